This is an optimization exercise on Yosys and OpenROAD, whose aim is small area, not a production implementation.
Where RTL was checked, it was by simulation tests only, not by an equivalence proof against the original.
Order is by start time. A run may have started before the one above it ended, and the first run may already hold edits.
Some runs may be left out. An edit can pass the tests and still lose a function that they never use.
Function not checked in runs 3, 4 and 7: the RTL went through the layout flow alone.

**flow/design.v**
```verilog
module dpll_lf_gains (
    input  wire        type3,
    input  wire [2:0]  damp,    
    input  wire [4:0]  code,    
    output reg  [15:0] kp_m,
    output reg  [4:0]  kp_s,
    output reg  [15:0] ki_m,
    output reg  [5:0]  ki_s,
    output reg  [15:0] kii_m,
    output reg  [6:0]  kii_s
);
    always @(*) begin
        case ({type3, damp, code})
            {1'b0, 3'd0, 5'd0}: begin kp_m = 16'd62294; kp_s = 5'd23; ki_m = 16'd46259; ki_s = 6'd44; kii_m = 16'd0; kii_s = 7'd0; end
            {1'b0, 3'd0, 5'd1}: begin kp_m = 16'd62294; kp_s = 5'd22; ki_m = 16'd46259; ki_s = 6'd42; kii_m = 16'd0; kii_s = 7'd0; end
            {1'b0, 3'd0, 5'd2}: begin kp_m = 16'd38934; kp_s = 5'd20; ki_m = 16'd36140; ki_s = 6'd39; kii_m = 16'd0; kii_s = 7'd0; end
            {1'b0, 3'd0, 5'd3}: begin kp_m = 16'd38934; kp_s = 5'd19; ki_m = 16'd36140; ki_s = 6'd37; kii_m = 16'd0; kii_s = 7'd0; end
            {1'b0, 3'd0, 5'd4}: begin kp_m = 16'd38934; kp_s = 5'd18; ki_m = 16'd36140; ki_s = 6'd35; kii_m = 16'd0; kii_s = 7'd0; end
            {1'b0, 3'd0, 5'd5}: begin kp_m = 16'd48667; kp_s = 5'd17; ki_m = 16'd56469; ki_s = 6'd33; kii_m = 16'd0; kii_s = 7'd0; end
            {1'b0, 3'd0, 5'd6}: begin kp_m = 16'd48667; kp_s = 5'd16; ki_m = 16'd56469; ki_s = 6'd31; kii_m = 16'd0; kii_s = 7'd0; end
            {1'b0, 3'd0, 5'd7}: begin kp_m = 16'd48667; kp_s = 5'd15; ki_m = 16'd56469; ki_s = 6'd29; kii_m = 16'd0; kii_s = 7'd0; end
            {1'b0, 3'd0, 5'd8}: begin kp_m = 16'd60834; kp_s = 5'd14; ki_m = 16'd44116; ki_s = 6'd26; kii_m = 16'd0; kii_s = 7'd0; end
            {1'b0, 3'd0, 5'd9}: begin kp_m = 16'd60834; kp_s = 5'd13; ki_m = 16'd44116; ki_s = 6'd24; kii_m = 16'd0; kii_s = 7'd0; end
            {1'b0, 3'd0, 5'd10}: begin kp_m = 16'd60834; kp_s = 5'd12; ki_m = 16'd44116; ki_s = 6'd22; kii_m = 16'd0; kii_s = 7'd0; end
            {1'b0, 3'd0, 5'd11}: begin kp_m = 16'd38021; kp_s = 5'd10; ki_m = 16'd34466; ki_s = 6'd19; kii_m = 16'd0; kii_s = 7'd0; end
            {1'b0, 3'd0, 5'd12}: begin kp_m = 16'd38021; kp_s = 5'd9; ki_m = 16'd34466; ki_s = 6'd17; kii_m = 16'd0; kii_s = 7'd0; end
            {1'b0, 3'd0, 5'd13}: begin kp_m = 16'd38021; kp_s = 5'd8; ki_m = 16'd34466; ki_s = 6'd15; kii_m = 16'd0; kii_s = 7'd0; end
            {1'b0, 3'd0, 5'd14}: begin kp_m = 16'd47526; kp_s = 5'd7; ki_m = 16'd53853; ki_s = 6'd13; kii_m = 16'd0; kii_s = 7'd0; end
            {1'b0, 3'd0, 5'd15}: begin kp_m = 16'd47526; kp_s = 5'd6; ki_m = 16'd53853; ki_s = 6'd11; kii_m = 16'd0; kii_s = 7'd0; end
            {1'b0, 3'd0, 5'd16}: begin kp_m = 16'd47526; kp_s = 5'd5; ki_m = 16'd53853; ki_s = 6'd9; kii_m = 16'd0; kii_s = 7'd0; end
            {1'b0, 3'd0, 5'd17}: begin kp_m = 16'd59408; kp_s = 5'd4; ki_m = 16'd42073; ki_s = 6'd6; kii_m = 16'd0; kii_s = 7'd0; end
            {1'b0, 3'd0, 5'd18}: begin kp_m = 16'd59408; kp_s = 5'd3; ki_m = 16'd42073; ki_s = 6'd4; kii_m = 16'd0; kii_s = 7'd0; end
            {1'b0, 3'd0, 5'd19}: begin kp_m = 16'd59408; kp_s = 5'd2; ki_m = 16'd42073; ki_s = 6'd2; kii_m = 16'd0; kii_s = 7'd0; end
            {1'b0, 3'd0, 5'd20}: begin kp_m = 16'd59408; kp_s = 5'd1; ki_m = 16'd42073; ki_s = 6'd0; kii_m = 16'd0; kii_s = 7'd0; end
            {1'b0, 3'd1, 5'd0}: begin kp_m = 16'd38884; kp_s = 5'd22; ki_m = 16'd36059; ki_s = 6'd44; kii_m = 16'd0; kii_s = 7'd0; end
            {1'b0, 3'd1, 5'd1}: begin kp_m = 16'd38884; kp_s = 5'd21; ki_m = 16'd36059; ki_s = 6'd42; kii_m = 16'd0; kii_s = 7'd0; end
            {1'b0, 3'd1, 5'd2}: begin kp_m = 16'd48605; kp_s = 5'd20; ki_m = 16'd56343; ki_s = 6'd40; kii_m = 16'd0; kii_s = 7'd0; end
            {1'b0, 3'd1, 5'd3}: begin kp_m = 16'd48605; kp_s = 5'd19; ki_m = 16'd56343; ki_s = 6'd38; kii_m = 16'd0; kii_s = 7'd0; end
            {1'b0, 3'd1, 5'd4}: begin kp_m = 16'd48605; kp_s = 5'd18; ki_m = 16'd56343; ki_s = 6'd36; kii_m = 16'd0; kii_s = 7'd0; end
            {1'b0, 3'd1, 5'd5}: begin kp_m = 16'd60757; kp_s = 5'd17; ki_m = 16'd44018; ki_s = 6'd33; kii_m = 16'd0; kii_s = 7'd0; end
            {1'b0, 3'd1, 5'd6}: begin kp_m = 16'd60757; kp_s = 5'd16; ki_m = 16'd44018; ki_s = 6'd31; kii_m = 16'd0; kii_s = 7'd0; end
            {1'b0, 3'd1, 5'd7}: begin kp_m = 16'd60757; kp_s = 5'd15; ki_m = 16'd44018; ki_s = 6'd29; kii_m = 16'd0; kii_s = 7'd0; end
            {1'b0, 3'd1, 5'd8}: begin kp_m = 16'd37973; kp_s = 5'd13; ki_m = 16'd34389; ki_s = 6'd26; kii_m = 16'd0; kii_s = 7'd0; end
            {1'b0, 3'd1, 5'd9}: begin kp_m = 16'd37973; kp_s = 5'd12; ki_m = 16'd34389; ki_s = 6'd24; kii_m = 16'd0; kii_s = 7'd0; end
            {1'b0, 3'd1, 5'd10}: begin kp_m = 16'd37973; kp_s = 5'd11; ki_m = 16'd34389; ki_s = 6'd22; kii_m = 16'd0; kii_s = 7'd0; end
            {1'b0, 3'd1, 5'd11}: begin kp_m = 16'd47466; kp_s = 5'd10; ki_m = 16'd53733; ki_s = 6'd20; kii_m = 16'd0; kii_s = 7'd0; end
            {1'b0, 3'd1, 5'd12}: begin kp_m = 16'd47466; kp_s = 5'd9; ki_m = 16'd53733; ki_s = 6'd18; kii_m = 16'd0; kii_s = 7'd0; end
            {1'b0, 3'd1, 5'd13}: begin kp_m = 16'd47466; kp_s = 5'd8; ki_m = 16'd53733; ki_s = 6'd16; kii_m = 16'd0; kii_s = 7'd0; end
            {1'b0, 3'd1, 5'd14}: begin kp_m = 16'd59333; kp_s = 5'd7; ki_m = 16'd41979; ki_s = 6'd13; kii_m = 16'd0; kii_s = 7'd0; end
            {1'b0, 3'd1, 5'd15}: begin kp_m = 16'd59333; kp_s = 5'd6; ki_m = 16'd41979; ki_s = 6'd11; kii_m = 16'd0; kii_s = 7'd0; end
            {1'b0, 3'd1, 5'd16}: begin kp_m = 16'd59333; kp_s = 5'd5; ki_m = 16'd41979; ki_s = 6'd9; kii_m = 16'd0; kii_s = 7'd0; end
            {1'b0, 3'd1, 5'd17}: begin kp_m = 16'd37083; kp_s = 5'd3; ki_m = 16'd32796; ki_s = 6'd6; kii_m = 16'd0; kii_s = 7'd0; end
            {1'b0, 3'd1, 5'd18}: begin kp_m = 16'd37083; kp_s = 5'd2; ki_m = 16'd32796; ki_s = 6'd4; kii_m = 16'd0; kii_s = 7'd0; end
            {1'b0, 3'd1, 5'd19}: begin kp_m = 16'd37083; kp_s = 5'd1; ki_m = 16'd32796; ki_s = 6'd2; kii_m = 16'd0; kii_s = 7'd0; end
            {1'b0, 3'd1, 5'd20}: begin kp_m = 16'd37083; kp_s = 5'd0; ki_m = 16'd32796; ki_s = 6'd0; kii_m = 16'd0; kii_s = 7'd0; end
            {1'b0, 3'd2, 5'd0}: begin kp_m = 16'd45603; kp_s = 5'd22; ki_m = 16'd49583; ki_s = 6'd45; kii_m = 16'd0; kii_s = 7'd0; end
            {1'b0, 3'd2, 5'd1}: begin kp_m = 16'd45603; kp_s = 5'd21; ki_m = 16'd49583; ki_s = 6'd43; kii_m = 16'd0; kii_s = 7'd0; end
            {1'b0, 3'd2, 5'd2}: begin kp_m = 16'd57004; kp_s = 5'd20; ki_m = 16'd38737; ki_s = 6'd40; kii_m = 16'd0; kii_s = 7'd0; end
            {1'b0, 3'd2, 5'd3}: begin kp_m = 16'd57004; kp_s = 5'd19; ki_m = 16'd38737; ki_s = 6'd38; kii_m = 16'd0; kii_s = 7'd0; end
            {1'b0, 3'd2, 5'd4}: begin kp_m = 16'd57004; kp_s = 5'd18; ki_m = 16'd38737; ki_s = 6'd36; kii_m = 16'd0; kii_s = 7'd0; end
            {1'b0, 3'd2, 5'd5}: begin kp_m = 16'd35628; kp_s = 5'd16; ki_m = 16'd60527; ki_s = 6'd34; kii_m = 16'd0; kii_s = 7'd0; end
            {1'b0, 3'd2, 5'd6}: begin kp_m = 16'd35628; kp_s = 5'd15; ki_m = 16'd60527; ki_s = 6'd32; kii_m = 16'd0; kii_s = 7'd0; end
            {1'b0, 3'd2, 5'd7}: begin kp_m = 16'd35628; kp_s = 5'd14; ki_m = 16'd60527; ki_s = 6'd30; kii_m = 16'd0; kii_s = 7'd0; end
            {1'b0, 3'd2, 5'd8}: begin kp_m = 16'd44535; kp_s = 5'd13; ki_m = 16'd47286; ki_s = 6'd27; kii_m = 16'd0; kii_s = 7'd0; end
            {1'b0, 3'd2, 5'd9}: begin kp_m = 16'd44535; kp_s = 5'd12; ki_m = 16'd47286; ki_s = 6'd25; kii_m = 16'd0; kii_s = 7'd0; end
            {1'b0, 3'd2, 5'd10}: begin kp_m = 16'd44535; kp_s = 5'd11; ki_m = 16'd47286; ki_s = 6'd23; kii_m = 16'd0; kii_s = 7'd0; end
            {1'b0, 3'd2, 5'd11}: begin kp_m = 16'd55668; kp_s = 5'd10; ki_m = 16'd36942; ki_s = 6'd20; kii_m = 16'd0; kii_s = 7'd0; end
            {1'b0, 3'd2, 5'd12}: begin kp_m = 16'd55668; kp_s = 5'd9; ki_m = 16'd36942; ki_s = 6'd18; kii_m = 16'd0; kii_s = 7'd0; end
            {1'b0, 3'd2, 5'd13}: begin kp_m = 16'd55668; kp_s = 5'd8; ki_m = 16'd36942; ki_s = 6'd16; kii_m = 16'd0; kii_s = 7'd0; end
            {1'b0, 3'd2, 5'd14}: begin kp_m = 16'd34793; kp_s = 5'd6; ki_m = 16'd57723; ki_s = 6'd14; kii_m = 16'd0; kii_s = 7'd0; end
            {1'b0, 3'd2, 5'd15}: begin kp_m = 16'd34793; kp_s = 5'd5; ki_m = 16'd57723; ki_s = 6'd12; kii_m = 16'd0; kii_s = 7'd0; end
            {1'b0, 3'd2, 5'd16}: begin kp_m = 16'd34793; kp_s = 5'd4; ki_m = 16'd57723; ki_s = 6'd10; kii_m = 16'd0; kii_s = 7'd0; end
            {1'b0, 3'd2, 5'd17}: begin kp_m = 16'd43491; kp_s = 5'd3; ki_m = 16'd45096; ki_s = 6'd7; kii_m = 16'd0; kii_s = 7'd0; end
            {1'b0, 3'd2, 5'd18}: begin kp_m = 16'd43491; kp_s = 5'd2; ki_m = 16'd45096; ki_s = 6'd5; kii_m = 16'd0; kii_s = 7'd0; end
            {1'b0, 3'd2, 5'd19}: begin kp_m = 16'd43491; kp_s = 5'd1; ki_m = 16'd45096; ki_s = 6'd3; kii_m = 16'd0; kii_s = 7'd0; end
            {1'b0, 3'd2, 5'd20}: begin kp_m = 16'd43491; kp_s = 5'd0; ki_m = 16'd45096; ki_s = 6'd1; kii_m = 16'd0; kii_s = 7'd0; end
            {1'b0, 3'd3, 5'd0}: begin kp_m = 16'd53277; kp_s = 5'd22; ki_m = 16'd33837; ki_s = 6'd46; kii_m = 16'd0; kii_s = 7'd0; end
            {1'b0, 3'd3, 5'd1}: begin kp_m = 16'd53277; kp_s = 5'd21; ki_m = 16'd33837; ki_s = 6'd44; kii_m = 16'd0; kii_s = 7'd0; end
            {1'b0, 3'd3, 5'd2}: begin kp_m = 16'd33298; kp_s = 5'd19; ki_m = 16'd52871; ki_s = 6'd42; kii_m = 16'd0; kii_s = 7'd0; end
            {1'b0, 3'd3, 5'd3}: begin kp_m = 16'd33298; kp_s = 5'd18; ki_m = 16'd52871; ki_s = 6'd40; kii_m = 16'd0; kii_s = 7'd0; end
            {1'b0, 3'd3, 5'd4}: begin kp_m = 16'd33298; kp_s = 5'd17; ki_m = 16'd52871; ki_s = 6'd38; kii_m = 16'd0; kii_s = 7'd0; end
            {1'b0, 3'd3, 5'd5}: begin kp_m = 16'd41623; kp_s = 5'd16; ki_m = 16'd41305; ki_s = 6'd35; kii_m = 16'd0; kii_s = 7'd0; end
            {1'b0, 3'd3, 5'd6}: begin kp_m = 16'd41623; kp_s = 5'd15; ki_m = 16'd41305; ki_s = 6'd33; kii_m = 16'd0; kii_s = 7'd0; end
            {1'b0, 3'd3, 5'd7}: begin kp_m = 16'd41623; kp_s = 5'd14; ki_m = 16'd41305; ki_s = 6'd31; kii_m = 16'd0; kii_s = 7'd0; end
            {1'b0, 3'd3, 5'd8}: begin kp_m = 16'd52029; kp_s = 5'd13; ki_m = 16'd64540; ki_s = 6'd29; kii_m = 16'd0; kii_s = 7'd0; end
            {1'b0, 3'd3, 5'd9}: begin kp_m = 16'd52029; kp_s = 5'd12; ki_m = 16'd64540; ki_s = 6'd27; kii_m = 16'd0; kii_s = 7'd0; end
            {1'b0, 3'd3, 5'd10}: begin kp_m = 16'd52029; kp_s = 5'd11; ki_m = 16'd64540; ki_s = 6'd25; kii_m = 16'd0; kii_s = 7'd0; end
            {1'b0, 3'd3, 5'd11}: begin kp_m = 16'd65036; kp_s = 5'd10; ki_m = 16'd50422; ki_s = 6'd22; kii_m = 16'd0; kii_s = 7'd0; end
            {1'b0, 3'd3, 5'd12}: begin kp_m = 16'd65036; kp_s = 5'd9; ki_m = 16'd50422; ki_s = 6'd20; kii_m = 16'd0; kii_s = 7'd0; end
            {1'b0, 3'd3, 5'd13}: begin kp_m = 16'd65036; kp_s = 5'd8; ki_m = 16'd50422; ki_s = 6'd18; kii_m = 16'd0; kii_s = 7'd0; end
            {1'b0, 3'd3, 5'd14}: begin kp_m = 16'd40647; kp_s = 5'd6; ki_m = 16'd39392; ki_s = 6'd15; kii_m = 16'd0; kii_s = 7'd0; end
            {1'b0, 3'd3, 5'd15}: begin kp_m = 16'd40647; kp_s = 5'd5; ki_m = 16'd39392; ki_s = 6'd13; kii_m = 16'd0; kii_s = 7'd0; end
            {1'b0, 3'd3, 5'd16}: begin kp_m = 16'd40647; kp_s = 5'd4; ki_m = 16'd39392; ki_s = 6'd11; kii_m = 16'd0; kii_s = 7'd0; end
            {1'b0, 3'd3, 5'd17}: begin kp_m = 16'd50809; kp_s = 5'd3; ki_m = 16'd61550; ki_s = 6'd9; kii_m = 16'd0; kii_s = 7'd0; end
            {1'b0, 3'd3, 5'd18}: begin kp_m = 16'd50809; kp_s = 5'd2; ki_m = 16'd61550; ki_s = 6'd7; kii_m = 16'd0; kii_s = 7'd0; end
            {1'b0, 3'd3, 5'd19}: begin kp_m = 16'd50809; kp_s = 5'd1; ki_m = 16'd61550; ki_s = 6'd5; kii_m = 16'd0; kii_s = 7'd0; end
            {1'b0, 3'd3, 5'd20}: begin kp_m = 16'd50809; kp_s = 5'd0; ki_m = 16'd61550; ki_s = 6'd3; kii_m = 16'd0; kii_s = 7'd0; end
            {1'b0, 3'd4, 5'd0}: begin kp_m = 16'd55723; kp_s = 5'd22; ki_m = 16'd37015; ki_s = 6'd48; kii_m = 16'd0; kii_s = 7'd0; end
            {1'b0, 3'd4, 5'd1}: begin kp_m = 16'd55723; kp_s = 5'd21; ki_m = 16'd37015; ki_s = 6'd46; kii_m = 16'd0; kii_s = 7'd0; end
            {1'b0, 3'd4, 5'd2}: begin kp_m = 16'd34827; kp_s = 5'd19; ki_m = 16'd57837; ki_s = 6'd44; kii_m = 16'd0; kii_s = 7'd0; end
            {1'b0, 3'd4, 5'd3}: begin kp_m = 16'd34827; kp_s = 5'd18; ki_m = 16'd57837; ki_s = 6'd42; kii_m = 16'd0; kii_s = 7'd0; end
            {1'b0, 3'd4, 5'd4}: begin kp_m = 16'd34827; kp_s = 5'd17; ki_m = 16'd57837; ki_s = 6'd40; kii_m = 16'd0; kii_s = 7'd0; end
            {1'b0, 3'd4, 5'd5}: begin kp_m = 16'd43534; kp_s = 5'd16; ki_m = 16'd45185; ki_s = 6'd37; kii_m = 16'd0; kii_s = 7'd0; end
            {1'b0, 3'd4, 5'd6}: begin kp_m = 16'd43534; kp_s = 5'd15; ki_m = 16'd45185; ki_s = 6'd35; kii_m = 16'd0; kii_s = 7'd0; end
            {1'b0, 3'd4, 5'd7}: begin kp_m = 16'd43534; kp_s = 5'd14; ki_m = 16'd45185; ki_s = 6'd33; kii_m = 16'd0; kii_s = 7'd0; end
            {1'b0, 3'd4, 5'd8}: begin kp_m = 16'd54417; kp_s = 5'd13; ki_m = 16'd35301; ki_s = 6'd30; kii_m = 16'd0; kii_s = 7'd0; end
            {1'b0, 3'd4, 5'd9}: begin kp_m = 16'd54417; kp_s = 5'd12; ki_m = 16'd35301; ki_s = 6'd28; kii_m = 16'd0; kii_s = 7'd0; end
            {1'b0, 3'd4, 5'd10}: begin kp_m = 16'd54417; kp_s = 5'd11; ki_m = 16'd35301; ki_s = 6'd26; kii_m = 16'd0; kii_s = 7'd0; end
            {1'b0, 3'd4, 5'd11}: begin kp_m = 16'd34011; kp_s = 5'd9; ki_m = 16'd55157; ki_s = 6'd24; kii_m = 16'd0; kii_s = 7'd0; end
            {1'b0, 3'd4, 5'd12}: begin kp_m = 16'd34011; kp_s = 5'd8; ki_m = 16'd55157; ki_s = 6'd22; kii_m = 16'd0; kii_s = 7'd0; end
            {1'b0, 3'd4, 5'd13}: begin kp_m = 16'd34011; kp_s = 5'd7; ki_m = 16'd55157; ki_s = 6'd20; kii_m = 16'd0; kii_s = 7'd0; end
            {1'b0, 3'd4, 5'd14}: begin kp_m = 16'd42513; kp_s = 5'd6; ki_m = 16'd43092; ki_s = 6'd17; kii_m = 16'd0; kii_s = 7'd0; end
            {1'b0, 3'd4, 5'd15}: begin kp_m = 16'd42513; kp_s = 5'd5; ki_m = 16'd43092; ki_s = 6'd15; kii_m = 16'd0; kii_s = 7'd0; end
            {1'b0, 3'd4, 5'd16}: begin kp_m = 16'd42513; kp_s = 5'd4; ki_m = 16'd43092; ki_s = 6'd13; kii_m = 16'd0; kii_s = 7'd0; end
            {1'b0, 3'd4, 5'd17}: begin kp_m = 16'd53142; kp_s = 5'd3; ki_m = 16'd33665; ki_s = 6'd10; kii_m = 16'd0; kii_s = 7'd0; end
            {1'b0, 3'd4, 5'd18}: begin kp_m = 16'd53142; kp_s = 5'd2; ki_m = 16'd33665; ki_s = 6'd8; kii_m = 16'd0; kii_s = 7'd0; end
            {1'b0, 3'd4, 5'd19}: begin kp_m = 16'd53142; kp_s = 5'd1; ki_m = 16'd33665; ki_s = 6'd6; kii_m = 16'd0; kii_s = 7'd0; end
            {1'b0, 3'd4, 5'd20}: begin kp_m = 16'd53142; kp_s = 5'd0; ki_m = 16'd33665; ki_s = 6'd4; kii_m = 16'd0; kii_s = 7'd0; end
            {1'b0, 3'd5, 5'd0}: begin kp_m = 16'd56382; kp_s = 5'd22; ki_m = 16'd37896; ki_s = 6'd50; kii_m = 16'd0; kii_s = 7'd0; end
            {1'b0, 3'd5, 5'd1}: begin kp_m = 16'd56382; kp_s = 5'd21; ki_m = 16'd37896; ki_s = 6'd48; kii_m = 16'd0; kii_s = 7'd0; end
            {1'b0, 3'd5, 5'd2}: begin kp_m = 16'd35239; kp_s = 5'd19; ki_m = 16'd59213; ki_s = 6'd46; kii_m = 16'd0; kii_s = 7'd0; end
            {1'b0, 3'd5, 5'd3}: begin kp_m = 16'd35239; kp_s = 5'd18; ki_m = 16'd59213; ki_s = 6'd44; kii_m = 16'd0; kii_s = 7'd0; end
            {1'b0, 3'd5, 5'd4}: begin kp_m = 16'd35239; kp_s = 5'd17; ki_m = 16'd59213; ki_s = 6'd42; kii_m = 16'd0; kii_s = 7'd0; end
            {1'b0, 3'd5, 5'd5}: begin kp_m = 16'd44049; kp_s = 5'd16; ki_m = 16'd46260; ki_s = 6'd39; kii_m = 16'd0; kii_s = 7'd0; end
            {1'b0, 3'd5, 5'd6}: begin kp_m = 16'd44049; kp_s = 5'd15; ki_m = 16'd46260; ki_s = 6'd37; kii_m = 16'd0; kii_s = 7'd0; end
            {1'b0, 3'd5, 5'd7}: begin kp_m = 16'd44049; kp_s = 5'd14; ki_m = 16'd46260; ki_s = 6'd35; kii_m = 16'd0; kii_s = 7'd0; end
            {1'b0, 3'd5, 5'd8}: begin kp_m = 16'd55061; kp_s = 5'd13; ki_m = 16'd36141; ki_s = 6'd32; kii_m = 16'd0; kii_s = 7'd0; end
            {1'b0, 3'd5, 5'd9}: begin kp_m = 16'd55061; kp_s = 5'd12; ki_m = 16'd36141; ki_s = 6'd30; kii_m = 16'd0; kii_s = 7'd0; end
            {1'b0, 3'd5, 5'd10}: begin kp_m = 16'd55061; kp_s = 5'd11; ki_m = 16'd36141; ki_s = 6'd28; kii_m = 16'd0; kii_s = 7'd0; end
            {1'b0, 3'd5, 5'd11}: begin kp_m = 16'd34413; kp_s = 5'd9; ki_m = 16'd56470; ki_s = 6'd26; kii_m = 16'd0; kii_s = 7'd0; end
            {1'b0, 3'd5, 5'd12}: begin kp_m = 16'd34413; kp_s = 5'd8; ki_m = 16'd56470; ki_s = 6'd24; kii_m = 16'd0; kii_s = 7'd0; end
            {1'b0, 3'd5, 5'd13}: begin kp_m = 16'd34413; kp_s = 5'd7; ki_m = 16'd56470; ki_s = 6'd22; kii_m = 16'd0; kii_s = 7'd0; end
            {1'b0, 3'd5, 5'd14}: begin kp_m = 16'd43016; kp_s = 5'd6; ki_m = 16'd44117; ki_s = 6'd19; kii_m = 16'd0; kii_s = 7'd0; end
            {1'b0, 3'd5, 5'd15}: begin kp_m = 16'd43016; kp_s = 5'd5; ki_m = 16'd44117; ki_s = 6'd17; kii_m = 16'd0; kii_s = 7'd0; end
            {1'b0, 3'd5, 5'd16}: begin kp_m = 16'd43016; kp_s = 5'd4; ki_m = 16'd44117; ki_s = 6'd15; kii_m = 16'd0; kii_s = 7'd0; end
            {1'b0, 3'd5, 5'd17}: begin kp_m = 16'd53771; kp_s = 5'd3; ki_m = 16'd34467; ki_s = 6'd12; kii_m = 16'd0; kii_s = 7'd0; end
            {1'b0, 3'd5, 5'd18}: begin kp_m = 16'd53771; kp_s = 5'd2; ki_m = 16'd34467; ki_s = 6'd10; kii_m = 16'd0; kii_s = 7'd0; end
            {1'b0, 3'd5, 5'd19}: begin kp_m = 16'd53771; kp_s = 5'd1; ki_m = 16'd34467; ki_s = 6'd8; kii_m = 16'd0; kii_s = 7'd0; end
            {1'b0, 3'd5, 5'd20}: begin kp_m = 16'd53771; kp_s = 5'd0; ki_m = 16'd34467; ki_s = 6'd6; kii_m = 16'd0; kii_s = 7'd0; end
            {1'b1, 3'd3, 5'd0}: begin kp_m = 16'd47558; kp_s = 5'd22; ki_m = 16'd43140; ki_s = 6'd45; kii_m = 16'd62611; kii_s = 7'd66; end
            {1'b1, 3'd3, 5'd1}: begin kp_m = 16'd47558; kp_s = 5'd21; ki_m = 16'd43140; ki_s = 6'd43; kii_m = 16'd62611; kii_s = 7'd63; end
            {1'b1, 3'd3, 5'd2}: begin kp_m = 16'd59447; kp_s = 5'd20; ki_m = 16'd33703; ki_s = 6'd40; kii_m = 16'd61143; kii_s = 7'd59; end
            {1'b1, 3'd3, 5'd3}: begin kp_m = 16'd59447; kp_s = 5'd19; ki_m = 16'd33703; ki_s = 6'd38; kii_m = 16'd61143; kii_s = 7'd56; end
            {1'b1, 3'd3, 5'd4}: begin kp_m = 16'd59447; kp_s = 5'd18; ki_m = 16'd33703; ki_s = 6'd36; kii_m = 16'd61143; kii_s = 7'd53; end
            {1'b1, 3'd3, 5'd5}: begin kp_m = 16'd37155; kp_s = 5'd16; ki_m = 16'd52661; ki_s = 6'd34; kii_m = 16'd59710; kii_s = 7'd49; end
            {1'b1, 3'd3, 5'd6}: begin kp_m = 16'd37155; kp_s = 5'd15; ki_m = 16'd52661; ki_s = 6'd32; kii_m = 16'd59710; kii_s = 7'd46; end
            {1'b1, 3'd3, 5'd7}: begin kp_m = 16'd37155; kp_s = 5'd14; ki_m = 16'd52661; ki_s = 6'd30; kii_m = 16'd59710; kii_s = 7'd43; end
            {1'b1, 3'd3, 5'd8}: begin kp_m = 16'd46443; kp_s = 5'd13; ki_m = 16'd41141; ki_s = 6'd27; kii_m = 16'd58311; kii_s = 7'd39; end
            {1'b1, 3'd3, 5'd9}: begin kp_m = 16'd46443; kp_s = 5'd12; ki_m = 16'd41141; ki_s = 6'd25; kii_m = 16'd58311; kii_s = 7'd36; end
            {1'b1, 3'd3, 5'd10}: begin kp_m = 16'd46443; kp_s = 5'd11; ki_m = 16'd41141; ki_s = 6'd23; kii_m = 16'd58311; kii_s = 7'd33; end
            {1'b1, 3'd3, 5'd11}: begin kp_m = 16'd58054; kp_s = 5'd10; ki_m = 16'd64283; ki_s = 6'd21; kii_m = 16'd56944; kii_s = 7'd29; end
            {1'b1, 3'd3, 5'd12}: begin kp_m = 16'd58054; kp_s = 5'd9; ki_m = 16'd64283; ki_s = 6'd19; kii_m = 16'd56944; kii_s = 7'd26; end
            {1'b1, 3'd3, 5'd13}: begin kp_m = 16'd58054; kp_s = 5'd8; ki_m = 16'd64283; ki_s = 6'd17; kii_m = 16'd56944; kii_s = 7'd23; end
            {1'b1, 3'd3, 5'd14}: begin kp_m = 16'd36284; kp_s = 5'd6; ki_m = 16'd50221; ki_s = 6'd14; kii_m = 16'd55609; kii_s = 7'd19; end
            {1'b1, 3'd3, 5'd15}: begin kp_m = 16'd36284; kp_s = 5'd5; ki_m = 16'd50221; ki_s = 6'd12; kii_m = 16'd55609; kii_s = 7'd16; end
            {1'b1, 3'd3, 5'd16}: begin kp_m = 16'd36284; kp_s = 5'd4; ki_m = 16'd50221; ki_s = 6'd10; kii_m = 16'd55609; kii_s = 7'd13; end
            {1'b1, 3'd3, 5'd17}: begin kp_m = 16'd45355; kp_s = 5'd3; ki_m = 16'd39235; ki_s = 6'd7; kii_m = 16'd54306; kii_s = 7'd9; end
            {1'b1, 3'd3, 5'd18}: begin kp_m = 16'd45355; kp_s = 5'd2; ki_m = 16'd39235; ki_s = 6'd5; kii_m = 16'd54306; kii_s = 7'd6; end
            {1'b1, 3'd3, 5'd19}: begin kp_m = 16'd45355; kp_s = 5'd1; ki_m = 16'd39235; ki_s = 6'd3; kii_m = 16'd54306; kii_s = 7'd3; end
            {1'b1, 3'd3, 5'd20}: begin kp_m = 16'd45355; kp_s = 5'd0; ki_m = 16'd39235; ki_s = 6'd1; kii_m = 16'd54306; kii_s = 7'd0; end
            {1'b1, 3'd4, 5'd0}: begin kp_m = 16'd51037; kp_s = 5'd22; ki_m = 16'd55201; ki_s = 6'd46; kii_m = 16'd53072; kii_s = 7'd68; end
            {1'b1, 3'd4, 5'd1}: begin kp_m = 16'd51037; kp_s = 5'd21; ki_m = 16'd55201; ki_s = 6'd44; kii_m = 16'd53072; kii_s = 7'd65; end
            {1'b1, 3'd4, 5'd2}: begin kp_m = 16'd63796; kp_s = 5'd20; ki_m = 16'd43126; ki_s = 6'd41; kii_m = 16'd51828; kii_s = 7'd61; end
            {1'b1, 3'd4, 5'd3}: begin kp_m = 16'd63796; kp_s = 5'd19; ki_m = 16'd43126; ki_s = 6'd39; kii_m = 16'd51828; kii_s = 7'd58; end
            {1'b1, 3'd4, 5'd4}: begin kp_m = 16'd63796; kp_s = 5'd18; ki_m = 16'd43126; ki_s = 6'd37; kii_m = 16'd51828; kii_s = 7'd55; end
            {1'b1, 3'd4, 5'd5}: begin kp_m = 16'd39872; kp_s = 5'd16; ki_m = 16'd33692; ki_s = 6'd34; kii_m = 16'd50614; kii_s = 7'd51; end
            {1'b1, 3'd4, 5'd6}: begin kp_m = 16'd39872; kp_s = 5'd15; ki_m = 16'd33692; ki_s = 6'd32; kii_m = 16'd50614; kii_s = 7'd48; end
            {1'b1, 3'd4, 5'd7}: begin kp_m = 16'd39872; kp_s = 5'd14; ki_m = 16'd33692; ki_s = 6'd30; kii_m = 16'd50614; kii_s = 7'd45; end
            {1'b1, 3'd4, 5'd8}: begin kp_m = 16'd49840; kp_s = 5'd13; ki_m = 16'd52644; ki_s = 6'd28; kii_m = 16'd49427; kii_s = 7'd41; end
            {1'b1, 3'd4, 5'd9}: begin kp_m = 16'd49840; kp_s = 5'd12; ki_m = 16'd52644; ki_s = 6'd26; kii_m = 16'd49427; kii_s = 7'd38; end
            {1'b1, 3'd4, 5'd10}: begin kp_m = 16'd49840; kp_s = 5'd11; ki_m = 16'd52644; ki_s = 6'd24; kii_m = 16'd49427; kii_s = 7'd35; end
            {1'b1, 3'd4, 5'd11}: begin kp_m = 16'd62301; kp_s = 5'd10; ki_m = 16'd41128; ki_s = 6'd21; kii_m = 16'd48269; kii_s = 7'd31; end
            {1'b1, 3'd4, 5'd12}: begin kp_m = 16'd62301; kp_s = 5'd9; ki_m = 16'd41128; ki_s = 6'd19; kii_m = 16'd48269; kii_s = 7'd28; end
            {1'b1, 3'd4, 5'd13}: begin kp_m = 16'd62301; kp_s = 5'd8; ki_m = 16'd41128; ki_s = 6'd17; kii_m = 16'd48269; kii_s = 7'd25; end
            {1'b1, 3'd4, 5'd14}: begin kp_m = 16'd38938; kp_s = 5'd6; ki_m = 16'd64263; ki_s = 6'd15; kii_m = 16'd47138; kii_s = 7'd21; end
            {1'b1, 3'd4, 5'd15}: begin kp_m = 16'd38938; kp_s = 5'd5; ki_m = 16'd64263; ki_s = 6'd13; kii_m = 16'd47138; kii_s = 7'd18; end
            {1'b1, 3'd4, 5'd16}: begin kp_m = 16'd38938; kp_s = 5'd4; ki_m = 16'd64263; ki_s = 6'd11; kii_m = 16'd47138; kii_s = 7'd15; end
            {1'b1, 3'd4, 5'd17}: begin kp_m = 16'd48672; kp_s = 5'd3; ki_m = 16'd50205; ki_s = 6'd8; kii_m = 16'd46033; kii_s = 7'd11; end
            {1'b1, 3'd4, 5'd18}: begin kp_m = 16'd48672; kp_s = 5'd2; ki_m = 16'd50205; ki_s = 6'd6; kii_m = 16'd46033; kii_s = 7'd8; end
            {1'b1, 3'd4, 5'd19}: begin kp_m = 16'd48672; kp_s = 5'd1; ki_m = 16'd50205; ki_s = 6'd4; kii_m = 16'd46033; kii_s = 7'd5; end
            {1'b1, 3'd4, 5'd20}: begin kp_m = 16'd48672; kp_s = 5'd0; ki_m = 16'd50205; ki_s = 6'd2; kii_m = 16'd46033; kii_s = 7'd2; end
            {1'b1, 3'd5, 5'd0}: begin kp_m = 16'd53480; kp_s = 5'd22; ki_m = 16'd64178; ki_s = 6'd47; kii_m = 16'd36243; kii_s = 7'd70; end
            {1'b1, 3'd5, 5'd1}: begin kp_m = 16'd53480; kp_s = 5'd21; ki_m = 16'd64178; ki_s = 6'd45; kii_m = 16'd36243; kii_s = 7'd67; end
            {1'b1, 3'd5, 5'd2}: begin kp_m = 16'd33425; kp_s = 5'd19; ki_m = 16'd50139; ki_s = 6'd42; kii_m = 16'd35394; kii_s = 7'd63; end
            {1'b1, 3'd5, 5'd3}: begin kp_m = 16'd33425; kp_s = 5'd18; ki_m = 16'd50139; ki_s = 6'd40; kii_m = 16'd35394; kii_s = 7'd60; end
            {1'b1, 3'd5, 5'd4}: begin kp_m = 16'd33425; kp_s = 5'd17; ki_m = 16'd50139; ki_s = 6'd38; kii_m = 16'd35394; kii_s = 7'd57; end
            {1'b1, 3'd5, 5'd5}: begin kp_m = 16'd41781; kp_s = 5'd16; ki_m = 16'd39171; ki_s = 6'd35; kii_m = 16'd34564; kii_s = 7'd53; end
            {1'b1, 3'd5, 5'd6}: begin kp_m = 16'd41781; kp_s = 5'd15; ki_m = 16'd39171; ki_s = 6'd33; kii_m = 16'd34564; kii_s = 7'd50; end
            {1'b1, 3'd5, 5'd7}: begin kp_m = 16'd41781; kp_s = 5'd14; ki_m = 16'd39171; ki_s = 6'd31; kii_m = 16'd34564; kii_s = 7'd47; end
            {1'b1, 3'd5, 5'd8}: begin kp_m = 16'd52226; kp_s = 5'd13; ki_m = 16'd61205; ki_s = 6'd29; kii_m = 16'd33754; kii_s = 7'd43; end
            {1'b1, 3'd5, 5'd9}: begin kp_m = 16'd52226; kp_s = 5'd12; ki_m = 16'd61205; ki_s = 6'd27; kii_m = 16'd33754; kii_s = 7'd40; end
            {1'b1, 3'd5, 5'd10}: begin kp_m = 16'd52226; kp_s = 5'd11; ki_m = 16'd61205; ki_s = 6'd25; kii_m = 16'd33754; kii_s = 7'd37; end
            {1'b1, 3'd5, 5'd11}: begin kp_m = 16'd65283; kp_s = 5'd10; ki_m = 16'd47816; ki_s = 6'd22; kii_m = 16'd32963; kii_s = 7'd33; end
            {1'b1, 3'd5, 5'd12}: begin kp_m = 16'd65283; kp_s = 5'd9; ki_m = 16'd47816; ki_s = 6'd20; kii_m = 16'd32963; kii_s = 7'd30; end
            {1'b1, 3'd5, 5'd13}: begin kp_m = 16'd65283; kp_s = 5'd8; ki_m = 16'd47816; ki_s = 6'd18; kii_m = 16'd32963; kii_s = 7'd27; end
            {1'b1, 3'd5, 5'd14}: begin kp_m = 16'd40802; kp_s = 5'd6; ki_m = 16'd37356; ki_s = 6'd15; kii_m = 16'd64381; kii_s = 7'd24; end
            {1'b1, 3'd5, 5'd15}: begin kp_m = 16'd40802; kp_s = 5'd5; ki_m = 16'd37356; ki_s = 6'd13; kii_m = 16'd64381; kii_s = 7'd21; end
            {1'b1, 3'd5, 5'd16}: begin kp_m = 16'd40802; kp_s = 5'd4; ki_m = 16'd37356; ki_s = 6'd11; kii_m = 16'd64381; kii_s = 7'd18; end
            {1'b1, 3'd5, 5'd17}: begin kp_m = 16'd51002; kp_s = 5'd3; ki_m = 16'd58370; ki_s = 6'd9; kii_m = 16'd62872; kii_s = 7'd14; end
            {1'b1, 3'd5, 5'd18}: begin kp_m = 16'd51002; kp_s = 5'd2; ki_m = 16'd58370; ki_s = 6'd7; kii_m = 16'd62872; kii_s = 7'd11; end
            {1'b1, 3'd5, 5'd19}: begin kp_m = 16'd51002; kp_s = 5'd1; ki_m = 16'd58370; ki_s = 6'd5; kii_m = 16'd62872; kii_s = 7'd8; end
            {1'b1, 3'd5, 5'd20}: begin kp_m = 16'd51002; kp_s = 5'd0; ki_m = 16'd58370; ki_s = 6'd3; kii_m = 16'd62872; kii_s = 7'd5; end
            default: begin kp_m = 16'd0; kp_s = 5'd0; ki_m = 16'd0; ki_s = 6'd0; kii_m = 16'd0; kii_s = 7'd0; end
        endcase
    end
endmodule
module dpll_loop_filter (
    input  wire               clk,
    input  wire               rst,          
    input  wire               start,        
    input  wire               preset,       
    input  wire signed [31:0] e_loop,       
    input  wire               frozen,       
    input  wire        [4:0]  bw_code,      
    input  wire        [2:0]  damp,         
    input  wire               type3,        
    input  wire        [9:0]  lim_ppm,      
    input  wire signed [47:0] preset_fcw,   
    output reg                done,
    output reg  signed [47:0] fcw,
    output reg                clamp
);
    reg signed [79:0] i1;
    reg signed [95:0] i2;
    reg               prev_valid;
    reg        [8:0]  prev_cfg;             
    wire [4:0] code_n = (bw_code > 5'd20) ? 5'd20 : bw_code;
    wire [2:0] damp_a = (damp > 3'd5) ? 3'd4 : damp;
    wire [2:0] damp_n = (type3 && damp_a < 3'd3) ? 3'd3 : damp_a;
    wire [8:0] cfg    = {type3, damp_n, code_n};
    wire [9:0]  ppm = (lim_ppm == 10'd0) ? 10'd1 : (lim_ppm > 10'd1000) ? 10'd1000 : lim_ppm;
    wire [38:0] lim = ppm * 39'd281474977;                
    wire signed [89:0] lim1 = $signed({19'd0, lim, 32'd0});        
    wire signed [89:0] lim0 = $signed({51'd0, lim});                 
    wire [15:0] kp_m, ki_m, kii_m, kpo_m, kio_m, kiio_m;
    wire [4:0]  kp_s, kpo_s;
    wire [5:0]  ki_s, kio_s;
    wire [6:0]  kii_s, kiio_s;
    dpll_lf_gains u_gain_new (
        .type3(cfg[8]), .damp(cfg[7:5]), .code(cfg[4:0]),
        .kp_m(kp_m), .kp_s(kp_s), .ki_m(ki_m), .ki_s(ki_s), .kii_m(kii_m), .kii_s(kii_s)
    );
    dpll_lf_gains u_gain_old (
        .type3(prev_cfg[8]), .damp(prev_cfg[7:5]), .code(prev_cfg[4:0]),
        .kp_m(kpo_m), .kp_s(kpo_s), .ki_m(kio_m), .ki_s(kio_s), .kii_m(kiio_m), .kii_s(kiio_s)
    );
    wire signed [32:0] e = -$signed({e_loop[31], e_loop});
    wire signed [49:0] p_kp  = e * $signed({1'b0, kp_m});
    wire signed [49:0] p_kpo = e * $signed({1'b0, kpo_m});
    wire signed [49:0] p_ki  = e * $signed({1'b0, ki_m});
    wire signed [49:0] p_kii = e * $signed({1'b0, kii_m});
    wire signed [89:0] x_kp  = p_kp;
    wire signed [89:0] x_kpo = p_kpo;
    wire signed [89:0] x_ki  = p_ki;
    wire signed [95:0] x_kii = p_kii;
    wire signed [89:0] t_p   = (x_kp  <<< 33) >>> kp_s;
    wire signed [89:0] t_po  = (x_kpo <<< 33) >>> kpo_s;
    wire signed [89:0] t_i   = (x_ki  <<< 23) >>> ki_s;
    wire signed [95:0] t_ii  = (x_kii <<< 40) >>> kii_s;
    wire               chg = prev_valid && (cfg != prev_cfg);
    wire signed [89:0] adj = chg ? (t_po - t_p) : 90'sd0;
    wire signed [96:0] i2_sum = $signed({i2[95], i2}) + $signed({t_ii[95], t_ii});
    wire signed [95:0] i2_sat = (i2_sum[96] != i2_sum[95]) ?
                                    (i2_sum[96] ? {1'b1, 95'd0} : {1'b0, {95{1'b1}}}) :
                                    i2_sum[95:0];
    wire signed [95:0] i2_n   = type3 ? i2_sat : 96'sd0;
    wire signed [89:0] i2_i1  = i2_n >>> 32;
    wire signed [89:0] i1_sum = i1 + adj + t_i + i2_i1;
    wire               i1_hi  = i1_sum > lim1;
    wire               i1_lo  = i1_sum < -lim1;
    wire signed [89:0] i1_c   = i1_hi ? lim1 : i1_lo ? -lim1 : i1_sum;
    wire signed [89:0] y      = t_p + i1_c;
    wire signed [89:0] y_r    = (y + 90'sd2147483648) >>> 32;
    wire               y_hi   = y_r > lim0;
    wire               y_lo   = y_r < -lim0;
    wire signed [89:0] y_c    = y_hi ? lim0 : y_lo ? -lim0 : y_r;
    always @(posedge clk) begin
        if (rst) begin
            i1         <= 80'sd0;
            i2         <= 96'sd0;
            prev_valid <= 1'b0;
            prev_cfg   <= 9'd0;
            fcw        <= 48'sd0;
            clamp      <= 1'b0;
            done       <= 1'b0;
        end else begin
            done <= start;
            if (start) begin
                if (!frozen) begin
                    i1         <= i1_c[79:0];
                    i2         <= i2_n;
                    prev_valid <= 1'b1;
                    prev_cfg   <= cfg;
                    fcw        <= y_c[47:0];
                    clamp      <= i1_hi | i1_lo | y_hi | y_lo;
                end
            end else if (preset) begin
                i1         <= $signed(preset_fcw) <<< 32;
                i2         <= 96'sd0;
                prev_valid <= 1'b0;
            end
        end
    end
endmodule
```
**flow/run.sh**
```bash
#!/bin/bash
# synth_recipe.tcl (not shown) runs the flow's synth.tcl, then flattens the netlist and writes it again
# the make line also repeats each setting of config.mk as NAME=value (left out here)
make -C /OpenROAD-flow-scripts/flow DESIGN_CONFIG=/design/flow/config.mk WORK_HOME=/design/flow/orfs CLKGATE_MAP_FILE= SYNTH_SCRIPT=/design/flow/synth_recipe.tcl finish
```
**flow/config.mk**
```make
export PLATFORM = sky130hd
export DESIGN_NAME = dpll_loop_filter
export DESIGN_NICKNAME = dpll_loop_filter
export VERILOG_FILES = /design/flow/design.v
export SDC_FILE = /design/flow/constraint.sdc
export NUM_CORES = 4
export LEC_CHECK = 0
export CAP_MARGIN = 20
export CORE_MARGIN = 2
export CORE_UTILIZATION = 40
export SLEW_MARGIN = 20
export SYNTH_MEMORY_MAX_BITS = 131072
```
**flow/constraint.sdc**
```tcl
create_clock -name core_clock -period 40.0 [get_ports {clk}]
set_input_delay 8.0000 -clock core_clock [delete_from_list [all_inputs] [get_ports {clk}]]
set_output_delay 8.0000 -clock core_clock [all_outputs]
set_load 0.01 [all_outputs]
```
==> results_dict.tcl, run 1 <==
set metrics [dict create \
    cts_tree "done" \
    drt_pass1_iterations 9 \
    fill_cells 36600 \
    yosysWarnings 2 \
    path_max_fanout 19 \
    worst_pin_slew_ns 1.27 \
    drc 0 \
    ys_ff_latch 257 \
    htree_levels 2 \
    core_area_um2 359000 \
    synthMuxAreaShare_pct 4.19 \
    synth_top_area_share_pct 31.3 \
    dpl.hpwl_um 547000 \
    slowest_delay_ns 0.60 \
    grt_pass1_wl_um 961000 \
    synth-simple-area-share_pct 18.2 \
    final_max_slew_viol_count 0 \
    cp_data_arrival_time_ns 39.23 \
    finalSetupViolations 0 \
    slowest_stage "nor2_2" \
    synth_compound_area_share_pct 17.9 \
    fp.dieH_um 605 \
    syn_avg_cell_area_um2 7.67 \
    io_buffers 153 \
    slew_headroom_pct 15.0 \
    ios 154 \
    fin_crit_ns 38.65 \
    required_ns 40.58 \
    fmax_mhz 25.9 \
    critical_path.most_common_cell "buf_4" \
    syn_inst 18800 \
    maxCapViolCount 0 \
    dpl.cell_count 24500 \
    synth_edf_count 0 \
    drt-total-wl_um 656000 \
    cts_root_buffer "clkbuf_16" \
    grt.total_usage_pct 35.5 \
    cts_buffers 37 \
    start_kind "primary input" \
    rrSetupSlack_ns 12.11 \
    final_cells 24600 \
    yosys.area.top_type "fa_1" \
    first_iter_violations 14700 \
    wl_per_cell_um 26.6 \
    synth_xor_area_share_pct 3.51 \
    floorplan.initialDensity_pct 40.2 \
    hold_ws_ns 0.454 \
    routed_via_density 5.79 \
    async_flop_share_pct 0 \
    ys_seq_area_share_pct 3.56 \
    synth.area.top_cells "fa_1 (31%), ha_1 (11%), inv_1 (7.5%)" \
    clockBufferDepth 3 \
    synth.distinct_cells 138 \
    cts.clk_slew.worst_paths_ns 0.06 \
    final_common_cell "inv_1" \
    synth_area_um2 144000 \
    drive_gt1_share_pct 12.2 \
    final-hold-violation-count 0 \
    clock_latency_ns 0.68 \
    gp_congestion 1.09 \
    clock-sinks 257 \
    overflow 0 \
    clock_skew_ns 0.0441 \
    grt_max_degree 82 \
    antenna_found_initial 20 \
    end_kind "flip-flop" \
    grt_pass1_vias 140000 \
    status "timing/DRC/antenna clean" \
    synth_comb_area_leader "adder cells" \
    layout_common_cells "inv_1 (2869), nand2_1 (2517), fa_1 (2254)" \
    synth_flop_cell "dfxtp_1" \
    synthAdderAreaFrac_pct 42.3 \
    area_growth_pct 14.1 \
    final_nets 23400 \
    critical_path_class "in2reg" \
    die-area_um2 366000 \
    post-route-period-util_pct 96.6 \
    via_count 143000 \
    min_path_type "reg2reg" \
    die_w_um 605 \
    syn-num-nets 22400 \
    antenna_left 0 \
    rows 220 \
]
[layout make-up]
class,count,area (µm²),share of cell area [%]
well taps,4773,5970,3.63
clock buffers,50,1020,0.622
inverters,2886,10800,6.58
multi-input cells,14600,126000,76.2
diodes,13,32.5,0.0198
repair buffers,2027,15900,9.64
clock inverters,18,235,0.143
flip-flops and latches,257,5150,3.13
[flip-flops by register name, summed over array words and instances, names as in the netlist]
name and count:
prev_valid 1, kpo_s 5, done 1, kio_m 1, clamp 1, kpo_m 15, i2 96, fcw 48
i1 80, prev_cfg 9
[what timing repair did]
item                                    4_1_cts  5_1_grt
pin swaps                                     0        5
hold buffers                                  0        0
endpoints found under the setup margin       49       49
setup buffers                                 0        3
gates resized for setup                       5       74
gates cloned                                  0        0
[cell usage after synthesis (80+ instances only)]
master,instances
inv_1,2872
nand2_1,2523
fa_1,2254
nor2_1,1610
ha_1,1268
a21oi_1,1266
clkbuf_1,901
o21ai_0,857
mux2i_1,471
xnor2_1,397
a21o_1,369
and2_1,330
nor3_1,305
dfxtp_1,257
nand3_1,227
a211oi_1,211
nand4_1,189
xor2_1,177
nand2b_1,160
o21a_1,142
a31oi_1,137
o21bai_1,135
nor2b_1,105
mux2_2,95
and3_1,94
buf_1,94
o211ai_1,80
[metrics by stage]
step	setup slack, ns	util, %	area [µm²]	setup TNS (ns)
3_3_place_gp	-1.21	45.4	163000	-49.31
2_1_floorplan	3.14	-	144000	0
6_report	1.35	45.8	165000	0
5_1_grt	-0.0235	45.8	165000	-0.0235
4_1_cts	0.207	45.7	164000	0
3_5_place_dp	-1.29	45.4	163000	-51.73
[final timing paths]
kind	from	endpoint	depth (start not counted)
min	fcw[39]$_SDFFE_PP0P_	fcw[39]$_SDFFE_PP0P_	2
max reg2reg	kpo_m[2]$_DFF_P_	fcw[28]$_SDFFE_PP0P_	107
max	bw_code[0]	fcw[28]$_SDFFE_PP0P_	126
min reg2reg	fcw[39]$_SDFFE_PP0P_	fcw[39]$_SDFFE_PP0P_	2
[routing by layer]
| metal | GRT usage, % | share of wire [%] | up-vias | wire length (µm) |
|---|---|---|---|---|
| li1 | - | - | 63900 | - |
| met1 | 47.4 | 42 | 70700 | 272000 |
| met2 | 54.3 | 43 | 6633 | 282000 |
| met3 | 6.07 | 8.4 | 1343 | 55100 |
| met4 | 20.0 | 7.0 | 12 | 46100 |
| met5 | 0 | 0.011 | - | 69 |
[critical path: cells and delay by family]
kind | cells | cell delay [ns]
buffers and inverters | 23 | 4.01
xor gates and xnor gates | 3 | 0.76
muxes | 1 | 0.38
and+or+nand+nor | 31 | 6.76
adders and majority gates | 16 | 6.30
AOI/OAI and AO/OA | 52 | 12.92
[cells by family after synthesis]
kind of cell / count (synthesis)
adder cells (fa/ha/maj): 3522
XOR/XNOR: 576
AO/OA/AOI/OAI: 4034
multiplexers: 579
buffers and inverters: 3945
AND/OR/NAND/NOR: 5897
flip-flops: 257
Power of run 1 is left out: the tool's default activity adds up to more than one toggle a clock period on the data nets, which glitch-free logic cannot reach.
--- run 2: outline of the changes from run 1 ---
flow/design.v: 304 -> 2047 lines; modules unchanged: 0
  dpll_lf_gains: edited, 206 -> 190 lines
  dpll_loop_filter: edited, 98 -> 110 lines
  lf_mul: new, 978 lines, shown in part
  lf_shift: new, 15 lines
  lf_add: new, 534 lines, not shown
  lf_lim: new, 199 lines
  lf_cmp: new, 21 lines
==> module dpll_lf_gains as of run 2 <==
module dpll_lf_gains (
    input  wire [1:0]  gsel,
    input  wire [8:0]  cfg,
    output reg  [14:0] m,
    output wire [6:0]  rsh
);
    reg [2:0] g;
    reg [1:0] p;
    always @(*) begin
        case (cfg[4:0])
            5'd0: begin g = 3'd0; p = 2'd0; end
            5'd1: begin g = 3'd0; p = 2'd1; end
            5'd2: begin g = 3'd1; p = 2'd0; end
            5'd3: begin g = 3'd1; p = 2'd1; end
            5'd4: begin g = 3'd1; p = 2'd2; end
            5'd5: begin g = 3'd2; p = 2'd0; end
            5'd6: begin g = 3'd2; p = 2'd1; end
            5'd7: begin g = 3'd2; p = 2'd2; end
            5'd8: begin g = 3'd3; p = 2'd0; end
            5'd9: begin g = 3'd3; p = 2'd1; end
            5'd10: begin g = 3'd3; p = 2'd2; end
            5'd11: begin g = 3'd4; p = 2'd0; end
            5'd12: begin g = 3'd4; p = 2'd1; end
            5'd13: begin g = 3'd4; p = 2'd2; end
            5'd14: begin g = 3'd5; p = 2'd0; end
            5'd15: begin g = 3'd5; p = 2'd1; end
            5'd16: begin g = 3'd5; p = 2'd2; end
            5'd17: begin g = 3'd6; p = 2'd0; end
            5'd18: begin g = 3'd6; p = 2'd1; end
            5'd19: begin g = 3'd6; p = 2'd2; end
            5'd20: begin g = 3'd6; p = 2'd3; end
            default: begin g = 3'd6; p = 2'd3; end
        endcase
    end
    reg [6:0] rb;
    always @(*) begin
        case ({gsel, cfg[8:5], g})
            {2'd1, 1'b0, 3'd0, 3'd0}: begin m = 15'd13491; rb = 7'd61; end
            {2'd2, 1'b0, 3'd0, 3'd0}: begin m = 15'd29526; rb = 7'd30; end
            {2'd1, 1'b0, 3'd0, 3'd1}: begin m = 15'd3372; rb = 7'd56; end
            {2'd2, 1'b0, 3'd0, 3'd1}: begin m = 15'd6166; rb = 7'd27; end
            {2'd1, 1'b0, 3'd0, 3'd2}: begin m = 15'd23701; rb = 7'd50; end
            {2'd2, 1'b0, 3'd0, 3'd2}: begin m = 15'd15899; rb = 7'd24; end
            {2'd1, 1'b0, 3'd0, 3'd3}: begin m = 15'd11348; rb = 7'd43; end
            {2'd2, 1'b0, 3'd0, 3'd3}: begin m = 15'd28066; rb = 7'd21; end
            {2'd1, 1'b0, 3'd0, 3'd4}: begin m = 15'd1698; rb = 7'd36; end
            {2'd2, 1'b0, 3'd0, 3'd4}: begin m = 15'd5253; rb = 7'd17; end
            {2'd1, 1'b0, 3'd0, 3'd5}: begin m = 15'd21085; rb = 7'd30; end
            {2'd2, 1'b0, 3'd0, 3'd5}: begin m = 15'd14758; rb = 7'd14; end
            {2'd1, 1'b0, 3'd0, 3'd6}: begin m = 15'd9305; rb = 7'd23; end
            {2'd2, 1'b0, 3'd0, 3'd6}: begin m = 15'd26640; rb = 7'd11; end
            {2'd1, 1'b0, 3'd1, 3'd0}: begin m = 15'd3291; rb = 7'd61; end
            {2'd2, 1'b0, 3'd1, 3'd0}: begin m = 15'd6116; rb = 7'd29; end
            {2'd1, 1'b0, 3'd1, 3'd1}: begin m = 15'd23575; rb = 7'd57; end
            {2'd2, 1'b0, 3'd1, 3'd1}: begin m = 15'd15837; rb = 7'd27; end
            {2'd1, 1'b0, 3'd1, 3'd2}: begin m = 15'd11250; rb = 7'd50; end
            {2'd2, 1'b0, 3'd1, 3'd2}: begin m = 15'd27989; rb = 7'd24; end
            {2'd1, 1'b0, 3'd1, 3'd3}: begin m = 15'd1621; rb = 7'd43; end
            {2'd2, 1'b0, 3'd1, 3'd3}: begin m = 15'd5205; rb = 7'd20; end
            {2'd1, 1'b0, 3'd1, 3'd4}: begin m = 15'd20965; rb = 7'd37; end
            {2'd2, 1'b0, 3'd1, 3'd4}: begin m = 15'd14698; rb = 7'd17; end
            {2'd1, 1'b0, 3'd1, 3'd5}: begin m = 15'd9211; rb = 7'd30; end
            {2'd2, 1'b0, 3'd1, 3'd5}: begin m = 15'd26565; rb = 7'd14; end
            {2'd1, 1'b0, 3'd1, 3'd6}: begin m = 15'd28; rb = 7'd23; end
            {2'd2, 1'b0, 3'd1, 3'd6}: begin m = 15'd4315; rb = 7'd10; end
            {2'd1, 1'b0, 3'd2, 3'd0}: begin m = 15'd16815; rb = 7'd62; end
            {2'd2, 1'b0, 3'd2, 3'd0}: begin m = 15'd12835; rb = 7'd29; end
            {2'd1, 1'b0, 3'd2, 3'd1}: begin m = 15'd5969; rb = 7'd57; end
            {2'd2, 1'b0, 3'd2, 3'd1}: begin m = 15'd24236; rb = 7'd27; end
            {2'd1, 1'b0, 3'd2, 3'd2}: begin m = 15'd27759; rb = 7'd51; end
            {2'd2, 1'b0, 3'd2, 3'd2}: begin m = 15'd2860; rb = 7'd23; end
            {2'd1, 1'b0, 3'd2, 3'd3}: begin m = 15'd14518; rb = 7'd44; end
            {2'd2, 1'b0, 3'd2, 3'd3}: begin m = 15'd11767; rb = 7'd20; end
            {2'd1, 1'b0, 3'd2, 3'd4}: begin m = 15'd4174; rb = 7'd37; end
            {2'd2, 1'b0, 3'd2, 3'd4}: begin m = 15'd22900; rb = 7'd17; end
            {2'd1, 1'b0, 3'd2, 3'd5}: begin m = 15'd24955; rb = 7'd31; end
            {2'd2, 1'b0, 3'd2, 3'd5}: begin m = 15'd2025; rb = 7'd13; end
            {2'd1, 1'b0, 3'd2, 3'd6}: begin m = 15'd12328; rb = 7'd24; end
            {2'd2, 1'b0, 3'd2, 3'd6}: begin m = 15'd10723; rb = 7'd10; end
            {2'd1, 1'b0, 3'd3, 3'd0}: begin m = 15'd1069; rb = 7'd63; end
            {2'd2, 1'b0, 3'd3, 3'd0}: begin m = 15'd20509; rb = 7'd29; end
            {2'd1, 1'b0, 3'd3, 3'd1}: begin m = 15'd20103; rb = 7'd59; end
            {2'd2, 1'b0, 3'd3, 3'd1}: begin m = 15'd530; rb = 7'd26; end
            {2'd1, 1'b0, 3'd3, 3'd2}: begin m = 15'd8537; rb = 7'd52; end
            {2'd2, 1'b0, 3'd3, 3'd2}: begin m = 15'd8855; rb = 7'd23; end
            {2'd1, 1'b0, 3'd3, 3'd3}: begin m = 15'd31772; rb = 7'd46; end
            {2'd2, 1'b0, 3'd3, 3'd3}: begin m = 15'd19261; rb = 7'd20; end
            {2'd1, 1'b0, 3'd3, 3'd4}: begin m = 15'd17654; rb = 7'd39; end
            {2'd2, 1'b0, 3'd3, 3'd4}: begin m = 15'd32268; rb = 7'd17; end
            {2'd1, 1'b0, 3'd3, 3'd5}: begin m = 15'd6624; rb = 7'd32; end
            {2'd2, 1'b0, 3'd3, 3'd5}: begin m = 15'd7879; rb = 7'd13; end
            {2'd1, 1'b0, 3'd3, 3'd6}: begin m = 15'd28782; rb = 7'd26; end
            {2'd2, 1'b0, 3'd3, 3'd6}: begin m = 15'd18041; rb = 7'd10; end
            {2'd1, 1'b0, 3'd4, 3'd0}: begin m = 15'd4247; rb = 7'd65; end
            {2'd2, 1'b0, 3'd4, 3'd0}: begin m = 15'd22955; rb = 7'd29; end
            {2'd1, 1'b0, 3'd4, 3'd1}: begin m = 15'd25069; rb = 7'd61; end
            {2'd2, 1'b0, 3'd4, 3'd1}: begin m = 15'd2059; rb = 7'd26; end
            {2'd1, 1'b0, 3'd4, 3'd2}: begin m = 15'd12417; rb = 7'd54; end
            {2'd2, 1'b0, 3'd4, 3'd2}: begin m = 15'd10766; rb = 7'd23; end
            {2'd1, 1'b0, 3'd4, 3'd3}: begin m = 15'd2533; rb = 7'd47; end
            {2'd2, 1'b0, 3'd4, 3'd3}: begin m = 15'd21649; rb = 7'd20; end
            {2'd1, 1'b0, 3'd4, 3'd4}: begin m = 15'd22389; rb = 7'd41; end
            {2'd2, 1'b0, 3'd4, 3'd4}: begin m = 15'd1243; rb = 7'd16; end
            {2'd1, 1'b0, 3'd4, 3'd5}: begin m = 15'd10324; rb = 7'd34; end
            {2'd2, 1'b0, 3'd4, 3'd5}: begin m = 15'd9745; rb = 7'd13; end
            {2'd1, 1'b0, 3'd4, 3'd6}: begin m = 15'd897; rb = 7'd27; end
            {2'd2, 1'b0, 3'd4, 3'd6}: begin m = 15'd20374; rb = 7'd10; end
            {2'd1, 1'b0, 3'd5, 3'd0}: begin m = 15'd5128; rb = 7'd67; end
            {2'd2, 1'b0, 3'd5, 3'd0}: begin m = 15'd23614; rb = 7'd29; end
            {2'd1, 1'b0, 3'd5, 3'd1}: begin m = 15'd26445; rb = 7'd63; end
            {2'd2, 1'b0, 3'd5, 3'd1}: begin m = 15'd2471; rb = 7'd26; end
            {2'd1, 1'b0, 3'd5, 3'd2}: begin m = 15'd13492; rb = 7'd56; end
            {2'd2, 1'b0, 3'd5, 3'd2}: begin m = 15'd11281; rb = 7'd23; end
            {2'd1, 1'b0, 3'd5, 3'd3}: begin m = 15'd3373; rb = 7'd49; end
            {2'd2, 1'b0, 3'd5, 3'd3}: begin m = 15'd22293; rb = 7'd20; end
            {2'd1, 1'b0, 3'd5, 3'd4}: begin m = 15'd23702; rb = 7'd43; end
            {2'd2, 1'b0, 3'd5, 3'd4}: begin m = 15'd1645; rb = 7'd16; end
            {2'd1, 1'b0, 3'd5, 3'd5}: begin m = 15'd11349; rb = 7'd36; end
            {2'd2, 1'b0, 3'd5, 3'd5}: begin m = 15'd10248; rb = 7'd13; end
            {2'd1, 1'b0, 3'd5, 3'd6}: begin m = 15'd1699; rb = 7'd29; end
            {2'd2, 1'b0, 3'd5, 3'd6}: begin m = 15'd21003; rb = 7'd10; end
            {2'd0, 1'b1, 3'd3, 3'd0}: begin m = 15'd29843; rb = 7'd66; end
            {2'd1, 1'b1, 3'd3, 3'd0}: begin m = 15'd10372; rb = 7'd62; end
            {2'd2, 1'b1, 3'd3, 3'd0}: begin m = 15'd14790; rb = 7'd29; end
            {2'd0, 1'b1, 3'd3, 3'd1}: begin m = 15'd28375; rb = 7'd59; end
            {2'd1, 1'b1, 3'd3, 3'd1}: begin m = 15'd935; rb = 7'd57; end
            {2'd2, 1'b1, 3'd3, 3'd1}: begin m = 15'd26679; rb = 7'd27; end
            {2'd0, 1'b1, 3'd3, 3'd2}: begin m = 15'd26942; rb = 7'd49; end
            {2'd1, 1'b1, 3'd3, 3'd2}: begin m = 15'd19893; rb = 7'd51; end
            {2'd2, 1'b1, 3'd3, 3'd2}: begin m = 15'd4387; rb = 7'd23; end
            {2'd0, 1'b1, 3'd3, 3'd3}: begin m = 15'd25543; rb = 7'd39; end
            {2'd1, 1'b1, 3'd3, 3'd3}: begin m = 15'd8373; rb = 7'd44; end
            {2'd2, 1'b1, 3'd3, 3'd3}: begin m = 15'd13675; rb = 7'd20; end
            {2'd0, 1'b1, 3'd3, 3'd4}: begin m = 15'd24176; rb = 7'd29; end
            {2'd1, 1'b1, 3'd3, 3'd4}: begin m = 15'd31515; rb = 7'd38; end
            {2'd2, 1'b1, 3'd3, 3'd4}: begin m = 15'd25286; rb = 7'd17; end
            {2'd0, 1'b1, 3'd3, 3'd5}: begin m = 15'd22841; rb = 7'd19; end
            {2'd1, 1'b1, 3'd3, 3'd5}: begin m = 15'd17453; rb = 7'd31; end
            {2'd2, 1'b1, 3'd3, 3'd5}: begin m = 15'd3516; rb = 7'd13; end
            {2'd0, 1'b1, 3'd3, 3'd6}: begin m = 15'd21538; rb = 7'd9; end
            {2'd1, 1'b1, 3'd3, 3'd6}: begin m = 15'd6467; rb = 7'd24; end
            {2'd2, 1'b1, 3'd3, 3'd6}: begin m = 15'd12587; rb = 7'd10; end
            {2'd0, 1'b1, 3'd4, 3'd0}: begin m = 15'd20304; rb = 7'd68; end
            {2'd1, 1'b1, 3'd4, 3'd0}: begin m = 15'd22433; rb = 7'd63; end
            {2'd2, 1'b1, 3'd4, 3'd0}: begin m = 15'd18269; rb = 7'd29; end
            {2'd0, 1'b1, 3'd4, 3'd1}: begin m = 15'd19060; rb = 7'd61; end
            {2'd1, 1'b1, 3'd4, 3'd1}: begin m = 15'd10358; rb = 7'd58; end
            {2'd2, 1'b1, 3'd4, 3'd1}: begin m = 15'd31028; rb = 7'd27; end
            {2'd0, 1'b1, 3'd4, 3'd2}: begin m = 15'd17846; rb = 7'd51; end
            {2'd1, 1'b1, 3'd4, 3'd2}: begin m = 15'd924; rb = 7'd51; end
            {2'd2, 1'b1, 3'd4, 3'd2}: begin m = 15'd7104; rb = 7'd23; end
            {2'd0, 1'b1, 3'd4, 3'd3}: begin m = 15'd16659; rb = 7'd41; end
            {2'd1, 1'b1, 3'd4, 3'd3}: begin m = 15'd19876; rb = 7'd45; end
            {2'd2, 1'b1, 3'd4, 3'd3}: begin m = 15'd17072; rb = 7'd20; end
            {2'd0, 1'b1, 3'd4, 3'd4}: begin m = 15'd15501; rb = 7'd31; end
            {2'd1, 1'b1, 3'd4, 3'd4}: begin m = 15'd8360; rb = 7'd38; end
            {2'd2, 1'b1, 3'd4, 3'd4}: begin m = 15'd29533; rb = 7'd17; end
            {2'd0, 1'b1, 3'd4, 3'd5}: begin m = 15'd14370; rb = 7'd21; end
            {2'd1, 1'b1, 3'd4, 3'd5}: begin m = 15'd31495; rb = 7'd32; end
            {2'd2, 1'b1, 3'd4, 3'd5}: begin m = 15'd6170; rb = 7'd13; end
            {2'd0, 1'b1, 3'd4, 3'd6}: begin m = 15'd13265; rb = 7'd11; end
            {2'd1, 1'b1, 3'd4, 3'd6}: begin m = 15'd17437; rb = 7'd25; end
            {2'd2, 1'b1, 3'd4, 3'd6}: begin m = 15'd15904; rb = 7'd10; end
            {2'd0, 1'b1, 3'd5, 3'd0}: begin m = 15'd3475; rb = 7'd70; end
            {2'd1, 1'b1, 3'd5, 3'd0}: begin m = 15'd31410; rb = 7'd64; end
            {2'd2, 1'b1, 3'd5, 3'd0}: begin m = 15'd20712; rb = 7'd29; end
            {2'd0, 1'b1, 3'd5, 3'd1}: begin m = 15'd2626; rb = 7'd63; end
            {2'd1, 1'b1, 3'd5, 3'd1}: begin m = 15'd17371; rb = 7'd59; end
            {2'd2, 1'b1, 3'd5, 3'd1}: begin m = 15'd657; rb = 7'd26; end
            {2'd0, 1'b1, 3'd5, 3'd2}: begin m = 15'd1796; rb = 7'd53; end
            {2'd1, 1'b1, 3'd5, 3'd2}: begin m = 15'd6403; rb = 7'd52; end
            {2'd2, 1'b1, 3'd5, 3'd2}: begin m = 15'd9013; rb = 7'd23; end
            {2'd0, 1'b1, 3'd5, 3'd3}: begin m = 15'd986; rb = 7'd43; end
            {2'd1, 1'b1, 3'd5, 3'd3}: begin m = 15'd28437; rb = 7'd46; end
            {2'd2, 1'b1, 3'd5, 3'd3}: begin m = 15'd19458; rb = 7'd20; end
            {2'd0, 1'b1, 3'd5, 3'd4}: begin m = 15'd195; rb = 7'd33; end
            {2'd1, 1'b1, 3'd5, 3'd4}: begin m = 15'd15048; rb = 7'd39; end
            {2'd2, 1'b1, 3'd5, 3'd4}: begin m = 15'd32515; rb = 7'd17; end
            {2'd0, 1'b1, 3'd5, 3'd5}: begin m = 15'd31613; rb = 7'd24; end
            {2'd1, 1'b1, 3'd5, 3'd5}: begin m = 15'd4588; rb = 7'd32; end
            {2'd2, 1'b1, 3'd5, 3'd5}: begin m = 15'd8034; rb = 7'd13; end
            {2'd0, 1'b1, 3'd5, 3'd6}: begin m = 15'd30104; rb = 7'd14; end
            {2'd1, 1'b1, 3'd5, 3'd6}: begin m = 15'd25602; rb = 7'd26; end
            {2'd2, 1'b1, 3'd5, 3'd6}: begin m = 15'd18234; rb = 7'd10; end
            default: begin m = 15'd0; rb = 7'd0; end
        endcase
    end
    wire [3:0] kp = (gsel == 2'd0) ? {1'b0, p, 1'b0} + {2'b0, p} : (gsel == 2'd1) ? {1'b0, p, 1'b0} : {2'b0, p};
    assign rsh = rb - {3'd0, kp};
endmodule
==> module dpll_loop_filter as of run 2 <==
module dpll_loop_filter (
    input  wire               clk,
    input  wire               rst,
    input  wire               start,
    input  wire               preset,
    input  wire signed [31:0] e_loop,
    input  wire               frozen,
    input  wire        [4:0]  bw_code,
    input  wire        [2:0]  damp,
    input  wire               type3,
    input  wire        [9:0]  lim_ppm,
    input  wire signed [47:0] preset_fcw,
    output reg                done,
    output wire signed [47:0] fcw,
    output reg                clamp
);
    reg  [81:0] i1;
    reg  [95:0] i2;
    reg  [39:0] fcw_r;
    reg         prev_valid;
    reg  [8:0]  prev_cfg;
    reg         p1, p2, p3, p4;
    assign fcw = {{8{fcw_r[39]}}, fcw_r};
    wire p0 = start;
    wire [4:0] code_n = (bw_code > 5'd20) ? 5'd20 : bw_code;
    wire [2:0] damp_a = (damp > 3'd5) ? 3'd4 : damp;
    wire [2:0] damp_n = (type3 && damp_a < 3'd3) ? 3'd3 : damp_a;
    wire [8:0] cfg    = {type3, damp_n, code_n};
    wire       chg    = prev_valid && (cfg != prev_cfg);
    wire [1:0] gsel = p0 ? 2'd0 : p1 ? 2'd1 : 2'd2;
    wire [8:0] tcfg = p2 ? prev_cfg : cfg;
    wire [14:0] t_m;
    wire [6:0]  rsh;
    dpll_lf_gains u_gain (.gsel(gsel), .cfg(tcfg), .m(t_m), .rsh(rsh));
    wire        zero_m = p3 & ~chg;
    wire        flip   = ~p3;
    wire [17:0] mb = {1'b0, ~zero_m, t_m & {15{~zero_m}}, 1'b0};
    wire [8:0]  d_one, d_two, d_neg;
    genvar k;
    generate for (k = 0; k < 8; k = k + 1) begin : g_booth
        assign d_one[k] = mb[2*k+1] ^ mb[2*k];
        assign d_two[k] = (mb[2*k+2] ^ mb[2*k+1]) & ~(mb[2*k+1] ^ mb[2*k]);
        assign d_neg[k] = mb[2*k+2] ^ flip;
    end endgenerate
    assign d_one[8] = ~zero_m;
    assign d_two[8] = 1'b0;
    assign d_neg[8] = flip;
    wire [95:0] aop = p0 ? i2 : {{14{i1[81]}}, i1};
    wire [81:0] cop = {{18{p1 & i2[95]}}, p1 ? i2[95:64] : 32'd0, (p1 & i2[63]) | p4, p1 ? i2[62:32] : 31'd0};
    wire [47:0] prod;
    wire [87:0] sho;
    wire [95:0] sum;
    wire [49:0] lim50, nlim50;
    lf_mul   u_mul (.e_loop(e_loop), .d_one(d_one), .d_two(d_two), .d_neg(d_neg), .prod(prod));
    lf_shift u_sh  (.prod(prod), .rsh(rsh), .sho(sho));
    lf_add   u_add (.aop(aop), .sho(sho), .cop(cop), .sum(sum));
    lf_lim   u_lim (.lim_ppm(lim_ppm), .lim50(lim50), .nlim50(nlim50));
    wire [49:0] hs   = sum[81:32];
    wire        hneg = hs[49];
    wire [49:0] hx   = hs ^ {50{hneg}};
    wire        lo_nz = |sum[31:0];
    wire        gt, eq;
    lf_cmp u_cmp (.hx(hx), .lim50(lim50), .gt(gt), .eq(eq));
    wire        over = (p3 | p4) & (gt | (eq & (hneg | (p3 & lo_nz))));
    wire        c_hi = over & ~hneg;
    wire        c_lo = over & hneg;
    wire [49:0] hsel = c_hi ? lim50 : c_lo ? nlim50 : hs;
    wire [31:0] lsel = over ? 32'd0 : sum[31:0];
    wire        ovf  = (aop[95] == sho[87]) && (sum[95] != aop[95]);
    wire [95:0] i2_sat = ovf ? {aop[95], {95{~aop[95]}}} : sum;
    wire act = ~frozen;
    always @(posedge clk) begin
        if (rst) begin
            p1 <= 1'b0; p2 <= 1'b0; p3 <= 1'b0; p4 <= 1'b0; done <= 1'b0;
        end else begin
            p1 <= p0; p2 <= p1; p3 <= p2; p4 <= p3; done <= p4;
        end
    end
    always @(posedge clk) begin
        if (rst) begin
            i1 <= 82'd0;
            i2 <= 96'd0;
            prev_valid <= 1'b0;
            fcw_r <= 40'd0;
            clamp <= 1'b0;
        end else begin
            if (p0 && act)
                i2 <= type3 ? i2_sat : 96'd0;
            else if (preset)
                i2 <= 96'd0;
            if ((p1 || (p2 && chg) || p3) && act)
                i1 <= {hsel, lsel};
            else if (preset)
                i1 <= {{2{preset_fcw[47]}}, preset_fcw, 32'd0};
            if (p3 && act)
                clamp <= over;
            else if (p4 && act)
                clamp <= clamp | over;
            if (p4 && act)
                fcw_r <= hsel[39:0];
            if (p4 && act)
                prev_valid <= 1'b1;
            else if (preset)
                prev_valid <= 1'b0;
        end
    end
    always @(posedge clk)
        if (p4 && act)
            prev_cfg <= cfg;
endmodule
==> module lf_mul as of run 2, first 28 of 978 lines <==
module lf_mul (
    input  wire [31:0] e_loop,
    input  wire [8:0]  d_one,
    input  wire [8:0]  d_two,
    input  wire [8:0]  d_neg,
    output wire [47:0] prod
);
    wire n1 = (d_one[0] & e_loop[0]) ^ d_neg[0];
    wire n2 = ((d_one[0] & e_loop[1]) | (d_two[0] & e_loop[0])) ^ d_neg[0];
    wire n3 = ((d_one[0] & e_loop[2]) | (d_two[0] & e_loop[1])) ^ d_neg[0];
    wire n4 = ((d_one[0] & e_loop[3]) | (d_two[0] & e_loop[2])) ^ d_neg[0];
    wire n5 = ((d_one[0] & e_loop[4]) | (d_two[0] & e_loop[3])) ^ d_neg[0];
    wire n6 = ((d_one[0] & e_loop[5]) | (d_two[0] & e_loop[4])) ^ d_neg[0];
    wire n7 = ((d_one[0] & e_loop[6]) | (d_two[0] & e_loop[5])) ^ d_neg[0];
    wire n8 = ((d_one[0] & e_loop[7]) | (d_two[0] & e_loop[6])) ^ d_neg[0];
    wire n9 = ((d_one[0] & e_loop[8]) | (d_two[0] & e_loop[7])) ^ d_neg[0];
    wire n10 = ((d_one[0] & e_loop[9]) | (d_two[0] & e_loop[8])) ^ d_neg[0];
    wire n11 = ((d_one[0] & e_loop[10]) | (d_two[0] & e_loop[9])) ^ d_neg[0];
    wire n12 = ((d_one[0] & e_loop[11]) | (d_two[0] & e_loop[10])) ^ d_neg[0];
    wire n13 = ((d_one[0] & e_loop[12]) | (d_two[0] & e_loop[11])) ^ d_neg[0];
    wire n14 = ((d_one[0] & e_loop[13]) | (d_two[0] & e_loop[12])) ^ d_neg[0];
    wire n15 = ((d_one[0] & e_loop[14]) | (d_two[0] & e_loop[13])) ^ d_neg[0];
    wire n16 = ((d_one[0] & e_loop[15]) | (d_two[0] & e_loop[14])) ^ d_neg[0];
    wire n17 = ((d_one[0] & e_loop[16]) | (d_two[0] & e_loop[15])) ^ d_neg[0];
    wire n18 = ((d_one[0] & e_loop[17]) | (d_two[0] & e_loop[16])) ^ d_neg[0];
    wire n19 = ((d_one[0] & e_loop[18]) | (d_two[0] & e_loop[17])) ^ d_neg[0];
    wire n20 = ((d_one[0] & e_loop[19]) | (d_two[0] & e_loop[18])) ^ d_neg[0];
    wire n21 = ((d_one[0] & e_loop[20]) | (d_two[0] & e_loop[19])) ^ d_neg[0];
==> module lf_shift as of run 2 <==
module lf_shift (
    input  wire [47:0] prod,
    input  wire [6:0]  rsh,
    output wire [87:0] sho
);
    wire [87:0] sh0 = {prod, 40'd0};
    wire [87:0] sh1 = rsh[0] ? {{1{prod[47]}}, sh0[87:1]} : sh0;
    wire [87:0] sh2 = rsh[1] ? {{2{prod[47]}}, sh1[87:2]} : sh1;
    wire [87:0] sh3 = rsh[2] ? {{4{prod[47]}}, sh2[87:4]} : sh2;
    wire [87:0] sh4 = rsh[3] ? {{8{prod[47]}}, sh3[87:8]} : sh3;
    wire [87:0] sh5 = rsh[4] ? {{16{prod[47]}}, sh4[87:16]} : sh4;
    wire [87:0] sh6 = rsh[5] ? {{32{prod[47]}}, sh5[87:32]} : sh5;
    wire [87:0] sh7 = rsh[6] ? {{64{prod[47]}}, sh6[87:64]} : sh6;
    assign sho = sh7;
endmodule
==> module lf_lim as of run 2 <==
module lf_lim (
    input  wire [9:0]  lim_ppm,
    output wire [49:0] lim50,
    output wire [49:0] nlim50
);
    wire big = (&lim_ppm[9:5]) & (lim_ppm[4] | (lim_ppm[3] & (|lim_ppm[2:0])));
    wire [9:0] ppm = big ? 10'd1000 : {lim_ppm[9:1], lim_ppm[0] | ~(|lim_ppm[9:1])};
    wire n1 = ppm[9] ^ ~ppm[6];
    wire n2 = ppm[9] & ~ppm[6];
    wire n3 = ~ppm[7] ^ ppm[5];
    wire n4 = ~ppm[7] & ppm[5];
    wire n5 = ~ppm[8] ^ ppm[6];
    wire n6 = ~ppm[8] & ppm[6];
    wire n7 = ~ppm[9] ^ ppm[7];
    wire n8 = ~ppm[9] & ppm[7];
    wire n9 = ppm[7] ^ ppm[2];
    wire n10 = ppm[7] & ppm[2];
    wire n11 = ppm[8] ^ ppm[3];
    wire n12 = ppm[8] & ppm[3];
    wire n13 = ppm[9] ^ ppm[4];
    wire n14 = ppm[9] & ppm[4];
    wire n15 = ppm[6] ^ ~ppm[4];
    wire n16 = ppm[6] & ~ppm[4];
    wire n17 = ppm[7] ^ ~ppm[5];
    wire n18 = ppm[7] & ~ppm[5];
    wire n19 = ppm[8] ^ ~ppm[6];
    wire n20 = ppm[8] & ~ppm[6];
    wire n21 = ppm[9] ^ ~ppm[7];
    wire n22 = ppm[9] & ~ppm[7];
    wire n23 = ~ppm[9] ^ ~ppm[5];
    wire n24 = ~ppm[9] & ~ppm[5];
    wire n25 = ~ppm[6] ^ ~ppm[1];
    wire n26 = ~ppm[6] & ~ppm[1];
    wire n27 = ~ppm[7] ^ ~ppm[2];
    wire n28 = ~ppm[7] & ~ppm[2];
    wire n29 = ~ppm[8] ^ ~ppm[3] ^ ppm[0];
    wire n30 = (~ppm[8] & ~ppm[3]) | (~ppm[8] & ppm[0]) | (~ppm[3] & ppm[0]);
    wire n31 = ~ppm[9] ^ ~ppm[4] ^ ppm[1];
    wire n32 = (~ppm[9] & ~ppm[4]) | (~ppm[9] & ppm[1]) | (~ppm[4] & ppm[1]);
    wire n33 = ~ppm[8] ^ ppm[5];
    wire n34 = ~ppm[8] & ppm[5];
    wire n35 = ~ppm[9] ^ ppm[6] ^ ~ppm[3];
    wire n36 = (~ppm[9] & ppm[6]) | (~ppm[9] & ~ppm[3]) | (ppm[6] & ~ppm[3]);
    wire n37 = ppm[7] ^ ~ppm[4] ^ ppm[2];
    wire n38 = (ppm[7] & ~ppm[4]) | (ppm[7] & ppm[2]) | (~ppm[4] & ppm[2]);
    wire n39 = ppm[8] ^ ~ppm[5] ^ ppm[3];
    wire n40 = (ppm[8] & ~ppm[5]) | (ppm[8] & ppm[3]) | (~ppm[5] & ppm[3]);
    wire n41 = n1 ^ ppm[4] ^ ppm[0];
    wire n42 = (n1 & ppm[4]) | (n1 & ppm[0]) | (ppm[4] & ppm[0]);
    wire n43 = n2 ^ n3 ^ ppm[1];
    wire n44 = (n2 & n3) | (n2 & ppm[1]) | (n3 & ppm[1]);
    wire n45 = n4 ^ n5 ^ ppm[2];
    wire n46 = (n4 & n5) | (n4 & ppm[2]) | (n5 & ppm[2]);
    wire n47 = n6 ^ n7 ^ ppm[3];
    wire n48 = (n6 & n7) | (n6 & ppm[3]) | (n7 & ppm[3]);
    wire n49 = n8 ^ ppm[8];
    wire n50 = n8 & ppm[8];
    wire n51 = ppm[9] ^ ppm[5];
    wire n52 = ppm[9] & ppm[5];
    wire n53 = n9 ^ ~ppm[0];
    wire n54 = n9 & ~ppm[0];
    wire n55 = n10 ^ n11 ^ ~ppm[1];
    wire n56 = (n10 & n11) | (n10 & ~ppm[1]) | (n11 & ~ppm[1]);
    wire n57 = n12 ^ n13 ^ ~ppm[2];
    wire n58 = (n12 & n13) | (n12 & ~ppm[2]) | (n13 & ~ppm[2]);
    wire n59 = n14 ^ ppm[5] ^ ~ppm[3];
    wire n60 = (n14 & ppm[5]) | (n14 & ~ppm[3]) | (ppm[5] & ~ppm[3]);
    wire n61 = n15 ^ ~ppm[0] ^ 1'b1;
    wire n62 = (n15 & ~ppm[0]) | (n15 & 1'b1) | (~ppm[0] & 1'b1);
    wire n63 = n16 ^ n17 ^ ~ppm[1];
    wire n64 = (n16 & n17) | (n16 & ~ppm[1]) | (n17 & ~ppm[1]);
    wire n65 = n18 ^ n19 ^ ~ppm[2];
    wire n66 = (n18 & n19) | (n18 & ~ppm[2]) | (n19 & ~ppm[2]);
    wire n67 = n20 ^ n21 ^ ~ppm[3];
    wire n68 = (n20 & n21) | (n20 & ~ppm[3]) | (n21 & ~ppm[3]);
    wire n69 = n22 ^ ~ppm[8] ^ ~ppm[4];
    wire n70 = (n22 & ~ppm[8]) | (n22 & ~ppm[4]) | (~ppm[8] & ~ppm[4]);
    wire n71 = n23 ^ ~ppm[0] ^ 1'b1;
    wire n72 = (n23 & ~ppm[0]) | (n23 & 1'b1) | (~ppm[0] & 1'b1);
    wire n73 = n24 ^ n25 ^ 1'b1;
    wire n74 = (n24 & n25) | (n24 & 1'b1) | (n25 & 1'b1);
    wire n75 = n26 ^ n27 ^ 1'b1;
    wire n76 = (n26 & n27) | (n26 & 1'b1) | (n27 & 1'b1);
    wire n77 = n28 ^ n29 ^ 1'b1;
    wire n78 = (n28 & n29) | (n28 & 1'b1) | (n29 & 1'b1);
    wire n79 = n30 ^ n31 ^ 1'b1;
    wire n80 = (n30 & n31) | (n30 & 1'b1) | (n31 & 1'b1);
    wire n81 = n32 ^ ~ppm[5] ^ ppm[2];
    wire n82 = (n32 & ~ppm[5]) | (n32 & ppm[2]) | (~ppm[5] & ppm[2]);
    wire n83 = ~ppm[6] ^ ppm[3] ^ ~ppm[0];
    wire n84 = (~ppm[6] & ppm[3]) | (~ppm[6] & ~ppm[0]) | (ppm[3] & ~ppm[0]);
    wire n85 = ~ppm[7] ^ ppm[4] ^ ~ppm[1];
    wire n86 = (~ppm[7] & ppm[4]) | (~ppm[7] & ~ppm[1]) | (ppm[4] & ~ppm[1]);
    wire n87 = n33 ^ ~ppm[2] ^ ppm[0];
    wire n88 = (n33 & ~ppm[2]) | (n33 & ppm[0]) | (~ppm[2] & ppm[0]);
    wire n89 = n34 ^ n35 ^ ppm[1];
    wire n90 = (n34 & n35) | (n34 & ppm[1]) | (n35 & ppm[1]);
    wire n91 = n36 ^ n37 ^ 1'b1;
    wire n92 = (n36 & n37) | (n36 & 1'b1) | (n37 & 1'b1);
    wire n93 = n38 ^ n39 ^ 1'b1;
    wire n94 = (n38 & n39) | (n38 & 1'b1) | (n39 & 1'b1);
    wire n95 = n40 ^ n41 ^ 1'b1;
    wire n96 = (n40 & n41) | (n40 & 1'b1) | (n41 & 1'b1);
    wire n97 = n42 ^ n43 ^ 1'b1;
    wire n98 = (n42 & n43) | (n42 & 1'b1) | (n43 & 1'b1);
    wire n99 = n44 ^ n45 ^ 1'b1;
    wire n100 = (n44 & n45) | (n44 & 1'b1) | (n45 & 1'b1);
    wire n101 = n46 ^ n47 ^ 1'b1;
    wire n102 = (n46 & n47) | (n46 & 1'b1) | (n47 & 1'b1);
    wire n103 = n48 ^ n49 ^ ppm[4];
    wire n104 = (n48 & n49) | (n48 & ppm[4]) | (n49 & ppm[4]);
    wire n105 = n50 ^ n51 ^ 1'b1;
    wire n106 = (n50 & n51) | (n50 & 1'b1) | (n51 & 1'b1);
    wire n107 = n52 ^ ppm[6] ^ 1'b1;
    wire n108 = (n52 & ppm[6]) | (n52 & 1'b1) | (ppm[6] & 1'b1);
    wire n109 = ppm[7] ^ 1'b1;
    wire n110 = ppm[7] & 1'b1;
    wire n111 = ppm[8] ^ 1'b1;
    wire n112 = ppm[8] & 1'b1;
    wire n113 = ppm[9] ^ 1'b1;
    wire n114 = ppm[9] & 1'b1;
    wire n115 = ppm[5] ^ ppm[0];
    wire n116 = ppm[5] & ppm[0];
    wire n117 = ppm[6] ^ ppm[1] ^ n116;
    wire n118 = (ppm[6] & ppm[1]) | (ppm[6] & n116) | (ppm[1] & n116);
    wire n119 = n53 ^ 1'b1 ^ n118;
    wire n120 = (n53 & 1'b1) | (n53 & n118) | (1'b1 & n118);
    wire n121 = n54 ^ n55 ^ n120;
    wire n122 = (n54 & n55) | (n54 & n120) | (n55 & n120);
    wire n123 = n56 ^ n57 ^ n122;
    wire n124 = (n56 & n57) | (n56 & n122) | (n57 & n122);
    wire n125 = n58 ^ n59 ^ n124;
    wire n126 = (n58 & n59) | (n58 & n124) | (n59 & n124);
    wire n127 = n60 ^ n61 ^ n126;
    wire n128 = (n60 & n61) | (n60 & n126) | (n61 & n126);
    wire n129 = n62 ^ n63 ^ n128;
    wire n130 = (n62 & n63) | (n62 & n128) | (n63 & n128);
    wire n131 = n64 ^ n65 ^ n130;
    wire n132 = (n64 & n65) | (n64 & n130) | (n65 & n130);
    wire n133 = n66 ^ n67 ^ n132;
    wire n134 = (n66 & n67) | (n66 & n132) | (n67 & n132);
    wire n135 = n68 ^ n69 ^ n134;
    wire n136 = (n68 & n69) | (n68 & n134) | (n69 & n134);
    wire n137 = n70 ^ n71 ^ n136;
    wire n138 = (n70 & n71) | (n70 & n136) | (n71 & n136);
    wire n139 = n72 ^ n73 ^ n138;
    wire n140 = (n72 & n73) | (n72 & n138) | (n73 & n138);
    wire n141 = n74 ^ n75 ^ n140;
    wire n142 = (n74 & n75) | (n74 & n140) | (n75 & n140);
    wire n143 = n76 ^ n77 ^ n142;
    wire n144 = (n76 & n77) | (n76 & n142) | (n77 & n142);
    wire n145 = n78 ^ n79 ^ n144;
    wire n146 = (n78 & n79) | (n78 & n144) | (n79 & n144);
    wire n147 = n80 ^ n81 ^ n146;
    wire n148 = (n80 & n81) | (n80 & n146) | (n81 & n146);
    wire n149 = n82 ^ n83 ^ n148;
    wire n150 = (n82 & n83) | (n82 & n148) | (n83 & n148);
    wire n151 = n84 ^ n85 ^ n150;
    wire n152 = (n84 & n85) | (n84 & n150) | (n85 & n150);
    wire n153 = n86 ^ n87 ^ n152;
    wire n154 = (n86 & n87) | (n86 & n152) | (n87 & n152);
    wire n155 = n88 ^ n89 ^ n154;
    wire n156 = (n88 & n89) | (n88 & n154) | (n89 & n154);
    wire n157 = n90 ^ n91 ^ n156;
    wire n158 = (n90 & n91) | (n90 & n156) | (n91 & n156);
    wire n159 = n92 ^ n93 ^ n158;
    wire n160 = (n92 & n93) | (n92 & n158) | (n93 & n158);
    wire n161 = n94 ^ n95 ^ n160;
    wire n162 = (n94 & n95) | (n94 & n160) | (n95 & n160);
    wire n163 = n96 ^ n97 ^ n162;
    wire n164 = (n96 & n97) | (n96 & n162) | (n97 & n162);
    wire n165 = n98 ^ n99 ^ n164;
    wire n166 = (n98 & n99) | (n98 & n164) | (n99 & n164);
    wire n167 = n100 ^ n101 ^ n166;
    wire n168 = (n100 & n101) | (n100 & n166) | (n101 & n166);
    wire n169 = n102 ^ n103 ^ n168;
    wire n170 = (n102 & n103) | (n102 & n168) | (n103 & n168);
    wire n171 = n104 ^ n105 ^ n170;
    wire n172 = (n104 & n105) | (n104 & n170) | (n105 & n170);
    wire n173 = n106 ^ n107 ^ n172;
    wire n174 = (n106 & n107) | (n106 & n172) | (n107 & n172);
    wire n175 = n108 ^ n109 ^ n174;
    wire n176 = (n108 & n109) | (n108 & n174) | (n109 & n174);
    wire n177 = n110 ^ n111 ^ n176;
    wire n178 = (n110 & n111) | (n110 & n176) | (n111 & n176);
    wire n179 = n112 ^ n113 ^ n178;
    wire n180 = (n112 & n113) | (n112 & n178) | (n113 & n178);
    wire n181 = n114 ^ 1'b1 ^ n180;
    wire n182 = (n114 & 1'b1) | (n114 & n180) | (1'b1 & n180);
    wire [38:0] lim = {n181, n179, n177, n175, n173, n171, n169, n167, n165, n163, n161, n159, n157, n155, n153, n151, n149, n147, n145, n143, n141, n139, n137, n135, n133, n131, n129, n127, n125, n123, n121, n119, n117, n115, ppm[4], ppm[3], ppm[2], ppm[1], ppm[0]};
    assign lim50 = {11'd0, lim};
    wire [38:0] below;
    assign below[0] = 1'b0;
    genvar i;
    generate for (i = 1; i < 39; i = i + 1) begin : g_neg
        assign below[i] = below[i-1] | lim[i-1];
    end endgenerate
    assign nlim50 = {{11{1'b1}}, lim ^ below};
endmodule
==> module lf_cmp as of run 2 <==
module lf_cmp (
    input  wire [49:0] hx,
    input  wire [49:0] lim50,
    output wire        gt,
    output wire        eq
);
    wire [38:0] a = hx[38:0];
    wire [38:0] b = lim50[38:0];
    wire [39:0] g;
    wire [39:0] q;
    assign g[0] = 1'b0;
    assign q[0] = 1'b1;
    genvar i;
    generate for (i = 0; i < 39; i = i + 1) begin : g_c
        assign g[i+1] = (a[i] & ~b[i]) | (~(a[i] ^ b[i]) & g[i]);
        assign q[i+1] = q[i] & ~(a[i] ^ b[i]);
    end endgenerate
    wire hi = |hx[49:39];
    assign gt = hi | g[39];
    assign eq = ~hi & q[39];
endmodule
--- a/flow/config.mk
+++ b/flow/config.mk
@@ -5,6 +5,7 @@
 export SDC_FILE = /design/flow/constraint.sdc
 export NUM_CORES = 4
 export LEC_CHECK = 0
+export ABC_AREA = 1
 export CAP_MARGIN = 20
 export CORE_MARGIN = 2
 export CORE_UTILIZATION = 40
==> results_dict.tcl, run 2 <==
set metrics [dict create \
    status "timing/DRC/antenna clean" \
    regMostFlops "i2" \
    layout_common_cells "nand2_1 (1230), inv_1 (933), o21ai_0 (522)" \
    hold_buffers 0 \
    cp_data_arrival_time_ns 38.57 \
    core_area_um2 103000 \
    synth.distinct_cells 72 \
    slew_headroom_pct 24.4 \
    cts_buffers 30 \
    overflow 0 \
    final_nets 6785 \
    fin_crit_ns 38.05 \
    drc 0 \
    clock_latency_ns 0.60 \
    synth_top_area_share_pct 22.8 \
    start_kind "primary input" \
    gp_congestion 1.04 \
    cts_tree "done" \
    final_common_cell "nand2_1" \
    first_iter_violations 3854 \
    wl_per_cell_um 23.1 \
    io_buffers 153 \
    async_flop_share_pct 0 \
    min_path_type "reg2reg" \
    worst_pin_slew_ns 1.13 \
    syn_inst 5967 \
    final_max_slew_viol_count 0 \
    cts_root_buffer "clkbuf_16" \
    fp.dieH_um 326 \
    drive_gt1_share_pct 7.04 \
    ys_seq_area_share_pct 11.5 \
    cts.clk_slew.worst_paths_ns 0.06 \
    end_kind "flip-flop" \
    critical_path_class "in2reg" \
    synth.area.top_cells "fa_1 (23%), nand2_1 (11%), dfxtp_1 (11%)" \
    final-hold-violation-count 0 \
    min-delay-start "i1[18]$_SDFFE_PP0P_" \
    fill_cells 10800 \
    antenna_left 0 \
    yosysMostFrequentCell "nand2_1" \
    synth_flop_cell "dfxtp_1" \
    syn_avg_cell_area_um2 6.95 \
    drt_pass1_iterations 6 \
    r2r-start "p2$_SDFF_PP0_" \
    floorplan.initialDensity_pct 40.2 \
    antenna_found_initial 1 \
    clockBufferDepth 3 \
    slowest_delay_ns 0.52 \
    path_max_fanout 51 \
    reg_top3 "i2: 96 flops, i1: 82 flops, fcw_r: 40 flops" \
    finalSetupViolations 0 \
    rows 118 \
    drt-total-wl_um 171000 \
    yosysWarnings 2 \
    grt.total_usage_pct 31.6 \
    grt_pass1_wl_um 259000 \
    synth_edf_count 9 \
    clock-sinks 234 \
    area_growth_pct 11.8 \
    rsz0062_at_grt "false" \
    die_w_um 326 \
    die-area_um2 106000 \
    yosys.area.top_type "fa_1" \
    syn-num-nets 6748 \
    largest_reg_flops 96 \
    required_ns 40.52 \
    ys_top_cells_by_count "nand2_1 (1234), inv_1 (940), o21ai_0 (535), fa_1 (473), nor2_1 (355)" \
    htree_levels 1 \
    ys_ff_latch 234 \
    tns_ns 0 \
    ios 154 \
    startpoint "bw_code[1]" \
    synth_area_um2 41500 \
    fmax_mhz 26.3 \
    slowest_stage "fa_1" \
    clock_skew_ns 0.0188 \
    maxCapViolCount 0 \
    via_count 41400 \
    routed_via_density 5.59 \
    grt_pass1_vias 40900 \
    post-route-period-util_pct 95.1 \
    diodes 0 \
    dpl.hpwl_um 134000 \
    grt_max_degree 98 \
]
-- run 2: changes by cell type after synthesis, sizes merged, moves of 628 or more --
| cell | before | now |
|---|---|---|
| inv | 2873 | 960 |
| fa | 2254 | 473 |
| nand2 | 2524 | 1245 |
| nor2 | 1610 | 371 |
| ha | 1268 | 204 |
| a21oi | 1271 | 322 |
| clkbuf | 911 | 283 |
-- run 2: worst max-delay path, delay by kind of cell --
family	cells	cell delay [ns]
xor gates and xnor gates	3	0.54
adders and majority gates	47	18.22
AOI/OAI and AO/OA	9	2.03
muxes	1	0.41
buffers and inverters	15	3.26
and+or+nand+nor	71	5.97
-- run 2: per-layer routing --
metal | vias up | GRT usage (%) | share of wire (%)
met5 | - | 0 | 0
met4 | 0 | 13.8 | 5.2
met3 | 381 | 3.96 | 7.4
met2 | 1774 | 52.0 | 46
met1 | 20000 | 41.6 | 41
li1 | 19300 | - | -
-- run 2: area by class of cell --
class	instances	area (µm²)	area share (%)
tap	1380	1730	3.72
clock inverter	11	138	0.297
multi-input combinational	4384	31800	68.7
timing repair buffer	390	3360	7.25
clock buffer	43	912	1.97
inverter	964	3620	7.81
sequential	234	4780	10.3
-- run 2: repair_timing --
action                                  in CTS  in global routing
endpoints found under the setup margin       0                122
setup buffers                                0                  5
resized for setup                            0                 40
-- run 2: final timing paths --
kind,end,slack (ns),cells past startpoint
max reg2reg,i1[37]$_SDFFE_PP0P_,9.07,144
max,i1[37]$_SDFFE_PP0P_,1.95,146
min,i1[18]$_SDFFE_PP0P_,0.46,2
min reg2reg,i1[18]$_SDFFE_PP0P_,0.46,2
-- run 2: logic make-up (layout without fill, tap and decap cells) --
group / after synthesis / count (layout) / share of synthesized area (%)
AOI/OAI and AO/OA: 1308 / 1308 / 17.7
xor gates and xnor gates: 361 / 361 / 7.72
adders and majority gates: 677 / 677 / 29.0
buffers and inverters: 1349 / 1408 / 12.6
DFF: 234 / 234 / 11.5
muxes: 76 / 76 / 1.84
and+or+nand+nor: 1962 / 1962 / 19.6
-- run 2: through the flow --
step	utilization [%]	setup slack (ns)	cells	hold slack, ns	cell area (µm²)
finish	44.9	1.95	7406	0.463	46400
floorplan	-	2.87	5967	0.444	41500
global placement	43.8	0.599	7347	0.451	45200
detailed placement	43.8	0.440	7347	0.455	45200
global route	44.9	0.0216	7406	0.477	46400
CTS	44.8	1.01	7401	0.464	46200
Power of run 2 is left out for the same reason.
## Run 3: large edit since run 2, in outline
flow/design.v: 2047 -> 2068 lines; modules unchanged: 0
  dpll_loop_filter: edited, 110 -> 2060 lines, shown in part
  lf_fa: new, 4 lines
  lf_ha: new, 4 lines
  removed: dpll_lf_gains, lf_mul, lf_shift, lf_add, lf_lim, lf_cmp
==> module dpll_loop_filter, changes in run 3, first 45 of 2027 lines <==
@@ -14,14 +14,15 @@
     output wire signed [47:0] fcw,
     output reg                clamp
 );
-    reg  [81:0] i1;
+    reg  [81:0] i1;           
     reg  [95:0] i2;
-    reg  [39:0] fcw_r;
+    reg  [39:0] fcw_r;        
     reg         prev_valid;
     reg  [8:0]  prev_cfg;
     reg         p1, p2, p3, p4;
     assign fcw = {{8{fcw_r[39]}}, fcw_r};
-    wire p0 = start;
+    wire p0  = start;
+    wire act = ~frozen;
     wire [4:0] code_n = (bw_code > 5'd20) ? 5'd20 : bw_code;
     wire [2:0] damp_a = (damp > 3'd5) ? 3'd4 : damp;
     wire [2:0] damp_n = (type3 && damp_a < 3'd3) ? 3'd3 : damp_a;
@@ -29,9 +30,192 @@
     wire       chg    = prev_valid && (cfg != prev_cfg);
     wire [1:0] gsel = p0 ? 2'd0 : p1 ? 2'd1 : 2'd2;
     wire [8:0] tcfg = p2 ? prev_cfg : cfg;
-    wire [14:0] t_m;
-    wire [6:0]  rsh;
-    dpll_lf_gains u_gain (.gsel(gsel), .cfg(tcfg), .m(t_m), .rsh(rsh));
+    reg [2:0] tg;
+    reg [1:0] tp;
+    always @(*) begin
+        case (tcfg[4:0])
+            5'd0: begin tg = 3'd0; tp = 2'd0; end
+            5'd1: begin tg = 3'd0; tp = 2'd1; end
+            5'd2: begin tg = 3'd1; tp = 2'd0; end
+            5'd3: begin tg = 3'd1; tp = 2'd1; end
+            5'd4: begin tg = 3'd1; tp = 2'd2; end
+            5'd5: begin tg = 3'd2; tp = 2'd0; end
+            5'd6: begin tg = 3'd2; tp = 2'd1; end
+            5'd7: begin tg = 3'd2; tp = 2'd2; end
+            5'd8: begin tg = 3'd3; tp = 2'd0; end
+            5'd9: begin tg = 3'd3; tp = 2'd1; end
+            5'd10: begin tg = 3'd3; tp = 2'd2; end
+            5'd11: begin tg = 3'd4; tp = 2'd0; end
+            5'd12: begin tg = 3'd4; tp = 2'd1; end
+            5'd13: begin tg = 3'd4; tp = 2'd2; end
+            5'd14: begin tg = 3'd5; tp = 2'd0; end
==> module lf_fa as of run 3 <==
module lf_fa (input wire a, input wire b, input wire c, output wire s, output wire co);
    assign s  = a ^ b ^ c;
    assign co = (a & b) | (a & c) | (b & c);
endmodule
==> module lf_ha as of run 3 <==
module lf_ha (input wire a, input wire b, output wire s, output wire co);
    assign s  = a ^ b;
    assign co = a & b;
endmodule
--- a/flow/config.mk
+++ b/flow/config.mk
@@ -10,4 +10,6 @@
 export CORE_MARGIN = 2
 export CORE_UTILIZATION = 40
 export SLEW_MARGIN = 20
+export SYNTH_HIERARCHICAL = 1
 export SYNTH_MEMORY_MAX_BITS = 131072
+export SYNTH_MINIMUM_KEEP_SIZE = 0
==> results_dict.tcl, run 3 <==
set metrics [dict create \
    fin_crit_ns 38.34 \
    final_common_cell "nand2_1" \
    final-seq-area_um2 4780 \
    slew_headroom_pct 20.1 \
    dpl.hpwl_um 129000 \
    io_buffers 153 \
    overflow 0 \
    drive_gt1_share_pct 6.69 \
    drc 0 \
    layout_common_cells "nand2_1 (1287), inv_1 (631), o21ai_0 (626)" \
    synth.area.top_cells "fa_1 (24%), nand2_1 (12%), dfxtp_1 (11%)" \
    gp_congestion 1.07 \
    status "timing/DRC/antenna clean" \
    drt_pass1_iterations 6 \
    routed_via_density 5.82 \
    final-hold-violation-count 0 \
    fin_util_pct 45.0 \
    syn_avg_cell_area_um2 6.99 \
    slowest_stage "fa_1" \
    ys_ff_latch 234 \
    reg_top3 "i2: 96 flops, i1: 82 flops, fcw_r: 40 flops" \
    fill_cells 10200 \
    regMostFlops "i2" \
    via_count 40800 \
    finalSetupViolations 0 \
    synth_area_um2 39800 \
    final_max_slew_viol_count 0 \
    cp_data_arrival_time_ns 38.79 \
    end_kind "flip-flop" \
    yosysWarnings 7 \
    min_path_type "reg2reg" \
    yosysMostFrequentCell "nand2_1" \
    path_max_fanout 28 \
    synth.distinct_cells 61 \
    cts.clk_slew.worst_paths_ns 0.06 \
    fmax_mhz 26.1 \
    final_nets 6441 \
    critical_path_class "in2reg" \
    maxCapViolCount 0 \
    clock_skew_ns 0.0319 \
    globalRouteMet2Util_pct 52.4 \
    clockBufferDepth 3 \
    use_met1_pct 43.0 \
    grt_pass1_wl_um 254000 \
    cts_buffers 29 \
    yosys.area.top_type "fa_1" \
    clock_latency_ns 0.61 \
    synth_edf_count 9 \
    cts_tree "done" \
    first_iter_violations 4377 \
    grt_pass1_vias 40000 \
    required_ns 40.45 \
    ys_top_cells_by_count "nand2_1 (1292), inv_1 (642), o21ai_0 (641), fa_1 (483), nor2_1 (405)" \
    drt-total-wl_um 169000 \
    synth_top_area_share_pct 24.3 \
    post-route-period-util_pct 95.9 \
    cts_root_buffer "clkbuf_16" \
    antenna_left 0 \
    critical_path.most_common_cell "fa_1" \
    fp.dieH_um 319 \
    htree_levels 1 \
    floorplan.initialDensity_pct 40.4 \
    area_growth_pct 11.4 \
    syn_inst 5692 \
    largest_reg_flops 96 \
    grt_max_degree 119 \
    start_kind "primary input" \
    tns_ns 0 \
    met3_usage_pct 4.62 \
    clock-sinks 234 \
    wl_per_cell_um 24.1 \
    slowest_delay_ns 0.53 \
    ios 154 \
    synth_flop_cell "dfxtp_1" \
    die-area_um2 102000 \
    async_flop_share_pct 0 \
    ys_seq_area_share_pct 12.0 \
    rows 115 \
    antenna_found_initial 4 \
    core_area_um2 98600 \
    die_w_um 319 \
    worst_pin_slew_ns 1.19 \
    grt.total_usage_pct 32.4 \
    grt-busiest-layer "met2" \
    multi_input_area_um2 31200 \
    syn-num-nets 6438 \
]
==> run 3: cell types whose count changed in the layout (fill, tap and decap cells not counted), moves of 27 or more <==
cell | previous run | this run
nand2_1 | 1230 | 1287
xnor2_1 | 28 | 55
buf_4 | 234 | 201
inv_1 | 933 | 631
o21ai_0 | 522 | 626
ha_1 | 202 | 157
mux2i_1 | 75 | 25
a21oi_1 | 319 | 251
nand4_1 | 77 | 48
nand3_1 | 192 | 164
xor2_1 | 319 | 286
nor2_1 | 341 | 391
==> run 3: worst max-delay path: cells and delay by family <==
kind,cells,cell delay [ns]
AOI/OAI and AO/OA,17,2.81
xor gates and xnor gates,3,0.65
adders and majority gates,47,18.31
buffers and inverters,17,2.54
muxes,2,0.52
and+or+nand+nor,67,5.91
==> run 3: per-stage QoR <==
step	hold slack (ns)	area (µm²)	setup slack (ns)	std cells
2_1_floorplan	0.439	39800	3.17	5692
3_3_place_gp	0.451	43100	0.267	6941
3_5_place_dp	0.455	43100	0.216	6941
4_1_cts	0.465	44100	0.775	6991
5_1_grt	0.479	44300	-0.0335	7002
6_report	0.464	44300	1.66	7002
==> run 3: logic make-up after synthesis <==
family                     Yosys count  share of synthesized area [%]
AOI/OAI and AO/OA                 1373                           19.6
buffers and inverters             1060                           10.2
and+or+nand+nor                   2011                           20.6
adders and majority gates          642                           29.3
muxes                               28                          0.714
xor gates and xnor gates           344                           7.57
DFF                                234                           12.0
==> run 3: what timing repair did <==
item | in CTS | in global routing
hold buffers | 0 | 0
gates resized for setup | 0 | 58
setup endpoints to repair | 0 | 216
setup buffers | 0 | 7
==> run 3: final cells by class <==
| class | instances | share of cell area [%] |
|---|---|---|
| Sequential cell | 234 | 10.8 |
| Antenna cell | 1 | 0.00564 |
| Multi-Input combinational cell | 4399 | 70.4 |
| Clock inverter | 12 | 0.325 |
| Inverter | 667 | 5.65 |
| Tap cell | 1287 | 3.63 |
| Clock buffer | 38 | 1.87 |
| Timing Repair Buffer | 364 | 7.33 |
==> run 3: per-layer routing <==
layer	part of all wire [%]	vias up
met4	5.3	4
met2	46	1945
met1	41	19800
met5	0.015	-
met3	7.8	428
li1	-	18600
==> run 3: per-module statistics from Yosys, one instance, submodules excluded <==
module / cells / copies in the design / cell area (µm²)
dpll_loop_filter: 5133 / 1 / 29200
lf_fa: 1 / 482 / 20.0
lf_ha: 1 / 77 / 12.5
==> run 3: path summary, 6_finish.rpt <==
check	startpoint	endpoint	slack, ns	depth (start not counted)
setup reg to reg	p2$_SDFF_PP0_	i1[76]$_SDFFE_PP0P_	9.03	146
hold / removal	i1[21]$_SDFFE_PP0P_	i1[21]$_SDFFE_PP0P_	0.46	2
hold reg to reg	i1[21]$_SDFFE_PP0P_	i1[21]$_SDFFE_PP0P_	0.46	2
setup / recovery	bw_code[0]	i1[76]$_SDFFE_PP0P_	1.66	153
Power of run 3 is left out for the same reason.
==> run 4: changes to the inputs <==
==> flow/flow/run.sh (new file) <==
#!/bin/bash
# Own flow: the standard synthesis, then the combinational cells between the
# registers and the adder cells are mapped again with an area-oriented ABC script
# (registers, full/half adders and all names of registers are kept), then the standard flow's
# standard layout from floorplan to finish.  Each tool writes its own log here.
set -euo pipefail
W=$(pwd)
R=$W/orfs/results/${FLOW_PLATFORM}/dpll_loop_filter/base
LIB=$FLOW_HOME/platforms/${FLOW_PLATFORM}/lib/sky130_fd_sc_hd__tt_025C_1v80.lib
YOSYS=$FLOW_HOME/../tools/install/yosys/bin/yosys
[ -x "$YOSYS" ] || YOSYS=$(command -v yosys)

bash standard.sh synth > log_1_standard_synth.txt 2>&1
cp "$R/1_2_yosys.v" "$W/standard_netlist.v"

python3 "$W/flow/mkmap.py" "$LIB" "$W/cells_func.v" > log_2_mkmap.txt 2>&1
DU=$(sed -n '/DONT_USE_CELLS/,/^$/p' "$FLOW_HOME/platforms/${FLOW_PLATFORM}/config.mk" \
     | grep -o 'sky130_fd_sc_hd__[a-z0-9_]*' | sed 's/^/-dont_use /' | tr '\n' ' ')
cat > "$W/remap.ys" <<EOT
read_liberty -lib $LIB
read_verilog $W/standard_netlist.v
hierarchy -top ${FLOW_TOP}
techmap -map $W/cells_func.v
techmap
opt -fast
abc -liberty $LIB $DU -script $W/flow/remap.abc
opt_clean -purge
setundef -zero
splitnets
opt_clean -purge
hilomap -singleton -hicell sky130_fd_sc_hd__conb_1 HI -locell sky130_fd_sc_hd__conb_1 LO
insbuf -buf sky130_fd_sc_hd__buf_4 A X
opt_clean -purge
rename -enumerate -pattern remap_% w:\$* c:\$*
check -assert
tee -o $W/remap_stat.txt stat -liberty $LIB
write_verilog -noattr -nohex -nodec $R/1_2_yosys.v
EOT
"$YOSYS" -s "$W/remap.ys" > log_3_remap_yosys.txt 2>&1
rm -f "$R/1_synth.odb" "$R/1_synth.sdc"

bash standard.sh finish > log_4_standard_finish.txt 2>&1
==> flow/flow/mkmap.py (new file) <==
#!/usr/bin/env python3
"""Writes a yosys techmap file giving each single-output combinational cell of the
liberty file its logic function (fa, ha, tie and sequential cells are left alone)."""
import re, sys
lib = open(sys.argv[1]).read()
out = open(sys.argv[2], 'w')
SKIP = re.compile(r'__(fa|ha|conb|probe|lpflow|diode|tap|decap|fill|macro)')
for m in re.finditer(r'\n    cell \("(sky130_fd_sc_hd__\w+)"\) \{(.*?)\n    \}', lib, re.S):
    name, body = m.group(1), m.group(2)
    if SKIP.search(name) or re.search(r'\b(ff|latch|statetable)\s*\(', body):
        continue
    ins, outs = [], []
    for pn, pb in re.findall(r'\n        pin \("(\w+)"\) \{(.*?)\n        \}', body, re.S):
        d = re.search(r'direction : "(\w+)"', pb)
        if not d:
            continue
        if d.group(1) == 'input':
            ins.append(pn)
        elif d.group(1) == 'output':
            f = re.search(r'function : "([^"]+)"', pb)
            outs.append((pn, f.group(1) if f else None))
    if len(outs) != 1 or outs[0][1] is None or not ins:
        continue
    f = outs[0][1].replace('!', '~').replace('*', '&').replace('+', '|')
    f = re.sub(r'\)\s*\(', ') & (', f)
    f = re.sub(r'(\w)\s+(\w|\()', r'\1 & \2', f)
    f = re.sub(r'\)\s+(\w|\()', r') & \1', f)
    out.write('module %s (%s, output %s);\n  assign %s = %s;\nendmodule\n'
              % (name, ', '.join('input ' + i for i in ins), outs[0][0], outs[0][0], f))
==> flow/flow/remap.abc (new file) <==
strash
dch -f
map -a
topo
stime -c
buffer -c
upsize -c -D 25000
dnsize -c -D 25000
==> flow/standard.sh (new file) <==
#!/bin/bash
# synth_recipe.tcl (not shown) runs the flow's synth.tcl, then flattens the netlist and writes it again
# the make line also repeats each setting of config.mk as NAME=value (left out here)
make -C /OpenROAD-flow-scripts/flow DESIGN_CONFIG=/design/flow/config.mk WORK_HOME=/design/flow/orfs CLKGATE_MAP_FILE= SYNTH_SCRIPT=/design/flow/synth_recipe.tcl "${@:-finish}"
removed: flow/run.sh
==> results_dict.tcl, run 4 <==
set metrics [dict create \
    clock-sinks 234 \
    diodes 0 \
    slowest_stage "fa_2" \
    layout_common_cells "buf_4 (847), nand2_1 (701), nor2_1 (571)" \
    syn_inst 5212 \
    first_iter_violations 4510 \
    cp_data_arrival_time_ns 39.45 \
    maxCapViolCount 0 \
    floorplan.initialDensity_pct 40.3 \
    dpl.hpwl_um 144000 \
    routed_via_density 5.82 \
    ios 154 \
    whs_path_depth 2 \
    crit_family "adder cells" \
    fp.dieH_um 313 \
    critical_path.most_common_cell "fa_1" \
    min_path_type "reg2reg" \
    gp_congestion 1.07 \
    grt_pass1_wl_um 267000 \
    grt.total_usage_pct 36.1 \
    reg_top3 "i2: 96 flops, i1: 82 flops, fcw_r: 40 flops" \
    tns_ns 0 \
    via_count 42100 \
    start_kind "primary input" \
    path_buf_inv 22 \
    die_w_um 313 \
    rrSetupSlack_ns 7.85 \
    drt-total-wl_um 182000 \
    largest_reg_flops 96 \
    area_growth_pct 29.4 \
    critical_path_class "in2reg" \
    drive_gt1_share_pct 20.8 \
    syn-num-nets 5958 \
    r2r-start "p2$_SDFF_PP0_" \
    yosysWarnings 7 \
    post-route-period-util_pct 97.5 \
    synth_area_um2 38100 \
    cts_buffers 26 \
    hold_buffers 0 \
    slew_headroom_pct 27.4 \
    grt_max_degree 96 \
    status "timing/DRC/antenna clean" \
    clockBufferDepth 3 \
    drt_pass1_iterations 7 \
    wl_per_cell_um 25.2 \
    required_ns 40.43 \
    cts_root_buffer "clkbuf_16" \
    overflow 0 \
    clock_skew_ns 0.0307 \
    clock_latency_ns 0.59 \
    htree_levels 1 \
    final-hold-violation-count 0 \
    core_area_um2 94700 \
    worst_pin_slew_ns 1.08 \
    cts.clk_slew.worst_paths_ns 0.06 \
    antenna_found_initial 0 \
    min_to "i2[14]$_SDFFE_PP0P_" \
    cts_tree "done" \
    min-delay-start "i2[14]$_SDFFE_PP0P_" \
    final-seq-area_um2 4780 \
    finalSetupViolations 0 \
    regMostFlops "i2" \
    final_nets 6703 \
    fill_cells 9471 \
    antenna_left 0 \
    r2r_end "i1[42]$_SDFFE_PP0P_" \
    drc 0 \
    path_max_fanout 20 \
    grt_pass1_vias 41200 \
    end_kind "flip-flop" \
    final_max_slew_viol_count 0 \
    die-area_um2 97800 \
    final_common_cell "buf_4" \
    startpoint "bw_code[0]" \
    io_buffers 153 \
    fin_crit_ns 39.02 \
    r2r_cells 129 \
    slowest_delay_ns 0.60 \
    fmax_mhz 25.6 \
    rows 113 \
    multi_input_area_um2 31400 \
    syn_avg_cell_area_um2 7.32 \
]
[run 4: cell types whose count changed in the layout (fill, tap and decap cells not counted), sizes merged, moves of 20 or more]
cell	previous run	this run
nand3	169	100
inv	659	588
nor2	411	616
a21oi	254	351
nand2	1302	719
a221oi	5	85
xnor2	56	23
nor3	37	66
buf	212	875
nand4	52	16
a22oi	4	34
o21ai	654	555
xor2	288	308
[run 4: repair_timing]
action,4_1_cts,5_1_grt
resized for setup,116,253
setup buffers,6,18
cloned,0,6
endpoints found under the setup margin,122,122
pin swaps,31,90
[run 4: metal layers]
| layer | up-vias | global-route usage [%] | wire (µm) |
|---|---|---|---|
| met1 | 20700 | 47.5 | 74300 |
| li1 | 19100 | - | - |
| met4 | 0 | 19.4 | 12000 |
| met2 | 1961 | 58.7 | 83800 |
| met5 | - | 0 | 0 |
| met3 | 453 | 3.48 | 12000 |
[run 4: worst max path at each step]
stage,to,cells after the start,slack (ns)
6_report,i1[42]$_SDFFE_PP0P_,135,0.98
5_1_grt,i1[69]$_SDFFE_PP0P_,139,-0.24
4_1_cts,i1[66]$_SDFFE_PP0P_,161,0.002
3_5_place_dp,i1[42]$_SDFFE_PP0P_,158,-2.26
3_3_place_gp,i1[42]$_SDFFE_PP0P_,163,-1.94
2_1_floorplan,i1[39]$_SDFFE_PP0P_,157,0.0005
[run 4: layout make-up]
class / instances / area share [%]
Tap cell: 1265 / 3.21
Inverter: 602 / 4.60
Sequential cell: 234 / 9.68
Clock buffer: 33 / 1.45
Multi-Input combinational cell: 4063 / 63.6
Clock inverter: 14 / 0.320
Timing Repair Buffer: 1030 / 17.1
[run 4: worst register-to-register path, delay by kind of cell (launching register included)]
family | cells | cell delay, ns
adders and majority gates | 46 | 17.77
AOI/OAI and AO/OA | 35 | 6.36
buffers and inverters | 20 | 3.16
and+or+nand+nor | 23 | 3.05
DFF | 1 | 0.68
xor gates and xnor gates | 3 | 0.51
muxes | 2 | 0.43
[run 4: per-stage QoR]
step / utilization (%) / hold WS, ns / instance area, µm² / worst slack [ns] / instances
final: 52.1 / 0.465 / 49300 / 0.982 / 7241
after global routing: 52.1 / 0.481 / 49300 / -0.244 / 7241
after CTS: 50.9 / 0.465 / 48200 / 0.00152 / 7217
after detailed placement: 49.5 / 0.455 / 46900 / -2.26 / 7164
after global placement: 49.5 / 0.451 / 46900 / -1.94 / 7164
after floorplan: - / 0.434 / 38200 / 0.000476 / 5212
Power of run 4 is left out for the same reason.
==> run 5: changes to the inputs <==
--- a/flow/design.v
+++ b/flow/design.v
@@ -1972,45 +1972,123 @@
     wire        cmp_ge = hneg | (p3 & lo_nz);
     wire [39:0] cg;
     assign cg[0] = cmp_ge;
-    assign cg[1] = (hx[0] & ~lim[0]) | (hx[0] & cg[0]) | (~lim[0] & cg[0]);
-    assign cg[2] = (hx[1] & ~lim[1]) | (hx[1] & cg[1]) | (~lim[1] & cg[1]);
-    assign cg[3] = (hx[2] & ~lim[2]) | (hx[2] & cg[2]) | (~lim[2] & cg[2]);
-    assign cg[4] = (hx[3] & ~lim[3]) | (hx[3] & cg[3]) | (~lim[3] & cg[3]);
-    assign cg[5] = (hx[4] & ~lim[4]) | (hx[4] & cg[4]) | (~lim[4] & cg[4]);
-    assign cg[6] = (hx[5] & ~lim[5]) | (hx[5] & cg[5]) | (~lim[5] & cg[5]);
-    assign cg[7] = (hx[6] & ~lim[6]) | (hx[6] & cg[6]) | (~lim[6] & cg[6]);
-    assign cg[8] = (hx[7] & ~lim[7]) | (hx[7] & cg[7]) | (~lim[7] & cg[7]);
-    assign cg[9] = (hx[8] & ~lim[8]) | (hx[8] & cg[8]) | (~lim[8] & cg[8]);
-    assign cg[10] = (hx[9] & ~lim[9]) | (hx[9] & cg[9]) | (~lim[9] & cg[9]);
-    assign cg[11] = (hx[10] & ~lim[10]) | (hx[10] & cg[10]) | (~lim[10] & cg[10]);
-    assign cg[12] = (hx[11] & ~lim[11]) | (hx[11] & cg[11]) | (~lim[11] & cg[11]);
-    assign cg[13] = (hx[12] & ~lim[12]) | (hx[12] & cg[12]) | (~lim[12] & cg[12]);
-    assign cg[14] = (hx[13] & ~lim[13]) | (hx[13] & cg[13]) | (~lim[13] & cg[13]);
-    assign cg[15] = (hx[14] & ~lim[14]) | (hx[14] & cg[14]) | (~lim[14] & cg[14]);
-    assign cg[16] = (hx[15] & ~lim[15]) | (hx[15] & cg[15]) | (~lim[15] & cg[15]);
-    assign cg[17] = (hx[16] & ~lim[16]) | (hx[16] & cg[16]) | (~lim[16] & cg[16]);
-    assign cg[18] = (hx[17] & ~lim[17]) | (hx[17] & cg[17]) | (~lim[17] & cg[17]);
-    assign cg[19] = (hx[18] & ~lim[18]) | (hx[18] & cg[18]) | (~lim[18] & cg[18]);
-    assign cg[20] = (hx[19] & ~lim[19]) | (hx[19] & cg[19]) | (~lim[19] & cg[19]);
-    assign cg[21] = (hx[20] & ~lim[20]) | (hx[20] & cg[20]) | (~lim[20] & cg[20]);
-    assign cg[22] = (hx[21] & ~lim[21]) | (hx[21] & cg[21]) | (~lim[21] & cg[21]);
-    assign cg[23] = (hx[22] & ~lim[22]) | (hx[22] & cg[22]) | (~lim[22] & cg[22]);
-    assign cg[24] = (hx[23] & ~lim[23]) | (hx[23] & cg[23]) | (~lim[23] & cg[23]);
-    assign cg[25] = (hx[24] & ~lim[24]) | (hx[24] & cg[24]) | (~lim[24] & cg[24]);
-    assign cg[26] = (hx[25] & ~lim[25]) | (hx[25] & cg[25]) | (~lim[25] & cg[25]);
-    assign cg[27] = (hx[26] & ~lim[26]) | (hx[26] & cg[26]) | (~lim[26] & cg[26]);
-    assign cg[28] = (hx[27] & ~lim[27]) | (hx[27] & cg[27]) | (~lim[27] & cg[27]);
-    assign cg[29] = (hx[28] & ~lim[28]) | (hx[28] & cg[28]) | (~lim[28] & cg[28]);
-    assign cg[30] = (hx[29] & ~lim[29]) | (hx[29] & cg[29]) | (~lim[29] & cg[29]);
-    assign cg[31] = (hx[30] & ~lim[30]) | (hx[30] & cg[30]) | (~lim[30] & cg[30]);
-    assign cg[32] = (hx[31] & ~lim[31]) | (hx[31] & cg[31]) | (~lim[31] & cg[31]);
-    assign cg[33] = (hx[32] & ~lim[32]) | (hx[32] & cg[32]) | (~lim[32] & cg[32]);
-    assign cg[34] = (hx[33] & ~lim[33]) | (hx[33] & cg[33]) | (~lim[33] & cg[33]);
-    assign cg[35] = (hx[34] & ~lim[34]) | (hx[34] & cg[34]) | (~lim[34] & cg[34]);
-    assign cg[36] = (hx[35] & ~lim[35]) | (hx[35] & cg[35]) | (~lim[35] & cg[35]);
-    assign cg[37] = (hx[36] & ~lim[36]) | (hx[36] & cg[36]) | (~lim[36] & cg[36]);
-    assign cg[38] = (hx[37] & ~lim[37]) | (hx[37] & cg[37]) | (~lim[37] & cg[37]);
-    assign cg[39] = (hx[38] & ~lim[38]) | (hx[38] & cg[38]) | (~lim[38] & cg[38]);
+    wire cgx0 = hx[0] & ~lim[0];
+    wire cgq0 = ~(hx[0] ^ lim[0]);
+    assign cg[1] = cgx0 | (cgq0 & cg[0]);
+    wire cgx1 = hx[1] & ~lim[1];
+    wire cgq1 = ~(hx[1] ^ lim[1]);
+    assign cg[2] = cgx1 | (cgq1 & cg[1]);
+    wire cgx2 = hx[2] & ~lim[2];
+    wire cgq2 = ~(hx[2] ^ lim[2]);
+    assign cg[3] = cgx2 | (cgq2 & cg[2]);
+    wire cgx3 = hx[3] & ~lim[3];
+    wire cgq3 = ~(hx[3] ^ lim[3]);
+    assign cg[4] = cgx3 | (cgq3 & cg[3]);
+    wire cgx4 = hx[4] & ~lim[4];
+    wire cgq4 = ~(hx[4] ^ lim[4]);
+    assign cg[5] = cgx4 | (cgq4 & cg[4]);
+    wire cgx5 = hx[5] & ~lim[5];
+    wire cgq5 = ~(hx[5] ^ lim[5]);
+    assign cg[6] = cgx5 | (cgq5 & cg[5]);
+    wire cgx6 = hx[6] & ~lim[6];
+    wire cgq6 = ~(hx[6] ^ lim[6]);
+    assign cg[7] = cgx6 | (cgq6 & cg[6]);
+    wire cgx7 = hx[7] & ~lim[7];
+    wire cgq7 = ~(hx[7] ^ lim[7]);
+    assign cg[8] = cgx7 | (cgq7 & cg[7]);
+    wire cgx8 = hx[8] & ~lim[8];
+    wire cgq8 = ~(hx[8] ^ lim[8]);
+    assign cg[9] = cgx8 | (cgq8 & cg[8]);
+    wire cgx9 = hx[9] & ~lim[9];
+    wire cgq9 = ~(hx[9] ^ lim[9]);
+    assign cg[10] = cgx9 | (cgq9 & cg[9]);
+    wire cgx10 = hx[10] & ~lim[10];
+    wire cgq10 = ~(hx[10] ^ lim[10]);
+    assign cg[11] = cgx10 | (cgq10 & cg[10]);
+    wire cgx11 = hx[11] & ~lim[11];
+    wire cgq11 = ~(hx[11] ^ lim[11]);
+    assign cg[12] = cgx11 | (cgq11 & cg[11]);
+    wire cgx12 = hx[12] & ~lim[12];
+    wire cgq12 = ~(hx[12] ^ lim[12]);
+    assign cg[13] = cgx12 | (cgq12 & cg[12]);
+    wire cgx13 = hx[13] & ~lim[13];
+    wire cgq13 = ~(hx[13] ^ lim[13]);
+    assign cg[14] = cgx13 | (cgq13 & cg[13]);
+    wire cgx14 = hx[14] & ~lim[14];
+    wire cgq14 = ~(hx[14] ^ lim[14]);
+    assign cg[15] = cgx14 | (cgq14 & cg[14]);
+    wire cgx15 = hx[15] & ~lim[15];
+    wire cgq15 = ~(hx[15] ^ lim[15]);
+    assign cg[16] = cgx15 | (cgq15 & cg[15]);
+    wire cgx16 = hx[16] & ~lim[16];
+    wire cgq16 = ~(hx[16] ^ lim[16]);
+    assign cg[17] = cgx16 | (cgq16 & cg[16]);
+    wire cgx17 = hx[17] & ~lim[17];
+    wire cgq17 = ~(hx[17] ^ lim[17]);
+    assign cg[18] = cgx17 | (cgq17 & cg[17]);
+    wire cgx18 = hx[18] & ~lim[18];
+    wire cgq18 = ~(hx[18] ^ lim[18]);
+    assign cg[19] = cgx18 | (cgq18 & cg[18]);
+    wire cgx19 = hx[19] & ~lim[19];
+    wire cgq19 = ~(hx[19] ^ lim[19]);
+    assign cg[20] = cgx19 | (cgq19 & cg[19]);
+    wire cgx20 = hx[20] & ~lim[20];
+    wire cgq20 = ~(hx[20] ^ lim[20]);
+    assign cg[21] = cgx20 | (cgq20 & cg[20]);
+    wire cgx21 = hx[21] & ~lim[21];
+    wire cgq21 = ~(hx[21] ^ lim[21]);
+    assign cg[22] = cgx21 | (cgq21 & cg[21]);
+    wire cgx22 = hx[22] & ~lim[22];
+    wire cgq22 = ~(hx[22] ^ lim[22]);
+    assign cg[23] = cgx22 | (cgq22 & cg[22]);
+    wire cgx23 = hx[23] & ~lim[23];
+    wire cgq23 = ~(hx[23] ^ lim[23]);
+    assign cg[24] = cgx23 | (cgq23 & cg[23]);
+    wire cgx24 = hx[24] & ~lim[24];
+    wire cgq24 = ~(hx[24] ^ lim[24]);
+    assign cg[25] = cgx24 | (cgq24 & cg[24]);
+    wire cgx25 = hx[25] & ~lim[25];
+    wire cgq25 = ~(hx[25] ^ lim[25]);
+    assign cg[26] = cgx25 | (cgq25 & cg[25]);
+    wire cgx26 = hx[26] & ~lim[26];
+    wire cgq26 = ~(hx[26] ^ lim[26]);
+    assign cg[27] = cgx26 | (cgq26 & cg[26]);
+    wire cgx27 = hx[27] & ~lim[27];
+    wire cgq27 = ~(hx[27] ^ lim[27]);
+    assign cg[28] = cgx27 | (cgq27 & cg[27]);
+    wire cgx28 = hx[28] & ~lim[28];
+    wire cgq28 = ~(hx[28] ^ lim[28]);
+    assign cg[29] = cgx28 | (cgq28 & cg[28]);
+    wire cgx29 = hx[29] & ~lim[29];
+    wire cgq29 = ~(hx[29] ^ lim[29]);
+    assign cg[30] = cgx29 | (cgq29 & cg[29]);
+    wire cgx30 = hx[30] & ~lim[30];
+    wire cgq30 = ~(hx[30] ^ lim[30]);
+    assign cg[31] = cgx30 | (cgq30 & cg[30]);
+    wire cgx31 = hx[31] & ~lim[31];
+    wire cgq31 = ~(hx[31] ^ lim[31]);
+    assign cg[32] = cgx31 | (cgq31 & cg[31]);
+    wire cgx32 = hx[32] & ~lim[32];
+    wire cgq32 = ~(hx[32] ^ lim[32]);
+    assign cg[33] = cgx32 | (cgq32 & cg[32]);
+    wire cgx33 = hx[33] & ~lim[33];
+    wire cgq33 = ~(hx[33] ^ lim[33]);
+    assign cg[34] = cgx33 | (cgq33 & cg[33]);
+    wire cgx34 = hx[34] & ~lim[34];
+    wire cgq34 = ~(hx[34] ^ lim[34]);
+    assign cg[35] = cgx34 | (cgq34 & cg[34]);
+    wire cgx35 = hx[35] & ~lim[35];
+    wire cgq35 = ~(hx[35] ^ lim[35]);
+    assign cg[36] = cgx35 | (cgq35 & cg[35]);
+    wire cgx36 = hx[36] & ~lim[36];
+    wire cgq36 = ~(hx[36] ^ lim[36]);
+    assign cg[37] = cgx36 | (cgq36 & cg[36]);
+    wire cgx37 = hx[37] & ~lim[37];
+    wire cgq37 = ~(hx[37] ^ lim[37]);
+    assign cg[38] = cgx37 | (cgq37 & cg[37]);
+    wire cgx38 = hx[38] & ~lim[38];
+    wire cgq38 = ~(hx[38] ^ lim[38]);
+    assign cg[39] = cgx38 | (cgq38 & cg[38]);
     wire cmp_over = (|hx[49:39]) | cg[39];
     wire        over = (p3 | p4) & cmp_over;
     wire        c_hi = over & ~hneg;
==> flow/run.sh (new file) <==
#!/bin/bash
# synth_recipe.tcl (not shown) runs the flow's synth.tcl, then flattens the netlist and writes it again
# the make line also repeats each setting of config.mk as NAME=value (left out here)
make -C /OpenROAD-flow-scripts/flow DESIGN_CONFIG=/design/flow/config.mk WORK_HOME=/design/flow/orfs CLKGATE_MAP_FILE= SYNTH_SCRIPT=/design/flow/synth_recipe.tcl finish
removed: flow/flow/run.sh
removed: flow/flow/mkmap.py
removed: flow/flow/remap.abc
removed: flow/standard.sh
==> results_dict.tcl, run 5 <==
set metrics [dict create \
    gp_congestion 1.04 \
    routed-wl-met3_um 10800 \
    path_buf_inv 17 \
    final_cells 7445 \
    dpl.cell_count 7369 \
    critical_path_class "in2reg" \
    synth.area.top_cells "fa_1 (24%), nand2_1 (12%), dfxtp_1 (11%)" \
    yosysMostFrequentCell "nand2_1" \
    slew_headroom_pct 31.4 \
    synth.distinct_cells 60 \
    syn-num-nets 6430 \
    clock_latency_ns 0.60 \
    grt.total_usage_pct 34.3 \
    wl_met2_um 81400 \
    slowest_delay_ns 0.57 \
    layout_common_cells "nand2_1 (1267), buf_4 (661), inv_1 (627)" \
    die_w_um 320 \
    ys_ff_latch 234 \
    wl_per_cell_um 24.0 \
    clockBufferDepth 3 \
    floorplan.initialDensity_pct 40.5 \
    area_growth_pct 22.2 \
    antenna_found_initial 1 \
    fmax_mhz 26.2 \
    fp.dieH_um 320 \
    fin_crit_ns 38.24 \
    path_max_fanout 27 \
    grt_pass1_vias 41600 \
    ios 154 \
    drive_gt1_share_pct 15.8 \
    drt_pass1_iterations 6 \
    maxCapViolCount 0 \
    drc 0 \
    cts_buffers 28 \
    yosysWarnings 7 \
    clock-sinks 234 \
    synth_top_area_share_pct 24.2 \
    cts_root_buffer "clkbuf_16" \
    finalSetupViolations 0 \
    grt_pass1_wl_um 266000 \
    worst_pin_slew_ns 1.03 \
    overflow 0 \
    fill_cells 10100 \
    highest-signal-layer "met5" \
    yosys.area.top_type "fa_1" \
    clock_skew_ns 0.0443 \
    drt-total-wl_um 179000 \
    syn_avg_cell_area_um2 7.08 \
    slowest_stage "fa_1" \
    met1_length_um 74500 \
    crit_family "adder cells" \
    core_area_um2 98700 \
    r2r-start "p2$_SDFF_PP0_" \
    start_kind "primary input" \
    synth_flop_cell "dfxtp_1" \
    startpoint "bw_code[0]" \
    die-area_um2 102000 \
    async_flop_share_pct 0 \
    reg_top3 "i2: 96 flops, i1: 82 flops, fcw_r: 40 flops" \
    syn_inst 5645 \
    via_count 42000 \
    regMostFlops "i2" \
    cts_tree "done" \
    final_common_cell "nand2_1" \
    post-route-period-util_pct 95.6 \
    final_nets 6920 \
    ys_seq_area_share_pct 11.9 \
    largest_reg_flops 96 \
    critical_path.most_common_cell "nand2_1" \
    first_iter_violations 3719 \
    required_ns 40.49 \
    min-delay-start "i2[18]$_SDFFE_PP0P_" \
    routed_via_density 5.65 \
    synth_area_um2 40000 \
    rows 115 \
    end_kind "flip-flop" \
    dpl.hpwl_um 142000 \
    status "timing/DRC/antenna clean" \
    htree_levels 1 \
    final_max_slew_viol_count 0 \
    final-hold-violation-count 0 \
    cp_data_arrival_time_ns 38.73 \
    grt_max_degree 97 \
    cts.clk_slew.worst_paths_ns 0.07 \
    synth_edf_count 9 \
    min_path_type "reg2reg" \
    antenna_left 0 \
    io_buffers 153 \
    ys_top_cells_by_count "nand2_1 (1281), inv_1 (642), o21ai_0 (584), fa_1 (483), nor2_1 (371)" \
]
run 5: cell count changes in the layout (fill, tap and decap cells not counted), sizes merged, moves of 33 or more:
cell | before | now
buf | 875 | 691
nand2 | 719 | 1286
nor2 | 616 | 379
a221oi | 85 | 6
ha | 159 | 198
nand3 | 100 | 177
o21ai | 555 | 590
a21oi | 351 | 270
inv | 588 | 658
a22oi | 34 | 1
nand4 | 16 | 59
run 5: what timing repair did:
item / in CTS / in global routing
pin swaps: 2 / 55
hold buffers: 0 / 0
setup buffers: 2 / 18
setup endpoints to repair: 122 / 134
resized for setup: 23 / 203
cloned: 1 / 1
run 5: Yosys stat by module, one instance, submodules excluded:
module / times used / flops+latches / area (µm²)
lf_ha: 77 / 0 / 12.5
dpll_loop_filter: 1 / 234 / 29300
lf_fa: 482 / 0 / 20.0
run 5: area by class of cell:
type / count / area [µm²] / area share [%]
timing repair buffer: 843 / 7040 / 14.4
clock inverter: 13 / 146 / 0.300
antenna: 2 / 5.00 / 0.0102
sequential: 234 / 4780 / 9.78
inverter: 668 / 2510 / 5.14
clock buffer: 38 / 778 / 1.59
multi-input combinational: 4360 / 32000 / 65.5
tap: 1287 / 1610 / 3.30
run 5: stage by stage:
step | TNS [ns] | hold slack, ns | instance area (µm²) | worst slack (ns) | utilization (%)
after floorplan | 0 | 0.439 | 40000 | 0.0351 | -
after global placement | -92.63 | 0.452 | 46900 | -0.997 | 47.6
after detailed placement | -129.47 | 0.456 | 46900 | -1.34 | 47.6
after CTS | 0 | 0.467 | 48000 | 0.0199 | 48.6
after global routing | -0.447 | 0.483 | 48800 | -0.0511 | 49.5
final | 0 | 0.464 | 48800 | 1.76 | 49.5
run 5: worst paths after layout:
path / cells after the start / end / slack [ns]
max reg2reg: 181 / fcw_r[17]$_SDFFE_PP0P_ / 8.89
max: 186 / fcw_r[17]$_SDFFE_PP0P_ / 1.76
min reg2reg: 2 / i2[18]$_SDFFE_PP0P_ / 0.46
min: 2 / i2[18]$_SDFFE_PP0P_ / 0.46
run 5: cell families (layout without fill, tap and decap cells):
kind of cell / after synthesis / count (layout) / share of synthesized area [%]
and+or+nand+nor: 1973 / 1974 / 20.1
AOI/OAI and AO/OA: 1314 / 1314 / 18.7
buffers and inverters: 1052 / 1562 / 10.1
adders and majority gates: 681 / 681 / 30.4
xor gates and xnor gates: 356 / 356 / 7.80
DFF: 234 / 234 / 11.9
muxes: 35 / 35 / 0.877
other: 0 / 2 / 0
run 5: tightest hold or removal path, delay by kind of cell (launching register included):
kind | cells | cell delay, ns
AND/OR/NAND/NOR | 1 | 0.06
flip-flops | 1 | 0.31
AO/OA/AOI/OAI | 1 | 0.05
run 5: per-layer routing:
layer,vias to the layer above,track usage (%)
met2,1749,55.7
li1,19400,-
met4,2,18.5
met5,-,0
met1,20400,45.0
met3,415,3.31
Power of run 5 is left out for the same reason.
==> run 6: changes to the inputs <==
--- a/flow/config.mk
+++ b/flow/config.mk
@@ -9,6 +9,7 @@
 export CAP_MARGIN = 20
 export CORE_MARGIN = 2
 export CORE_UTILIZATION = 40
+export GPL_TIMING_DRIVEN = 0
 export SLEW_MARGIN = 20
 export SYNTH_HIERARCHICAL = 1
 export SYNTH_MEMORY_MAX_BITS = 131072
==> results_dict.tcl, run 6 <==
set metrics [dict create \
    status "timing/DRC/antenna clean" \
    clock_skew_ns 0.0309 \
    final_nets 6771 \
    rrSetupSlack_ns 8.34 \
    syn_avg_cell_area_um2 7.08 \
    critical_path.most_common_cell "nand2_1" \
    grt.total_usage_pct 37.0 \
    reg_top3 "i2: 96 flops, i1: 82 flops, fcw_r: 40 flops" \
    via_count 42800 \
    io_buffers 152 \
    ys_seq_area_share_pct 11.9 \
    required_ns 40.48 \
    dpl.hpwl_um 156000 \
    grt_pass1_vias 42100 \
    overflow 0 \
    crit_family "adder cells" \
    first_iter_violations 4348 \
    grt_max_degree 20 \
    async_flop_share_pct 0 \
    r2r_end "i1[32]$_SDFFE_PP0P_" \
    crit_cells 171 \
    synth.area.top_cells "fa_1 (24%), nand2_1 (12%), dfxtp_1 (11%)" \
    yosysWarnings 7 \
    clock_latency_ns 0.62 \
    rows 115 \
    crit_end "i1[32]$_SDFFE_PP0P_" \
    largest_reg_flops 96 \
    antenna_found_initial 1 \
    r2r_cells 169 \
    area_growth_pct 20.8 \
    synth_edf_count 9 \
    slew_headroom_pct 19.2 \
    slowest_delay_ns 0.60 \
    syn-num-nets 6430 \
    final-hold-violation-count 0 \
    startpoint "damp[2]" \
    fmax_mhz 25.9 \
    die-area_um2 102000 \
    cts_buffers 28 \
    clock-sinks 234 \
    synth.distinct_cells 60 \
    fin_crit_ns 38.68 \
    htree_levels 1 \
    start_kind "primary input" \
    layout_common_cells "nand2_1 (1212), inv_1 (602), o21ai_0 (522)" \
    final_max_slew_viol_count 0 \
    fp.dieH_um 320 \
    maxCapViolCount 0 \
    min_path_type "reg2reg" \
    synth_top_area_share_pct 24.2 \
    final_common_cell "nand2_1" \
    cts.clk_slew.worst_paths_ns 0.07 \
    path_max_fanout 10 \
    cts_tree "done" \
    cp_data_arrival_time_ns 39.16 \
    gp_congestion 1.07 \
    end_kind "flip-flop" \
    hold_buffers 0 \
    synth_flop_cell "dfxtp_1" \
    r2r-start "p2$_SDFF_PP0_" \
    ios 154 \
    routed_via_density 5.87 \
    drive_gt1_share_pct 13.2 \
    post-route-period-util_pct 96.7 \
    clockBufferDepth 3 \
    syn_inst 5645 \
    fin_util_pct 48.9 \
    regMostFlops "i2" \
    finalSetupViolations 0 \
    grt_pass1_wl_um 281000 \
    floorplan.initialDensity_pct 40.5 \
    drt_pass1_iterations 6 \
    yosys.area.top_type "fa_1" \
    drc 0 \
    wl_per_cell_um 26.5 \
    yosysMostFrequentCell "nand2_1" \
    synth_area_um2 40000 \
    die_w_um 320 \
    path_buf_inv 12 \
    cts_root_buffer "clkbuf_16" \
    ys_top_cells_by_count "nand2_1 (1281), inv_1 (642), o21ai_0 (584), fa_1 (483), nor2_1 (371)" \
    slowest_stage "buf_1" \
    ys_ff_latch 234 \
    critical_path_class "in2reg" \
    drt-total-wl_um 193000 \
    worst_pin_slew_ns 1.21 \
    core_area_um2 98700 \
    antenna_left 0 \
]
==> run 6: cell counts after synthesis <==
Identical to the previous run, type by type.
==> run 6: layer usage <==
layer | up-vias | track usage (%) | wire length (µm) | share of wire [%]
li1 | 19200 | - | - | -
met1 | 20900 | 47.3 | 77500 | 40
met2 | 2234 | 60.1 | 87500 | 45
met3 | 563 | 5.02 | 14500 | 7.5
met4 | 0 | 21.2 | 13900 | 7.2
met5 | - | 0 | 0 | 0
==> run 6: area by class of cell <==
type	instances	area (µm²)
Fill cell	10100	50400
Sequential cell	234	4770
Tap cell	1287	1610
Clock inverter	17	164
Clock buffer	35	798
Antenna cell	1	2.50
Multi-Input combinational cell	4359	33400
Buffer	383	1980
Inverter	668	2590
Timing Repair Buffer	312	2930
==> run 6: how the worst min path moves through the flow <==
stage / startpoint / cells after the start / end / slack, ns
floorplan: p4$_SDFF_PP0_ / 2 / done$_SDFF_PP0_ / 0.44
global placement: i2[4]$_SDFFE_PP0P_ / 2 / i2[4]$_SDFFE_PP0P_ / 0.45
detailed placement: i1[28]$_SDFFE_PP0P_ / 2 / i1[28]$_SDFFE_PP0P_ / 0.46
CTS: i1[24]$_SDFFE_PP0P_ / 2 / i1[24]$_SDFFE_PP0P_ / 0.46
finish: i1[28]$_SDFFE_PP0P_ / 2 / i1[28]$_SDFFE_PP0P_ / 0.46
global route: i1[24]$_SDFFE_PP0P_ / 2 / i1[24]$_SDFFE_PP0P_ / 0.47
==> run 6: per-stage QoR <==
step	cells	setup slack (ns)	area, µm²	TNS, ns	hold slack (ns)
after floorplan	5645	0.0351	40000	0	0.439
after global placement	7084	-9.96	43100	-1748.05	0.452
after detailed placement	7088	-9.56	43200	-1688.27	0.455
after CTS	7222	0.0263	46300	0	0.465
after global routing	7296	-0.0751	48300	-3.15	0.475
final	7296	1.32	48300	0	0.465
==> run 6: kinds of logic (layout without fill, tap and decap cells) <==
kind of cell,count (synthesis),after routing,synth area share (%)
adders and majority gates,681,681,30.4
other,0,1,0
AOI/OAI and AO/OA,1314,1314,18.7
DFF,234,234,11.9
muxes,35,35,0.877
buffers and inverters,1052,1415,10.1
and+or+nand+nor,1973,1973,20.1
xor gates and xnor gates,356,356,7.80
==> run 6: per-module statistics from Yosys, one instance, submodules excluded <==
module / flip-flops and latches / copies in the design
dpll_loop_filter: 234 / 1
lf_fa: 0 / 482
lf_ha: 0 / 77
==> run 6: worst register-to-register path: cells and delay by family, from the launching register on <==
| kind | cells | cell delay (ns) |
|---|---|---|
| compound gates | 12 | 2.96 |
| xor+xnor | 2 | 0.35 |
| fa+ha+maj | 46 | 17.96 |
| buf+inv | 12 | 3.22 |
| flops | 1 | 0.42 |
| mux | 2 | 0.37 |
| simple gates | 95 | 6.25 |
==> run 6: repair_timing <==
action,CTS,global route
gates resized for setup,448,433
endpoints found under the setup margin,219,217
cloned,1,1
setup buffers,82,73
pin swaps,71,142
Power of run 6 is left out for the same reason.
==> run 7: changes to the inputs <==
--- a/flow/design.v
+++ b/flow/design.v
@@ -1064,7 +1064,7 @@
     wire m831, m832;
     lf_fa u_m831 (.a(m734), .b(m735), .c(m830), .s(m831), .co(m832));
     wire m833, m834;
-    lf_fa u_m833 (.a(m736), .b(m737), .c(m832), .s(m833), .co(m834));
+    lf_ha u_m833 (.a(m736), .b(m737), .s(m833), .co(m834));
     wire m835, m836;
     lf_fa u_m835 (.a(m738), .b(m739), .c(m834), .s(m835), .co(m836));
     wire m837, m838;
@@ -1072,7 +1072,7 @@
     wire m839, m840;
     lf_fa u_m839 (.a(m742), .b(m743), .c(m838), .s(m839), .co(m840));
     wire m841, m842;
-    lf_ha u_m841 (.a(m744), .b(m745), .s(m841), .co(m842));
+    lf_fa u_m841 (.a(m744), .b(m745), .c(m840), .s(m841), .co(m842));
     wire m843, m844;
     lf_fa u_m843 (.a(m746), .b(m747), .c(m842), .s(m843), .co(m844));
     wire m845, m846;
@@ -1087,119 +1087,127 @@
     lf_fa u_m853 (.a(m756), .b(m757), .c(m852), .s(m853), .co(m854));
     wire m855, m856;
     lf_fa u_m855 (.a(m758), .b(m759), .c(m854), .s(m855), .co(m856));
-    wire m857, m858;
-    lf_fa u_m857 (.a(m760), .b(m761), .c(m856), .s(m857), .co(m858));
-    wire m859, m860;
-    lf_fa u_m859 (.a(m762), .b(m763), .c(m858), .s(m859), .co(m860));
-    wire m861, m862;
-    lf_fa u_m861 (.a(m764), .b(m765), .c(m860), .s(m861), .co(m862));
-    wire m863, m864;
-    lf_fa u_m863 (.a(m766), .b(m767), .c(m862), .s(m863), .co(m864));
-    wire m865, m866;
-    lf_fa u_m865 (.a(m768), .b(m769), .c(m864), .s(m865), .co(m866));
-    wire m867, m868;
-    lf_fa u_m867 (.a(m770), .b(m771), .c(m866), .s(m867), .co(m868));
-    wire m869, m870;
-    lf_fa u_m869 (.a(m772), .b(m773), .c(m868), .s(m869), .co(m870));
-    wire m871, m872;
-    lf_fa u_m871 (.a(m774), .b(m775), .c(m870), .s(m871), .co(m872));
-    wire m873 = m841 ^ m840;
-    wire m874 = m843 ^ (m840 & m841);
-    wire m875 = m841 & m843;
-    wire m876 = m845 ^ (m840 & m875);
-    wire m877 = m875 & m845;
-    wire m878 = m847 ^ (m840 & m877);
-    wire m879 = m877 & m847;
-    wire m880 = m849 ^ (m840 & m879);
-    wire m881 = m879 & m849;
-    wire m882 = m851 ^ (m840 & m881);
-    wire m883 = m881 & m851;
-    wire m884 = m853 ^ (m840 & m883);
-    wire m885 = m883 & m853;
-    wire m886 = m855 ^ (m840 & m885);
-    wire m887 = m885 & m855;
-    wire m888 = m857 ^ (m840 & m887);
-    wire m889 = m887 & m857;
-    wire m890 = m859 ^ (m840 & m889);
-    wire m891 = m889 & m859;
-    wire m892 = m861 ^ (m840 & m891);
-    wire m893 = m891 & m861;
-    wire m894 = m863 ^ (m840 & m893);
-    wire m895 = m893 & m863;
-    wire m896 = m865 ^ (m840 & m895);
-    wire m897 = m895 & m865;
-    wire m898 = m867 ^ (m840 & m897);
-    wire m899 = m897 & m867;
-    wire m900 = m869 ^ (m840 & m899);
-    wire m901 = m899 & m869;
-    wire m902 = m871 ^ (m840 & m901);
-    wire m903 = m901 & m871;
-    wire m904 = m872 | (m840 & m903);
-    wire m905, m906;
-    lf_ha u_m905 (.a(m776), .b(m777), .s(m905), .co(m906));
-    wire m907, m908;
-    lf_fa u_m907 (.a(m778), .b(m779), .c(m906), .s(m907), .co(m908));
-    wire m909, m910;
-    lf_fa u_m909 (.a(m780), .b(m781), .c(m908), .s(m909), .co(m910));
-    wire m911, m912;
-    lf_fa u_m911 (.a(m782), .b(m783), .c(m910), .s(m911), .co(m912));
-    wire m913, m914;
-    lf_fa u_m913 (.a(m784), .b(m785), .c(m912), .s(m913), .co(m914));
-    wire m915, m916;
-    lf_fa u_m915 (.a(m786), .b(m787), .c(m914), .s(m915), .co(m916));
-    wire m917, m918;
-    lf_fa u_m917 (.a(m788), .b(m789), .c(m916), .s(m917), .co(m918));
-    wire m919, m920;
-    lf_fa u_m919 (.a(m790), .b(m791), .c(m918), .s(m919), .co(m920));
-    wire m921, m922;
-    lf_fa u_m921 (.a(m792), .b(m793), .c(m920), .s(m921), .co(m922));
-    wire m923, m924;
-    lf_fa u_m923 (.a(m794), .b(m795), .c(m922), .s(m923), .co(m924));
-    wire m925, m926;
-    lf_fa u_m925 (.a(m796), .b(m797), .c(m924), .s(m925), .co(m926));
-    wire m927, m928;
-    lf_fa u_m927 (.a(m798), .b(m799), .c(m926), .s(m927), .co(m928));
+    wire m857 = m833 ^ m832;
+    wire m858 = m835 ^ (m832 & m833);
+    wire m859 = m833 & m835;
+    wire m860 = m837 ^ (m832 & m859);
+    wire m861 = m859 & m837;
+    wire m862 = m839 ^ (m832 & m861);
+    wire m863 = m861 & m839;
+    wire m864 = m841 ^ (m832 & m863);
+    wire m865 = m863 & m841;
+    wire m866 = m843 ^ (m832 & m865);
+    wire m867 = m865 & m843;
+    wire m868 = m845 ^ (m832 & m867);
+    wire m869 = m867 & m845;
+    wire m870 = m847 ^ (m832 & m869);
+    wire m871 = m869 & m847;
+    wire m872 = m849 ^ (m832 & m871);
+    wire m873 = m871 & m849;
+    wire m874 = m851 ^ (m832 & m873);
+    wire m875 = m873 & m851;
+    wire m876 = m853 ^ (m832 & m875);
+    wire m877 = m875 & m853;
+    wire m878 = m855 ^ (m832 & m877);
+    wire m879 = m877 & m855;
+    wire m880 = m856 | (m832 & m879);
+    wire m881, m882;
+    lf_ha u_m881 (.a(m760), .b(m761), .s(m881), .co(m882));
+    wire m883, m884;
+    lf_fa u_m883 (.a(m762), .b(m763), .c(m882), .s(m883), .co(m884));
+    wire m885, m886;
+    lf_fa u_m885 (.a(m764), .b(m765), .c(m884), .s(m885), .co(m886));
+    wire m887, m888;
+    lf_fa u_m887 (.a(m766), .b(m767), .c(m886), .s(m887), .co(m888));
+    wire m889, m890;
+    lf_fa u_m889 (.a(m768), .b(m769), .c(m888), .s(m889), .co(m890));
+    wire m891, m892;
+    lf_fa u_m891 (.a(m770), .b(m771), .c(m890), .s(m891), .co(m892));
+    wire m893, m894;
+    lf_fa u_m893 (.a(m772), .b(m773), .c(m892), .s(m893), .co(m894));
+    wire m895, m896;
+    lf_fa u_m895 (.a(m774), .b(m775), .c(m894), .s(m895), .co(m896));
+    wire m897, m898;
+    lf_fa u_m897 (.a(m776), .b(m777), .c(m896), .s(m897), .co(m898));
+    wire m899, m900;
+    lf_fa u_m899 (.a(m778), .b(m779), .c(m898), .s(m899), .co(m900));
+    wire m901, m902;
+    lf_fa u_m901 (.a(m780), .b(m781), .c(m900), .s(m901), .co(m902));
+    wire m903, m904;
+    lf_fa u_m903 (.a(m782), .b(m783), .c(m902), .s(m903), .co(m904));
+    wire m905 = m881 ^ m880;
+    wire m906 = m883 ^ (m880 & m881);
+    wire m907 = m881 & m883;
+    wire m908 = m885 ^ (m880 & m907);
+    wire m909 = m907 & m885;
+    wire m910 = m887 ^ (m880 & m909);
+    wire m911 = m909 & m887;
+    wire m912 = m889 ^ (m880 & m911);
+    wire m913 = m911 & m889;
+    wire m914 = m891 ^ (m880 & m913);
+    wire m915 = m913 & m891;
+    wire m916 = m893 ^ (m880 & m915);
+    wire m917 = m915 & m893;
+    wire m918 = m895 ^ (m880 & m917);
+    wire m919 = m917 & m895;
+    wire m920 = m897 ^ (m880 & m919);
+    wire m921 = m919 & m897;
+    wire m922 = m899 ^ (m880 & m921);
+    wire m923 = m921 & m899;
+    wire m924 = m901 ^ (m880 & m923);
+    wire m925 = m923 & m901;
+    wire m926 = m903 ^ (m880 & m925);
+    wire m927 = m925 & m903;
+    wire m928 = m904 | (m880 & m927);
     wire m929, m930;
-    lf_fa u_m929 (.a(m800), .b(m801), .c(m928), .s(m929), .co(m930));
+    lf_ha u_m929 (.a(m784), .b(m785), .s(m929), .co(m930));
     wire m931, m932;
-    lf_fa u_m931 (.a(m802), .b(m803), .c(m930), .s(m931), .co(m932));
+    lf_fa u_m931 (.a(m786), .b(m787), .c(m930), .s(m931), .co(m932));
     wire m933, m934;
-    lf_fa u_m933 (.a(m804), .b(m805), .c(m932), .s(m933), .co(m934));
+    lf_fa u_m933 (.a(m788), .b(m789), .c(m932), .s(m933), .co(m934));
     wire m935, m936;
-    lf_fa u_m935 (.a(m806), .b(m807), .c(m934), .s(m935), .co(m936));
-    wire m937 = m905 ^ m904;
-    wire m938 = m907 ^ (m904 & m905);
-    wire m939 = m905 & m907;
-    wire m940 = m909 ^ (m904 & m939);
-    wire m941 = m939 & m909;
-    wire m942 = m911 ^ (m904 & m941);
-    wire m943 = m941 & m911;
-    wire m944 = m913 ^ (m904 & m943);
-    wire m945 = m943 & m913;
-    wire m946 = m915 ^ (m904 & m945);
-    wire m947 = m945 & m915;
-    wire m948 = m917 ^ (m904 & m947);
-    wire m949 = m947 & m917;
-    wire m950 = m919 ^ (m904 & m949);
-    wire m951 = m949 & m919;
-    wire m952 = m921 ^ (m904 & m951);
-    wire m953 = m951 & m921;
-    wire m954 = m923 ^ (m904 & m953);
-    wire m955 = m953 & m923;
-    wire m956 = m925 ^ (m904 & m955);
-    wire m957 = m955 & m925;
-    wire m958 = m927 ^ (m904 & m957);
-    wire m959 = m957 & m927;
-    wire m960 = m929 ^ (m904 & m959);
-    wire m961 = m959 & m929;
-    wire m962 = m931 ^ (m904 & m961);
-    wire m963 = m961 & m931;
-    wire m964 = m933 ^ (m904 & m963);
-    wire m965 = m963 & m933;
-    wire m966 = m935 ^ (m904 & m965);
-    wire m967 = m965 & m935;
-    wire m968 = m936 | (m904 & m967);
-    wire [47:0] prod = {m966, m964, m962, m960, m958, m956, m954, m952, m950, m948, m946, m944, m942, m940, m938, m937, m902, m900, m898, m896, m894, m892, m890, m888, m886, m884, m882, m880, m878, m876, m874, m873, m839, m837, m835, m833, m831, m829, m827, m825, m823, m821, m819, m817, m815, m813, m811, m809};
+    lf_fa u_m935 (.a(m790), .b(m791), .c(m934), .s(m935), .co(m936));
+    wire m937, m938;
+    lf_fa u_m937 (.a(m792), .b(m793), .c(m936), .s(m937), .co(m938));
+    wire m939, m940;
+    lf_fa u_m939 (.a(m794), .b(m795), .c(m938), .s(m939), .co(m940));
+    wire m941, m942;
+    lf_fa u_m941 (.a(m796), .b(m797), .c(m940), .s(m941), .co(m942));
+    wire m943, m944;
+    lf_fa u_m943 (.a(m798), .b(m799), .c(m942), .s(m943), .co(m944));
+    wire m945, m946;
+    lf_fa u_m945 (.a(m800), .b(m801), .c(m944), .s(m945), .co(m946));
+    wire m947, m948;
+    lf_fa u_m947 (.a(m802), .b(m803), .c(m946), .s(m947), .co(m948));
+    wire m949, m950;
+    lf_fa u_m949 (.a(m804), .b(m805), .c(m948), .s(m949), .co(m950));
+    wire m951, m952;
+    lf_fa u_m951 (.a(m806), .b(m807), .c(m950), .s(m951), .co(m952));
+    wire m953 = m929 ^ m928;
+    wire m954 = m931 ^ (m928 & m929);
+    wire m955 = m929 & m931;
+    wire m956 = m933 ^ (m928 & m955);
+    wire m957 = m955 & m933;
+    wire m958 = m935 ^ (m928 & m957);
+    wire m959 = m957 & m935;
+    wire m960 = m937 ^ (m928 & m959);
+    wire m961 = m959 & m937;
+    wire m962 = m939 ^ (m928 & m961);
+    wire m963 = m961 & m939;
+    wire m964 = m941 ^ (m928 & m963);
+    wire m965 = m963 & m941;
+    wire m966 = m943 ^ (m928 & m965);
+    wire m967 = m965 & m943;
+    wire m968 = m945 ^ (m928 & m967);
+    wire m969 = m967 & m945;
+    wire m970 = m947 ^ (m928 & m969);
+    wire m971 = m969 & m947;
+    wire m972 = m949 ^ (m928 & m971);
+    wire m973 = m971 & m949;
+    wire m974 = m951 ^ (m928 & m973);
+    wire m975 = m973 & m951;
+    wire m976 = m952 | (m928 & m975);
+    wire [47:0] prod = {m974, m972, m970, m968, m966, m964, m962, m960, m958, m956, m954, m953, m926, m924, m922, m920, m918, m916, m914, m912, m910, m908, m906, m905, m878, m876, m874, m872, m870, m868, m866, m864, m862, m860, m858, m857, m831, m829, m827, m825, m823, m821, m819, m817, m815, m813, m811, m809};
     wire [87:0] sh0 = {prod, 40'd0};
     wire [87:0] sh1 = rsh[0] ? {{1{prod[47]}}, sh0[87:1]} : sh0;
     wire [87:0] sh2 = rsh[1] ? {{2{prod[47]}}, sh1[87:2]} : sh1;
@@ -1426,7 +1434,7 @@
     wire a215, a216;
     lf_fa u_a215 (.a(a22), .b(a23), .c(a214), .s(a215), .co(a216));
     wire a217, a218;
-    lf_fa u_a217 (.a(a24), .b(a25), .c(a216), .s(a217), .co(a218));
+    lf_ha u_a217 (.a(a24), .b(a25), .s(a217), .co(a218));
     wire a219, a220;
     lf_fa u_a219 (.a(a26), .b(a27), .c(a218), .s(a219), .co(a220));
     wire a221, a222;
@@ -1449,295 +1457,319 @@
     lf_fa u_a237 (.a(a44), .b(a45), .c(a236), .s(a237), .co(a238));
     wire a239, a240;
     lf_fa u_a239 (.a(a46), .b(a47), .c(a238), .s(a239), .co(a240));
-    wire a241, a242;
-    lf_ha u_a241 (.a(a48), .b(a49), .s(a241), .co(a242));
-    wire a243, a244;
-    lf_fa u_a243 (.a(a50), .b(a51), .c(a242), .s(a243), .co(a244));
-    wire a245, a246;
-    lf_fa u_a245 (.a(a52), .b(a53), .c(a244), .s(a245), .co(a246));
-    wire a247, a248;
-    lf_fa u_a247 (.a(a54), .b(a55), .c(a246), .s(a247), .co(a248));
-    wire a249, a250;
-    lf_fa u_a249 (.a(a56), .b(a57), .c(a248), .s(a249), .co(a250));
-    wire a251, a252;
-    lf_fa u_a251 (.a(a58), .b(a59), .c(a250), .s(a251), .co(a252));
-    wire a253, a254;
-    lf_fa u_a253 (.a(a60), .b(a61), .c(a252), .s(a253), .co(a254));
-    wire a255, a256;
-    lf_fa u_a255 (.a(a62), .b(a63), .c(a254), .s(a255), .co(a256));
-    wire a257, a258;
-    lf_fa u_a257 (.a(a64), .b(a65), .c(a256), .s(a257), .co(a258));
-    wire a259, a260;
-    lf_fa u_a259 (.a(a66), .b(a67), .c(a258), .s(a259), .co(a260));
-    wire a261, a262;
-    lf_fa u_a261 (.a(a68), .b(a69), .c(a260), .s(a261), .co(a262));
-    wire a263, a264;
-    lf_fa u_a263 (.a(a70), .b(a71), .c(a262), .s(a263), .co(a264));
+    wire a241 = a217 ^ a216;
+    wire a242 = a219 ^ (a216 & a217);
+    wire a243 = a217 & a219;
+    wire a244 = a221 ^ (a216 & a243);
+    wire a245 = a243 & a221;
+    wire a246 = a223 ^ (a216 & a245);
+    wire a247 = a245 & a223;
+    wire a248 = a225 ^ (a216 & a247);
+    wire a249 = a247 & a225;
+    wire a250 = a227 ^ (a216 & a249);
+    wire a251 = a249 & a227;
+    wire a252 = a229 ^ (a216 & a251);
+    wire a253 = a251 & a229;
+    wire a254 = a231 ^ (a216 & a253);
+    wire a255 = a253 & a231;
+    wire a256 = a233 ^ (a216 & a255);
+    wire a257 = a255 & a233;
+    wire a258 = a235 ^ (a216 & a257);
+    wire a259 = a257 & a235;
+    wire a260 = a237 ^ (a216 & a259);
+    wire a261 = a259 & a237;
+    wire a262 = a239 ^ (a216 & a261);
+    wire a263 = a261 & a239;
+    wire a264 = a240 | (a216 & a263);
     wire a265, a266;
-    lf_fa u_a265 (.a(a72), .b(a73), .c(a264), .s(a265), .co(a266));
+    lf_ha u_a265 (.a(a48), .b(a49), .s(a265), .co(a266));
     wire a267, a268;
-    lf_fa u_a267 (.a(a74), .b(a75), .c(a266), .s(a267), .co(a268));
+    lf_fa u_a267 (.a(a50), .b(a51), .c(a266), .s(a267), .co(a268));
     wire a269, a270;
-    lf_fa u_a269 (.a(a76), .b(a77), .c(a268), .s(a269), .co(a270));
+    lf_fa u_a269 (.a(a52), .b(a53), .c(a268), .s(a269), .co(a270));
     wire a271, a272;
-    lf_fa u_a271 (.a(a78), .b(a79), .c(a270), .s(a271), .co(a272));
+    lf_fa u_a271 (.a(a54), .b(a55), .c(a270), .s(a271), .co(a272));
     wire a273, a274;
-    lf_fa u_a273 (.a(a80), .b(a81), .c(a272), .s(a273), .co(a274));
+    lf_fa u_a273 (.a(a56), .b(a57), .c(a272), .s(a273), .co(a274));
     wire a275, a276;
-    lf_fa u_a275 (.a(a82), .b(a83), .c(a274), .s(a275), .co(a276));
+    lf_fa u_a275 (.a(a58), .b(a59), .c(a274), .s(a275), .co(a276));
     wire a277, a278;
-    lf_fa u_a277 (.a(a84), .b(a85), .c(a276), .s(a277), .co(a278));
+    lf_fa u_a277 (.a(a60), .b(a61), .c(a276), .s(a277), .co(a278));
     wire a279, a280;
-    lf_fa u_a279 (.a(a86), .b(a87), .c(a278), .s(a279), .co(a280));
+    lf_fa u_a279 (.a(a62), .b(a63), .c(a278), .s(a279), .co(a280));
     wire a281, a282;
-    lf_fa u_a281 (.a(a88), .b(a89), .c(a280), .s(a281), .co(a282));
+    lf_fa u_a281 (.a(a64), .b(a65), .c(a280), .s(a281), .co(a282));
     wire a283, a284;
-    lf_fa u_a283 (.a(a90), .b(a91), .c(a282), .s(a283), .co(a284));
+    lf_fa u_a283 (.a(a66), .b(a67), .c(a282), .s(a283), .co(a284));
     wire a285, a286;
-    lf_fa u_a285 (.a(a92), .b(a93), .c(a284), .s(a285), .co(a286));
+    lf_fa u_a285 (.a(a68), .b(a69), .c(a284), .s(a285), .co(a286));
     wire a287, a288;
-    lf_fa u_a287 (.a(a94), .b(a95), .c(a286), .s(a287), .co(a288));
-    wire a289 = a241 ^ a240;
-    wire a290 = a243 ^ (a240 & a241);
-    wire a291 = a241 & a243;
-    wire a292 = a245 ^ (a240 & a291);
-    wire a293 = a291 & a245;
-    wire a294 = a247 ^ (a240 & a293);
-    wire a295 = a293 & a247;
-    wire a296 = a249 ^ (a240 & a295);
-    wire a297 = a295 & a249;
-    wire a298 = a251 ^ (a240 & a297);
-    wire a299 = a297 & a251;
-    wire a300 = a253 ^ (a240 & a299);
-    wire a301 = a299 & a253;
-    wire a302 = a255 ^ (a240 & a301);
-    wire a303 = a301 & a255;
-    wire a304 = a257 ^ (a240 & a303);
-    wire a305 = a303 & a257;
-    wire a306 = a259 ^ (a240 & a305);
-    wire a307 = a305 & a259;
-    wire a308 = a261 ^ (a240 & a307);
-    wire a309 = a307 & a261;
-    wire a310 = a263 ^ (a240 & a309);
-    wire a311 = a309 & a263;
-    wire a312 = a265 ^ (a240 & a311);
-    wire a313 = a311 & a265;
-    wire a314 = a267 ^ (a240 & a313);
-    wire a315 = a313 & a267;
-    wire a316 = a269 ^ (a240 & a315);
-    wire a317 = a315 & a269;
-    wire a318 = a271 ^ (a240 & a317);
-    wire a319 = a317 & a271;
-    wire a320 = a273 ^ (a240 & a319);
-    wire a321 = a319 & a273;
-    wire a322 = a275 ^ (a240 & a321);
-    wire a323 = a321 & a275;
-    wire a324 = a277 ^ (a240 & a323);
-    wire a325 = a323 & a277;
-    wire a326 = a279 ^ (a240 & a325);
-    wire a327 = a325 & a279;
-    wire a328 = a281 ^ (a240 & a327);
-    wire a329 = a327 & a281;
-    wire a330 = a283 ^ (a240 & a329);
-    wire a331 = a329 & a283;
-    wire a332 = a285 ^ (a240 & a331);
-    wire a333 = a331 & a285;
-    wire a334 = a287 ^ (a240 & a333);
-    wire a335 = a333 & a287;
-    wire a336 = a288 | (a240 & a335);
-    wire a337, a338;
-    lf_ha u_a337 (.a(a96), .b(a97), .s(a337), .co(a338));
-    wire a339, a340;
-    lf_fa u_a339 (.a(a98), .b(a99), .c(a338), .s(a339), .co(a340));
-    wire a341, a342;
-    lf_fa u_a341 (.a(a100), .b(a101), .c(a340), .s(a341), .co(a342));
-    wire a343, a344;
-    lf_fa u_a343 (.a(a102), .b(a103), .c(a342), .s(a343), .co(a344));
-    wire a345, a346;
-    lf_fa u_a345 (.a(a104), .b(a105), .c(a344), .s(a345), .co(a346));
-    wire a347, a348;
-    lf_fa u_a347 (.a(a106), .b(a107), .c(a346), .s(a347), .co(a348));
-    wire a349, a350;
-    lf_fa u_a349 (.a(a108), .b(a109), .c(a348), .s(a349), .co(a350));
-    wire a351, a352;
-    lf_fa u_a351 (.a(a110), .b(a111), .c(a350), .s(a351), .co(a352));
-    wire a353, a354;
-    lf_fa u_a353 (.a(a112), .b(a113), .c(a352), .s(a353), .co(a354));
-    wire a355, a356;
-    lf_fa u_a355 (.a(a114), .b(a115), .c(a354), .s(a355), .co(a356));
-    wire a357, a358;
-    lf_fa u_a357 (.a(a116), .b(a117), .c(a356), .s(a357), .co(a358));
-    wire a359, a360;
-    lf_fa u_a359 (.a(a118), .b(a119), .c(a358), .s(a359), .co(a360));
+    lf_fa u_a287 (.a(a70), .b(a71), .c(a286), .s(a287), .co(a288));
+    wire a289 = a265 ^ a264;
+    wire a290 = a267 ^ (a264 & a265);
+    wire a291 = a265 & a267;
+    wire a292 = a269 ^ (a264 & a291);
+    wire a293 = a291 & a269;
+    wire a294 = a271 ^ (a264 & a293);
+    wire a295 = a293 & a271;
+    wire a296 = a273 ^ (a264 & a295);
+    wire a297 = a295 & a273;
+    wire a298 = a275 ^ (a264 & a297);
+    wire a299 = a297 & a275;
+    wire a300 = a277 ^ (a264 & a299);
+    wire a301 = a299 & a277;
+    wire a302 = a279 ^ (a264 & a301);
+    wire a303 = a301 & a279;
+    wire a304 = a281 ^ (a264 & a303);
+    wire a305 = a303 & a281;
+    wire a306 = a283 ^ (a264 & a305);
+    wire a307 = a305 & a283;
+    wire a308 = a285 ^ (a264 & a307);
+    wire a309 = a307 & a285;
+    wire a310 = a287 ^ (a264 & a309);
+    wire a311 = a309 & a287;
+    wire a312 = a288 | (a264 & a311);
+    wire a313, a314;
+    lf_ha u_a313 (.a(a72), .b(a73), .s(a313), .co(a314));
+    wire a315, a316;
+    lf_fa u_a315 (.a(a74), .b(a75), .c(a314), .s(a315), .co(a316));
+    wire a317, a318;
+    lf_fa u_a317 (.a(a76), .b(a77), .c(a316), .s(a317), .co(a318));
+    wire a319, a320;
+    lf_fa u_a319 (.a(a78), .b(a79), .c(a318), .s(a319), .co(a320));
+    wire a321, a322;
+    lf_fa u_a321 (.a(a80), .b(a81), .c(a320), .s(a321), .co(a322));
+    wire a323, a324;
+    lf_fa u_a323 (.a(a82), .b(a83), .c(a322), .s(a323), .co(a324));
+    wire a325, a326;
+    lf_fa u_a325 (.a(a84), .b(a85), .c(a324), .s(a325), .co(a326));
+    wire a327, a328;
+    lf_fa u_a327 (.a(a86), .b(a87), .c(a326), .s(a327), .co(a328));
+    wire a329, a330;
+    lf_fa u_a329 (.a(a88), .b(a89), .c(a328), .s(a329), .co(a330));
+    wire a331, a332;
+    lf_fa u_a331 (.a(a90), .b(a91), .c(a330), .s(a331), .co(a332));
+    wire a333, a334;
+    lf_fa u_a333 (.a(a92), .b(a93), .c(a332), .s(a333), .co(a334));
+    wire a335, a336;
+    lf_fa u_a335 (.a(a94), .b(a95), .c(a334), .s(a335), .co(a336));
+    wire a337 = a313 ^ a312;
+    wire a338 = a315 ^ (a312 & a313);
+    wire a339 = a313 & a315;
+    wire a340 = a317 ^ (a312 & a339);
+    wire a341 = a339 & a317;
+    wire a342 = a319 ^ (a312 & a341);
+    wire a343 = a341 & a319;
+    wire a344 = a321 ^ (a312 & a343);
+    wire a345 = a343 & a321;
+    wire a346 = a323 ^ (a312 & a345);
+    wire a347 = a345 & a323;
+    wire a348 = a325 ^ (a312 & a347);
+    wire a349 = a347 & a325;
+    wire a350 = a327 ^ (a312 & a349);
+    wire a351 = a349 & a327;
+    wire a352 = a329 ^ (a312 & a351);
+    wire a353 = a351 & a329;
+    wire a354 = a331 ^ (a312 & a353);
+    wire a355 = a353 & a331;
+    wire a356 = a333 ^ (a312 & a355);
+    wire a357 = a355 & a333;
+    wire a358 = a335 ^ (a312 & a357);
+    wire a359 = a357 & a335;
+    wire a360 = a336 | (a312 & a359);
     wire a361, a362;
-    lf_fa u_a361 (.a(a120), .b(a121), .c(a360), .s(a361), .co(a362));
+    lf_ha u_a361 (.a(a96), .b(a97), .s(a361), .co(a362));
     wire a363, a364;
-    lf_fa u_a363 (.a(a122), .b(a123), .c(a362), .s(a363), .co(a364));
+    lf_fa u_a363 (.a(a98), .b(a99), .c(a362), .s(a363), .co(a364));
     wire a365, a366;
-    lf_fa u_a365 (.a(a124), .b(a125), .c(a364), .s(a365), .co(a366));
+    lf_fa u_a365 (.a(a100), .b(a101), .c(a364), .s(a365), .co(a366));
     wire a367, a368;
-    lf_fa u_a367 (.a(a126), .b(a127), .c(a366), .s(a367), .co(a368));
+    lf_fa u_a367 (.a(a102), .b(a103), .c(a366), .s(a367), .co(a368));
     wire a369, a370;
-    lf_fa u_a369 (.a(a128), .b(a129), .c(a368), .s(a369), .co(a370));
+    lf_fa u_a369 (.a(a104), .b(a105), .c(a368), .s(a369), .co(a370));
     wire a371, a372;
-    lf_fa u_a371 (.a(a130), .b(a131), .c(a370), .s(a371), .co(a372));
+    lf_fa u_a371 (.a(a106), .b(a107), .c(a370), .s(a371), .co(a372));
     wire a373, a374;
-    lf_fa u_a373 (.a(a132), .b(a133), .c(a372), .s(a373), .co(a374));
+    lf_fa u_a373 (.a(a108), .b(a109), .c(a372), .s(a373), .co(a374));
     wire a375, a376;
-    lf_fa u_a375 (.a(a134), .b(a135), .c(a374), .s(a375), .co(a376));
+    lf_fa u_a375 (.a(a110), .b(a111), .c(a374), .s(a375), .co(a376));
     wire a377, a378;
-    lf_fa u_a377 (.a(a136), .b(a137), .c(a376), .s(a377), .co(a378));
+    lf_fa u_a377 (.a(a112), .b(a113), .c(a376), .s(a377), .co(a378));
     wire a379, a380;
-    lf_fa u_a379 (.a(a138), .b(a139), .c(a378), .s(a379), .co(a380));
+    lf_fa u_a379 (.a(a114), .b(a115), .c(a378), .s(a379), .co(a380));
     wire a381, a382;
-    lf_fa u_a381 (.a(a140), .b(a141), .c(a380), .s(a381), .co(a382));
+    lf_fa u_a381 (.a(a116), .b(a117), .c(a380), .s(a381), .co(a382));
     wire a383, a384;
-    lf_fa u_a383 (.a(a142), .b(a143), .c(a382), .s(a383), .co(a384));
-    wire a385 = a337 ^ a336;
-    wire a386 = a339 ^ (a336 & a337);
-    wire a387 = a337 & a339;
-    wire a388 = a341 ^ (a336 & a387);
-    wire a389 = a387 & a341;
-    wire a390 = a343 ^ (a336 & a389);
-    wire a391 = a389 & a343;
-    wire a392 = a345 ^ (a336 & a391);
-    wire a393 = a391 & a345;
-    wire a394 = a347 ^ (a336 & a393);
-    wire a395 = a393 & a347;
-    wire a396 = a349 ^ (a336 & a395);
-    wire a397 = a395 & a349;
-    wire a398 = a351 ^ (a336 & a397);
-    wire a399 = a397 & a351;
-    wire a400 = a353 ^ (a336 & a399);
-    wire a401 = a399 & a353;
-    wire a402 = a355 ^ (a336 & a401);
-    wire a403 = a401 & a355;
-    wire a404 = a357 ^ (a336 & a403);
-    wire a405 = a403 & a357;
-    wire a406 = a359 ^ (a336 & a405);
-    wire a407 = a405 & a359;
-    wire a408 = a361 ^ (a336 & a407);
-    wire a409 = a407 & a361;
-    wire a410 = a363 ^ (a336 & a409);
-    wire a411 = a409 & a363;
-    wire a412 = a365 ^ (a336 & a411);
-    wire a413 = a411 & a365;
-    wire a414 = a367 ^ (a336 & a413);
-    wire a415 = a413 & a367;
-    wire a416 = a369 ^ (a336 & a415);
-    wire a417 = a415 & a369;
-    wire a418 = a371 ^ (a336 & a417);
-    wire a419 = a417 & a371;
-    wire a420 = a373 ^ (a336 & a419);
-    wire a421 = a419 & a373;
-    wire a422 = a375 ^ (a336 & a421);
-    wire a423 = a421 & a375;
-    wire a424 = a377 ^ (a336 & a423);
-    wire a425 = a423 & a377;
-    wire a426 = a379 ^ (a336 & a425);
-    wire a427 = a425 & a379;
-    wire a428 = a381 ^ (a336 & a427);
-    wire a429 = a427 & a381;
-    wire a430 = a383 ^ (a336 & a429);
-    wire a431 = a429 & a383;
-    wire a432 = a384 | (a336 & a431);
-    wire a433, a434;
-    lf_ha u_a433 (.a(a144), .b(a145), .s(a433), .co(a434));
-    wire a435, a436;
-    lf_fa u_a435 (.a(a146), .b(a147), .c(a434), .s(a435), .co(a436));
-    wire a437, a438;
-    lf_fa u_a437 (.a(a148), .b(a149), .c(a436), .s(a437), .co(a438));
-    wire a439, a440;
-    lf_fa u_a439 (.a(a150), .b(a151), .c(a438), .s(a439), .co(a440));
-    wire a441, a442;
-    lf_fa u_a441 (.a(a152), .b(a153), .c(a440), .s(a441), .co(a442));
-    wire a443, a444;
-    lf_fa u_a443 (.a(a154), .b(a155), .c(a442), .s(a443), .co(a444));
-    wire a445, a446;
-    lf_fa u_a445 (.a(a156), .b(a157), .c(a444), .s(a445), .co(a446));
-    wire a447, a448;
-    lf_fa u_a447 (.a(a158), .b(a159), .c(a446), .s(a447), .co(a448));
-    wire a449, a450;
-    lf_fa u_a449 (.a(a160), .b(a161), .c(a448), .s(a449), .co(a450));
-    wire a451, a452;
-    lf_fa u_a451 (.a(a162), .b(a163), .c(a450), .s(a451), .co(a452));
-    wire a453, a454;
-    lf_fa u_a453 (.a(a164), .b(a165), .c(a452), .s(a453), .co(a454));
-    wire a455, a456;
-    lf_fa u_a455 (.a(a166), .b(a167), .c(a454), .s(a455), .co(a456));
+    lf_fa u_a383 (.a(a118), .b(a119), .c(a382), .s(a383), .co(a384));
+    wire a385 = a361 ^ a360;
+    wire a386 = a363 ^ (a360 & a361);
+    wire a387 = a361 & a363;
+    wire a388 = a365 ^ (a360 & a387);
+    wire a389 = a387 & a365;
+    wire a390 = a367 ^ (a360 & a389);
+    wire a391 = a389 & a367;
+    wire a392 = a369 ^ (a360 & a391);
+    wire a393 = a391 & a369;
+    wire a394 = a371 ^ (a360 & a393);
+    wire a395 = a393 & a371;
+    wire a396 = a373 ^ (a360 & a395);
+    wire a397 = a395 & a373;
+    wire a398 = a375 ^ (a360 & a397);
+    wire a399 = a397 & a375;
+    wire a400 = a377 ^ (a360 & a399);
+    wire a401 = a399 & a377;
+    wire a402 = a379 ^ (a360 & a401);
+    wire a403 = a401 & a379;
+    wire a404 = a381 ^ (a360 & a403);
+    wire a405 = a403 & a381;
+    wire a406 = a383 ^ (a360 & a405);
+    wire a407 = a405 & a383;
+    wire a408 = a384 | (a360 & a407);
+    wire a409, a410;
+    lf_ha u_a409 (.a(a120), .b(a121), .s(a409), .co(a410));
+    wire a411, a412;
+    lf_fa u_a411 (.a(a122), .b(a123), .c(a410), .s(a411), .co(a412));
+    wire a413, a414;
+    lf_fa u_a413 (.a(a124), .b(a125), .c(a412), .s(a413), .co(a414));
+    wire a415, a416;
+    lf_fa u_a415 (.a(a126), .b(a127), .c(a414), .s(a415), .co(a416));
+    wire a417, a418;
+    lf_fa u_a417 (.a(a128), .b(a129), .c(a416), .s(a417), .co(a418));
+    wire a419, a420;
+    lf_fa u_a419 (.a(a130), .b(a131), .c(a418), .s(a419), .co(a420));
+    wire a421, a422;
+    lf_fa u_a421 (.a(a132), .b(a133), .c(a420), .s(a421), .co(a422));
+    wire a423, a424;
+    lf_fa u_a423 (.a(a134), .b(a135), .c(a422), .s(a423), .co(a424));
+    wire a425, a426;
+    lf_fa u_a425 (.a(a136), .b(a137), .c(a424), .s(a425), .co(a426));
+    wire a427, a428;
+    lf_fa u_a427 (.a(a138), .b(a139), .c(a426), .s(a427), .co(a428));
+    wire a429, a430;
+    lf_fa u_a429 (.a(a140), .b(a141), .c(a428), .s(a429), .co(a430));
+    wire a431, a432;
+    lf_fa u_a431 (.a(a142), .b(a143), .c(a430), .s(a431), .co(a432));
+    wire a433 = a409 ^ a408;
+    wire a434 = a411 ^ (a408 & a409);
+    wire a435 = a409 & a411;
+    wire a436 = a413 ^ (a408 & a435);
+    wire a437 = a435 & a413;
+    wire a438 = a415 ^ (a408 & a437);
+    wire a439 = a437 & a415;
+    wire a440 = a417 ^ (a408 & a439);
+    wire a441 = a439 & a417;
+    wire a442 = a419 ^ (a408 & a441);
+    wire a443 = a441 & a419;
+    wire a444 = a421 ^ (a408 & a443);
+    wire a445 = a443 & a421;
+    wire a446 = a423 ^ (a408 & a445);
+    wire a447 = a445 & a423;
+    wire a448 = a425 ^ (a408 & a447);
+    wire a449 = a447 & a425;
+    wire a450 = a427 ^ (a408 & a449);
+    wire a451 = a449 & a427;
+    wire a452 = a429 ^ (a408 & a451);
+    wire a453 = a451 & a429;
+    wire a454 = a431 ^ (a408 & a453);
+    wire a455 = a453 & a431;
+    wire a456 = a432 | (a408 & a455);
     wire a457, a458;
-    lf_fa u_a457 (.a(a168), .b(a169), .c(a456), .s(a457), .co(a458));
+    lf_ha u_a457 (.a(a144), .b(a145), .s(a457), .co(a458));
     wire a459, a460;
-    lf_fa u_a459 (.a(a170), .b(a171), .c(a458), .s(a459), .co(a460));
+    lf_fa u_a459 (.a(a146), .b(a147), .c(a458), .s(a459), .co(a460));
     wire a461, a462;
-    lf_fa u_a461 (.a(a172), .b(a173), .c(a460), .s(a461), .co(a462));
+    lf_fa u_a461 (.a(a148), .b(a149), .c(a460), .s(a461), .co(a462));
     wire a463, a464;
-    lf_fa u_a463 (.a(a174), .b(a175), .c(a462), .s(a463), .co(a464));
+    lf_fa u_a463 (.a(a150), .b(a151), .c(a462), .s(a463), .co(a464));
     wire a465, a466;
-    lf_fa u_a465 (.a(a176), .b(a177), .c(a464), .s(a465), .co(a466));
+    lf_fa u_a465 (.a(a152), .b(a153), .c(a464), .s(a465), .co(a466));
     wire a467, a468;
-    lf_fa u_a467 (.a(a178), .b(a179), .c(a466), .s(a467), .co(a468));
+    lf_fa u_a467 (.a(a154), .b(a155), .c(a466), .s(a467), .co(a468));
     wire a469, a470;
-    lf_fa u_a469 (.a(a180), .b(a181), .c(a468), .s(a469), .co(a470));
+    lf_fa u_a469 (.a(a156), .b(a157), .c(a468), .s(a469), .co(a470));
     wire a471, a472;
-    lf_fa u_a471 (.a(a182), .b(a183), .c(a470), .s(a471), .co(a472));
+    lf_fa u_a471 (.a(a158), .b(a159), .c(a470), .s(a471), .co(a472));
     wire a473, a474;
-    lf_fa u_a473 (.a(a184), .b(a185), .c(a472), .s(a473), .co(a474));
+    lf_fa u_a473 (.a(a160), .b(a161), .c(a472), .s(a473), .co(a474));
     wire a475, a476;
-    lf_fa u_a475 (.a(a186), .b(a187), .c(a474), .s(a475), .co(a476));
+    lf_fa u_a475 (.a(a162), .b(a163), .c(a474), .s(a475), .co(a476));
     wire a477, a478;
-    lf_fa u_a477 (.a(a188), .b(a189), .c(a476), .s(a477), .co(a478));
+    lf_fa u_a477 (.a(a164), .b(a165), .c(a476), .s(a477), .co(a478));
     wire a479, a480;
-    lf_fa u_a479 (.a(a190), .b(a191), .c(a478), .s(a479), .co(a480));
-    wire a481 = a433 ^ a432;
-    wire a482 = a435 ^ (a432 & a433);
-    wire a483 = a433 & a435;
-    wire a484 = a437 ^ (a432 & a483);
-    wire a485 = a483 & a437;
-    wire a486 = a439 ^ (a432 & a485);
-    wire a487 = a485 & a439;
-    wire a488 = a441 ^ (a432 & a487);
-    wire a489 = a487 & a441;
-    wire a490 = a443 ^ (a432 & a489);
-    wire a491 = a489 & a443;
-    wire a492 = a445 ^ (a432 & a491);
-    wire a493 = a491 & a445;
-    wire a494 = a447 ^ (a432 & a493);
-    wire a495 = a493 & a447;
-    wire a496 = a449 ^ (a432 & a495);
-    wire a497 = a495 & a449;
-    wire a498 = a451 ^ (a432 & a497);
-    wire a499 = a497 & a451;
-    wire a500 = a453 ^ (a432 & a499);
-    wire a501 = a499 & a453;
-    wire a502 = a455 ^ (a432 & a501);
-    wire a503 = a501 & a455;
-    wire a504 = a457 ^ (a432 & a503);
-    wire a505 = a503 & a457;
-    wire a506 = a459 ^ (a432 & a505);
-    wire a507 = a505 & a459;
-    wire a508 = a461 ^ (a432 & a507);
-    wire a509 = a507 & a461;
-    wire a510 = a463 ^ (a432 & a509);
-    wire a511 = a509 & a463;
-    wire a512 = a465 ^ (a432 & a511);
-    wire a513 = a511 & a465;
-    wire a514 = a467 ^ (a432 & a513);
-    wire a515 = a513 & a467;
-    wire a516 = a469 ^ (a432 & a515);
-    wire a517 = a515 & a469;
-    wire a518 = a471 ^ (a432 & a517);
-    wire a519 = a517 & a471;
-    wire a520 = a473 ^ (a432 & a519);
-    wire a521 = a519 & a473;
-    wire a522 = a475 ^ (a432 & a521);
-    wire a523 = a521 & a475;
-    wire a524 = a477 ^ (a432 & a523);
-    wire a525 = a523 & a477;
-    wire a526 = a479 ^ (a432 & a525);
-    wire a527 = a525 & a479;
-    wire a528 = a480 | (a432 & a527);
-    wire [95:0] sum = {a526, a524, a522, a520, a518, a516, a514, a512, a510, a508, a506, a504, a502, a500, a498, a496, a494, a492, a490, a488, a486, a484, a482, a481, a430, a428, a426, a424, a422, a420, a418, a416, a414, a412, a410, a408, a406, a404, a402, a400, a398, a396, a394, a392, a390, a388, a386, a385, a334, a332, a330, a328, a326, a324, a322, a320, a318, a316, a314, a312, a310, a308, a306, a304, a302, a300, a298, a296, a294, a292, a290, a289, a239, a237, a235, a233, a231, a229, a227, a225, a223, a221, a219, a217, a215, a213, a211, a209, a207, a205, a203, a201, a199, a197, a195, a193};
+    lf_fa u_a479 (.a(a166), .b(a167), .c(a478), .s(a479), .co(a480));
+    wire a481 = a457 ^ a456;
+    wire a482 = a459 ^ (a456 & a457);
+    wire a483 = a457 & a459;
+    wire a484 = a461 ^ (a456 & a483);
+    wire a485 = a483 & a461;
+    wire a486 = a463 ^ (a456 & a485);
+    wire a487 = a485 & a463;
+    wire a488 = a465 ^ (a456 & a487);
+    wire a489 = a487 & a465;
+    wire a490 = a467 ^ (a456 & a489);
+    wire a491 = a489 & a467;
+    wire a492 = a469 ^ (a456 & a491);
+    wire a493 = a491 & a469;
+    wire a494 = a471 ^ (a456 & a493);
+    wire a495 = a493 & a471;
+    wire a496 = a473 ^ (a456 & a495);
+    wire a497 = a495 & a473;
+    wire a498 = a475 ^ (a456 & a497);
+    wire a499 = a497 & a475;
+    wire a500 = a477 ^ (a456 & a499);
+    wire a501 = a499 & a477;
+    wire a502 = a479 ^ (a456 & a501);
+    wire a503 = a501 & a479;
+    wire a504 = a480 | (a456 & a503);
+    wire a505, a506;
+    lf_ha u_a505 (.a(a168), .b(a169), .s(a505), .co(a506));
+    wire a507, a508;
+    lf_fa u_a507 (.a(a170), .b(a171), .c(a506), .s(a507), .co(a508));
+    wire a509, a510;
+    lf_fa u_a509 (.a(a172), .b(a173), .c(a508), .s(a509), .co(a510));
+    wire a511, a512;
+    lf_fa u_a511 (.a(a174), .b(a175), .c(a510), .s(a511), .co(a512));
+    wire a513, a514;
+    lf_fa u_a513 (.a(a176), .b(a177), .c(a512), .s(a513), .co(a514));
+    wire a515, a516;
+    lf_fa u_a515 (.a(a178), .b(a179), .c(a514), .s(a515), .co(a516));
+    wire a517, a518;
+    lf_fa u_a517 (.a(a180), .b(a181), .c(a516), .s(a517), .co(a518));
+    wire a519, a520;
+    lf_fa u_a519 (.a(a182), .b(a183), .c(a518), .s(a519), .co(a520));
+    wire a521, a522;
+    lf_fa u_a521 (.a(a184), .b(a185), .c(a520), .s(a521), .co(a522));
+    wire a523, a524;
+    lf_fa u_a523 (.a(a186), .b(a187), .c(a522), .s(a523), .co(a524));
+    wire a525, a526;
+    lf_fa u_a525 (.a(a188), .b(a189), .c(a524), .s(a525), .co(a526));
+    wire a527, a528;
+    lf_fa u_a527 (.a(a190), .b(a191), .c(a526), .s(a527), .co(a528));
+    wire a529 = a505 ^ a504;
+    wire a530 = a507 ^ (a504 & a505);
+    wire a531 = a505 & a507;
+    wire a532 = a509 ^ (a504 & a531);
+    wire a533 = a531 & a509;
+    wire a534 = a511 ^ (a504 & a533);
+    wire a535 = a533 & a511;
+    wire a536 = a513 ^ (a504 & a535);
+    wire a537 = a535 & a513;
+    wire a538 = a515 ^ (a504 & a537);
+    wire a539 = a537 & a515;
+    wire a540 = a517 ^ (a504 & a539);
+    wire a541 = a539 & a517;
+    wire a542 = a519 ^ (a504 & a541);
+    wire a543 = a541 & a519;
+    wire a544 = a521 ^ (a504 & a543);
+    wire a545 = a543 & a521;
+    wire a546 = a523 ^ (a504 & a545);
+    wire a547 = a545 & a523;
+    wire a548 = a525 ^ (a504 & a547);
+    wire a549 = a547 & a525;
+    wire a550 = a527 ^ (a504 & a549);
+    wire a551 = a549 & a527;
+    wire a552 = a528 | (a504 & a551);
+    wire [95:0] sum = {a550, a548, a546, a544, a542, a540, a538, a536, a534, a532, a530, a529, a502, a500, a498, a496, a494, a492, a490, a488, a486, a484, a482, a481, a454, a452, a450, a448, a446, a444, a442, a440, a438, a436, a434, a433, a406, a404, a402, a400, a398, a396, a394, a392, a390, a388, a386, a385, a358, a356, a354, a352, a350, a348, a346, a344, a342, a340, a338, a337, a310, a308, a306, a304, a302, a300, a298, a296, a294, a292, a290, a289, a262, a260, a258, a256, a254, a252, a250, a248, a246, a244, a242, a241, a215, a213, a211, a209, a207, a205, a203, a201, a199, a197, a195, a193};
     wire ppm_big = (&lim_ppm[9:5]) & (lim_ppm[4] | (lim_ppm[3] & (|lim_ppm[2:0])));
     wire [9:0] ppm = ppm_big ? 10'd1000 : {lim_ppm[9:1], lim_ppm[0] | ~(|lim_ppm[9:1])};
     wire [9:0] ppm_n = ~ppm;
@@ -1970,126 +2002,158 @@
     wire [49:0] hx    = hs ^ {50{hneg}};
     wire        lo_nz = |sum[31:0];
     wire        cmp_ge = hneg | (p3 & lo_nz);
-    wire [39:0] cg;
-    assign cg[0] = cmp_ge;
-    wire cgx0 = hx[0] & ~lim[0];
-    wire cgq0 = ~(hx[0] ^ lim[0]);
-    assign cg[1] = cgx0 | (cgq0 & cg[0]);
-    wire cgx1 = hx[1] & ~lim[1];
-    wire cgq1 = ~(hx[1] ^ lim[1]);
-    assign cg[2] = cgx1 | (cgq1 & cg[1]);
-    wire cgx2 = hx[2] & ~lim[2];
-    wire cgq2 = ~(hx[2] ^ lim[2]);
-    assign cg[3] = cgx2 | (cgq2 & cg[2]);
-    wire cgx3 = hx[3] & ~lim[3];
-    wire cgq3 = ~(hx[3] ^ lim[3]);
-    assign cg[4] = cgx3 | (cgq3 & cg[3]);
-    wire cgx4 = hx[4] & ~lim[4];
-    wire cgq4 = ~(hx[4] ^ lim[4]);
-    assign cg[5] = cgx4 | (cgq4 & cg[4]);
-    wire cgx5 = hx[5] & ~lim[5];
-    wire cgq5 = ~(hx[5] ^ lim[5]);
-    assign cg[6] = cgx5 | (cgq5 & cg[5]);
-    wire cgx6 = hx[6] & ~lim[6];
-    wire cgq6 = ~(hx[6] ^ lim[6]);
-    assign cg[7] = cgx6 | (cgq6 & cg[6]);
-    wire cgx7 = hx[7] & ~lim[7];
-    wire cgq7 = ~(hx[7] ^ lim[7]);
-    assign cg[8] = cgx7 | (cgq7 & cg[7]);
-    wire cgx8 = hx[8] & ~lim[8];
-    wire cgq8 = ~(hx[8] ^ lim[8]);
-    assign cg[9] = cgx8 | (cgq8 & cg[8]);
-    wire cgx9 = hx[9] & ~lim[9];
-    wire cgq9 = ~(hx[9] ^ lim[9]);
-    assign cg[10] = cgx9 | (cgq9 & cg[9]);
-    wire cgx10 = hx[10] & ~lim[10];
-    wire cgq10 = ~(hx[10] ^ lim[10]);
-    assign cg[11] = cgx10 | (cgq10 & cg[10]);
-    wire cgx11 = hx[11] & ~lim[11];
-    wire cgq11 = ~(hx[11] ^ lim[11]);
-    assign cg[12] = cgx11 | (cgq11 & cg[11]);
-    wire cgx12 = hx[12] & ~lim[12];
-    wire cgq12 = ~(hx[12] ^ lim[12]);
-    assign cg[13] = cgx12 | (cgq12 & cg[12]);
-    wire cgx13 = hx[13] & ~lim[13];
-    wire cgq13 = ~(hx[13] ^ lim[13]);
-    assign cg[14] = cgx13 | (cgq13 & cg[13]);
-    wire cgx14 = hx[14] & ~lim[14];
-    wire cgq14 = ~(hx[14] ^ lim[14]);
-    assign cg[15] = cgx14 | (cgq14 & cg[14]);
-    wire cgx15 = hx[15] & ~lim[15];
-    wire cgq15 = ~(hx[15] ^ lim[15]);
-    assign cg[16] = cgx15 | (cgq15 & cg[15]);
-    wire cgx16 = hx[16] & ~lim[16];
-    wire cgq16 = ~(hx[16] ^ lim[16]);
-    assign cg[17] = cgx16 | (cgq16 & cg[16]);
-    wire cgx17 = hx[17] & ~lim[17];
-    wire cgq17 = ~(hx[17] ^ lim[17]);
-    assign cg[18] = cgx17 | (cgq17 & cg[17]);
-    wire cgx18 = hx[18] & ~lim[18];
-    wire cgq18 = ~(hx[18] ^ lim[18]);
-    assign cg[19] = cgx18 | (cgq18 & cg[18]);
-    wire cgx19 = hx[19] & ~lim[19];
-    wire cgq19 = ~(hx[19] ^ lim[19]);
-    assign cg[20] = cgx19 | (cgq19 & cg[19]);
-    wire cgx20 = hx[20] & ~lim[20];
-    wire cgq20 = ~(hx[20] ^ lim[20]);
-    assign cg[21] = cgx20 | (cgq20 & cg[20]);
-    wire cgx21 = hx[21] & ~lim[21];
-    wire cgq21 = ~(hx[21] ^ lim[21]);
-    assign cg[22] = cgx21 | (cgq21 & cg[21]);
-    wire cgx22 = hx[22] & ~lim[22];
-    wire cgq22 = ~(hx[22] ^ lim[22]);
-    assign cg[23] = cgx22 | (cgq22 & cg[22]);
-    wire cgx23 = hx[23] & ~lim[23];
-    wire cgq23 = ~(hx[23] ^ lim[23]);
-    assign cg[24] = cgx23 | (cgq23 & cg[23]);
-    wire cgx24 = hx[24] & ~lim[24];
-    wire cgq24 = ~(hx[24] ^ lim[24]);
-    assign cg[25] = cgx24 | (cgq24 & cg[24]);
-    wire cgx25 = hx[25] & ~lim[25];
-    wire cgq25 = ~(hx[25] ^ lim[25]);
-    assign cg[26] = cgx25 | (cgq25 & cg[25]);
-    wire cgx26 = hx[26] & ~lim[26];
-    wire cgq26 = ~(hx[26] ^ lim[26]);
-    assign cg[27] = cgx26 | (cgq26 & cg[26]);
-    wire cgx27 = hx[27] & ~lim[27];
-    wire cgq27 = ~(hx[27] ^ lim[27]);
-    assign cg[28] = cgx27 | (cgq27 & cg[27]);
-    wire cgx28 = hx[28] & ~lim[28];
-    wire cgq28 = ~(hx[28] ^ lim[28]);
-    assign cg[29] = cgx28 | (cgq28 & cg[28]);
-    wire cgx29 = hx[29] & ~lim[29];
-    wire cgq29 = ~(hx[29] ^ lim[29]);
-    assign cg[30] = cgx29 | (cgq29 & cg[29]);
-    wire cgx30 = hx[30] & ~lim[30];
-    wire cgq30 = ~(hx[30] ^ lim[30]);
-    assign cg[31] = cgx30 | (cgq30 & cg[30]);
-    wire cgx31 = hx[31] & ~lim[31];
-    wire cgq31 = ~(hx[31] ^ lim[31]);
-    assign cg[32] = cgx31 | (cgq31 & cg[31]);
-    wire cgx32 = hx[32] & ~lim[32];
-    wire cgq32 = ~(hx[32] ^ lim[32]);
-    assign cg[33] = cgx32 | (cgq32 & cg[32]);
-    wire cgx33 = hx[33] & ~lim[33];
-    wire cgq33 = ~(hx[33] ^ lim[33]);
-    assign cg[34] = cgx33 | (cgq33 & cg[33]);
-    wire cgx34 = hx[34] & ~lim[34];
-    wire cgq34 = ~(hx[34] ^ lim[34]);
-    assign cg[35] = cgx34 | (cgq34 & cg[34]);
-    wire cgx35 = hx[35] & ~lim[35];
-    wire cgq35 = ~(hx[35] ^ lim[35]);
-    assign cg[36] = cgx35 | (cgq35 & cg[35]);
-    wire cgx36 = hx[36] & ~lim[36];
-    wire cgq36 = ~(hx[36] ^ lim[36]);
-    assign cg[37] = cgx36 | (cgq36 & cg[36]);
-    wire cgx37 = hx[37] & ~lim[37];
-    wire cgq37 = ~(hx[37] ^ lim[37]);
-    assign cg[38] = cgx37 | (cgq37 & cg[37]);
-    wire cgx38 = hx[38] & ~lim[38];
-    wire cgq38 = ~(hx[38] ^ lim[38]);
-    assign cg[39] = cgx38 | (cgq38 & cg[38]);
-    wire cmp_over = (|hx[49:39]) | cg[39];
+    wire cgg0 = hx[0] & ~lim[0];
+    wire cgp0 = hx[0] | ~lim[0];
+    wire cgg1 = hx[1] & ~lim[1];
+    wire cgp1 = hx[1] | ~lim[1];
+    wire cgg2 = hx[2] & ~lim[2];
+    wire cgp2 = hx[2] | ~lim[2];
+    wire cgg3 = hx[3] & ~lim[3];
+    wire cgp3 = hx[3] | ~lim[3];
+    wire cgg4 = hx[4] & ~lim[4];
+    wire cgp4 = hx[4] | ~lim[4];
+    wire cgg5 = hx[5] & ~lim[5];
+    wire cgp5 = hx[5] | ~lim[5];
+    wire cgg6 = hx[6] & ~lim[6];
+    wire cgp6 = hx[6] | ~lim[6];
+    wire cgg7 = hx[7] & ~lim[7];
+    wire cgp7 = hx[7] | ~lim[7];
+    wire cgg8 = hx[8] & ~lim[8];
+    wire cgp8 = hx[8] | ~lim[8];
+    wire cgg9 = hx[9] & ~lim[9];
+    wire cgp9 = hx[9] | ~lim[9];
+    wire cgg10 = hx[10] & ~lim[10];
+    wire cgp10 = hx[10] | ~lim[10];
+    wire cgg11 = hx[11] & ~lim[11];
+    wire cgp11 = hx[11] | ~lim[11];
+    wire cgg12 = hx[12] & ~lim[12];
+    wire cgp12 = hx[12] | ~lim[12];
+    wire cgg13 = hx[13] & ~lim[13];
+    wire cgp13 = hx[13] | ~lim[13];
+    wire cgg14 = hx[14] & ~lim[14];
+    wire cgp14 = hx[14] | ~lim[14];
+    wire cgg15 = hx[15] & ~lim[15];
+    wire cgp15 = hx[15] | ~lim[15];
+    wire cgg16 = hx[16] & ~lim[16];
+    wire cgp16 = hx[16] | ~lim[16];
+    wire cgg17 = hx[17] & ~lim[17];
+    wire cgp17 = hx[17] | ~lim[17];
+    wire cgg18 = hx[18] & ~lim[18];
+    wire cgp18 = hx[18] | ~lim[18];
+    wire cgg19 = hx[19] & ~lim[19];
+    wire cgp19 = hx[19] | ~lim[19];
+    wire cgg20 = hx[20] & ~lim[20];
+    wire cgp20 = hx[20] | ~lim[20];
+    wire cgg21 = hx[21] & ~lim[21];
+    wire cgp21 = hx[21] | ~lim[21];
+    wire cgg22 = hx[22] & ~lim[22];
+    wire cgp22 = hx[22] | ~lim[22];
+    wire cgg23 = hx[23] & ~lim[23];
+    wire cgp23 = hx[23] | ~lim[23];
+    wire cgg24 = hx[24] & ~lim[24];
+    wire cgp24 = hx[24] | ~lim[24];
+    wire cgg25 = hx[25] & ~lim[25];
+    wire cgp25 = hx[25] | ~lim[25];
+    wire cgg26 = hx[26] & ~lim[26];
+    wire cgp26 = hx[26] | ~lim[26];
+    wire cgg27 = hx[27] & ~lim[27];
+    wire cgp27 = hx[27] | ~lim[27];
+    wire cgg28 = hx[28] & ~lim[28];
+    wire cgp28 = hx[28] | ~lim[28];
+    wire cgg29 = hx[29] & ~lim[29];
+    wire cgp29 = hx[29] | ~lim[29];
+    wire cgg30 = hx[30] & ~lim[30];
+    wire cgp30 = hx[30] | ~lim[30];
+    wire cgg31 = hx[31] & ~lim[31];
+    wire cgp31 = hx[31] | ~lim[31];
+    wire cgg32 = hx[32] & ~lim[32];
+    wire cgp32 = hx[32] | ~lim[32];
+    wire cgg33 = hx[33] & ~lim[33];
+    wire cgp33 = hx[33] | ~lim[33];
+    wire cgg34 = hx[34] & ~lim[34];
+    wire cgp34 = hx[34] | ~lim[34];
+    wire cgg35 = hx[35] & ~lim[35];
+    wire cgp35 = hx[35] | ~lim[35];
+    wire cgg36 = hx[36] & ~lim[36];
+    wire cgp36 = hx[36] | ~lim[36];
+    wire cgg37 = hx[37] & ~lim[37];
+    wire cgp37 = hx[37] | ~lim[37];
+    wire cgg38 = hx[38] & ~lim[38];
+    wire cgp38 = hx[38] | ~lim[38];
+    wire cbg1 = cgg1 | (cgp1 & cgg0);
+    wire cbp1 = cgp1 & cgp0;
+    wire cbg2 = cgg2 | (cgp2 & cbg1);
+    wire cbp2 = cgp2 & cbp1;
+    wire cbg3 = cgg3 | (cgp3 & cbg2);
+    wire cbp3 = cgp3 & cbp2;
+    wire cbg4 = cgg4 | (cgp4 & cbg3);
+    wire cbp4 = cgp4 & cbp3;
+    wire cbg5 = cgg5 | (cgp5 & cbg4);
+    wire cbp5 = cgp5 & cbp4;
+    wire cbg6 = cgg6 | (cgp6 & cbg5);
+    wire cbp6 = cgp6 & cbp5;
+    wire cbg7 = cgg7 | (cgp7 & cbg6);
+    wire cbp7 = cgp7 & cbp6;
+    wire cbc8 = cbg7 | (cbp7 & cmp_ge);
+    wire cbg9 = cgg9 | (cgp9 & cgg8);
+    wire cbp9 = cgp9 & cgp8;
+    wire cbg10 = cgg10 | (cgp10 & cbg9);
+    wire cbp10 = cgp10 & cbp9;
+    wire cbg11 = cgg11 | (cgp11 & cbg10);
+    wire cbp11 = cgp11 & cbp10;
+    wire cbg12 = cgg12 | (cgp12 & cbg11);
+    wire cbp12 = cgp12 & cbp11;
+    wire cbg13 = cgg13 | (cgp13 & cbg12);
+    wire cbp13 = cgp13 & cbp12;
+    wire cbg14 = cgg14 | (cgp14 & cbg13);
+    wire cbp14 = cgp14 & cbp13;
+    wire cbg15 = cgg15 | (cgp15 & cbg14);
+    wire cbp15 = cgp15 & cbp14;
+    wire cbc16 = cbg15 | (cbp15 & cbc8);
+    wire cbg17 = cgg17 | (cgp17 & cgg16);
+    wire cbp17 = cgp17 & cgp16;
+    wire cbg18 = cgg18 | (cgp18 & cbg17);
+    wire cbp18 = cgp18 & cbp17;
+    wire cbg19 = cgg19 | (cgp19 & cbg18);
+    wire cbp19 = cgp19 & cbp18;
+    wire cbg20 = cgg20 | (cgp20 & cbg19);
+    wire cbp20 = cgp20 & cbp19;
+    wire cbg21 = cgg21 | (cgp21 & cbg20);
+    wire cbp21 = cgp21 & cbp20;
+    wire cbg22 = cgg22 | (cgp22 & cbg21);
+    wire cbp22 = cgp22 & cbp21;
+    wire cbg23 = cgg23 | (cgp23 & cbg22);
+    wire cbp23 = cgp23 & cbp22;
+    wire cbc24 = cbg23 | (cbp23 & cbc16);
+    wire cbg25 = cgg25 | (cgp25 & cgg24);
+    wire cbp25 = cgp25 & cgp24;
+    wire cbg26 = cgg26 | (cgp26 & cbg25);
+    wire cbp26 = cgp26 & cbp25;
+    wire cbg27 = cgg27 | (cgp27 & cbg26);
+    wire cbp27 = cgp27 & cbp26;
+    wire cbg28 = cgg28 | (cgp28 & cbg27);
+    wire cbp28 = cgp28 & cbp27;
+    wire cbg29 = cgg29 | (cgp29 & cbg28);
+    wire cbp29 = cgp29 & cbp28;
+    wire cbg30 = cgg30 | (cgp30 & cbg29);
+    wire cbp30 = cgp30 & cbp29;
+    wire cbg31 = cgg31 | (cgp31 & cbg30);
+    wire cbp31 = cgp31 & cbp30;
+    wire cbc32 = cbg31 | (cbp31 & cbc24);
+    wire cbg33 = cgg33 | (cgp33 & cgg32);
+    wire cbp33 = cgp33 & cgp32;
+    wire cbg34 = cgg34 | (cgp34 & cbg33);
+    wire cbp34 = cgp34 & cbp33;
+    wire cbg35 = cgg35 | (cgp35 & cbg34);
+    wire cbp35 = cgp35 & cbp34;
+    wire cbg36 = cgg36 | (cgp36 & cbg35);
+    wire cbp36 = cgp36 & cbp35;
+    wire cbg37 = cgg37 | (cgp37 & cbg36);
+    wire cbp37 = cgp37 & cbp36;
+    wire cbg38 = cgg38 | (cgp38 & cbg37);
+    wire cbp38 = cgp38 & cbp37;
+    wire cbc39 = cbg38 | (cbp38 & cbc32);
+    wire cmp_over = (|hx[49:39]) | cbc39;
     wire        over = (p3 | p4) & cmp_over;
     wire        c_hi = over & ~hneg;
     wire        c_lo = over & hneg;
--- a/flow/config.mk
+++ b/flow/config.mk
@@ -9,7 +9,6 @@
 export CAP_MARGIN = 20
 export CORE_MARGIN = 2
 export CORE_UTILIZATION = 40
-export GPL_TIMING_DRIVEN = 0
 export SLEW_MARGIN = 20
 export SYNTH_HIERARCHICAL = 1
 export SYNTH_MEMORY_MAX_BITS = 131072
==> results_dict.tcl, run 7 <==
set metrics [dict create \
    status "timing/DRC/antenna clean" \
    final_max_slew_viol_count 0 \
    globalRouteMet2Util_pct 49.0 \
    floorplan.initialDensity_pct 40.3 \
    clockBufferDepth 3 \
    clock_latency_ns 0.60 \
    core_area_um2 102000 \
    async_flop_share_pct 0 \
    syn-num-nets 6506 \
    r2r_cells 118 \
    post-route-period-util_pct 89.4 \
    cp_data_arrival_time_ns 36.21 \
    antenna_found_initial 1 \
    gp_congestion 1.07 \
    die_w_um 324 \
    drc 0 \
    tns_ns 0 \
    routed_via_density 5.81 \
    grt_pass1_wl_um 252000 \
    rsz0062_at_grt "false" \
    cts_root_buffer "clkbuf_16" \
    min_to "i1[6]$_SDFFE_PP0P_" \
    fmax_mhz 28.0 \
    synth.distinct_cells 79 \
    final-hold-violation-count 0 \
    largest_reg_flops 96 \
    synth_flop_cell "dfxtp_1" \
    final_common_cell "nand2_1" \
    final_nets 6395 \
    drive_gt1_share_pct 6.48 \
    met3_usage_pct 3.64 \
    maxCapViolCount 0 \
    dpl.hpwl_um 126000 \
    ys_top_cells_by_count "nand2_1 (1323), inv_1 (617), o21ai_0 (527), fa_1 (478), nor2_1 (346)" \
    fin_crit_ns 35.76 \
    grt_pass1_vias 40100 \
    grt.total_usage_pct 30.8 \
    synth.area.top_cells "fa_1 (23%), nand2_1 (12%), dfxtp_1 (11%)" \
    yosys.area.top_type "fa_1" \
    whs_path_depth 2 \
    slowest_delay_ns 0.82 \
    regMostFlops "i2" \
    slew_headroom_pct 21.5 \
    grt-busiest-layer "met2" \
    htree_levels 1 \
    finalSetupViolations 0 \
    critical_path_class "in2reg" \
    start_kind "primary input" \
    hold_buffers 0 \
    cts.clk_slew.worst_paths_ns 0.06 \
    clock-sinks 234 \
    synth_edf_count 9 \
    antenna_left 0 \
    syn_inst 5755 \
    rows 117 \
    worst_pin_slew_ns 1.17 \
    min_path_type "reg2reg" \
    critical_path.most_common_cell "fa_1" \
    rrSetupSlack_ns 11.78 \
    io_buffers 153 \
    ys_ff_latch 234 \
    post-cts-setup-buffers 0 \
    use_met1_pct 41.4 \
    synth_top_area_share_pct 23.3 \
    min-delay-start "i1[6]$_SDFFE_PP0P_" \
    ios 154 \
    slowest_stage "nand2_2" \
    yosysWarnings 7 \
    drt-total-wl_um 166000 \
    syn_avg_cell_area_um2 7.13 \
    fp.dieH_um 324 \
    cts_buffers 29 \
    area_growth_pct 7.57 \
    first_iter_violations 4342 \
    grt_max_degree 88 \
    synth_area_um2 41000 \
    layout_common_cells "nand2_1 (1322), inv_1 (614), o21ai_0 (527)" \
    ys_seq_area_share_pct 11.6 \
    clock_skew_ns 0.0354 \
    fill_cells 10700 \
    drt_pass1_iterations 7 \
    wl_per_cell_um 23.7 \
    overflow 0 \
    ctsResizeCount 0 \
    r2r_end "i1[74]$_SDFFE_PP0P_" \
    die-area_um2 105000 \
    path_max_fanout 43 \
    r2r-start "p2$_SDFF_PP0_" \
    via_count 40800 \
    yosysMostFrequentCell "nand2_1" \
    cts_tree "done" \
    required_ns 40.45 \
    reg_top3 "i2: 96 flops, i1: 82 flops, fcw_r: 40 flops" \
    end_kind "flip-flop" \
]
[run 7: changes by cell type after synthesis, moves of 36 or more]
cell	before	now
a21oi_2	1	42
nand2_1	1281	1323
clkbuf_1	314	278
o21ai_0	584	527
nand3_1	175	230
[run 7: modules after synthesis (local to each module, per instance)]
module | times used | cells
lf_fa | 477 | 1
lf_ha | 82 | 1
dpll_loop_filter | 1 | 5196
[run 7: logic make-up after synthesis]
family	Yosys count	synth area share (%)
AND/OR/NAND/NOR	2134	22.0
AO/OA/AOI/OAI	1328	19.1
buffers and inverters	1034	10.7
adder cells (fa/ha/maj)	647	28.5
XOR/XNOR	357	7.64
flip-flops	234	11.6
multiplexers	21	0.515
[run 7: how the worst max path moves through the flow]
stage,start,end,slack [ns],cells past startpoint
6_report,bw_code[0],i1[74]$_SDFFE_PP0P_,4.24,121
5_1_grt,bw_code[1],i1[72]$_SDFFE_PP0P_,2.46,116
4_1_cts,bw_code[0],i1[74]$_SDFFE_PP0P_,4.82,109
3_5_place_dp,bw_code[0],i1[74]$_SDFFE_PP0P_,4.24,109
3_3_place_gp,bw_code[0],i1[76]$_SDFFE_PP0P_,4.64,121
2_1_floorplan,bw_code[0],i2[65]$_SDFFE_PP0P_,9.95,116
[run 7: metal layers]
| metal | share of wire (%) | vias to the layer above |
|---|---|---|
| li1 | - | 18700 |
| met1 | 42 | 19800 |
| met2 | 45 | 1997 |
| met3 | 7.6 | 424 |
| met4 | 5.7 | 2 |
| met5 | 0.0072 | - |
[run 7: cell type report]
cell class / count / area [µm²] / share of cell area (%)
antenna: 1 / 2.50 / 0.00567
clock buffer: 38 / 790 / 1.79
clock inverter: 15 / 178 / 0.402
inverter: 642 / 2410 / 5.47
multi-input combinational: 4487 / 32000 / 72.5
sequential: 234 / 4780 / 10.8
tap: 1368 / 1710 / 3.88
timing repair buffer: 250 / 2260 / 5.11
[run 7: through the flow]
| step | area, µm² | util [%] | hold slack (ns) | setup WS [ns] | cells |
|---|---|---|---|---|---|
| 2_1_floorplan | 41000 | - | 0.442 | 9.95 | 5755 |
| 3_3_place_gp | 43200 | 42.4 | 0.451 | 4.64 | 6981 |
| 3_5_place_dp | 43200 | 42.4 | 0.455 | 4.24 | 6981 |
| 4_1_cts | 44200 | 43.4 | 0.465 | 4.82 | 7034 |
| 5_1_grt | 44200 | 43.4 | 0.475 | 2.46 | 7034 |
| 6_report | 44200 | 43.4 | 0.464 | 4.24 | 7035 |
[run 7: worst max-delay path, delay by kind of cell]
family | cells | cell delay, ns
adders and majority gates | 32 | 12.39
and+or+nand+nor | 58 | 8.64
AOI/OAI and AO/OA | 17 | 4.00
buffers and inverters | 10 | 2.22
xor gates and xnor gates | 3 | 0.71
muxes | 1 | 0.15
Power of run 7 is left out for the same reason.
==> run 8: too many edits to list; what changed since run 7 <==
flow/design.v: 2210 -> 2047 lines; modules unchanged: 2
  dpll_loop_filter: edited, 2202 -> 2039 lines, shown in part
==> module dpll_loop_filter, changes in run 8, first 34 of 1820 lines <==
@@ -218,996 +218,833 @@
     wire [6:0]  rsh = trsh;
     wire        zero_m = p3 & ~chg;
     wire        flip   = ~p3;
-    wire [17:0] mb = {1'b0, ~zero_m, t_m & {15{~zero_m}}, 1'b0};
-    wire [8:0]  d_one, d_two, d_neg;
+    wire [18:0] mb = {2'b00, ~zero_m, t_m & {15{~zero_m}}, 1'b0};
+    wire [5:0]  d_s1, d_s2, d_s3, d_s4, d_neg;
     genvar k;
-    generate for (k = 0; k < 8; k = k + 1) begin : g_booth
-        assign d_one[k] = mb[2*k+1] ^ mb[2*k];
-        assign d_two[k] = (mb[2*k+2] ^ mb[2*k+1]) & ~(mb[2*k+1] ^ mb[2*k]);
-        assign d_neg[k] = mb[2*k+2] ^ flip;
+    generate for (k = 0; k < 6; k = k + 1) begin : g_booth
+        wire [3:0] q = mb[3*k+3:3*k];        
+        wire [2:0] v = q[3] ? ~q[2:0] : q[2:0];    
+        assign d_s1[k] = ~v[2] & (v[1] ^ v[0]);
+        assign d_s2[k] = (~v[2] & v[1] & v[0]) | (v[2] & ~v[1] & ~v[0]);
+        assign d_s3[k] = v[2] & (v[1] ^ v[0]);
+        assign d_s4[k] = v[2] & v[1] & v[0];
+        assign d_neg[k] = q[3] ^ flip;
     end endgenerate
-    assign d_one[8] = ~zero_m;
-    assign d_two[8] = 1'b0;
-    assign d_neg[8] = flip;
     wire [95:0] aop = p0 ? i2 : {{14{i1[81]}}, i1};
     wire [81:0] cop = {{18{p1 & i2[95]}}, p1 ? i2[95:64] : 32'd0, (p1 & i2[63]) | p4, p1 ? i2[62:32] : 31'd0};
-    wire m1 = (d_one[0] & e_loop[0]) ^ d_neg[0];
-    wire m2 = ((d_one[0] & e_loop[1]) | (d_two[0] & e_loop[0])) ^ d_neg[0];
-    wire m3 = ((d_one[0] & e_loop[2]) | (d_two[0] & e_loop[1])) ^ d_neg[0];
-    wire m4 = ((d_one[0] & e_loop[3]) | (d_two[0] & e_loop[2])) ^ d_neg[0];
-    wire m5 = ((d_one[0] & e_loop[4]) | (d_two[0] & e_loop[3])) ^ d_neg[0];
-    wire m6 = ((d_one[0] & e_loop[5]) | (d_two[0] & e_loop[4])) ^ d_neg[0];
-    wire m7 = ((d_one[0] & e_loop[6]) | (d_two[0] & e_loop[5])) ^ d_neg[0];
--- a/flow/config.mk
+++ b/flow/config.mk
@@ -9,6 +9,8 @@
 export CAP_MARGIN = 20
 export CORE_MARGIN = 2
 export CORE_UTILIZATION = 40
+export CTS_BUF_LIST = sky130_fd_sc_hd__clkbuf_4 sky130_fd_sc_hd__clkbuf_8
+export CTS_CLUSTER_SIZE = 12
 export SLEW_MARGIN = 20
 export SYNTH_HIERARCHICAL = 1
 export SYNTH_MEMORY_MAX_BITS = 131072
==> results_dict.tcl, run 8 <==
set metrics [dict create \
    gp_congestion 1.03 \
    htree_levels 2 \
    synth_flop_cell "dfxtp_1" \
    grt_pass1_vias 41300 \
    die-area_um2 103000 \
    final_max_slew_viol_count 0 \
    ios 154 \
    final_common_cell "nand2_1" \
    synth.distinct_cells 80 \
    yosysWarnings 7 \
    tns_ns 0 \
    critical_path.most_common_cell "fa_1" \
    via_count 42700 \
    post-cts-setup-buffers 0 \
    cts.clk_slew.worst_paths_ns 0.06 \
    routed_via_density 5.98 \
    grt.total_usage_pct 34.3 \
    synth.area.top_cells "fa_1 (21%), nand2_1 (13%), dfxtp_1 (11%)" \
    syn_avg_cell_area_um2 6.82 \
    antenna_found_initial 2 \
    grt_max_degree 96 \
    rows 116 \
    regMostFlops "i2" \
    final_nets 6496 \
    floorplan.initialDensity_pct 40.3 \
    rsz0062_at_grt "false" \
    hold_ws_ns 0.465 \
    dpl.cell_count 7052 \
    ys_ff_latch 234 \
    crit_end "i1[34]$_SDFFE_PP0P_" \
    post-route-period-util_pct 88.8 \
    slowest_delay_ns 0.75 \
    overflow 0 \
    clock_latency_ns 0.67 \
    place_ws_ns 4.33 \
    r2r_cells 122 \
    fin_crit_ns 35.53 \
    finalSetupViolations 0 \
    core_area_um2 99900 \
    hold_buffers 0 \
    clockBufferDepth 3 \
    drt_pass1_iterations 7 \
    clock-sinks 234 \
    ys_top_cells_by_count "nand2_1 (1361), inv_1 (672), o21ai_0 (525), fa_1 (413), nor2_1 (385)" \
    yosys.area.top_type "fa_1" \
    area_growth_pct 8.45 \
    setup_ws_ns 4.47 \
    synth_area_um2 40200 \
    die_w_um 321 \
    end_kind "flip-flop" \
    reg_top3 "i2: 96 flops, i1: 82 flops, fcw_r: 40 flops" \
    final_cells 7139 \
    maxCapViolCount 0 \
    ys_seq_area_share_pct 11.9 \
    io_buffers 153 \
    status "timing/DRC/antenna clean" \
    dpl.hpwl_um 139000 \
    cts_tree "done" \
    rrSetupSlack_ns 11.96 \
    fmax_mhz 28.1 \
    cts_buffers 46 \
    antenna_left 0 \
    synth_top_area_share_pct 20.5 \
    drive_gt1_share_pct 5.48 \
    r2r_end "i1[34]$_SDFFE_PP0P_" \
    layout_common_cells "nand2_1 (1359), inv_1 (669), o21ai_0 (524)" \
    startpoint "bw_code[0]" \
    start_kind "primary input" \
    syn_inst 5898 \
    min_path_type "reg2reg" \
    path_max_fanout 47 \
    required_ns 40.58 \
    slew_headroom_pct 19.0 \
    wl_per_cell_um 25.3 \
    ctsResizeCount 0 \
    critical_path_class "in2reg" \
    drt-total-wl_um 181000 \
    r2r-start "p2$_SDFF_PP0_" \
    largest_reg_flops 96 \
    yosysMostFrequentCell "nand2_1" \
    async_flop_share_pct 0 \
    cp_data_arrival_time_ns 36.10 \
    worst_pin_slew_ns 1.20 \
    clock_skew_ns 0.0560 \
    cts_root_buffer "clkbuf_8" \
    synth_edf_count 9 \
    slowest_stage "o32ai_1" \
    syn-num-nets 6592 \
    fp.dieH_um 321 \
    fill_cells 10600 \
    final-hold-violation-count 0 \
    first_iter_violations 5049 \
    drc 0 \
    grt_pass1_wl_um 269000 \
]
-- run 8: changes by cell type in the layout (fill, tap and decap cells not counted), sizes merged, moves of 17 or more --
cell and change:
inv +63, nor2 +36, fa -65, a22oi +17
xor2 -120, clkbuf +34, nand3 +20, o21ai +18
xnor2 +68, a21oi +45, a221oi +67, o22ai -44
-- run 8: worst min-delay path by stage --
stage                   startpoint                   to  slack (ns)  cells after the start
2_1_floorplan        p4$_SDFF_PP0_      done$_SDFF_PP0_        0.44                      2
3_3_place_gp    i1[7]$_SDFFE_PP0P_   i1[7]$_SDFFE_PP0P_        0.45                      2
3_5_place_dp   i1[30]$_SDFFE_PP0P_  i1[30]$_SDFFE_PP0P_        0.46                      2
4_1_cts        i1[30]$_SDFFE_PP0P_  i1[30]$_SDFFE_PP0P_        0.46                      2
5_1_grt         i1[3]$_SDFFE_PP0P_   i1[3]$_SDFFE_PP0P_        0.48                      2
6_report        i2[5]$_SDFFE_PP0P_   i2[5]$_SDFFE_PP0P_        0.46                      2
-- run 8: logic make-up after synthesis --
group / Yosys count / share of synthesized area, %
adders and majority gates: 590 / 26.1
buffers and inverters: 1106 / 11.0
muxes: 18 / 0.448
xor gates and xnor gates: 305 / 6.66
AOI/OAI and AO/OA: 1434 / 21.0
DFF: 234 / 11.9
and+or+nand+nor: 2211 / 23.0
-- run 8: routing by layer --
| layer | share of wire [%] | track usage [%] | vias to the layer above |
|---|---|---|---|
| met4 | 6.1 | 18.1 | 2 |
| li1 | - | - | 19300 |
| met1 | 41 | 45.0 | 20600 |
| met5 | 0.0055 | 0.142 | - |
| met3 | 7.8 | 4.85 | 498 |
| met2 | 45 | 54.7 | 2262 |
-- run 8: cell type report --
class	instances	area, µm²	share of cell area [%]
Inverter	714	2680	6.15
Clock buffer	72	916	2.10
Tap cell	1298	1620	3.72
Timing Repair Buffer	248	2250	5.16
Antenna cell	2	5.00	0.0115
Clock inverter	13	186	0.427
Sequential cell	234	4780	10.9
Multi-Input combinational cell	4558	31200	71.5
-- run 8: per-module statistics from Yosys (local to each module, per instance) --
module / cells / copies in the design
dpll_loop_filter: 5399 / 1
lf_fa: 1 / 412
lf_ha: 1 / 87
-- run 8: worst max-delay path, delay by kind of cell --
family	cells	cell delay [ns]
fa+ha+maj	31	11.73
simple gates	52	7.36
buf+inv	14	3.33
compound gates	20	4.89
xor+xnor	4	0.69
-- run 8: through the flow --
step,cell area (µm²),utilization [%]
2_1_floorplan,40200,-
3_3_place_gp,42500,42.6
3_5_place_dp,42500,42.6
4_1_cts,43600,43.7
5_1_grt,43600,43.7
6_report,43600,43.7
Power of run 8 is left out for the same reason.
==> run 9: changes to the inputs <==
--- a/flow/config.mk
+++ b/flow/config.mk
@@ -9,8 +9,7 @@
 export CAP_MARGIN = 20
 export CORE_MARGIN = 2
 export CORE_UTILIZATION = 40
-export CTS_BUF_LIST = sky130_fd_sc_hd__clkbuf_4 sky130_fd_sc_hd__clkbuf_8
-export CTS_CLUSTER_SIZE = 12
+export CTS_BUF_LIST = sky130_fd_sc_hd__clkbuf_8
 export SLEW_MARGIN = 20
 export SYNTH_HIERARCHICAL = 1
 export SYNTH_MEMORY_MAX_BITS = 131072
==> results_dict.tcl, run 9 <==
set metrics [dict create \
    grt_pass1_wl_um 269000 \
    final_common_cell "nand2_1" \
    clock_latency_ns 0.67 \
    status "timing/DRC/antenna clean" \
    yosys.area.top_type "fa_1" \
    drc 0 \
    required_ns 40.58 \
    rows 116 \
    clock-sinks 234 \
    end_kind "flip-flop" \
    first_iter_violations 4948 \
    maxCapViolCount 0 \
    core_area_um2 99900 \
    antenna_found_initial 3 \
    synth_compound_area_share_pct 21.0 \
    ys_seq_area_share_pct 11.9 \
    regMostFlops "i2" \
    area_growth_pct 8.33 \
    floorplan.initialDensity_pct 40.3 \
    grt.total_usage_pct 34.3 \
    layout_common_cells "nand2_1 (1359), inv_1 (680), o21ai_0 (524)" \
    r2r_cells 122 \
    reg_top3 "i2: 96 flops, i1: 82 flops, fcw_r: 40 flops" \
    syn-num-nets 6592 \
    final_max_slew_viol_count 0 \
    whs_path_depth 2 \
    final-hold-violation-count 0 \
    slew_headroom_pct 23.5 \
    fin_crit_ns 35.60 \
    critical_path_class "in2reg" \
    fp.dieH_um 321 \
    min_path_type "reg2reg" \
    drive_gt1_share_pct 5.29 \
    async_flop_share_pct 0 \
    synth_edf_count 9 \
    grt_pass1_vias 41300 \
    syn_avg_cell_area_um2 6.82 \
    cts_tree "done" \
    dpl.hpwl_um 139000 \
    worst_pin_slew_ns 1.14 \
    start_kind "primary input" \
    synth.area.top_cells "fa_1 (21%), nand2_1 (13%), dfxtp_1 (11%)" \
    synth_flop_cell "dfxtp_1" \
    gp_congestion 1.03 \
    final_nets 6496 \
    path_max_fanout 47 \
    grt_max_degree 96 \
    post-cts-setup-buffers 0 \
    r2r_end "i1[34]$_SDFFE_PP0P_" \
    ys_ff_latch 234 \
    via_count 42600 \
    synthMuxAreaShare_pct 0.448 \
    drt_pass1_iterations 8 \
    wl_per_cell_um 25.4 \
    rrSetupSlack_ns 11.91 \
    ys_top_cells_by_count "nand2_1 (1361), inv_1 (672), o21ai_0 (525), fa_1 (413), nor2_1 (385)" \
    io_buffers 153 \
    tns_ns 0 \
    synth_xor_area_share_pct 6.66 \
    largest_reg_flops 96 \
    min-delay-start "i2[5]$_SDFFE_PP0P_" \
    slowest_delay_ns 0.75 \
    routed_via_density 5.96 \
    overflow 0 \
    clockBufferDepth 3 \
    drt-total-wl_um 181000 \
    min_to "i2[5]$_SDFFE_PP0P_" \
    cp_data_arrival_time_ns 36.19 \
    critical_path.most_common_cell "fa_1" \
    syn_inst 5898 \
    synth_comb_area_leader "adder cells" \
    synth-simple-area-share_pct 23.0 \
    rsz0062_at_grt "false" \
    yosysWarnings 7 \
    finalSetupViolations 0 \
    htree_levels 2 \
    place_ws_ns 4.33 \
    antenna_left 0 \
    synth.distinct_cells 80 \
    ctsResizeCount 0 \
    clock_skew_ns 0.0630 \
    cts_buffers 46 \
    die_w_um 321 \
    yosysMostFrequentCell "nand2_1" \
    die-area_um2 103000 \
    synth_area_um2 40200 \
    synthAdderAreaFrac_pct 26.1 \
    fmax_mhz 28.1 \
    ios 154 \
    cts_root_buffer "clkbuf_8" \
    r2r-start "p2$_SDFF_PP0_" \
    post-route-period-util_pct 89.0 \
    synth_top_area_share_pct 20.5 \
    setup_ws_ns 4.40 \
    cts.clk_slew.worst_paths_ns 0.06 \
    slowest_stage "o32ai_1" \
    hold_buffers 0 \
]
==> run 9: final cells by class <==
cell class              instances  area, µm²
fillers                     10600      56300
multi-input cells            4558      31200
flip-flops and latches        234       4780
inverters                     714       2680
repair buffers                248       2250
well taps                    1298       1620
clock buffers                  60        826
clock inverters                25        230
diodes                          2       5.00
==> run 9: worst max path at each step <==
stage | cells past startpoint | end | startpoint
floorplan | 101 | i2[21]$_SDFFE_PP0P_ | e_loop[12]
global placement | 123 | i1[39]$_SDFFE_PP0P_ | bw_code[0]
detailed placement | 121 | i1[34]$_SDFFE_PP0P_ | bw_code[0]
CTS | 121 | i1[34]$_SDFFE_PP0P_ | bw_code[0]
global route | 127 | i1[33]$_SDFFE_PP0P_ | bw_code[0]
finish | 121 | i1[34]$_SDFFE_PP0P_ | bw_code[0]
==> run 9: logic make-up after synthesis <==
| group | count (synthesis) |
|---|---|
| AO/OA/AOI/OAI | 1434 |
| XOR/XNOR | 305 |
| adder cells (fa/ha/maj) | 590 |
| buffers and inverters | 1106 |
| flip-flops | 234 |
| multiplexers | 18 |
| AND/OR/NAND/NOR | 2211 |
==> run 9: Yosys stat by module (local to each module, per instance) <==
module	cells	flip-flops and latches	cell area (µm²)	copies in the design
lf_ha	1	0	12.5	87
lf_fa	1	0	20.0	412
dpll_loop_filter	5399	234	30900	1
==> run 9: worst max-delay path: cells and delay by family <==
kind	cells	cell delay, ns
xor gates and xnor gates	4	0.70
buffers and inverters	14	3.38
AOI/OAI and AO/OA	20	4.83
and+or+nand+nor	52	7.43
adders and majority gates	31	11.75
==> run 9: layer usage <==
| layer | track usage (%) | wire length [µm] |
|---|---|---|
| met5 | 0.142 | 0 |
| met4 | 18.0 | 11200 |
| met3 | 4.74 | 14400 |
| met2 | 54.7 | 81700 |
| met1 | 45.0 | 73800 |
==> run 9: stage by stage <==
stage / cell area (µm²) / utilization (%) / std cells / hold slack [ns]
detailed placement: 42500 / 42.6 / 7052 / 0.455
global route: 43600 / 43.6 / 7138 / 0.478
finish: 43600 / 43.7 / 7139 / 0.464
floorplan: 40200 / - / 5898 / 0.439
CTS: 43600 / 43.6 / 7137 / 0.464
global placement: 42500 / 42.6 / 7052 / 0.452
Power of run 9 is left out for the same reason.
==> run 10: changes to the inputs <==
--- a/flow/config.mk
+++ b/flow/config.mk
@@ -6,11 +6,11 @@
 export NUM_CORES = 4
 export LEC_CHECK = 0
 export ABC_AREA = 1
-export CAP_MARGIN = 20
+export CAP_MARGIN = 0
 export CORE_MARGIN = 2
 export CORE_UTILIZATION = 40
 export CTS_BUF_LIST = sky130_fd_sc_hd__clkbuf_8
-export SLEW_MARGIN = 20
+export SLEW_MARGIN = 0
 export SYNTH_HIERARCHICAL = 1
 export SYNTH_MEMORY_MAX_BITS = 131072
 export SYNTH_MINIMUM_KEEP_SIZE = 0
==> results_dict.tcl, run 10 <==
set metrics [dict create \
    clock_latency_ns 0.67 \
    required_ns 40.58 \
    syn_inst 5898 \
    path_buf_inv 14 \
    maxCapViolCount 0 \
    final_nets 6496 \
    syn-num-nets 6592 \
    ios 154 \
    status "timing/DRC/antenna clean" \
    slew_headroom_pct 23.5 \
    gp_congestion 1.03 \
    start_kind "primary input" \
    critical_path_class "in2reg" \
    grt.total_usage_pct 34.3 \
    post-route-period-util_pct 89.0 \
    finalSetupViolations 0 \
    r2r_cells 122 \
    dpl.hpwl_um 139000 \
    hold_buffers 0 \
    clock-sinks 234 \
    crit_cells 121 \
    crit_family "adder cells" \
    wl_per_cell_um 25.4 \
    final_area_um2 43600 \
    antenna_found_initial 3 \
    htree_levels 2 \
    cts_tree "done" \
    first_iter_violations 4948 \
    fin_util_pct 43.7 \
    yosysWarnings 7 \
    cts.clk_slew.worst_paths_ns 0.06 \
    drt-total-wl_um 181000 \
    final-hold-violation-count 0 \
    synth_flop_cell "dfxtp_1" \
    min_path_type "reg2reg" \
    place_area_um2 42500 \
    ctsResizeCount 0 \
    rsz0062_at_grt "false" \
    regMostFlops "i2" \
    cts_root_buffer "clkbuf_8" \
    io_buffers 153 \
    reg_top3 "i2: 96 flops, i1: 82 flops, fcw_r: 40 flops" \
    die-area_um2 103000 \
    final_common_cell "nand2_1" \
    area_growth_pct 8.33 \
    ys_seq_area_share_pct 11.9 \
    whs_path_depth 2 \
    fp.dieH_um 321 \
    final_max_slew_viol_count 0 \
    drt_pass1_iterations 8 \
    cp_data_arrival_time_ns 36.19 \
    synth_area_um2 40200 \
    yosysMostFrequentCell "nand2_1" \
    synth.distinct_cells 80 \
    grt_pass1_wl_um 269000 \
    yosys.area.top_type "fa_1" \
    slowest_delay_ns 0.75 \
    cts_buffers 46 \
    layout_common_cells "nand2_1 (1359), inv_1 (680), o21ai_0 (524)" \
    rrSetupSlack_ns 11.91 \
    grt_max_degree 96 \
    rows 116 \
    tns_ns 0 \
    fin_crit_ns 35.60 \
    clock_skew_ns 0.0630 \
    end_kind "flip-flop" \
    ys_top_cells_by_count "nand2_1 (1361), inv_1 (672), o21ai_0 (525), fa_1 (413), nor2_1 (385)" \
    routed_via_density 5.96 \
    ys_ff_latch 234 \
    synth.area.top_cells "fa_1 (21%), nand2_1 (13%), dfxtp_1 (11%)" \
    worst_pin_slew_ns 1.14 \
    antenna_left 0 \
    post-cts-setup-buffers 0 \
    floorplan.initialDensity_pct 40.3 \
    syn_avg_cell_area_um2 6.82 \
    drc 0 \
    via_count 42600 \
    core_area_um2 99900 \
    synth_edf_count 9 \
    largest_reg_flops 96 \
    slowest_stage "o32ai_1" \
    synth_top_area_share_pct 20.5 \
    fmax_mhz 28.1 \
    overflow 0 \
    path_max_fanout 47 \
    die_w_um 321 \
    critical_path.most_common_cell "fa_1" \
    grt_pass1_vias 41300 \
    clockBufferDepth 3 \
    drive_gt1_share_pct 5.29 \
    async_flop_share_pct 0 \
]
[run 10: cell counts in the layout (fill, tap and decap cells not counted)]
No cell type changed its count.
[run 10: routing by layer]
metal / wire, µm / vias to the layer above / track usage [%]
li1: - / 19300 / -
met1: 73800 / 20500 / 45.0
met2: 81700 / 2286 / 54.7
met3: 14400 / 497 / 4.74
met4: 11200 / 0 / 18.0
met5: 0 / - / 0.142
[run 10: worst paths after layout]
path	start	to
setup reg to reg	p2$_SDFF_PP0_	i1[34]$_SDFFE_PP0P_
setup / recovery	bw_code[0]	i1[34]$_SDFFE_PP0P_
hold / removal	i2[5]$_SDFFE_PP0P_	i2[5]$_SDFFE_PP0P_
hold reg to reg	i2[5]$_SDFFE_PP0P_	i2[5]$_SDFFE_PP0P_
[run 10: modules after synthesis (local to each module, per instance)]
module / copies in the design / area [µm²] / flip-flops and latches / cells
lf_fa: 412 / 20.0 / 0 / 1
lf_ha: 87 / 12.5 / 0 / 1
dpll_loop_filter: 1 / 30900 / 234 / 5399
[run 10: kinds of logic (layout without fill, tap and decap cells)]
group / Yosys count / after routing / synth area share [%]
and+or+nand+nor: 2211 / 2211 / 23.0
DFF: 234 / 234 / 11.9
other: 0 / 2 / 0
muxes: 18 / 18 / 0.448
buffers and inverters: 1106 / 1047 / 11.0
adders and majority gates: 590 / 590 / 26.1
AOI/OAI and AO/OA: 1434 / 1434 / 21.0
xor gates and xnor gates: 305 / 305 / 6.66
[run 10: layout make-up]
cell class | count | area [µm²]
antenna | 2 | 5.00
clock buffer | 60 | 826
clock inverter | 25 | 230
fill | 10600 | 56300
inverter | 714 | 2680
multi-input combinational | 4558 | 31200
sequential | 234 | 4780
tap | 1298 | 1620
timing repair buffer | 248 | 2250
[run 10: worst register-to-register path: cells and delay by family (launching register included)]
family | cells | cell delay [ns]
simple gates | 55 | 7.82
buf+inv | 15 | 3.58
flops | 1 | 0.71
xor+xnor | 4 | 0.71
fa+ha+maj | 30 | 11.49
compound gates | 18 | 3.75
[run 10: stage by stage]
stage / hold slack, ns / worst slack (ns) / cells
final: 0.464 / 4.40 / 7139
after global routing: 0.478 / 2.80 / 7138
after CTS: 0.464 / 4.97 / 7137
after detailed placement: 0.455 / 4.33 / 7052
after global placement: 0.452 / 4.73 / 7052
after floorplan: 0.439 / 10.10 / 5898
Power of run 10 is left out for the same reason.
==> run 11: changes to the inputs <==
--- a/flow/config.mk
+++ b/flow/config.mk
@@ -6,11 +6,13 @@
 export NUM_CORES = 4
 export LEC_CHECK = 0
 export ABC_AREA = 1
-export CAP_MARGIN = 0
+export CAP_MARGIN = 20
 export CORE_MARGIN = 2
 export CORE_UTILIZATION = 40
 export CTS_BUF_LIST = sky130_fd_sc_hd__clkbuf_8
-export SLEW_MARGIN = 0
+export CTS_CLUSTER_DIAMETER = 80
+export CTS_CLUSTER_SIZE = 16
+export SLEW_MARGIN = 20
 export SYNTH_HIERARCHICAL = 1
 export SYNTH_MEMORY_MAX_BITS = 131072
 export SYNTH_MINIMUM_KEEP_SIZE = 0
==> results_dict.tcl, run 11 <==
set metrics [dict create \
    slew_headroom_pct 22.4 \
    yosysWarnings 7 \
    antenna_found_initial 2 \
    ios 154 \
    hold_ws_ns 0.472 \
    die_w_um 321 \
    globalRouteMet2Util_pct 54.6 \
    grt_max_degree 96 \
    reg_top3 "i2: 96 flops, i1: 82 flops, fcw_r: 40 flops" \
    grt-busiest-layer "met2" \
    r2r-start "p2$_SDFF_PP0_" \
    async_flop_share_pct 0 \
    fmax_mhz 28.2 \
    overflow 0 \
    synth.area.top_cells "fa_1 (21%), nand2_1 (13%), dfxtp_1 (11%)" \
    min_path_type "reg2reg" \
    synth_area_um2 40200 \
    synth_top_area_share_pct 20.5 \
    ys_ff_latch 234 \
    antenna_left 0 \
    cp_data_arrival_time_ns 36.05 \
    layout_common_cells "nand2_1 (1359), inv_1 (670), o21ai_0 (524)" \
    drc 0 \
    area_growth_pct 6.74 \
    die-area_um2 103000 \
    clock_skew_ns 0.0446 \
    tns_ns 0 \
    grt_pass1_wl_um 268000 \
    status "timing/DRC/antenna clean" \
    startpoint "bw_code[0]" \
    path_max_fanout 47 \
    post-route-period-util_pct 88.7 \
    grt_pass1_vias 40900 \
    finalSetupViolations 0 \
    final_cells 7085 \
    slowest_delay_ns 0.75 \
    start_kind "primary input" \
    rrSetupSlack_ns 11.97 \
    yosysMostFrequentCell "nand2_1" \
    met3_usage_pct 4.31 \
    synth_flop_cell "dfxtp_1" \
    end_kind "flip-flop" \
    fill_cells 10700 \
    drt_pass1_iterations 7 \
    first_iter_violations 5223 \
    clock-sinks 234 \
    critical_path.most_common_cell "fa_1" \
    slowest_stage "o32ai_1" \
    drt-total-wl_um 181000 \
    cts_buffers 21 \
    routed_via_density 6.00 \
    htree_levels 1 \
    dpl.cell_count 7052 \
    syn_inst 5898 \
    hold_buffers 0 \
    ctsResizeCount 0 \
    final-hold-violation-count 0 \
    via_count 42500 \
    syn_avg_cell_area_um2 6.82 \
    syn-num-nets 6592 \
    largest_reg_flops 96 \
    core_area_um2 99900 \
    rsz0062_at_grt "false" \
    critical_path_class "in2reg" \
    grt.total_usage_pct 34.1 \
    wl_per_cell_um 25.5 \
    gp_congestion 1.03 \
    final_common_cell "nand2_1" \
    worst_pin_slew_ns 1.15 \
    drive_gt1_share_pct 4.58 \
    io_buffers 153 \
    cts.clk_slew.worst_paths_ns 0.11 \
    r2r_end "i1[34]$_SDFFE_PP0P_" \
    whs_path_depth 2 \
    maxCapViolCount 0 \
    required_ns 40.59 \
    fp.dieH_um 321 \
    cts_tree "done" \
    fin_util_pct 43.0 \
    clockBufferDepth 3 \
    clock_latency_ns 0.65 \
    fin_crit_ns 35.46 \
    rows 116 \
    dpl.hpwl_um 139000 \
    min_to "i2[22]$_SDFFE_PP0P_" \
    synth.distinct_cells 80 \
    floorplan.initialDensity_pct 40.3 \
    synth_edf_count 9 \
    cts_root_buffer "clkbuf_8" \
    yosys.area.top_type "fa_1" \
    final_max_slew_viol_count 0 \
    ys_seq_area_share_pct 11.9 \
    final_nets 6471 \
    use_met1_pct 45.1 \
    min-delay-start "i2[22]$_SDFFE_PP0P_" \
    r2r_cells 122 \
    ys_top_cells_by_count "nand2_1 (1361), inv_1 (672), o21ai_0 (525), fa_1 (413), nor2_1 (385)" \
    regMostFlops "i2" \
    post-cts-setup-buffers 0 \
]
[run 11: cell count changes in the layout (fill, tap and decap cells not counted)]
cell,change
inv_1,-10
inv_6,+1
inv_4,+1
bufinv_16,-2
clkinvlp_4,+2
clkinv_2,-7
clkbuf_8,-39
[run 11: cell type report]
cell class,count,area [µm²],area share [%]
antenna,2,5.00,0.0117
clock buffer,21,289,0.673
clock inverter,10,128,0.297
inverter,714,2680,6.25
multi-input combinational,4558,31200,72.6
sequential,234,4780,11.1
tap,1298,1620,3.78
timing repair buffer,248,2250,5.24
[run 11: logic make-up (layout without fill, tap and decap cells)]
logic type	Yosys count	after routing	synth area share, %
muxes	18	18	0.448
xor gates and xnor gates	305	305	6.66
and+or+nand+nor	2211	2211	23.0
DFF	234	234	11.9
adders and majority gates	590	590	26.1
buffers and inverters	1106	993	11.0
AOI/OAI and AO/OA	1434	1434	21.0
other	0	2	0
[run 11: metrics by stage]
stage | cell area [µm²] | worst slack (ns)
2_1_floorplan | 40200 | 10.10
3_3_place_gp | 42500 | 4.73
3_5_place_dp | 42500 | 4.33
4_1_cts | 42900 | 4.98
5_1_grt | 42900 | 2.81
6_report | 42900 | 4.54
[run 11: per-layer routing]
layer	vias up	share of wire, %	wire [µm]
met2	2224	45	81400
met4	2	6.1	11000
li1	19300	-	-
met1	20500	41	74400
met5	-	0.0055	10
met3	464	7.6	13700
[run 11: per-module statistics from Yosys, one instance, submodules excluded]
module            area, µm²  times used
dpll_loop_filter      30900           1
lf_fa                  20.0         412
lf_ha                  12.5          87
[run 11: critical path: cells and delay by family]
family | cells | cell delay, ns
and+or+nand+nor | 52 | 7.37
adders and majority gates | 31 | 11.74
xor gates and xnor gates | 4 | 0.69
buffers and inverters | 14 | 3.34
AOI/OAI and AO/OA | 20 | 4.85
[run 11: worst max path at each step]
| stage | to | slack [ns] | cells after the start |
|---|---|---|---|
| finish | i1[34]$_SDFFE_PP0P_ | 4.54 | 121 |
| global route | i1[33]$_SDFFE_PP0P_ | 2.81 | 127 |
| CTS | i1[39]$_SDFFE_PP0P_ | 4.98 | 121 |
| detailed placement | i1[34]$_SDFFE_PP0P_ | 4.33 | 121 |
| global placement | i1[39]$_SDFFE_PP0P_ | 4.73 | 123 |
| floorplan | i2[21]$_SDFFE_PP0P_ | 10.10 | 101 |
Power of run 11 is left out for the same reason.
==> run 12: changes to the inputs <==
==> flow/flow/run.sh (new file) <==
#!/bin/bash
# Own flow: the standard layout (standard.sh), with every input and output
# port buffered by sky130_fd_sc_hd__buf_1 instead of the delay buffer
# clkdlybuf4s50_1 that buffer_ports picks by default.  The tool output goes to
# log_standard.txt in this folder.
set -euo pipefail
export BUFFER_PORTS_ARGS="-buffer_cell sky130_fd_sc_hd__buf_1"
bash standard.sh > log_standard.txt 2>&1
==> flow/standard.sh (new file) <==
#!/bin/bash
# synth_recipe.tcl (not shown) runs the flow's synth.tcl, then flattens the netlist and writes it again
# the make line also repeats each setting of config.mk as NAME=value (left out here)
make -C /OpenROAD-flow-scripts/flow DESIGN_CONFIG=/design/flow/config.mk WORK_HOME=/design/flow/orfs CLKGATE_MAP_FILE= SYNTH_SCRIPT=/design/flow/synth_recipe.tcl "${@:-finish}"
removed: flow/run.sh
==> results_dict.tcl, run 12 <==
set metrics [dict create \
    status "timing/DRC/antenna clean" \
    cts_root_buffer "clkbuf_8" \
    maxCapViolCount 0 \
    syn_avg_cell_area_um2 6.82 \
    final_max_slew_viol_count 0 \
    floorplan.initialDensity_pct 40.3 \
    synth.area.top_cells "fa_1 (21%), nand2_1 (13%), dfxtp_1 (11%)" \
    yosysMostFrequentCell "nand2_1" \
    hold_buffers 0 \
    cts.clk_slew.worst_paths_ns 0.11 \
    die_w_um 321 \
    io_buffers 153 \
    antenna_left 0 \
    antenna_found_initial 4 \
    rrSetupSlack_ns 12.08 \
    slowest_delay_ns 0.89 \
    min_path_type "reg2reg" \
    slew_headroom_pct 20.3 \
    cts_buffers 21 \
    largest_reg_flops 96 \
    syn_inst 5898 \
    rsz0062_at_grt "false" \
    grt_pass1_wl_um 266000 \
    gp_congestion 1.02 \
    overflow 0 \
    start_kind "primary input" \
    routed_via_density 5.96 \
    fp.dieH_um 321 \
    synth_top_area_share_pct 20.5 \
    end_kind "flip-flop" \
    async_flop_share_pct 0 \
    clockBufferDepth 3 \
    reg_top3 "i2: 96 flops, i1: 82 flops, fcw_r: 40 flops" \
    critical_path_class "in2reg" \
    clock-sinks 234 \
    ys_seq_area_share_pct 11.9 \
    rows 116 \
    final-hold-violation-count 0 \
    worst_pin_slew_ns 1.18 \
    grt_pass1_vias 41000 \
    synth_edf_count 9 \
    yosys.area.top_type "fa_1" \
    grt_max_degree 84 \
    fmax_mhz 28.6 \
    syn-num-nets 6592 \
    area_growth_pct 4.26 \
    cts_tree "done" \
    first_iter_violations 4933 \
    via_count 42200 \
    regMostFlops "i2" \
    required_ns 40.55 \
    synth_area_um2 40200 \
    ys_top_cells_by_count "nand2_1 (1361), inv_1 (672), o21ai_0 (525), fa_1 (413), nor2_1 (385)" \
    dpl.hpwl_um 136000 \
    slowest_stage "inv_1" \
    wl_per_cell_um 24.9 \
    clock_latency_ns 0.66 \
    ys_ff_latch 234 \
    cp_data_arrival_time_ns 35.46 \
    tns_ns 0 \
    die-area_um2 103000 \
    synth.distinct_cells 80 \
    layout_common_cells "nand2_1 (1359), inv_1 (673), o21ai_0 (524)" \
    post-route-period-util_pct 87.3 \
    clock_skew_ns 0.0700 \
    grt.total_usage_pct 33.7 \
    final_nets 6470 \
    htree_levels 1 \
    drt_pass1_iterations 9 \
    ios 154 \
    yosysWarnings 7 \
    core_area_um2 99900 \
    drt-total-wl_um 177000 \
    synth_flop_cell "dfxtp_1" \
    path_max_fanout 82 \
    fin_crit_ns 34.92 \
    post-cts-setup-buffers 0 \
    final_common_cell "nand2_1" \
    drive_gt1_share_pct 4.51 \
    ctsResizeCount 0 \
    finalSetupViolations 0 \
    drc 0 \
    critical_path.most_common_cell "fa_1" \
]
[run 12: changes by cell type in the layout (fill, tap and decap cells not counted), moves of 2 or more]
| cell | previous run | this run |
|---|---|---|
| buf_1 | 0 | 151 |
| buf_4 | 96 | 94 |
| bufinv_16 | 2 | 0 |
| clkbuf_4 | 0 | 2 |
| clkdlybuf4s50_1 | 151 | 0 |
| clkinv_4 | 0 | 2 |
| diode_2 | 2 | 4 |
| inv_1 | 670 | 673 |
| nor2_1 | 374 | 377 |
| nor2_2 | 19 | 16 |
[run 12: kinds of logic after synthesis]
| group | count (synthesis) | synth area share, % |
|---|---|---|
| buf+inv | 1106 | 11.0 |
| compound gates | 1434 | 21.0 |
| mux | 18 | 0.448 |
| simple gates | 2211 | 23.0 |
| xor+xnor | 305 | 6.66 |
| fa+ha+maj | 590 | 26.1 |
| flops | 234 | 11.9 |
[run 12: per-stage QoR]
step	util [%]	std cells	setup WS, ns	hold slack, ns	instance area [µm²]
after floorplan	-	5898	10.10	0.439	40200
after global placement	41.6	7051	4.92	0.452	41600
after detailed placement	41.6	7051	4.66	0.456	41600
after CTS	42.0	7084	5.33	0.473	41900
after global routing	42.0	7087	2.98	0.489	41900
final	42.0	7088	5.08	0.471	42000
[run 12: critical path: cells and delay by family]
| kind | cells | cell delay (ns) |
|---|---|---|
| buffers and inverters | 13 | 3.35 |
| AO/OA/AOI/OAI | 18 | 4.68 |
| adder cells (fa/ha/maj) | 31 | 11.93 |
| AND/OR/NAND/NOR | 48 | 6.21 |
| XOR/XNOR | 4 | 1.18 |
[run 12: per-module statistics from Yosys (local to each module, per instance)]
module	flops+latches	area, µm²	cells
dpll_loop_filter	234	30900	5399
lf_fa	0	20.0	1
lf_ha	0	12.5	1
[run 12: cell type report]
class / instances / area [µm²]
Tap cell: 1298 / 1620
Fill cell: 10800 / 57900
Clock inverter: 12 / 95.1
Inverter: 714 / 2680
Multi-Input combinational cell: 4558 / 31200
Clock buffer: 21 / 289
Sequential cell: 234 / 4780
Antenna cell: 4 / 10.0
Timing Repair Buffer: 247 / 1290
[run 12: path summary, 6_finish.rpt]
path | from | end | cells after the start
setup reg to reg | p2$_SDFF_PP0_ | i2[50]$_SDFFE_PP0P_ | 114
setup / recovery | bw_code[0] | i2[50]$_SDFFE_PP0P_ | 114
hold reg to reg | i1[13]$_SDFFE_PP0P_ | i1[13]$_SDFFE_PP0P_ | 2
hold / removal | i1[13]$_SDFFE_PP0P_ | i1[13]$_SDFFE_PP0P_ | 2
[run 12: metal layers]
layer  global-route usage (%)  part of all wire, %  vias up
met2                     54.5                   45     2152
met1                     44.8                   41    20300
met4                     14.7                  5.5        2
met5                        0               0.0062        -
met3                     4.85                  8.1      465
li1                         -                    -    19300
Power of run 12 is left out for the same reason.
==> run 13: changes to the inputs <==
--- a/flow/config.mk
+++ b/flow/config.mk
@@ -10,8 +10,6 @@
 export CORE_MARGIN = 2
 export CORE_UTILIZATION = 40
 export CTS_BUF_LIST = sky130_fd_sc_hd__clkbuf_8
-export CTS_CLUSTER_DIAMETER = 80
-export CTS_CLUSTER_SIZE = 16
 export SLEW_MARGIN = 20
 export SYNTH_HIERARCHICAL = 1
 export SYNTH_MEMORY_MAX_BITS = 131072
==> results_dict.tcl, run 13 <==
set metrics [dict create \
    post-route-period-util_pct 87.1 \
    cts_root_buffer "clkbuf_8" \
    yosysWarnings 7 \
    grt_pass1_vias 41400 \
    final_common_cell "nand2_1" \
    htree_levels 2 \
    fp.dieH_um 321 \
    r2r-start "p2$_SDFF_PP0_" \
    globalRouteMet2Util_pct 53.8 \
    status "timing/DRC/antenna clean" \
    reg_top3 "i2: 96 flops, i1: 82 flops, fcw_r: 40 flops" \
    synth_area_um2 40200 \
    die_w_um 321 \
    start_kind "primary input" \
    synth_edf_count 9 \
    maxCapViolCount 0 \
    grt_max_degree 84 \
    synth_top_area_share_pct 20.5 \
    rsz0062_at_grt "false" \
    drt_pass1_iterations 8 \
    startpoint "bw_code[0]" \
    area_growth_pct 5.94 \
    finalSetupViolations 0 \
    drt-total-wl_um 177000 \
    end_kind "flip-flop" \
    multi_input_area_um2 31200 \
    fin_util_pct 42.7 \
    min-delay-start "i2[22]$_SDFFE_PP0P_" \
    grt.total_usage_pct 33.7 \
    wl_per_cell_um 24.8 \
    syn_avg_cell_area_um2 6.82 \
    min_path_type "reg2reg" \
    synth.distinct_cells 80 \
    routed_via_density 5.95 \
    antenna_left 0 \
    synth_flop_cell "dfxtp_1" \
    antenna_found_initial 5 \
    cts.clk_slew.worst_paths_ns 0.06 \
    drive_gt1_share_pct 5.24 \
    fin_crit_ns 34.84 \
    fill_cells 10800 \
    critical_path.most_common_cell "fa_1" \
    r2r_cells 114 \
    clock-sinks 234 \
    slowest_delay_ns 0.88 \
    path_max_fanout 82 \
    final-seq-area_um2 4780 \
    first_iter_violations 4897 \
    cts_tree "done" \
    regMostFlops "i2" \
    syn_inst 5898 \
    dpl.hpwl_um 136000 \
    tns_ns 0 \
    ys_seq_area_share_pct 11.9 \
    largest_reg_flops 96 \
    critical_path_class "in2reg" \
    layout_common_cells "nand2_1 (1359), inv_1 (678), o21ai_0 (524)" \
    grt_pass1_wl_um 266000 \
    io_buffers 153 \
    clock_latency_ns 0.64 \
    synth.area.top_cells "fa_1 (21%), nand2_1 (13%), dfxtp_1 (11%)" \
    final_nets 6495 \
    ctsResizeCount 0 \
    post-cts-setup-buffers 0 \
    whs_path_depth 2 \
    final_cells 7140 \
    final_max_slew_viol_count 0 \
    clock_skew_ns 0.0223 \
    place_area_um2 41600 \
    cp_data_arrival_time_ns 35.38 \
    fmax_mhz 28.7 \
    use_met1_pct 43.8 \
    ios 154 \
    overflow 0 \
    syn-num-nets 6592 \
    dpl.cell_count 7051 \
    slew_headroom_pct 22.9 \
    required_ns 40.54 \
    final_area_um2 42600 \
    clockBufferDepth 3 \
    met3_usage_pct 6.13 \
    floorplan.initialDensity_pct 40.3 \
    rows 116 \
    worst_pin_slew_ns 1.14 \
    slowest_stage "inv_1" \
    ys_top_cells_by_count "nand2_1 (1361), inv_1 (672), o21ai_0 (525), fa_1 (413), nor2_1 (385)" \
    gp_congestion 1.02 \
    hold_buffers 0 \
    final-hold-violation-count 0 \
    yosysMostFrequentCell "nand2_1" \
    async_flop_share_pct 0 \
    yosys.area.top_type "fa_1" \
    core_area_um2 99900 \
    drc 0 \
    grt-busiest-layer "met2" \
    die-area_um2 103000 \
    via_count 42500 \
    ys_ff_latch 234 \
    cts_buffers 45 \
]
## run 13: cell count changes in the layout (fill, tap and decap cells not counted), sizes merged
cell and delta:
clkinv +4, inv +4, clkbuf +34, clkinvlp +3, buf +1, bufinv +6
## run 13: layout make-up
cell class                      instances  area share [%]
Antenna cell                            4          0.0235
Clock buffer                           55            1.78
Clock inverter                         29           0.699
Inverter                              714            6.29
Multi-Input combinational cell       4558            73.2
Sequential cell                       234            11.2
Tap cell                             1298            3.81
Timing Repair Buffer                  248            3.03
## run 13: layer usage
layer  wire (µm)  vias up  share of wire (%)
met5           0        -                  0
met4       10700        0                6.1
met3       14900      507                8.4
met2       79300     2180                 45
met1       71800    20500                 41
li1            -    19300                  -
## run 13: cell families after synthesis
group	Yosys count	synth area share, %
and+or+nand+nor	2211	23.0
AOI/OAI and AO/OA	1434	21.0
buffers and inverters	1106	11.0
adders and majority gates	590	26.1
xor gates and xnor gates	305	6.66
DFF	234	11.9
muxes	18	0.448
## run 13: final timing paths
path	to	slack [ns]
worst min register to register	i2[22]$_SDFFE_PP0P_	0.46
worst max register to register	i2[42]$_SDFFE_PP0P_	12.19
worst max-delay path	i2[42]$_SDFFE_PP0P_	5.16
worst min-delay path	i2[22]$_SDFFE_PP0P_	0.46
## run 13: worst max-delay path: cells and delay by family
family | cells | cell delay, ns
simple gates | 49 | 6.92
buf+inv | 14 | 3.32
fa+ha+maj | 31 | 11.82
compound gates | 17 | 4.01
xor+xnor | 4 | 1.15
## run 13: modules after synthesis (local to each module, per instance)
module / area, µm² / flip-flops and latches / cells
lf_fa: 20.0 / 0 / 1
dpll_loop_filter: 30900 / 234 / 5399
lf_ha: 12.5 / 0 / 1
## run 13: stage by stage
step                hold WS (ns)  setup slack (ns)
detailed placement         0.456              4.66
CTS                        0.466              5.33
global route               0.480              3.10
finish                     0.464              5.16
floorplan                  0.439             10.10
global placement           0.452              4.92
Power of run 13 is left out for the same reason.
==> run 14: changes to the inputs <==
--- a/flow/config.mk
+++ b/flow/config.mk
@@ -10,6 +10,8 @@
 export CORE_MARGIN = 2
 export CORE_UTILIZATION = 40
 export CTS_BUF_LIST = sky130_fd_sc_hd__clkbuf_8
+export CTS_CLUSTER_DIAMETER = 80
+export CTS_CLUSTER_SIZE = 12
 export SLEW_MARGIN = 20
 export SYNTH_HIERARCHICAL = 1
 export SYNTH_MEMORY_MAX_BITS = 131072
==> results_dict.tcl, run 14 <==
set metrics [dict create \
    synth_area_um2 40200 \
    hold_ws_ns 0.469 \
    first_iter_violations 5093 \
    overflow 0 \
    final_common_cell "nand2_1" \
    fill_cells 10900 \
    worst_pin_slew_ns 1.15 \
    clock_skew_ns 0.0689 \
    rows 116 \
    async_flop_share_pct 0 \
    ys_seq_area_share_pct 11.9 \
    core_area_um2 99900 \
    reg_top3 "i2: 96 flops, i1: 82 flops, fcw_r: 40 flops" \
    synth_top_area_share_pct 20.5 \
    ctsResizeCount 0 \
    antenna_left 0 \
    ys_top_cells_by_count "nand2_1 (1361), inv_1 (672), o21ai_0 (525), fa_1 (413), nor2_1 (385)" \
    largest_reg_flops 96 \
    fp.dieH_um 321 \
    tns_ns 0 \
    syn-num-nets 6592 \
    dpl.hpwl_um 136000 \
    post-route-period-util_pct 87.4 \
    path_buf_inv 14 \
    maxCapViolCount 0 \
    synth.distinct_cells 80 \
    clock_latency_ns 0.66 \
    regMostFlops "i2" \
    ios 154 \
    yosysWarnings 7 \
    rsz0062_at_grt "false" \
    drc 0 \
    start_kind "primary input" \
    place_ws_ns 4.66 \
    fin_crit_ns 34.95 \
    required_ns 40.51 \
    syn_avg_cell_area_um2 6.82 \
    layout_common_cells "nand2_1 (1359), inv_1 (670), o21ai_0 (524)" \
    grt_pass1_wl_um 265000 \
    via_count 42400 \
    drt-total-wl_um 177000 \
    critical_path_class "in2reg" \
    wl_per_cell_um 24.9 \
    final_nets 6475 \
    routed_via_density 5.97 \
    clockBufferDepth 3 \
    final_max_slew_viol_count 0 \
    ys_ff_latch 234 \
    end_kind "flip-flop" \
    critical_path.most_common_cell "fa_1" \
    final-seq-area_um2 4780 \
    hold_buffers 0 \
    syn_inst 5898 \
    drt_pass1_iterations 6 \
    finalSetupViolations 0 \
    area_growth_pct 4.45 \
    grt.total_usage_pct 33.6 \
    cp_data_arrival_time_ns 35.46 \
    synth_flop_cell "dfxtp_1" \
    final-hold-violation-count 0 \
    status "timing/DRC/antenna clean" \
    htree_levels 1 \
    crit_family "adder cells" \
    cts_buffers 26 \
    grt_pass1_vias 41100 \
    fmax_mhz 28.6 \
    synth_edf_count 9 \
    drive_gt1_share_pct 4.61 \
    cts_tree "done" \
    slowest_stage "inv_1" \
    gp_congestion 1.02 \
    post-cts-setup-buffers 0 \
    setup_ws_ns 5.05 \
    yosysMostFrequentCell "nand2_1" \
    multi_input_area_um2 31200 \
    antenna_found_initial 5 \
    cts_root_buffer "clkbuf_8" \
    grt_max_degree 84 \
    io_buffers 153 \
    floorplan.initialDensity_pct 40.3 \
    die-area_um2 103000 \
    yosys.area.top_type "fa_1" \
    slowest_delay_ns 0.90 \
    synth.area.top_cells "fa_1 (21%), nand2_1 (13%), dfxtp_1 (11%)" \
    slew_headroom_pct 22.4 \
    min_path_type "reg2reg" \
    die_w_um 321 \
    cts.clk_slew.worst_paths_ns 0.08 \
    path_max_fanout 82 \
    clock-sinks 234 \
]
[run 14: through the flow]
stage	cell area (µm²)	util [%]	cells
after floorplan	40200	-	5898
after global placement	41600	41.6	7051
after detailed placement	41600	41.6	7051
after CTS	42000	42.1	7087
after global routing	42000	42.1	7090
final	42000	42.1	7091
[run 14: worst paths after layout]
path                       start             endpoint  slack [ns]  depth (start not counted)
min reg2reg  i1[13]$_SDFFE_PP0P_  i1[13]$_SDFFE_PP0P_        0.47                          2
max reg2reg        p2$_SDFF_PP0_  i2[58]$_SDFFE_PP0P_       12.06                        114
min          i1[13]$_SDFFE_PP0P_  i1[13]$_SDFFE_PP0P_        0.47                          2
max                   bw_code[0]  i2[58]$_SDFFE_PP0P_        5.05                        115
[run 14: per-layer routing]
metal  routed length (µm)  global-route usage, %  vias up  share of wire, %
li1                     -                      -    19300                 -
met1                71400                   44.1    20300                40
met2                79300                   54.0     2250                45
met3                15400                   5.38      494               8.7
met4                10300                   15.7        2               5.9
met5                   12                      0        -            0.0068
[run 14: layout make-up]
type | instances | share of cell area [%]
Antenna cell | 4 | 0.0238
Sequential cell | 234 | 11.4
Clock inverter | 9 | 0.217
Timing Repair Buffer | 247 | 3.06
Clock buffer | 27 | 0.884
Inverter | 714 | 6.38
Tap cell | 1298 | 3.86
Multi-Input combinational cell | 4558 | 74.2
[run 14: logic make-up after synthesis]
family | after synthesis | share of synthesized area, %
DFF | 234 | 11.9
and+or+nand+nor | 2211 | 23.0
buffers and inverters | 1106 | 11.0
AOI/OAI and AO/OA | 1434 | 21.0
muxes | 18 | 0.448
adders and majority gates | 590 | 26.1
xor gates and xnor gates | 305 | 6.66
[run 14: modules after synthesis, one instance, submodules excluded]
module            cells inside  times used  flip-flops and latches  cell area (µm²)
lf_ha                        1          87                       0             12.5
dpll_loop_filter          5399           1                     234            30900
lf_fa                        1         412                       0             20.0
[run 14: worst reg2reg max path: cells and delay by family (launching register included)]
kind,cells,cell delay (ns)
and+or+nand+nor,48,6.59
adders and majority gates,30,11.53
AOI/OAI and AO/OA,17,4.75
xor gates and xnor gates,4,0.76
DFF,1,0.73
buffers and inverters,15,3.42
Power of run 14 is left out for the same reason.
==> run 15: changes to the inputs <==
--- a/flow/config.mk
+++ b/flow/config.mk
@@ -12,6 +12,7 @@
 export CTS_BUF_LIST = sky130_fd_sc_hd__clkbuf_8
 export CTS_CLUSTER_DIAMETER = 80
 export CTS_CLUSTER_SIZE = 12
+export GPL_TIMING_DRIVEN = 0
 export SLEW_MARGIN = 20
 export SYNTH_HIERARCHICAL = 1
 export SYNTH_MEMORY_MAX_BITS = 131072
==> results_dict.tcl, run 15 <==
set metrics [dict create \
    status "timing/DRC/antenna clean" \
    synth_flop_cell "dfxtp_1" \
    worst_pin_slew_ns 1.17 \
    slowest_delay_ns 0.90 \
    gp_congestion 1.06 \
    maxCapViolCount 0 \
    dpl.hpwl_um 171000 \
    area_growth_pct 6.73 \
    fin_util_pct 43.0 \
    ys_top_cells_by_count "nand2_1 (1361), inv_1 (672), o21ai_0 (525), fa_1 (413), nor2_1 (385)" \
    ctsResizeCount 0 \
    fp.dieH_um 321 \
    first_iter_violations 5589 \
    synth_top_area_share_pct 20.5 \
    core_area_um2 99900 \
    yosys.area.top_type "fa_1" \
    yosysMostFrequentCell "nand2_1" \
    async_flop_share_pct 0 \
    r2r-start "p2$_SDFF_PP0_" \
    die-area_um2 103000 \
    rrSetupSlack_ns 9.96 \
    start_kind "primary input" \
    hold_buffers 0 \
    io_buffers 152 \
    clock_skew_ns 0.0594 \
    synth_edf_count 9 \
    grt_pass1_wl_um 298000 \
    whs_path_depth 2 \
    slowest_stage "nor2_1" \
    clock_latency_ns 0.70 \
    min-delay-start "i1[1]$_SDFFE_PP0P_" \
    ios 154 \
    slew_headroom_pct 21.4 \
    overflow 0 \
    required_ns 40.64 \
    cp_data_arrival_time_ns 37.79 \
    end_kind "flip-flop" \
    grt_pass1_vias 43300 \
    routed_via_density 6.01 \
    ys_ff_latch 234 \
    finalSetupViolations 0 \
    final_nets 6777 \
    via_count 44400 \
    syn-num-nets 6592 \
    final_max_slew_viol_count 0 \
    drc 0 \
    final-hold-violation-count 0 \
    tns_ns 0 \
    die_w_um 321 \
    post-cts-setup-buffers 0 \
    ys_seq_area_share_pct 11.9 \
    synth.area.top_cells "fa_1 (21%), nand2_1 (13%), dfxtp_1 (11%)" \
    syn_avg_cell_area_um2 6.82 \
    min_to "i1[1]$_SDFFE_PP0P_" \
    htree_levels 1 \
    r2r_end "fcw_r[0]$_SDFFE_PP0P_" \
    reg_top3 "i2: 96 flops, i1: 82 flops, fcw_r: 40 flops" \
    critical_path_class "in2reg" \
    hold_ws_ns 0.468 \
    wl_per_cell_um 28.0 \
    cts_buffers 25 \
    critical_path.most_common_cell "nand2_1" \
    cts_root_buffer "clkbuf_8" \
    r2r_cells 122 \
    fin_crit_ns 37.15 \
    cts.clk_slew.worst_paths_ns 0.09 \
    layout_common_cells "nand2_1 (1361), inv_1 (675), o21ai_0 (523)" \
    yosysWarnings 7 \
    cts_tree "done" \
    grt_max_degree 20 \
    rsz0062_at_grt "false" \
    drt_pass1_iterations 9 \
    largest_reg_flops 96 \
    path_max_fanout 16 \
    drive_gt1_share_pct 3.61 \
    grt.total_usage_pct 39.4 \
    min_path_type "reg2reg" \
    rows 116 \
    drt-total-wl_um 207000 \
    place_area_um2 42500 \
    synth.distinct_cells 80 \
    syn_inst 5898 \
    clockBufferDepth 3 \
    post-route-period-util_pct 92.9 \
    final_common_cell "nand2_1" \
    final_area_um2 42900 \
    floorplan.initialDensity_pct 40.3 \
    regMostFlops "i2" \
    fmax_mhz 26.9 \
    synth_area_um2 40200 \
    antenna_found_initial 5 \
    clock-sinks 234 \
    antenna_left 0 \
]
run 15: cell counts after synthesis:
Identical to the previous run, type by type.
run 15: routing by layer:
layer,part of all wire [%],GRT usage [%],vias to the layer above
met5,0.012,0,-
met1,40,49.4,21500
met2,45,64.2,2413
met3,8.0,6.18,616
met4,7.1,22.8,4
li1,-,-,19900
run 15: logic make-up (layout without fill, tap and decap cells):
| logic type | count (synthesis) | count (layout) | share of synthesized area [%] |
|---|---|---|---|
| xor gates and xnor gates | 305 | 305 | 6.66 |
| adders and majority gates | 590 | 590 | 26.1 |
| other | 0 | 3 | 0 |
| muxes | 18 | 18 | 0.448 |
| AOI/OAI and AO/OA | 1434 | 1434 | 21.0 |
| DFF | 234 | 234 | 11.9 |
| buffers and inverters | 1106 | 1298 | 11.0 |
| and+or+nand+nor | 2211 | 2211 | 23.0 |
run 15: worst max-delay path by stage:
stage | cells past startpoint | start | slack (ns) | endpoint
3_3_place_gp | 123 | bw_code[0] | 2.49 | fcw_r[0]$_SDFFE_PP0P_
2_1_floorplan | 101 | e_loop[12] | 10.10 | i2[21]$_SDFFE_PP0P_
3_5_place_dp | 125 | bw_code[0] | 2.75 | fcw_r[0]$_SDFFE_PP0P_
4_1_cts | 123 | bw_code[0] | 3.35 | fcw_r[0]$_SDFFE_PP0P_
5_1_grt | 125 | bw_code[0] | 1.65 | i1[41]$_SDFFE_PP0P_
6_report | 124 | bw_code[0] | 2.85 | fcw_r[0]$_SDFFE_PP0P_
run 15: through the flow:
step	setup slack [ns]	instances
after floorplan	10.10	5898
after global placement	2.49	7348
after detailed placement	2.75	7353
after CTS	3.35	7387
after global routing	1.65	7389
final	2.85	7391
run 15: modules after synthesis, one instance, submodules excluded:
module	cells inside	flops+latches	area (µm²)
lf_fa	1	0	20.0
dpll_loop_filter	5399	234	30900
lf_ha	1	0	12.5
run 15: critical path: cells and delay by family:
kind	cells	cell delay [ns]
AOI/OAI and AO/OA	16	3.73
xor gates and xnor gates	3	0.79
adders and majority gates	30	12.05
buffers and inverters	14	2.52
and+or+nand+nor	61	10.60
run 15: final cells by class:
type	instances	area, µm²
Buffer	392	1740
Sequential cell	234	4770
Clock buffer	26	358
Multi-Input combinational cell	4558	31100
Inverter	714	2680
Timing Repair Buffer	158	623
Fill cell	10900	56900
Antenna cell	3	7.51
Tap cell	1298	1620
Clock inverter	8	75.1
Power of run 15 is left out for the same reason.
==> run 16: changes to the inputs <==
==> flow/flow/run.sh (replaced) <==
#!/bin/bash
# Own flow: the standard layout (standard.sh), with every input and output
# port buffered by sky130_fd_sc_hd__buf_1 instead of the delay buffer
# clkdlybuf4s50_1 that buffer_ports picks by default, and ORFS's power recovery
# (repair_timing -recover_power after global routing: downsizing gates on paths
# with positive slack) enabled.  The tool output goes to log_standard.txt here.
set -euo pipefail
export BUFFER_PORTS_ARGS="-buffer_cell sky130_fd_sc_hd__buf_1"
export RECOVER_POWER=100
bash standard.sh > log_standard.txt 2>&1
--- a/flow/config.mk
+++ b/flow/config.mk
@@ -12,7 +12,6 @@
 export CTS_BUF_LIST = sky130_fd_sc_hd__clkbuf_8
 export CTS_CLUSTER_DIAMETER = 80
 export CTS_CLUSTER_SIZE = 12
-export GPL_TIMING_DRIVEN = 0
 export SLEW_MARGIN = 20
 export SYNTH_HIERARCHICAL = 1
 export SYNTH_MEMORY_MAX_BITS = 131072
==> results_dict.tcl, run 16 <==
set metrics [dict create \
    hold_buffers 0 \
    post-route-period-util_pct 90.4 \
    via_count 42500 \
    floorplan.initialDensity_pct 40.3 \
    start_kind "primary input" \
    antenna_found_initial 5 \
    ctsResizeCount 0 \
    slowest_stage "a21oi_1" \
    clock_latency_ns 0.66 \
    grt_max_degree 84 \
    htree_levels 1 \
    maxCapViolCount 4 \
    final_nets 6475 \
    status "finished with violations" \
    async_flop_share_pct 0 \
    grt_pass1_vias 41100 \
    finalSetupViolations 0 \
    syn-num-nets 6592 \
    yosysWarnings 7 \
    layout_common_cells "nand2_1 (1362), inv_1 (671), o21ai_0 (566)" \
    required_ns 40.55 \
    regMostFlops "i2" \
    slowest_delay_ns 1.45 \
    dpl.hpwl_um 136000 \
    yosysMostFrequentCell "nand2_1" \
    rsz0062_at_grt "false" \
    worst_pin_slew_ns 3.29 \
    core_area_um2 99900 \
    cts_buffers 26 \
    io_buffers 153 \
    r2r_cells 114 \
    fmax_mhz 27.7 \
    final-hold-violation-count 0 \
    whs_path_depth 2 \
    slew_headroom_pct -119 \
    syn_avg_cell_area_um2 6.82 \
    overflow 0 \
    drc 0 \
    synth_edf_count 9 \
    clockBufferDepth 3 \
    wl_per_cell_um 25.0 \
    path_max_fanout 82 \
    first_iter_violations 5111 \
    min_path_type "reg2reg" \
    fin_util_pct 42.0 \
    tns_ns 0 \
    synth_flop_cell "dfxtp_1" \
    die-area_um2 103000 \
    end_kind "flip-flop" \
    grt.total_usage_pct 33.6 \
    post-cts-setup-buffers 0 \
    fin_crit_ns 36.15 \
    largest_reg_flops 96 \
    ys_top_cells_by_count "nand2_1 (1361), inv_1 (672), o21ai_0 (525), fa_1 (413), nor2_1 (385)" \
    synth_area_um2 40200 \
    cts_root_buffer "clkbuf_8" \
    ios 154 \
    area_growth_pct 4.30 \
    reg_top3 "i2: 96 flops, i1: 82 flops, fcw_r: 40 flops" \
    yosys.area.top_type "fa_1" \
    cts.clk_slew.worst_paths_ns 0.09 \
    antenna_left 0 \
    drive_gt1_share_pct 4.35 \
    rows 116 \
    ys_ff_latch 234 \
    synth.area.top_cells "fa_1 (21%), nand2_1 (13%), dfxtp_1 (11%)" \
    final_common_cell "nand2_1" \
    final_max_slew_viol_count 219 \
    critical_path_class "in2reg" \
    failed_checks "capacitance limit, slew limit" \
    clock_skew_ns 0.0659 \
    clock-sinks 234 \
    gp_congestion 1.02 \
    cp_data_arrival_time_ns 36.70 \
    routed_via_density 5.99 \
    drt-total-wl_um 177000 \
    synth.distinct_cells 80 \
    drt_pass1_iterations 9 \
    cts_tree "done" \
    grt_pass1_wl_um 265000 \
    synth_top_area_share_pct 20.5 \
    fp.dieH_um 321 \
    ys_seq_area_share_pct 11.9 \
    die_w_um 321 \
    critical_path.most_common_cell "fa_1" \
    syn_inst 5898 \
]
==> run 16: cell counts after synthesis <==
No cell type changed its count.
==> run 16: worst paths after layout <==
path	start	end	slack [ns]
worst max-delay path	bw_code[0]	i2[25]$_SDFFE_PP0P_	3.85
worst max register to register	p2$_SDFF_PP0_	i2[25]$_SDFFE_PP0P_	10.85
worst min-delay path	i2[22]$_SDFFE_PP0P_	i2[22]$_SDFFE_PP0P_	0.47
worst min register to register	i2[22]$_SDFFE_PP0P_	i2[22]$_SDFFE_PP0P_	0.47
==> run 16: Yosys stat by module (local to each module, per instance) <==
module,copies in the design,flip-flops and latches,cells,cell area (µm²)
lf_ha,87,0,1,12.5
dpll_loop_filter,1,234,5399,30900
lf_fa,412,0,1,20.0
==> run 16: final cells by class <==
class / count / area [µm²]
diodes: 4 / 10.0
clock buffers: 27 / 372
clock inverters: 9 / 91.3
fillers: 10900 / 57900
inverters: 714 / 2680
multi-input cells: 4558 / 31100
flip-flops and latches: 234 / 4780
well taps: 1298 / 1620
repair buffers: 247 / 1270
==> run 16: logic make-up after synthesis <==
kind of cell | synth area share [%]
multiplexers | 0.448
adder cells (fa/ha/maj) | 26.1
XOR/XNOR | 6.66
AND/OR/NAND/NOR | 23.0
AO/OA/AOI/OAI | 21.0
buffers and inverters | 11.0
flip-flops | 11.9
==> run 16: stage by stage <==
stage / instance area, µm² / hold WS, ns / instances / setup WS [ns]
floorplan: 40200 / 0.439 / 5898 / 10.10
global placement: 41600 / 0.452 / 7051 / 4.92
detailed placement: 41600 / 0.456 / 7051 / 4.66
CTS: 42000 / 0.470 / 7087 / 5.30
global route: 42000 / 0.484 / 7090 / 1.60
finish: 42000 / 0.469 / 7091 / 3.85
==> run 16: critical path: cells and delay by family <==
kind,cells,cell delay [ns]
xor+xnor,4,0.72
simple gates,48,5.86
buf+inv,13,3.37
fa+ha+maj,31,11.96
compound gates,19,6.64
==> run 16: routing by layer <==
| metal | routed length, µm | vias up | track usage [%] | share of wire (%) |
|---|---|---|---|---|
| met5 | 13 | - | 0 | 0.0073 |
| met4 | 10400 | 2 | 15.7 | 5.9 |
| met3 | 15500 | 488 | 5.38 | 8.8 |
| met2 | 79400 | 2217 | 54.0 | 45 |
| met1 | 71700 | 20500 | 44.1 | 41 |
| li1 | - | 19300 | - | - |
Power of run 16 is left out for the same reason.
==> run 17: changes to the inputs <==
==> flow/flow/run.sh (replaced) <==
#!/bin/bash
# Own flow: the standard layout (standard.sh), with every input and output
# port buffered by sky130_fd_sc_hd__buf_1 instead of the delay buffer
# clkdlybuf4s50_1 that buffer_ports picks by default, and clock tree synthesis
# without dummy loads.  The tool output goes to log_standard.txt in this folder.
set -euo pipefail
export BUFFER_PORTS_ARGS="-buffer_cell sky130_fd_sc_hd__buf_1"
export CTS_ARGS="-sink_clustering_enable -repair_clock_nets -sink_clustering_size 12 -sink_clustering_max_diameter 80 -buf_list sky130_fd_sc_hd__clkbuf_8 -dont_use_dummy_load"
bash standard.sh > log_standard.txt 2>&1
==> results_dict.tcl, run 17 <==
set metrics [dict create \
    tns_ns 0 \
    grt_pass1_vias 41100 \
    floorplan.initialDensity_pct 40.3 \
    dpl.hpwl_um 136000 \
    status "timing/DRC/antenna clean" \
    slowest_stage "inv_1" \
    antenna_left 0 \
    slowest_delay_ns 0.89 \
    clock_latency_ns 0.67 \
    htree_levels 1 \
    die-area_um2 103000 \
    final_common_cell "nand2_1" \
    rsz0062_at_grt "false" \
    final_area_um2 41900 \
    first_iter_violations 5015 \
    final_nets 6475 \
    syn-num-nets 6592 \
    fin_crit_ns 34.85 \
    final-seq-area_um2 4780 \
    overflow 0 \
    final-hold-violation-count 0 \
    multi_input_area_um2 31200 \
    place_area_um2 41600 \
    clockBufferDepth 3 \
    hold_buffers 0 \
    post-route-period-util_pct 87.1 \
    ys_ff_latch 234 \
    yosysWarnings 7 \
    reg_top3 "i2: 96 flops, i1: 82 flops, fcw_r: 40 flops" \
    fp.dieH_um 321 \
    io_buffers 153 \
    min-delay-start "i1[13]$_SDFFE_PP0P_" \
    synth_edf_count 9 \
    clock_skew_ns 0.117 \
    core_area_um2 99900 \
    start_kind "primary input" \
    startpoint "bw_code[0]" \
    syn_inst 5898 \
    wl_per_cell_um 24.9 \
    finalSetupViolations 0 \
    maxCapViolCount 0 \
    gp_congestion 1.02 \
    critical_path_class "in2reg" \
    synth_top_area_share_pct 20.5 \
    end_kind "flip-flop" \
    rows 116 \
    layout_common_cells "nand2_1 (1359), inv_1 (669), o21ai_0 (524)" \
    yosysMostFrequentCell "nand2_1" \
    drt-total-wl_um 177000 \
    cts_root_buffer "clkbuf_8" \
    ctsResizeCount 0 \
    drc 0 \
    cts_buffers 26 \
    final_max_slew_viol_count 0 \
    cp_data_arrival_time_ns 35.32 \
    via_count 42400 \
    routed_via_density 5.98 \
    path_max_fanout 82 \
    largest_reg_flops 96 \
    synth.distinct_cells 80 \
    synth.area.top_cells "fa_1 (21%), nand2_1 (13%), dfxtp_1 (11%)" \
    die_w_um 321 \
    yosys.area.top_type "fa_1" \
    synth_flop_cell "dfxtp_1" \
    fill_cells 10900 \
    dpl.cell_count 7051 \
    antenna_found_initial 5 \
    required_ns 40.47 \
    slew_headroom_pct 23.1 \
    cts_tree "done" \
    fmax_mhz 28.7 \
    drt_pass1_iterations 8 \
    min_path_type "reg2reg" \
    area_growth_pct 4.19 \
    drive_gt1_share_pct 4.46 \
    final_cells 7081 \
    synth_area_um2 40200 \
    ios 154 \
    grt.total_usage_pct 33.6 \
    ys_top_cells_by_count "nand2_1 (1361), inv_1 (672), o21ai_0 (525), fa_1 (413), nor2_1 (385)" \
    grt_max_degree 84 \
    cts.clk_slew.worst_paths_ns 0.08 \
    grt_pass1_wl_um 265000 \
    critical_path.most_common_cell "fa_1" \
    regMostFlops "i2" \
    r2r-start "p2$_SDFF_PP0_" \
    worst_pin_slew_ns 1.14 \
    clock-sinks 234 \
    async_flop_share_pct 0 \
    ys_seq_area_share_pct 11.9 \
    syn_avg_cell_area_um2 6.82 \
    post-cts-setup-buffers 0 \
]
## run 17: cell families (layout without fill, tap and decap cells)
group | Yosys count | in the layout | synth area share (%)
AOI/OAI and AO/OA | 1434 | 1434 | 21.0
xor gates and xnor gates | 305 | 305 | 6.66
adders and majority gates | 590 | 590 | 26.1
buffers and inverters | 1106 | 987 | 11.0
DFF | 234 | 234 | 11.9
muxes | 18 | 18 | 0.448
other | 0 | 4 | 0
and+or+nand+nor | 2211 | 2211 | 23.0
## run 17: worst max-delay path, delay by kind of cell
kind | cells | cell delay [ns]
adders and majority gates | 31 | 11.82
and+or+nand+nor | 49 | 6.89
buffers and inverters | 14 | 3.33
xor gates and xnor gates | 4 | 1.13
AOI/OAI and AO/OA | 17 | 4.04
## run 17: routing by layer
layer	vias up	wire length, µm	GRT usage (%)
met3	504	15000	5.36
met2	2219	79500	54.0
met4	2	10200	15.5
met5	-	12	0
li1	19300	-	-
met1	20400	71900	44.1
## run 17: layout make-up
class,count,area share [%]
multi-input combinational,4558,74.4
sequential,234,11.4
inverter,714,6.40
tap,1298,3.87
timing repair buffer,247,3.07
clock buffer,26,0.854
antenna,4,0.0239
## run 17: metrics by stage
step	hold slack, ns	setup WS, ns	util (%)
6_report	0.467	5.15	42.0
5_1_grt	0.481	3.06	42.0
4_1_cts	0.470	5.26	42.0
3_5_place_dp	0.456	4.66	41.6
3_3_place_gp	0.452	4.92	41.6
2_1_floorplan	0.439	10.10	-
## run 17: worst paths after layout
check | to | slack, ns | cells after the start
max | i2[58]$_SDFFE_PP0P_ | 5.15 | 115
min | i1[13]$_SDFFE_PP0P_ | 0.47 | 2
max reg2reg | i2[58]$_SDFFE_PP0P_ | 12.15 | 114
min reg2reg | i1[13]$_SDFFE_PP0P_ | 0.47 | 2
## run 17: modules after synthesis (local to each module, per instance)
module / flops+latches / cell area [µm²] / cells
lf_ha: 0 / 12.5 / 1
dpll_loop_filter: 234 / 30900 / 5399
lf_fa: 0 / 20.0 / 1
Power of run 17 is left out for the same reason.
==> run 18: changes to the inputs <==
--- a/flow/config.mk
+++ b/flow/config.mk
@@ -8,7 +8,7 @@
 export ABC_AREA = 1
 export CAP_MARGIN = 20
 export CORE_MARGIN = 2
-export CORE_UTILIZATION = 40
+export CORE_UTILIZATION = 50
 export CTS_BUF_LIST = sky130_fd_sc_hd__clkbuf_8
 export CTS_CLUSTER_DIAMETER = 80
 export CTS_CLUSTER_SIZE = 12
==> results_dict.tcl, run 18 <==
set metrics [dict create \
    status "timing/DRC/antenna clean" \
    clock_skew_ns 0.0957 \
    grt_pass1_vias 40800 \
    syn_inst 5898 \
    path_max_fanout 57 \
    syn_avg_cell_area_um2 6.82 \
    slew_headroom_pct 25.6 \
    antenna_left 0 \
    post-cts-setup-buffers 0 \
    ios 154 \
    critical_path_class "in2reg" \
    final-hold-violation-count 0 \
    ys_top_cells_by_count "nand2_1 (1361), inv_1 (672), o21ai_0 (525), fa_1 (413), nor2_1 (385)" \
    dpl.hpwl_um 133000 \
    slowest_delay_ns 0.75 \
    synth_flop_cell "dfxtp_1" \
    hold_buffers 0 \
    fp.dieH_um 288 \
    die_w_um 288 \
    rrSetupSlack_ns 11.91 \
    yosys.area.top_type "fa_1" \
    end_kind "flip-flop" \
    cp_data_arrival_time_ns 35.80 \
    routed_via_density 6.29 \
    final_max_slew_viol_count 0 \
    io_buffers 153 \
    via_count 43000 \
    fin_crit_ns 35.30 \
    clockBufferDepth 3 \
    die-area_um2 82800 \
    tns_ns 0 \
    clock_latency_ns 0.67 \
    antenna_found_initial 2 \
    htree_levels 1 \
    gp_congestion 1.09 \
    rows 104 \
    drt_pass1_iterations 10 \
    crit_family "adder cells" \
    grt.total_usage_pct 41.2 \
    first_iter_violations 5705 \
    largest_reg_flops 96 \
    r2r_cells 123 \
    yosysWarnings 7 \
    slowest_stage "nand2_2" \
    cts.clk_slew.worst_paths_ns 0.09 \
    grt_pass1_wl_um 260000 \
    yosysMostFrequentCell "nand2_1" \
    synth_top_area_share_pct 20.5 \
    maxCapViolCount 0 \
    whs_path_depth 2 \
    reg_top3 "i2: 96 flops, i1: 82 flops, fcw_r: 40 flops" \
    core_area_um2 80200 \
    min_to "i1[27]$_SDFFE_PP0P_" \
    area_growth_pct 3.50 \
    clock-sinks 234 \
    required_ns 40.50 \
    wl_per_cell_um 25.4 \
    r2r-start "p2$_SDFF_PP0_" \
    final_nets 6478 \
    fill_cells 8381 \
    layout_common_cells "nand2_1 (1358), inv_1 (669), o21ai_0 (524)" \
    synth_edf_count 9 \
    drive_gt1_share_pct 4.53 \
    grt_max_degree 96 \
    synth.area.top_cells "fa_1 (21%), nand2_1 (13%), dfxtp_1 (11%)" \
    ctsResizeCount 0 \
    critical_path.most_common_cell "nand2_1" \
    cts_tree "done" \
    async_flop_share_pct 0 \
    finalSetupViolations 0 \
    rsz0062_at_grt "false" \
    drc 0 \
    r2r_end "i1[77]$_SDFFE_PP0P_" \
    final_common_cell "nand2_1" \
    synth_area_um2 40200 \
    drt-total-wl_um 174000 \
    synth.distinct_cells 80 \
    floorplan.initialDensity_pct 50.2 \
    overflow 0 \
    min-delay-start "i1[27]$_SDFFE_PP0P_" \
    ys_ff_latch 234 \
    regMostFlops "i2" \
    ys_seq_area_share_pct 11.9 \
    cts_root_buffer "clkbuf_8" \
    syn-num-nets 6592 \
    start_kind "primary input" \
    min_path_type "reg2reg" \
    cts_buffers 24 \
    post-route-period-util_pct 88.2 \
    fmax_mhz 28.3 \
    path_buf_inv 12 \
    worst_pin_slew_ns 1.12 \
]
run 18: changes by cell type in the layout (fill, tap and decap cells not counted), sizes merged:
cell	change
clkbuf	-2
buf	+5
diode	-2
inv	-3
clkinv	+3
run 18: modules after synthesis (local to each module, per instance):
module / flip-flops and latches / cells / cell area (µm²)
dpll_loop_filter: 234 / 5399 / 30900
lf_ha: 0 / 1 / 12.5
lf_fa: 0 / 1 / 20.0
run 18: area by class of cell:
cell class | count | area, µm² | area share (%)
Multi-Input combinational cell | 4558 | 31200 | 74.9
Antenna cell | 2 | 5.00 | 0.0120
Clock buffer | 24 | 330 | 0.793
Inverter | 714 | 2680 | 6.44
Timing Repair Buffer | 252 | 1330 | 3.18
Tap cell | 1060 | 1330 | 3.18
Sequential cell | 234 | 4780 | 11.5
run 18: worst min-delay path, delay by kind of cell, from the launching register on:
kind	cells	cell delay (ns)
simple gates	1	0.06
flops	1	0.31
compound gates	1	0.05
run 18: cells by family after synthesis:
logic type | after synthesis | synth area share [%]
buf+inv | 1106 | 11.0
simple gates | 2211 | 23.0
xor+xnor | 305 | 6.66
mux | 18 | 0.448
fa+ha+maj | 590 | 26.1
flops | 234 | 11.9
compound gates | 1434 | 21.0
run 18: how the worst max path moves through the flow:
stage,start,end,slack (ns),depth (start not counted)
2_1_floorplan,e_loop[12],i2[21]$_SDFFE_PP0P_,10.10,101
3_3_place_gp,bw_code[0],i1[75]$_SDFFE_PP0P_,4.56,127
3_5_place_dp,bw_code[0],i1[75]$_SDFFE_PP0P_,4.12,127
4_1_cts,bw_code[0],i1[77]$_SDFFE_PP0P_,4.70,127
5_1_grt,bw_code[0],i1[77]$_SDFFE_PP0P_,2.81,127
6_report,bw_code[0],i1[77]$_SDFFE_PP0P_,4.70,127
run 18: per-layer routing:
metal	GRT usage (%)	part of all wire, %	vias to the layer above
li1	-	-	19300
met1	53.2	39	20500
met2	65.7	45	2649
met3	6.01	8.9	646
met4	24.1	7.4	0
met5	0	0	-
run 18: per-stage QoR:
step                hold slack [ns]  setup slack, ns  cells  cell area [µm²]  util (%)
floorplan                     0.439            10.10   5898            40200         -
detailed placement            0.456             4.12   6818            41300      51.5
global route                  0.485             2.81   6843            41600      52.0
CTS                           0.467             4.70   6842            41600      51.9
global placement              0.452             4.56   6818            41300      51.5
finish                        0.465             4.70   6844            41600      52.0
Power of run 18 is left out for the same reason.
==> run 19: changes to the inputs <==
--- a/flow/config.mk
+++ b/flow/config.mk
@@ -8,10 +8,11 @@
 export ABC_AREA = 1
 export CAP_MARGIN = 20
 export CORE_MARGIN = 2
-export CORE_UTILIZATION = 50
+export CORE_UTILIZATION = 40
 export CTS_BUF_LIST = sky130_fd_sc_hd__clkbuf_8
 export CTS_CLUSTER_DIAMETER = 80
 export CTS_CLUSTER_SIZE = 12
+export PLACE_DENSITY = 0.75
 export SLEW_MARGIN = 20
 export SYNTH_HIERARCHICAL = 1
 export SYNTH_MEMORY_MAX_BITS = 131072
==> results_dict.tcl, run 19 <==
set metrics [dict create \
    status "timing/DRC/antenna clean" \
    slowest_delay_ns 0.98 \
    highest-signal-layer "met5" \
    synth_edf_count 9 \
    ios 154 \
    rsz0062_at_grt "false" \
    tns_ns 0 \
    clock_latency_ns 0.62 \
    synth_top_area_share_pct 20.5 \
    die-area_um2 103000 \
    synth.area.top_cells "fa_1 (21%), nand2_1 (13%), dfxtp_1 (11%)" \
    wl_per_cell_um 24.4 \
    grt_pass1_wl_um 258000 \
    via_count 43200 \
    critical_path.most_common_cell "nand2_1" \
    clock_skew_ns 0.0509 \
    drt-total-wl_um 172000 \
    synthMuxAreaShare_pct 0.448 \
    slowest_stage "inv_1" \
    hold_buffers 0 \
    antenna_found_initial 3 \
    final_max_slew_viol_count 0 \
    post-cts-setup-buffers 0 \
    critical_path_class "in2reg" \
    largest_reg_flops 96 \
    synthAdderAreaFrac_pct 26.1 \
    overflow 0 \
    floorplan.initialDensity_pct 40.3 \
    worst_pin_slew_ns 1.11 \
    antenna_left 0 \
    end_kind "flip-flop" \
    synth_area_um2 40200 \
    r2r-start "p2$_SDFF_PP0_" \
    cp_data_arrival_time_ns 36.32 \
    routed_via_density 6.10 \
    wl_met2_um 75500 \
    syn-num-nets 6592 \
    cts_buffers 24 \
    clock-sinks 234 \
    first_iter_violations 6356 \
    startpoint "bw_code[0]" \
    yosysWarnings 7 \
    drt_pass1_iterations 9 \
    syn_inst 5898 \
    synth.distinct_cells 80 \
    dpl.hpwl_um 132000 \
    cts.clk_slew.worst_paths_ns 0.09 \
    ys_top_cells_by_count "nand2_1 (1361), inv_1 (672), o21ai_0 (525), fa_1 (413), nor2_1 (385)" \
    post-route-period-util_pct 89.6 \
    gp_congestion 1.05 \
    grt.total_usage_pct 32.5 \
    final_nets 6473 \
    rows 116 \
    area_growth_pct 4.14 \
    drive_gt1_share_pct 4.47 \
    synth-simple-area-share_pct 23.0 \
    min_path_type "reg2reg" \
    r2r_cells 121 \
    grt_pass1_vias 41300 \
    cts_tree "done" \
    synth_comb_area_leader "adder cells" \
    fin_util_pct 42.0 \
    path_max_fanout 57 \
    ys_ff_latch 234 \
    maxCapViolCount 0 \
    die_w_um 321 \
    yosys.area.top_type "fa_1" \
    synth_compound_area_share_pct 21.0 \
    cts_root_buffer "clkbuf_8" \
    reg_top3 "i2: 96 flops, i1: 82 flops, fcw_r: 40 flops" \
    io_buffers 153 \
    synth_xor_area_share_pct 6.66 \
    met1_length_um 67800 \
    finalSetupViolations 0 \
    ys_seq_area_share_pct 11.9 \
    required_ns 40.47 \
    regMostFlops "i2" \
    htree_levels 1 \
    yosysMostFrequentCell "nand2_1" \
    synth_flop_cell "dfxtp_1" \
    final-hold-violation-count 0 \
    async_flop_share_pct 0 \
    clockBufferDepth 3 \
    syn_avg_cell_area_um2 6.82 \
    layout_common_cells "nand2_1 (1359), inv_1 (669), o21ai_0 (524)" \
    ctsResizeCount 0 \
    min-delay-start "i1[19]$_SDFFE_PP0P_" \
    routed-wl-met3_um 16700 \
    whs_path_depth 2 \
    final_common_cell "nand2_1" \
    fin_crit_ns 35.85 \
    grt_max_degree 96 \
    start_kind "primary input" \
    slew_headroom_pct 25.9 \
    core_area_um2 99900 \
    fmax_mhz 27.9 \
    drc 0 \
    fp.dieH_um 321 \
]
[run 19: worst paths after layout]
kind / endpoint / slack [ns]
worst min register to register: i1[19]$_SDFFE_PP0P_ / 0.47
worst max register to register: i1[80]$_SDFFE_PP0P_ / 11.15
worst max-delay path: i1[80]$_SDFFE_PP0P_ / 4.15
worst min-delay path: i1[19]$_SDFFE_PP0P_ / 0.47
[run 19: per-module statistics from Yosys, one instance, submodules excluded]
| module | flip-flops and latches | times used | cells | area (µm²) |
|---|---|---|---|---|
| dpll_loop_filter | 234 | 1 | 5399 | 30900 |
| lf_ha | 0 | 87 | 1 | 12.5 |
| lf_fa | 0 | 412 | 1 | 20.0 |
[run 19: kinds of logic (layout without fill, tap and decap cells)]
family | Yosys count | after routing
other | 0 | 1
buffers and inverters | 1106 | 985
and+or+nand+nor | 2211 | 2211
muxes | 18 | 18
DFF | 234 | 234
AOI/OAI and AO/OA | 1434 | 1434
xor gates and xnor gates | 305 | 305
adders and majority gates | 590 | 590
[run 19: critical path, delay by kind of cell]
family	cells	cell delay [ns]
AOI/OAI and AO/OA	16	3.38
adders and majority gates	31	12.01
xor gates and xnor gates	3	0.68
buffers and inverters	18	4.55
and+or+nand+nor	57	7.60
[run 19: cell type report]
class / instances / area (µm²)
fillers: 10600 / 58000
multi-input cells: 4558 / 31200
flip-flops and latches: 234 / 4780
inverters: 714 / 2680
well taps: 1298 / 1620
repair buffers: 247 / 1290
clock buffers: 24 / 330
diodes: 1 / 2.50
[run 19: metal layers]
layer  vias to the layer above  GRT usage [%]
li1                      19300              -
met1                     20500           41.9
met2                      2734           51.7
met3                       668           5.60
met4                         6           18.1
met5                         -              0
[run 19: through the flow]
stage               instance area (µm²)  std cells  worst slack [ns]  hold slack, ns
global placement                  41600       7051              4.51           0.451
detailed placement                41600       7051              4.12           0.455
global route                      41900       7075              2.40           0.484
finish                            41900       7076              4.15           0.466
CTS                               41900       7075              4.73           0.468
floorplan                         40200       5898             10.10           0.439
Power of run 19 is left out for the same reason.

afterwards: timing with drivers on the ports:
No port has a modelled driver above. Below, the same layouts with a new extraction and two added sets of constraints.
Step 1 assumes that a clkbuf_16 drives the clock port and a buf_2 every other input.
Step 2, shift: input delay + t, output delay - t, t = (earliest + latest rising clock arrival at the registers) / 2. This alone moves slack from input paths to output paths.
Three values: ideal, step 1, step 2; two values: the first two.
| run | t, ns | slack for setup (ns) | worst hold slack (ns) | worst setup path after step 2 | cell pins on the clock port's net |
|---|---|---|---|---|---|
| run 1 | 0.766 | 1.349 / 1.405 / 0.639 | 0.454 / 0.454 / 0.454 | input to register | 1 |
| run 2 | 0.658 | 1.953 / 1.993 / 1.335 | 0.463 / 0.463 / 0.463 | input to register | 1 |
| run 3 | 0.653 | 1.659 / 1.699 / 1.046 | 0.464 / 0.464 / 0.464 | input to register | 1 |
| run 4 | 0.642 | 0.982 / 1.025 / 0.383 | 0.465 / 0.465 / 0.465 | input to register | 1 |
| run 5 | 0.641 | 1.760 / 1.798 / 1.156 | 0.464 / 0.464 / 0.464 | input to register | 1 |
| run 6 | 0.669 | 1.318 / 1.366 / 0.697 | 0.465 / 0.465 / 0.465 | input to register | 1 |
| run 7 | 0.649 | 4.241 / 4.272 / 3.624 | 0.464 / 0.464 / 0.464 | input to register | 1 |
| run 8 | 0.703 | 4.474 / 4.516 / 3.813 | 0.465 / 0.465 / 0.465 | input to register | 1 |
| run 9 | 0.698 | 4.395 / 4.436 / 3.739 | 0.464 / 0.464 / 0.464 | input to register | 1 |
| run 10 | 0.698 | 4.395 / 4.436 / 3.739 | 0.464 / 0.464 / 0.464 | input to register | 1 |
| run 11 | 0.691 | 4.538 / 4.577 / 3.886 | 0.472 / 0.472 / 0.472 | input to register | 1 |
| run 12 | 0.684 | 5.082 / 5.123 / 4.438 | 0.471 / 0.471 / 0.471 | input to register | 1 |
| run 13 | 0.688 | 5.162 / 5.201 / 4.513 | 0.464 / 0.464 / 0.464 | input to register | 1 |
| run 14 | 0.681 | 5.047 / 5.085 / 4.404 | 0.469 / 0.469 / 0.469 | input to register | 1 |
| run 15 | 0.730 | 2.846 / 2.889 / 2.159 | 0.468 / 0.468 / 0.468 | input to register | 1 |
| run 16 | 0.680 | 3.848 / 3.883 / 3.203 | 0.469 / 0.469 / 0.469 | input to register | 1 |
| run 17 | 0.665 | 5.145 / 5.183 / 4.517 | 0.467 / 0.467 / 0.467 | input to register | 1 |
| run 18 | 0.681 | 4.705 / 4.740 / 4.059 | 0.465 / 0.465 / 0.465 | input to register | 1 |
| run 19 | 0.652 | 4.153 / 4.186 / 3.534 | 0.466 / 0.466 / 0.466 | input to register | 1 |
The setup slack of run 1, which loses most, moves by +0.056 ns with the drivers and by -0.710 ns with both steps.
